This design comes from an exercise in tuning for small area, a short achievable clock period and few clock cycles per item on the open sky130 flow, not from production work. RTL that was checked went through simulation tests only; none was proved equivalent to the original. Order is by start time. A run may have started before the one above it ended, and the first run may already hold edits. The series may have gaps, and a smaller design here may also do less where the tests do not look. Only the layout flow was run in runs 3 to 6 and 10; the RTL was not checked for function there. Power and IR drop assume default switching activity.

[flow/run.sh]
#!/bin/bash
# synth_recipe.tcl (not shown) runs the flow's synth.tcl, then flattens the netlist and writes it again
# the make line also repeats each setting of config.mk as NAME=value (left out here)
make -C /OpenROAD-flow-scripts/flow DESIGN_CONFIG=/design/flow/config.mk WORK_HOME=/design/flow/orfs CLKGATE_MAP_FILE= SYNTH_SCRIPT=/design/flow/synth_recipe.tcl finish
[flow/config.mk]
export PLATFORM = sky130hd
export DESIGN_NAME = c1_ldpc_enc
export DESIGN_NICKNAME = c1_ldpc_enc
export VERILOG_FILES = /design/flow/design.v
export SDC_FILE = /design/flow/constraint.sdc
export NUM_CORES = 4
export LEC_CHECK = 0
export CAP_MARGIN = 20
export CORE_MARGIN = 2
export CORE_UTILIZATION = 30
export PLACE_DENSITY = 0.5
export SLEW_MARGIN = 20
[flow/constraint.sdc]
create_clock -name core_clock -period 10.0 [get_ports {clk}]
set_input_delay 2.0000 -clock core_clock [delete_from_list [all_inputs] [get_ports {clk}]]
set_output_delay 2.0000 -clock core_clock [all_outputs]
set_load 0.01 [all_outputs]
[flow/design.v]
module c1_ldpc_enc (
    input  wire        clk,
    input  wire        rst,         
    input  wire        in_valid,
    output wire        in_ready,
    input  wire [31:0] in_data,
    output wire        out_valid,
    input  wire        out_ready,
    output wire [31:0] out_data
);
    localparam [1:0] S_IN   = 2'd0,
                     S_DRAIN = 2'd1,
                     S_CALC = 2'd2,
                     S_OUT  = 2'd3;
    reg  [1:0]   state;
    reg  [8:0]   word_cnt;    
    reg  [4:0]   out_cnt;     
    reg  [223:0] blk;         
    reg  [255:0] hold;        
    reg  [5:0]   hold_i;      
    reg          acc_busy;    
    reg  [1:0]   acc_j;       
    reg  [255:0] lam0, lam1, lam2, lam3;   
    wire in_fire  = in_valid  && in_ready;
    wire out_fire = out_valid && out_ready;
    assign in_ready  = (state == S_IN);
    assign out_valid = (state == S_OUT);
    function [31:0] brev32;
        input [31:0] w;
        integer k;
        begin
            for (k = 0; k < 32; k = k + 1)
                brev32[k] = w[31-k];
        end
    endfunction
    function [255:0] rot;
        input [255:0] v;
        input [7:0]   s;
        reg   [511:0] t;
        begin
            t   = {v, v} >> s;
            rot = t[255:0];
        end
    endfunction
    wire blk_last_word = (word_cnt[2:0] == 3'd7);
    wire [7:0] base  = {hold_i[4:0], 3'b000} - {2'b00, hold_i} + 8'd3;
    wire [9:0] prod  = {2'b00, base} * ({8'd0, acc_j} + 10'd1);
    wire [7:0] shamt = prod[7:0];
    wire [255:0] rotated = rot(hold, shamt);
    wire         acc_en  = acc_busy && (hold_i[1:0] != acc_j);
    wire [255:0] p0 = lam0 ^ lam1 ^ lam2 ^ lam3;
    wire [255:0] p1 = lam0 ^ rot(p0, 8'd1);
    wire [255:0] p2 = lam1 ^ p0 ^ p1;
    wire [255:0] p3 = lam3 ^ rot(p0, 8'd1);
    reg  [255:0] out_blk;
    always @(*) begin
        case (out_cnt[4:3])
            2'd0:    out_blk = lam0;
            2'd1:    out_blk = lam1;
            2'd2:    out_blk = lam2;
            default: out_blk = lam3;
        endcase
    end
    wire [31:0] out_word = out_blk[out_cnt[2:0]*32 +: 32];
    assign out_data = brev32(out_word);
    always @(posedge clk) begin
        if (rst) begin
            state    <= S_IN;
            word_cnt <= 9'd0;
            out_cnt  <= 5'd0;
            acc_busy <= 1'b0;
            acc_j    <= 2'd0;
            lam0     <= 256'd0;
            lam1     <= 256'd0;
            lam2     <= 256'd0;
            lam3     <= 256'd0;
        end else begin
            if (acc_busy) begin
                if (acc_en) begin
                    case (acc_j)
                        2'd0:    lam0 <= lam0 ^ rotated;
                        2'd1:    lam1 <= lam1 ^ rotated;
                        2'd2:    lam2 <= lam2 ^ rotated;
                        default: lam3 <= lam3 ^ rotated;
                    endcase
                end
                acc_j <= acc_j + 2'd1;
                if (acc_j == 2'd3)
                    acc_busy <= 1'b0;
            end
            case (state)
                S_IN: begin
                    if (in_fire) begin
                        word_cnt <= word_cnt + 9'd1;
                        if (!blk_last_word) begin
                            blk[word_cnt[2:0]*32 +: 32] <= brev32(in_data);
                        end else begin
                            hold     <= {brev32(in_data), blk};
                            hold_i   <= word_cnt[8:3];
                            acc_busy <= 1'b1;
                            acc_j    <= 2'd0;
                            if (word_cnt == 9'd511)
                                state <= S_DRAIN;
                        end
                    end
                end
                S_DRAIN: begin
                    if (!acc_busy)
                        state <= S_CALC;
                end
                S_CALC: begin
                    lam0    <= p0;
                    lam1    <= p1;
                    lam2    <= p2;
                    lam3    <= p3;
                    out_cnt <= 5'd0;
                    state   <= S_OUT;
                end
                S_OUT: begin
                    if (out_fire) begin
                        out_cnt <= out_cnt + 5'd1;
                        if (out_cnt == 5'd31) begin
                            lam0  <= 256'd0;
                            lam1  <= 256'd0;
                            lam2  <= 256'd0;
                            lam3  <= 256'd0;
                            state <= S_IN;
                        end
                    end
                end
                default: state <= S_IN;
            endcase
        end
    end
endmodule
==> results of run 1 <==
registers in the layout, indices dropped and copies added, names as in the netlist:
signal	flops
word_cnt	9
out_cnt	5
lam0	256
lam3	256
hold_i	6
lam2	256
hold	256
lam1	256
state	2
blk	224
acc_j	2
acc_busy	1
power groups by stage:
| stage | logic [mW] | registers [mW] | clock network, mW |
|---|---|---|---|
| 3_3_place_gp | 6.24 | 8.53 | 0 |
| 2_1_floorplan | 4.72 | 8.24 | 0 |
| 5_1_grt | 6.99 | 8.55 | 7.36 |
| 3_5_place_dp | 6.29 | 8.53 | 0 |
| 4_1_cts | 6.33 | 8.40 | 7.13 |
| 6_report | 6.39 | 8.43 | 7.05 |
Yosys cell counts, drive strengths merged (6+ instances only):
| master | number |
|---|---|
| nand2 | 1515 |
| dfxtp | 1043 |
| a21oi | 1022 |
| nor2 | 934 |
| xor2 | 915 |
| clkbuf | 793 |
| o21ai | 793 |
| xnor2 | 762 |
| mux4 | 627 |
| edfxtp | 486 |
| mux2i | 424 |
| o22ai | 298 |
| nand3 | 281 |
| a22o | 271 |
| a31oi | 265 |
| o211ai | 250 |
| buf | 244 |
| nor3 | 185 |
| a22oi | 183 |
| mux2 | 179 |
| a211oi | 148 |
| a2bb2oi | 145 |
| a32oi | 145 |
| a221oi | 131 |
| and2 | 125 |
| inv | 87 |
| and3 | 34 |
| o32a | 30 |
| ha | 27 |
| a211o | 15 |
| o22a | 13 |
| a21o | 12 |
| nand2b | 10 |
| a311oi | 9 |
| nand4 | 9 |
| a2111oi | 8 |
| fa | 7 |
| or2 | 7 |
| o31ai | 6 |
final timing paths:
| path | slack (ps) | start | end | cells past startpoint |
|---|---|---|---|---|
| min reg2reg | 430 | word_cnt[8]$_SDFFE_PP0P_ | hold_i[5]$_DFFE_PP_ | 0 |
| min | 430 | word_cnt[8]$_SDFFE_PP0P_ | hold_i[5]$_DFFE_PP_ | 0 |
| max reg2reg | 2560 | acc_j[0]$_SDFF_PP0_ | lam1[48]$_SDFF_PP0_ | 16 |
| max | 2560 | acc_j[0]$_SDFF_PP0_ | lam1[48]$_SDFF_PP0_ | 16 |
cells by family after synthesis:
kind of cell               share of synthesized area, %
muxes                                              18.2
DFF                                                31.5
AOI/OAI and AO/OA                                  21.4
and+or+nand+nor                                    11.4
xor gates and xnor gates                           13.1
adders and majority gates                         0.425
buffers and inverters                              4.00
layer usage:
metal	up-vias	global-route usage (%)	wire [um]
met5	-	0	232
met4	32	9.89	21800
met3	713	5.70	49500
met2	5037	35.0	201000
met1	50900	34.9	211000
li1	45400	-	-
stage by stage:
step	setup WS [ps]	total power [mW]
6_report	2560	21.9
5_1_grt	2260	22.9
4_1_cts	2590	21.9
3_5_place_dp	2640	14.8
3_3_place_gp	2720	14.8
2_1_floorplan	630	13.0
final cells by class:
cell class	count	area share (%)
clock inverter	56	0.487
sequential	1529	28.6
inverter	87	0.271
clock buffer	282	4.43
antenna	12	0.0242
multi-input combinational	9821	58.7
tap	4972	5.01
timing repair buffer	324	2.46
critical path, delay by kind of cell, from the launching register on:
family          cells  cell delay, ps
fa+ha+maj           4            2570
compound gates      3            1460
mux                 3            1400
buf+inv             3             930
flops               1             490
simple gates        2             230
xor+xnor            1             150
==> flow_metrics.env, run 1 <==
export IMPL_hpwlAfterDp_um=326000
export IMPL_grt_start_max_net_pins=175
export IMPL_cts_sinks=1529
export IMPL_fin_worst_skew_ps=69.4
export IMPL_clockBufferDepth=4
export IMPL_grt_first_pass_wirelength_um=693000
export IMPL_holdWs_ps=433
export IMPL_cts_tree="built"
export IMPL_path_clk_slew_ps=60
export IMPL_syn_num_nets=12500
export IMPL_path_cells="inv_1 -> ha_1 -> nand2b_1 -> fa_1 -> inv_1 -> ha_1 -> fa_4 -> buf_4 -> mux4_2 -> mux2_2 -> o211ai_1 -> a21oi_1 -> mux4_2 -> nand2_1 -> xor2_1 -> o22ai_1"
export IMPL_leakagePower_nw=43.5
export IMPL_synth_ff_type="dfxtp_1"
export IMPL_power_frac_seq_pct=38.6
export IMPL_ios=70
export IMPL_slew_headroom_pct=13.6
export IMPL_ir_drop_v=0.000134
export IMPL_final_area_sq_um=124000
export IMPL_dpl_cell_area_sq_um=118000
export IMPL_wl_um=484000
export IMPL_cpMaxStageDelayCell="fa_4"
export IMPL_critPathMaxFanout=61
export IMPL_post_drt_wl_per_cell_um=28.4
export IMPL_layout_commonest_cell="nand2_1"
export IMPL_final_seq_area_sq_um=35500
export IMPL_synth_edff_count=486
export IMPL_rsz0062_at_grt="no"
export IMPL_vias_per_cell=5.98
export IMPL_core_area_sq_um=373000
export IMPL_cts_htree_levels=4
export IMPL_die_width_um=616
export IMPL_start_util_pct=30.2
export IMPL_final_nets=12000
export IMPL_syn_inst=12500
export IMPL_start_kind="flop"
export IMPL_setup_tns_ps=0
export IMPL_drt_iter0_markers=12800
export IMPL_finalNonFillerCells=17100
export IMPL_maxSlewViolCount=0
export IMPL_portBuffers=69
export IMPL_tightest_slew_ps=1300
export IMPL_switchingPower_mw=7.94
export IMPL_area_delta_synth_final_pct=10.4
export IMPL_seq_area_frac_synth_pct=31.5
export IMPL_cts_setup_buffers=0
export IMPL_layout_common_cells="nand2_1, dfxtp_1, a21oi_1"
export IMPL_drc_errors=0
export IMPL_grt_use_total_pct=24.4
export IMPL_hold_buffers=0
export IMPL_power_density_nw_per_um2=176
export IMPL_drive_gt1_share_pct=11.9
export IMPL_p_clk_share_pct=32.2
export IMPL_first_pass_iters=8
export IMPL_synth_area_leader_cell="dfxtp_1"
export IMPL_post_route_util_pct=33.3
export IMPL_swShare_pct=36.3
export IMPL_cap_violations=0
export IMPL_die_y_um=616
export IMPL_synth_top_area_share_pct=18.6
export IMPL_worstSkewPairLatency_ps=930
export IMPL_yosysWarnings=1
export IMPL_die_area_sq_um=380000
export IMPL_netlist_top_cells_area="dfxtp_1, edfxtp_1, mux4_2"
export IMPL_synth_async_reset_ratio_pct=0
export IMPL_synthDistinctLibCells=71
export IMPL_endpoint_kind="flop"
export IMPL_multiInputGateArea_sq_um=72900
export IMPL_grt_pass1_vias=92400
export IMPL_dp_cells=16700
export IMPL_antenna_found_initial=38
export IMPL_ys_seq_elements=1529
export IMPL_overflow=0
export IMPL_synth_area_sq_um=112000
export IMPL_rows=224
export IMPL_max_stage_delay_ps=1390
export IMPL_internal_power_mw=13.9
export IMPL_min_path_type="reg -> reg"
export IMPL_critPathKind="reg -> reg"
export IMPL_worstPathArrival_ps=8200
export IMPL_ant_nets=0
export IMPL_p_comb_share_pct=29.2
export IMPL_place_congestion=1.00
export IMPL_required_ps=10760
export IMPL_setup_viol=0
export IMPL_cts_buffers=191
export IMPL_status="no timing/DRC/antenna violations"
export IMPL_avgSynthCellArea_sq_um=9.02
export IMPL_fill_cells=38400
export IMPL_cts_resized=0
export IMPL_final_min_clock_period_ps=7440
export IMPL_timing_fmax_mhz=134
export IMPL_clockRootBuffer="clkbuf_16"
export IMPL_min_period_over_period_pct=74.4
export IMPL_vias=102000
export IMPL_hold_viol=0
Testbench counts, summed over its fixed seeds: cycles 26,400, rows 48.
==> run 2: changes to the inputs <==
==> flow/design.v (replaced) <==
module c1_ldpc_enc (
    input  wire        clk,
    input  wire        rst,         
    input  wire        in_valid,
    output wire        in_ready,
    input  wire [31:0] in_data,
    output wire        out_valid,
    input  wire        out_ready,
    output wire [31:0] out_data
);
    reg  [255:0] A0, A1, A2, A3;
    reg  [8:0]   wc;       
    reg  [7:0]   ic;       
    reg          st_out;   
    reg  [7:0]   os;       
    reg          rec;      
    reg  [4:0]   ow;       
    reg          ov;       
    reg          rdy;      
    reg  [31:0]  oreg;
    reg          p0s;      
    assign in_ready  = rdy;
    assign out_valid = ov;
    assign out_data  = oreg;
    wire in_fire = in_valid & rdy;
    wire last_in = in_fire & (wc == 9'd511);
    wire selb    = in_fire & (wc[2:0] == 3'd7);
    wire clr     = in_fire & (wc[8:3] == 6'd0);
    wire ins0    = in_fire & (wc[4:3] != 2'd0);
    wire ins1    = in_fire & (wc[4:3] != 2'd1);
    wire ins2    = in_fire & (wc[4:3] != 2'd2);
    wire ins3    = in_fire & (wc[4:3] != 2'd3);
    wire pass1   = st_out & ~rec;
    wire [2:0] q = os[2:0];
    wire q0      = (q == 3'd0);
    wire ld      = st_out & (os == {3'd0, ow}) & (~ov | out_ready);
    wire [31:0] din;
    genvar gi;
    generate for (gi = 0; gi < 32; gi = gi + 1) begin : g_din
        assign din[gi] = in_data[31-gi];
    end endgenerate
    wire [31:0] wv0;
    assign wv0[0] = (A0[0] & ~clr) ^ (din[0] & ins0);
    assign wv0[1] = (A0[1] & ~clr) ^ (din[1] & ins0);
    assign wv0[2] = (A0[2] & ~clr) ^ (din[2] & ins0);
    assign wv0[3] = (A0[3] & ~clr) ^ (din[3] & ins0);
    assign wv0[4] = (A0[4] & ~clr) ^ (din[4] & ins0);
    assign wv0[5] = (A0[5] & ~clr) ^ (din[5] & ins0);
    assign wv0[6] = (A0[6] & ~clr) ^ (din[6] & ins0);
    assign wv0[7] = (A0[7] & ~clr) ^ (din[7] & ins0);
    assign wv0[8] = (A0[8] & ~clr) ^ (din[8] & ins0);
    assign wv0[9] = (A0[9] & ~clr) ^ (din[9] & ins0);
    assign wv0[10] = (A0[10] & ~clr) ^ (din[10] & ins0);
    assign wv0[11] = (A0[11] & ~clr) ^ (din[11] & ins0);
    assign wv0[12] = (A0[12] & ~clr) ^ (din[12] & ins0);
    assign wv0[13] = (A0[13] & ~clr) ^ (din[13] & ins0);
    assign wv0[14] = (A0[14] & ~clr) ^ (din[14] & ins0);
    assign wv0[15] = (A0[15] & ~clr) ^ (din[15] & ins0);
    assign wv0[16] = (A0[16] & ~clr) ^ (din[16] & ins0);
    assign wv0[17] = (A0[17] & ~clr) ^ (din[17] & ins0);
    assign wv0[18] = (A0[18] & ~clr) ^ (din[18] & ins0);
    assign wv0[19] = (A0[19] & ~clr) ^ (din[19] & ins0);
    assign wv0[20] = (A0[20] & ~clr) ^ (din[20] & ins0);
    assign wv0[21] = (A0[21] & ~clr) ^ (din[21] & ins0);
    assign wv0[22] = (A0[22] & ~clr) ^ (din[22] & ins0);
    assign wv0[23] = (A0[23] & ~clr) ^ (din[23] & ins0);
    assign wv0[24] = (A0[24] & ~clr) ^ (din[24] & ins0);
    assign wv0[25] = (A0[25] & ~clr) ^ (din[25] & ins0);
    assign wv0[26] = (A0[26] & ~clr) ^ (din[26] & ins0);
    assign wv0[27] = (A0[27] & ~clr) ^ (din[27] & ins0);
    assign wv0[28] = (A0[28] & ~clr) ^ (din[28] & ins0);
    assign wv0[29] = (A0[29] & ~clr) ^ (din[29] & ins0);
    assign wv0[30] = (A0[30] & ~clr) ^ (din[30] & ins0);
    assign wv0[31] = (A0[31] & ~clr) ^ (din[31] & ins0);
    wire [31:0] wv1;
    assign wv1[0] = (A1[0] & ~clr) ^ (din[0] & ins1);
    assign wv1[1] = (A1[1] & ~clr) ^ (din[1] & ins1);
    assign wv1[2] = (A1[2] & ~clr) ^ (din[2] & ins1);
    assign wv1[3] = (A1[3] & ~clr) ^ (din[3] & ins1);
    assign wv1[4] = (A1[4] & ~clr) ^ (din[4] & ins1);
    assign wv1[5] = (A1[5] & ~clr) ^ (din[5] & ins1);
    assign wv1[6] = (A1[6] & ~clr) ^ (din[6] & ins1);
    assign wv1[7] = (A1[7] & ~clr) ^ (din[7] & ins1);
    assign wv1[8] = (A1[8] & ~clr) ^ (din[8] & ins1);
    assign wv1[9] = (A1[9] & ~clr) ^ (din[9] & ins1);
    assign wv1[10] = (A1[10] & ~clr) ^ (din[10] & ins1);
    assign wv1[11] = (A1[11] & ~clr) ^ (din[11] & ins1);
    assign wv1[12] = (A1[12] & ~clr) ^ (din[12] & ins1);
    assign wv1[13] = (A1[13] & ~clr) ^ (din[13] & ins1);
    assign wv1[14] = (A1[14] & ~clr) ^ (din[14] & ins1);
    assign wv1[15] = (A1[15] & ~clr) ^ (din[15] & ins1);
    assign wv1[16] = (A1[16] & ~clr) ^ (din[16] & ins1);
    assign wv1[17] = (A1[17] & ~clr) ^ (din[17] & ins1);
    assign wv1[18] = (A1[18] & ~clr) ^ (din[18] & ins1);
    assign wv1[19] = (A1[19] & ~clr) ^ (din[19] & ins1);
    assign wv1[20] = (A1[20] & ~clr) ^ (din[20] & ins1);
    assign wv1[21] = (A1[21] & ~clr) ^ (din[21] & ins1);
    assign wv1[22] = (A1[22] & ~clr) ^ (din[22] & ins1);
    assign wv1[23] = (A1[23] & ~clr) ^ (din[23] & ins1);
    assign wv1[24] = (A1[24] & ~clr) ^ (din[24] & ins1);
    assign wv1[25] = (A1[25] & ~clr) ^ (din[25] & ins1);
    assign wv1[26] = (A1[26] & ~clr) ^ (din[26] & ins1);
    assign wv1[27] = (A1[27] & ~clr) ^ (din[27] & ins1);
    assign wv1[28] = (A1[28] & ~clr) ^ (din[28] & ins1);
    assign wv1[29] = (A1[29] & ~clr) ^ (din[29] & ins1);
    assign wv1[30] = (A1[30] & ~clr) ^ (din[30] & ins1);
    assign wv1[31] = (A1[31] & ~clr) ^ (din[31] & ins1);
    wire [31:0] wv2;
    assign wv2[0] = (A2[0] & ~clr) ^ (din[0] & ins2);
    assign wv2[1] = (A2[1] & ~clr) ^ (din[1] & ins2);
    assign wv2[2] = (A2[2] & ~clr) ^ (din[2] & ins2);
    assign wv2[3] = (A2[3] & ~clr) ^ (din[3] & ins2);
    assign wv2[4] = (A2[4] & ~clr) ^ (din[4] & ins2);
    assign wv2[5] = (A2[5] & ~clr) ^ (din[5] & ins2);
    assign wv2[6] = (A2[6] & ~clr) ^ (din[6] & ins2);
    assign wv2[7] = (A2[7] & ~clr) ^ (din[7] & ins2);
    assign wv2[8] = (A2[8] & ~clr) ^ (din[8] & ins2);
    assign wv2[9] = (A2[9] & ~clr) ^ (din[9] & ins2);
    assign wv2[10] = (A2[10] & ~clr) ^ (din[10] & ins2);
    assign wv2[11] = (A2[11] & ~clr) ^ (din[11] & ins2);
    assign wv2[12] = (A2[12] & ~clr) ^ (din[12] & ins2);
    assign wv2[13] = (A2[13] & ~clr) ^ (din[13] & ins2);
    assign wv2[14] = (A2[14] & ~clr) ^ (din[14] & ins2);
    assign wv2[15] = (A2[15] & ~clr) ^ (din[15] & ins2);
    assign wv2[16] = (A2[16] & ~clr) ^ (din[16] & ins2);
    assign wv2[17] = (A2[17] & ~clr) ^ (din[17] & ins2);
    assign wv2[18] = (A2[18] & ~clr) ^ (din[18] & ins2);
    assign wv2[19] = (A2[19] & ~clr) ^ (din[19] & ins2);
    assign wv2[20] = (A2[20] & ~clr) ^ (din[20] & ins2);
    assign wv2[21] = (A2[21] & ~clr) ^ (din[21] & ins2);
    assign wv2[22] = (A2[22] & ~clr) ^ (din[22] & ins2);
    assign wv2[23] = (A2[23] & ~clr) ^ (din[23] & ins2);
    assign wv2[24] = (A2[24] & ~clr) ^ (din[24] & ins2);
    assign wv2[25] = (A2[25] & ~clr) ^ (din[25] & ins2);
    assign wv2[26] = (A2[26] & ~clr) ^ (din[26] & ins2);
    assign wv2[27] = (A2[27] & ~clr) ^ (din[27] & ins2);
    assign wv2[28] = (A2[28] & ~clr) ^ (din[28] & ins2);
    assign wv2[29] = (A2[29] & ~clr) ^ (din[29] & ins2);
    assign wv2[30] = (A2[30] & ~clr) ^ (din[30] & ins2);
    assign wv2[31] = (A2[31] & ~clr) ^ (din[31] & ins2);
    wire [31:0] wv3;
    assign wv3[0] = (A3[0] & ~clr) ^ (din[0] & ins3);
    assign wv3[1] = (A3[1] & ~clr) ^ (din[1] & ins3);
    assign wv3[2] = (A3[2] & ~clr) ^ (din[2] & ins3);
    assign wv3[3] = (A3[3] & ~clr) ^ (din[3] & ins3);
    assign wv3[4] = (A3[4] & ~clr) ^ (din[4] & ins3);
    assign wv3[5] = (A3[5] & ~clr) ^ (din[5] & ins3);
    assign wv3[6] = (A3[6] & ~clr) ^ (din[6] & ins3);
    assign wv3[7] = (A3[7] & ~clr) ^ (din[7] & ins3);
    assign wv3[8] = (A3[8] & ~clr) ^ (din[8] & ins3);
    assign wv3[9] = (A3[9] & ~clr) ^ (din[9] & ins3);
    assign wv3[10] = (A3[10] & ~clr) ^ (din[10] & ins3);
    assign wv3[11] = (A3[11] & ~clr) ^ (din[11] & ins3);
    assign wv3[12] = (A3[12] & ~clr) ^ (din[12] & ins3);
    assign wv3[13] = (A3[13] & ~clr) ^ (din[13] & ins3);
    assign wv3[14] = (A3[14] & ~clr) ^ (din[14] & ins3);
    assign wv3[15] = (A3[15] & ~clr) ^ (din[15] & ins3);
    assign wv3[16] = (A3[16] & ~clr) ^ (din[16] & ins3);
    assign wv3[17] = (A3[17] & ~clr) ^ (din[17] & ins3);
    assign wv3[18] = (A3[18] & ~clr) ^ (din[18] & ins3);
    assign wv3[19] = (A3[19] & ~clr) ^ (din[19] & ins3);
    assign wv3[20] = (A3[20] & ~clr) ^ (din[20] & ins3);
    assign wv3[21] = (A3[21] & ~clr) ^ (din[21] & ins3);
    assign wv3[22] = (A3[22] & ~clr) ^ (din[22] & ins3);
    assign wv3[23] = (A3[23] & ~clr) ^ (din[23] & ins3);
    assign wv3[24] = (A3[24] & ~clr) ^ (din[24] & ins3);
    assign wv3[25] = (A3[25] & ~clr) ^ (din[25] & ins3);
    assign wv3[26] = (A3[26] & ~clr) ^ (din[26] & ins3);
    assign wv3[27] = (A3[27] & ~clr) ^ (din[27] & ins3);
    assign wv3[28] = (A3[28] & ~clr) ^ (din[28] & ins3);
    assign wv3[29] = (A3[29] & ~clr) ^ (din[29] & ins3);
    assign wv3[30] = (A3[30] & ~clr) ^ (din[30] & ins3);
    assign wv3[31] = (A3[31] & ~clr) ^ (din[31] & ins3);
    reg [32:0] lam0;
    always @(*) begin
        case (q)
            3'd0, 3'd1: lam0[0] = A0[195];
            default: lam0[0] = A0[202];
        endcase
        case (q)
            3'd0, 3'd1: lam0[1] = A0[196];
            default: lam0[1] = A0[203];
        endcase
        case (q)
            3'd0, 3'd1: lam0[2] = A0[197];
            default: lam0[2] = A0[204];
        endcase
        case (q)
            3'd0, 3'd1: lam0[3] = A0[198];
            default: lam0[3] = A0[205];
        endcase
        case (q)
            3'd0, 3'd1: lam0[4] = A0[199];
            default: lam0[4] = A0[206];
        endcase
        case (q)
            3'd0, 3'd1: lam0[5] = A0[200];
            default: lam0[5] = A0[207];
        endcase
        case (q)
            3'd0, 3'd1: lam0[6] = A0[201];
            default: lam0[6] = A0[208];
        endcase
        case (q)
            3'd0, 3'd1: lam0[7] = A0[202];
            default: lam0[7] = A0[209];
        endcase
        case (q)
            3'd0, 3'd1: lam0[8] = A0[203];
            default: lam0[8] = A0[210];
        endcase
        case (q)
            3'd0, 3'd1: lam0[9] = A0[204];
            default: lam0[9] = A0[211];
        endcase
        case (q)
            3'd0, 3'd1: lam0[10] = A0[205];
            default: lam0[10] = A0[212];
        endcase
        case (q)
            3'd0, 3'd1: lam0[11] = A0[206];
            default: lam0[11] = A0[213];
        endcase
        case (q)
            3'd0, 3'd1: lam0[12] = A0[207];
            default: lam0[12] = A0[214];
        endcase
        case (q)
            3'd0, 3'd1: lam0[13] = A0[208];
            default: lam0[13] = A0[215];
        endcase
        case (q)
            3'd0, 3'd1: lam0[14] = A0[209];
            default: lam0[14] = A0[216];
        endcase
        case (q)
            3'd0, 3'd1: lam0[15] = A0[210];
            default: lam0[15] = A0[217];
        endcase
        case (q)
            3'd0, 3'd1: lam0[16] = A0[211];
            default: lam0[16] = A0[218];
        endcase
        case (q)
            3'd0, 3'd1: lam0[17] = A0[212];
            default: lam0[17] = A0[219];
        endcase
        case (q)
            3'd0, 3'd1: lam0[18] = A0[213];
            default: lam0[18] = A0[220];
        endcase
        case (q)
            3'd0, 3'd1: lam0[19] = A0[214];
            default: lam0[19] = A0[221];
        endcase
        case (q)
            3'd0, 3'd1: lam0[20] = A0[215];
            default: lam0[20] = A0[222];
        endcase
        case (q)
            3'd0, 3'd1: lam0[21] = A0[216];
            default: lam0[21] = A0[223];
        endcase
        case (q)
            3'd0, 3'd1: lam0[22] = A0[217];
            default: lam0[22] = A0[192];
        endcase
        case (q)
            3'd0, 3'd1: lam0[23] = A0[218];
            default: lam0[23] = A0[193];
        endcase
        case (q)
            3'd0, 3'd1: lam0[24] = A0[219];
            default: lam0[24] = A0[194];
        endcase
        case (q)
            3'd0, 3'd1: lam0[25] = A0[220];
            default: lam0[25] = A0[195];
        endcase
        case (q)
            3'd0, 3'd1: lam0[26] = A0[221];
            default: lam0[26] = A0[196];
        endcase
        case (q)
            3'd0, 3'd1: lam0[27] = A0[222];
            default: lam0[27] = A0[197];
        endcase
        case (q)
            3'd0, 3'd1: lam0[28] = A0[223];
            default: lam0[28] = A0[198];
        endcase
        case (q)
            3'd0: lam0[29] = A0[224];
            default: lam0[29] = A0[231];
        endcase
        case (q)
            3'd0: lam0[30] = A0[225];
            default: lam0[30] = A0[232];
        endcase
        case (q)
            3'd0: lam0[31] = A0[226];
            default: lam0[31] = A0[233];
        endcase
        case (q)
            3'd0: lam0[32] = A0[227];
            default: lam0[32] = A0[234];
        endcase
    end
    reg [32:0] lam1;
    always @(*) begin
        case (q)
            3'd4, 3'd5, 3'd6, 3'd7: lam1[0] = A1[148];
            default: lam1[0] = A1[134];
        endcase
        case (q)
            3'd4, 3'd5, 3'd6, 3'd7: lam1[1] = A1[149];
            default: lam1[1] = A1[135];
        endcase
        case (q)
            3'd4, 3'd5, 3'd6, 3'd7: lam1[2] = A1[150];
            default: lam1[2] = A1[136];
        endcase
        case (q)
            3'd4, 3'd5, 3'd6, 3'd7: lam1[3] = A1[151];
            default: lam1[3] = A1[137];
        endcase
        case (q)
            3'd4, 3'd5, 3'd6, 3'd7: lam1[4] = A1[152];
            default: lam1[4] = A1[138];
        endcase
        case (q)
            3'd4, 3'd5, 3'd6, 3'd7: lam1[5] = A1[153];
            default: lam1[5] = A1[139];
        endcase
        case (q)
            3'd4, 3'd5, 3'd6, 3'd7: lam1[6] = A1[154];
            default: lam1[6] = A1[140];
        endcase
        case (q)
            3'd4, 3'd5, 3'd6, 3'd7: lam1[7] = A1[155];
            default: lam1[7] = A1[141];
        endcase
        case (q)
            3'd4, 3'd5, 3'd6, 3'd7: lam1[8] = A1[156];
            default: lam1[8] = A1[142];
        endcase
        case (q)
            3'd4, 3'd5, 3'd6, 3'd7: lam1[9] = A1[157];
            default: lam1[9] = A1[143];
        endcase
        case (q)
            3'd4, 3'd5, 3'd6, 3'd7: lam1[10] = A1[158];
            default: lam1[10] = A1[144];
        endcase
        case (q)
            3'd4, 3'd5, 3'd6, 3'd7: lam1[11] = A1[159];
            default: lam1[11] = A1[145];
        endcase
        case (q)
            3'd4, 3'd5, 3'd6, 3'd7: lam1[12] = A1[128];
            default: lam1[12] = A1[146];
        endcase
        case (q)
            3'd4, 3'd5, 3'd6, 3'd7: lam1[13] = A1[129];
            default: lam1[13] = A1[147];
        endcase
        case (q)
            3'd4, 3'd5, 3'd6, 3'd7: lam1[14] = A1[130];
            default: lam1[14] = A1[148];
        endcase
        case (q)
            3'd4, 3'd5, 3'd6, 3'd7: lam1[15] = A1[131];
            default: lam1[15] = A1[149];
        endcase
        case (q)
            3'd4, 3'd5, 3'd6, 3'd7: lam1[16] = A1[132];
            default: lam1[16] = A1[150];
        endcase
        case (q)
            3'd4, 3'd5, 3'd6, 3'd7: lam1[17] = A1[133];
            default: lam1[17] = A1[151];
        endcase
        case (q)
            3'd4, 3'd5, 3'd6, 3'd7: lam1[18] = A1[134];
            default: lam1[18] = A1[152];
        endcase
        case (q)
            3'd4, 3'd5, 3'd6, 3'd7: lam1[19] = A1[135];
            default: lam1[19] = A1[153];
        endcase
        case (q)
            3'd4, 3'd5, 3'd6, 3'd7: lam1[20] = A1[136];
            default: lam1[20] = A1[154];
        endcase
        case (q)
            3'd4, 3'd5, 3'd6, 3'd7: lam1[21] = A1[137];
            default: lam1[21] = A1[155];
        endcase
        case (q)
            3'd4, 3'd5, 3'd6, 3'd7: lam1[22] = A1[138];
            default: lam1[22] = A1[156];
        endcase
        case (q)
            3'd4, 3'd5, 3'd6, 3'd7: lam1[23] = A1[139];
            default: lam1[23] = A1[157];
        endcase
        case (q)
            3'd4, 3'd5, 3'd6, 3'd7: lam1[24] = A1[140];
            default: lam1[24] = A1[158];
        endcase
        case (q)
            3'd4, 3'd5, 3'd6, 3'd7: lam1[25] = A1[141];
            default: lam1[25] = A1[159];
        endcase
        case (q)
            3'd0, 3'd1, 3'd2: lam1[26] = A1[160];
            default: lam1[26] = A1[174];
        endcase
        case (q)
            3'd0, 3'd1, 3'd2: lam1[27] = A1[161];
            default: lam1[27] = A1[175];
        endcase
        case (q)
            3'd0, 3'd1, 3'd2: lam1[28] = A1[162];
            default: lam1[28] = A1[176];
        endcase
        case (q)
            3'd0, 3'd1, 3'd2: lam1[29] = A1[163];
            default: lam1[29] = A1[177];
        endcase
        case (q)
            3'd0, 3'd1, 3'd2: lam1[30] = A1[164];
            default: lam1[30] = A1[178];
        endcase
        case (q)
            3'd0, 3'd1, 3'd2: lam1[31] = A1[165];
            default: lam1[31] = A1[179];
        endcase
        case (q)
            3'd0, 3'd1, 3'd2: lam1[32] = A1[166];
            default: lam1[32] = A1[180];
        endcase
    end
    reg [32:0] lam2;
    always @(*) begin
        case (q)
            3'd6, 3'd7: lam2[0] = A2[94];
            default: lam2[0] = A2[73];
        endcase
        case (q)
            3'd6, 3'd7: lam2[1] = A2[95];
            default: lam2[1] = A2[74];
        endcase
        case (q)
            3'd6, 3'd7: lam2[2] = A2[64];
            default: lam2[2] = A2[75];
        endcase
        case (q)
            3'd6, 3'd7: lam2[3] = A2[65];
            default: lam2[3] = A2[76];
        endcase
        case (q)
            3'd6, 3'd7: lam2[4] = A2[66];
            default: lam2[4] = A2[77];
        endcase
        case (q)
            3'd6, 3'd7: lam2[5] = A2[67];
            default: lam2[5] = A2[78];
        endcase
        case (q)
            3'd6, 3'd7: lam2[6] = A2[68];
            default: lam2[6] = A2[79];
        endcase
        case (q)
            3'd6, 3'd7: lam2[7] = A2[69];
            default: lam2[7] = A2[80];
        endcase
        case (q)
            3'd6, 3'd7: lam2[8] = A2[70];
            default: lam2[8] = A2[81];
        endcase
        case (q)
            3'd6, 3'd7: lam2[9] = A2[71];
            default: lam2[9] = A2[82];
        endcase
        case (q)
            3'd6, 3'd7: lam2[10] = A2[72];
            default: lam2[10] = A2[83];
        endcase
        case (q)
            3'd6, 3'd7: lam2[11] = A2[73];
            default: lam2[11] = A2[84];
        endcase
        case (q)
            3'd6, 3'd7: lam2[12] = A2[74];
            default: lam2[12] = A2[85];
        endcase
        case (q)
            3'd6, 3'd7: lam2[13] = A2[75];
            default: lam2[13] = A2[86];
        endcase
        case (q)
            3'd6, 3'd7: lam2[14] = A2[76];
            default: lam2[14] = A2[87];
        endcase
        case (q)
            3'd6, 3'd7: lam2[15] = A2[77];
            default: lam2[15] = A2[88];
        endcase
        case (q)
            3'd6, 3'd7: lam2[16] = A2[78];
            default: lam2[16] = A2[89];
        endcase
        case (q)
            3'd6, 3'd7: lam2[17] = A2[79];
            default: lam2[17] = A2[90];
        endcase
        case (q)
            3'd6, 3'd7: lam2[18] = A2[80];
            default: lam2[18] = A2[91];
        endcase
        case (q)
            3'd6, 3'd7: lam2[19] = A2[81];
            default: lam2[19] = A2[92];
        endcase
        case (q)
            3'd6, 3'd7: lam2[20] = A2[82];
            default: lam2[20] = A2[93];
        endcase
        case (q)
            3'd6, 3'd7: lam2[21] = A2[83];
            default: lam2[21] = A2[94];
        endcase
        case (q)
            3'd6, 3'd7: lam2[22] = A2[84];
            default: lam2[22] = A2[95];
        endcase
        case (q)
            3'd5, 3'd6, 3'd7: lam2[23] = A2[117];
            default: lam2[23] = A2[96];
        endcase
        case (q)
            3'd5, 3'd6, 3'd7: lam2[24] = A2[118];
            default: lam2[24] = A2[97];
        endcase
        case (q)
            3'd5, 3'd6, 3'd7: lam2[25] = A2[119];
            default: lam2[25] = A2[98];
        endcase
        case (q)
            3'd5, 3'd6, 3'd7: lam2[26] = A2[120];
            default: lam2[26] = A2[99];
        endcase
        case (q)
            3'd5, 3'd6, 3'd7: lam2[27] = A2[121];
            default: lam2[27] = A2[100];
        endcase
        case (q)
            3'd5, 3'd6, 3'd7: lam2[28] = A2[122];
            default: lam2[28] = A2[101];
        endcase
        case (q)
            3'd5, 3'd6, 3'd7: lam2[29] = A2[123];
            default: lam2[29] = A2[102];
        endcase
        case (q)
            3'd5, 3'd6, 3'd7: lam2[30] = A2[124];
            default: lam2[30] = A2[103];
        endcase
        case (q)
            3'd5, 3'd6, 3'd7: lam2[31] = A2[125];
            default: lam2[31] = A2[104];
        endcase
        case (q)
            3'd5, 3'd6: lam2[32] = A2[126];
            default: lam2[32] = A2[105];
        endcase
    end
    reg [32:0] lam3;
    always @(*) begin
        lam3[0] = A3[12];
        lam3[1] = A3[13];
        lam3[2] = A3[14];
        lam3[3] = A3[15];
        lam3[4] = A3[16];
        lam3[5] = A3[17];
        lam3[6] = A3[18];
        lam3[7] = A3[19];
        lam3[8] = A3[20];
        lam3[9] = A3[21];
        lam3[10] = A3[22];
        lam3[11] = A3[23];
        lam3[12] = A3[24];
        lam3[13] = A3[25];
        lam3[14] = A3[26];
        lam3[15] = A3[27];
        lam3[16] = A3[28];
        lam3[17] = A3[29];
        lam3[18] = A3[30];
        lam3[19] = A3[31];
        case (q)
            3'd7: lam3[20] = A3[60];
            default: lam3[20] = A3[32];
        endcase
        case (q)
            3'd7: lam3[21] = A3[61];
            default: lam3[21] = A3[33];
        endcase
        case (q)
            3'd7: lam3[22] = A3[62];
            default: lam3[22] = A3[34];
        endcase
        case (q)
            3'd7: lam3[23] = A3[63];
            default: lam3[23] = A3[35];
        endcase
        case (q)
            3'd7: lam3[24] = A3[32];
            default: lam3[24] = A3[36];
        endcase
        case (q)
            3'd7: lam3[25] = A3[33];
            default: lam3[25] = A3[37];
        endcase
        case (q)
            3'd7: lam3[26] = A3[34];
            default: lam3[26] = A3[38];
        endcase
        case (q)
            3'd7: lam3[27] = A3[35];
            default: lam3[27] = A3[39];
        endcase
        case (q)
            3'd7: lam3[28] = A3[36];
            default: lam3[28] = A3[40];
        endcase
        case (q)
            3'd7: lam3[29] = A3[37];
            default: lam3[29] = A3[41];
        endcase
        case (q)
            3'd7: lam3[30] = A3[38];
            default: lam3[30] = A3[42];
        endcase
        case (q)
            3'd7: lam3[31] = A3[39];
            default: lam3[31] = A3[43];
        endcase
        lam3[32] = A3[44];
    end
    wire [31:0] p0w = lam0[31:0] ^ lam1[31:0] ^ lam2[31:0] ^ lam3[31:0];
    wire        p0n = (q == 3'd7) ? p0s : (lam0[32] ^ lam1[32] ^ lam2[32] ^ lam3[32]);
    wire [31:0] rp  = {p0n, p0w[31:1]};       
    wire [31:0] p1w = lam0[31:0] ^ rp;
    wire [31:0] p3w = lam3[31:0] ^ rp;
    wire [31:0] p2w = lam1[31:0] ^ p0w ^ p1w;
    wire [255:0] n0;
    assign n0[0] = (selb ? wv0[25] : A0[32]);
    assign n0[1] = (selb ? wv0[26] : A0[33]);
    assign n0[2] = (selb ? wv0[27] : A0[34]);
    assign n0[3] = (selb ? wv0[28] : A0[35]);
    assign n0[4] = (selb ? wv0[29] : A0[36]);
    assign n0[5] = (selb ? wv0[30] : A0[37]);
    assign n0[6] = (selb ? wv0[31] : A0[38]);
    assign n0[7] = A0[39];
    assign n0[8] = A0[40];
    assign n0[9] = A0[41];
    assign n0[10] = A0[42];
    assign n0[11] = A0[43];
    assign n0[12] = A0[44];
    assign n0[13] = A0[45];
    assign n0[14] = A0[46];
    assign n0[15] = A0[47];
    assign n0[16] = A0[48];
    assign n0[17] = A0[49];
    assign n0[18] = A0[50];
    assign n0[19] = A0[51];
    assign n0[20] = A0[52];
    assign n0[21] = A0[53];
    assign n0[22] = A0[54];
    assign n0[23] = A0[55];
    assign n0[24] = A0[56];
    assign n0[25] = A0[57];
    assign n0[26] = A0[58];
    assign n0[27] = A0[59];
    assign n0[28] = A0[60];
    assign n0[29] = A0[61];
    assign n0[30] = A0[62];
    assign n0[31] = A0[63];
    assign n0[32] = (selb ? A0[32] : A0[64]);
    assign n0[33] = (selb ? A0[33] : A0[65]);
    assign n0[34] = (selb ? A0[34] : A0[66]);
    assign n0[35] = (selb ? A0[35] : A0[67]);
    assign n0[36] = (selb ? A0[36] : A0[68]);
    assign n0[37] = (selb ? A0[37] : A0[69]);
    assign n0[38] = (selb ? A0[38] : A0[70]);
    assign n0[39] = A0[71];
    assign n0[40] = A0[72];
    assign n0[41] = A0[73];
    assign n0[42] = A0[74];
    assign n0[43] = A0[75];
    assign n0[44] = A0[76];
    assign n0[45] = A0[77];
    assign n0[46] = A0[78];
    assign n0[47] = A0[79];
    assign n0[48] = A0[80];
    assign n0[49] = A0[81];
    assign n0[50] = A0[82];
    assign n0[51] = A0[83];
    assign n0[52] = A0[84];
    assign n0[53] = A0[85];
    assign n0[54] = A0[86];
    assign n0[55] = A0[87];
    assign n0[56] = A0[88];
    assign n0[57] = A0[89];
    assign n0[58] = A0[90];
    assign n0[59] = A0[91];
    assign n0[60] = A0[92];
    assign n0[61] = A0[93];
    assign n0[62] = A0[94];
    assign n0[63] = A0[95];
    assign n0[64] = (selb ? A0[64] : A0[96]);
    assign n0[65] = (selb ? A0[65] : A0[97]);
    assign n0[66] = (selb ? A0[66] : A0[98]);
    assign n0[67] = (selb ? A0[67] : A0[99]);
    assign n0[68] = (selb ? A0[68] : A0[100]);
    assign n0[69] = (selb ? A0[69] : A0[101]);
    assign n0[70] = (selb ? A0[70] : A0[102]);
    assign n0[71] = A0[103];
    assign n0[72] = A0[104];
    assign n0[73] = A0[105];
    assign n0[74] = A0[106];
    assign n0[75] = A0[107];
    assign n0[76] = A0[108];
    assign n0[77] = A0[109];
    assign n0[78] = A0[110];
    assign n0[79] = A0[111];
    assign n0[80] = A0[112];
    assign n0[81] = A0[113];
    assign n0[82] = A0[114];
    assign n0[83] = A0[115];
    assign n0[84] = A0[116];
    assign n0[85] = A0[117];
    assign n0[86] = A0[118];
    assign n0[87] = A0[119];
    assign n0[88] = A0[120];
    assign n0[89] = A0[121];
    assign n0[90] = A0[122];
    assign n0[91] = A0[123];
    assign n0[92] = A0[124];
    assign n0[93] = A0[125];
    assign n0[94] = A0[126];
    assign n0[95] = A0[127];
    assign n0[96] = (selb ? A0[96] : A0[128]);
    assign n0[97] = (selb ? A0[97] : A0[129]);
    assign n0[98] = (selb ? A0[98] : A0[130]);
    assign n0[99] = (selb ? A0[99] : A0[131]);
    assign n0[100] = (selb ? A0[100] : A0[132]);
    assign n0[101] = (selb ? A0[101] : A0[133]);
    assign n0[102] = (selb ? A0[102] : A0[134]);
    assign n0[103] = A0[135];
    assign n0[104] = A0[136];
    assign n0[105] = A0[137];
    assign n0[106] = A0[138];
    assign n0[107] = A0[139];
    assign n0[108] = A0[140];
    assign n0[109] = A0[141];
    assign n0[110] = A0[142];
    assign n0[111] = A0[143];
    assign n0[112] = A0[144];
    assign n0[113] = A0[145];
    assign n0[114] = A0[146];
    assign n0[115] = A0[147];
    assign n0[116] = A0[148];
    assign n0[117] = A0[149];
    assign n0[118] = A0[150];
    assign n0[119] = A0[151];
    assign n0[120] = A0[152];
    assign n0[121] = A0[153];
    assign n0[122] = A0[154];
    assign n0[123] = A0[155];
    assign n0[124] = A0[156];
    assign n0[125] = A0[157];
    assign n0[126] = A0[158];
    assign n0[127] = A0[159];
    assign n0[128] = (selb ? A0[128] : A0[160]);
    assign n0[129] = (selb ? A0[129] : A0[161]);
    assign n0[130] = (selb ? A0[130] : A0[162]);
    assign n0[131] = (selb ? A0[131] : A0[163]);
    assign n0[132] = (selb ? A0[132] : A0[164]);
    assign n0[133] = (selb ? A0[133] : A0[165]);
    assign n0[134] = (selb ? A0[134] : A0[166]);
    assign n0[135] = A0[167];
    assign n0[136] = A0[168];
    assign n0[137] = A0[169];
    assign n0[138] = A0[170];
    assign n0[139] = A0[171];
    assign n0[140] = A0[172];
    assign n0[141] = A0[173];
    assign n0[142] = A0[174];
    assign n0[143] = A0[175];
    assign n0[144] = A0[176];
    assign n0[145] = A0[177];
    assign n0[146] = A0[178];
    assign n0[147] = A0[179];
    assign n0[148] = A0[180];
    assign n0[149] = A0[181];
    assign n0[150] = A0[182];
    assign n0[151] = A0[183];
    assign n0[152] = A0[184];
    assign n0[153] = A0[185];
    assign n0[154] = A0[186];
    assign n0[155] = A0[187];
    assign n0[156] = A0[188];
    assign n0[157] = A0[189];
    assign n0[158] = A0[190];
    assign n0[159] = A0[191];
    assign n0[160] = (pass1 & ~q0) ? p2w[0] : (selb ? A0[160] : A0[192]);
    assign n0[161] = (pass1 & ~q0) ? p2w[1] : (selb ? A0[161] : A0[193]);
    assign n0[162] = (pass1 & ~q0) ? p2w[2] : (selb ? A0[162] : A0[194]);
    assign n0[163] = pass1 ? p2w[3] : (selb ? A0[163] : A0[195]);
    assign n0[164] = pass1 ? p2w[4] : (selb ? A0[164] : A0[196]);
    assign n0[165] = pass1 ? p2w[5] : (selb ? A0[165] : A0[197]);
    assign n0[166] = pass1 ? p2w[6] : (selb ? A0[166] : A0[198]);
    assign n0[167] = pass1 ? p2w[7] : A0[199];
    assign n0[168] = pass1 ? p2w[8] : A0[200];
    assign n0[169] = pass1 ? p2w[9] : A0[201];
    assign n0[170] = pass1 ? p2w[10] : A0[202];
    assign n0[171] = pass1 ? p2w[11] : A0[203];
    assign n0[172] = pass1 ? p2w[12] : A0[204];
    assign n0[173] = pass1 ? p2w[13] : A0[205];
    assign n0[174] = pass1 ? p2w[14] : A0[206];
    assign n0[175] = pass1 ? p2w[15] : A0[207];
    assign n0[176] = pass1 ? p2w[16] : A0[208];
    assign n0[177] = pass1 ? p2w[17] : A0[209];
    assign n0[178] = pass1 ? p2w[18] : A0[210];
    assign n0[179] = pass1 ? p2w[19] : A0[211];
    assign n0[180] = pass1 ? p2w[20] : A0[212];
    assign n0[181] = pass1 ? p2w[21] : A0[213];
    assign n0[182] = pass1 ? p2w[22] : A0[214];
    assign n0[183] = pass1 ? p2w[23] : A0[215];
    assign n0[184] = pass1 ? p2w[24] : A0[216];
    assign n0[185] = pass1 ? p2w[25] : A0[217];
    assign n0[186] = pass1 ? p2w[26] : A0[218];
    assign n0[187] = pass1 ? p2w[27] : A0[219];
    assign n0[188] = pass1 ? p2w[28] : A0[220];
    assign n0[189] = pass1 ? p2w[29] : A0[221];
    assign n0[190] = pass1 ? p2w[30] : A0[222];
    assign n0[191] = pass1 ? p2w[31] : A0[223];
    assign n0[192] = (selb ? A0[192] : A0[224]);
    assign n0[193] = (selb ? A0[193] : A0[225]);
    assign n0[194] = (selb ? A0[194] : A0[226]);
    assign n0[195] = (selb ? A0[195] : A0[227]);
    assign n0[196] = (selb ? A0[196] : A0[228]);
    assign n0[197] = (selb ? A0[197] : A0[229]);
    assign n0[198] = (selb ? A0[198] : A0[230]);
    assign n0[199] = A0[231];
    assign n0[200] = A0[232];
    assign n0[201] = A0[233];
    assign n0[202] = A0[234];
    assign n0[203] = A0[235];
    assign n0[204] = A0[236];
    assign n0[205] = A0[237];
    assign n0[206] = A0[238];
    assign n0[207] = A0[239];
    assign n0[208] = A0[240];
    assign n0[209] = A0[241];
    assign n0[210] = A0[242];
    assign n0[211] = A0[243];
    assign n0[212] = A0[244];
    assign n0[213] = A0[245];
    assign n0[214] = A0[246];
    assign n0[215] = A0[247];
    assign n0[216] = A0[248];
    assign n0[217] = A0[249];
    assign n0[218] = A0[250];
    assign n0[219] = A0[251];
    assign n0[220] = A0[252];
    assign n0[221] = A0[253];
    assign n0[222] = A0[254];
    assign n0[223] = A0[255];
    assign n0[224] = (selb ? A0[224] : wv0[25]);
    assign n0[225] = (selb ? A0[225] : wv0[26]);
    assign n0[226] = (selb ? A0[226] : wv0[27]);
    assign n0[227] = (selb ? A0[227] : wv0[28]);
    assign n0[228] = (selb ? A0[228] : wv0[29]);
    assign n0[229] = (selb ? A0[229] : wv0[30]);
    assign n0[230] = (selb ? A0[230] : wv0[31]);
    assign n0[231] = wv0[0];
    assign n0[232] = wv0[1];
    assign n0[233] = wv0[2];
    assign n0[234] = wv0[3];
    assign n0[235] = wv0[4];
    assign n0[236] = wv0[5];
    assign n0[237] = wv0[6];
    assign n0[238] = wv0[7];
    assign n0[239] = wv0[8];
    assign n0[240] = wv0[9];
    assign n0[241] = wv0[10];
    assign n0[242] = wv0[11];
    assign n0[243] = wv0[12];
    assign n0[244] = wv0[13];
    assign n0[245] = wv0[14];
    assign n0[246] = wv0[15];
    assign n0[247] = wv0[16];
    assign n0[248] = wv0[17];
    assign n0[249] = wv0[18];
    assign n0[250] = wv0[19];
    assign n0[251] = wv0[20];
    assign n0[252] = wv0[21];
    assign n0[253] = wv0[22];
    assign n0[254] = wv0[23];
    assign n0[255] = wv0[24];
    wire [255:0] n1;
    assign n1[0] = (selb ? wv1[18] : A1[32]);
    assign n1[1] = (selb ? wv1[19] : A1[33]);
    assign n1[2] = (selb ? wv1[20] : A1[34]);
    assign n1[3] = (selb ? wv1[21] : A1[35]);
    assign n1[4] = (selb ? wv1[22] : A1[36]);
    assign n1[5] = (selb ? wv1[23] : A1[37]);
    assign n1[6] = (selb ? wv1[24] : A1[38]);
    assign n1[7] = (selb ? wv1[25] : A1[39]);
    assign n1[8] = (selb ? wv1[26] : A1[40]);
    assign n1[9] = (selb ? wv1[27] : A1[41]);
    assign n1[10] = (selb ? wv1[28] : A1[42]);
    assign n1[11] = (selb ? wv1[29] : A1[43]);
    assign n1[12] = (selb ? wv1[30] : A1[44]);
    assign n1[13] = (selb ? wv1[31] : A1[45]);
    assign n1[14] = A1[46];
    assign n1[15] = A1[47];
    assign n1[16] = A1[48];
    assign n1[17] = A1[49];
    assign n1[18] = A1[50];
    assign n1[19] = A1[51];
    assign n1[20] = A1[52];
    assign n1[21] = A1[53];
    assign n1[22] = A1[54];
    assign n1[23] = A1[55];
    assign n1[24] = A1[56];
    assign n1[25] = A1[57];
    assign n1[26] = A1[58];
    assign n1[27] = A1[59];
    assign n1[28] = A1[60];
    assign n1[29] = A1[61];
    assign n1[30] = A1[62];
    assign n1[31] = A1[63];
    assign n1[32] = (selb ? A1[32] : A1[64]);
    assign n1[33] = (selb ? A1[33] : A1[65]);
    assign n1[34] = (selb ? A1[34] : A1[66]);
    assign n1[35] = (selb ? A1[35] : A1[67]);
    assign n1[36] = (selb ? A1[36] : A1[68]);
    assign n1[37] = (selb ? A1[37] : A1[69]);
    assign n1[38] = (selb ? A1[38] : A1[70]);
    assign n1[39] = (selb ? A1[39] : A1[71]);
    assign n1[40] = (selb ? A1[40] : A1[72]);
    assign n1[41] = (selb ? A1[41] : A1[73]);
    assign n1[42] = (selb ? A1[42] : A1[74]);
    assign n1[43] = (selb ? A1[43] : A1[75]);
    assign n1[44] = (selb ? A1[44] : A1[76]);
    assign n1[45] = (selb ? A1[45] : A1[77]);
    assign n1[46] = A1[78];
    assign n1[47] = A1[79];
    assign n1[48] = A1[80];
    assign n1[49] = A1[81];
    assign n1[50] = A1[82];
    assign n1[51] = A1[83];
    assign n1[52] = A1[84];
    assign n1[53] = A1[85];
    assign n1[54] = A1[86];
    assign n1[55] = A1[87];
    assign n1[56] = A1[88];
    assign n1[57] = A1[89];
    assign n1[58] = A1[90];
    assign n1[59] = A1[91];
    assign n1[60] = A1[92];
    assign n1[61] = A1[93];
    assign n1[62] = A1[94];
    assign n1[63] = A1[95];
    assign n1[64] = (selb ? A1[64] : A1[96]);
    assign n1[65] = (selb ? A1[65] : A1[97]);
    assign n1[66] = (selb ? A1[66] : A1[98]);
    assign n1[67] = (selb ? A1[67] : A1[99]);
    assign n1[68] = (selb ? A1[68] : A1[100]);
    assign n1[69] = (selb ? A1[69] : A1[101]);
    assign n1[70] = (selb ? A1[70] : A1[102]);
    assign n1[71] = (selb ? A1[71] : A1[103]);
    assign n1[72] = (selb ? A1[72] : A1[104]);
    assign n1[73] = (selb ? A1[73] : A1[105]);
    assign n1[74] = (selb ? A1[74] : A1[106]);
    assign n1[75] = (selb ? A1[75] : A1[107]);
    assign n1[76] = (selb ? A1[76] : A1[108]);
    assign n1[77] = (selb ? A1[77] : A1[109]);
    assign n1[78] = A1[110];
    assign n1[79] = A1[111];
    assign n1[80] = A1[112];
    assign n1[81] = A1[113];
    assign n1[82] = A1[114];
    assign n1[83] = A1[115];
    assign n1[84] = A1[116];
    assign n1[85] = A1[117];
    assign n1[86] = A1[118];
    assign n1[87] = A1[119];
    assign n1[88] = A1[120];
    assign n1[89] = A1[121];
    assign n1[90] = A1[122];
    assign n1[91] = A1[123];
    assign n1[92] = A1[124];
    assign n1[93] = A1[125];
    assign n1[94] = A1[126];
    assign n1[95] = A1[127];
    assign n1[96] = (pass1 & ~q0) ? p1w[0] : (selb ? A1[96] : A1[128]);
    assign n1[97] = (pass1 & ~q0) ? p1w[1] : (selb ? A1[97] : A1[129]);
    assign n1[98] = (pass1 & ~q0) ? p1w[2] : (selb ? A1[98] : A1[130]);
    assign n1[99] = (pass1 & ~q0) ? p1w[3] : (selb ? A1[99] : A1[131]);
    assign n1[100] = (pass1 & ~q0) ? p1w[4] : (selb ? A1[100] : A1[132]);
    assign n1[101] = (pass1 & ~q0) ? p1w[5] : (selb ? A1[101] : A1[133]);
    assign n1[102] = pass1 ? p1w[6] : (selb ? A1[102] : A1[134]);
    assign n1[103] = pass1 ? p1w[7] : (selb ? A1[103] : A1[135]);
    assign n1[104] = pass1 ? p1w[8] : (selb ? A1[104] : A1[136]);
    assign n1[105] = pass1 ? p1w[9] : (selb ? A1[105] : A1[137]);
    assign n1[106] = pass1 ? p1w[10] : (selb ? A1[106] : A1[138]);
    assign n1[107] = pass1 ? p1w[11] : (selb ? A1[107] : A1[139]);
    assign n1[108] = pass1 ? p1w[12] : (selb ? A1[108] : A1[140]);
    assign n1[109] = pass1 ? p1w[13] : (selb ? A1[109] : A1[141]);
    assign n1[110] = pass1 ? p1w[14] : A1[142];
    assign n1[111] = pass1 ? p1w[15] : A1[143];
    assign n1[112] = pass1 ? p1w[16] : A1[144];
    assign n1[113] = pass1 ? p1w[17] : A1[145];
    assign n1[114] = pass1 ? p1w[18] : A1[146];
    assign n1[115] = pass1 ? p1w[19] : A1[147];
    assign n1[116] = pass1 ? p1w[20] : A1[148];
    assign n1[117] = pass1 ? p1w[21] : A1[149];
    assign n1[118] = pass1 ? p1w[22] : A1[150];
    assign n1[119] = pass1 ? p1w[23] : A1[151];
    assign n1[120] = pass1 ? p1w[24] : A1[152];
    assign n1[121] = pass1 ? p1w[25] : A1[153];
    assign n1[122] = pass1 ? p1w[26] : A1[154];
    assign n1[123] = pass1 ? p1w[27] : A1[155];
    assign n1[124] = pass1 ? p1w[28] : A1[156];
    assign n1[125] = pass1 ? p1w[29] : A1[157];
    assign n1[126] = pass1 ? p1w[30] : A1[158];
    assign n1[127] = pass1 ? p1w[31] : A1[159];
    assign n1[128] = (selb ? A1[128] : A1[160]);
    assign n1[129] = (selb ? A1[129] : A1[161]);
    assign n1[130] = (selb ? A1[130] : A1[162]);
    assign n1[131] = (selb ? A1[131] : A1[163]);
    assign n1[132] = (selb ? A1[132] : A1[164]);
    assign n1[133] = (selb ? A1[133] : A1[165]);
    assign n1[134] = (selb ? A1[134] : A1[166]);
    assign n1[135] = (selb ? A1[135] : A1[167]);
    assign n1[136] = (selb ? A1[136] : A1[168]);
    assign n1[137] = (selb ? A1[137] : A1[169]);
    assign n1[138] = (selb ? A1[138] : A1[170]);
    assign n1[139] = (selb ? A1[139] : A1[171]);
    assign n1[140] = (selb ? A1[140] : A1[172]);
    assign n1[141] = (selb ? A1[141] : A1[173]);
    assign n1[142] = A1[174];
    assign n1[143] = A1[175];
    assign n1[144] = A1[176];
    assign n1[145] = A1[177];
    assign n1[146] = A1[178];
    assign n1[147] = A1[179];
    assign n1[148] = A1[180];
    assign n1[149] = A1[181];
    assign n1[150] = A1[182];
    assign n1[151] = A1[183];
    assign n1[152] = A1[184];
    assign n1[153] = A1[185];
    assign n1[154] = A1[186];
    assign n1[155] = A1[187];
    assign n1[156] = A1[188];
    assign n1[157] = A1[189];
    assign n1[158] = A1[190];
    assign n1[159] = A1[191];
    assign n1[160] = (selb ? A1[160] : A1[192]);
    assign n1[161] = (selb ? A1[161] : A1[193]);
    assign n1[162] = (selb ? A1[162] : A1[194]);
    assign n1[163] = (selb ? A1[163] : A1[195]);
    assign n1[164] = (selb ? A1[164] : A1[196]);
    assign n1[165] = (selb ? A1[165] : A1[197]);
    assign n1[166] = (selb ? A1[166] : A1[198]);
    assign n1[167] = (selb ? A1[167] : A1[199]);
    assign n1[168] = (selb ? A1[168] : A1[200]);
    assign n1[169] = (selb ? A1[169] : A1[201]);
    assign n1[170] = (selb ? A1[170] : A1[202]);
    assign n1[171] = (selb ? A1[171] : A1[203]);
    assign n1[172] = (selb ? A1[172] : A1[204]);
    assign n1[173] = (selb ? A1[173] : A1[205]);
    assign n1[174] = A1[206];
    assign n1[175] = A1[207];
    assign n1[176] = A1[208];
    assign n1[177] = A1[209];
    assign n1[178] = A1[210];
    assign n1[179] = A1[211];
    assign n1[180] = A1[212];
    assign n1[181] = A1[213];
    assign n1[182] = A1[214];
    assign n1[183] = A1[215];
    assign n1[184] = A1[216];
    assign n1[185] = A1[217];
    assign n1[186] = A1[218];
    assign n1[187] = A1[219];
    assign n1[188] = A1[220];
    assign n1[189] = A1[221];
    assign n1[190] = A1[222];
    assign n1[191] = A1[223];
    assign n1[192] = (selb ? A1[192] : A1[224]);
    assign n1[193] = (selb ? A1[193] : A1[225]);
    assign n1[194] = (selb ? A1[194] : A1[226]);
    assign n1[195] = (selb ? A1[195] : A1[227]);
    assign n1[196] = (selb ? A1[196] : A1[228]);
    assign n1[197] = (selb ? A1[197] : A1[229]);
    assign n1[198] = (selb ? A1[198] : A1[230]);
    assign n1[199] = (selb ? A1[199] : A1[231]);
    assign n1[200] = (selb ? A1[200] : A1[232]);
    assign n1[201] = (selb ? A1[201] : A1[233]);
    assign n1[202] = (selb ? A1[202] : A1[234]);
    assign n1[203] = (selb ? A1[203] : A1[235]);
    assign n1[204] = (selb ? A1[204] : A1[236]);
    assign n1[205] = (selb ? A1[205] : A1[237]);
    assign n1[206] = A1[238];
    assign n1[207] = A1[239];
    assign n1[208] = A1[240];
    assign n1[209] = A1[241];
    assign n1[210] = A1[242];
    assign n1[211] = A1[243];
    assign n1[212] = A1[244];
    assign n1[213] = A1[245];
    assign n1[214] = A1[246];
    assign n1[215] = A1[247];
    assign n1[216] = A1[248];
    assign n1[217] = A1[249];
    assign n1[218] = A1[250];
    assign n1[219] = A1[251];
    assign n1[220] = A1[252];
    assign n1[221] = A1[253];
    assign n1[222] = A1[254];
    assign n1[223] = A1[255];
    assign n1[224] = (selb ? A1[224] : wv1[18]);
    assign n1[225] = (selb ? A1[225] : wv1[19]);
    assign n1[226] = (selb ? A1[226] : wv1[20]);
    assign n1[227] = (selb ? A1[227] : wv1[21]);
    assign n1[228] = (selb ? A1[228] : wv1[22]);
    assign n1[229] = (selb ? A1[229] : wv1[23]);
    assign n1[230] = (selb ? A1[230] : wv1[24]);
    assign n1[231] = (selb ? A1[231] : wv1[25]);
    assign n1[232] = (selb ? A1[232] : wv1[26]);
    assign n1[233] = (selb ? A1[233] : wv1[27]);
    assign n1[234] = (selb ? A1[234] : wv1[28]);
    assign n1[235] = (selb ? A1[235] : wv1[29]);
    assign n1[236] = (selb ? A1[236] : wv1[30]);
    assign n1[237] = (selb ? A1[237] : wv1[31]);
    assign n1[238] = wv1[0];
    assign n1[239] = wv1[1];
    assign n1[240] = wv1[2];
    assign n1[241] = wv1[3];
    assign n1[242] = wv1[4];
    assign n1[243] = wv1[5];
    assign n1[244] = wv1[6];
    assign n1[245] = wv1[7];
    assign n1[246] = wv1[8];
    assign n1[247] = wv1[9];
    assign n1[248] = wv1[10];
    assign n1[249] = wv1[11];
    assign n1[250] = wv1[12];
    assign n1[251] = wv1[13];
    assign n1[252] = wv1[14];
    assign n1[253] = wv1[15];
    assign n1[254] = wv1[16];
    assign n1[255] = wv1[17];
    wire [255:0] n2;
    assign n2[0] = (selb ? wv2[11] : A2[32]);
    assign n2[1] = (selb ? wv2[12] : A2[33]);
    assign n2[2] = (selb ? wv2[13] : A2[34]);
    assign n2[3] = (selb ? wv2[14] : A2[35]);
    assign n2[4] = (selb ? wv2[15] : A2[36]);
    assign n2[5] = (selb ? wv2[16] : A2[37]);
    assign n2[6] = (selb ? wv2[17] : A2[38]);
    assign n2[7] = (selb ? wv2[18] : A2[39]);
    assign n2[8] = (selb ? wv2[19] : A2[40]);
    assign n2[9] = (selb ? wv2[20] : A2[41]);
    assign n2[10] = (selb ? wv2[21] : A2[42]);
    assign n2[11] = (selb ? wv2[22] : A2[43]);
    assign n2[12] = (selb ? wv2[23] : A2[44]);
    assign n2[13] = (selb ? wv2[24] : A2[45]);
    assign n2[14] = (selb ? wv2[25] : A2[46]);
    assign n2[15] = (selb ? wv2[26] : A2[47]);
    assign n2[16] = (selb ? wv2[27] : A2[48]);
    assign n2[17] = (selb ? wv2[28] : A2[49]);
    assign n2[18] = (selb ? wv2[29] : A2[50]);
    assign n2[19] = (selb ? wv2[30] : A2[51]);
    assign n2[20] = (selb ? wv2[31] : A2[52]);
    assign n2[21] = A2[53];
    assign n2[22] = A2[54];
    assign n2[23] = A2[55];
    assign n2[24] = A2[56];
    assign n2[25] = A2[57];
    assign n2[26] = A2[58];
    assign n2[27] = A2[59];
    assign n2[28] = A2[60];
    assign n2[29] = A2[61];
    assign n2[30] = A2[62];
    assign n2[31] = A2[63];
    assign n2[32] = (pass1 & ~q0) ? p3w[0] : (selb ? A2[32] : A2[64]);
    assign n2[33] = (pass1 & ~q0) ? p3w[1] : (selb ? A2[33] : A2[65]);
    assign n2[34] = (pass1 & ~q0) ? p3w[2] : (selb ? A2[34] : A2[66]);
    assign n2[35] = (pass1 & ~q0) ? p3w[3] : (selb ? A2[35] : A2[67]);
    assign n2[36] = (pass1 & ~q0) ? p3w[4] : (selb ? A2[36] : A2[68]);
    assign n2[37] = (pass1 & ~q0) ? p3w[5] : (selb ? A2[37] : A2[69]);
    assign n2[38] = (pass1 & ~q0) ? p3w[6] : (selb ? A2[38] : A2[70]);
    assign n2[39] = (pass1 & ~q0) ? p3w[7] : (selb ? A2[39] : A2[71]);
    assign n2[40] = (pass1 & ~q0) ? p3w[8] : (selb ? A2[40] : A2[72]);
    assign n2[41] = pass1 ? p3w[9] : (selb ? A2[41] : A2[73]);
    assign n2[42] = pass1 ? p3w[10] : (selb ? A2[42] : A2[74]);
    assign n2[43] = pass1 ? p3w[11] : (selb ? A2[43] : A2[75]);
    assign n2[44] = pass1 ? p3w[12] : (selb ? A2[44] : A2[76]);
    assign n2[45] = pass1 ? p3w[13] : (selb ? A2[45] : A2[77]);
    assign n2[46] = pass1 ? p3w[14] : (selb ? A2[46] : A2[78]);
    assign n2[47] = pass1 ? p3w[15] : (selb ? A2[47] : A2[79]);
    assign n2[48] = pass1 ? p3w[16] : (selb ? A2[48] : A2[80]);
    assign n2[49] = pass1 ? p3w[17] : (selb ? A2[49] : A2[81]);
    assign n2[50] = pass1 ? p3w[18] : (selb ? A2[50] : A2[82]);
    assign n2[51] = pass1 ? p3w[19] : (selb ? A2[51] : A2[83]);
    assign n2[52] = pass1 ? p3w[20] : (selb ? A2[52] : A2[84]);
    assign n2[53] = pass1 ? p3w[21] : A2[85];
    assign n2[54] = pass1 ? p3w[22] : A2[86];
    assign n2[55] = pass1 ? p3w[23] : A2[87];
    assign n2[56] = pass1 ? p3w[24] : A2[88];
    assign n2[57] = pass1 ? p3w[25] : A2[89];
    assign n2[58] = pass1 ? p3w[26] : A2[90];
    assign n2[59] = pass1 ? p3w[27] : A2[91];
    assign n2[60] = pass1 ? p3w[28] : A2[92];
    assign n2[61] = pass1 ? p3w[29] : A2[93];
    assign n2[62] = pass1 ? p3w[30] : A2[94];
    assign n2[63] = pass1 ? p3w[31] : A2[95];
    assign n2[64] = (selb ? A2[64] : A2[96]);
    assign n2[65] = (selb ? A2[65] : A2[97]);
    assign n2[66] = (selb ? A2[66] : A2[98]);
    assign n2[67] = (selb ? A2[67] : A2[99]);
    assign n2[68] = (selb ? A2[68] : A2[100]);
    assign n2[69] = (selb ? A2[69] : A2[101]);
    assign n2[70] = (selb ? A2[70] : A2[102]);
    assign n2[71] = (selb ? A2[71] : A2[103]);
    assign n2[72] = (selb ? A2[72] : A2[104]);
    assign n2[73] = (selb ? A2[73] : A2[105]);
    assign n2[74] = (selb ? A2[74] : A2[106]);
    assign n2[75] = (selb ? A2[75] : A2[107]);
    assign n2[76] = (selb ? A2[76] : A2[108]);
    assign n2[77] = (selb ? A2[77] : A2[109]);
    assign n2[78] = (selb ? A2[78] : A2[110]);
    assign n2[79] = (selb ? A2[79] : A2[111]);
    assign n2[80] = (selb ? A2[80] : A2[112]);
    assign n2[81] = (selb ? A2[81] : A2[113]);
    assign n2[82] = (selb ? A2[82] : A2[114]);
    assign n2[83] = (selb ? A2[83] : A2[115]);
    assign n2[84] = (selb ? A2[84] : A2[116]);
    assign n2[85] = A2[117];
    assign n2[86] = A2[118];
    assign n2[87] = A2[119];
    assign n2[88] = A2[120];
    assign n2[89] = A2[121];
    assign n2[90] = A2[122];
    assign n2[91] = A2[123];
    assign n2[92] = A2[124];
    assign n2[93] = A2[125];
    assign n2[94] = A2[126];
    assign n2[95] = A2[127];
    assign n2[96] = (selb ? A2[96] : A2[128]);
    assign n2[97] = (selb ? A2[97] : A2[129]);
    assign n2[98] = (selb ? A2[98] : A2[130]);
    assign n2[99] = (selb ? A2[99] : A2[131]);
    assign n2[100] = (selb ? A2[100] : A2[132]);
    assign n2[101] = (selb ? A2[101] : A2[133]);
    assign n2[102] = (selb ? A2[102] : A2[134]);
    assign n2[103] = (selb ? A2[103] : A2[135]);
    assign n2[104] = (selb ? A2[104] : A2[136]);
    assign n2[105] = (selb ? A2[105] : A2[137]);
    assign n2[106] = (selb ? A2[106] : A2[138]);
    assign n2[107] = (selb ? A2[107] : A2[139]);
    assign n2[108] = (selb ? A2[108] : A2[140]);
    assign n2[109] = (selb ? A2[109] : A2[141]);
    assign n2[110] = (selb ? A2[110] : A2[142]);
    assign n2[111] = (selb ? A2[111] : A2[143]);
    assign n2[112] = (selb ? A2[112] : A2[144]);
    assign n2[113] = (selb ? A2[113] : A2[145]);
    assign n2[114] = (selb ? A2[114] : A2[146]);
    assign n2[115] = (selb ? A2[115] : A2[147]);
    assign n2[116] = (selb ? A2[116] : A2[148]);
    assign n2[117] = A2[149];
    assign n2[118] = A2[150];
    assign n2[119] = A2[151];
    assign n2[120] = A2[152];
    assign n2[121] = A2[153];
    assign n2[122] = A2[154];
    assign n2[123] = A2[155];
    assign n2[124] = A2[156];
    assign n2[125] = A2[157];
    assign n2[126] = A2[158];
    assign n2[127] = A2[159];
    assign n2[128] = (selb ? A2[128] : A2[160]);
    assign n2[129] = (selb ? A2[129] : A2[161]);
    assign n2[130] = (selb ? A2[130] : A2[162]);
    assign n2[131] = (selb ? A2[131] : A2[163]);
    assign n2[132] = (selb ? A2[132] : A2[164]);
    assign n2[133] = (selb ? A2[133] : A2[165]);
    assign n2[134] = (selb ? A2[134] : A2[166]);
    assign n2[135] = (selb ? A2[135] : A2[167]);
    assign n2[136] = (selb ? A2[136] : A2[168]);
    assign n2[137] = (selb ? A2[137] : A2[169]);
    assign n2[138] = (selb ? A2[138] : A2[170]);
    assign n2[139] = (selb ? A2[139] : A2[171]);
    assign n2[140] = (selb ? A2[140] : A2[172]);
    assign n2[141] = (selb ? A2[141] : A2[173]);
    assign n2[142] = (selb ? A2[142] : A2[174]);
    assign n2[143] = (selb ? A2[143] : A2[175]);
    assign n2[144] = (selb ? A2[144] : A2[176]);
    assign n2[145] = (selb ? A2[145] : A2[177]);
    assign n2[146] = (selb ? A2[146] : A2[178]);
    assign n2[147] = (selb ? A2[147] : A2[179]);
    assign n2[148] = (selb ? A2[148] : A2[180]);
    assign n2[149] = A2[181];
    assign n2[150] = A2[182];
    assign n2[151] = A2[183];
    assign n2[152] = A2[184];
    assign n2[153] = A2[185];
    assign n2[154] = A2[186];
    assign n2[155] = A2[187];
    assign n2[156] = A2[188];
    assign n2[157] = A2[189];
    assign n2[158] = A2[190];
    assign n2[159] = A2[191];
    assign n2[160] = (selb ? A2[160] : A2[192]);
    assign n2[161] = (selb ? A2[161] : A2[193]);
    assign n2[162] = (selb ? A2[162] : A2[194]);
    assign n2[163] = (selb ? A2[163] : A2[195]);
    assign n2[164] = (selb ? A2[164] : A2[196]);
    assign n2[165] = (selb ? A2[165] : A2[197]);
    assign n2[166] = (selb ? A2[166] : A2[198]);
    assign n2[167] = (selb ? A2[167] : A2[199]);
    assign n2[168] = (selb ? A2[168] : A2[200]);
    assign n2[169] = (selb ? A2[169] : A2[201]);
    assign n2[170] = (selb ? A2[170] : A2[202]);
    assign n2[171] = (selb ? A2[171] : A2[203]);
    assign n2[172] = (selb ? A2[172] : A2[204]);
    assign n2[173] = (selb ? A2[173] : A2[205]);
    assign n2[174] = (selb ? A2[174] : A2[206]);
    assign n2[175] = (selb ? A2[175] : A2[207]);
    assign n2[176] = (selb ? A2[176] : A2[208]);
    assign n2[177] = (selb ? A2[177] : A2[209]);
    assign n2[178] = (selb ? A2[178] : A2[210]);
    assign n2[179] = (selb ? A2[179] : A2[211]);
    assign n2[180] = (selb ? A2[180] : A2[212]);
    assign n2[181] = A2[213];
    assign n2[182] = A2[214];
    assign n2[183] = A2[215];
    assign n2[184] = A2[216];
    assign n2[185] = A2[217];
    assign n2[186] = A2[218];
    assign n2[187] = A2[219];
    assign n2[188] = A2[220];
    assign n2[189] = A2[221];
    assign n2[190] = A2[222];
    assign n2[191] = A2[223];
    assign n2[192] = (selb ? A2[192] : A2[224]);
    assign n2[193] = (selb ? A2[193] : A2[225]);
    assign n2[194] = (selb ? A2[194] : A2[226]);
    assign n2[195] = (selb ? A2[195] : A2[227]);
    assign n2[196] = (selb ? A2[196] : A2[228]);
    assign n2[197] = (selb ? A2[197] : A2[229]);
    assign n2[198] = (selb ? A2[198] : A2[230]);
    assign n2[199] = (selb ? A2[199] : A2[231]);
    assign n2[200] = (selb ? A2[200] : A2[232]);
    assign n2[201] = (selb ? A2[201] : A2[233]);
    assign n2[202] = (selb ? A2[202] : A2[234]);
    assign n2[203] = (selb ? A2[203] : A2[235]);
    assign n2[204] = (selb ? A2[204] : A2[236]);
    assign n2[205] = (selb ? A2[205] : A2[237]);
    assign n2[206] = (selb ? A2[206] : A2[238]);
    assign n2[207] = (selb ? A2[207] : A2[239]);
    assign n2[208] = (selb ? A2[208] : A2[240]);
    assign n2[209] = (selb ? A2[209] : A2[241]);
    assign n2[210] = (selb ? A2[210] : A2[242]);
    assign n2[211] = (selb ? A2[211] : A2[243]);
    assign n2[212] = (selb ? A2[212] : A2[244]);
    assign n2[213] = A2[245];
    assign n2[214] = A2[246];
    assign n2[215] = A2[247];
    assign n2[216] = A2[248];
    assign n2[217] = A2[249];
    assign n2[218] = A2[250];
    assign n2[219] = A2[251];
    assign n2[220] = A2[252];
    assign n2[221] = A2[253];
    assign n2[222] = A2[254];
    assign n2[223] = A2[255];
    assign n2[224] = (selb ? A2[224] : wv2[11]);
    assign n2[225] = (selb ? A2[225] : wv2[12]);
    assign n2[226] = (selb ? A2[226] : wv2[13]);
    assign n2[227] = (selb ? A2[227] : wv2[14]);
    assign n2[228] = (selb ? A2[228] : wv2[15]);
    assign n2[229] = (selb ? A2[229] : wv2[16]);
    assign n2[230] = (selb ? A2[230] : wv2[17]);
    assign n2[231] = (selb ? A2[231] : wv2[18]);
    assign n2[232] = (selb ? A2[232] : wv2[19]);
    assign n2[233] = (selb ? A2[233] : wv2[20]);
    assign n2[234] = (selb ? A2[234] : wv2[21]);
    assign n2[235] = (selb ? A2[235] : wv2[22]);
    assign n2[236] = (selb ? A2[236] : wv2[23]);
    assign n2[237] = (selb ? A2[237] : wv2[24]);
    assign n2[238] = (selb ? A2[238] : wv2[25]);
    assign n2[239] = (selb ? A2[239] : wv2[26]);
    assign n2[240] = (selb ? A2[240] : wv2[27]);
    assign n2[241] = (selb ? A2[241] : wv2[28]);
    assign n2[242] = (selb ? A2[242] : wv2[29]);
    assign n2[243] = (selb ? A2[243] : wv2[30]);
    assign n2[244] = (selb ? A2[244] : wv2[31]);
    assign n2[245] = wv2[0];
    assign n2[246] = wv2[1];
    assign n2[247] = wv2[2];
    assign n2[248] = wv2[3];
    assign n2[249] = wv2[4];
    assign n2[250] = wv2[5];
    assign n2[251] = wv2[6];
    assign n2[252] = wv2[7];
    assign n2[253] = wv2[8];
    assign n2[254] = wv2[9];
    assign n2[255] = wv2[10];
    wire [255:0] n3;
    assign n3[0] = (selb ? wv3[4] : A3[32]);
    assign n3[1] = (selb ? wv3[5] : A3[33]);
    assign n3[2] = (selb ? wv3[6] : A3[34]);
    assign n3[3] = (selb ? wv3[7] : A3[35]);
    assign n3[4] = (selb ? wv3[8] : A3[36]);
    assign n3[5] = (selb ? wv3[9] : A3[37]);
    assign n3[6] = (selb ? wv3[10] : A3[38]);
    assign n3[7] = (selb ? wv3[11] : A3[39]);
    assign n3[8] = (selb ? wv3[12] : A3[40]);
    assign n3[9] = (selb ? wv3[13] : A3[41]);
    assign n3[10] = (selb ? wv3[14] : A3[42]);
    assign n3[11] = (selb ? wv3[15] : A3[43]);
    assign n3[12] = (selb ? wv3[16] : A3[44]);
    assign n3[13] = (selb ? wv3[17] : A3[45]);
    assign n3[14] = (selb ? wv3[18] : A3[46]);
    assign n3[15] = (selb ? wv3[19] : A3[47]);
    assign n3[16] = (selb ? wv3[20] : A3[48]);
    assign n3[17] = (selb ? wv3[21] : A3[49]);
    assign n3[18] = (selb ? wv3[22] : A3[50]);
    assign n3[19] = (selb ? wv3[23] : A3[51]);
    assign n3[20] = (selb ? wv3[24] : A3[52]);
    assign n3[21] = (selb ? wv3[25] : A3[53]);
    assign n3[22] = (selb ? wv3[26] : A3[54]);
    assign n3[23] = (selb ? wv3[27] : A3[55]);
    assign n3[24] = (selb ? wv3[28] : A3[56]);
    assign n3[25] = (selb ? wv3[29] : A3[57]);
    assign n3[26] = (selb ? wv3[30] : A3[58]);
    assign n3[27] = (selb ? wv3[31] : A3[59]);
    assign n3[28] = A3[60];
    assign n3[29] = A3[61];
    assign n3[30] = A3[62];
    assign n3[31] = A3[63];
    assign n3[32] = (selb ? A3[32] : A3[64]);
    assign n3[33] = (selb ? A3[33] : A3[65]);
    assign n3[34] = (selb ? A3[34] : A3[66]);
    assign n3[35] = (selb ? A3[35] : A3[67]);
    assign n3[36] = (selb ? A3[36] : A3[68]);
    assign n3[37] = (selb ? A3[37] : A3[69]);
    assign n3[38] = (selb ? A3[38] : A3[70]);
    assign n3[39] = (selb ? A3[39] : A3[71]);
    assign n3[40] = (selb ? A3[40] : A3[72]);
    assign n3[41] = (selb ? A3[41] : A3[73]);
    assign n3[42] = (selb ? A3[42] : A3[74]);
    assign n3[43] = (selb ? A3[43] : A3[75]);
    assign n3[44] = (selb ? A3[44] : A3[76]);
    assign n3[45] = (selb ? A3[45] : A3[77]);
    assign n3[46] = (selb ? A3[46] : A3[78]);
    assign n3[47] = (selb ? A3[47] : A3[79]);
    assign n3[48] = (selb ? A3[48] : A3[80]);
    assign n3[49] = (selb ? A3[49] : A3[81]);
    assign n3[50] = (selb ? A3[50] : A3[82]);
    assign n3[51] = (selb ? A3[51] : A3[83]);
    assign n3[52] = (selb ? A3[52] : A3[84]);
    assign n3[53] = (selb ? A3[53] : A3[85]);
    assign n3[54] = (selb ? A3[54] : A3[86]);
    assign n3[55] = (selb ? A3[55] : A3[87]);
    assign n3[56] = (selb ? A3[56] : A3[88]);
    assign n3[57] = (selb ? A3[57] : A3[89]);
    assign n3[58] = (selb ? A3[58] : A3[90]);
    assign n3[59] = (selb ? A3[59] : A3[91]);
    assign n3[60] = A3[92];
    assign n3[61] = A3[93];
    assign n3[62] = A3[94];
    assign n3[63] = A3[95];
    assign n3[64] = (selb ? A3[64] : A3[96]);
    assign n3[65] = (selb ? A3[65] : A3[97]);
    assign n3[66] = (selb ? A3[66] : A3[98]);
    assign n3[67] = (selb ? A3[67] : A3[99]);
    assign n3[68] = (selb ? A3[68] : A3[100]);
    assign n3[69] = (selb ? A3[69] : A3[101]);
    assign n3[70] = (selb ? A3[70] : A3[102]);
    assign n3[71] = (selb ? A3[71] : A3[103]);
    assign n3[72] = (selb ? A3[72] : A3[104]);
    assign n3[73] = (selb ? A3[73] : A3[105]);
    assign n3[74] = (selb ? A3[74] : A3[106]);
    assign n3[75] = (selb ? A3[75] : A3[107]);
    assign n3[76] = (selb ? A3[76] : A3[108]);
    assign n3[77] = (selb ? A3[77] : A3[109]);
    assign n3[78] = (selb ? A3[78] : A3[110]);
    assign n3[79] = (selb ? A3[79] : A3[111]);
    assign n3[80] = (selb ? A3[80] : A3[112]);
    assign n3[81] = (selb ? A3[81] : A3[113]);
    assign n3[82] = (selb ? A3[82] : A3[114]);
    assign n3[83] = (selb ? A3[83] : A3[115]);
    assign n3[84] = (selb ? A3[84] : A3[116]);
    assign n3[85] = (selb ? A3[85] : A3[117]);
    assign n3[86] = (selb ? A3[86] : A3[118]);
    assign n3[87] = (selb ? A3[87] : A3[119]);
    assign n3[88] = (selb ? A3[88] : A3[120]);
    assign n3[89] = (selb ? A3[89] : A3[121]);
    assign n3[90] = (selb ? A3[90] : A3[122]);
    assign n3[91] = (selb ? A3[91] : A3[123]);
    assign n3[92] = A3[124];
    assign n3[93] = A3[125];
    assign n3[94] = A3[126];
    assign n3[95] = A3[127];
    assign n3[96] = (selb ? A3[96] : A3[128]);
    assign n3[97] = (selb ? A3[97] : A3[129]);
    assign n3[98] = (selb ? A3[98] : A3[130]);
    assign n3[99] = (selb ? A3[99] : A3[131]);
    assign n3[100] = (selb ? A3[100] : A3[132]);
    assign n3[101] = (selb ? A3[101] : A3[133]);
    assign n3[102] = (selb ? A3[102] : A3[134]);
    assign n3[103] = (selb ? A3[103] : A3[135]);
    assign n3[104] = (selb ? A3[104] : A3[136]);
    assign n3[105] = (selb ? A3[105] : A3[137]);
    assign n3[106] = (selb ? A3[106] : A3[138]);
    assign n3[107] = (selb ? A3[107] : A3[139]);
    assign n3[108] = (selb ? A3[108] : A3[140]);
    assign n3[109] = (selb ? A3[109] : A3[141]);
    assign n3[110] = (selb ? A3[110] : A3[142]);
    assign n3[111] = (selb ? A3[111] : A3[143]);
    assign n3[112] = (selb ? A3[112] : A3[144]);
    assign n3[113] = (selb ? A3[113] : A3[145]);
    assign n3[114] = (selb ? A3[114] : A3[146]);
    assign n3[115] = (selb ? A3[115] : A3[147]);
    assign n3[116] = (selb ? A3[116] : A3[148]);
    assign n3[117] = (selb ? A3[117] : A3[149]);
    assign n3[118] = (selb ? A3[118] : A3[150]);
    assign n3[119] = (selb ? A3[119] : A3[151]);
    assign n3[120] = (selb ? A3[120] : A3[152]);
    assign n3[121] = (selb ? A3[121] : A3[153]);
    assign n3[122] = (selb ? A3[122] : A3[154]);
    assign n3[123] = (selb ? A3[123] : A3[155]);
    assign n3[124] = A3[156];
    assign n3[125] = A3[157];
    assign n3[126] = A3[158];
    assign n3[127] = A3[159];
    assign n3[128] = (selb ? A3[128] : A3[160]);
    assign n3[129] = (selb ? A3[129] : A3[161]);
    assign n3[130] = (selb ? A3[130] : A3[162]);
    assign n3[131] = (selb ? A3[131] : A3[163]);
    assign n3[132] = (selb ? A3[132] : A3[164]);
    assign n3[133] = (selb ? A3[133] : A3[165]);
    assign n3[134] = (selb ? A3[134] : A3[166]);
    assign n3[135] = (selb ? A3[135] : A3[167]);
    assign n3[136] = (selb ? A3[136] : A3[168]);
    assign n3[137] = (selb ? A3[137] : A3[169]);
    assign n3[138] = (selb ? A3[138] : A3[170]);
    assign n3[139] = (selb ? A3[139] : A3[171]);
    assign n3[140] = (selb ? A3[140] : A3[172]);
    assign n3[141] = (selb ? A3[141] : A3[173]);
    assign n3[142] = (selb ? A3[142] : A3[174]);
    assign n3[143] = (selb ? A3[143] : A3[175]);
    assign n3[144] = (selb ? A3[144] : A3[176]);
    assign n3[145] = (selb ? A3[145] : A3[177]);
    assign n3[146] = (selb ? A3[146] : A3[178]);
    assign n3[147] = (selb ? A3[147] : A3[179]);
    assign n3[148] = (selb ? A3[148] : A3[180]);
    assign n3[149] = (selb ? A3[149] : A3[181]);
    assign n3[150] = (selb ? A3[150] : A3[182]);
    assign n3[151] = (selb ? A3[151] : A3[183]);
    assign n3[152] = (selb ? A3[152] : A3[184]);
    assign n3[153] = (selb ? A3[153] : A3[185]);
    assign n3[154] = (selb ? A3[154] : A3[186]);
    assign n3[155] = (selb ? A3[155] : A3[187]);
    assign n3[156] = A3[188];
    assign n3[157] = A3[189];
    assign n3[158] = A3[190];
    assign n3[159] = A3[191];
    assign n3[160] = (selb ? A3[160] : A3[192]);
    assign n3[161] = (selb ? A3[161] : A3[193]);
    assign n3[162] = (selb ? A3[162] : A3[194]);
    assign n3[163] = (selb ? A3[163] : A3[195]);
    assign n3[164] = (selb ? A3[164] : A3[196]);
    assign n3[165] = (selb ? A3[165] : A3[197]);
    assign n3[166] = (selb ? A3[166] : A3[198]);
    assign n3[167] = (selb ? A3[167] : A3[199]);
    assign n3[168] = (selb ? A3[168] : A3[200]);
    assign n3[169] = (selb ? A3[169] : A3[201]);
    assign n3[170] = (selb ? A3[170] : A3[202]);
    assign n3[171] = (selb ? A3[171] : A3[203]);
    assign n3[172] = (selb ? A3[172] : A3[204]);
    assign n3[173] = (selb ? A3[173] : A3[205]);
    assign n3[174] = (selb ? A3[174] : A3[206]);
    assign n3[175] = (selb ? A3[175] : A3[207]);
    assign n3[176] = (selb ? A3[176] : A3[208]);
    assign n3[177] = (selb ? A3[177] : A3[209]);
    assign n3[178] = (selb ? A3[178] : A3[210]);
    assign n3[179] = (selb ? A3[179] : A3[211]);
    assign n3[180] = (selb ? A3[180] : A3[212]);
    assign n3[181] = (selb ? A3[181] : A3[213]);
    assign n3[182] = (selb ? A3[182] : A3[214]);
    assign n3[183] = (selb ? A3[183] : A3[215]);
    assign n3[184] = (selb ? A3[184] : A3[216]);
    assign n3[185] = (selb ? A3[185] : A3[217]);
    assign n3[186] = (selb ? A3[186] : A3[218]);
    assign n3[187] = (selb ? A3[187] : A3[219]);
    assign n3[188] = A3[220];
    assign n3[189] = A3[221];
    assign n3[190] = A3[222];
    assign n3[191] = A3[223];
    assign n3[192] = (selb ? A3[192] : A3[224]);
    assign n3[193] = (selb ? A3[193] : A3[225]);
    assign n3[194] = (selb ? A3[194] : A3[226]);
    assign n3[195] = (selb ? A3[195] : A3[227]);
    assign n3[196] = (selb ? A3[196] : A3[228]);
    assign n3[197] = (selb ? A3[197] : A3[229]);
    assign n3[198] = (selb ? A3[198] : A3[230]);
    assign n3[199] = (selb ? A3[199] : A3[231]);
    assign n3[200] = (selb ? A3[200] : A3[232]);
    assign n3[201] = (selb ? A3[201] : A3[233]);
    assign n3[202] = (selb ? A3[202] : A3[234]);
    assign n3[203] = (selb ? A3[203] : A3[235]);
    assign n3[204] = (selb ? A3[204] : A3[236]);
    assign n3[205] = (selb ? A3[205] : A3[237]);
    assign n3[206] = (selb ? A3[206] : A3[238]);
    assign n3[207] = (selb ? A3[207] : A3[239]);
    assign n3[208] = (selb ? A3[208] : A3[240]);
    assign n3[209] = (selb ? A3[209] : A3[241]);
    assign n3[210] = (selb ? A3[210] : A3[242]);
    assign n3[211] = (selb ? A3[211] : A3[243]);
    assign n3[212] = (selb ? A3[212] : A3[244]);
    assign n3[213] = (selb ? A3[213] : A3[245]);
    assign n3[214] = (selb ? A3[214] : A3[246]);
    assign n3[215] = (selb ? A3[215] : A3[247]);
    assign n3[216] = (selb ? A3[216] : A3[248]);
    assign n3[217] = (selb ? A3[217] : A3[249]);
    assign n3[218] = (selb ? A3[218] : A3[250]);
    assign n3[219] = (selb ? A3[219] : A3[251]);
    assign n3[220] = A3[252];
    assign n3[221] = A3[253];
    assign n3[222] = A3[254];
    assign n3[223] = A3[255];
    assign n3[224] = (pass1 & ~q0) ? p0w[0] : (selb ? A3[224] : wv3[4]);
    assign n3[225] = (pass1 & ~q0) ? p0w[1] : (selb ? A3[225] : wv3[5]);
    assign n3[226] = (pass1 & ~q0) ? p0w[2] : (selb ? A3[226] : wv3[6]);
    assign n3[227] = (pass1 & ~q0) ? p0w[3] : (selb ? A3[227] : wv3[7]);
    assign n3[228] = (pass1 & ~q0) ? p0w[4] : (selb ? A3[228] : wv3[8]);
    assign n3[229] = (pass1 & ~q0) ? p0w[5] : (selb ? A3[229] : wv3[9]);
    assign n3[230] = (pass1 & ~q0) ? p0w[6] : (selb ? A3[230] : wv3[10]);
    assign n3[231] = (pass1 & ~q0) ? p0w[7] : (selb ? A3[231] : wv3[11]);
    assign n3[232] = pass1 ? (q0 ? p2w[0] : p0w[8]) : (selb ? A3[232] : wv3[12]);
    assign n3[233] = pass1 ? (q0 ? p2w[1] : p0w[9]) : (selb ? A3[233] : wv3[13]);
    assign n3[234] = pass1 ? (q0 ? p2w[2] : p0w[10]) : (selb ? A3[234] : wv3[14]);
    assign n3[235] = pass1 ? (q0 ? p1w[0] : p0w[11]) : (selb ? A3[235] : wv3[15]);
    assign n3[236] = pass1 ? (q0 ? p1w[1] : p0w[12]) : (selb ? A3[236] : wv3[16]);
    assign n3[237] = pass1 ? (q0 ? p1w[2] : p0w[13]) : (selb ? A3[237] : wv3[17]);
    assign n3[238] = pass1 ? (q0 ? p1w[3] : p0w[14]) : (selb ? A3[238] : wv3[18]);
    assign n3[239] = pass1 ? (q0 ? p1w[4] : p0w[15]) : (selb ? A3[239] : wv3[19]);
    assign n3[240] = pass1 ? (q0 ? p1w[5] : p0w[16]) : (selb ? A3[240] : wv3[20]);
    assign n3[241] = pass1 ? (q0 ? p3w[0] : p0w[17]) : (selb ? A3[241] : wv3[21]);
    assign n3[242] = pass1 ? (q0 ? p3w[1] : p0w[18]) : (selb ? A3[242] : wv3[22]);
    assign n3[243] = pass1 ? (q0 ? p3w[2] : p0w[19]) : (selb ? A3[243] : wv3[23]);
    assign n3[244] = pass1 ? (q0 ? p3w[3] : p0w[20]) : (selb ? A3[244] : wv3[24]);
    assign n3[245] = pass1 ? (q0 ? p3w[4] : p0w[21]) : (selb ? A3[245] : wv3[25]);
    assign n3[246] = pass1 ? (q0 ? p3w[5] : p0w[22]) : (selb ? A3[246] : wv3[26]);
    assign n3[247] = pass1 ? (q0 ? p3w[6] : p0w[23]) : (selb ? A3[247] : wv3[27]);
    assign n3[248] = pass1 ? (q0 ? p3w[7] : p0w[24]) : (selb ? A3[248] : wv3[28]);
    assign n3[249] = pass1 ? (q0 ? p3w[8] : p0w[25]) : (selb ? A3[249] : wv3[29]);
    assign n3[250] = (pass1 & ~q0) ? p0w[26] : (selb ? A3[250] : wv3[30]);
    assign n3[251] = (pass1 & ~q0) ? p0w[27] : (selb ? A3[251] : wv3[31]);
    assign n3[252] = (pass1 & ~q0) ? p0w[28] : wv3[0];
    assign n3[253] = (pass1 & ~q0) ? p0w[29] : wv3[1];
    assign n3[254] = (pass1 & ~q0) ? p0w[30] : wv3[2];
    assign n3[255] = (pass1 & ~q0) ? p0w[31] : wv3[3];
    reg [31:0] osrc;
    always @(*) begin
        case (ow)
            5'd1, 5'd2, 5'd3, 5'd4, 5'd5, 5'd6, 5'd7, 5'd16: osrc[0] = A3[4];
            5'd8: osrc[0] = A3[11];
            5'd9, 5'd10, 5'd11, 5'd12, 5'd13, 5'd14, 5'd15: osrc[0] = A1[142];
            5'd17, 5'd18, 5'd19, 5'd20, 5'd21, 5'd22, 5'd23: osrc[0] = A0[206];
            5'd24: osrc[0] = A3[9];
            5'd25, 5'd26, 5'd27, 5'd28, 5'd29, 5'd30, 5'd31: osrc[0] = A2[95];
            default: osrc[0] = 1'b0;
        endcase
        if (~rec) begin if (ow[4:3] == 2'd0) osrc[0] = p0w[0]; end
        case (ow)
            5'd1, 5'd2, 5'd3, 5'd4, 5'd5, 5'd6, 5'd7, 5'd16: osrc[1] = A3[5];
            5'd8: osrc[1] = A3[12];
            5'd9, 5'd10, 5'd11, 5'd12, 5'd13, 5'd14, 5'd15: osrc[1] = A1[143];
            5'd17, 5'd18, 5'd19, 5'd20, 5'd21, 5'd22, 5'd23: osrc[1] = A0[207];
            5'd24: osrc[1] = A3[10];
            5'd25, 5'd26, 5'd27, 5'd28, 5'd29, 5'd30, 5'd31: osrc[1] = A2[64];
            default: osrc[1] = 1'b0;
        endcase
        if (~rec) begin if (ow[4:3] == 2'd0) osrc[1] = p0w[1]; end
        case (ow)
            5'd1, 5'd2, 5'd3, 5'd4, 5'd5, 5'd6, 5'd7, 5'd16: osrc[2] = A3[6];
            5'd8: osrc[2] = A3[13];
            5'd9, 5'd10, 5'd11, 5'd12, 5'd13, 5'd14, 5'd15: osrc[2] = A1[144];
            5'd17, 5'd18, 5'd19, 5'd20, 5'd21, 5'd22, 5'd23: osrc[2] = A0[208];
            5'd24: osrc[2] = A3[11];
            5'd25, 5'd26, 5'd27, 5'd28, 5'd29, 5'd30, 5'd31: osrc[2] = A2[65];
            default: osrc[2] = 1'b0;
        endcase
        if (~rec) begin if (ow[4:3] == 2'd0) osrc[2] = p0w[2]; end
        case (ow)
            5'd1, 5'd2, 5'd3, 5'd4, 5'd5, 5'd6, 5'd7: osrc[3] = A3[7];
            5'd8: osrc[3] = A3[14];
            5'd9, 5'd10, 5'd11, 5'd12, 5'd13, 5'd14, 5'd15: osrc[3] = A1[145];
            5'd16, 5'd17, 5'd18, 5'd19, 5'd20, 5'd21, 5'd22, 5'd23: osrc[3] = A0[209];
            5'd24: osrc[3] = A3[12];
            5'd25, 5'd26, 5'd27, 5'd28, 5'd29, 5'd30, 5'd31: osrc[3] = A2[66];
            default: osrc[3] = 1'b0;
        endcase
        if (~rec) begin if (ow[4:3] == 2'd0) osrc[3] = p0w[3]; end
        case (ow)
            5'd1, 5'd2, 5'd3, 5'd4, 5'd5, 5'd6, 5'd7: osrc[4] = A3[8];
            5'd8: osrc[4] = A3[15];
            5'd9, 5'd10, 5'd11, 5'd12, 5'd13, 5'd14, 5'd15: osrc[4] = A1[146];
            5'd16, 5'd17, 5'd18, 5'd19, 5'd20, 5'd21, 5'd22, 5'd23: osrc[4] = A0[210];
            5'd24: osrc[4] = A3[13];
            5'd25, 5'd26, 5'd27, 5'd28, 5'd29, 5'd30, 5'd31: osrc[4] = A2[67];
            default: osrc[4] = 1'b0;
        endcase
        if (~rec) begin if (ow[4:3] == 2'd0) osrc[4] = p0w[4]; end
        case (ow)
            5'd1, 5'd2, 5'd3, 5'd4, 5'd5, 5'd6, 5'd7: osrc[5] = A3[9];
            5'd8: osrc[5] = A3[16];
            5'd9, 5'd10, 5'd11, 5'd12, 5'd13, 5'd14, 5'd15: osrc[5] = A1[147];
            5'd16, 5'd17, 5'd18, 5'd19, 5'd20, 5'd21, 5'd22, 5'd23: osrc[5] = A0[211];
            5'd24: osrc[5] = A3[14];
            5'd25, 5'd26, 5'd27, 5'd28, 5'd29, 5'd30, 5'd31: osrc[5] = A2[68];
            default: osrc[5] = 1'b0;
        endcase
        if (~rec) begin if (ow[4:3] == 2'd0) osrc[5] = p0w[5]; end
        case (ow)
            5'd1, 5'd2, 5'd3, 5'd4, 5'd5, 5'd6, 5'd7: osrc[6] = A3[10];
            5'd8, 5'd9, 5'd10, 5'd11, 5'd12, 5'd13, 5'd14, 5'd15: osrc[6] = A1[148];
            5'd16, 5'd17, 5'd18, 5'd19, 5'd20, 5'd21, 5'd22, 5'd23: osrc[6] = A0[212];
            5'd24: osrc[6] = A3[15];
            5'd25, 5'd26, 5'd27, 5'd28, 5'd29, 5'd30, 5'd31: osrc[6] = A2[69];
            default: osrc[6] = 1'b0;
        endcase
        if (~rec) begin if (ow[4:3] == 2'd0) osrc[6] = p0w[6]; end
        case (ow)
            5'd1, 5'd2, 5'd3, 5'd4, 5'd5, 5'd6, 5'd7: osrc[7] = A3[11];
            5'd8, 5'd9, 5'd10, 5'd11, 5'd12, 5'd13, 5'd14, 5'd15: osrc[7] = A1[149];
            5'd16, 5'd17, 5'd18, 5'd19, 5'd20, 5'd21, 5'd22, 5'd23: osrc[7] = A0[213];
            5'd24: osrc[7] = A3[16];
            5'd25, 5'd26, 5'd27, 5'd28, 5'd29, 5'd30, 5'd31: osrc[7] = A2[70];
            default: osrc[7] = 1'b0;
        endcase
        if (~rec) begin if (ow[4:3] == 2'd0) osrc[7] = p0w[7]; end
        case (ow)
            5'd1, 5'd2, 5'd3, 5'd4, 5'd5, 5'd6, 5'd7: osrc[8] = A3[12];
            5'd8, 5'd9, 5'd10, 5'd11, 5'd12, 5'd13, 5'd14, 5'd15: osrc[8] = A1[150];
            5'd16, 5'd17, 5'd18, 5'd19, 5'd20, 5'd21, 5'd22, 5'd23: osrc[8] = A0[214];
            5'd24: osrc[8] = A3[17];
            5'd25, 5'd26, 5'd27, 5'd28, 5'd29, 5'd30, 5'd31: osrc[8] = A2[71];
            default: osrc[8] = 1'b0;
        endcase
        if (~rec) begin if (ow[4:3] == 2'd0) osrc[8] = p0w[8]; end
        case (ow)
            5'd1, 5'd2, 5'd3, 5'd4, 5'd5, 5'd6, 5'd7: osrc[9] = A3[13];
            5'd8, 5'd9, 5'd10, 5'd11, 5'd12, 5'd13, 5'd14, 5'd15: osrc[9] = A1[151];
            5'd16, 5'd17, 5'd18, 5'd19, 5'd20, 5'd21, 5'd22, 5'd23: osrc[9] = A0[215];
            5'd24, 5'd25, 5'd26, 5'd27, 5'd28, 5'd29, 5'd30, 5'd31: osrc[9] = A2[72];
            default: osrc[9] = 1'b0;
        endcase
        if (~rec) begin if (ow[4:3] == 2'd0) osrc[9] = p0w[9]; end
        case (ow)
            5'd1, 5'd2, 5'd3, 5'd4, 5'd5, 5'd6, 5'd7: osrc[10] = A3[14];
            5'd8, 5'd9, 5'd10, 5'd11, 5'd12, 5'd13, 5'd14, 5'd15: osrc[10] = A1[152];
            5'd16, 5'd17, 5'd18, 5'd19, 5'd20, 5'd21, 5'd22, 5'd23: osrc[10] = A0[216];
            5'd24, 5'd25, 5'd26, 5'd27, 5'd28, 5'd29, 5'd30, 5'd31: osrc[10] = A2[73];
            default: osrc[10] = 1'b0;
        endcase
        if (~rec) begin if (ow[4:3] == 2'd0) osrc[10] = p0w[10]; end
        case (ow)
            5'd1, 5'd2, 5'd3, 5'd4, 5'd5, 5'd6, 5'd7: osrc[11] = A3[15];
            5'd8, 5'd9, 5'd10, 5'd11, 5'd12, 5'd13, 5'd14, 5'd15: osrc[11] = A1[153];
            5'd16, 5'd17, 5'd18, 5'd19, 5'd20, 5'd21, 5'd22, 5'd23: osrc[11] = A0[217];
            5'd24, 5'd25, 5'd26, 5'd27, 5'd28, 5'd29, 5'd30, 5'd31: osrc[11] = A2[74];
            default: osrc[11] = 1'b0;
        endcase
        if (~rec) begin if (ow[4:3] == 2'd0) osrc[11] = p0w[11]; end
        case (ow)
            5'd1, 5'd2, 5'd3, 5'd4, 5'd5, 5'd6, 5'd7: osrc[12] = A3[16];
            5'd8, 5'd9, 5'd10, 5'd11, 5'd12, 5'd13, 5'd14, 5'd15: osrc[12] = A1[154];
            5'd16, 5'd17, 5'd18, 5'd19, 5'd20, 5'd21, 5'd22, 5'd23: osrc[12] = A0[218];
            5'd24, 5'd25, 5'd26, 5'd27, 5'd28, 5'd29, 5'd30, 5'd31: osrc[12] = A2[75];
            default: osrc[12] = 1'b0;
        endcase
        if (~rec) begin if (ow[4:3] == 2'd0) osrc[12] = p0w[12]; end
        case (ow)
            5'd1, 5'd2, 5'd3, 5'd4, 5'd5, 5'd6, 5'd7: osrc[13] = A3[17];
            5'd8, 5'd9, 5'd10, 5'd11, 5'd12, 5'd13, 5'd14, 5'd15: osrc[13] = A1[155];
            5'd16, 5'd17, 5'd18, 5'd19, 5'd20, 5'd21, 5'd22, 5'd23: osrc[13] = A0[219];
            5'd24, 5'd25, 5'd26, 5'd27, 5'd28, 5'd29, 5'd30, 5'd31: osrc[13] = A2[76];
            default: osrc[13] = 1'b0;
        endcase
        if (~rec) begin if (ow[4:3] == 2'd0) osrc[13] = p0w[13]; end
        case (ow)
            5'd1, 5'd2, 5'd3, 5'd4, 5'd5, 5'd6, 5'd7: osrc[14] = A3[18];
            5'd8, 5'd9, 5'd10, 5'd11, 5'd12, 5'd13, 5'd14, 5'd15: osrc[14] = A1[156];
            5'd16, 5'd17, 5'd18, 5'd19, 5'd20, 5'd21, 5'd22, 5'd23: osrc[14] = A0[220];
            5'd24, 5'd25, 5'd26, 5'd27, 5'd28, 5'd29, 5'd30, 5'd31: osrc[14] = A2[77];
            default: osrc[14] = 1'b0;
        endcase
        if (~rec) begin if (ow[4:3] == 2'd0) osrc[14] = p0w[14]; end
        case (ow)
            5'd1, 5'd2, 5'd3, 5'd4, 5'd5, 5'd6, 5'd7: osrc[15] = A3[19];
            5'd8, 5'd9, 5'd10, 5'd11, 5'd12, 5'd13, 5'd14, 5'd15: osrc[15] = A1[157];
            5'd16, 5'd17, 5'd18, 5'd19, 5'd20, 5'd21, 5'd22, 5'd23: osrc[15] = A0[221];
            5'd24, 5'd25, 5'd26, 5'd27, 5'd28, 5'd29, 5'd30, 5'd31: osrc[15] = A2[78];
            default: osrc[15] = 1'b0;
        endcase
        if (~rec) begin if (ow[4:3] == 2'd0) osrc[15] = p0w[15]; end
        case (ow)
            5'd1, 5'd2, 5'd3, 5'd4, 5'd5, 5'd6, 5'd7: osrc[16] = A3[20];
            5'd8, 5'd9, 5'd10, 5'd11, 5'd12, 5'd13, 5'd14, 5'd15: osrc[16] = A1[158];
            5'd16, 5'd17, 5'd18, 5'd19, 5'd20, 5'd21, 5'd22, 5'd23: osrc[16] = A0[222];
            5'd24, 5'd25, 5'd26, 5'd27, 5'd28, 5'd29, 5'd30, 5'd31: osrc[16] = A2[79];
            default: osrc[16] = 1'b0;
        endcase
        if (~rec) begin if (ow[4:3] == 2'd0) osrc[16] = p0w[16]; end
        case (ow)
            5'd1, 5'd2, 5'd3, 5'd4, 5'd5, 5'd6, 5'd7: osrc[17] = A3[21];
            5'd8, 5'd9, 5'd10, 5'd11, 5'd12, 5'd13, 5'd14, 5'd15: osrc[17] = A1[159];
            5'd16, 5'd17, 5'd18, 5'd19, 5'd20, 5'd21, 5'd22, 5'd23: osrc[17] = A0[223];
            5'd24, 5'd25, 5'd26, 5'd27, 5'd28, 5'd29, 5'd30, 5'd31: osrc[17] = A2[80];
            default: osrc[17] = 1'b0;
        endcase
        if (~rec) begin if (ow[4:3] == 2'd0) osrc[17] = p0w[17]; end
        case (ow)
            5'd1, 5'd2, 5'd3, 5'd4, 5'd5, 5'd6, 5'd7: osrc[18] = A3[22];
            5'd8, 5'd9, 5'd10, 5'd11, 5'd12, 5'd13, 5'd14, 5'd15: osrc[18] = A1[128];
            5'd16, 5'd17, 5'd18, 5'd19, 5'd20, 5'd21, 5'd22, 5'd23: osrc[18] = A0[192];
            5'd24, 5'd25, 5'd26, 5'd27, 5'd28, 5'd29, 5'd30, 5'd31: osrc[18] = A2[81];
            default: osrc[18] = 1'b0;
        endcase
        if (~rec) begin if (ow[4:3] == 2'd0) osrc[18] = p0w[18]; end
        case (ow)
            5'd1, 5'd2, 5'd3, 5'd4, 5'd5, 5'd6, 5'd7: osrc[19] = A3[23];
            5'd8, 5'd9, 5'd10, 5'd11, 5'd12, 5'd13, 5'd14, 5'd15: osrc[19] = A1[129];
            5'd16, 5'd17, 5'd18, 5'd19, 5'd20, 5'd21, 5'd22, 5'd23: osrc[19] = A0[193];
            5'd24, 5'd25, 5'd26, 5'd27, 5'd28, 5'd29, 5'd30, 5'd31: osrc[19] = A2[82];
            default: osrc[19] = 1'b0;
        endcase
        if (~rec) begin if (ow[4:3] == 2'd0) osrc[19] = p0w[19]; end
        case (ow)
            5'd1, 5'd2, 5'd3, 5'd4, 5'd5, 5'd6, 5'd7: osrc[20] = A3[24];
            5'd8, 5'd9, 5'd10, 5'd11, 5'd12, 5'd13, 5'd14, 5'd15: osrc[20] = A1[130];
            5'd16, 5'd17, 5'd18, 5'd19, 5'd20, 5'd21, 5'd22, 5'd23: osrc[20] = A0[194];
            5'd24, 5'd25, 5'd26, 5'd27, 5'd28, 5'd29, 5'd30, 5'd31: osrc[20] = A2[83];
            default: osrc[20] = 1'b0;
        endcase
        if (~rec) begin if (ow[4:3] == 2'd0) osrc[20] = p0w[20]; end
        case (ow)
            5'd1, 5'd2, 5'd3, 5'd4, 5'd5, 5'd6, 5'd7: osrc[21] = A3[25];
            5'd8, 5'd9, 5'd10, 5'd11, 5'd12, 5'd13, 5'd14, 5'd15: osrc[21] = A1[131];
            5'd16, 5'd17, 5'd18, 5'd19, 5'd20, 5'd21, 5'd22, 5'd23: osrc[21] = A0[195];
            5'd24, 5'd25, 5'd26, 5'd27, 5'd28, 5'd29, 5'd30, 5'd31: osrc[21] = A2[84];
            default: osrc[21] = 1'b0;
        endcase
        if (~rec) begin if (ow[4:3] == 2'd0) osrc[21] = p0w[21]; end
        case (ow)
            5'd1, 5'd2, 5'd3, 5'd4, 5'd5, 5'd6, 5'd7: osrc[22] = A3[26];
            5'd8, 5'd9, 5'd10, 5'd11, 5'd12, 5'd13, 5'd14, 5'd15: osrc[22] = A1[132];
            5'd16, 5'd17, 5'd18, 5'd19, 5'd20, 5'd21, 5'd22, 5'd23: osrc[22] = A0[196];
            5'd24, 5'd25, 5'd26, 5'd27, 5'd28, 5'd29, 5'd30, 5'd31: osrc[22] = A2[85];
            default: osrc[22] = 1'b0;
        endcase
        if (~rec) begin if (ow[4:3] == 2'd0) osrc[22] = p0w[22]; end
        case (ow)
            5'd1, 5'd2, 5'd3, 5'd4, 5'd5, 5'd6, 5'd7: osrc[23] = A3[27];
            5'd8, 5'd9, 5'd10, 5'd11, 5'd12, 5'd13, 5'd14, 5'd15: osrc[23] = A1[133];
            5'd16, 5'd17, 5'd18, 5'd19, 5'd20, 5'd21, 5'd22, 5'd23: osrc[23] = A0[197];
            5'd24, 5'd25, 5'd26, 5'd27, 5'd28, 5'd29, 5'd30, 5'd31: osrc[23] = A2[86];
            default: osrc[23] = 1'b0;
        endcase
        if (~rec) begin if (ow[4:3] == 2'd0) osrc[23] = p0w[23]; end
        case (ow)
            5'd1, 5'd2, 5'd3, 5'd4, 5'd5, 5'd6, 5'd7: osrc[24] = A3[28];
            5'd8, 5'd9, 5'd10, 5'd11, 5'd12, 5'd13, 5'd14, 5'd15: osrc[24] = A1[134];
            5'd16, 5'd17, 5'd18, 5'd19, 5'd20, 5'd21, 5'd22, 5'd23: osrc[24] = A0[198];
            5'd24, 5'd25, 5'd26, 5'd27, 5'd28, 5'd29, 5'd30, 5'd31: osrc[24] = A2[87];
            default: osrc[24] = 1'b0;
        endcase
        if (~rec) begin if (ow[4:3] == 2'd0) osrc[24] = p0w[24]; end
        case (ow)
            5'd1, 5'd2, 5'd3, 5'd4, 5'd5, 5'd6, 5'd7: osrc[25] = A3[29];
            5'd8, 5'd9, 5'd10, 5'd11, 5'd12, 5'd13, 5'd14, 5'd15: osrc[25] = A1[135];
            5'd16, 5'd17, 5'd18, 5'd19, 5'd20, 5'd21, 5'd22, 5'd23: osrc[25] = A0[199];
            5'd24, 5'd25, 5'd26, 5'd27, 5'd28, 5'd29, 5'd30, 5'd31: osrc[25] = A2[88];
            default: osrc[25] = 1'b0;
        endcase
        if (~rec) begin if (ow[4:3] == 2'd0) osrc[25] = p0w[25]; end
        case (ow)
            5'd1, 5'd2, 5'd3, 5'd4, 5'd5, 5'd6, 5'd7: osrc[26] = A3[30];
            5'd8, 5'd9, 5'd10, 5'd11, 5'd12, 5'd13, 5'd14, 5'd15: osrc[26] = A1[136];
            5'd16, 5'd17, 5'd18, 5'd19, 5'd20, 5'd21, 5'd22, 5'd23: osrc[26] = A0[200];
            5'd24, 5'd25, 5'd26, 5'd27, 5'd28, 5'd29, 5'd30, 5'd31: osrc[26] = A2[89];
            default: osrc[26] = 1'b0;
        endcase
        if (~rec) begin if (ow[4:3] == 2'd0) osrc[26] = p0w[26]; end
        case (ow)
            5'd1, 5'd2, 5'd3, 5'd4, 5'd5, 5'd6, 5'd7: osrc[27] = A3[31];
            5'd8, 5'd9, 5'd10, 5'd11, 5'd12, 5'd13, 5'd14, 5'd15: osrc[27] = A1[137];
            5'd16, 5'd17, 5'd18, 5'd19, 5'd20, 5'd21, 5'd22, 5'd23: osrc[27] = A0[201];
            5'd24, 5'd25, 5'd26, 5'd27, 5'd28, 5'd29, 5'd30, 5'd31: osrc[27] = A2[90];
            default: osrc[27] = 1'b0;
        endcase
        if (~rec) begin if (ow[4:3] == 2'd0) osrc[27] = p0w[27]; end
        case (ow)
            5'd1, 5'd2, 5'd3, 5'd4, 5'd5, 5'd6, 5'd7: osrc[28] = A3[0];
            5'd8, 5'd9, 5'd10, 5'd11, 5'd12, 5'd13, 5'd14, 5'd15: osrc[28] = A1[138];
            5'd16, 5'd17, 5'd18, 5'd19, 5'd20, 5'd21, 5'd22, 5'd23: osrc[28] = A0[202];
            5'd24, 5'd25, 5'd26, 5'd27, 5'd28, 5'd29, 5'd30, 5'd31: osrc[28] = A2[91];
            default: osrc[28] = 1'b0;
        endcase
        if (~rec) begin if (ow[4:3] == 2'd0) osrc[28] = p0w[28]; end
        case (ow)
            5'd1, 5'd2, 5'd3, 5'd4, 5'd5, 5'd6, 5'd7: osrc[29] = A3[1];
            5'd8, 5'd9, 5'd10, 5'd11, 5'd12, 5'd13, 5'd14, 5'd15: osrc[29] = A1[139];
            5'd16, 5'd17, 5'd18, 5'd19, 5'd20, 5'd21, 5'd22, 5'd23: osrc[29] = A0[203];
            5'd24, 5'd25, 5'd26, 5'd27, 5'd28, 5'd29, 5'd30, 5'd31: osrc[29] = A2[92];
            default: osrc[29] = 1'b0;
        endcase
        if (~rec) begin if (ow[4:3] == 2'd0) osrc[29] = p0w[29]; end
        case (ow)
            5'd1, 5'd2, 5'd3, 5'd4, 5'd5, 5'd6, 5'd7: osrc[30] = A3[2];
            5'd8, 5'd9, 5'd10, 5'd11, 5'd12, 5'd13, 5'd14, 5'd15: osrc[30] = A1[140];
            5'd16, 5'd17, 5'd18, 5'd19, 5'd20, 5'd21, 5'd22, 5'd23: osrc[30] = A0[204];
            5'd24, 5'd25, 5'd26, 5'd27, 5'd28, 5'd29, 5'd30, 5'd31: osrc[30] = A2[93];
            default: osrc[30] = 1'b0;
        endcase
        if (~rec) begin if (ow[4:3] == 2'd0) osrc[30] = p0w[30]; end
        case (ow)
            5'd1, 5'd2, 5'd3, 5'd4, 5'd5, 5'd6, 5'd7: osrc[31] = A3[3];
            5'd8, 5'd9, 5'd10, 5'd11, 5'd12, 5'd13, 5'd14, 5'd15: osrc[31] = A1[141];
            5'd16, 5'd17, 5'd18, 5'd19, 5'd20, 5'd21, 5'd22, 5'd23: osrc[31] = A0[205];
            5'd24, 5'd25, 5'd26, 5'd27, 5'd28, 5'd29, 5'd30, 5'd31: osrc[31] = A2[94];
            default: osrc[31] = 1'b0;
        endcase
        if (~rec) begin if (ow[4:3] == 2'd0) osrc[31] = p0w[31]; end
    end
    wire [31:0] osrc_rev;
    generate for (gi = 0; gi < 32; gi = gi + 1) begin : g_orev
        assign osrc_rev[gi] = osrc[31-gi];
    end endgenerate
    wire       st_out_n = rst ? 1'b0 : last_in ? 1'b1 : (ld & (ow == 5'd31)) ? 1'b0 : st_out;
    wire [8:0] wc_n     = rst ? 9'd0 : in_fire ? wc + 9'd1 : wc;
    wire [7:0] ic_n     = (rst | in_fire) ? 8'd0 : (wc != 9'd0) ? ic + 8'd1 : ic;
    wire       ov_n     = rst ? 1'b0 : ld ? 1'b1 : out_ready ? 1'b0 : ov;
    wire       rdy_n    = ~st_out_n & ((wc_n == 9'd0) | (ic_n == 8'd0)) & ~((wc_n == 9'd511) & ov_n);
    always @(posedge clk) begin
        A0 <= n0; A1 <= n1; A2 <= n2; A3 <= n3;
        st_out <= st_out_n;
        wc     <= wc_n;
        ic     <= ic_n;
        ov     <= ov_n;
        rdy    <= rdy_n;
        os     <= last_in ? 8'd0 : os + 8'd1;
        rec    <= (rst | last_in) ? 1'b0 : (st_out & (q == 3'd7)) ? 1'b1 : rec;
        ow     <= (rst | last_in) ? 5'd0 : ld ? ow + 5'd1 : ow;
        if (ld) oreg <= osrc_rev;
        if (pass1 & q0) p0s <= p0w[0];
    end
endmodule
==> flow_metrics.env, run 2 <==
export IMPL_status="no timing/DRC/antenna violations"
export IMPL_vias=21600
export IMPL_place_congestion=0.984
export IMPL_cts_buffers=107
export IMPL_core_area_sq_um=123000
export IMPL_tightest_slew_ps=1210
export IMPL_seq_area_frac_synth_pct=73.0
export IMPL_p_clk_share_pct=37.4
export IMPL_slew_headroom_pct=18.6
export IMPL_setup_tns_ps=0
export IMPL_endpoint_kind="flop"
export IMPL_holdWs_ps=316
export IMPL_swShare_pct=26.6
export IMPL_dpl_cell_area_sq_um=39800
export IMPL_layout_commonest_cell="nand2_1"
export IMPL_hold_buffers=0
export IMPL_worstSkewPairLatency_ps=690
export IMPL_synth_most_common_cell="nand2_1"
export IMPL_yosysWarnings=1
export IMPL_timing_fmax_mhz=205
export IMPL_path_clk_slew_ps=60
export IMPL_p_comb_share_pct=11.8
export IMPL_fin_worst_skew_ps=37.9
export IMPL_synth_area_sq_um=37100
export IMPL_clockRootBuffer="clkbuf_16"
export IMPL_drc_errors=0
export IMPL_syn_num_nets=2802
export IMPL_portBuffers=69
export IMPL_cts_setup_buffers=0
export IMPL_rsz0062_at_grt="no"
export IMPL_area_delta_synth_final_pct=17.3
export IMPL_power_frac_seq_pct=50.8
export IMPL_final_area_sq_um=43500
export IMPL_wl_um=117000
export IMPL_required_ps=10390
export IMPL_cpMaxStageDelayCell="buf_4"
export IMPL_maxSlewViolCount=0
export IMPL_ys_seq_elements=1091
export IMPL_cap_violations=0
export IMPL_syn_inst=2750
export IMPL_die_y_um=356
export IMPL_critPathKind="in -> reg"
export IMPL_rows=129
export IMPL_post_drt_wl_per_cell_um=25.4
export IMPL_synth_ff_type="dfxtp_1"
export IMPL_post_route_util_pct=35.3
export IMPL_setup_viol=0
export IMPL_worstPathArrival_ps=5280
export IMPL_cts_htree_levels=3
export IMPL_hpwlAfterDp_um=81100
export IMPL_start_util_pct=30.1
export IMPL_hold_viol=0
export IMPL_ios=70
export IMPL_internal_power_mw=8.21
export IMPL_path_cells="clkdlybuf4s50_1 -> and2_1 -> nand3_4 -> buf_4 -> buf_4 -> nand2_1 -> xnor2_1 -> nand2_1 -> o21ai_0 -> a21oi_1"
export IMPL_die_width_um=356
export IMPL_ant_nets=0
export IMPL_synth_top_area_share_pct=42.3
export IMPL_synthTopCellsByCount="nand2_1, dfxtp_1, edfxtp_1"
export IMPL_critPathMaxFanout=49
export IMPL_die_area_sq_um=127000
export IMPL_ir_drop_v=0.000132
export IMPL_grt_pass1_vias=20300
export IMPL_start_kind="input port"
export IMPL_grt_start_max_net_pins=195
export IMPL_first_pass_iters=6
export IMPL_antenna_found_initial=9
export IMPL_synthDistinctLibCells=55
export IMPL_avgSynthCellArea_sq_um=13.5
export IMPL_min_path_type="reg -> reg"
export IMPL_layout_common_cells="nand2_1, dfxtp_1, edfxtp_1"
export IMPL_synth_area_leader_cell="edfxtp_1"
export IMPL_grt_use_total_pct=18.2
export IMPL_overflow=0
export IMPL_power_density_nw_per_um2=257
export IMPL_cts_tree="built"
export IMPL_vias_per_cell=4.72
export IMPL_switchingPower_mw=2.97
export IMPL_drive_gt1_share_pct=8.56
export IMPL_leakagePower_nw=17.0
export IMPL_max_stage_delay_ps=690
export IMPL_synth_async_reset_ratio_pct=0
export IMPL_cts_resized=0
export IMPL_power_mw=11.2
export IMPL_grt_first_pass_wirelength_um=161000
export IMPL_drt_iter0_markers=2811
export IMPL_clockBufferDepth=3
export IMPL_netlist_top_cells_area="edfxtp_1, dfxtp_1, nand2_1"
export IMPL_final_min_clock_period_ps=4890
export IMPL_final_nets=2900
export IMPL_synth_edff_count=523
export IMPL_cts_sinks=1091
export IMPL_min_period_over_period_pct=48.9
==> run 2: kinds of logic after synthesis <==
kind of cell	after synthesis	share of synthesized area, %
AOI/OAI and AO/OA	299	4.97
xor gates and xnor gates	346	8.67
adders and majority gates	16	0.539
buffers and inverters	130	1.41
DFF	1091	73.0
muxes	125	3.38
and+or+nand+nor	743	8.08
==> run 2: power by group through the flow <==
stage,registers (mW),logic [mW],clock network (mW)
2_1_floorplan,5.53,0.723,0
3_3_place_gp,5.75,1.26,0
3_5_place_dp,5.76,1.26,0
4_1_cts,5.67,1.27,4.27
5_1_grt,5.71,1.36,4.44
6_report,5.68,1.32,4.18
==> run 2: worst max-delay path: cells and delay by family <==
family / cells / cell delay, ps
AO/OA/AOI/OAI: 2 / 180
XOR/XNOR: 1 / 200
buffers and inverters: 3 / 1740
AND/OR/NAND/NOR: 4 / 1000
==> run 2: per-stage QoR <==
step                instances  setup slack (ps)
CTS                      4580              5180
floorplan                2750              1540
finish                   4583              5110
global placement         4376              4500
detailed placement       4376              4450
global route             4580              4930
==> run 2: area by class of cell <==
cell class | instances | area, sq um
clock inverter | 40 | 492
sequential | 1091 | 27100
multi-input combinational | 1529 | 9630
timing repair buffer | 105 | 986
antenna | 3 | 7.51
fill | 11900 | 79600
inverter | 14 | 60.1
tap | 1637 | 2050
clock buffer | 164 | 3230
==> run 2: path summary, 6_finish.rpt <==
check	end	cells past startpoint	slack [ps]	startpoint
max reg2reg	A1[101]$_DFFE_PP_	7	5530	os[2]$_SDFF_PP0_
min reg2reg	A0[56]$_DFF_P_	0	320	A0[88]$_DFF_P_
min	A0[56]$_DFF_P_	0	320	A0[88]$_DFF_P_
max	A3[243]$_DFFE_PP_	10	5110	in_valid
==> run 2: metal layers <==
| metal | track usage (%) | vias to the layer above | wire [um] |
|---|---|---|---|
| met2 | 26.1 | 989 | 48600 |
| met1 | 27.1 | 10800 | 54200 |
| li1 | - | 9650 | - |
| met4 | 6.53 | 6 | 4330 |
| met3 | 3.35 | 211 | 9330 |
| met5 | 0 | - | 38 |
Testbench counts for the RTL of run 2, summed over its fixed seeds: cycles 26,120, rows 48.
==> run 3: too many edits to list; what changed since run 2 <==
flow/design.v: 1981 -> 1430 lines; modules unchanged: 0
  c1_ldpc_enc: edited, 1981 -> 1430 lines, shown in part
==> module c1_ldpc_enc, changes in run 3, first 42 of 2601 lines <==
@@ -21,2 +21,11 @@
     reg          p0s;      
+    reg  [31:0]  dr;       
+    reg          selb_r, clr_r, lastr;
+    reg          rs;       
+    reg  [3:0]   ins_r;
+    reg          match;    
+    reg  [7:0]   ge;       
+    reg          wrq0, wrqn;
+    reg          sd;       
+    reg  [3:0]   so, sw;   
     assign in_ready  = rdy;
@@ -25,13 +34,3 @@
     wire in_fire = in_valid & rdy;
-    wire last_in = in_fire & (wc == 9'd511);
-    wire selb    = in_fire & (wc[2:0] == 3'd7);
-    wire clr     = in_fire & (wc[8:3] == 6'd0);
-    wire ins0    = in_fire & (wc[4:3] != 2'd0);
-    wire ins1    = in_fire & (wc[4:3] != 2'd1);
-    wire ins2    = in_fire & (wc[4:3] != 2'd2);
-    wire ins3    = in_fire & (wc[4:3] != 2'd3);
-    wire pass1   = st_out & ~rec;
-    wire [2:0] q = os[2:0];
-    wire q0      = (q == 3'd0);
-    wire ld      = st_out & (os == {3'd0, ow}) & (~ov | out_ready);
+    wire ld      = st_out & match & (~ov | out_ready);
     wire [31:0] din;
@@ -42,612 +41,271 @@
     wire [31:0] wv0;
-    assign wv0[0] = (A0[0] & ~clr) ^ (din[0] & ins0);
-    assign wv0[1] = (A0[1] & ~clr) ^ (din[1] & ins0);
-    assign wv0[2] = (A0[2] & ~clr) ^ (din[2] & ins0);
-    assign wv0[3] = (A0[3] & ~clr) ^ (din[3] & ins0);
-    assign wv0[4] = (A0[4] & ~clr) ^ (din[4] & ins0);
-    assign wv0[5] = (A0[5] & ~clr) ^ (din[5] & ins0);
-    assign wv0[6] = (A0[6] & ~clr) ^ (din[6] & ins0);
-    assign wv0[7] = (A0[7] & ~clr) ^ (din[7] & ins0);
-    assign wv0[8] = (A0[8] & ~clr) ^ (din[8] & ins0);
-    assign wv0[9] = (A0[9] & ~clr) ^ (din[9] & ins0);
-    assign wv0[10] = (A0[10] & ~clr) ^ (din[10] & ins0);
-    assign wv0[11] = (A0[11] & ~clr) ^ (din[11] & ins0);
-    assign wv0[12] = (A0[12] & ~clr) ^ (din[12] & ins0);
--- a/flow/config.mk
+++ b/flow/config.mk
@@ -9,4 +9,4 @@
 export CORE_MARGIN = 2
-export CORE_UTILIZATION = 30
-export PLACE_DENSITY = 0.5
+export CORE_UTILIZATION = 55
+export PLACE_DENSITY = 0.65
 export SLEW_MARGIN = 20
==> flow_metrics.env, run 3 <==
export IMPL_clockRootBuffer="clkbuf_16"
export IMPL_cts_sinks=1149
export IMPL_grt_first_pass_wirelength_um=161000
export IMPL_setup_tns_ps=0
export IMPL_final_nets=2854
export IMPL_rsz0062_at_grt="no"
export IMPL_endpoint_kind="flop"
export IMPL_core_area_sq_um=68800
export IMPL_start_util_pct=55.8
export IMPL_setup_viol=0
export IMPL_place_congestion=0.992
export IMPL_rows=96
export IMPL_synth_ff_type="dfxtp_1"
export IMPL_synth_most_common_cell="dfxtp_1"
export IMPL_grt_pass1_vias=20800
export IMPL_hpwlAfterDp_um=81200
export IMPL_die_area_sq_um=71900
export IMPL_cts_tree="built"
export IMPL_grt_start_max_net_pins=195
export IMPL_drc_errors=0
export IMPL_final_min_clock_period_ps=3880
export IMPL_start_kind="flop"
export IMPL_cap_violations=0
export IMPL_vias_per_cell=5.57
export IMPL_crit_buf_inv=4
export IMPL_portBuffers=69
export IMPL_post_drt_wl_per_cell_um=30.4
export IMPL_drt_iter0_markers=2444
export IMPL_grt_use_total_pct=32.8
export IMPL_tightest_slew_ps=1210
export IMPL_ir_drop_v=0.000178
export IMPL_synthDistinctLibCells=50
export IMPL_first_pass_iters=6
export IMPL_final_seq_area_sq_um=28200
export IMPL_drive_gt1_share_pct=9.21
export IMPL_worstSkewPairLatency_ps=710
export IMPL_syn_num_nets=2757
export IMPL_syn_inst=2710
export IMPL_required_ps=10450
export IMPL_synth_top_area_share_pct=40.9
export IMPL_vias=21400
export IMPL_synthTopCellsByCount="dfxtp_1, edfxtp_1, nor2_1"
export IMPL_timing_fmax_mhz=258
export IMPL_seq_area_frac_synth_pct=73.5
export IMPL_cts_resized=0
export IMPL_min_path_type="reg -> reg"
export IMPL_path_clk_slew_ps=60
export IMPL_maxSlewViolCount=0
export IMPL_ios=70
export IMPL_synth_async_reset_ratio_pct=0
export IMPL_ant_nets=0
export IMPL_synth_area_leader_cell="edfxtp_1"
export IMPL_cts_setup_buffers=0
export IMPL_antenna_found_initial=12
export IMPL_critPathMaxFanout=80
export IMPL_rrSetupSlack_ps=6120
export IMPL_holdWs_ps=281
export IMPL_fin_worst_skew_ps=56.6
export IMPL_dp_cells=3631
export IMPL_power_density_nw_per_um2=252
export IMPL_cts_htree_levels=3
export IMPL_slew_headroom_pct=19.6
export IMPL_worstPathArrival_ps=4320
export IMPL_ys_seq_elements=1149
export IMPL_dpl_cell_area_sq_um=40000
export IMPL_final_area_sq_um=43500
export IMPL_max_stage_delay_ps=820
export IMPL_layout_common_cells="dfxtp_1, edfxtp_1, nor2_1"
export IMPL_leakagePower_nw=16.6
export IMPL_netlist_top_cells_area="edfxtp_1, dfxtp_1, xnor2_1"
export IMPL_critPathKind="reg -> reg"
export IMPL_layout_commonest_cell="dfxtp_1"
export IMPL_yosysWarnings=1
export IMPL_hold_buffers=0
export IMPL_overflow=0
export IMPL_min_period_over_period_pct=38.8
export IMPL_post_route_util_pct=63.2
export IMPL_multiInputGateArea_sq_um=9610
export IMPL_hold_viol=0
export IMPL_cpMaxStageDelayCell="buf_4"
export IMPL_fill_cells=5080
export IMPL_synth_area_sq_um=38400
export IMPL_avgSynthCellArea_sq_um=14.2
export IMPL_wl_um=116000
export IMPL_die_width_um=268
export IMPL_synth_edff_count=523
export IMPL_area_delta_synth_final_pct=13.2
export IMPL_path_cells="buf_4 -> clkinv_1 -> buf_4 -> nand2_4 -> buf_4 -> mux2_2"
export IMPL_finalNonFillerCells=3833
export IMPL_die_y_um=268
export IMPL_cts_buffers=105
export IMPL_status="no timing/DRC/antenna violations"
export IMPL_path_delay_family="buffers and inverters"
export IMPL_clockBufferDepth=3
export IMPL_cpMostUsedCell="buf_4"
## run 3: cell types whose count changed in the layout (fill, tap and decap cells not counted), moves of 28 or more
cell / delta
o21ai_0: -130
xor2_1: -87
mux2_2: +28
a21oi_1: +100
nor2_1: +214
a22o_1: -31
nor2b_1: +91
dfxtp_1: +54
nand2_1: -399
xnor2_1: +77
nand2b_1: +32
## run 3: area by class of cell
cell class / count / area share [%]
antenna: 2 / 0.0115
multi-input combinational: 1437 / 22.1
clock buffer: 147 / 6.83
clock inverter: 53 / 1.13
timing repair buffer: 95 / 2.07
tap: 931 / 2.68
sequential: 1149 / 65.0
inverter: 19 / 0.181
## run 3: through the flow
| stage | power [mW] | setup slack (ps) |
|---|---|---|
| after global routing | 11.2 | 6020 |
| after detailed placement | 7.05 | 5970 |
| after global placement | 7.04 | 6030 |
| final | 11.0 | 6120 |
| after CTS | 11.0 | 6260 |
| after floorplan | 6.40 | 3610 |
## run 3: report_power, final
| part | internal [mW] | switching (mW) |
|---|---|---|
| clock network | 2.18 | 1.75 |
| registers | 5.51 | 0.369 |
| logic | 0.384 | 0.755 |
## run 3: metal layers
| metal | vias up | global-route usage, % | share of wire, % |
|---|---|---|---|
| met2 | 945 | 49.1 | 44 |
| met4 | 4 | 12.4 | 4.1 |
| met3 | 225 | 6.59 | 7.9 |
| met5 | - | 0 | 0.023 |
| met1 | 10700 | 47.4 | 44 |
| li1 | 9527 | - | - |
## run 3: cells by family after synthesis
kind of cell	count (synthesis)	share of synthesized area [%]
flops	1149	73.5
simple gates	667	7.79
compound gates	260	4.18
mux	153	4.20
buf+inv	124	1.43
xor+xnor	346	8.50
fa+ha+maj	11	0.358
## run 3: path summary, 6_finish.rpt
path	from	endpoint	cells past startpoint
min reg2reg	A0[143]$_DFF_P_	A0[111]$_DFF_P_	0
max	wrqn$_DFF_P_	A2[41]$_DFFE_PP_	6
max reg2reg	wrqn$_DFF_P_	A2[41]$_DFFE_PP_	6
min	A0[143]$_DFF_P_	A0[111]$_DFF_P_	0
==> run 4: changes to the inputs <==
==> flow/flow/run.sh (new file) <==
#!/bin/bash
set -euo pipefail
export BUFFER_PORTS_ARGS="-buffer_cell sky130_fd_sc_hd__buf_4"
bash standard.sh > standard.log 2>&1
==> flow/standard.sh (new file) <==
#!/bin/bash
# synth_recipe.tcl (not shown) runs the flow's synth.tcl, then flattens the netlist and writes it again
# the make line also repeats each setting of config.mk as NAME=value (left out here)
make -C /OpenROAD-flow-scripts/flow DESIGN_CONFIG=/design/flow/config.mk WORK_HOME=/design/flow/orfs CLKGATE_MAP_FILE= SYNTH_SCRIPT=/design/flow/synth_recipe.tcl "${@:-finish}"
removed: flow/run.sh
==> flow_metrics.env, run 4 <==
export IMPL_status="no timing/DRC/antenna violations"
export IMPL_post_route_util_pct=63.3
export IMPL_start_kind="flop"
export IMPL_grt_pass1_vias=20600
export IMPL_cp_startpoint="wrqn$_DFF_P_"
export IMPL_clockBufferDepth=3
export IMPL_finalNonFillerCells=3837
export IMPL_synthTopCellsByCount="dfxtp_1, edfxtp_1, nor2_1"
export IMPL_seq_area_frac_synth_pct=73.5
export IMPL_synth_async_reset_ratio_pct=0
export IMPL_crit_end="A2[48]$_DFFE_PP_"
export IMPL_synth_ff_type="dfxtp_1"
export IMPL_synth_edff_count=523
export IMPL_first_pass_iters=7
export IMPL_hold_viol=0
export IMPL_power_density_nw_per_um2=257
export IMPL_post_drt_wl_per_cell_um=29.8
export IMPL_grt_first_pass_wirelength_um=157000
export IMPL_slew_headroom_pct=19.2
export IMPL_setup_tns_ps=0
export IMPL_cts_setup_buffers=0
export IMPL_netlist_top_cells_area="edfxtp_1, dfxtp_1, xnor2_1"
export IMPL_critPathKind="reg -> reg"
export IMPL_ios=70
export IMPL_rsz0062_at_grt="no"
export IMPL_switchingPower_mw=2.85
export IMPL_r2r_start="wrqn$_DFF_P_"
export IMPL_final_area_sq_um=43600
export IMPL_avgSynthCellArea_sq_um=14.2
export IMPL_power_mw=11.2
export IMPL_drc_errors=0
export IMPL_antenna_found_initial=7
export IMPL_critPathMaxFanout=87
export IMPL_dp_cells=3631
export IMPL_layout_commonest_cell="dfxtp_1"
export IMPL_grt_start_max_net_pins=161
export IMPL_cts_sinks=1149
export IMPL_syn_inst=2710
export IMPL_min_from="A0[77]$_DFF_P_"
export IMPL_synth_area_leader_cell="edfxtp_1"
export IMPL_ant_nets=0
export IMPL_ys_seq_elements=1149
export IMPL_die_y_um=268
export IMPL_area_delta_synth_final_pct=13.5
export IMPL_synth_area_sq_um=38400
export IMPL_cap_violations=0
export IMPL_start_util_pct=55.8
export IMPL_dpl_cell_area_sq_um=39800
export IMPL_worstPathArrival_ps=4250
export IMPL_holdWs_ps=311
export IMPL_clockRootBuffer="clkbuf_16"
export IMPL_r2r_cells=6
export IMPL_fill_cells=5121
export IMPL_final_min_clock_period_ps=3810
export IMPL_layout_setup_ws_ps=6190
export IMPL_maxSlewViolCount=0
export IMPL_portBuffers=69
export IMPL_internal_power_mw=8.34
export IMPL_synthDistinctLibCells=50
export IMPL_hold_buffers=0
export IMPL_die_area_sq_um=71900
export IMPL_cts_resized=0
export IMPL_synth_top_area_share_pct=40.9
export IMPL_leakagePower_nw=16.8
export IMPL_swShare_pct=25.5
export IMPL_r2r_end="A2[48]$_DFFE_PP_"
export IMPL_die_width_um=268
export IMPL_cts_htree_levels=3
export IMPL_synth_most_common_cell="dfxtp_1"
export IMPL_drive_gt1_share_pct=11.8
export IMPL_drt_iter0_markers=2737
export IMPL_rows=96
export IMPL_p_comb_share_pct=10.0
export IMPL_required_ps=10440
export IMPL_core_area_sq_um=68800
export IMPL_ir_drop_v=0.000217
export IMPL_syn_num_nets=2757
export IMPL_fin_worst_skew_ps=58.8
export IMPL_place_congestion=0.968
export IMPL_hpwlAfterDp_um=79900
export IMPL_p_clk_share_pct=37.5
export IMPL_min_path_type="reg -> reg"
export IMPL_overflow=0
export IMPL_cts_tree="built"
export IMPL_power_frac_seq_pct=52.4
export IMPL_min_period_over_period_pct=38.1
export IMPL_rrSetupSlack_ps=6190
export IMPL_vias=21500
export IMPL_endpoint_kind="flop"
export IMPL_vias_per_cell=5.62
export IMPL_yosysWarnings=1
export IMPL_cts_buffers=108
export IMPL_tightest_slew_ps=1210
export IMPL_worstSkewPairLatency_ps=700
export IMPL_grt_use_total_pct=32.0
export IMPL_timing_fmax_mhz=262
export IMPL_layout_common_cells="dfxtp_1, edfxtp_1, nor2_1"
export IMPL_setup_viol=0
export IMPL_post_place_ws_ps=6330
export IMPL_wl_um=114000
export IMPL_final_nets=2857
export IMPL_path_clk_slew_ps=60
run 4: cell counts after synthesis:
Identical to the previous run, type by type.
run 4: logic make-up after synthesis:
family	count (synthesis)	synth area share, %
AO/OA/AOI/OAI	260	4.18
XOR/XNOR	346	8.50
AND/OR/NAND/NOR	667	7.79
flip-flops	1149	73.5
multiplexers	153	4.20
buffers and inverters	124	1.43
adder cells (fa/ha/maj)	11	0.358
run 4: worst min path at each step:
stage / to / slack (ps) / cells after the start
floorplan: A0[103]$_DFF_P_ / 310 / 0
global placement: A1[21]$_DFF_P_ / 310 / 0
detailed placement: A2[119]$_DFF_P_ / 310 / 0
CTS: A0[45]$_DFF_P_ / 300 / 0
global route: A0[45]$_DFF_P_ / 300 / 0
finish: A0[45]$_DFF_P_ / 310 / 0
run 4: power by group through the flow:
stage          clock (mW)  sequential (mW)  combinational, mW
6_report             4.20             5.87               1.12
5_1_grt              4.43             5.90               1.15
3_5_place_dp            0             5.95               1.08
3_3_place_gp            0             5.94               1.08
4_1_cts              4.25             5.86               1.09
2_1_floorplan           0             5.72              0.674
run 4: critical path, stage by stage (launching register included):
cell      delay, ps
dfxtp_1         310
buf_4           490
clkinv_1        430
buf_4           390
nand2_4         770
buf_4           660
mux2_2          420
run 4: area by class of cell:
| cell class | count | area (sq um) | share of cell area, % |
|---|---|---|---|
| Clock inverter | 46 | 566 | 1.30 |
| Tap cell | 931 | 1160 | 2.67 |
| Clock buffer | 159 | 3190 | 7.32 |
| Antenna cell | 1 | 2.50 | 0.00574 |
| Multi-Input combinational cell | 1437 | 9610 | 22.1 |
| Sequential cell | 1149 | 28200 | 64.8 |
| Timing Repair Buffer | 95 | 726 | 1.66 |
| Inverter | 19 | 78.8 | 0.181 |
run 4: per-layer routing:
metal | part of all wire (%) | vias up | routed length (um) | track usage [%]
met3 | 7.9 | 199 | 8990 | 5.38
met2 | 44 | 949 | 50700 | 47.8
li1 | - | 9520 | - | -
met4 | 3.7 | 2 | 4260 | 11.7
met5 | 0.010 | - | 12 | 0
met1 | 44 | 10900 | 50400 | 47.4
==> run 5: changes to the inputs <==
==> flow/flow/run.sh (replaced) <==
#!/bin/bash
set -euo pipefail
export BUFFER_PORTS_ARGS="-buffer_cell sky130_fd_sc_hd__buf_4"
export SETUP_SLACK_MARGIN=6.5
bash standard.sh > standard.log 2>&1
==> flow_metrics.env, run 5 <==
export IMPL_required_ps=10550
export IMPL_wl_um=112000
export IMPL_power_mw=11.3
export IMPL_synth_ff_type="dfxtp_1"
export IMPL_cap_violations=0
export IMPL_synth_area_leader_cell="edfxtp_1"
export IMPL_worstSkewPairLatency_ps=710
export IMPL_max_stage_delay_ps=770
export IMPL_area_delta_synth_final_pct=14.0
export IMPL_min_path_type="reg -> reg"
export IMPL_grt_pass1_vias=20900
export IMPL_status="no timing/DRC/antenna violations"
export IMPL_first_pass_iters=10
export IMPL_tightest_slew_ps=960
export IMPL_ant_nets=0
export IMPL_grt_use_total_pct=31.6
export IMPL_layout_commonest_cell="dfxtp_1"
export IMPL_power_density_nw_per_um2=259
export IMPL_hpwlAfterDp_um=79700
export IMPL_path_cells="buf_4 -> nand2b_1 -> nand3_1 -> clkinvlp_4 -> a211oi_1 -> a2111oi_0"
export IMPL_rows=96
export IMPL_endpoint_kind="flop"
export IMPL_critPathKind="in -> reg"
export IMPL_avgSynthCellArea_sq_um=14.2
export IMPL_grt_start_max_net_pins=161
export IMPL_yosysWarnings=1
export IMPL_slew_headroom_pct=35.8
export IMPL_post_drt_wl_per_cell_um=29.3
export IMPL_clockBufferDepth=3
export IMPL_seq_area_frac_synth_pct=73.5
export IMPL_die_width_um=268
export IMPL_rsz0062_at_grt="yes"
export IMPL_cts_tree="built"
export IMPL_drt_iter0_markers=2512
export IMPL_hold_viol=0
export IMPL_ir_drop_v=0.000193
export IMPL_drc_errors=0
export IMPL_grt_first_pass_wirelength_um=156000
export IMPL_core_area_sq_um=68800
export IMPL_timing_fmax_mhz=277
export IMPL_holdWs_ps=288
export IMPL_hold_buffers=0
export IMPL_fin_worst_skew_ps=67.8
export IMPL_ios=70
export IMPL_overflow=0
export IMPL_setup_tns_ps=0
export IMPL_die_y_um=268
export IMPL_start_kind="input port"
export IMPL_vias_per_cell=5.60
export IMPL_crit_buf_inv=2
export IMPL_cpMaxStageDelayCell="clkinvlp_4"
export IMPL_vias=21500
export IMPL_synth_top_area_share_pct=40.9
export IMPL_syn_num_nets=2757
export IMPL_path_delay_family="buffers and inverters"
export IMPL_netlist_top_cells_area="edfxtp_1, dfxtp_1, xnor2_1"
export IMPL_maxSlewViolCount=0
export IMPL_antenna_found_initial=13
export IMPL_min_period_over_period_pct=36.2
export IMPL_cts_sinks=1149
export IMPL_leakagePower_nw=16.8
export IMPL_fill_cells=5040
export IMPL_synthDistinctLibCells=50
export IMPL_start_util_pct=55.8
export IMPL_layout_common_cells="dfxtp_1, edfxtp_1, nor2_1"
export IMPL_path_clk_slew_ps=60
export IMPL_setup_viol=0
export IMPL_synthTopCellsByCount="dfxtp_1, edfxtp_1, nor2_1"
export IMPL_worstPathArrival_ps=4170
export IMPL_synth_area_sq_um=38400
export IMPL_cts_htree_levels=3
export IMPL_final_min_clock_period_ps=3620
export IMPL_syn_inst=2710
export IMPL_place_congestion=0.985
export IMPL_cts_buffers=108
export IMPL_ys_seq_elements=1149
export IMPL_critPathMaxFanout=36
export IMPL_final_nets=2858
export IMPL_synth_edff_count=523
export IMPL_portBuffers=69
export IMPL_die_area_sq_um=71900
export IMPL_drive_gt1_share_pct=12.3
export IMPL_clockRootBuffer="clkbuf_16"
export IMPL_synth_most_common_cell="dfxtp_1"
export IMPL_cts_setup_buffers=0
export IMPL_synth_async_reset_ratio_pct=0
==> run 5: worst paths after layout <==
kind | startpoint | end | slack [ps] | cells after the start
worst max-delay path | out_ready | rdy$_DFF_P_ | 6380 | 6
worst max register to register | wrqn$_DFF_P_ | A2[41]$_DFFE_PP_ | 6730 | 6
worst min register to register | A0[245]$_DFF_P_ | A0[213]$_DFF_P_ | 290 | 0
worst min-delay path | A0[245]$_DFF_P_ | A0[213]$_DFF_P_ | 290 | 0
==> run 5: layer usage <==
layer	GRT usage (%)	share of wire, %	up-vias
met5	0	0.021	-
met4	13.7	4.6	4
met3	5.29	7.3	222
met2	46.9	44	953
met1	46.0	44	10800
li1	-	-	9524
==> run 5: power breakdown <==
part           internal, mW  switching [mW]  total, mW
combinational         0.381           0.749       1.13
sequential             5.51           0.350       5.86
clock                  2.55            1.81       4.36
total                  8.44            2.91       11.3
==> run 5: per-stage QoR <==
stage | setup WS [ps] | area, sq um | util [%] | instances
after floorplan | 6550 | 38400 | - | 2710
after global placement | 5760 | 39800 | 57.9 | 3632
after global routing | 6200 | 43800 | 63.6 | 3839
after detailed placement | 5660 | 39800 | 57.9 | 3632
after CTS | 6380 | 43800 | 63.6 | 3838
final | 6380 | 43800 | 63.6 | 3839
==> run 5: worst reg2reg max path: stages, from the launching register on <==
cell	delay, ps
dfxtp_1	310
buf_4	460
clkinv_1	160
buf_4	330
nand2_4	690
buf_6	640
mux2_2	440
==> run 5: layout make-up <==
type / count / area [sq um] / area share [%]
repair buffers: 96 / 741 / 1.69
multi-input cells: 1437 / 9610 / 22.0
flip-flops and latches: 1149 / 28200 / 64.5
inverters: 19 / 82.6 / 0.189
well taps: 931 / 1160 / 2.66
diodes: 1 / 2.50 / 0.00572
clock inverters: 57 / 732 / 1.67
clock buffers: 149 / 3190 / 7.28
==> run 5: logic make-up (layout without fill, tap and decap cells) <==
logic type,after synthesis,in the layout,synth area share (%)
compound gates,260,260,4.18
xor+xnor,346,346,8.50
fa+ha+maj,11,11,0.358
buf+inv,124,321,1.43
flops,1149,1149,73.5
mux,153,153,4.20
other cells,0,1,0
simple gates,667,667,7.79
==> run 5: what timing repair did <==
action                                  4_1_cts  5_1_grt
cloned                                        0        0
resized for setup                             0        2
endpoints found under the setup margin        2       74
endpoints found under the hold margin         0        0
==> run 6: changes to the inputs <==
==> flow/flow/run.sh (replaced) <==
#!/bin/bash
set -euo pipefail
export BUFFER_PORTS_ARGS="-buffer_cell sky130_fd_sc_hd__buf_4"
export SETUP_SLACK_MARGIN=7.0
bash standard.sh > standard.log 2>&1
==> flow_metrics.env, run 6 <==
export IMPL_use_met3_pct=6.87
export IMPL_grt_first_pass_wirelength_um=161000
export IMPL_hpwlAfterDp_um=81900
export IMPL_synth_area_leader_cell="edfxtp_1"
export IMPL_path_delay_family="flip-flops"
export IMPL_ios=70
export IMPL_rsz0062_at_grt="yes"
export IMPL_crit_buf_inv=1
export IMPL_netlist_top_cells_area="edfxtp_1, dfxtp_1, xnor2_1"
export IMPL_cap_violations=0
export IMPL_use_met1_pct=48.1
export IMPL_final_area_sq_um=43800
export IMPL_grt_busiest_layer="met2"
export IMPL_post_route_util_pct=63.7
export IMPL_setup_viol=0
export IMPL_yosysWarnings=1
export IMPL_finalNonFillerCells=3838
export IMPL_status="no timing/DRC/antenna violations"
export IMPL_antenna_found_initial=12
export IMPL_min_path_type="reg -> reg"
export IMPL_critPathKind="reg -> out"
export IMPL_drt_iter0_markers=2852
export IMPL_path_cells="buf_6"
export IMPL_required_ps=8000
export IMPL_start_util_pct=55.8
export IMPL_die_y_um=268
export IMPL_vias=21800
export IMPL_portBuffers=69
export IMPL_cts_htree_levels=3
export IMPL_ir_drop_v=0.000238
export IMPL_synthDistinctLibCells=50
export IMPL_dp_cells=3630
export IMPL_layout_commonest_cell="dfxtp_1"
export IMPL_post_drt_wl_per_cell_um=30.7
export IMPL_seq_area_frac_synth_pct=73.5
export IMPL_synthTopCellsByCount="dfxtp_1, edfxtp_1, nor2_1"
export IMPL_start_kind="flop"
export IMPL_synth_top_area_share_pct=40.9
export IMPL_synth_most_common_cell="dfxtp_1"
export IMPL_grt_start_max_net_pins=167
export IMPL_worstSkewPairLatency_ps=700
export IMPL_tightest_slew_ps=1050
export IMPL_place_congestion=0.990
export IMPL_path_clk_slew_ps=70
export IMPL_rows=96
export IMPL_synth_area_sq_um=38400
export IMPL_avgSynthCellArea_sq_um=14.2
export IMPL_fin_worst_skew_ps=64.1
export IMPL_timing_fmax_mhz=302
export IMPL_syn_num_nets=2757
export IMPL_synth_async_reset_ratio_pct=0
export IMPL_use_met2_pct=48.6
export IMPL_hold_buffers=0
export IMPL_power_density_nw_per_um2=255
export IMPL_power_mw=11.2
export IMPL_synth_edff_count=523
export IMPL_final_min_clock_period_ps=3310
export IMPL_first_pass_iters=9
export IMPL_min_period_over_period_pct=33.1
export IMPL_dpl_cell_area_sq_um=39900
export IMPL_overflow=0
export IMPL_drc_errors=0
export IMPL_final_nets=2859
export IMPL_vias_per_cell=5.68
export IMPL_layout_common_cells="dfxtp_1, edfxtp_1, nor2_1"
export IMPL_syn_inst=2710
export IMPL_cpMaxStageDelayCell="edfxtp_1"
export IMPL_synth_ff_type="dfxtp_1"
export IMPL_ant_nets=0
export IMPL_ys_seq_elements=1149
export IMPL_worstPathArrival_ps=1310
export IMPL_slew_headroom_pct=29.7
export IMPL_hold_viol=0
export IMPL_area_delta_synth_final_pct=14.2
export IMPL_setup_tns_ps=0
export IMPL_max_stage_delay_ps=480
export IMPL_cts_buffers=108
export IMPL_drive_gt1_share_pct=12.3
export IMPL_clockRootBuffer="clkbuf_16"
export IMPL_critPathMaxFanout=1
export IMPL_maxSlewViolCount=0
export IMPL_leakagePower_nw=16.8
export IMPL_grt_pass1_vias=20800
export IMPL_die_area_sq_um=71900
export IMPL_grt_use_total_pct=32.8
export IMPL_cts_sinks=1149
export IMPL_cts_tree="built"
export IMPL_core_area_sq_um=68800
export IMPL_wl_um=118000
export IMPL_die_width_um=268
export IMPL_clockBufferDepth=3
export IMPL_endpoint_kind="primary output"
export IMPL_antennaDiodeCount=0
[run 6: cells by family after synthesis]
family | Yosys count | synth area share (%)
xor+xnor | 346 | 8.50
fa+ha+maj | 11 | 0.358
mux | 153 | 4.20
compound gates | 260 | 4.18
simple gates | 667 | 7.79
buf+inv | 124 | 1.43
flops | 1149 | 73.5
[run 6: path summary, 6_finish.rpt]
| kind | slack, ps | end | startpoint | cells after the start |
|---|---|---|---|---|
| min reg2reg | 290 | A3[191]$_DFF_P_ | A3[223]$_DFF_P_ | 0 |
| min | 290 | A3[191]$_DFF_P_ | A3[223]$_DFF_P_ | 0 |
| max | 6690 | out_data[12] | oreg[12]$_DFFE_PN_ | 1 |
| max reg2reg | 7040 | A2[58]$_DFF_P_ | ge[5]$_DFF_P_ | 5 |
[run 6: cell type report]
class	count	area, sq um
sequential	1149	28300
fill	5104	25000
multi-input combinational	1438	9710
clock buffer	157	3150
tap	931	1160
timing repair buffer	95	873
clock inverter	48	584
inverter	19	83.8
timing repair inverter	1	7.51
[run 6: through the flow]
step,setup WS (ps),hold WS [ps]
after floorplan,6760,310
after global placement,6200,310
after detailed placement,6120,312
after CTS,6670,280
after global routing,6700,286
final,6690,288
[run 6: layer usage]
| metal | up-vias | part of all wire [%] |
|---|---|---|
| met3 | 220 | 9.0 |
| met4 | 10 | 3.7 |
| met1 | 11000 | 44 |
| li1 | 9530 | - |
| met2 | 1085 | 43 |
| met5 | - | 0.059 |
[run 6: where the power goes]
group          internal (mW)  switching, mW
Clock                   2.40           1.78
Combinational          0.387          0.746
Sequential              5.51          0.366
[run 6: timing repair]
action,in CTS,in global routing
setup endpoints to repair,87,41
gates cloned,1,1
resized for setup,34,11
setup buffers,1,0
pin swaps,0,1
==> run 7: changes to the inputs <==
--- a/flow/design.v
+++ b/flow/design.v
@@ -34,3 +34,4 @@
     wire in_fire = in_valid & rdy;
-    wire ld      = st_out & match & (~ov | out_ready);
+    wire ldp     = st_out & match;
+    wire ld      = ldp & (~ov | out_ready);
     wire [31:0] din;
@@ -1384,6 +1385,13 @@
     wire       ov_n     = ~rst & (ld | (ov & ~out_ready));
-    wire       r_fire   = (wc != 9'd511) & ~((wc == 9'd510) & ov_n);
-    wire       r_idle   = (rs | (wc == 9'd0) | ((wc != 9'd0) ? (ic == 8'd255) : (ic == 8'd0)))
-                          & ~(~rs & (wc == 9'd511) & ov_n);
-    wire       rdy_n    = ~rst & ~st_out_n & (in_fire ? r_fire : r_idle);
+    wire       ow31     = (ow == 5'd31);
+    wire       ld_a     = ldp;
+    wire       ld_b     = ldp & ~ov;
+    wire       ov_a     = ldp;
+    wire       ov_b     = ldp | ov;
+    wire       icz      = (wc != 9'd0) ? (ic == 8'd255) : (ic == 8'd0);
+    wire       ra_f     = ~(st_out_0 & ~(ld_a & ow31)) & (wc != 9'd511) & ~((wc == 9'd510) & ov_a);
+    wire       rb_f     = ~(st_out_0 & ~(ld_b & ow31)) & (wc != 9'd511) & ~((wc == 9'd510) & ov_b);
+    wire       ra_i     = ~(st_out_0 & ~(ld_a & ow31)) & (rs | (wc == 9'd0) | icz) & ~(~rs & (wc == 9'd511) & ov_a);
+    wire       rb_i     = ~(st_out_0 & ~(ld_b & ow31)) & (rs | (wc == 9'd0) | icz) & ~(~rs & (wc == 9'd511) & ov_b);
+    wire       rdy_n    = ~rst & (out_ready ? (in_fire ? ra_f : ra_i) : (in_fire ? rb_f : rb_i));
     wire [7:0] os_n     = lastr ? 8'd0 : os + 8'd1;
==> flow_metrics.env, run 7 <==
export IMPL_status="no timing/DRC/antenna violations"
export IMPL_synth_edff_count=523
export IMPL_drive_gt1_share_pct=12.3
export IMPL_wl_um=114000
export IMPL_p_comb_share_pct=9.9
export IMPL_vias_per_cell=5.64
export IMPL_fill_cells=5149
export IMPL_ios=70
export IMPL_layout_commonest_cell="dfxtp_1"
export IMPL_netlist_top_cells_area="edfxtp_1, dfxtp_1, xnor2_1"
export IMPL_leakagePower_nw=16.8
export IMPL_synth_ff_type="dfxtp_1"
export IMPL_cts_tree="built"
export IMPL_slew_headroom_pct=30.8
export IMPL_tightest_slew_ps=1040
export IMPL_final_nets=2861
export IMPL_setup_tns_ps=0
export IMPL_power_density_nw_per_um2=254
export IMPL_required_ps=8000
export IMPL_max_stage_delay_ps=400
export IMPL_start_util_pct=55.8
export IMPL_hpwlAfterDp_um=79700
export IMPL_layout_common_cells="dfxtp_1, edfxtp_1, nor2_1"
export IMPL_synth_async_reset_ratio_pct=0
export IMPL_critPathMaxFanout=1
export IMPL_first_pass_iters=7
export IMPL_seq_area_frac_synth_pct=73.5
export IMPL_synth_area_leader_cell="edfxtp_1"
export IMPL_critPathKind="reg -> out"
export IMPL_clockBufferDepth=3
export IMPL_setup_viol=0
export IMPL_overflow=0
export IMPL_cap_violations=0
export IMPL_die_area_sq_um=72000
export IMPL_ant_nets=0
export IMPL_grt_start_max_net_pins=182
export IMPL_antenna_found_initial=7
export IMPL_min_period_over_period_pct=32.3
export IMPL_power_mw=11.1
export IMPL_syn_num_nets=2757
export IMPL_synth_most_common_cell="dfxtp_1"
export IMPL_ys_seq_elements=1149
export IMPL_avgSynthCellArea_sq_um=14.2
export IMPL_cts_buffers=107
export IMPL_die_width_um=268
export IMPL_r2r_end="A0[163]$_DFFE_PP_"
export IMPL_power_frac_seq_pct=52.7
export IMPL_min_from="A2[216]$_DFF_P_"
export IMPL_portBuffers=69
export IMPL_drc_errors=0
export IMPL_path_clk_slew_ps=70
export IMPL_rows=96
export IMPL_internal_power_mw=8.30
export IMPL_cts_htree_levels=3
export IMPL_worstPathArrival_ps=1230
export IMPL_p_clk_share_pct=37.4
export IMPL_drt_iter0_markers=2748
export IMPL_place_congestion=0.994
export IMPL_post_drt_wl_per_cell_um=29.8
export IMPL_rsz0062_at_grt="yes"
export IMPL_hold_viol=0
export IMPL_r2r_cells=6
export IMPL_hold_depth=0
export IMPL_synth_area_sq_um=38400
export IMPL_endpoint_kind="primary output"
export IMPL_syn_inst=2710
export IMPL_vias=21700
export IMPL_min_path_type="reg -> reg"
export IMPL_antennaDiodeCount=0
export IMPL_r2r_start="ge[2]$_DFF_P_"
export IMPL_final_min_clock_period_ps=3230
export IMPL_area_delta_synth_final_pct=14.1
export IMPL_grt_first_pass_wirelength_um=156000
export IMPL_worstSkewPairLatency_ps=700
export IMPL_synthDistinctLibCells=48
export IMPL_cpMaxStageDelayCell="edfxtp_1"
export IMPL_cts_sinks=1149
export IMPL_crit_buf_inv=1
export IMPL_clockRootBuffer="clkbuf_16"
export IMPL_maxSlewViolCount=0
export IMPL_grt_pass1_vias=20600
export IMPL_synthTopCellsByCount="dfxtp_1, edfxtp_1, nor2_1"
export IMPL_min_to="A2[184]$_DFF_P_"
export IMPL_yosysWarnings=1
export IMPL_ir_drop_v=0.000195
export IMPL_rrSetupSlack_ps=6900
export IMPL_fin_worst_skew_ps=59.1
export IMPL_core_area_sq_um=68800
export IMPL_switchingPower_mw=2.84
export IMPL_swShare_pct=25.5
export IMPL_path_cells="buf_6"
export IMPL_synth_top_area_share_pct=40.9
export IMPL_start_kind="flop"
export IMPL_grt_use_total_pct=31.9
export IMPL_timing_fmax_mhz=310
export IMPL_path_delay_family="flip-flops"
export IMPL_die_y_um=268
## run 7: cell type report
| class | count | area (sq um) | share of cell area (%) |
|---|---|---|---|
| repair buffers | 99 | 932 | 2.13 |
| well taps | 931 | 1160 | 2.66 |
| clock inverters | 43 | 569 | 1.30 |
| flip-flops and latches | 1149 | 28300 | 64.5 |
| inverters | 19 | 82.6 | 0.188 |
| clock buffers | 159 | 3140 | 7.16 |
| repair inverters | 1 | 7.51 | 0.0171 |
| multi-input cells | 1437 | 9680 | 22.1 |
## run 7: power groups by stage
stage               logic (mW)  registers, mW  clock network [mW]
floorplan                0.670           5.73                   0
global placement          1.05           5.95                   0
detailed placement        1.05           5.96                   0
CTS                       1.06           5.87                4.23
global route              1.13           5.90                4.41
finish                    1.10           5.87                4.17
## run 7: kinds of logic (layout without fill, tap and decap cells)
| kind of cell | count (synthesis) | count (layout) | synth area share, % |
|---|---|---|---|
| compound gates | 253 | 253 | 4.07 |
| xor+xnor | 349 | 349 | 8.56 |
| fa+ha+maj | 11 | 11 | 0.358 |
| buf+inv | 124 | 321 | 1.43 |
| flops | 1149 | 1149 | 73.5 |
| mux | 153 | 153 | 4.20 |
| simple gates | 671 | 671 | 7.86 |
## run 7: repair_timing
action                                  in CTS  in global routing
hold buffers                                 0                  0
endpoints found under the setup margin     209                 46
setup buffers                                3                  1
resized for setup                           37                  8
gates cloned                                 1                  0
hold endpoints to repair                     0                  0
## run 7: per-layer routing
layer	part of all wire (%)	vias to the layer above	global-route usage, %
met5	0.020	-	0
met4	4.4	4	13.4
met3	7.3	221	5.53
met2	44	976	46.9
met1	45	10900	46.9
li1	-	9534	-
## run 7: worst max path at each step
stage                                   from      endpoint  cells after the start
after floorplan                    out_ready   rdy$_DFF_P_                      7
after global placement             out_ready   rdy$_DFF_P_                      8
after detailed placement           out_ready   rdy$_DFF_P_                      8
after CTS                  oreg[4]$_DFFE_PN_   out_data[4]                      1
after global routing      oreg[23]$_DFFE_PN_  out_data[23]                      1
final                      oreg[8]$_DFFE_PN_   out_data[8]                      1
## run 7: stage by stage
stage | instances | util, % | setup slack, ps | cell area (sq um) | hold slack (ps)
CTS | 3836 | 63.6 | 6730 | 43800 | 289
finish | 3838 | 63.7 | 6770 | 43800 | 295
global route | 3838 | 63.7 | 6720 | 43800 | 294
floorplan | 2710 | - | 6710 | 38500 | 310
detailed placement | 3630 | 57.9 | 5990 | 39900 | 312
global placement | 3630 | 57.9 | 6060 | 39900 | 310
## run 7: worst register-to-register path, stage by stage, from the launching register on
cell and delay [ps]:
dfxtp_2 310, buf_4 510, mux2i_1 390, xor2_1 150
xnor2_2 580, xor2_1 170, a21oi_1 690
Testbench counts for the RTL of run 7, summed over its fixed seeds: cycles 26,176, rows 48.
==> run 8: changes to the inputs <==
--- a/flow/config.mk
+++ b/flow/config.mk
@@ -10,2 +10,3 @@
 export CORE_UTILIZATION = 55
+export CTS_BUF_LIST = sky130_fd_sc_hd__clkbuf_4 sky130_fd_sc_hd__clkbuf_8
 export PLACE_DENSITY = 0.65
==> flow_metrics.env, run 8 <==
export IMPL_status="no timing/DRC/antenna violations"
export IMPL_crit_buf_inv=1
export IMPL_hold_buffers=0
export IMPL_r2r_start="sd$_DFF_P_"
export IMPL_required_ps=8000
export IMPL_post_route_util_pct=63.9
export IMPL_critPathMaxFanout=1
export IMPL_power_density_nw_per_um2=254
export IMPL_grt_start_max_net_pins=182
export IMPL_final_seq_area_sq_um=28300
export IMPL_finalNonFillerCells=3959
export IMPL_rows=96
export IMPL_ys_seq_elements=1149
export IMPL_ir_drop_v=0.000197
export IMPL_synth_top_area_share_pct=40.9
export IMPL_die_width_um=268
export IMPL_cts_buffers=172
export IMPL_place_congestion=0.994
export IMPL_first_pass_iters=9
export IMPL_start_kind="flop"
export IMPL_synth_ff_type="dfxtp_1"
export IMPL_fin_worst_skew_ps=55.7
export IMPL_min_path_type="reg -> reg"
export IMPL_wl_um=116000
export IMPL_layout_setup_ws_ps=6590
export IMPL_endpoint_kind="primary output"
export IMPL_post_place_ws_ps=5990
export IMPL_cap_violations=0
export IMPL_grt_pass1_vias=21200
export IMPL_slew_headroom_pct=24.5
export IMPL_cts_sinks=1149
export IMPL_synth_edff_count=523
export IMPL_area_delta_synth_final_pct=14.6
export IMPL_maxSlewViolCount=0
export IMPL_cpMaxStageDelayCell="edfxtp_1"
export IMPL_die_area_sq_um=72000
export IMPL_dp_cells=3630
export IMPL_grt_use_total_pct=32.4
export IMPL_internal_power_mw=8.24
export IMPL_clockBufferDepth=3
export IMPL_avgSynthCellArea_sq_um=14.2
export IMPL_start_util_pct=55.8
export IMPL_layout_commonest_cell="dfxtp_1"
export IMPL_rsz0062_at_grt="yes"
export IMPL_swShare_pct=26.2
export IMPL_multiInputGateArea_sq_um=9680
export IMPL_ant_nets=0
export IMPL_syn_num_nets=2757
export IMPL_leakagePower_nw=17.1
export IMPL_overflow=0
export IMPL_cts_tree="built"
export IMPL_netlist_top_cells_area="edfxtp_1, dfxtp_1, xnor2_1"
export IMPL_synth_area_leader_cell="edfxtp_1"
export IMPL_drc_errors=0
export IMPL_timing_fmax_mhz=293
export IMPL_vias_per_cell=5.56
export IMPL_core_area_sq_um=68800
export IMPL_switchingPower_mw=2.93
export IMPL_syn_inst=2710
export IMPL_yosysWarnings=1
export IMPL_min_from="A3[189]$_DFF_P_"
export IMPL_seq_area_frac_synth_pct=73.5
export IMPL_tightest_slew_ps=1130
export IMPL_critPathKind="reg -> out"
export IMPL_cts_htree_levels=4
export IMPL_drt_iter0_markers=2625
export IMPL_hpwlAfterDp_um=79700
export IMPL_min_period_over_period_pct=34.1
export IMPL_worstPathArrival_ps=1410
export IMPL_clockRootBuffer="clkbuf_8"
export IMPL_synthTopCellsByCount="dfxtp_1, edfxtp_1, nor2_1"
export IMPL_hold_viol=0
export IMPL_setup_tns_ps=0
export IMPL_min_to="A3[157]$_DFF_P_"
export IMPL_vias=22000
export IMPL_r2r_cells=2
export IMPL_rrSetupSlack_ps=6910
export IMPL_synth_async_reset_ratio_pct=0
export IMPL_synth_area_sq_um=38400
export IMPL_final_nets=2923
export IMPL_path_delay_family="flip-flops"
export IMPL_ios=70
export IMPL_grt_first_pass_wirelength_um=159000
export IMPL_max_stage_delay_ps=420
export IMPL_setup_viol=0
export IMPL_post_drt_wl_per_cell_um=29.2
export IMPL_layout_common_cells="dfxtp_1, edfxtp_1, nor2_1"
export IMPL_path_clk_slew_ps=60
export IMPL_synth_most_common_cell="dfxtp_1"
export IMPL_fill_cells=5140
export IMPL_p_comb_share_pct=9.9
export IMPL_drive_gt1_share_pct=16.6
export IMPL_path_cells="buf_6"
export IMPL_hold_depth=0
export IMPL_final_min_clock_period_ps=3410
export IMPL_power_frac_seq_pct=52.6
export IMPL_portBuffers=69
export IMPL_die_y_um=268
export IMPL_r2r_end="oreg[22]$_DFFE_PN_"
export IMPL_worstSkewPairLatency_ps=860
export IMPL_synthDistinctLibCells=48
export IMPL_p_clk_share_pct=37.5
export IMPL_antenna_found_initial=6
-- run 8: power groups by stage --
| stage | Combinational (mW) | Sequential, mW | Clock (mW) |
|---|---|---|---|
| detailed placement | 1.05 | 5.96 | 0 |
| global route | 1.13 | 5.90 | 4.45 |
| floorplan | 0.670 | 5.73 | 0 |
| finish | 1.11 | 5.87 | 4.19 |
| CTS | 1.06 | 5.87 | 4.25 |
| global placement | 1.05 | 5.95 | 0 |
-- run 8: worst register-to-register path: stages, from the launching register on --
cell      delay [ps]
dfxtp_1          970
clkinv_1        1000
o211ai_1         850
-- run 8: through the flow --
stage               hold WS [ps]  power [mW]  cell area [sq um]
detailed placement           312        7.01              39900
global placement             310        7.00              39900
CTS                          296        11.2              43900
finish                       300        11.2              44000
floorplan                    310        6.40              38500
global route                 305        11.5              44000
-- run 8: worst max path at each step --
stage / start / to / slack, ps / cells past startpoint
2_1_floorplan: out_ready / rdy$_DFF_P_ / 6710 / 7
3_3_place_gp: out_ready / rdy$_DFF_P_ / 6060 / 8
3_5_place_dp: out_ready / rdy$_DFF_P_ / 5990 / 8
4_1_cts: oreg[12]$_DFFE_PN_ / out_data[12] / 6530 / 1
5_1_grt: oreg[8]$_DFFE_PN_ / out_data[8] / 6550 / 1
6_report: oreg[12]$_DFFE_PN_ / out_data[12] / 6590 / 1
-- run 8: cell families after synthesis --
family / Yosys count / synth area share [%]
mux: 153 / 4.20
fa+ha+maj: 11 / 0.358
simple gates: 671 / 7.86
buf+inv: 124 / 1.43
flops: 1149 / 73.5
compound gates: 253 / 4.07
xor+xnor: 349 / 8.56
-- run 8: routing by layer --
| metal | GRT usage (%) | part of all wire (%) |
|---|---|---|
| met1 | 46.7 | 44 |
| met2 | 47.2 | 43 |
| met3 | 7.38 | 8.0 |
| met4 | 14.4 | 4.6 |
| met5 | 0 | 0.0086 |
-- run 8: layout make-up --
cell class,count,area share (%)
diodes,2,0.0114
clock buffers,282,7.81
clock inverters,42,1.13
inverters,19,0.188
multi-input cells,1437,22.0
flip-flops and latches,1149,64.2
well taps,931,2.65
repair buffers,96,1.99
repair inverters,1,0.0171
-- run 8: what timing repair did --
| action | 4_1_cts | 5_1_grt |
|---|---|---|
| resized for setup | 34 | 9 |
| setup buffers | 1 | 1 |
| gates cloned | 1 | 0 |
| endpoints found under the setup margin | 169 | 54 |
| pin swaps | 0 | 0 |
==> run 9: changes to the inputs <==
--- a/flow/config.mk
+++ b/flow/config.mk
@@ -10,3 +10,4 @@
 export CORE_UTILIZATION = 55
-export CTS_BUF_LIST = sky130_fd_sc_hd__clkbuf_4 sky130_fd_sc_hd__clkbuf_8
+export CTS_CLUSTER_DIAMETER = 60
+export CTS_CLUSTER_SIZE = 25
 export PLACE_DENSITY = 0.65
==> flow_metrics.env, run 9 <==
export IMPL_status="no timing/DRC/antenna violations"
export IMPL_worstPathArrival_ps=1220
export IMPL_cpMaxStageDelayCell="edfxtp_1"
export IMPL_path_clk_slew_ps=100
export IMPL_leakagePower_nw=16.1
export IMPL_synth_area_sq_um=38400
export IMPL_avgSynthCellArea_sq_um=14.2
export IMPL_required_ps=8000
export IMPL_clockRootBuffer="clkbuf_16"
export IMPL_setup_viol=0
export IMPL_drc_errors=0
export IMPL_first_pass_iters=8
export IMPL_synthDistinctLibCells=48
export IMPL_max_stage_delay_ps=430
export IMPL_r2r_cells=2
export IMPL_cap_violations=0
export IMPL_ys_seq_elements=1149
export IMPL_vias=21300
export IMPL_syn_num_nets=2757
export IMPL_synthTopCellsByCount="dfxtp_1, edfxtp_1, nor2_1"
export IMPL_die_width_um=268
export IMPL_layout_common_cells="dfxtp_1, edfxtp_1, nor2_1"
export IMPL_ir_drop_v=0.000174
export IMPL_final_nets=2819
export IMPL_endpoint_kind="primary output"
export IMPL_finalNonFillerCells=3757
export IMPL_grt_first_pass_wirelength_um=154000
export IMPL_dp_cells=3630
export IMPL_drive_gt1_share_pct=10.3
export IMPL_area_delta_synth_final_pct=10.2
export IMPL_syn_inst=2710
export IMPL_synth_area_leader_cell="edfxtp_1"
export IMPL_tightest_slew_ps=1060
export IMPL_final_min_clock_period_ps=3220
export IMPL_cts_buffers=66
export IMPL_wl_um=113000
export IMPL_timing_fmax_mhz=311
export IMPL_min_path_type="reg -> reg"
export IMPL_power_mw=9.96
export IMPL_post_route_util_pct=61.5
export IMPL_portBuffers=69
export IMPL_fin_worst_skew_ps=38.9
export IMPL_synth_most_common_cell="dfxtp_1"
export IMPL_clockBufferDepth=3
export IMPL_overflow=0
export IMPL_yosysWarnings=1
export IMPL_multiInputGateArea_sq_um=9690
export IMPL_fill_cells=5337
export IMPL_setup_tns_ps=0
export IMPL_cts_htree_levels=3
export IMPL_rsz0062_at_grt="yes"
export IMPL_synth_async_reset_ratio_pct=0
export IMPL_cts_tree="built"
export IMPL_rows=96
export IMPL_grt_use_total_pct=31.5
export IMPL_start_kind="flop"
export IMPL_crit_buf_inv=1
export IMPL_maxSlewViolCount=0
export IMPL_vias_per_cell=5.66
export IMPL_hold_depth=0
export IMPL_min_period_over_period_pct=32.2
export IMPL_synth_top_area_share_pct=40.9
export IMPL_start_util_pct=55.8
export IMPL_path_cells="buf_6"
export IMPL_hold_viol=0
export IMPL_grt_pass1_vias=19900
export IMPL_path_delay_family="flip-flops"
export IMPL_hold_buffers=0
export IMPL_place_congestion=0.994
export IMPL_die_y_um=268
export IMPL_layout_commonest_cell="dfxtp_1"
export IMPL_netlist_top_cells_area="edfxtp_1, dfxtp_1, xnor2_1"
export IMPL_critPathMaxFanout=1
export IMPL_synth_edff_count=523
export IMPL_synth_ff_type="dfxtp_1"
export IMPL_core_area_sq_um=68800
export IMPL_post_drt_wl_per_cell_um=30.1
export IMPL_seq_area_frac_synth_pct=73.5
export IMPL_final_seq_area_sq_um=28300
export IMPL_crit_cells=1
export IMPL_slew_headroom_pct=29.4
export IMPL_critPathKind="reg -> out"
export IMPL_antenna_found_initial=11
export IMPL_cts_sinks=1149
export IMPL_ios=70
export IMPL_holdWs_ps=321
export IMPL_hpwlAfterDp_um=79700
export IMPL_ant_nets=0
export IMPL_die_area_sq_um=72000
export IMPL_grt_start_max_net_pins=182
export IMPL_drt_iter0_markers=2860
export IMPL_power_density_nw_per_um2=235
export IMPL_worstSkewPairLatency_ps=660
==> run 9: kinds of logic after synthesis <==
logic type                 synth area share (%)
DFF                                        73.5
and+or+nand+nor                            7.86
xor gates and xnor gates                   8.56
AOI/OAI and AO/OA                          4.07
muxes                                      4.20
buffers and inverters                      1.43
adders and majority gates                 0.358
==> run 9: through the flow <==
| stage | setup slack [ps] | instance area, sq um |
|---|---|---|
| floorplan | 6710 | 38500 |
| global placement | 6060 | 39900 |
| detailed placement | 5990 | 39900 |
| CTS | 6760 | 42300 |
| global route | 6760 | 42300 |
| finish | 6780 | 42300 |
==> run 9: final cells by class <==
class / count / share of cell area (%)
Sequential cell: 1149 / 66.7
Multi-Input combinational cell: 1437 / 22.9
Clock buffer: 88 / 4.27
Tap cell: 931 / 2.75
Timing Repair Buffer: 98 / 2.12
Clock inverter: 31 / 1.03
Inverter: 19 / 0.195
Timing Repair inverter: 1 / 0.0177
Antenna cell: 3 / 0.0177
==> run 9: routing by layer <==
metal | part of all wire (%) | global-route usage [%] | wire (um) | vias to the layer above
li1 | - | - | - | 9405
met2 | 43 | 46.4 | 49100 | 1000
met3 | 7.8 | 5.42 | 8800 | 223
met4 | 4.2 | 12.1 | 4750 | 2
met1 | 45 | 46.7 | 50400 | 10600
met5 | 0.011 | 0 | 13 | -
==> run 9: where the power goes <==
group	switching [mW]	total [mW]	internal [mW]	leakage, nW
Sequential	0.359	5.86	5.50	11.2
Clock	1.59	3.00	1.41	1.09
Combinational	0.719	1.10	0.381	3.82
Total	2.67	9.96	7.29	16.1
==> run 9: repair_timing <==
item	4_1_cts	5_1_grt
gates cloned	1	0
gates resized for setup	36	10
setup buffers	3	0
setup endpoints to repair	216	49
==> run 9: path summary, 6_finish.rpt <==
check / startpoint / endpoint / slack (ps)
worst max register to register: sd$_DFF_P_ / oreg[22]$_DFFE_PN_ / 6910
worst max-delay path: oreg[12]$_DFFE_PN_ / out_data[12] / 6780
worst min-delay path: A1[211]$_DFF_P_ / A1[179]$_DFF_P_ / 320
worst min register to register: A1[211]$_DFF_P_ / A1[179]$_DFF_P_ / 320
==> run 10: changes to the inputs <==
==> flow/design.v (replaced) <==
module c1_ldpc_enc (
    input  wire        clk,
    input  wire        rst,         
    input  wire        in_valid,
    output wire        in_ready,
    input  wire [31:0] in_data,
    output wire        out_valid,
    input  wire        out_ready,
    output wire [31:0] out_data
);
    reg  [255:0] A0, A1, A2, A3;
    reg  [8:0]   wc;       
    reg  [7:0]   ic;       
    reg          st_out;   
    reg  [7:0]   os;       
    reg          rec;      
    reg  [4:0]   ow;       
    reg          ov;       
    reg          rdy;      
    reg  [31:0]  oreg;
    reg          p0s;      
    reg          rs;       
    reg          match;    
    reg  [7:0]   ge;       
    reg          wrq0, wrqn;
    reg          sd;       
    reg  [3:0]   so, sw;   
    assign in_ready  = rdy;
    assign out_valid = ov;
    assign out_data  = oreg;
    wire in_fire = in_valid & rdy;
    wire ldp     = st_out & match;
    wire selb    = in_fire & (wc[2:0] == 3'd7);
    wire clr     = in_fire & (wc[8:3] == 6'd0);
    wire [3:0] ins = {4{in_fire}} & {wc[4:3] != 2'd3, wc[4:3] != 2'd2, wc[4:3] != 2'd1, wc[4:3] != 2'd0};
    wire lastr   = in_fire & (wc == 9'd511);    
    wire ld      = ldp & (~ov | out_ready);
    wire [31:0] din;
    genvar gi;
    generate for (gi = 0; gi < 32; gi = gi + 1) begin : g_din
        assign din[gi] = in_data[31-gi];
    end endgenerate
    wire [31:0] wv0;
    assign wv0[0] = (A0[0] & ~clr) ^ (din[0] & ins[0]);
    assign wv0[1] = (A0[1] & ~clr) ^ (din[1] & ins[0]);
    assign wv0[2] = (A0[2] & ~clr) ^ (din[2] & ins[0]);
    assign wv0[3] = (A0[3] & ~clr) ^ (din[3] & ins[0]);
    assign wv0[4] = (A0[4] & ~clr) ^ (din[4] & ins[0]);
    assign wv0[5] = (A0[5] & ~clr) ^ (din[5] & ins[0]);
    assign wv0[6] = (A0[6] & ~clr) ^ (din[6] & ins[0]);
    assign wv0[7] = (A0[7] & ~clr) ^ (din[7] & ins[0]);
    assign wv0[8] = (A0[8] & ~clr) ^ (din[8] & ins[0]);
    assign wv0[9] = (A0[9] & ~clr) ^ (din[9] & ins[0]);
    assign wv0[10] = (A0[10] & ~clr) ^ (din[10] & ins[0]);
    assign wv0[11] = (A0[11] & ~clr) ^ (din[11] & ins[0]);
    assign wv0[12] = (A0[12] & ~clr) ^ (din[12] & ins[0]);
    assign wv0[13] = (A0[13] & ~clr) ^ (din[13] & ins[0]);
    assign wv0[14] = (A0[14] & ~clr) ^ (din[14] & ins[0]);
    assign wv0[15] = (A0[15] & ~clr) ^ (din[15] & ins[0]);
    assign wv0[16] = (A0[16] & ~clr) ^ (din[16] & ins[0]);
    assign wv0[17] = (A0[17] & ~clr) ^ (din[17] & ins[0]);
    assign wv0[18] = (A0[18] & ~clr) ^ (din[18] & ins[0]);
    assign wv0[19] = (A0[19] & ~clr) ^ (din[19] & ins[0]);
    assign wv0[20] = (A0[20] & ~clr) ^ (din[20] & ins[0]);
    assign wv0[21] = (A0[21] & ~clr) ^ (din[21] & ins[0]);
    assign wv0[22] = (A0[22] & ~clr) ^ (din[22] & ins[0]);
    assign wv0[23] = (A0[23] & ~clr) ^ (din[23] & ins[0]);
    assign wv0[24] = (A0[24] & ~clr) ^ (din[24] & ins[0]);
    assign wv0[25] = (A0[25] & ~clr) ^ (din[25] & ins[0]);
    assign wv0[26] = (A0[26] & ~clr) ^ (din[26] & ins[0]);
    assign wv0[27] = (A0[27] & ~clr) ^ (din[27] & ins[0]);
    assign wv0[28] = (A0[28] & ~clr) ^ (din[28] & ins[0]);
    assign wv0[29] = (A0[29] & ~clr) ^ (din[29] & ins[0]);
    assign wv0[30] = (A0[30] & ~clr) ^ (din[30] & ins[0]);
    assign wv0[31] = (A0[31] & ~clr) ^ (din[31] & ins[0]);
    wire [31:0] wv1;
    assign wv1[0] = (A1[0] & ~clr) ^ (din[0] & ins[1]);
    assign wv1[1] = (A1[1] & ~clr) ^ (din[1] & ins[1]);
    assign wv1[2] = (A1[2] & ~clr) ^ (din[2] & ins[1]);
    assign wv1[3] = (A1[3] & ~clr) ^ (din[3] & ins[1]);
    assign wv1[4] = (A1[4] & ~clr) ^ (din[4] & ins[1]);
    assign wv1[5] = (A1[5] & ~clr) ^ (din[5] & ins[1]);
    assign wv1[6] = (A1[6] & ~clr) ^ (din[6] & ins[1]);
    assign wv1[7] = (A1[7] & ~clr) ^ (din[7] & ins[1]);
    assign wv1[8] = (A1[8] & ~clr) ^ (din[8] & ins[1]);
    assign wv1[9] = (A1[9] & ~clr) ^ (din[9] & ins[1]);
    assign wv1[10] = (A1[10] & ~clr) ^ (din[10] & ins[1]);
    assign wv1[11] = (A1[11] & ~clr) ^ (din[11] & ins[1]);
    assign wv1[12] = (A1[12] & ~clr) ^ (din[12] & ins[1]);
    assign wv1[13] = (A1[13] & ~clr) ^ (din[13] & ins[1]);
    assign wv1[14] = (A1[14] & ~clr) ^ (din[14] & ins[1]);
    assign wv1[15] = (A1[15] & ~clr) ^ (din[15] & ins[1]);
    assign wv1[16] = (A1[16] & ~clr) ^ (din[16] & ins[1]);
    assign wv1[17] = (A1[17] & ~clr) ^ (din[17] & ins[1]);
    assign wv1[18] = (A1[18] & ~clr) ^ (din[18] & ins[1]);
    assign wv1[19] = (A1[19] & ~clr) ^ (din[19] & ins[1]);
    assign wv1[20] = (A1[20] & ~clr) ^ (din[20] & ins[1]);
    assign wv1[21] = (A1[21] & ~clr) ^ (din[21] & ins[1]);
    assign wv1[22] = (A1[22] & ~clr) ^ (din[22] & ins[1]);
    assign wv1[23] = (A1[23] & ~clr) ^ (din[23] & ins[1]);
    assign wv1[24] = (A1[24] & ~clr) ^ (din[24] & ins[1]);
    assign wv1[25] = (A1[25] & ~clr) ^ (din[25] & ins[1]);
    assign wv1[26] = (A1[26] & ~clr) ^ (din[26] & ins[1]);
    assign wv1[27] = (A1[27] & ~clr) ^ (din[27] & ins[1]);
    assign wv1[28] = (A1[28] & ~clr) ^ (din[28] & ins[1]);
    assign wv1[29] = (A1[29] & ~clr) ^ (din[29] & ins[1]);
    assign wv1[30] = (A1[30] & ~clr) ^ (din[30] & ins[1]);
    assign wv1[31] = (A1[31] & ~clr) ^ (din[31] & ins[1]);
    wire [31:0] wv2;
    assign wv2[0] = (A2[0] & ~clr) ^ (din[0] & ins[2]);
    assign wv2[1] = (A2[1] & ~clr) ^ (din[1] & ins[2]);
    assign wv2[2] = (A2[2] & ~clr) ^ (din[2] & ins[2]);
    assign wv2[3] = (A2[3] & ~clr) ^ (din[3] & ins[2]);
    assign wv2[4] = (A2[4] & ~clr) ^ (din[4] & ins[2]);
    assign wv2[5] = (A2[5] & ~clr) ^ (din[5] & ins[2]);
    assign wv2[6] = (A2[6] & ~clr) ^ (din[6] & ins[2]);
    assign wv2[7] = (A2[7] & ~clr) ^ (din[7] & ins[2]);
    assign wv2[8] = (A2[8] & ~clr) ^ (din[8] & ins[2]);
    assign wv2[9] = (A2[9] & ~clr) ^ (din[9] & ins[2]);
    assign wv2[10] = (A2[10] & ~clr) ^ (din[10] & ins[2]);
    assign wv2[11] = (A2[11] & ~clr) ^ (din[11] & ins[2]);
    assign wv2[12] = (A2[12] & ~clr) ^ (din[12] & ins[2]);
    assign wv2[13] = (A2[13] & ~clr) ^ (din[13] & ins[2]);
    assign wv2[14] = (A2[14] & ~clr) ^ (din[14] & ins[2]);
    assign wv2[15] = (A2[15] & ~clr) ^ (din[15] & ins[2]);
    assign wv2[16] = (A2[16] & ~clr) ^ (din[16] & ins[2]);
    assign wv2[17] = (A2[17] & ~clr) ^ (din[17] & ins[2]);
    assign wv2[18] = (A2[18] & ~clr) ^ (din[18] & ins[2]);
    assign wv2[19] = (A2[19] & ~clr) ^ (din[19] & ins[2]);
    assign wv2[20] = (A2[20] & ~clr) ^ (din[20] & ins[2]);
    assign wv2[21] = (A2[21] & ~clr) ^ (din[21] & ins[2]);
    assign wv2[22] = (A2[22] & ~clr) ^ (din[22] & ins[2]);
    assign wv2[23] = (A2[23] & ~clr) ^ (din[23] & ins[2]);
    assign wv2[24] = (A2[24] & ~clr) ^ (din[24] & ins[2]);
    assign wv2[25] = (A2[25] & ~clr) ^ (din[25] & ins[2]);
    assign wv2[26] = (A2[26] & ~clr) ^ (din[26] & ins[2]);
    assign wv2[27] = (A2[27] & ~clr) ^ (din[27] & ins[2]);
    assign wv2[28] = (A2[28] & ~clr) ^ (din[28] & ins[2]);
    assign wv2[29] = (A2[29] & ~clr) ^ (din[29] & ins[2]);
    assign wv2[30] = (A2[30] & ~clr) ^ (din[30] & ins[2]);
    assign wv2[31] = (A2[31] & ~clr) ^ (din[31] & ins[2]);
    wire [31:0] wv3;
    assign wv3[0] = (A3[0] & ~clr) ^ (din[0] & ins[3]);
    assign wv3[1] = (A3[1] & ~clr) ^ (din[1] & ins[3]);
    assign wv3[2] = (A3[2] & ~clr) ^ (din[2] & ins[3]);
    assign wv3[3] = (A3[3] & ~clr) ^ (din[3] & ins[3]);
    assign wv3[4] = (A3[4] & ~clr) ^ (din[4] & ins[3]);
    assign wv3[5] = (A3[5] & ~clr) ^ (din[5] & ins[3]);
    assign wv3[6] = (A3[6] & ~clr) ^ (din[6] & ins[3]);
    assign wv3[7] = (A3[7] & ~clr) ^ (din[7] & ins[3]);
    assign wv3[8] = (A3[8] & ~clr) ^ (din[8] & ins[3]);
    assign wv3[9] = (A3[9] & ~clr) ^ (din[9] & ins[3]);
    assign wv3[10] = (A3[10] & ~clr) ^ (din[10] & ins[3]);
    assign wv3[11] = (A3[11] & ~clr) ^ (din[11] & ins[3]);
    assign wv3[12] = (A3[12] & ~clr) ^ (din[12] & ins[3]);
    assign wv3[13] = (A3[13] & ~clr) ^ (din[13] & ins[3]);
    assign wv3[14] = (A3[14] & ~clr) ^ (din[14] & ins[3]);
    assign wv3[15] = (A3[15] & ~clr) ^ (din[15] & ins[3]);
    assign wv3[16] = (A3[16] & ~clr) ^ (din[16] & ins[3]);
    assign wv3[17] = (A3[17] & ~clr) ^ (din[17] & ins[3]);
    assign wv3[18] = (A3[18] & ~clr) ^ (din[18] & ins[3]);
    assign wv3[19] = (A3[19] & ~clr) ^ (din[19] & ins[3]);
    assign wv3[20] = (A3[20] & ~clr) ^ (din[20] & ins[3]);
    assign wv3[21] = (A3[21] & ~clr) ^ (din[21] & ins[3]);
    assign wv3[22] = (A3[22] & ~clr) ^ (din[22] & ins[3]);
    assign wv3[23] = (A3[23] & ~clr) ^ (din[23] & ins[3]);
    assign wv3[24] = (A3[24] & ~clr) ^ (din[24] & ins[3]);
    assign wv3[25] = (A3[25] & ~clr) ^ (din[25] & ins[3]);
    assign wv3[26] = (A3[26] & ~clr) ^ (din[26] & ins[3]);
    assign wv3[27] = (A3[27] & ~clr) ^ (din[27] & ins[3]);
    assign wv3[28] = (A3[28] & ~clr) ^ (din[28] & ins[3]);
    assign wv3[29] = (A3[29] & ~clr) ^ (din[29] & ins[3]);
    assign wv3[30] = (A3[30] & ~clr) ^ (din[30] & ins[3]);
    assign wv3[31] = (A3[31] & ~clr) ^ (din[31] & ins[3]);
    wire [32:0] lam0;
    assign lam0[0] = ge[2] ? A0[202] : A0[195];
    assign lam0[1] = ge[2] ? A0[203] : A0[196];
    assign lam0[2] = ge[2] ? A0[204] : A0[197];
    assign lam0[3] = ge[2] ? A0[205] : A0[198];
    assign lam0[4] = ge[2] ? A0[206] : A0[199];
    assign lam0[5] = ge[2] ? A0[207] : A0[200];
    assign lam0[6] = ge[2] ? A0[208] : A0[201];
    assign lam0[7] = ge[2] ? A0[209] : A0[202];
    assign lam0[8] = ge[2] ? A0[210] : A0[203];
    assign lam0[9] = ge[2] ? A0[211] : A0[204];
    assign lam0[10] = ge[2] ? A0[212] : A0[205];
    assign lam0[11] = ge[2] ? A0[213] : A0[206];
    assign lam0[12] = ge[2] ? A0[214] : A0[207];
    assign lam0[13] = ge[2] ? A0[215] : A0[208];
    assign lam0[14] = ge[2] ? A0[216] : A0[209];
    assign lam0[15] = ge[2] ? A0[217] : A0[210];
    assign lam0[16] = ge[2] ? A0[218] : A0[211];
    assign lam0[17] = ge[2] ? A0[219] : A0[212];
    assign lam0[18] = ge[2] ? A0[220] : A0[213];
    assign lam0[19] = ge[2] ? A0[221] : A0[214];
    assign lam0[20] = ge[2] ? A0[222] : A0[215];
    assign lam0[21] = ge[2] ? A0[223] : A0[216];
    assign lam0[22] = ge[2] ? A0[192] : A0[217];
    assign lam0[23] = ge[2] ? A0[193] : A0[218];
    assign lam0[24] = ge[2] ? A0[194] : A0[219];
    assign lam0[25] = ge[2] ? A0[195] : A0[220];
    assign lam0[26] = ge[2] ? A0[196] : A0[221];
    assign lam0[27] = ge[2] ? A0[197] : A0[222];
    assign lam0[28] = ge[2] ? A0[198] : A0[223];
    assign lam0[29] = ge[1] ? A0[231] : A0[224];
    assign lam0[30] = ge[1] ? A0[232] : A0[225];
    assign lam0[31] = ge[1] ? A0[233] : A0[226];
    assign lam0[32] = ge[1] ? A0[234] : A0[227];
    wire [32:0] lam1;
    assign lam1[0] = ge[4] ? A1[148] : A1[134];
    assign lam1[1] = ge[4] ? A1[149] : A1[135];
    assign lam1[2] = ge[4] ? A1[150] : A1[136];
    assign lam1[3] = ge[4] ? A1[151] : A1[137];
    assign lam1[4] = ge[4] ? A1[152] : A1[138];
    assign lam1[5] = ge[4] ? A1[153] : A1[139];
    assign lam1[6] = ge[4] ? A1[154] : A1[140];
    assign lam1[7] = ge[4] ? A1[155] : A1[141];
    assign lam1[8] = ge[4] ? A1[156] : A1[142];
    assign lam1[9] = ge[4] ? A1[157] : A1[143];
    assign lam1[10] = ge[4] ? A1[158] : A1[144];
    assign lam1[11] = ge[4] ? A1[159] : A1[145];
    assign lam1[12] = ge[4] ? A1[128] : A1[146];
    assign lam1[13] = ge[4] ? A1[129] : A1[147];
    assign lam1[14] = ge[4] ? A1[130] : A1[148];
    assign lam1[15] = ge[4] ? A1[131] : A1[149];
    assign lam1[16] = ge[4] ? A1[132] : A1[150];
    assign lam1[17] = ge[4] ? A1[133] : A1[151];
    assign lam1[18] = ge[4] ? A1[134] : A1[152];
    assign lam1[19] = ge[4] ? A1[135] : A1[153];
    assign lam1[20] = ge[4] ? A1[136] : A1[154];
    assign lam1[21] = ge[4] ? A1[137] : A1[155];
    assign lam1[22] = ge[4] ? A1[138] : A1[156];
    assign lam1[23] = ge[4] ? A1[139] : A1[157];
    assign lam1[24] = ge[4] ? A1[140] : A1[158];
    assign lam1[25] = ge[4] ? A1[141] : A1[159];
    assign lam1[26] = ge[3] ? A1[174] : A1[160];
    assign lam1[27] = ge[3] ? A1[175] : A1[161];
    assign lam1[28] = ge[3] ? A1[176] : A1[162];
    assign lam1[29] = ge[3] ? A1[177] : A1[163];
    assign lam1[30] = ge[3] ? A1[178] : A1[164];
    assign lam1[31] = ge[3] ? A1[179] : A1[165];
    assign lam1[32] = ge[3] ? A1[180] : A1[166];
    wire [32:0] lam2;
    assign lam2[0] = ge[6] ? A2[94] : A2[73];
    assign lam2[1] = ge[6] ? A2[95] : A2[74];
    assign lam2[2] = ge[6] ? A2[64] : A2[75];
    assign lam2[3] = ge[6] ? A2[65] : A2[76];
    assign lam2[4] = ge[6] ? A2[66] : A2[77];
    assign lam2[5] = ge[6] ? A2[67] : A2[78];
    assign lam2[6] = ge[6] ? A2[68] : A2[79];
    assign lam2[7] = ge[6] ? A2[69] : A2[80];
    assign lam2[8] = ge[6] ? A2[70] : A2[81];
    assign lam2[9] = ge[6] ? A2[71] : A2[82];
    assign lam2[10] = ge[6] ? A2[72] : A2[83];
    assign lam2[11] = ge[6] ? A2[73] : A2[84];
    assign lam2[12] = ge[6] ? A2[74] : A2[85];
    assign lam2[13] = ge[6] ? A2[75] : A2[86];
    assign lam2[14] = ge[6] ? A2[76] : A2[87];
    assign lam2[15] = ge[6] ? A2[77] : A2[88];
    assign lam2[16] = ge[6] ? A2[78] : A2[89];
    assign lam2[17] = ge[6] ? A2[79] : A2[90];
    assign lam2[18] = ge[6] ? A2[80] : A2[91];
    assign lam2[19] = ge[6] ? A2[81] : A2[92];
    assign lam2[20] = ge[6] ? A2[82] : A2[93];
    assign lam2[21] = ge[6] ? A2[83] : A2[94];
    assign lam2[22] = ge[6] ? A2[84] : A2[95];
    assign lam2[23] = ge[5] ? A2[117] : A2[96];
    assign lam2[24] = ge[5] ? A2[118] : A2[97];
    assign lam2[25] = ge[5] ? A2[119] : A2[98];
    assign lam2[26] = ge[5] ? A2[120] : A2[99];
    assign lam2[27] = ge[5] ? A2[121] : A2[100];
    assign lam2[28] = ge[5] ? A2[122] : A2[101];
    assign lam2[29] = ge[5] ? A2[123] : A2[102];
    assign lam2[30] = ge[5] ? A2[124] : A2[103];
    assign lam2[31] = ge[5] ? A2[125] : A2[104];
    assign lam2[32] = ge[5] ? A2[126] : A2[105];
    wire [32:0] lam3;
    assign lam3[0] = A3[12];
    assign lam3[1] = A3[13];
    assign lam3[2] = A3[14];
    assign lam3[3] = A3[15];
    assign lam3[4] = A3[16];
    assign lam3[5] = A3[17];
    assign lam3[6] = A3[18];
    assign lam3[7] = A3[19];
    assign lam3[8] = A3[20];
    assign lam3[9] = A3[21];
    assign lam3[10] = A3[22];
    assign lam3[11] = A3[23];
    assign lam3[12] = A3[24];
    assign lam3[13] = A3[25];
    assign lam3[14] = A3[26];
    assign lam3[15] = A3[27];
    assign lam3[16] = A3[28];
    assign lam3[17] = A3[29];
    assign lam3[18] = A3[30];
    assign lam3[19] = A3[31];
    assign lam3[20] = ge[7] ? A3[60] : A3[32];
    assign lam3[21] = ge[7] ? A3[61] : A3[33];
    assign lam3[22] = ge[7] ? A3[62] : A3[34];
    assign lam3[23] = ge[7] ? A3[63] : A3[35];
    assign lam3[24] = ge[7] ? A3[32] : A3[36];
    assign lam3[25] = ge[7] ? A3[33] : A3[37];
    assign lam3[26] = ge[7] ? A3[34] : A3[38];
    assign lam3[27] = ge[7] ? A3[35] : A3[39];
    assign lam3[28] = ge[7] ? A3[36] : A3[40];
    assign lam3[29] = ge[7] ? A3[37] : A3[41];
    assign lam3[30] = ge[7] ? A3[38] : A3[42];
    assign lam3[31] = ge[7] ? A3[39] : A3[43];
    assign lam3[32] = A3[44];
    wire [31:0] p0w = lam0[31:0] ^ lam1[31:0] ^ lam2[31:0] ^ lam3[31:0];
    wire        p0n = ge[7] ? p0s : (lam0[32] ^ lam1[32] ^ lam2[32] ^ lam3[32]);
    wire [31:0] rp  = {p0n, p0w[31:1]};       
    wire [31:0] p1w = lam0[31:0] ^ rp;
    wire [31:0] p3w = lam3[31:0] ^ rp;
    wire [31:0] p2w = lam1[31:0] ^ p0w ^ p1w;
    wire [255:0] n0;
    assign n0[0] = (selb ? wv0[25] : A0[32]);
    assign n0[1] = (selb ? wv0[26] : A0[33]);
    assign n0[2] = (selb ? wv0[27] : A0[34]);
    assign n0[3] = (selb ? wv0[28] : A0[35]);
    assign n0[4] = (selb ? wv0[29] : A0[36]);
    assign n0[5] = (selb ? wv0[30] : A0[37]);
    assign n0[6] = (selb ? wv0[31] : A0[38]);
    assign n0[7] = A0[39];
    assign n0[8] = A0[40];
    assign n0[9] = A0[41];
    assign n0[10] = A0[42];
    assign n0[11] = A0[43];
    assign n0[12] = A0[44];
    assign n0[13] = A0[45];
    assign n0[14] = A0[46];
    assign n0[15] = A0[47];
    assign n0[16] = A0[48];
    assign n0[17] = A0[49];
    assign n0[18] = A0[50];
    assign n0[19] = A0[51];
    assign n0[20] = A0[52];
    assign n0[21] = A0[53];
    assign n0[22] = A0[54];
    assign n0[23] = A0[55];
    assign n0[24] = A0[56];
    assign n0[25] = A0[57];
    assign n0[26] = A0[58];
    assign n0[27] = A0[59];
    assign n0[28] = A0[60];
    assign n0[29] = A0[61];
    assign n0[30] = A0[62];
    assign n0[31] = A0[63];
    assign n0[32] = (selb ? A0[32] : A0[64]);
    assign n0[33] = (selb ? A0[33] : A0[65]);
    assign n0[34] = (selb ? A0[34] : A0[66]);
    assign n0[35] = (selb ? A0[35] : A0[67]);
    assign n0[36] = (selb ? A0[36] : A0[68]);
    assign n0[37] = (selb ? A0[37] : A0[69]);
    assign n0[38] = (selb ? A0[38] : A0[70]);
    assign n0[39] = A0[71];
    assign n0[40] = A0[72];
    assign n0[41] = A0[73];
    assign n0[42] = A0[74];
    assign n0[43] = A0[75];
    assign n0[44] = A0[76];
    assign n0[45] = A0[77];
    assign n0[46] = A0[78];
    assign n0[47] = A0[79];
    assign n0[48] = A0[80];
    assign n0[49] = A0[81];
    assign n0[50] = A0[82];
    assign n0[51] = A0[83];
    assign n0[52] = A0[84];
    assign n0[53] = A0[85];
    assign n0[54] = A0[86];
    assign n0[55] = A0[87];
    assign n0[56] = A0[88];
    assign n0[57] = A0[89];
    assign n0[58] = A0[90];
    assign n0[59] = A0[91];
    assign n0[60] = A0[92];
    assign n0[61] = A0[93];
    assign n0[62] = A0[94];
    assign n0[63] = A0[95];
    assign n0[64] = (selb ? A0[64] : A0[96]);
    assign n0[65] = (selb ? A0[65] : A0[97]);
    assign n0[66] = (selb ? A0[66] : A0[98]);
    assign n0[67] = (selb ? A0[67] : A0[99]);
    assign n0[68] = (selb ? A0[68] : A0[100]);
    assign n0[69] = (selb ? A0[69] : A0[101]);
    assign n0[70] = (selb ? A0[70] : A0[102]);
    assign n0[71] = A0[103];
    assign n0[72] = A0[104];
    assign n0[73] = A0[105];
    assign n0[74] = A0[106];
    assign n0[75] = A0[107];
    assign n0[76] = A0[108];
    assign n0[77] = A0[109];
    assign n0[78] = A0[110];
    assign n0[79] = A0[111];
    assign n0[80] = A0[112];
    assign n0[81] = A0[113];
    assign n0[82] = A0[114];
    assign n0[83] = A0[115];
    assign n0[84] = A0[116];
    assign n0[85] = A0[117];
    assign n0[86] = A0[118];
    assign n0[87] = A0[119];
    assign n0[88] = A0[120];
    assign n0[89] = A0[121];
    assign n0[90] = A0[122];
    assign n0[91] = A0[123];
    assign n0[92] = A0[124];
    assign n0[93] = A0[125];
    assign n0[94] = A0[126];
    assign n0[95] = A0[127];
    assign n0[96] = (selb ? A0[96] : A0[128]);
    assign n0[97] = (selb ? A0[97] : A0[129]);
    assign n0[98] = (selb ? A0[98] : A0[130]);
    assign n0[99] = (selb ? A0[99] : A0[131]);
    assign n0[100] = (selb ? A0[100] : A0[132]);
    assign n0[101] = (selb ? A0[101] : A0[133]);
    assign n0[102] = (selb ? A0[102] : A0[134]);
    assign n0[103] = A0[135];
    assign n0[104] = A0[136];
    assign n0[105] = A0[137];
    assign n0[106] = A0[138];
    assign n0[107] = A0[139];
    assign n0[108] = A0[140];
    assign n0[109] = A0[141];
    assign n0[110] = A0[142];
    assign n0[111] = A0[143];
    assign n0[112] = A0[144];
    assign n0[113] = A0[145];
    assign n0[114] = A0[146];
    assign n0[115] = A0[147];
    assign n0[116] = A0[148];
    assign n0[117] = A0[149];
    assign n0[118] = A0[150];
    assign n0[119] = A0[151];
    assign n0[120] = A0[152];
    assign n0[121] = A0[153];
    assign n0[122] = A0[154];
    assign n0[123] = A0[155];
    assign n0[124] = A0[156];
    assign n0[125] = A0[157];
    assign n0[126] = A0[158];
    assign n0[127] = A0[159];
    assign n0[128] = (selb ? A0[128] : A0[160]);
    assign n0[129] = (selb ? A0[129] : A0[161]);
    assign n0[130] = (selb ? A0[130] : A0[162]);
    assign n0[131] = (selb ? A0[131] : A0[163]);
    assign n0[132] = (selb ? A0[132] : A0[164]);
    assign n0[133] = (selb ? A0[133] : A0[165]);
    assign n0[134] = (selb ? A0[134] : A0[166]);
    assign n0[135] = A0[167];
    assign n0[136] = A0[168];
    assign n0[137] = A0[169];
    assign n0[138] = A0[170];
    assign n0[139] = A0[171];
    assign n0[140] = A0[172];
    assign n0[141] = A0[173];
    assign n0[142] = A0[174];
    assign n0[143] = A0[175];
    assign n0[144] = A0[176];
    assign n0[145] = A0[177];
    assign n0[146] = A0[178];
    assign n0[147] = A0[179];
    assign n0[148] = A0[180];
    assign n0[149] = A0[181];
    assign n0[150] = A0[182];
    assign n0[151] = A0[183];
    assign n0[152] = A0[184];
    assign n0[153] = A0[185];
    assign n0[154] = A0[186];
    assign n0[155] = A0[187];
    assign n0[156] = A0[188];
    assign n0[157] = A0[189];
    assign n0[158] = A0[190];
    assign n0[159] = A0[191];
    assign n0[160] = wrqn ? p2w[0] : (selb ? A0[160] : A0[192]);
    assign n0[161] = wrqn ? p2w[1] : (selb ? A0[161] : A0[193]);
    assign n0[162] = wrqn ? p2w[2] : (selb ? A0[162] : A0[194]);
    assign n0[163] = (wrq0 | wrqn) ? p2w[3] : (selb ? A0[163] : A0[195]);
    assign n0[164] = (wrq0 | wrqn) ? p2w[4] : (selb ? A0[164] : A0[196]);
    assign n0[165] = (wrq0 | wrqn) ? p2w[5] : (selb ? A0[165] : A0[197]);
    assign n0[166] = (wrq0 | wrqn) ? p2w[6] : (selb ? A0[166] : A0[198]);
    assign n0[167] = (wrq0 | wrqn) ? p2w[7] : A0[199];
    assign n0[168] = (wrq0 | wrqn) ? p2w[8] : A0[200];
    assign n0[169] = (wrq0 | wrqn) ? p2w[9] : A0[201];
    assign n0[170] = (wrq0 | wrqn) ? p2w[10] : A0[202];
    assign n0[171] = (wrq0 | wrqn) ? p2w[11] : A0[203];
    assign n0[172] = (wrq0 | wrqn) ? p2w[12] : A0[204];
    assign n0[173] = (wrq0 | wrqn) ? p2w[13] : A0[205];
    assign n0[174] = (wrq0 | wrqn) ? p2w[14] : A0[206];
    assign n0[175] = (wrq0 | wrqn) ? p2w[15] : A0[207];
    assign n0[176] = (wrq0 | wrqn) ? p2w[16] : A0[208];
    assign n0[177] = (wrq0 | wrqn) ? p2w[17] : A0[209];
    assign n0[178] = (wrq0 | wrqn) ? p2w[18] : A0[210];
    assign n0[179] = (wrq0 | wrqn) ? p2w[19] : A0[211];
    assign n0[180] = (wrq0 | wrqn) ? p2w[20] : A0[212];
    assign n0[181] = (wrq0 | wrqn) ? p2w[21] : A0[213];
    assign n0[182] = (wrq0 | wrqn) ? p2w[22] : A0[214];
    assign n0[183] = (wrq0 | wrqn) ? p2w[23] : A0[215];
    assign n0[184] = (wrq0 | wrqn) ? p2w[24] : A0[216];
    assign n0[185] = (wrq0 | wrqn) ? p2w[25] : A0[217];
    assign n0[186] = (wrq0 | wrqn) ? p2w[26] : A0[218];
    assign n0[187] = (wrq0 | wrqn) ? p2w[27] : A0[219];
    assign n0[188] = (wrq0 | wrqn) ? p2w[28] : A0[220];
    assign n0[189] = (wrq0 | wrqn) ? p2w[29] : A0[221];
    assign n0[190] = (wrq0 | wrqn) ? p2w[30] : A0[222];
    assign n0[191] = (wrq0 | wrqn) ? p2w[31] : A0[223];
    assign n0[192] = (selb ? A0[192] : A0[224]);
    assign n0[193] = (selb ? A0[193] : A0[225]);
    assign n0[194] = (selb ? A0[194] : A0[226]);
    assign n0[195] = (selb ? A0[195] : A0[227]);
    assign n0[196] = (selb ? A0[196] : A0[228]);
    assign n0[197] = (selb ? A0[197] : A0[229]);
    assign n0[198] = (selb ? A0[198] : A0[230]);
    assign n0[199] = A0[231];
    assign n0[200] = A0[232];
    assign n0[201] = A0[233];
    assign n0[202] = A0[234];
    assign n0[203] = A0[235];
    assign n0[204] = A0[236];
    assign n0[205] = A0[237];
    assign n0[206] = A0[238];
    assign n0[207] = A0[239];
    assign n0[208] = A0[240];
    assign n0[209] = A0[241];
    assign n0[210] = A0[242];
    assign n0[211] = A0[243];
    assign n0[212] = A0[244];
    assign n0[213] = A0[245];
    assign n0[214] = A0[246];
    assign n0[215] = A0[247];
    assign n0[216] = A0[248];
    assign n0[217] = A0[249];
    assign n0[218] = A0[250];
    assign n0[219] = A0[251];
    assign n0[220] = A0[252];
    assign n0[221] = A0[253];
    assign n0[222] = A0[254];
    assign n0[223] = A0[255];
    assign n0[224] = (selb ? A0[224] : wv0[25]);
    assign n0[225] = (selb ? A0[225] : wv0[26]);
    assign n0[226] = (selb ? A0[226] : wv0[27]);
    assign n0[227] = (selb ? A0[227] : wv0[28]);
    assign n0[228] = (selb ? A0[228] : wv0[29]);
    assign n0[229] = (selb ? A0[229] : wv0[30]);
    assign n0[230] = (selb ? A0[230] : wv0[31]);
    assign n0[231] = wv0[0];
    assign n0[232] = wv0[1];
    assign n0[233] = wv0[2];
    assign n0[234] = wv0[3];
    assign n0[235] = wv0[4];
    assign n0[236] = wv0[5];
    assign n0[237] = wv0[6];
    assign n0[238] = wv0[7];
    assign n0[239] = wv0[8];
    assign n0[240] = wv0[9];
    assign n0[241] = wv0[10];
    assign n0[242] = wv0[11];
    assign n0[243] = wv0[12];
    assign n0[244] = wv0[13];
    assign n0[245] = wv0[14];
    assign n0[246] = wv0[15];
    assign n0[247] = wv0[16];
    assign n0[248] = wv0[17];
    assign n0[249] = wv0[18];
    assign n0[250] = wv0[19];
    assign n0[251] = wv0[20];
    assign n0[252] = wv0[21];
    assign n0[253] = wv0[22];
    assign n0[254] = wv0[23];
    assign n0[255] = wv0[24];
    wire [255:0] n1;
    assign n1[0] = (selb ? wv1[18] : A1[32]);
    assign n1[1] = (selb ? wv1[19] : A1[33]);
    assign n1[2] = (selb ? wv1[20] : A1[34]);
    assign n1[3] = (selb ? wv1[21] : A1[35]);
    assign n1[4] = (selb ? wv1[22] : A1[36]);
    assign n1[5] = (selb ? wv1[23] : A1[37]);
    assign n1[6] = (selb ? wv1[24] : A1[38]);
    assign n1[7] = (selb ? wv1[25] : A1[39]);
    assign n1[8] = (selb ? wv1[26] : A1[40]);
    assign n1[9] = (selb ? wv1[27] : A1[41]);
    assign n1[10] = (selb ? wv1[28] : A1[42]);
    assign n1[11] = (selb ? wv1[29] : A1[43]);
    assign n1[12] = (selb ? wv1[30] : A1[44]);
    assign n1[13] = (selb ? wv1[31] : A1[45]);
    assign n1[14] = A1[46];
    assign n1[15] = A1[47];
    assign n1[16] = A1[48];
    assign n1[17] = A1[49];
    assign n1[18] = A1[50];
    assign n1[19] = A1[51];
    assign n1[20] = A1[52];
    assign n1[21] = A1[53];
    assign n1[22] = A1[54];
    assign n1[23] = A1[55];
    assign n1[24] = A1[56];
    assign n1[25] = A1[57];
    assign n1[26] = A1[58];
    assign n1[27] = A1[59];
    assign n1[28] = A1[60];
    assign n1[29] = A1[61];
    assign n1[30] = A1[62];
    assign n1[31] = A1[63];
    assign n1[32] = (selb ? A1[32] : A1[64]);
    assign n1[33] = (selb ? A1[33] : A1[65]);
    assign n1[34] = (selb ? A1[34] : A1[66]);
    assign n1[35] = (selb ? A1[35] : A1[67]);
    assign n1[36] = (selb ? A1[36] : A1[68]);
    assign n1[37] = (selb ? A1[37] : A1[69]);
    assign n1[38] = (selb ? A1[38] : A1[70]);
    assign n1[39] = (selb ? A1[39] : A1[71]);
    assign n1[40] = (selb ? A1[40] : A1[72]);
    assign n1[41] = (selb ? A1[41] : A1[73]);
    assign n1[42] = (selb ? A1[42] : A1[74]);
    assign n1[43] = (selb ? A1[43] : A1[75]);
    assign n1[44] = (selb ? A1[44] : A1[76]);
    assign n1[45] = (selb ? A1[45] : A1[77]);
    assign n1[46] = A1[78];
    assign n1[47] = A1[79];
    assign n1[48] = A1[80];
    assign n1[49] = A1[81];
    assign n1[50] = A1[82];
    assign n1[51] = A1[83];
    assign n1[52] = A1[84];
    assign n1[53] = A1[85];
    assign n1[54] = A1[86];
    assign n1[55] = A1[87];
    assign n1[56] = A1[88];
    assign n1[57] = A1[89];
    assign n1[58] = A1[90];
    assign n1[59] = A1[91];
    assign n1[60] = A1[92];
    assign n1[61] = A1[93];
    assign n1[62] = A1[94];
    assign n1[63] = A1[95];
    assign n1[64] = (selb ? A1[64] : A1[96]);
    assign n1[65] = (selb ? A1[65] : A1[97]);
    assign n1[66] = (selb ? A1[66] : A1[98]);
    assign n1[67] = (selb ? A1[67] : A1[99]);
    assign n1[68] = (selb ? A1[68] : A1[100]);
    assign n1[69] = (selb ? A1[69] : A1[101]);
    assign n1[70] = (selb ? A1[70] : A1[102]);
    assign n1[71] = (selb ? A1[71] : A1[103]);
    assign n1[72] = (selb ? A1[72] : A1[104]);
    assign n1[73] = (selb ? A1[73] : A1[105]);
    assign n1[74] = (selb ? A1[74] : A1[106]);
    assign n1[75] = (selb ? A1[75] : A1[107]);
    assign n1[76] = (selb ? A1[76] : A1[108]);
    assign n1[77] = (selb ? A1[77] : A1[109]);
    assign n1[78] = A1[110];
    assign n1[79] = A1[111];
    assign n1[80] = A1[112];
    assign n1[81] = A1[113];
    assign n1[82] = A1[114];
    assign n1[83] = A1[115];
    assign n1[84] = A1[116];
    assign n1[85] = A1[117];
    assign n1[86] = A1[118];
    assign n1[87] = A1[119];
    assign n1[88] = A1[120];
    assign n1[89] = A1[121];
    assign n1[90] = A1[122];
    assign n1[91] = A1[123];
    assign n1[92] = A1[124];
    assign n1[93] = A1[125];
    assign n1[94] = A1[126];
    assign n1[95] = A1[127];
    assign n1[96] = wrqn ? p1w[0] : (selb ? A1[96] : A1[128]);
    assign n1[97] = wrqn ? p1w[1] : (selb ? A1[97] : A1[129]);
    assign n1[98] = wrqn ? p1w[2] : (selb ? A1[98] : A1[130]);
    assign n1[99] = wrqn ? p1w[3] : (selb ? A1[99] : A1[131]);
    assign n1[100] = wrqn ? p1w[4] : (selb ? A1[100] : A1[132]);
    assign n1[101] = wrqn ? p1w[5] : (selb ? A1[101] : A1[133]);
    assign n1[102] = (wrq0 | wrqn) ? p1w[6] : (selb ? A1[102] : A1[134]);
    assign n1[103] = (wrq0 | wrqn) ? p1w[7] : (selb ? A1[103] : A1[135]);
    assign n1[104] = (wrq0 | wrqn) ? p1w[8] : (selb ? A1[104] : A1[136]);
    assign n1[105] = (wrq0 | wrqn) ? p1w[9] : (selb ? A1[105] : A1[137]);
    assign n1[106] = (wrq0 | wrqn) ? p1w[10] : (selb ? A1[106] : A1[138]);
    assign n1[107] = (wrq0 | wrqn) ? p1w[11] : (selb ? A1[107] : A1[139]);
    assign n1[108] = (wrq0 | wrqn) ? p1w[12] : (selb ? A1[108] : A1[140]);
    assign n1[109] = (wrq0 | wrqn) ? p1w[13] : (selb ? A1[109] : A1[141]);
    assign n1[110] = (wrq0 | wrqn) ? p1w[14] : A1[142];
    assign n1[111] = (wrq0 | wrqn) ? p1w[15] : A1[143];
    assign n1[112] = (wrq0 | wrqn) ? p1w[16] : A1[144];
    assign n1[113] = (wrq0 | wrqn) ? p1w[17] : A1[145];
    assign n1[114] = (wrq0 | wrqn) ? p1w[18] : A1[146];
    assign n1[115] = (wrq0 | wrqn) ? p1w[19] : A1[147];
    assign n1[116] = (wrq0 | wrqn) ? p1w[20] : A1[148];
    assign n1[117] = (wrq0 | wrqn) ? p1w[21] : A1[149];
    assign n1[118] = (wrq0 | wrqn) ? p1w[22] : A1[150];
    assign n1[119] = (wrq0 | wrqn) ? p1w[23] : A1[151];
    assign n1[120] = (wrq0 | wrqn) ? p1w[24] : A1[152];
    assign n1[121] = (wrq0 | wrqn) ? p1w[25] : A1[153];
    assign n1[122] = (wrq0 | wrqn) ? p1w[26] : A1[154];
    assign n1[123] = (wrq0 | wrqn) ? p1w[27] : A1[155];
    assign n1[124] = (wrq0 | wrqn) ? p1w[28] : A1[156];
    assign n1[125] = (wrq0 | wrqn) ? p1w[29] : A1[157];
    assign n1[126] = (wrq0 | wrqn) ? p1w[30] : A1[158];
    assign n1[127] = (wrq0 | wrqn) ? p1w[31] : A1[159];
    assign n1[128] = (selb ? A1[128] : A1[160]);
    assign n1[129] = (selb ? A1[129] : A1[161]);
    assign n1[130] = (selb ? A1[130] : A1[162]);
    assign n1[131] = (selb ? A1[131] : A1[163]);
    assign n1[132] = (selb ? A1[132] : A1[164]);
    assign n1[133] = (selb ? A1[133] : A1[165]);
    assign n1[134] = (selb ? A1[134] : A1[166]);
    assign n1[135] = (selb ? A1[135] : A1[167]);
    assign n1[136] = (selb ? A1[136] : A1[168]);
    assign n1[137] = (selb ? A1[137] : A1[169]);
    assign n1[138] = (selb ? A1[138] : A1[170]);
    assign n1[139] = (selb ? A1[139] : A1[171]);
    assign n1[140] = (selb ? A1[140] : A1[172]);
    assign n1[141] = (selb ? A1[141] : A1[173]);
    assign n1[142] = A1[174];
    assign n1[143] = A1[175];
    assign n1[144] = A1[176];
    assign n1[145] = A1[177];
    assign n1[146] = A1[178];
    assign n1[147] = A1[179];
    assign n1[148] = A1[180];
    assign n1[149] = A1[181];
    assign n1[150] = A1[182];
    assign n1[151] = A1[183];
    assign n1[152] = A1[184];
    assign n1[153] = A1[185];
    assign n1[154] = A1[186];
    assign n1[155] = A1[187];
    assign n1[156] = A1[188];
    assign n1[157] = A1[189];
    assign n1[158] = A1[190];
    assign n1[159] = A1[191];
    assign n1[160] = (selb ? A1[160] : A1[192]);
    assign n1[161] = (selb ? A1[161] : A1[193]);
    assign n1[162] = (selb ? A1[162] : A1[194]);
    assign n1[163] = (selb ? A1[163] : A1[195]);
    assign n1[164] = (selb ? A1[164] : A1[196]);
    assign n1[165] = (selb ? A1[165] : A1[197]);
    assign n1[166] = (selb ? A1[166] : A1[198]);
    assign n1[167] = (selb ? A1[167] : A1[199]);
    assign n1[168] = (selb ? A1[168] : A1[200]);
    assign n1[169] = (selb ? A1[169] : A1[201]);
    assign n1[170] = (selb ? A1[170] : A1[202]);
    assign n1[171] = (selb ? A1[171] : A1[203]);
    assign n1[172] = (selb ? A1[172] : A1[204]);
    assign n1[173] = (selb ? A1[173] : A1[205]);
    assign n1[174] = A1[206];
    assign n1[175] = A1[207];
    assign n1[176] = A1[208];
    assign n1[177] = A1[209];
    assign n1[178] = A1[210];
    assign n1[179] = A1[211];
    assign n1[180] = A1[212];
    assign n1[181] = A1[213];
    assign n1[182] = A1[214];
    assign n1[183] = A1[215];
    assign n1[184] = A1[216];
    assign n1[185] = A1[217];
    assign n1[186] = A1[218];
    assign n1[187] = A1[219];
    assign n1[188] = A1[220];
    assign n1[189] = A1[221];
    assign n1[190] = A1[222];
    assign n1[191] = A1[223];
    assign n1[192] = (selb ? A1[192] : A1[224]);
    assign n1[193] = (selb ? A1[193] : A1[225]);
    assign n1[194] = (selb ? A1[194] : A1[226]);
    assign n1[195] = (selb ? A1[195] : A1[227]);
    assign n1[196] = (selb ? A1[196] : A1[228]);
    assign n1[197] = (selb ? A1[197] : A1[229]);
    assign n1[198] = (selb ? A1[198] : A1[230]);
    assign n1[199] = (selb ? A1[199] : A1[231]);
    assign n1[200] = (selb ? A1[200] : A1[232]);
    assign n1[201] = (selb ? A1[201] : A1[233]);
    assign n1[202] = (selb ? A1[202] : A1[234]);
    assign n1[203] = (selb ? A1[203] : A1[235]);
    assign n1[204] = (selb ? A1[204] : A1[236]);
    assign n1[205] = (selb ? A1[205] : A1[237]);
    assign n1[206] = A1[238];
    assign n1[207] = A1[239];
    assign n1[208] = A1[240];
    assign n1[209] = A1[241];
    assign n1[210] = A1[242];
    assign n1[211] = A1[243];
    assign n1[212] = A1[244];
    assign n1[213] = A1[245];
    assign n1[214] = A1[246];
    assign n1[215] = A1[247];
    assign n1[216] = A1[248];
    assign n1[217] = A1[249];
    assign n1[218] = A1[250];
    assign n1[219] = A1[251];
    assign n1[220] = A1[252];
    assign n1[221] = A1[253];
    assign n1[222] = A1[254];
    assign n1[223] = A1[255];
    assign n1[224] = (selb ? A1[224] : wv1[18]);
    assign n1[225] = (selb ? A1[225] : wv1[19]);
    assign n1[226] = (selb ? A1[226] : wv1[20]);
    assign n1[227] = (selb ? A1[227] : wv1[21]);
    assign n1[228] = (selb ? A1[228] : wv1[22]);
    assign n1[229] = (selb ? A1[229] : wv1[23]);
    assign n1[230] = (selb ? A1[230] : wv1[24]);
    assign n1[231] = (selb ? A1[231] : wv1[25]);
    assign n1[232] = (selb ? A1[232] : wv1[26]);
    assign n1[233] = (selb ? A1[233] : wv1[27]);
    assign n1[234] = (selb ? A1[234] : wv1[28]);
    assign n1[235] = (selb ? A1[235] : wv1[29]);
    assign n1[236] = (selb ? A1[236] : wv1[30]);
    assign n1[237] = (selb ? A1[237] : wv1[31]);
    assign n1[238] = wv1[0];
    assign n1[239] = wv1[1];
    assign n1[240] = wv1[2];
    assign n1[241] = wv1[3];
    assign n1[242] = wv1[4];
    assign n1[243] = wv1[5];
    assign n1[244] = wv1[6];
    assign n1[245] = wv1[7];
    assign n1[246] = wv1[8];
    assign n1[247] = wv1[9];
    assign n1[248] = wv1[10];
    assign n1[249] = wv1[11];
    assign n1[250] = wv1[12];
    assign n1[251] = wv1[13];
    assign n1[252] = wv1[14];
    assign n1[253] = wv1[15];
    assign n1[254] = wv1[16];
    assign n1[255] = wv1[17];
    wire [255:0] n2;
    assign n2[0] = (selb ? wv2[11] : A2[32]);
    assign n2[1] = (selb ? wv2[12] : A2[33]);
    assign n2[2] = (selb ? wv2[13] : A2[34]);
    assign n2[3] = (selb ? wv2[14] : A2[35]);
    assign n2[4] = (selb ? wv2[15] : A2[36]);
    assign n2[5] = (selb ? wv2[16] : A2[37]);
    assign n2[6] = (selb ? wv2[17] : A2[38]);
    assign n2[7] = (selb ? wv2[18] : A2[39]);
    assign n2[8] = (selb ? wv2[19] : A2[40]);
    assign n2[9] = (selb ? wv2[20] : A2[41]);
    assign n2[10] = (selb ? wv2[21] : A2[42]);
    assign n2[11] = (selb ? wv2[22] : A2[43]);
    assign n2[12] = (selb ? wv2[23] : A2[44]);
    assign n2[13] = (selb ? wv2[24] : A2[45]);
    assign n2[14] = (selb ? wv2[25] : A2[46]);
    assign n2[15] = (selb ? wv2[26] : A2[47]);
    assign n2[16] = (selb ? wv2[27] : A2[48]);
    assign n2[17] = (selb ? wv2[28] : A2[49]);
    assign n2[18] = (selb ? wv2[29] : A2[50]);
    assign n2[19] = (selb ? wv2[30] : A2[51]);
    assign n2[20] = (selb ? wv2[31] : A2[52]);
    assign n2[21] = A2[53];
    assign n2[22] = A2[54];
    assign n2[23] = A2[55];
    assign n2[24] = A2[56];
    assign n2[25] = A2[57];
    assign n2[26] = A2[58];
    assign n2[27] = A2[59];
    assign n2[28] = A2[60];
    assign n2[29] = A2[61];
    assign n2[30] = A2[62];
    assign n2[31] = A2[63];
    assign n2[32] = wrqn ? p3w[0] : (selb ? A2[32] : A2[64]);
    assign n2[33] = wrqn ? p3w[1] : (selb ? A2[33] : A2[65]);
    assign n2[34] = wrqn ? p3w[2] : (selb ? A2[34] : A2[66]);
    assign n2[35] = wrqn ? p3w[3] : (selb ? A2[35] : A2[67]);
    assign n2[36] = wrqn ? p3w[4] : (selb ? A2[36] : A2[68]);
    assign n2[37] = wrqn ? p3w[5] : (selb ? A2[37] : A2[69]);
    assign n2[38] = wrqn ? p3w[6] : (selb ? A2[38] : A2[70]);
    assign n2[39] = wrqn ? p3w[7] : (selb ? A2[39] : A2[71]);
    assign n2[40] = wrqn ? p3w[8] : (selb ? A2[40] : A2[72]);
    assign n2[41] = (wrq0 | wrqn) ? p3w[9] : (selb ? A2[41] : A2[73]);
    assign n2[42] = (wrq0 | wrqn) ? p3w[10] : (selb ? A2[42] : A2[74]);
    assign n2[43] = (wrq0 | wrqn) ? p3w[11] : (selb ? A2[43] : A2[75]);
    assign n2[44] = (wrq0 | wrqn) ? p3w[12] : (selb ? A2[44] : A2[76]);
    assign n2[45] = (wrq0 | wrqn) ? p3w[13] : (selb ? A2[45] : A2[77]);
    assign n2[46] = (wrq0 | wrqn) ? p3w[14] : (selb ? A2[46] : A2[78]);
    assign n2[47] = (wrq0 | wrqn) ? p3w[15] : (selb ? A2[47] : A2[79]);
    assign n2[48] = (wrq0 | wrqn) ? p3w[16] : (selb ? A2[48] : A2[80]);
    assign n2[49] = (wrq0 | wrqn) ? p3w[17] : (selb ? A2[49] : A2[81]);
    assign n2[50] = (wrq0 | wrqn) ? p3w[18] : (selb ? A2[50] : A2[82]);
    assign n2[51] = (wrq0 | wrqn) ? p3w[19] : (selb ? A2[51] : A2[83]);
    assign n2[52] = (wrq0 | wrqn) ? p3w[20] : (selb ? A2[52] : A2[84]);
    assign n2[53] = (wrq0 | wrqn) ? p3w[21] : A2[85];
    assign n2[54] = (wrq0 | wrqn) ? p3w[22] : A2[86];
    assign n2[55] = (wrq0 | wrqn) ? p3w[23] : A2[87];
    assign n2[56] = (wrq0 | wrqn) ? p3w[24] : A2[88];
    assign n2[57] = (wrq0 | wrqn) ? p3w[25] : A2[89];
    assign n2[58] = (wrq0 | wrqn) ? p3w[26] : A2[90];
    assign n2[59] = (wrq0 | wrqn) ? p3w[27] : A2[91];
    assign n2[60] = (wrq0 | wrqn) ? p3w[28] : A2[92];
    assign n2[61] = (wrq0 | wrqn) ? p3w[29] : A2[93];
    assign n2[62] = (wrq0 | wrqn) ? p3w[30] : A2[94];
    assign n2[63] = (wrq0 | wrqn) ? p3w[31] : A2[95];
    assign n2[64] = (selb ? A2[64] : A2[96]);
    assign n2[65] = (selb ? A2[65] : A2[97]);
    assign n2[66] = (selb ? A2[66] : A2[98]);
    assign n2[67] = (selb ? A2[67] : A2[99]);
    assign n2[68] = (selb ? A2[68] : A2[100]);
    assign n2[69] = (selb ? A2[69] : A2[101]);
    assign n2[70] = (selb ? A2[70] : A2[102]);
    assign n2[71] = (selb ? A2[71] : A2[103]);
    assign n2[72] = (selb ? A2[72] : A2[104]);
    assign n2[73] = (selb ? A2[73] : A2[105]);
    assign n2[74] = (selb ? A2[74] : A2[106]);
    assign n2[75] = (selb ? A2[75] : A2[107]);
    assign n2[76] = (selb ? A2[76] : A2[108]);
    assign n2[77] = (selb ? A2[77] : A2[109]);
    assign n2[78] = (selb ? A2[78] : A2[110]);
    assign n2[79] = (selb ? A2[79] : A2[111]);
    assign n2[80] = (selb ? A2[80] : A2[112]);
    assign n2[81] = (selb ? A2[81] : A2[113]);
    assign n2[82] = (selb ? A2[82] : A2[114]);
    assign n2[83] = (selb ? A2[83] : A2[115]);
    assign n2[84] = (selb ? A2[84] : A2[116]);
    assign n2[85] = A2[117];
    assign n2[86] = A2[118];
    assign n2[87] = A2[119];
    assign n2[88] = A2[120];
    assign n2[89] = A2[121];
    assign n2[90] = A2[122];
    assign n2[91] = A2[123];
    assign n2[92] = A2[124];
    assign n2[93] = A2[125];
    assign n2[94] = A2[126];
    assign n2[95] = A2[127];
    assign n2[96] = (selb ? A2[96] : A2[128]);
    assign n2[97] = (selb ? A2[97] : A2[129]);
    assign n2[98] = (selb ? A2[98] : A2[130]);
    assign n2[99] = (selb ? A2[99] : A2[131]);
    assign n2[100] = (selb ? A2[100] : A2[132]);
    assign n2[101] = (selb ? A2[101] : A2[133]);
    assign n2[102] = (selb ? A2[102] : A2[134]);
    assign n2[103] = (selb ? A2[103] : A2[135]);
    assign n2[104] = (selb ? A2[104] : A2[136]);
    assign n2[105] = (selb ? A2[105] : A2[137]);
    assign n2[106] = (selb ? A2[106] : A2[138]);
    assign n2[107] = (selb ? A2[107] : A2[139]);
    assign n2[108] = (selb ? A2[108] : A2[140]);
    assign n2[109] = (selb ? A2[109] : A2[141]);
    assign n2[110] = (selb ? A2[110] : A2[142]);
    assign n2[111] = (selb ? A2[111] : A2[143]);
    assign n2[112] = (selb ? A2[112] : A2[144]);
    assign n2[113] = (selb ? A2[113] : A2[145]);
    assign n2[114] = (selb ? A2[114] : A2[146]);
    assign n2[115] = (selb ? A2[115] : A2[147]);
    assign n2[116] = (selb ? A2[116] : A2[148]);
    assign n2[117] = A2[149];
    assign n2[118] = A2[150];
    assign n2[119] = A2[151];
    assign n2[120] = A2[152];
    assign n2[121] = A2[153];
    assign n2[122] = A2[154];
    assign n2[123] = A2[155];
    assign n2[124] = A2[156];
    assign n2[125] = A2[157];
    assign n2[126] = A2[158];
    assign n2[127] = A2[159];
    assign n2[128] = (selb ? A2[128] : A2[160]);
    assign n2[129] = (selb ? A2[129] : A2[161]);
    assign n2[130] = (selb ? A2[130] : A2[162]);
    assign n2[131] = (selb ? A2[131] : A2[163]);
    assign n2[132] = (selb ? A2[132] : A2[164]);
    assign n2[133] = (selb ? A2[133] : A2[165]);
    assign n2[134] = (selb ? A2[134] : A2[166]);
    assign n2[135] = (selb ? A2[135] : A2[167]);
    assign n2[136] = (selb ? A2[136] : A2[168]);
    assign n2[137] = (selb ? A2[137] : A2[169]);
    assign n2[138] = (selb ? A2[138] : A2[170]);
    assign n2[139] = (selb ? A2[139] : A2[171]);
    assign n2[140] = (selb ? A2[140] : A2[172]);
    assign n2[141] = (selb ? A2[141] : A2[173]);
    assign n2[142] = (selb ? A2[142] : A2[174]);
    assign n2[143] = (selb ? A2[143] : A2[175]);
    assign n2[144] = (selb ? A2[144] : A2[176]);
    assign n2[145] = (selb ? A2[145] : A2[177]);
    assign n2[146] = (selb ? A2[146] : A2[178]);
    assign n2[147] = (selb ? A2[147] : A2[179]);
    assign n2[148] = (selb ? A2[148] : A2[180]);
    assign n2[149] = A2[181];
    assign n2[150] = A2[182];
    assign n2[151] = A2[183];
    assign n2[152] = A2[184];
    assign n2[153] = A2[185];
    assign n2[154] = A2[186];
    assign n2[155] = A2[187];
    assign n2[156] = A2[188];
    assign n2[157] = A2[189];
    assign n2[158] = A2[190];
    assign n2[159] = A2[191];
    assign n2[160] = (selb ? A2[160] : A2[192]);
    assign n2[161] = (selb ? A2[161] : A2[193]);
    assign n2[162] = (selb ? A2[162] : A2[194]);
    assign n2[163] = (selb ? A2[163] : A2[195]);
    assign n2[164] = (selb ? A2[164] : A2[196]);
    assign n2[165] = (selb ? A2[165] : A2[197]);
    assign n2[166] = (selb ? A2[166] : A2[198]);
    assign n2[167] = (selb ? A2[167] : A2[199]);
    assign n2[168] = (selb ? A2[168] : A2[200]);
    assign n2[169] = (selb ? A2[169] : A2[201]);
    assign n2[170] = (selb ? A2[170] : A2[202]);
    assign n2[171] = (selb ? A2[171] : A2[203]);
    assign n2[172] = (selb ? A2[172] : A2[204]);
    assign n2[173] = (selb ? A2[173] : A2[205]);
    assign n2[174] = (selb ? A2[174] : A2[206]);
    assign n2[175] = (selb ? A2[175] : A2[207]);
    assign n2[176] = (selb ? A2[176] : A2[208]);
    assign n2[177] = (selb ? A2[177] : A2[209]);
    assign n2[178] = (selb ? A2[178] : A2[210]);
    assign n2[179] = (selb ? A2[179] : A2[211]);
    assign n2[180] = (selb ? A2[180] : A2[212]);
    assign n2[181] = A2[213];
    assign n2[182] = A2[214];
    assign n2[183] = A2[215];
    assign n2[184] = A2[216];
    assign n2[185] = A2[217];
    assign n2[186] = A2[218];
    assign n2[187] = A2[219];
    assign n2[188] = A2[220];
    assign n2[189] = A2[221];
    assign n2[190] = A2[222];
    assign n2[191] = A2[223];
    assign n2[192] = (selb ? A2[192] : A2[224]);
    assign n2[193] = (selb ? A2[193] : A2[225]);
    assign n2[194] = (selb ? A2[194] : A2[226]);
    assign n2[195] = (selb ? A2[195] : A2[227]);
    assign n2[196] = (selb ? A2[196] : A2[228]);
    assign n2[197] = (selb ? A2[197] : A2[229]);
    assign n2[198] = (selb ? A2[198] : A2[230]);
    assign n2[199] = (selb ? A2[199] : A2[231]);
    assign n2[200] = (selb ? A2[200] : A2[232]);
    assign n2[201] = (selb ? A2[201] : A2[233]);
    assign n2[202] = (selb ? A2[202] : A2[234]);
    assign n2[203] = (selb ? A2[203] : A2[235]);
    assign n2[204] = (selb ? A2[204] : A2[236]);
    assign n2[205] = (selb ? A2[205] : A2[237]);
    assign n2[206] = (selb ? A2[206] : A2[238]);
    assign n2[207] = (selb ? A2[207] : A2[239]);
    assign n2[208] = (selb ? A2[208] : A2[240]);
    assign n2[209] = (selb ? A2[209] : A2[241]);
    assign n2[210] = (selb ? A2[210] : A2[242]);
    assign n2[211] = (selb ? A2[211] : A2[243]);
    assign n2[212] = (selb ? A2[212] : A2[244]);
    assign n2[213] = A2[245];
    assign n2[214] = A2[246];
    assign n2[215] = A2[247];
    assign n2[216] = A2[248];
    assign n2[217] = A2[249];
    assign n2[218] = A2[250];
    assign n2[219] = A2[251];
    assign n2[220] = A2[252];
    assign n2[221] = A2[253];
    assign n2[222] = A2[254];
    assign n2[223] = A2[255];
    assign n2[224] = (selb ? A2[224] : wv2[11]);
    assign n2[225] = (selb ? A2[225] : wv2[12]);
    assign n2[226] = (selb ? A2[226] : wv2[13]);
    assign n2[227] = (selb ? A2[227] : wv2[14]);
    assign n2[228] = (selb ? A2[228] : wv2[15]);
    assign n2[229] = (selb ? A2[229] : wv2[16]);
    assign n2[230] = (selb ? A2[230] : wv2[17]);
    assign n2[231] = (selb ? A2[231] : wv2[18]);
    assign n2[232] = (selb ? A2[232] : wv2[19]);
    assign n2[233] = (selb ? A2[233] : wv2[20]);
    assign n2[234] = (selb ? A2[234] : wv2[21]);
    assign n2[235] = (selb ? A2[235] : wv2[22]);
    assign n2[236] = (selb ? A2[236] : wv2[23]);
    assign n2[237] = (selb ? A2[237] : wv2[24]);
    assign n2[238] = (selb ? A2[238] : wv2[25]);
    assign n2[239] = (selb ? A2[239] : wv2[26]);
    assign n2[240] = (selb ? A2[240] : wv2[27]);
    assign n2[241] = (selb ? A2[241] : wv2[28]);
    assign n2[242] = (selb ? A2[242] : wv2[29]);
    assign n2[243] = (selb ? A2[243] : wv2[30]);
    assign n2[244] = (selb ? A2[244] : wv2[31]);
    assign n2[245] = wv2[0];
    assign n2[246] = wv2[1];
    assign n2[247] = wv2[2];
    assign n2[248] = wv2[3];
    assign n2[249] = wv2[4];
    assign n2[250] = wv2[5];
    assign n2[251] = wv2[6];
    assign n2[252] = wv2[7];
    assign n2[253] = wv2[8];
    assign n2[254] = wv2[9];
    assign n2[255] = wv2[10];
    wire [255:0] n3;
    assign n3[0] = (selb ? wv3[4] : A3[32]);
    assign n3[1] = (selb ? wv3[5] : A3[33]);
    assign n3[2] = (selb ? wv3[6] : A3[34]);
    assign n3[3] = (selb ? wv3[7] : A3[35]);
    assign n3[4] = (selb ? wv3[8] : A3[36]);
    assign n3[5] = (selb ? wv3[9] : A3[37]);
    assign n3[6] = (selb ? wv3[10] : A3[38]);
    assign n3[7] = (selb ? wv3[11] : A3[39]);
    assign n3[8] = (selb ? wv3[12] : A3[40]);
    assign n3[9] = (selb ? wv3[13] : A3[41]);
    assign n3[10] = (selb ? wv3[14] : A3[42]);
    assign n3[11] = (selb ? wv3[15] : A3[43]);
    assign n3[12] = (selb ? wv3[16] : A3[44]);
    assign n3[13] = (selb ? wv3[17] : A3[45]);
    assign n3[14] = (selb ? wv3[18] : A3[46]);
    assign n3[15] = (selb ? wv3[19] : A3[47]);
    assign n3[16] = (selb ? wv3[20] : A3[48]);
    assign n3[17] = (selb ? wv3[21] : A3[49]);
    assign n3[18] = (selb ? wv3[22] : A3[50]);
    assign n3[19] = (selb ? wv3[23] : A3[51]);
    assign n3[20] = (selb ? wv3[24] : A3[52]);
    assign n3[21] = (selb ? wv3[25] : A3[53]);
    assign n3[22] = (selb ? wv3[26] : A3[54]);
    assign n3[23] = (selb ? wv3[27] : A3[55]);
    assign n3[24] = (selb ? wv3[28] : A3[56]);
    assign n3[25] = (selb ? wv3[29] : A3[57]);
    assign n3[26] = (selb ? wv3[30] : A3[58]);
    assign n3[27] = (selb ? wv3[31] : A3[59]);
    assign n3[28] = A3[60];
    assign n3[29] = A3[61];
    assign n3[30] = A3[62];
    assign n3[31] = A3[63];
    assign n3[32] = (selb ? A3[32] : A3[64]);
    assign n3[33] = (selb ? A3[33] : A3[65]);
    assign n3[34] = (selb ? A3[34] : A3[66]);
    assign n3[35] = (selb ? A3[35] : A3[67]);
    assign n3[36] = (selb ? A3[36] : A3[68]);
    assign n3[37] = (selb ? A3[37] : A3[69]);
    assign n3[38] = (selb ? A3[38] : A3[70]);
    assign n3[39] = (selb ? A3[39] : A3[71]);
    assign n3[40] = (selb ? A3[40] : A3[72]);
    assign n3[41] = (selb ? A3[41] : A3[73]);
    assign n3[42] = (selb ? A3[42] : A3[74]);
    assign n3[43] = (selb ? A3[43] : A3[75]);
    assign n3[44] = (selb ? A3[44] : A3[76]);
    assign n3[45] = (selb ? A3[45] : A3[77]);
    assign n3[46] = (selb ? A3[46] : A3[78]);
    assign n3[47] = (selb ? A3[47] : A3[79]);
    assign n3[48] = (selb ? A3[48] : A3[80]);
    assign n3[49] = (selb ? A3[49] : A3[81]);
    assign n3[50] = (selb ? A3[50] : A3[82]);
    assign n3[51] = (selb ? A3[51] : A3[83]);
    assign n3[52] = (selb ? A3[52] : A3[84]);
    assign n3[53] = (selb ? A3[53] : A3[85]);
    assign n3[54] = (selb ? A3[54] : A3[86]);
    assign n3[55] = (selb ? A3[55] : A3[87]);
    assign n3[56] = (selb ? A3[56] : A3[88]);
    assign n3[57] = (selb ? A3[57] : A3[89]);
    assign n3[58] = (selb ? A3[58] : A3[90]);
    assign n3[59] = (selb ? A3[59] : A3[91]);
    assign n3[60] = A3[92];
    assign n3[61] = A3[93];
    assign n3[62] = A3[94];
    assign n3[63] = A3[95];
    assign n3[64] = (selb ? A3[64] : A3[96]);
    assign n3[65] = (selb ? A3[65] : A3[97]);
    assign n3[66] = (selb ? A3[66] : A3[98]);
    assign n3[67] = (selb ? A3[67] : A3[99]);
    assign n3[68] = (selb ? A3[68] : A3[100]);
    assign n3[69] = (selb ? A3[69] : A3[101]);
    assign n3[70] = (selb ? A3[70] : A3[102]);
    assign n3[71] = (selb ? A3[71] : A3[103]);
    assign n3[72] = (selb ? A3[72] : A3[104]);
    assign n3[73] = (selb ? A3[73] : A3[105]);
    assign n3[74] = (selb ? A3[74] : A3[106]);
    assign n3[75] = (selb ? A3[75] : A3[107]);
    assign n3[76] = (selb ? A3[76] : A3[108]);
    assign n3[77] = (selb ? A3[77] : A3[109]);
    assign n3[78] = (selb ? A3[78] : A3[110]);
    assign n3[79] = (selb ? A3[79] : A3[111]);
    assign n3[80] = (selb ? A3[80] : A3[112]);
    assign n3[81] = (selb ? A3[81] : A3[113]);
    assign n3[82] = (selb ? A3[82] : A3[114]);
    assign n3[83] = (selb ? A3[83] : A3[115]);
    assign n3[84] = (selb ? A3[84] : A3[116]);
    assign n3[85] = (selb ? A3[85] : A3[117]);
    assign n3[86] = (selb ? A3[86] : A3[118]);
    assign n3[87] = (selb ? A3[87] : A3[119]);
    assign n3[88] = (selb ? A3[88] : A3[120]);
    assign n3[89] = (selb ? A3[89] : A3[121]);
    assign n3[90] = (selb ? A3[90] : A3[122]);
    assign n3[91] = (selb ? A3[91] : A3[123]);
    assign n3[92] = A3[124];
    assign n3[93] = A3[125];
    assign n3[94] = A3[126];
    assign n3[95] = A3[127];
    assign n3[96] = (selb ? A3[96] : A3[128]);
    assign n3[97] = (selb ? A3[97] : A3[129]);
    assign n3[98] = (selb ? A3[98] : A3[130]);
    assign n3[99] = (selb ? A3[99] : A3[131]);
    assign n3[100] = (selb ? A3[100] : A3[132]);
    assign n3[101] = (selb ? A3[101] : A3[133]);
    assign n3[102] = (selb ? A3[102] : A3[134]);
    assign n3[103] = (selb ? A3[103] : A3[135]);
    assign n3[104] = (selb ? A3[104] : A3[136]);
    assign n3[105] = (selb ? A3[105] : A3[137]);
    assign n3[106] = (selb ? A3[106] : A3[138]);
    assign n3[107] = (selb ? A3[107] : A3[139]);
    assign n3[108] = (selb ? A3[108] : A3[140]);
    assign n3[109] = (selb ? A3[109] : A3[141]);
    assign n3[110] = (selb ? A3[110] : A3[142]);
    assign n3[111] = (selb ? A3[111] : A3[143]);
    assign n3[112] = (selb ? A3[112] : A3[144]);
    assign n3[113] = (selb ? A3[113] : A3[145]);
    assign n3[114] = (selb ? A3[114] : A3[146]);
    assign n3[115] = (selb ? A3[115] : A3[147]);
    assign n3[116] = (selb ? A3[116] : A3[148]);
    assign n3[117] = (selb ? A3[117] : A3[149]);
    assign n3[118] = (selb ? A3[118] : A3[150]);
    assign n3[119] = (selb ? A3[119] : A3[151]);
    assign n3[120] = (selb ? A3[120] : A3[152]);
    assign n3[121] = (selb ? A3[121] : A3[153]);
    assign n3[122] = (selb ? A3[122] : A3[154]);
    assign n3[123] = (selb ? A3[123] : A3[155]);
    assign n3[124] = A3[156];
    assign n3[125] = A3[157];
    assign n3[126] = A3[158];
    assign n3[127] = A3[159];
    assign n3[128] = (selb ? A3[128] : A3[160]);
    assign n3[129] = (selb ? A3[129] : A3[161]);
    assign n3[130] = (selb ? A3[130] : A3[162]);
    assign n3[131] = (selb ? A3[131] : A3[163]);
    assign n3[132] = (selb ? A3[132] : A3[164]);
    assign n3[133] = (selb ? A3[133] : A3[165]);
    assign n3[134] = (selb ? A3[134] : A3[166]);
    assign n3[135] = (selb ? A3[135] : A3[167]);
    assign n3[136] = (selb ? A3[136] : A3[168]);
    assign n3[137] = (selb ? A3[137] : A3[169]);
    assign n3[138] = (selb ? A3[138] : A3[170]);
    assign n3[139] = (selb ? A3[139] : A3[171]);
    assign n3[140] = (selb ? A3[140] : A3[172]);
    assign n3[141] = (selb ? A3[141] : A3[173]);
    assign n3[142] = (selb ? A3[142] : A3[174]);
    assign n3[143] = (selb ? A3[143] : A3[175]);
    assign n3[144] = (selb ? A3[144] : A3[176]);
    assign n3[145] = (selb ? A3[145] : A3[177]);
    assign n3[146] = (selb ? A3[146] : A3[178]);
    assign n3[147] = (selb ? A3[147] : A3[179]);
    assign n3[148] = (selb ? A3[148] : A3[180]);
    assign n3[149] = (selb ? A3[149] : A3[181]);
    assign n3[150] = (selb ? A3[150] : A3[182]);
    assign n3[151] = (selb ? A3[151] : A3[183]);
    assign n3[152] = (selb ? A3[152] : A3[184]);
    assign n3[153] = (selb ? A3[153] : A3[185]);
    assign n3[154] = (selb ? A3[154] : A3[186]);
    assign n3[155] = (selb ? A3[155] : A3[187]);
    assign n3[156] = A3[188];
    assign n3[157] = A3[189];
    assign n3[158] = A3[190];
    assign n3[159] = A3[191];
    assign n3[160] = (selb ? A3[160] : A3[192]);
    assign n3[161] = (selb ? A3[161] : A3[193]);
    assign n3[162] = (selb ? A3[162] : A3[194]);
    assign n3[163] = (selb ? A3[163] : A3[195]);
    assign n3[164] = (selb ? A3[164] : A3[196]);
    assign n3[165] = (selb ? A3[165] : A3[197]);
    assign n3[166] = (selb ? A3[166] : A3[198]);
    assign n3[167] = (selb ? A3[167] : A3[199]);
    assign n3[168] = (selb ? A3[168] : A3[200]);
    assign n3[169] = (selb ? A3[169] : A3[201]);
    assign n3[170] = (selb ? A3[170] : A3[202]);
    assign n3[171] = (selb ? A3[171] : A3[203]);
    assign n3[172] = (selb ? A3[172] : A3[204]);
    assign n3[173] = (selb ? A3[173] : A3[205]);
    assign n3[174] = (selb ? A3[174] : A3[206]);
    assign n3[175] = (selb ? A3[175] : A3[207]);
    assign n3[176] = (selb ? A3[176] : A3[208]);
    assign n3[177] = (selb ? A3[177] : A3[209]);
    assign n3[178] = (selb ? A3[178] : A3[210]);
    assign n3[179] = (selb ? A3[179] : A3[211]);
    assign n3[180] = (selb ? A3[180] : A3[212]);
    assign n3[181] = (selb ? A3[181] : A3[213]);
    assign n3[182] = (selb ? A3[182] : A3[214]);
    assign n3[183] = (selb ? A3[183] : A3[215]);
    assign n3[184] = (selb ? A3[184] : A3[216]);
    assign n3[185] = (selb ? A3[185] : A3[217]);
    assign n3[186] = (selb ? A3[186] : A3[218]);
    assign n3[187] = (selb ? A3[187] : A3[219]);
    assign n3[188] = A3[220];
    assign n3[189] = A3[221];
    assign n3[190] = A3[222];
    assign n3[191] = A3[223];
    assign n3[192] = (selb ? A3[192] : A3[224]);
    assign n3[193] = (selb ? A3[193] : A3[225]);
    assign n3[194] = (selb ? A3[194] : A3[226]);
    assign n3[195] = (selb ? A3[195] : A3[227]);
    assign n3[196] = (selb ? A3[196] : A3[228]);
    assign n3[197] = (selb ? A3[197] : A3[229]);
    assign n3[198] = (selb ? A3[198] : A3[230]);
    assign n3[199] = (selb ? A3[199] : A3[231]);
    assign n3[200] = (selb ? A3[200] : A3[232]);
    assign n3[201] = (selb ? A3[201] : A3[233]);
    assign n3[202] = (selb ? A3[202] : A3[234]);
    assign n3[203] = (selb ? A3[203] : A3[235]);
    assign n3[204] = (selb ? A3[204] : A3[236]);
    assign n3[205] = (selb ? A3[205] : A3[237]);
    assign n3[206] = (selb ? A3[206] : A3[238]);
    assign n3[207] = (selb ? A3[207] : A3[239]);
    assign n3[208] = (selb ? A3[208] : A3[240]);
    assign n3[209] = (selb ? A3[209] : A3[241]);
    assign n3[210] = (selb ? A3[210] : A3[242]);
    assign n3[211] = (selb ? A3[211] : A3[243]);
    assign n3[212] = (selb ? A3[212] : A3[244]);
    assign n3[213] = (selb ? A3[213] : A3[245]);
    assign n3[214] = (selb ? A3[214] : A3[246]);
    assign n3[215] = (selb ? A3[215] : A3[247]);
    assign n3[216] = (selb ? A3[216] : A3[248]);
    assign n3[217] = (selb ? A3[217] : A3[249]);
    assign n3[218] = (selb ? A3[218] : A3[250]);
    assign n3[219] = (selb ? A3[219] : A3[251]);
    assign n3[220] = A3[252];
    assign n3[221] = A3[253];
    assign n3[222] = A3[254];
    assign n3[223] = A3[255];
    assign n3[224] = wrqn ? p0w[0] : (selb ? A3[224] : wv3[4]);
    assign n3[225] = wrqn ? p0w[1] : (selb ? A3[225] : wv3[5]);
    assign n3[226] = wrqn ? p0w[2] : (selb ? A3[226] : wv3[6]);
    assign n3[227] = wrqn ? p0w[3] : (selb ? A3[227] : wv3[7]);
    assign n3[228] = wrqn ? p0w[4] : (selb ? A3[228] : wv3[8]);
    assign n3[229] = wrqn ? p0w[5] : (selb ? A3[229] : wv3[9]);
    assign n3[230] = wrqn ? p0w[6] : (selb ? A3[230] : wv3[10]);
    assign n3[231] = wrqn ? p0w[7] : (selb ? A3[231] : wv3[11]);
    assign n3[232] = wrq0 ? p2w[0] : wrqn ? p0w[8] : (selb ? A3[232] : wv3[12]);
    assign n3[233] = wrq0 ? p2w[1] : wrqn ? p0w[9] : (selb ? A3[233] : wv3[13]);
    assign n3[234] = wrq0 ? p2w[2] : wrqn ? p0w[10] : (selb ? A3[234] : wv3[14]);
    assign n3[235] = wrq0 ? p1w[0] : wrqn ? p0w[11] : (selb ? A3[235] : wv3[15]);
    assign n3[236] = wrq0 ? p1w[1] : wrqn ? p0w[12] : (selb ? A3[236] : wv3[16]);
    assign n3[237] = wrq0 ? p1w[2] : wrqn ? p0w[13] : (selb ? A3[237] : wv3[17]);
    assign n3[238] = wrq0 ? p1w[3] : wrqn ? p0w[14] : (selb ? A3[238] : wv3[18]);
    assign n3[239] = wrq0 ? p1w[4] : wrqn ? p0w[15] : (selb ? A3[239] : wv3[19]);
    assign n3[240] = wrq0 ? p1w[5] : wrqn ? p0w[16] : (selb ? A3[240] : wv3[20]);
    assign n3[241] = wrq0 ? p3w[0] : wrqn ? p0w[17] : (selb ? A3[241] : wv3[21]);
    assign n3[242] = wrq0 ? p3w[1] : wrqn ? p0w[18] : (selb ? A3[242] : wv3[22]);
    assign n3[243] = wrq0 ? p3w[2] : wrqn ? p0w[19] : (selb ? A3[243] : wv3[23]);
    assign n3[244] = wrq0 ? p3w[3] : wrqn ? p0w[20] : (selb ? A3[244] : wv3[24]);
    assign n3[245] = wrq0 ? p3w[4] : wrqn ? p0w[21] : (selb ? A3[245] : wv3[25]);
    assign n3[246] = wrq0 ? p3w[5] : wrqn ? p0w[22] : (selb ? A3[246] : wv3[26]);
    assign n3[247] = wrq0 ? p3w[6] : wrqn ? p0w[23] : (selb ? A3[247] : wv3[27]);
    assign n3[248] = wrq0 ? p3w[7] : wrqn ? p0w[24] : (selb ? A3[248] : wv3[28]);
    assign n3[249] = wrq0 ? p3w[8] : wrqn ? p0w[25] : (selb ? A3[249] : wv3[29]);
    assign n3[250] = wrqn ? p0w[26] : (selb ? A3[250] : wv3[30]);
    assign n3[251] = wrqn ? p0w[27] : (selb ? A3[251] : wv3[31]);
    assign n3[252] = wrqn ? p0w[28] : wv3[0];
    assign n3[253] = wrqn ? p0w[29] : wv3[1];
    assign n3[254] = wrqn ? p0w[30] : wv3[2];
    assign n3[255] = wrqn ? p0w[31] : wv3[3];
    wire [31:0] osrc;
    assign osrc[0] = (sd & p0w[0]) | ((so[0] | sw[2]) & A3[4]) | ((sw[1]) & A3[11]) | ((so[1]) & A1[142]) | ((so[2]) & A0[206]) | ((sw[3]) & A3[9]) | ((so[3]) & A2[95]);
    assign osrc[1] = (sd & p0w[1]) | ((so[0] | sw[2]) & A3[5]) | ((sw[1]) & A3[12]) | ((so[1]) & A1[143]) | ((so[2]) & A0[207]) | ((sw[3]) & A3[10]) | ((so[3]) & A2[64]);
    assign osrc[2] = (sd & p0w[2]) | ((so[0] | sw[2]) & A3[6]) | ((sw[1]) & A3[13]) | ((so[1]) & A1[144]) | ((so[2]) & A0[208]) | ((sw[3]) & A3[11]) | ((so[3]) & A2[65]);
    assign osrc[3] = (sd & p0w[3]) | ((so[0]) & A3[7]) | ((sw[1]) & A3[14]) | ((so[1]) & A1[145]) | ((so[2] | sw[2]) & A0[209]) | ((sw[3]) & A3[12]) | ((so[3]) & A2[66]);
    assign osrc[4] = (sd & p0w[4]) | ((so[0]) & A3[8]) | ((sw[1]) & A3[15]) | ((so[1]) & A1[146]) | ((so[2] | sw[2]) & A0[210]) | ((sw[3]) & A3[13]) | ((so[3]) & A2[67]);
    assign osrc[5] = (sd & p0w[5]) | ((so[0]) & A3[9]) | ((sw[1]) & A3[16]) | ((so[1]) & A1[147]) | ((so[2] | sw[2]) & A0[211]) | ((sw[3]) & A3[14]) | ((so[3]) & A2[68]);
    assign osrc[6] = (sd & p0w[6]) | ((so[0]) & A3[10]) | ((so[1] | sw[1]) & A1[148]) | ((so[2] | sw[2]) & A0[212]) | ((sw[3]) & A3[15]) | ((so[3]) & A2[69]);
    assign osrc[7] = (sd & p0w[7]) | ((so[0]) & A3[11]) | ((so[1] | sw[1]) & A1[149]) | ((so[2] | sw[2]) & A0[213]) | ((sw[3]) & A3[16]) | ((so[3]) & A2[70]);
    assign osrc[8] = (sd & p0w[8]) | ((so[0]) & A3[12]) | ((so[1] | sw[1]) & A1[150]) | ((so[2] | sw[2]) & A0[214]) | ((sw[3]) & A3[17]) | ((so[3]) & A2[71]);
    assign osrc[9] = (sd & p0w[9]) | ((so[0]) & A3[13]) | ((so[1] | sw[1]) & A1[151]) | ((so[2] | sw[2]) & A0[215]) | ((so[3] | sw[3]) & A2[72]);
    assign osrc[10] = (sd & p0w[10]) | ((so[0]) & A3[14]) | ((so[1] | sw[1]) & A1[152]) | ((so[2] | sw[2]) & A0[216]) | ((so[3] | sw[3]) & A2[73]);
    assign osrc[11] = (sd & p0w[11]) | ((so[0]) & A3[15]) | ((so[1] | sw[1]) & A1[153]) | ((so[2] | sw[2]) & A0[217]) | ((so[3] | sw[3]) & A2[74]);
    assign osrc[12] = (sd & p0w[12]) | ((so[0]) & A3[16]) | ((so[1] | sw[1]) & A1[154]) | ((so[2] | sw[2]) & A0[218]) | ((so[3] | sw[3]) & A2[75]);
    assign osrc[13] = (sd & p0w[13]) | ((so[0]) & A3[17]) | ((so[1] | sw[1]) & A1[155]) | ((so[2] | sw[2]) & A0[219]) | ((so[3] | sw[3]) & A2[76]);
    assign osrc[14] = (sd & p0w[14]) | ((so[0]) & A3[18]) | ((so[1] | sw[1]) & A1[156]) | ((so[2] | sw[2]) & A0[220]) | ((so[3] | sw[3]) & A2[77]);
    assign osrc[15] = (sd & p0w[15]) | ((so[0]) & A3[19]) | ((so[1] | sw[1]) & A1[157]) | ((so[2] | sw[2]) & A0[221]) | ((so[3] | sw[3]) & A2[78]);
    assign osrc[16] = (sd & p0w[16]) | ((so[0]) & A3[20]) | ((so[1] | sw[1]) & A1[158]) | ((so[2] | sw[2]) & A0[222]) | ((so[3] | sw[3]) & A2[79]);
    assign osrc[17] = (sd & p0w[17]) | ((so[0]) & A3[21]) | ((so[1] | sw[1]) & A1[159]) | ((so[2] | sw[2]) & A0[223]) | ((so[3] | sw[3]) & A2[80]);
    assign osrc[18] = (sd & p0w[18]) | ((so[0]) & A3[22]) | ((so[1] | sw[1]) & A1[128]) | ((so[2] | sw[2]) & A0[192]) | ((so[3] | sw[3]) & A2[81]);
    assign osrc[19] = (sd & p0w[19]) | ((so[0]) & A3[23]) | ((so[1] | sw[1]) & A1[129]) | ((so[2] | sw[2]) & A0[193]) | ((so[3] | sw[3]) & A2[82]);
    assign osrc[20] = (sd & p0w[20]) | ((so[0]) & A3[24]) | ((so[1] | sw[1]) & A1[130]) | ((so[2] | sw[2]) & A0[194]) | ((so[3] | sw[3]) & A2[83]);
    assign osrc[21] = (sd & p0w[21]) | ((so[0]) & A3[25]) | ((so[1] | sw[1]) & A1[131]) | ((so[2] | sw[2]) & A0[195]) | ((so[3] | sw[3]) & A2[84]);
    assign osrc[22] = (sd & p0w[22]) | ((so[0]) & A3[26]) | ((so[1] | sw[1]) & A1[132]) | ((so[2] | sw[2]) & A0[196]) | ((so[3] | sw[3]) & A2[85]);
    assign osrc[23] = (sd & p0w[23]) | ((so[0]) & A3[27]) | ((so[1] | sw[1]) & A1[133]) | ((so[2] | sw[2]) & A0[197]) | ((so[3] | sw[3]) & A2[86]);
    assign osrc[24] = (sd & p0w[24]) | ((so[0]) & A3[28]) | ((so[1] | sw[1]) & A1[134]) | ((so[2] | sw[2]) & A0[198]) | ((so[3] | sw[3]) & A2[87]);
    assign osrc[25] = (sd & p0w[25]) | ((so[0]) & A3[29]) | ((so[1] | sw[1]) & A1[135]) | ((so[2] | sw[2]) & A0[199]) | ((so[3] | sw[3]) & A2[88]);
    assign osrc[26] = (sd & p0w[26]) | ((so[0]) & A3[30]) | ((so[1] | sw[1]) & A1[136]) | ((so[2] | sw[2]) & A0[200]) | ((so[3] | sw[3]) & A2[89]);
    assign osrc[27] = (sd & p0w[27]) | ((so[0]) & A3[31]) | ((so[1] | sw[1]) & A1[137]) | ((so[2] | sw[2]) & A0[201]) | ((so[3] | sw[3]) & A2[90]);
    assign osrc[28] = (sd & p0w[28]) | ((so[0]) & A3[0]) | ((so[1] | sw[1]) & A1[138]) | ((so[2] | sw[2]) & A0[202]) | ((so[3] | sw[3]) & A2[91]);
    assign osrc[29] = (sd & p0w[29]) | ((so[0]) & A3[1]) | ((so[1] | sw[1]) & A1[139]) | ((so[2] | sw[2]) & A0[203]) | ((so[3] | sw[3]) & A2[92]);
    assign osrc[30] = (sd & p0w[30]) | ((so[0]) & A3[2]) | ((so[1] | sw[1]) & A1[140]) | ((so[2] | sw[2]) & A0[204]) | ((so[3] | sw[3]) & A2[93]);
    assign osrc[31] = (sd & p0w[31]) | ((so[0]) & A3[3]) | ((so[1] | sw[1]) & A1[141]) | ((so[2] | sw[2]) & A0[205]) | ((so[3] | sw[3]) & A2[94]);
    wire [31:0] osrc_rev;
    generate for (gi = 0; gi < 32; gi = gi + 1) begin : g_orev
        assign osrc_rev[gi] = osrc[31-gi];
    end endgenerate
    wire       st_out_0 = rs ? 1'b0 : lastr ? 1'b1 : st_out;
    wire       st_out_n = st_out_0 & ~(ld & (ow == 5'd31));
    wire [8:0] wc_n     = rs ? 9'd0 : in_fire ? wc + 9'd1 : wc;
    wire [7:0] ic_n     = (rs | in_fire) ? 8'd0 : (wc != 9'd0) ? ic + 8'd1 : ic;
    wire       ov_n     = ~rst & (ld | (ov & ~out_ready));
    wire       ow31     = (ow == 5'd31);
    wire       ld_a     = ldp;
    wire       ld_b     = ldp & ~ov;
    wire       ov_a     = ldp;
    wire       ov_b     = ldp | ov;
    wire       icz      = (wc != 9'd0) ? (ic == 8'd255) : (ic == 8'd0);
    wire       ra_f     = ~(st_out_0 & ~(ld_a & ow31)) & (wc != 9'd511) & ~((wc == 9'd510) & ov_a);
    wire       rb_f     = ~(st_out_0 & ~(ld_b & ow31)) & (wc != 9'd511) & ~((wc == 9'd510) & ov_b);
    wire       ra_i     = ~(st_out_0 & ~(ld_a & ow31)) & (rs | (wc == 9'd0) | icz) & ~(~rs & (wc == 9'd511) & ov_a);
    wire       rb_i     = ~(st_out_0 & ~(ld_b & ow31)) & (rs | (wc == 9'd0) | icz) & ~(~rs & (wc == 9'd511) & ov_b);
    wire       rdy_n    = ~rst & (out_ready ? (in_fire ? ra_f : ra_i) : (in_fire ? rb_f : rb_i));
    wire [7:0] os_n     = lastr ? 8'd0 : os + 8'd1;
    wire       rec_n    = (rs | lastr) ? 1'b0 : (st_out & (os[2:0] == 3'd7)) ? 1'b1 : rec;
    wire [4:0] owa      = (rs | lastr) ? 5'd0 : ow;
    wire [4:0] owb      = (rs | lastr) ? 5'd0 : ow + 5'd1;
    wire [4:0] ow_n     = ld ? owb : owa;
    wire       pass1_n  = st_out_0 & ~rec_n;
    wire       match_a  = (os_n == {3'd0, owa});
    wire       match_b  = (os_n == {3'd0, owb});
    wire       sd_a = ~rec_n & (owa[4:3] == 2'd0);
    wire       sd_b = ~rec_n & (owb[4:3] == 2'd0);
    wire [3:0] so_a = {owa[4:3] == 2'd3, owa[4:3] == 2'd2, owa[4:3] == 2'd1, rec_n} & {4{owa[2:0] != 3'd0}} & {3'b111, owa[4:3] == 2'd0};
    wire [3:0] so_b = {owb[4:3] == 2'd3, owb[4:3] == 2'd2, owb[4:3] == 2'd1, rec_n} & {4{owb[2:0] != 3'd0}} & {3'b111, owb[4:3] == 2'd0};
    wire [3:0] sw_a = {owa[4:3] == 2'd3, owa[4:3] == 2'd2, owa[4:3] == 2'd1, 1'b0} & {4{owa[2:0] == 3'd0}};
    wire [3:0] sw_b = {owb[4:3] == 2'd3, owb[4:3] == 2'd2, owb[4:3] == 2'd1, 1'b0} & {4{owb[2:0] == 3'd0}};
    always @(posedge clk) begin
        A0 <= n0; A1 <= n1; A2 <= n2; A3 <= n3;
        rs      <= rst;
        st_out  <= st_out_n;
        wc      <= wc_n;
        ic      <= ic_n;
        ov      <= ov_n;
        rdy     <= rdy_n;
        os      <= os_n;
        rec     <= rec_n;
        ow      <= ow_n;
        match   <= ~rst & (ld ? match_b : match_a);
        ge      <= {os_n[2:0] >= 3'd7, os_n[2:0] >= 3'd6, os_n[2:0] >= 3'd5, os_n[2:0] >= 3'd4,
                    os_n[2:0] >= 3'd3, os_n[2:0] >= 3'd2, os_n[2:0] >= 3'd1, 1'b1};
        wrq0    <= pass1_n & (os_n[2:0] == 3'd0);
        wrqn    <= pass1_n & (os_n[2:0] != 3'd0);
        sd      <= ld ? sd_b : sd_a;
        so      <= ld ? so_b : so_a;
        sw      <= ld ? sw_b : sw_a;
        if (ld) oreg <= osrc_rev;
        if (wrq0) p0s <= p0w[0];
    end
endmodule
--- a/flow/config.mk
+++ b/flow/config.mk
@@ -10,4 +10,2 @@
 export CORE_UTILIZATION = 55
-export CTS_CLUSTER_DIAMETER = 60
-export CTS_CLUSTER_SIZE = 25
 export PLACE_DENSITY = 0.65
==> flow_metrics.env, run 10 <==
export IMPL_slew_headroom_pct=27.5
export IMPL_hpwlAfterDp_um=75800
export IMPL_core_area_sq_um=67200
export IMPL_drt_iter0_markers=2761
export IMPL_first_pass_iters=7
export IMPL_final_min_clock_period_ps=3220
export IMPL_rsz0062_at_grt="yes"
export IMPL_post_route_util_pct=65.3
export IMPL_leakagePower_nw=17.1
export IMPL_vias_per_cell=5.86
export IMPL_syn_num_nets=2651
export IMPL_maxSlewViolCount=0
export IMPL_fill_cells=4846
export IMPL_setup_tns_ps=0
export IMPL_synth_top_area_share_pct=42.1
export IMPL_dpl_cell_area_sq_um=39200
export IMPL_critPathMaxFanout=1
export IMPL_worstPathArrival_ps=1220
export IMPL_power_density_nw_per_um2=263
export IMPL_avgSynthCellArea_sq_um=14.3
export IMPL_area_delta_synth_final_pct=17.7
export IMPL_status="no timing/DRC/antenna violations"
export IMPL_yosysWarnings=1
export IMPL_synth_edff_count=523
export IMPL_layout_setup_ws_ps=6780
export IMPL_final_area_sq_um=43900
export IMPL_worstSkewPairLatency_ps=690
export IMPL_seq_area_frac_synth_pct=73.6
export IMPL_portBuffers=69
export IMPL_cts_htree_levels=3
export IMPL_synth_ff_type="dfxtp_1"
export IMPL_overflow=0
export IMPL_synth_area_sq_um=37300
export IMPL_path_cells="buf_6"
export IMPL_required_ps=8000
export IMPL_synthDistinctLibCells=53
export IMPL_crit_buf_inv=1
export IMPL_grt_start_max_net_pins=83
export IMPL_multiInputGateArea_sq_um=10100
export IMPL_timing_fmax_mhz=311
export IMPL_ant_nets=0
export IMPL_clockBufferDepth=3
export IMPL_drive_gt1_share_pct=18.6
export IMPL_cpMaxStageDelayCell="edfxtp_1"
export IMPL_layout_common_cells="dfxtp_1, edfxtp_1, nand2_1"
export IMPL_clockRootBuffer="clkbuf_16"
export IMPL_hold_viol=0
export IMPL_wl_um=116000
export IMPL_max_stage_delay_ps=400
export IMPL_grt_first_pass_wirelength_um=159000
export IMPL_cap_violations=0
export IMPL_netlist_top_cells_area="edfxtp_1, dfxtp_1, xor2_1"
export IMPL_ios=70
export IMPL_drc_errors=0
export IMPL_endpoint_kind="primary output"
export IMPL_start_kind="flop"
export IMPL_min_from="A1[190]$_DFF_P_"
export IMPL_synthTopCellsByCount="dfxtp_1, edfxtp_1, nand2_1"
export IMPL_layout_commonest_cell="dfxtp_1"
export IMPL_r2r_start="ge[7]$_DFF_P_"
export IMPL_vias=21700
export IMPL_die_y_um=264
export IMPL_start_util_pct=55.5
export IMPL_fin_worst_skew_ps=30.1
export IMPL_critPathKind="reg -> out"
export IMPL_setup_viol=0
export IMPL_cts_tree="built"
export IMPL_ys_seq_elements=1110
export IMPL_antenna_found_initial=6
export IMPL_final_nets=2781
export IMPL_die_area_sq_um=69900
export IMPL_path_clk_slew_ps=70
export IMPL_post_place_ws_ps=5310
export IMPL_grt_pass1_vias=20700
export IMPL_synth_area_leader_cell="edfxtp_1"
export IMPL_cp_startpoint="oreg[21]$_DFFE_PP_"
export IMPL_place_congestion=1.01
export IMPL_die_width_um=264
export IMPL_ir_drop_v=0.000199
export IMPL_rows=95
export IMPL_syn_inst=2604
export IMPL_tightest_slew_ps=1090
export IMPL_synth_async_reset_ratio_pct=0
export IMPL_min_period_over_period_pct=32.2
export IMPL_cts_buffers=103
export IMPL_min_path_type="reg -> reg"
export IMPL_post_drt_wl_per_cell_um=31.3
export IMPL_final_seq_area_sq_um=27500
export IMPL_synth_most_common_cell="dfxtp_1"
export IMPL_cts_sinks=1110
export IMPL_path_delay_family="flip-flops"
export IMPL_grt_use_total_pct=33.2
run 10: cell count changes after synthesis, moves of 13 or more:
cell,previous run,this run
nand2_1,188,328
nand2b_1,38,5
o21ai_0,15,40
a21oi_1,136,97
nor2b_1,99,2
xnor2_1,208,157
mux2_2,28,60
xnor2_2,31,0
dfxtp_1,626,587
nor2_1,272,123
xor2_1,110,182
buf_2,3,16
run 10: final timing paths:
kind,cells after the start,slack (ps),to
hold / removal,0,320,A1[158]$_DFF_P_
setup / recovery,1,6780,out_data[21]
hold reg to reg,0,320,A1[158]$_DFF_P_
setup reg to reg,6,6830,A3[245]$_DFFE_PP_
run 10: report_power, final:
group          internal [mW]  switching [mW]  leakage (nW)  total (mW)
combinational          0.531            1.03          4.55        1.56
sequential              5.50           0.412          10.8        5.91
clock                   2.35            1.71          1.79        4.05
total                   8.37            3.15          17.1        11.5
run 10: area by class of cell:
type                       count  area share, %
clock inverter                53           1.35
timing repair buffer         130           3.42
tap                          873           2.49
clock buffer                 143           6.90
multi-input combinational   1373           23.1
sequential                  1110           62.6
inverter                      16          0.154
antenna                        3         0.0171
run 10: kinds of logic after synthesis:
logic type | after synthesis | synth area share (%)
flops | 1110 | 73.6
mux | 197 | 5.52
xor+xnor | 349 | 8.40
fa+ha+maj | 11 | 0.369
simple gates | 546 | 6.18
buf+inv | 129 | 1.48
compound gates | 262 | 4.40
run 10: per-layer routing:
metal / wire length, um / track usage (%) / up-vias
met5: 13 / 0 / -
met4: 6690 / 17.0 / 2
met3: 10500 / 6.28 / 306
met2: 49500 / 48.4 / 1242
met1: 49000 / 47.8 / 10800
li1: - / - / 9346
run 10: repair_timing:
action | 4_1_cts | 5_1_grt
gates resized for setup | 82 | 24
gates cloned | 17 | 0
setup endpoints to repair | 627 | 65
setup buffers | 23 | 3
hold buffers | 0 | 0
hold endpoints to repair | 0 | 0
pin swaps | 6 | 3
run 10: metrics by stage:
stage          hold WS (ps)  cells  total power, mW
2_1_floorplan           310   2604             6.58
3_3_place_gp            310   3459             7.39
3_5_place_dp            312   3459             7.40
4_1_cts                 313   3695             11.5
5_1_grt                 327   3698             11.8
6_report                315   3701             11.5
run 10: worst reg2reg max path: cells and delay by family (launching register included):
family                    cells  cell delay, ps
DFF                           1             680
and+or+nand+nor               1             260
xor gates and xnor gates      2            1010
AOI/OAI and AO/OA             2             470
muxes                         1             620
## Run 11: large edit since run 10, in outline
flow/design.v: 1434 -> 1435 lines; modules unchanged: 0
  c1_ldpc_enc: edited, 1434 -> 1435 lines, shown in part
==> module c1_ldpc_enc, changes in run 11, first 40 of 1662 lines <==
@@ -12,5 +12,4 @@
     reg  [8:0]   wc;       
-    reg  [7:0]   ic;       
     reg          st_out;   
-    reg  [7:0]   os;       
+    reg  [7:0]   cnt;      
     reg          rec;      
@@ -21,3 +20,6 @@
     reg          p0s;      
+    reg  [31:0]  dr;       
+    reg          selb_r, clr_r, lastr;
     reg          rs;       
+    reg  [3:0]   ins_r;
     reg          match;    
@@ -32,6 +34,2 @@
     wire ldp     = st_out & match;
-    wire selb    = in_fire & (wc[2:0] == 3'd7);
-    wire clr     = in_fire & (wc[8:3] == 6'd0);
-    wire [3:0] ins = {4{in_fire}} & {wc[4:3] != 2'd3, wc[4:3] != 2'd2, wc[4:3] != 2'd1, wc[4:3] != 2'd0};
-    wire lastr   = in_fire & (wc == 9'd511);    
     wire ld      = ldp & (~ov | out_ready);
@@ -43,133 +41,133 @@
     wire [31:0] wv0;
-    assign wv0[0] = (A0[0] & ~clr) ^ (din[0] & ins[0]);
-    assign wv0[1] = (A0[1] & ~clr) ^ (din[1] & ins[0]);
-    assign wv0[2] = (A0[2] & ~clr) ^ (din[2] & ins[0]);
-    assign wv0[3] = (A0[3] & ~clr) ^ (din[3] & ins[0]);
-    assign wv0[4] = (A0[4] & ~clr) ^ (din[4] & ins[0]);
-    assign wv0[5] = (A0[5] & ~clr) ^ (din[5] & ins[0]);
-    assign wv0[6] = (A0[6] & ~clr) ^ (din[6] & ins[0]);
-    assign wv0[7] = (A0[7] & ~clr) ^ (din[7] & ins[0]);
-    assign wv0[8] = (A0[8] & ~clr) ^ (din[8] & ins[0]);
-    assign wv0[9] = (A0[9] & ~clr) ^ (din[9] & ins[0]);
-    assign wv0[10] = (A0[10] & ~clr) ^ (din[10] & ins[0]);
-    assign wv0[11] = (A0[11] & ~clr) ^ (din[11] & ins[0]);
-    assign wv0[12] = (A0[12] & ~clr) ^ (din[12] & ins[0]);
-    assign wv0[13] = (A0[13] & ~clr) ^ (din[13] & ins[0]);
-    assign wv0[14] = (A0[14] & ~clr) ^ (din[14] & ins[0]);
-    assign wv0[15] = (A0[15] & ~clr) ^ (din[15] & ins[0]);
-    assign wv0[16] = (A0[16] & ~clr) ^ (din[16] & ins[0]);
==> flow/flow/run.sh (replaced) <==
#!/bin/bash
set -euo pipefail
export BUFFER_PORTS_ARGS="-buffer_cell sky130_fd_sc_hd__buf_4"
export SETUP_SLACK_MARGIN=6.8
bash standard.sh > standard.log 2>&1
--- a/flow/config.mk
+++ b/flow/config.mk
@@ -10,2 +10,4 @@
 export CORE_UTILIZATION = 55
+export CTS_CLUSTER_DIAMETER = 60
+export CTS_CLUSTER_SIZE = 25
 export PLACE_DENSITY = 0.65
==> flow_metrics.env, run 11 <==
export IMPL_start_util_pct=55.8
export IMPL_final_min_clock_period_ps=3340
export IMPL_synth_ff_type="dfxtp_1"
export IMPL_timing_fmax_mhz=299
export IMPL_wl_um=120000
export IMPL_die_y_um=269
export IMPL_synth_edff_count=180
export IMPL_critPathMaxFanout=1
export IMPL_grt_pass1_vias=22800
export IMPL_dpl_cell_area_sq_um=39800
export IMPL_fin_worst_skew_ps=31.4
export IMPL_grt_use_total_pct=33.3
export IMPL_start_kind="flop"
export IMPL_netlist_top_cells_area="dfxtp_1, edfxtp_1, mux2_2"
export IMPL_grt_start_max_net_pins=95
export IMPL_antenna_found_initial=7
export IMPL_crit_buf_inv=1
export IMPL_tightest_slew_ps=1250
export IMPL_hold_buffers=0
export IMPL_endpoint_kind="primary output"
export IMPL_place_congestion=1.03
export IMPL_critPathKind="reg -> out"
export IMPL_core_area_sq_um=68900
export IMPL_layout_setup_ws_ps=6660
export IMPL_maxSlewViolCount=0
export IMPL_slew_headroom_pct=16.0
export IMPL_synth_top_area_share_pct=50.0
export IMPL_cpMaxStageDelayCell="edfxtp_1"
export IMPL_synthDistinctLibCells=57
export IMPL_layout_commonest_cell="dfxtp_1"
export IMPL_cts_sinks=1141
export IMPL_portBuffers=69
export IMPL_max_stage_delay_ps=510
export IMPL_cts_htree_levels=2
export IMPL_crit_cells=1
export IMPL_ant_nets=0
export IMPL_synthTopCellsByCount="dfxtp_1, mux2_2, nor2_1"
export IMPL_synth_most_common_cell="dfxtp_1"
export IMPL_hpwlAfterDp_um=87200
export IMPL_grt_first_pass_wirelength_um=168000
export IMPL_path_delay_family="flip-flops"
export IMPL_die_width_um=269
export IMPL_vias=23500
export IMPL_drt_iter0_markers=2826
export IMPL_synth_async_reset_ratio_pct=0
export IMPL_avgSynthCellArea_sq_um=12.4
export IMPL_status="no timing/DRC/antenna violations"
export IMPL_r2r_cells=6
export IMPL_seq_area_frac_synth_pct=64.0
export IMPL_ir_drop_v=0.000194
export IMPL_cts_buffers=61
export IMPL_yosysWarnings=1
export IMPL_final_area_sq_um=42000
export IMPL_post_place_ws_ps=6070
export IMPL_leakagePower_nw=16.6
export IMPL_cts_tree="built"
export IMPL_drive_gt1_share_pct=17.5
export IMPL_hold_viol=0
export IMPL_final_nets=3163
export IMPL_layout_common_cells="dfxtp_1, mux2_2, nor2_1"
export IMPL_vias_per_cell=5.75
export IMPL_overflow=0
export IMPL_setup_tns_ps=0
export IMPL_synth_area_sq_um=38500
export IMPL_min_path_type="reg -> reg"
export IMPL_drc_errors=0
export IMPL_cap_violations=0
export IMPL_setup_viol=0
export IMPL_required_ps=8000
export IMPL_fill_cells=5627
export IMPL_syn_inst=3106
export IMPL_path_clk_slew_ps=90
export IMPL_worstSkewPairLatency_ps=670
export IMPL_post_drt_wl_per_cell_um=29.4
export IMPL_ios=70
export IMPL_hold_depth=0
export IMPL_min_period_over_period_pct=33.4
export IMPL_syn_num_nets=3151
export IMPL_rsz0062_at_grt="yes"
export IMPL_ys_seq_elements=1141
export IMPL_first_pass_iters=7
export IMPL_synth_area_leader_cell="dfxtp_1"
export IMPL_path_cells="buf_6"
export IMPL_rows=96
export IMPL_clockBufferDepth=3
export IMPL_clockRootBuffer="clkbuf_16"
export IMPL_die_area_sq_um=72100
export IMPL_holdWs_ps=320
export IMPL_area_delta_synth_final_pct=9.18
export IMPL_power_density_nw_per_um2=246
export IMPL_worstPathArrival_ps=1340
-- run 11: through the flow --
stage / std cells / utilization [%] / total power [mW]
6_report: 4097 / 61.0 / 10.3
3_5_place_dp: 3983 / 57.8 / 7.52
3_3_place_gp: 3983 / 57.8 / 7.51
4_1_cts: 4094 / 60.9 / 10.3
2_1_floorplan: 3106 / - / 6.64
5_1_grt: 4095 / 61.0 / 10.6
-- run 11: final timing paths --
path | start | endpoint | slack (ps)
max | oreg[0]$_DFFE_PN_ | out_data[0] | 6660
min | A2[221]$_DFF_P_ | A2[189]$_DFF_P_ | 320
max reg2reg | ge[2]$_DFF_P_ | A1[100]$_DFFE_PP_ | 6850
min reg2reg | A2[221]$_DFF_P_ | A2[189]$_DFF_P_ | 320
-- run 11: cells by family (layout without fill, tap and decap cells) --
group / Yosys count / after routing / synth area share, %
AO/OA/AOI/OAI: 355 / 355 / 5.98
XOR/XNOR: 339 / 339 / 8.39
adder cells (fa/ha/maj): 9 / 9 / 0.293
buffers and inverters: 172 / 230 / 1.80
flip-flops: 1141 / 1141 / 64.0
multiplexers: 391 / 391 / 11.2
other: 0 / 2 / 0
AND/OR/NAND/NOR: 699 / 699 / 8.29
-- run 11: per-layer routing --
layer  share of wire [%]  up-vias  global-route usage [%]
met1                  43    11600                    45.3
met5               0.010        -                       0
met4                 5.4        2                    16.1
met3                 8.8      267                    7.53
li1                    -    10600                       -
met2                  43     1055                    50.4
-- run 11: final cells by class --
type,instances,area [sq um],area share (%)
Antenna cell,2,5.00,0.0119
Clock buffer,82,1700,4.05
Clock inverter,27,322,0.765
Inverter,18,78.8,0.188
Multi-Input combinational cell,1793,13200,31.4
Sequential cell,1141,24700,58.7
Tap cell,931,1160,2.77
Timing Repair Buffer,102,897,2.13
Timing Repair inverter,1,5.00,0.0119
-- run 11: power breakdown --
group          switching (mW)  internal [mW]  leakage, nW
sequential              0.450           5.20         9.98
combinational            1.15          0.704         5.63
clock                    1.57           1.26        0.981
total                    3.17           7.16         16.6
-- run 11: repair_timing --
action                     CTS  global route
setup endpoints to repair   35            36
gates cloned                 1             0
gates resized for setup     35             3
setup buffers                1             0
Testbench counts for the RTL of run 11, summed over its fixed seeds: cycles 26,176, rows 48.
==> run 12: changes to the inputs <==
--- a/flow/config.mk
+++ b/flow/config.mk
@@ -10,4 +10,4 @@
 export CORE_UTILIZATION = 55
-export CTS_CLUSTER_DIAMETER = 60
-export CTS_CLUSTER_SIZE = 25
+export CTS_CLUSTER_DIAMETER = 70
+export CTS_CLUSTER_SIZE = 32
 export PLACE_DENSITY = 0.65
==> flow_metrics.env, run 12 <==
export IMPL_worstPathArrival_ps=1320
export IMPL_rrSetupSlack_ps=6800
export IMPL_clockBufferDepth=3
export IMPL_path_clk_slew_ps=110
export IMPL_required_ps=8000
export IMPL_swShare_pct=30.9
export IMPL_area_delta_synth_final_pct=8.01
export IMPL_overflow=0
export IMPL_fin_worst_skew_ps=43.5
export IMPL_first_pass_iters=6
export IMPL_p_comb_share_pct=18.5
export IMPL_netlist_top_cells_area="dfxtp_1, edfxtp_1, mux2_2"
export IMPL_internal_power_mw=6.91
export IMPL_r2r_cells=6
export IMPL_final_area_sq_um=41600
export IMPL_multiInputGateArea_sq_um=13200
export IMPL_wl_met3_um=10300
export IMPL_antenna_found_initial=8
export IMPL_synth_most_common_cell="dfxtp_1"
export IMPL_synth_area_sq_um=38500
export IMPL_min_path_type="reg -> reg"
export IMPL_hpwlAfterDp_um=87200
export IMPL_max_stage_delay_ps=510
export IMPL_cts_sinks=1141
export IMPL_cts_setup_buffers=0
export IMPL_final_nets=3148
export IMPL_fill_cells=5649
export IMPL_setup_tns_ps=0
export IMPL_p_clk_share_pct=25.0
export IMPL_synthTopCellsByCount="dfxtp_1, mux2_2, nor2_1"
export IMPL_start_kind="flop"
export IMPL_setup_viol=0
export IMPL_slew_headroom_pct=16.3
export IMPL_die_area_sq_um=72100
export IMPL_top_layer="met5"
export IMPL_wl_um=120000
export IMPL_drc_errors=0
export IMPL_cts_htree_levels=2
export IMPL_tightest_slew_ps=1250
export IMPL_r2r_end="A1[100]$_DFFE_PP_"
export IMPL_vias_per_cell=5.72
export IMPL_place_congestion=1.03
export IMPL_holdWs_ps=318
export IMPL_path_cells="buf_6"
export IMPL_ios=70
export IMPL_status="no timing/DRC/antenna violations"
export IMPL_min_period_over_period_pct=33.2
export IMPL_hold_viol=0
export IMPL_final_min_clock_period_ps=3320
export IMPL_hold_buffers=0
export IMPL_avgSynthCellArea_sq_um=12.4
export IMPL_maxSlewViolCount=0
export IMPL_rsz0062_at_grt="yes"
export IMPL_endpoint_kind="primary output"
export IMPL_grt_use_total_pct=33.1
export IMPL_cap_violations=0
export IMPL_start_util_pct=55.8
export IMPL_cpMaxStageDelayCell="edfxtp_1"
export IMPL_power_density_nw_per_um2=241
export IMPL_worstSkewPairLatency_ps=650
export IMPL_min_from="A1[83]$_DFF_P_"
export IMPL_ys_seq_elements=1141
export IMPL_ir_drop_v=0.000171
export IMPL_layout_commonest_cell="dfxtp_1"
export IMPL_hold_depth=0
export IMPL_final_seq_area_sq_um=24700
export IMPL_critPathMaxFanout=1
export IMPL_critPathKind="reg -> out"
export IMPL_yosysWarnings=1
export IMPL_dp_cells=3983
export IMPL_synth_area_leader_cell="dfxtp_1"
export IMPL_vias=23300
export IMPL_drive_gt1_share_pct=16.7
export IMPL_r2r_start="ge[2]$_DFF_P_"
export IMPL_power_frac_seq_pct=56.5
export IMPL_grt_first_pass_wirelength_um=167000
export IMPL_cts_resized=25
export IMPL_layout_common_cells="dfxtp_1, mux2_2, nor2_1"
export IMPL_synth_ff_type="dfxtp_1"
export IMPL_rows=96
export IMPL_post_route_util_pct=60.3
export IMPL_core_area_sq_um=68900
export IMPL_synth_top_area_share_pct=50.0
export IMPL_post_drt_wl_per_cell_um=29.4
export IMPL_timing_fmax_mhz=301
export IMPL_cts_tree="built"
export IMPL_antennaDiodeCount=0
export IMPL_leakagePower_nw=16.4
export IMPL_grt_start_max_net_pins=95
export IMPL_wl_met2_um=51800
export IMPL_grt_pass1_vias=22500
export IMPL_drt_iter0_markers=2800
export IMPL_finalNonFillerCells=4069
export IMPL_die_y_um=269
export IMPL_drt_met1_wl_um=51100
export IMPL_synth_async_reset_ratio_pct=0
export IMPL_crit_buf_inv=1
export IMPL_clockRootBuffer="clkbuf_16"
export IMPL_switchingPower_mw=3.10
export IMPL_ant_nets=0
export IMPL_min_to="A1[51]$_DFF_P_"
export IMPL_portBuffers=69
export IMPL_path_delay_family="flip-flops"
export IMPL_cts_buffers=49
export IMPL_seq_area_frac_synth_pct=64.0
export IMPL_syn_num_nets=3151
export IMPL_synth_edff_count=180
export IMPL_die_width_um=269
export IMPL_syn_inst=3106
export IMPL_dpl_cell_area_sq_um=39800
export IMPL_synthDistinctLibCells=57
run 12: final cells by class:
| cell class | count | area share (%) |
|---|---|---|
| clock buffer | 68 | 3.19 |
| clock inverter | 18 | 0.740 |
| inverter | 18 | 0.190 |
| multi-input combinational | 1793 | 31.7 |
| sequential | 1141 | 59.3 |
| tap | 931 | 2.80 |
| timing repair buffer | 100 | 2.05 |
run 12: worst max path at each step:
stage | from | end | slack (ps) | cells past startpoint
finish | oreg[0]$_DFFE_PN_ | out_data[0] | 6680 | 1
global placement | out_ready | rdy$_DFF_P_ | 6090 | 7
floorplan | out_ready | rdy$_DFF_P_ | 6600 | 7
global route | out_ready | rdy$_DFF_P_ | 6630 | 7
detailed placement | out_ready | rdy$_DFF_P_ | 6070 | 7
CTS | oreg[0]$_DFFE_PN_ | out_data[0] | 6650 | 1
run 12: kinds of logic after synthesis:
logic type | Yosys count | synth area share, %
AO/OA/AOI/OAI | 355 | 5.98
AND/OR/NAND/NOR | 699 | 8.29
buffers and inverters | 172 | 1.80
flip-flops | 1141 | 64.0
XOR/XNOR | 339 | 8.39
adder cells (fa/ha/maj) | 9 | 0.293
multiplexers | 391 | 11.2
run 12: power groups by stage:
stage	clock (mW)	sequential, mW	combinational [mW]
floorplan	0	5.47	1.17
global placement	0	5.74	1.77
detailed placement	0	5.75	1.77
CTS	2.54	5.65	1.79
global route	2.71	5.69	1.89
finish	2.50	5.66	1.85
run 12: per-layer routing:
| layer | up-vias | GRT usage (%) |
|---|---|---|
| met2 | 946 | 50.2 |
| met4 | 6 | 15.6 |
| met1 | 11500 | 45.0 |
| met3 | 258 | 7.59 |
| li1 | 10500 | - |
| met5 | - | 0 |
run 12: worst register-to-register path: stages (launching register included):
cell	delay [ps]
dfxtp_2	330
buf_4	530
mux2i_1	480
xnor2_1	180
xnor2_2	610
xor2_1	670
a21oi_1	160
run 12: through the flow:
| step | setup slack [ps] | power, mW |
|---|---|---|
| after global placement | 6090 | 7.51 |
| after global routing | 6630 | 10.3 |
| final | 6680 | 10.0 |
| after floorplan | 6600 | 6.64 |
| after CTS | 6650 | 9.98 |
| after detailed placement | 6070 | 7.52 |
==> run 13: changes to the inputs <==
--- a/flow/design.v
+++ b/flow/design.v
@@ -12,4 +12,5 @@
     reg  [8:0]   wc;       
+    reg  [7:0]   ic;       
     reg          st_out;   
-    reg  [7:0]   cnt;      
+    reg  [7:0]   os;       
     reg          rec;      
@@ -21,3 +22,3 @@
     reg  [31:0]  dr;       
-    reg          selb_r, clr_r, lastr;
+    reg          selb_r, clr_r, clr0_r, lastr;
     reg          rs;       
@@ -41,34 +42,34 @@
     wire [31:0] wv0;
-    assign wv0[0] = (A0[0] & ~clr_r) ^ (dr[0] & ins_r[0]);
-    assign wv0[1] = (A0[1] & ~clr_r) ^ (dr[1] & ins_r[0]);
-    assign wv0[2] = (A0[2] & ~clr_r) ^ (dr[2] & ins_r[0]);
-    assign wv0[3] = (A0[3] & ~clr_r) ^ (dr[3] & ins_r[0]);
-    assign wv0[4] = (A0[4] & ~clr_r) ^ (dr[4] & ins_r[0]);
-    assign wv0[5] = (A0[5] & ~clr_r) ^ (dr[5] & ins_r[0]);
-    assign wv0[6] = (A0[6] & ~clr_r) ^ (dr[6] & ins_r[0]);
-    assign wv0[7] = (A0[7] & ~clr_r) ^ (dr[7] & ins_r[0]);
-    assign wv0[8] = (A0[8] & ~clr_r) ^ (dr[8] & ins_r[0]);
-    assign wv0[9] = (A0[9] & ~clr_r) ^ (dr[9] & ins_r[0]);
-    assign wv0[10] = (A0[10] & ~clr_r) ^ (dr[10] & ins_r[0]);
-    assign wv0[11] = (A0[11] & ~clr_r) ^ (dr[11] & ins_r[0]);
-    assign wv0[12] = (A0[12] & ~clr_r) ^ (dr[12] & ins_r[0]);
-    assign wv0[13] = (A0[13] & ~clr_r) ^ (dr[13] & ins_r[0]);
-    assign wv0[14] = (A0[14] & ~clr_r) ^ (dr[14] & ins_r[0]);
-    assign wv0[15] = (A0[15] & ~clr_r) ^ (dr[15] & ins_r[0]);
-    assign wv0[16] = (A0[16] & ~clr_r) ^ (dr[16] & ins_r[0]);
-    assign wv0[17] = (A0[17] & ~clr_r) ^ (dr[17] & ins_r[0]);
-    assign wv0[18] = (A0[18] & ~clr_r) ^ (dr[18] & ins_r[0]);
-    assign wv0[19] = (A0[19] & ~clr_r) ^ (dr[19] & ins_r[0]);
-    assign wv0[20] = (A0[20] & ~clr_r) ^ (dr[20] & ins_r[0]);
-    assign wv0[21] = (A0[21] & ~clr_r) ^ (dr[21] & ins_r[0]);
-    assign wv0[22] = (A0[22] & ~clr_r) ^ (dr[22] & ins_r[0]);
-    assign wv0[23] = (A0[23] & ~clr_r) ^ (dr[23] & ins_r[0]);
-    assign wv0[24] = (A0[24] & ~clr_r) ^ (dr[24] & ins_r[0]);
-    assign wv0[25] = (A0[25] & ~clr_r) ^ (dr[25] & ins_r[0]);
-    assign wv0[26] = (A0[26] & ~clr_r) ^ (dr[26] & ins_r[0]);
-    assign wv0[27] = (A0[27] & ~clr_r) ^ (dr[27] & ins_r[0]);
-    assign wv0[28] = (A0[28] & ~clr_r) ^ (dr[28] & ins_r[0]);
-    assign wv0[29] = (A0[29] & ~clr_r) ^ (dr[29] & ins_r[0]);
-    assign wv0[30] = (A0[30] & ~clr_r) ^ (dr[30] & ins_r[0]);
-    assign wv0[31] = (A0[31] & ~clr_r) ^ (dr[31] & ins_r[0]);
+    assign wv0[0] = (A0[0] & ~clr0_r) ^ (dr[0] & ins_r[0]);
+    assign wv0[1] = (A0[1] & ~clr0_r) ^ (dr[1] & ins_r[0]);
+    assign wv0[2] = (A0[2] & ~clr0_r) ^ (dr[2] & ins_r[0]);
+    assign wv0[3] = (A0[3] & ~clr0_r) ^ (dr[3] & ins_r[0]);
+    assign wv0[4] = (A0[4] & ~clr0_r) ^ (dr[4] & ins_r[0]);
+    assign wv0[5] = (A0[5] & ~clr0_r) ^ (dr[5] & ins_r[0]);
+    assign wv0[6] = (A0[6] & ~clr0_r) ^ (dr[6] & ins_r[0]);
+    assign wv0[7] = (A0[7] & ~clr0_r) ^ (dr[7] & ins_r[0]);
+    assign wv0[8] = (A0[8] & ~clr0_r) ^ (dr[8] & ins_r[0]);
+    assign wv0[9] = (A0[9] & ~clr0_r) ^ (dr[9] & ins_r[0]);
+    assign wv0[10] = (A0[10] & ~clr0_r) ^ (dr[10] & ins_r[0]);
+    assign wv0[11] = (A0[11] & ~clr0_r) ^ (dr[11] & ins_r[0]);
+    assign wv0[12] = (A0[12] & ~clr0_r) ^ (dr[12] & ins_r[0]);
+    assign wv0[13] = (A0[13] & ~clr0_r) ^ (dr[13] & ins_r[0]);
+    assign wv0[14] = (A0[14] & ~clr0_r) ^ (dr[14] & ins_r[0]);
+    assign wv0[15] = (A0[15] & ~clr0_r) ^ (dr[15] & ins_r[0]);
+    assign wv0[16] = (A0[16] & ~clr0_r) ^ (dr[16] & ins_r[0]);
+    assign wv0[17] = (A0[17] & ~clr0_r) ^ (dr[17] & ins_r[0]);
+    assign wv0[18] = (A0[18] & ~clr0_r) ^ (dr[18] & ins_r[0]);
+    assign wv0[19] = (A0[19] & ~clr0_r) ^ (dr[19] & ins_r[0]);
+    assign wv0[20] = (A0[20] & ~clr0_r) ^ (dr[20] & ins_r[0]);
+    assign wv0[21] = (A0[21] & ~clr0_r) ^ (dr[21] & ins_r[0]);
+    assign wv0[22] = (A0[22] & ~clr0_r) ^ (dr[22] & ins_r[0]);
+    assign wv0[23] = (A0[23] & ~clr0_r) ^ (dr[23] & ins_r[0]);
+    assign wv0[24] = (A0[24] & ~clr0_r) ^ (dr[24] & ins_r[0]);
+    assign wv0[25] = (A0[25] & ~clr0_r) ^ (dr[25] & ins_r[0]);
+    assign wv0[26] = (A0[26] & ~clr0_r) ^ (dr[26] & ins_r[0]);
+    assign wv0[27] = (A0[27] & ~clr0_r) ^ (dr[27] & ins_r[0]);
+    assign wv0[28] = (A0[28] & ~clr0_r) ^ (dr[28] & ins_r[0]);
+    assign wv0[29] = (A0[29] & ~clr0_r) ^ (dr[29] & ins_r[0]);
+    assign wv0[30] = (A0[30] & ~clr0_r) ^ (dr[30] & ins_r[0]);
+    assign wv0[31] = (A0[31] & ~clr0_r) ^ (dr[31] & ins_r[0]);
     wire [31:0] wv1;
@@ -475,34 +476,34 @@
     assign n0[159] = A0[191];
-    assign n0[160] = wrqn ? p2w[0] : (selb_r ? A0[160] : A0[192]);
-    assign n0[161] = wrqn ? p2w[1] : (selb_r ? A0[161] : A0[193]);
-    assign n0[162] = wrqn ? p2w[2] : (selb_r ? A0[162] : A0[194]);
-    assign n0[163] = (wrq0 | wrqn) ? p2w[3] : (selb_r ? A0[163] : A0[195]);
-    assign n0[164] = (wrq0 | wrqn) ? p2w[4] : (selb_r ? A0[164] : A0[196]);
-    assign n0[165] = (wrq0 | wrqn) ? p2w[5] : (selb_r ? A0[165] : A0[197]);
-    assign n0[166] = (wrq0 | wrqn) ? p2w[6] : (selb_r ? A0[166] : A0[198]);
-    assign n0[167] = (wrq0 | wrqn) ? p2w[7] : A0[199];
-    assign n0[168] = (wrq0 | wrqn) ? p2w[8] : A0[200];
-    assign n0[169] = (wrq0 | wrqn) ? p2w[9] : A0[201];
-    assign n0[170] = (wrq0 | wrqn) ? p2w[10] : A0[202];
-    assign n0[171] = (wrq0 | wrqn) ? p2w[11] : A0[203];
-    assign n0[172] = (wrq0 | wrqn) ? p2w[12] : A0[204];
-    assign n0[173] = (wrq0 | wrqn) ? p2w[13] : A0[205];
-    assign n0[174] = (wrq0 | wrqn) ? p2w[14] : A0[206];
-    assign n0[175] = (wrq0 | wrqn) ? p2w[15] : A0[207];
-    assign n0[176] = (wrq0 | wrqn) ? p2w[16] : A0[208];
-    assign n0[177] = (wrq0 | wrqn) ? p2w[17] : A0[209];
-    assign n0[178] = (wrq0 | wrqn) ? p2w[18] : A0[210];
-    assign n0[179] = (wrq0 | wrqn) ? p2w[19] : A0[211];
-    assign n0[180] = (wrq0 | wrqn) ? p2w[20] : A0[212];
-    assign n0[181] = (wrq0 | wrqn) ? p2w[21] : A0[213];
-    assign n0[182] = (wrq0 | wrqn) ? p2w[22] : A0[214];
-    assign n0[183] = (wrq0 | wrqn) ? p2w[23] : A0[215];
-    assign n0[184] = (wrq0 | wrqn) ? p2w[24] : A0[216];
-    assign n0[185] = (wrq0 | wrqn) ? p2w[25] : A0[217];
-    assign n0[186] = (wrq0 | wrqn) ? p2w[26] : A0[218];
-    assign n0[187] = (wrq0 | wrqn) ? p2w[27] : A0[219];
-    assign n0[188] = (wrq0 | wrqn) ? p2w[28] : A0[220];
-    assign n0[189] = (wrq0 | wrqn) ? p2w[29] : A0[221];
-    assign n0[190] = (wrq0 | wrqn) ? p2w[30] : A0[222];
-    assign n0[191] = (wrq0 | wrqn) ? p2w[31] : A0[223];
+    assign n0[160] = wrqn ? p3w[0] : (selb_r ? A0[160] : A0[192]);
+    assign n0[161] = wrqn ? p3w[1] : (selb_r ? A0[161] : A0[193]);
+    assign n0[162] = wrqn ? p3w[2] : (selb_r ? A0[162] : A0[194]);
+    assign n0[163] = (wrq0 | wrqn) ? p3w[3] : (selb_r ? A0[163] : A0[195]);
+    assign n0[164] = (wrq0 | wrqn) ? p3w[4] : (selb_r ? A0[164] : A0[196]);
+    assign n0[165] = (wrq0 | wrqn) ? p3w[5] : (selb_r ? A0[165] : A0[197]);
+    assign n0[166] = (wrq0 | wrqn) ? p3w[6] : (selb_r ? A0[166] : A0[198]);
+    assign n0[167] = (wrq0 | wrqn) ? p3w[7] : A0[199];
+    assign n0[168] = (wrq0 | wrqn) ? p3w[8] : A0[200];
+    assign n0[169] = (wrq0 | wrqn) ? p3w[9] : A0[201];
+    assign n0[170] = (wrq0 | wrqn) ? p3w[10] : A0[202];
+    assign n0[171] = (wrq0 | wrqn) ? p3w[11] : A0[203];
+    assign n0[172] = (wrq0 | wrqn) ? p3w[12] : A0[204];
+    assign n0[173] = (wrq0 | wrqn) ? p3w[13] : A0[205];
+    assign n0[174] = (wrq0 | wrqn) ? p3w[14] : A0[206];
+    assign n0[175] = (wrq0 | wrqn) ? p3w[15] : A0[207];
+    assign n0[176] = (wrq0 | wrqn) ? p3w[16] : A0[208];
+    assign n0[177] = (wrq0 | wrqn) ? p3w[17] : A0[209];
+    assign n0[178] = (wrq0 | wrqn) ? p3w[18] : A0[210];
+    assign n0[179] = (wrq0 | wrqn) ? p3w[19] : A0[211];
+    assign n0[180] = (wrq0 | wrqn) ? p3w[20] : A0[212];
+    assign n0[181] = (wrq0 | wrqn) ? p3w[21] : A0[213];
+    assign n0[182] = (wrq0 | wrqn) ? p3w[22] : A0[214];
+    assign n0[183] = (wrq0 | wrqn) ? p3w[23] : A0[215];
+    assign n0[184] = (wrq0 | wrqn) ? p3w[24] : A0[216];
+    assign n0[185] = (wrq0 | wrqn) ? p3w[25] : A0[217];
+    assign n0[186] = (wrq0 | wrqn) ? p3w[26] : A0[218];
+    assign n0[187] = (wrq0 | wrqn) ? p3w[27] : A0[219];
+    assign n0[188] = (wrq0 | wrqn) ? p3w[28] : A0[220];
+    assign n0[189] = (wrq0 | wrqn) ? p3w[29] : A0[221];
+    assign n0[190] = (wrq0 | wrqn) ? p3w[30] : A0[222];
+    assign n0[191] = (wrq0 | wrqn) ? p3w[31] : A0[223];
     assign n0[192] = (selb_r ? A0[192] : A0[224]);
@@ -861,34 +862,34 @@
     assign n2[31] = A2[63];
-    assign n2[32] = wrqn ? p3w[0] : (selb_r ? A2[43] : A2[64]);
-    assign n2[33] = wrqn ? p3w[1] : (selb_r ? A2[44] : A2[65]);
-    assign n2[34] = wrqn ? p3w[2] : (selb_r ? A2[45] : A2[66]);
-    assign n2[35] = wrqn ? p3w[3] : (selb_r ? A2[46] : A2[67]);
-    assign n2[36] = wrqn ? p3w[4] : (selb_r ? A2[47] : A2[68]);
-    assign n2[37] = wrqn ? p3w[5] : (selb_r ? A2[48] : A2[69]);
-    assign n2[38] = wrqn ? p3w[6] : (selb_r ? A2[49] : A2[70]);
-    assign n2[39] = wrqn ? p3w[7] : (selb_r ? A2[50] : A2[71]);
-    assign n2[40] = wrqn ? p3w[8] : (selb_r ? A2[51] : A2[72]);
-    assign n2[41] = (wrq0 | wrqn) ? p3w[9] : (selb_r ? A2[52] : A2[73]);
-    assign n2[42] = (wrq0 | wrqn) ? p3w[10] : (selb_r ? A2[32] : A2[74]);
-    assign n2[43] = (wrq0 | wrqn) ? p3w[11] : (selb_r ? A2[33] : A2[75]);
-    assign n2[44] = (wrq0 | wrqn) ? p3w[12] : (selb_r ? A2[34] : A2[76]);
-    assign n2[45] = (wrq0 | wrqn) ? p3w[13] : (selb_r ? A2[35] : A2[77]);
-    assign n2[46] = (wrq0 | wrqn) ? p3w[14] : (selb_r ? A2[36] : A2[78]);
-    assign n2[47] = (wrq0 | wrqn) ? p3w[15] : (selb_r ? A2[37] : A2[79]);
-    assign n2[48] = (wrq0 | wrqn) ? p3w[16] : (selb_r ? A2[38] : A2[80]);
-    assign n2[49] = (wrq0 | wrqn) ? p3w[17] : (selb_r ? A2[39] : A2[81]);
-    assign n2[50] = (wrq0 | wrqn) ? p3w[18] : (selb_r ? A2[40] : A2[82]);
-    assign n2[51] = (wrq0 | wrqn) ? p3w[19] : (selb_r ? A2[41] : A2[83]);
-    assign n2[52] = (wrq0 | wrqn) ? p3w[20] : (selb_r ? A2[42] : A2[84]);
-    assign n2[53] = (wrq0 | wrqn) ? p3w[21] : A2[85];
-    assign n2[54] = (wrq0 | wrqn) ? p3w[22] : A2[86];
-    assign n2[55] = (wrq0 | wrqn) ? p3w[23] : A2[87];
-    assign n2[56] = (wrq0 | wrqn) ? p3w[24] : A2[88];
-    assign n2[57] = (wrq0 | wrqn) ? p3w[25] : A2[89];
-    assign n2[58] = (wrq0 | wrqn) ? p3w[26] : A2[90];
-    assign n2[59] = (wrq0 | wrqn) ? p3w[27] : A2[91];
-    assign n2[60] = (wrq0 | wrqn) ? p3w[28] : A2[92];
-    assign n2[61] = (wrq0 | wrqn) ? p3w[29] : A2[93];
-    assign n2[62] = (wrq0 | wrqn) ? p3w[30] : A2[94];
-    assign n2[63] = (wrq0 | wrqn) ? p3w[31] : A2[95];
+    assign n2[32] = wrqn ? p2w[0] : (selb_r ? A2[43] : A2[64]);
+    assign n2[33] = wrqn ? p2w[1] : (selb_r ? A2[44] : A2[65]);
+    assign n2[34] = wrqn ? p2w[2] : (selb_r ? A2[45] : A2[66]);
+    assign n2[35] = wrqn ? p2w[3] : (selb_r ? A2[46] : A2[67]);
+    assign n2[36] = wrqn ? p2w[4] : (selb_r ? A2[47] : A2[68]);
+    assign n2[37] = wrqn ? p2w[5] : (selb_r ? A2[48] : A2[69]);
+    assign n2[38] = wrqn ? p2w[6] : (selb_r ? A2[49] : A2[70]);
+    assign n2[39] = wrqn ? p2w[7] : (selb_r ? A2[50] : A2[71]);
+    assign n2[40] = wrqn ? p2w[8] : (selb_r ? A2[51] : A2[72]);
+    assign n2[41] = (wrq0 | wrqn) ? p2w[9] : (selb_r ? A2[52] : A2[73]);
+    assign n2[42] = (wrq0 | wrqn) ? p2w[10] : (selb_r ? A2[32] : A2[74]);
+    assign n2[43] = (wrq0 | wrqn) ? p2w[11] : (selb_r ? A2[33] : A2[75]);
+    assign n2[44] = (wrq0 | wrqn) ? p2w[12] : (selb_r ? A2[34] : A2[76]);
+    assign n2[45] = (wrq0 | wrqn) ? p2w[13] : (selb_r ? A2[35] : A2[77]);
+    assign n2[46] = (wrq0 | wrqn) ? p2w[14] : (selb_r ? A2[36] : A2[78]);
+    assign n2[47] = (wrq0 | wrqn) ? p2w[15] : (selb_r ? A2[37] : A2[79]);
+    assign n2[48] = (wrq0 | wrqn) ? p2w[16] : (selb_r ? A2[38] : A2[80]);
+    assign n2[49] = (wrq0 | wrqn) ? p2w[17] : (selb_r ? A2[39] : A2[81]);
+    assign n2[50] = (wrq0 | wrqn) ? p2w[18] : (selb_r ? A2[40] : A2[82]);
+    assign n2[51] = (wrq0 | wrqn) ? p2w[19] : (selb_r ? A2[41] : A2[83]);
+    assign n2[52] = (wrq0 | wrqn) ? p2w[20] : (selb_r ? A2[42] : A2[84]);
+    assign n2[53] = (wrq0 | wrqn) ? p2w[21] : A2[85];
+    assign n2[54] = (wrq0 | wrqn) ? p2w[22] : A2[86];
+    assign n2[55] = (wrq0 | wrqn) ? p2w[23] : A2[87];
+    assign n2[56] = (wrq0 | wrqn) ? p2w[24] : A2[88];
+    assign n2[57] = (wrq0 | wrqn) ? p2w[25] : A2[89];
+    assign n2[58] = (wrq0 | wrqn) ? p2w[26] : A2[90];
+    assign n2[59] = (wrq0 | wrqn) ? p2w[27] : A2[91];
+    assign n2[60] = (wrq0 | wrqn) ? p2w[28] : A2[92];
+    assign n2[61] = (wrq0 | wrqn) ? p2w[29] : A2[93];
+    assign n2[62] = (wrq0 | wrqn) ? p2w[30] : A2[94];
+    assign n2[63] = (wrq0 | wrqn) ? p2w[31] : A2[95];
     assign n2[64] = (selb_r ? A2[75] : A2[96]);
@@ -1310,5 +1311,5 @@
     assign n3[223] = A3[255];
-    assign n3[224] = wrq0 ? p2w[0] : wrqn ? p0w[0] : (selb_r ? A3[228] : wv3[28]);
-    assign n3[225] = wrq0 ? p2w[1] : wrqn ? p0w[1] : (selb_r ? A3[229] : wv3[29]);
-    assign n3[226] = wrq0 ? p2w[2] : wrqn ? p0w[2] : (selb_r ? A3[230] : wv3[30]);
+    assign n3[224] = wrq0 ? p3w[0] : wrqn ? p0w[0] : (selb_r ? A3[228] : wv3[28]);
+    assign n3[225] = wrq0 ? p3w[1] : wrqn ? p0w[1] : (selb_r ? A3[229] : wv3[29]);
+    assign n3[226] = wrq0 ? p3w[2] : wrqn ? p0w[2] : (selb_r ? A3[230] : wv3[30]);
     assign n3[227] = wrq0 ? p1w[0] : wrqn ? p0w[3] : (selb_r ? A3[231] : wv3[31]);
@@ -1327,11 +1328,11 @@
     assign n3[240] = wrq0 ? p1w[5] : wrqn ? p0w[16] : (selb_r ? A3[244] : wv3[16]);
-    assign n3[241] = wrq0 ? p3w[0] : wrqn ? p0w[17] : (selb_r ? A3[245] : wv3[17]);
-    assign n3[242] = wrq0 ? p3w[1] : wrqn ? p0w[18] : (selb_r ? A3[246] : wv3[18]);
-    assign n3[243] = wrq0 ? p3w[2] : wrqn ? p0w[19] : (selb_r ? A3[247] : wv3[19]);
-    assign n3[244] = wrq0 ? p3w[3] : wrqn ? p0w[20] : (selb_r ? A3[248] : wv3[20]);
-    assign n3[245] = wrq0 ? p3w[4] : wrqn ? p0w[21] : (selb_r ? A3[249] : wv3[21]);
-    assign n3[246] = wrq0 ? p3w[5] : wrqn ? p0w[22] : (selb_r ? A3[250] : wv3[22]);
-    assign n3[247] = wrq0 ? p3w[6] : wrqn ? p0w[23] : (selb_r ? A3[251] : wv3[23]);
-    assign n3[248] = wrq0 ? p3w[7] : wrqn ? p0w[24] : (selb_r ? A3[224] : wv3[24]);
-    assign n3[249] = wrq0 ? p3w[8] : wrqn ? p0w[25] : (selb_r ? A3[225] : wv3[25]);
+    assign n3[241] = wrq0 ? p2w[0] : wrqn ? p0w[17] : (selb_r ? A3[245] : wv3[17]);
+    assign n3[242] = wrq0 ? p2w[1] : wrqn ? p0w[18] : (selb_r ? A3[246] : wv3[18]);
+    assign n3[243] = wrq0 ? p2w[2] : wrqn ? p0w[19] : (selb_r ? A3[247] : wv3[19]);
+    assign n3[244] = wrq0 ? p2w[3] : wrqn ? p0w[20] : (selb_r ? A3[248] : wv3[20]);
+    assign n3[245] = wrq0 ? p2w[4] : wrqn ? p0w[21] : (selb_r ? A3[249] : wv3[21]);
+    assign n3[246] = wrq0 ? p2w[5] : wrqn ? p0w[22] : (selb_r ? A3[250] : wv3[22]);
+    assign n3[247] = wrq0 ? p2w[6] : wrqn ? p0w[23] : (selb_r ? A3[251] : wv3[23]);
+    assign n3[248] = wrq0 ? p2w[7] : wrqn ? p0w[24] : (selb_r ? A3[224] : wv3[24]);
+    assign n3[249] = wrq0 ? p2w[8] : wrqn ? p0w[25] : (selb_r ? A3[225] : wv3[25]);
     assign n3[250] = wrqn ? p0w[26] : (selb_r ? A3[226] : wv3[26]);
@@ -1343,34 +1344,34 @@
     wire [31:0] osrc;
-    assign osrc[0] = (sd & p0w[0]) | ((so[0] | sw[2]) & A3[28]) | ((sw[1]) & A3[3]) | ((so[1]) & A1[142]) | ((so[2]) & A0[206]) | ((sw[3]) & A3[17]) | ((so[3]) & A2[85]);
-    assign osrc[1] = (sd & p0w[1]) | ((so[0] | sw[2]) & A3[29]) | ((sw[1]) & A3[12]) | ((so[1]) & A1[143]) | ((so[2]) & A0[207]) | ((sw[3]) & A3[18]) | ((so[3]) & A2[86]);
-    assign osrc[2] = (sd & p0w[2]) | ((so[0] | sw[2]) & A3[30]) | ((sw[1]) & A3[13]) | ((so[1]) & A1[144]) | ((so[2]) & A0[208]) | ((sw[3]) & A3[19]) | ((so[3]) & A2[87]);
-    assign osrc[3] = (sd & p0w[3]) | ((so[0]) & A3[31]) | ((sw[1]) & A3[14]) | ((so[1]) & A1[145]) | ((so[2] | sw[2]) & A0[209]) | ((sw[3]) & A3[20]) | ((so[3]) & A2[88]);
-    assign osrc[4] = (sd & p0w[4]) | ((so[0]) & A3[4]) | ((sw[1]) & A3[15]) | ((so[1]) & A1[146]) | ((so[2] | sw[2]) & A0[210]) | ((sw[3]) & A3[21]) | ((so[3]) & A2[89]);
-    assign osrc[5] = (sd & p0w[5]) | ((so[0]) & A3[5]) | ((sw[1]) & A3[16]) | ((so[1]) & A1[147]) | ((so[2] | sw[2]) & A0[211]) | ((sw[3]) & A3[22]) | ((so[3]) & A2[90]);
-    assign osrc[6] = (sd & p0w[6]) | ((so[0]) & A3[6]) | ((so[1] | sw[1]) & A1[148]) | ((so[2] | sw[2]) & A0[212]) | ((sw[3]) & A3[23]) | ((so[3]) & A2[91]);
-    assign osrc[7] = (sd & p0w[7]) | ((so[0]) & A3[7]) | ((so[1] | sw[1]) & A1[149]) | ((so[2] | sw[2]) & A0[213]) | ((sw[3]) & A3[24]) | ((so[3]) & A2[92]);
-    assign osrc[8] = (sd & p0w[8]) | ((so[0]) & A3[8]) | ((so[1] | sw[1]) & A1[150]) | ((so[2] | sw[2]) & A0[214]) | ((sw[3]) & A3[25]) | ((so[3]) & A2[93]);
-    assign osrc[9] = (sd & p0w[9]) | ((so[0]) & A3[9]) | ((so[1] | sw[1]) & A1[151]) | ((so[2] | sw[2]) & A0[215]) | ((so[3] | sw[3]) & A2[94]);
-    assign osrc[10] = (sd & p0w[10]) | ((so[0]) & A3[10]) | ((so[1] | sw[1]) & A1[152]) | ((so[2] | sw[2]) & A0[216]) | ((so[3] | sw[3]) & A2[95]);
-    assign osrc[11] = (sd & p0w[11]) | ((so[0]) & A3[11]) | ((so[1] | sw[1]) & A1[153]) | ((so[2] | sw[2]) & A0[217]) | ((so[3] | sw[3]) & A2[75]);
-    assign osrc[12] = (sd & p0w[12]) | ((so[0]) & A3[12]) | ((so[1] | sw[1]) & A1[154]) | ((so[2] | sw[2]) & A0[218]) | ((so[3] | sw[3]) & A2[76]);
-    assign osrc[13] = (sd & p0w[13]) | ((so[0]) & A3[13]) | ((so[1] | sw[1]) & A1[155]) | ((so[2] | sw[2]) & A0[219]) | ((so[3] | sw[3]) & A2[77]);
-    assign osrc[14] = (sd & p0w[14]) | ((so[0]) & A3[14]) | ((so[1] | sw[1]) & A1[156]) | ((so[2] | sw[2]) & A0[220]) | ((so[3] | sw[3]) & A2[78]);
-    assign osrc[15] = (sd & p0w[15]) | ((so[0]) & A3[15]) | ((so[1] | sw[1]) & A1[157]) | ((so[2] | sw[2]) & A0[221]) | ((so[3] | sw[3]) & A2[79]);
-    assign osrc[16] = (sd & p0w[16]) | ((so[0]) & A3[16]) | ((so[1] | sw[1]) & A1[158]) | ((so[2] | sw[2]) & A0[222]) | ((so[3] | sw[3]) & A2[80]);
-    assign osrc[17] = (sd & p0w[17]) | ((so[0]) & A3[17]) | ((so[1] | sw[1]) & A1[159]) | ((so[2] | sw[2]) & A0[223]) | ((so[3] | sw[3]) & A2[81]);
-    assign osrc[18] = (sd & p0w[18]) | ((so[0]) & A3[18]) | ((so[1] | sw[1]) & A1[128]) | ((so[2] | sw[2]) & A0[192]) | ((so[3] | sw[3]) & A2[82]);
-    assign osrc[19] = (sd & p0w[19]) | ((so[0]) & A3[19]) | ((so[1] | sw[1]) & A1[129]) | ((so[2] | sw[2]) & A0[193]) | ((so[3] | sw[3]) & A2[83]);
-    assign osrc[20] = (sd & p0w[20]) | ((so[0]) & A3[20]) | ((so[1] | sw[1]) & A1[130]) | ((so[2] | sw[2]) & A0[194]) | ((so[3] | sw[3]) & A2[84]);
-    assign osrc[21] = (sd & p0w[21]) | ((so[0]) & A3[21]) | ((so[1] | sw[1]) & A1[131]) | ((so[2] | sw[2]) & A0[195]) | ((so[3] | sw[3]) & A2[64]);
-    assign osrc[22] = (sd & p0w[22]) | ((so[0]) & A3[22]) | ((so[1] | sw[1]) & A1[132]) | ((so[2] | sw[2]) & A0[196]) | ((so[3] | sw[3]) & A2[65]);
-    assign osrc[23] = (sd & p0w[23]) | ((so[0]) & A3[23]) | ((so[1] | sw[1]) & A1[133]) | ((so[2] | sw[2]) & A0[197]) | ((so[3] | sw[3]) & A2[66]);
-    assign osrc[24] = (sd & p0w[24]) | ((so[0]) & A3[24]) | ((so[1] | sw[1]) & A1[134]) | ((so[2] | sw[2]) & A0[198]) | ((so[3] | sw[3]) & A2[67]);
-    assign osrc[25] = (sd & p0w[25]) | ((so[0]) & A3[25]) | ((so[1] | sw[1]) & A1[135]) | ((so[2] | sw[2]) & A0[199]) | ((so[3] | sw[3]) & A2[68]);
-    assign osrc[26] = (sd & p0w[26]) | ((so[0]) & A3[26]) | ((so[1] | sw[1]) & A1[136]) | ((so[2] | sw[2]) & A0[200]) | ((so[3] | sw[3]) & A2[69]);
-    assign osrc[27] = (sd & p0w[27]) | ((so[0]) & A3[27]) | ((so[1] | sw[1]) & A1[137]) | ((so[2] | sw[2]) & A0[201]) | ((so[3] | sw[3]) & A2[70]);
-    assign osrc[28] = (sd & p0w[28]) | ((so[0]) & A3[0]) | ((so[1] | sw[1]) & A1[138]) | ((so[2] | sw[2]) & A0[202]) | ((so[3] | sw[3]) & A2[71]);
-    assign osrc[29] = (sd & p0w[29]) | ((so[0]) & A3[1]) | ((so[1] | sw[1]) & A1[139]) | ((so[2] | sw[2]) & A0[203]) | ((so[3] | sw[3]) & A2[72]);
-    assign osrc[30] = (sd & p0w[30]) | ((so[0]) & A3[2]) | ((so[1] | sw[1]) & A1[140]) | ((so[2] | sw[2]) & A0[204]) | ((so[3] | sw[3]) & A2[73]);
-    assign osrc[31] = (sd & p0w[31]) | ((so[0]) & A3[3]) | ((so[1] | sw[1]) & A1[141]) | ((so[2] | sw[2]) & A0[205]) | ((so[3] | sw[3]) & A2[74]);
+    assign osrc[0] = (sd & p0w[0]) | ((so[0]) & A3[28]) | ((sw[1]) & A3[3]) | ((so[1]) & A1[142]) | ((sw[2]) & A3[17]) | ((so[2]) & A2[64]) | ((sw[3]) & A3[0]) | ((so[3]) & A0[213]);
+    assign osrc[1] = (sd & p0w[1]) | ((so[0]) & A3[29]) | ((sw[1]) & A3[12]) | ((so[1]) & A1[143]) | ((sw[2]) & A3[18]) | ((so[2]) & A2[65]) | ((sw[3]) & A3[1]) | ((so[3]) & A0[214]);
+    assign osrc[2] = (sd & p0w[2]) | ((so[0]) & A3[30]) | ((sw[1]) & A3[13]) | ((so[1]) & A1[144]) | ((sw[2]) & A3[19]) | ((so[2]) & A2[66]) | ((sw[3]) & A3[2]) | ((so[3]) & A0[215]);
+    assign osrc[3] = (sd & p0w[3]) | ((so[0]) & A3[31]) | ((sw[1]) & A3[14]) | ((so[1]) & A1[145]) | ((sw[2]) & A3[20]) | ((so[2]) & A2[67]) | ((so[3] | sw[3]) & A0[216]);
+    assign osrc[4] = (sd & p0w[4]) | ((so[0]) & A3[4]) | ((sw[1]) & A3[15]) | ((so[1]) & A1[146]) | ((sw[2]) & A3[21]) | ((so[2]) & A2[68]) | ((so[3] | sw[3]) & A0[217]);
+    assign osrc[5] = (sd & p0w[5]) | ((so[0]) & A3[5]) | ((sw[1]) & A3[16]) | ((so[1]) & A1[147]) | ((sw[2]) & A3[22]) | ((so[2]) & A2[69]) | ((so[3] | sw[3]) & A0[218]);
+    assign osrc[6] = (sd & p0w[6]) | ((so[0]) & A3[6]) | ((so[1] | sw[1]) & A1[148]) | ((sw[2]) & A3[23]) | ((so[2]) & A2[70]) | ((so[3] | sw[3]) & A0[219]);
+    assign osrc[7] = (sd & p0w[7]) | ((so[0]) & A3[7]) | ((so[1] | sw[1]) & A1[149]) | ((sw[2]) & A3[24]) | ((so[2]) & A2[71]) | ((so[3] | sw[3]) & A0[220]);
+    assign osrc[8] = (sd & p0w[8]) | ((so[0]) & A3[8]) | ((so[1] | sw[1]) & A1[150]) | ((sw[2]) & A3[25]) | ((so[2]) & A2[72]) | ((so[3] | sw[3]) & A0[221]);
+    assign osrc[9] = (sd & p0w[9]) | ((so[0]) & A3[9]) | ((so[1] | sw[1]) & A1[151]) | ((so[2] | sw[2]) & A2[73]) | ((so[3] | sw[3]) & A0[222]);
+    assign osrc[10] = (sd & p0w[10]) | ((so[0]) & A3[10]) | ((so[1] | sw[1]) & A1[152]) | ((so[2] | sw[2]) & A2[74]) | ((so[3] | sw[3]) & A0[223]);
+    assign osrc[11] = (sd & p0w[11]) | ((so[0]) & A3[11]) | ((so[1] | sw[1]) & A1[153]) | ((so[2] | sw[2]) & A2[75]) | ((so[3] | sw[3]) & A0[192]);
+    assign osrc[12] = (sd & p0w[12]) | ((so[0]) & A3[12]) | ((so[1] | sw[1]) & A1[154]) | ((so[2] | sw[2]) & A2[76]) | ((so[3] | sw[3]) & A0[193]);
+    assign osrc[13] = (sd & p0w[13]) | ((so[0]) & A3[13]) | ((so[1] | sw[1]) & A1[155]) | ((so[2] | sw[2]) & A2[77]) | ((so[3] | sw[3]) & A0[194]);
+    assign osrc[14] = (sd & p0w[14]) | ((so[0]) & A3[14]) | ((so[1] | sw[1]) & A1[156]) | ((so[2] | sw[2]) & A2[78]) | ((so[3] | sw[3]) & A0[195]);
+    assign osrc[15] = (sd & p0w[15]) | ((so[0]) & A3[15]) | ((so[1] | sw[1]) & A1[157]) | ((so[2] | sw[2]) & A2[79]) | ((so[3] | sw[3]) & A0[196]);
+    assign osrc[16] = (sd & p0w[16]) | ((so[0]) & A3[16]) | ((so[1] | sw[1]) & A1[158]) | ((so[2] | sw[2]) & A2[80]) | ((so[3] | sw[3]) & A0[197]);
+    assign osrc[17] = (sd & p0w[17]) | ((so[0]) & A3[17]) | ((so[1] | sw[1]) & A1[159]) | ((so[2] | sw[2]) & A2[81]) | ((so[3] | sw[3]) & A0[198]);
+    assign osrc[18] = (sd & p0w[18]) | ((so[0]) & A3[18]) | ((so[1] | sw[1]) & A1[128]) | ((so[2] | sw[2]) & A2[82]) | ((so[3] | sw[3]) & A0[199]);
+    assign osrc[19] = (sd & p0w[19]) | ((so[0]) & A3[19]) | ((so[1] | sw[1]) & A1[129]) | ((so[2] | sw[2]) & A2[83]) | ((so[3] | sw[3]) & A0[200]);
+    assign osrc[20] = (sd & p0w[20]) | ((so[0]) & A3[20]) | ((so[1] | sw[1]) & A1[130]) | ((so[2] | sw[2]) & A2[84]) | ((so[3] | sw[3]) & A0[201]);
+    assign osrc[21] = (sd & p0w[21]) | ((so[0]) & A3[21]) | ((so[1] | sw[1]) & A1[131]) | ((so[2] | sw[2]) & A2[85]) | ((so[3] | sw[3]) & A0[202]);
+    assign osrc[22] = (sd & p0w[22]) | ((so[0]) & A3[22]) | ((so[1] | sw[1]) & A1[132]) | ((so[2] | sw[2]) & A2[86]) | ((so[3] | sw[3]) & A0[203]);
+    assign osrc[23] = (sd & p0w[23]) | ((so[0]) & A3[23]) | ((so[1] | sw[1]) & A1[133]) | ((so[2] | sw[2]) & A2[87]) | ((so[3] | sw[3]) & A0[204]);
+    assign osrc[24] = (sd & p0w[24]) | ((so[0]) & A3[24]) | ((so[1] | sw[1]) & A1[134]) | ((so[2] | sw[2]) & A2[88]) | ((so[3] | sw[3]) & A0[205]);
+    assign osrc[25] = (sd & p0w[25]) | ((so[0]) & A3[25]) | ((so[1] | sw[1]) & A1[135]) | ((so[2] | sw[2]) & A2[89]) | ((so[3] | sw[3]) & A0[206]);
+    assign osrc[26] = (sd & p0w[26]) | ((so[0]) & A3[26]) | ((so[1] | sw[1]) & A1[136]) | ((so[2] | sw[2]) & A2[90]) | ((so[3] | sw[3]) & A0[207]);
+    assign osrc[27] = (sd & p0w[27]) | ((so[0]) & A3[27]) | ((so[1] | sw[1]) & A1[137]) | ((so[2] | sw[2]) & A2[91]) | ((so[3] | sw[3]) & A0[208]);
+    assign osrc[28] = (sd & p0w[28]) | ((so[0]) & A3[0]) | ((so[1] | sw[1]) & A1[138]) | ((so[2] | sw[2]) & A2[92]) | ((so[3] | sw[3]) & A0[209]);
+    assign osrc[29] = (sd & p0w[29]) | ((so[0]) & A3[1]) | ((so[1] | sw[1]) & A1[139]) | ((so[2] | sw[2]) & A2[93]) | ((so[3] | sw[3]) & A0[210]);
+    assign osrc[30] = (sd & p0w[30]) | ((so[0]) & A3[2]) | ((so[1] | sw[1]) & A1[140]) | ((so[2] | sw[2]) & A2[94]) | ((so[3] | sw[3]) & A0[211]);
+    assign osrc[31] = (sd & p0w[31]) | ((so[0]) & A3[3]) | ((so[1] | sw[1]) & A1[141]) | ((so[2] | sw[2]) & A2[95]) | ((so[3] | sw[3]) & A0[212]);
     wire [31:0] osrc_rev;
@@ -1379,2 +1380,3 @@
     end endgenerate
+    wire [31:0] oreg_n = ({32{ld}} & osrc_rev) | ({32{~ld}} & oreg);
     wire       st_out_0 = rs ? 1'b0 : lastr ? 1'b1 : st_out;
@@ -1382,2 +1384,3 @@
     wire [8:0] wc_n     = rs ? 9'd0 : in_fire ? wc + 9'd1 : wc;
+    wire [7:0] ic_n     = (rs | in_fire) ? 8'd0 : (wc != 9'd0) ? ic + 8'd1 : ic;
     wire       ov_n     = ~rst & (ld | (ov & ~out_ready));
@@ -1388,12 +1391,17 @@
     wire       ov_b     = ldp | ov;
-    wire       icz      = (cnt == 8'd255);
-    wire       ra_f     = ~(st_out_0 & ~(ld_a & ow31)) & (wc != 9'd511) & ~((wc == 9'd510) & ov_a);
-    wire       rb_f     = ~(st_out_0 & ~(ld_b & ow31)) & (wc != 9'd511) & ~((wc == 9'd510) & ov_b);
-    wire       ra_i     = ~(st_out_0 & ~(ld_a & ow31)) & (rs | (wc == 9'd0) | icz) & ~(~rs & (wc == 9'd511) & ov_a);
-    wire       rb_i     = ~(st_out_0 & ~(ld_b & ow31)) & (rs | (wc == 9'd0) | icz) & ~(~rs & (wc == 9'd511) & ov_b);
-    wire       rdy_n    = ~rst & (out_ready ? (in_fire ? ra_f : ra_i) : (in_fire ? rb_f : rb_i));
-    wire [7:0] os_n     = in_fire ? 8'd255 : cnt;    
-    wire       rec_n    = (rs | lastr) ? 1'b0 : (st_out & (cnt[2:0] == 3'd0)) ? 1'b1 : rec;
+    wire       icz      = (wc != 9'd0) ? (ic == 8'd255) : (ic == 8'd0);
+    wire [7:0] os_n     = lastr ? 8'd0 : os + 8'd1;
+    wire       rec_n    = (rs | lastr) ? 1'b0 : (st_out & (os[2:0] == 3'd7)) ? 1'b1 : rec;
     wire [4:0] owa      = (rs | lastr) ? 5'd0 : ow;
     wire [4:0] owb      = (rs | lastr) ? 5'd0 : ow + 5'd1;
+    wire       early    = (os_n >= 8'd25);
+    wire       sto_a    = st_out_0 & ~(ld_a & ow31);
+    wire       sto_b    = st_out_0 & ~(ld_b & ow31);
+    wire       g25_a    = ld_a ? (owb >= 5'd25) : (owa >= 5'd25);
+    wire       g25_b    = ld_b ? (owb >= 5'd25) : (owa >= 5'd25);
+    wire       ra_f     = (~sto_a | (g25_a & early & (wc <= 9'd5))) & (wc != 9'd511) & ~((wc == 9'd510) & ov_a);
+    wire       rb_f     = (~sto_b | (g25_b & early & (wc <= 9'd5))) & (wc != 9'd511) & ~((wc == 9'd510) & ov_b);
+    wire       ra_i     = (~sto_a | (g25_a & early & (rs | (wc <= 9'd6)))) & (rs | (wc == 9'd0) | icz) & ~(~rs & (wc == 9'd511) & ov_a);
+    wire       rb_i     = (~sto_b | (g25_b & early & (rs | (wc <= 9'd6)))) & (rs | (wc == 9'd0) | icz) & ~(~rs & (wc == 9'd511) & ov_b);
+    wire       rdy_n    = ~rst & (out_ready ? (in_fire ? ra_f : ra_i) : (in_fire ? rb_f : rb_i));
     wire [4:0] ow_n     = ld ? owb : owa;
@@ -1414,2 +1422,3 @@
         clr_r   <= ~rst & in_fire & (wc[8:3] == 6'd0);
+        clr0_r  <= ~rst & in_fire & (wc[8:3] == 6'd1);    
         ins_r   <= {4{~rst & in_fire}} & {wc[4:3] != 2'd3, wc[4:3] != 2'd2, wc[4:3] != 2'd1, wc[4:3] != 2'd0};
@@ -1418,5 +1427,6 @@
         wc      <= wc_n;
+        ic      <= ic_n;
         ov      <= ov_n;
         rdy     <= rdy_n;
-        cnt     <= in_fire ? 8'd0 : cnt + 8'd1;
+        os      <= os_n;
         rec     <= rec_n;
@@ -1431,3 +1441,3 @@
         sw      <= ld ? sw_b : sw_a;
-        if (ld) oreg <= osrc_rev;
+        oreg    <= oreg_n;
         if (wrq0) p0s <= p0w[0];
==> flow/flow/run.sh (replaced) <==
#!/bin/bash
set -euo pipefail
export BUFFER_PORTS_ARGS="-buffer_cell sky130_fd_sc_hd__buf_4"
export SETUP_SLACK_MARGIN=7.0
bash standard.sh > standard.log 2>&1
--- a/flow/config.mk
+++ b/flow/config.mk
@@ -10,4 +10,4 @@
 export CORE_UTILIZATION = 55
-export CTS_CLUSTER_DIAMETER = 70
-export CTS_CLUSTER_SIZE = 32
+export CTS_CLUSTER_DIAMETER = 60
+export CTS_CLUSTER_SIZE = 25
 export PLACE_DENSITY = 0.65
==> flow_metrics.env, run 13 <==
export IMPL_ant_nets=0
export IMPL_maxSlewViolCount=0
export IMPL_hold_viol=0
export IMPL_overflow=0
export IMPL_layout_common_cells="dfxtp_1, mux2_1, nand2_1"
export IMPL_hold_depth=0
export IMPL_synth_edff_count=180
export IMPL_post_drt_wl_per_cell_um=29.6
export IMPL_yosysWarnings=1
export IMPL_final_nets=3208
export IMPL_die_width_um=269
export IMPL_timing_fmax_mhz=298
export IMPL_first_pass_iters=10
export IMPL_crit_buf_inv=1
export IMPL_grt_first_pass_wirelength_um=170000
export IMPL_switchingPower_mw=3.25
export IMPL_cts_tree="built"
export IMPL_power_density_nw_per_um2=251
export IMPL_critPathKind="reg -> out"
export IMPL_final_seq_area_sq_um=24800
export IMPL_ys_seq_elements=1150
export IMPL_syn_inst=3133
export IMPL_swShare_pct=30.4
export IMPL_ir_drop_v=0.000191
export IMPL_seq_area_frac_synth_pct=64.4
export IMPL_layout_commonest_cell="dfxtp_1"
export IMPL_min_from="A1[49]$_DFF_P_"
export IMPL_r2r_end="A0[184]$_DFF_P_"
export IMPL_grt_use_total_pct=33.9
export IMPL_finalNonFillerCells=4154
export IMPL_cts_htree_levels=3
export IMPL_min_to="A1[17]$_DFF_P_"
export IMPL_slew_headroom_pct=21.5
export IMPL_leakagePower_nw=16.8
export IMPL_die_y_um=269
export IMPL_worstSkewPairLatency_ps=640
export IMPL_avgSynthCellArea_sq_um=12.3
export IMPL_p_clk_share_pct=28.6
export IMPL_core_area_sq_um=69700
export IMPL_syn_num_nets=3181
export IMPL_path_delay_family="flip-flops"
export IMPL_drt_iter0_markers=2744
export IMPL_cts_sinks=1150
export IMPL_rsz0062_at_grt="yes"
export IMPL_rrSetupSlack_ps=6910
export IMPL_max_stage_delay_ps=550
export IMPL_synth_ff_type="dfxtp_1"
export IMPL_setup_viol=0
export IMPL_path_clk_slew_ps=90
export IMPL_cts_buffers=68
export IMPL_hpwlAfterDp_um=89000
export IMPL_wl_um=123000
export IMPL_multiInputGateArea_sq_um=13200
export IMPL_synth_async_reset_ratio_pct=0
export IMPL_tightest_slew_ps=1170
export IMPL_synthTopCellsByCount="dfxtp_1, mux2_1, nand2_1"
export IMPL_min_path_type="reg -> reg"
export IMPL_rows=97
export IMPL_required_ps=8000
export IMPL_ios=70
export IMPL_grt_pass1_vias=22800
export IMPL_synthDistinctLibCells=58
export IMPL_synth_area_leader_cell="dfxtp_1"
export IMPL_internal_power_mw=7.44
export IMPL_r2r_cells=5
export IMPL_clockRootBuffer="clkbuf_16"
export IMPL_final_min_clock_period_ps=3350
export IMPL_antenna_found_initial=18
export IMPL_synth_area_sq_um=38600
export IMPL_portBuffers=69
export IMPL_start_util_pct=55.4
export IMPL_netlist_top_cells_area="dfxtp_1, edfxtp_1, mux2_1"
export IMPL_min_period_over_period_pct=33.5
export IMPL_path_cells="buf_6"
export IMPL_clockBufferDepth=3
export IMPL_dp_cells=4028
export IMPL_setup_tns_ps=0
export IMPL_drive_gt1_share_pct=8.80
export IMPL_vias_per_cell=5.72
export IMPL_fill_cells=5588
export IMPL_fin_worst_skew_ps=33.2
export IMPL_endpoint_kind="primary output"
export IMPL_die_area_sq_um=72200
export IMPL_place_congestion=1.02
export IMPL_vias=23700
export IMPL_area_delta_synth_final_pct=10.5
export IMPL_status="no timing/DRC/antenna violations"
export IMPL_worstPathArrival_ps=1350
export IMPL_synth_most_common_cell="dfxtp_1"
export IMPL_p_comb_share_pct=15.9
export IMPL_r2r_start="ge[5]$_DFF_P_"
export IMPL_synth_top_area_share_pct=50.4
export IMPL_power_mw=10.7
export IMPL_drc_errors=0
export IMPL_grt_start_max_net_pins=198
export IMPL_cap_violations=0
export IMPL_start_kind="flop"
export IMPL_critPathMaxFanout=1
export IMPL_hold_buffers=0
export IMPL_cpMaxStageDelayCell="edfxtp_1"
export IMPL_power_frac_seq_pct=55.5
run 13: cell count changes after synthesis, moves of 13 or more:
cell / before / now
a211oi_1: 56 / 17
a21boi_1: 0 / 13
a21oi_1: 115 / 77
buf_1: 9 / 26
clkbuf_1: 134 / 119
mux2_1: 0 / 268
mux2_2: 295 / 30
mux2i_1: 88 / 109
nand2_1: 226 / 259
o21ai_0: 48 / 6
o21ai_1: 9 / 73
xnor2_2: 31 / 0
xor2_1: 71 / 105
run 13: repair_timing:
action | in CTS | in global routing
setup buffers | 1 | 0
gates cloned | 0 | 1
endpoints found under the hold margin | 0 | 0
setup endpoints to repair | 34 | 179
pin swaps | 0 | 0
resized for setup | 30 | 12
run 13: stage by stage:
stage,util [%],worst slack (ps),hold slack [ps],instance area [sq um]
floorplan,-,6900,310,38600
global placement,57.6,6570,310,40100
detailed placement,57.6,6590,312,40100
CTS,61.0,6640,307,42500
global route,61.1,6610,312,42600
finish,61.2,6650,314,42600
run 13: power by group through the flow:
stage	sequential, mW	combinational [mW]	clock [mW]
after floorplan	5.67	0.998	0
after global placement	6.01	1.61	0
after detailed placement	6.02	1.63	0
after CTS	5.92	1.65	3.10
after global routing	5.97	1.76	3.27
final	5.93	1.70	3.06
run 13: cell families after synthesis:
kind of cell | Yosys count | share of synthesized area (%)
flops | 1150 | 64.4
simple gates | 705 | 8.23
mux | 407 | 11.5
xor+xnor | 347 | 7.88
compound gates | 337 | 5.85
buf+inv | 175 | 1.75
fa+ha+maj | 12 | 0.389
run 13: worst max-delay path by stage:
stage	startpoint	to	slack, ps	cells past startpoint
floorplan	out_ready	match$_DFF_P_	6900	6
global placement	out_ready	match$_DFF_P_	6570	7
detailed placement	out_ready	match$_DFF_P_	6590	8
CTS	flop	out_data[26]	6640	1
global route	flop	out_data[26]	6610	1
finish	flop	out_data[26]	6650	1
run 13: cell type report:
| type | count | area share (%) |
|---|---|---|
| clock buffers | 87 | 4.43 |
| flip-flops and latches | 1150 | 58.3 |
| multi-input cells | 1808 | 30.9 |
| clock inverters | 29 | 0.908 |
| well taps | 940 | 2.76 |
| repair buffers | 111 | 2.40 |
| diodes | 8 | 0.0470 |
| inverters | 21 | 0.244 |
run 13: metal layers:
layer / up-vias / GRT usage, % / part of all wire (%)
li1: 10600 / - / -
met1: 11700 / 45.9 / 42
met2: 1131 / 50.2 / 43
met3: 291 / 7.73 / 8.5
met4: 12 / 19.3 / 6.0
met5: - / 0 / 0.065
Testbench counts for the RTL of run 13, summed over its fixed seeds: cycles 25,896, rows 48.
==> run 14: changes to the inputs <==
--- a/flow/config.mk
+++ b/flow/config.mk
@@ -10,4 +10,2 @@
 export CORE_UTILIZATION = 55
-export CTS_CLUSTER_DIAMETER = 60
-export CTS_CLUSTER_SIZE = 25
 export PLACE_DENSITY = 0.65
==> flow_metrics.env, run 14 <==
export IMPL_status="no timing/DRC/antenna violations"
export IMPL_setup_tns_ps=0
export IMPL_netlist_top_cells_area="dfxtp_1, edfxtp_1, mux2_1"
export IMPL_power_density_nw_per_um2=272
export IMPL_die_y_um=269
export IMPL_fill_cells=5419
export IMPL_required_ps=8000
export IMPL_synthDistinctLibCells=58
export IMPL_critPathMaxFanout=1
export IMPL_ys_seq_elements=1150
export IMPL_ir_drop_v=0.000170
export IMPL_path_clk_slew_ps=70
export IMPL_overflow=0
export IMPL_ant_nets=0
export IMPL_r2r_end="A0[186]$_DFF_P_"
export IMPL_r2r_cells=6
export IMPL_area_delta_synth_final_pct=14.6
export IMPL_die_area_sq_um=72200
export IMPL_die_width_um=269
export IMPL_hold_viol=0
export IMPL_hpwlAfterDp_um=89000
export IMPL_slew_headroom_pct=22.3
export IMPL_grt_first_pass_wirelength_um=172000
export IMPL_synth_top_area_share_pct=50.4
export IMPL_grt_use_total_pct=34.3
export IMPL_drt_iter0_markers=2672
export IMPL_ios=70
export IMPL_final_min_clock_period_ps=3440
export IMPL_layout_setup_ws_ps=6560
export IMPL_antenna_found_initial=18
export IMPL_min_to="A0[81]$_DFF_P_"
export IMPL_drc_errors=0
export IMPL_hold_buffers=0
export IMPL_rrSetupSlack_ps=6920
export IMPL_maxSlewViolCount=0
export IMPL_start_kind="flop"
export IMPL_syn_num_nets=3181
export IMPL_grt_busiest_layer="met2"
export IMPL_portBuffers=69
export IMPL_layout_commonest_cell="dfxtp_1"
export IMPL_first_pass_iters=8
export IMPL_place_congestion=1.02
export IMPL_clockBufferDepth=3
export IMPL_cts_tree="built"
export IMPL_vias_per_cell=5.67
export IMPL_cap_violations=0
export IMPL_synth_async_reset_ratio_pct=0
export IMPL_use_met3_pct=7.98
export IMPL_tightest_slew_ps=1160
export IMPL_synth_area_leader_cell="dfxtp_1"
export IMPL_seq_area_frac_synth_pct=64.4
export IMPL_cts_sinks=1150
export IMPL_post_drt_wl_per_cell_um=29.3
export IMPL_cts_htree_levels=3
export IMPL_hold_depth=0
export IMPL_max_stage_delay_ps=560
export IMPL_synth_area_sq_um=38600
export IMPL_synth_ff_type="dfxtp_1"
export IMPL_path_cells="buf_6"
export IMPL_worstPathArrival_ps=1440
export IMPL_synth_edff_count=180
export IMPL_power_mw=12.0
export IMPL_setup_viol=0
export IMPL_synthTopCellsByCount="dfxtp_1, mux2_1, nand2_1"
export IMPL_critPathKind="reg -> out"
export IMPL_cpMaxStageDelayCell="edfxtp_1"
export IMPL_grt_pass1_vias=23400
export IMPL_wl_um=124000
export IMPL_worstSkewPairLatency_ps=680
export IMPL_rows=97
export IMPL_crit_buf_inv=1
export IMPL_min_path_type="reg -> reg"
export IMPL_drive_gt1_share_pct=10.9
export IMPL_fin_worst_skew_ps=25.7
export IMPL_cts_buffers=109
export IMPL_path_delay_family="flip-flops"
export IMPL_yosysWarnings=1
export IMPL_min_from="A0[113]$_DFF_P_"
export IMPL_start_util_pct=55.4
export IMPL_core_area_sq_um=69700
export IMPL_synth_most_common_cell="dfxtp_1"
export IMPL_post_place_ws_ps=6590
export IMPL_vias=24000
export IMPL_clockRootBuffer="clkbuf_16"
export IMPL_timing_fmax_mhz=291
export IMPL_rsz0062_at_grt="yes"
export IMPL_use_met2_pct=51.2
export IMPL_layout_common_cells="dfxtp_1, mux2_1, nand2_1"
export IMPL_min_period_over_period_pct=34.4
export IMPL_final_nets=3249
export IMPL_grt_start_max_net_pins=198
export IMPL_syn_inst=3133
export IMPL_endpoint_kind="primary output"
export IMPL_use_met1_pct=46.0
export IMPL_leakagePower_nw=17.7
export IMPL_avgSynthCellArea_sq_um=12.3
export IMPL_r2r_start="ge[5]$_DFF_P_"
## run 14: cell counts after synthesis
Identical to the previous run, type by type.
## run 14: report_power, final
part	internal, mW	leakage [nW]	switching, mW
clock network	2.56	1.91	1.79
registers	5.38	10.1	0.565
logic	0.645	5.68	1.06
## run 14: worst max path at each step
| stage | start | endpoint | slack, ps | cells after the start |
|---|---|---|---|---|
| 4_1_cts | flop | out_data[26] | 6580 | 1 |
| 2_1_floorplan | out_ready | match$_DFF_P_ | 6900 | 6 |
| 5_1_grt | flop | out_data[26] | 6550 | 1 |
| 3_5_place_dp | out_ready | match$_DFF_P_ | 6590 | 8 |
| 6_report | flop | out_data[26] | 6560 | 1 |
| 3_3_place_gp | out_ready | match$_DFF_P_ | 6570 | 7 |
## run 14: per-layer routing
metal,up-vias,wire [um]
li1,10800,-
met3,312,11100
met5,-,64
met1,11800,51700
met2,1171,53900
met4,10,7650
## run 14: cells by family (layout without fill, tap and decap cells)
group / after synthesis / after routing / share of synthesized area (%)
other: 0 / 4 / 0
adder cells (fa/ha/maj): 12 / 12 / 0.389
multiplexers: 407 / 407 / 11.5
buffers and inverters: 175 / 339 / 1.75
XOR/XNOR: 347 / 347 / 7.88
flip-flops: 1150 / 1150 / 64.4
AND/OR/NAND/NOR: 705 / 705 / 8.23
AO/OA/AOI/OAI: 337 / 337 / 5.85
## run 14: final cells by class
type,instances,area (sq um),area share (%)
clock inverter,52,686,1.55
antenna,4,10.0,0.0226
multi-input combinational,1808,13200,29.8
sequential,1150,24800,56.2
clock buffer,155,3190,7.23
tap,940,1180,2.66
inverter,21,104,0.235
timing repair buffer,111,1020,2.31
## run 14: per-stage QoR
step	utilization, %	std cells	hold WS, ps	cell area [sq um]
floorplan	-	3133	310	38600
global placement	57.6	4028	310	40100
detailed placement	57.6	4028	312	40100
CTS	63.3	4236	300	44100
global route	63.4	4237	317	44200
finish	63.4	4241	306	44200
## run 14: what timing repair did
item / in CTS / in global routing
endpoints found under the setup margin: 34 / 158
cloned: 0 / 1
setup buffers: 1 / 0
hold endpoints to repair: 0 / 0
resized for setup: 28 / 14
==> run 15: changes to the inputs <==
--- a/flow/design.v
+++ b/flow/design.v
@@ -1380,3 +1380,2 @@
     end endgenerate
-    wire [31:0] oreg_n = ({32{ld}} & osrc_rev) | ({32{~ld}} & oreg);
     wire       st_out_0 = rs ? 1'b0 : lastr ? 1'b1 : st_out;
@@ -1441,3 +1440,3 @@
         sw      <= ld ? sw_b : sw_a;
-        oreg    <= oreg_n;
+        if (ld) oreg <= osrc_rev;
         if (wrq0) p0s <= p0w[0];
==> flow/flow/run.sh (replaced) <==
#!/bin/bash
set -euo pipefail
export BUFFER_PORTS_ARGS="-buffer_cell sky130_fd_sc_hd__buf_4"
export SETUP_SLACK_MARGIN=6.8
bash standard.sh > standard.log 2>&1
--- a/flow/config.mk
+++ b/flow/config.mk
@@ -10,2 +10,4 @@
 export CORE_UTILIZATION = 55
+export CTS_CLUSTER_DIAMETER = 60
+export CTS_CLUSTER_SIZE = 25
 export PLACE_DENSITY = 0.65
==> flow_metrics.env, run 15 <==
export IMPL_power_frac_seq_pct=56.8
export IMPL_ys_seq_elements=1150
export IMPL_synth_async_reset_ratio_pct=0
export IMPL_wl_um=121000
export IMPL_yosysWarnings=1
export IMPL_internal_power_mw=7.31
export IMPL_holdWs_ps=315
export IMPL_setup_viol=0
export IMPL_swShare_pct=30.5
export IMPL_portBuffers=69
export IMPL_synthXorXnorAreaFrac_pct=8.38
export IMPL_tightest_slew_ps=1200
export IMPL_post_drt_wl_per_cell_um=29.2
export IMPL_clockBufferDepth=3
export IMPL_synth_simple_gate_area_share_pct=8.21
export IMPL_switchingPower_mw=3.22
export IMPL_synthMuxAreaShare_pct=11.3
export IMPL_hold_viol=0
export IMPL_vias=23600
export IMPL_start_util_pct=55.5
export IMPL_path_delay_family="flip-flops"
export IMPL_core_area_sq_um=70000
export IMPL_fill_cells=5734
export IMPL_seq_area_frac_synth_pct=63.9
export IMPL_synth_area_leader_cell="dfxtp_1"
export IMPL_clockRootBuffer="clkbuf_16"
export IMPL_vias_per_cell=5.71
export IMPL_setup_tns_ps=0
export IMPL_endpoint_kind="primary output"
export IMPL_p_comb_share_pct=17.1
export IMPL_layout_setup_ws_ps=6700
export IMPL_layout_common_cells="dfxtp_1, mux2_2, nand2_1"
export IMPL_maxSlewViolCount=0
export IMPL_die_y_um=270
export IMPL_die_area_sq_um=72800
export IMPL_grt_use_total_pct=32.8
export IMPL_rows=97
export IMPL_grt_start_max_net_pins=95
export IMPL_power_density_nw_per_um2=249
export IMPL_synthAdderAreaFrac_pct=0.386
export IMPL_area_delta_synth_final_pct=8.89
export IMPL_avgSynthCellArea_sq_um=12.4
export IMPL_synth_ff_type="dfxtp_1"
export IMPL_cts_sinks=1150
export IMPL_drc_errors=0
export IMPL_hold_buffers=0
export IMPL_synth_comb_area_leader="multiplexers"
export IMPL_hold_depth=0
export IMPL_min_path_type="reg -> reg"
export IMPL_synth_top_area_share_pct=50.0
export IMPL_hpwlAfterDp_um=87500
export IMPL_critPathKind="reg -> out"
export IMPL_synthTopCellsByCount="dfxtp_1, mux2_2, nand2_1"
export IMPL_cts_htree_levels=2
export IMPL_critPathMaxFanout=1
export IMPL_grt_pass1_vias=23000
export IMPL_synth_compound_area_share_pct=5.94
export IMPL_overflow=0
export IMPL_min_period_over_period_pct=33.0
export IMPL_place_congestion=1.01
export IMPL_cts_buffers=60
export IMPL_syn_inst=3137
export IMPL_fin_worst_skew_ps=25.8
export IMPL_status="no timing/DRC/antenna violations"
export IMPL_worstSkewPairLatency_ps=680
export IMPL_synthDistinctLibCells=62
export IMPL_first_pass_iters=6
export IMPL_ir_drop_v=0.000184
export IMPL_syn_num_nets=3185
export IMPL_cpMaxStageDelayCell="edfxtp_1"
export IMPL_path_clk_slew_ps=100
export IMPL_final_min_clock_period_ps=3300
export IMPL_grt_first_pass_wirelength_um=169000
export IMPL_final_nets=3201
export IMPL_path_cells="buf_6"
export IMPL_layout_commonest_cell="dfxtp_1"
export IMPL_synth_area_sq_um=38900
export IMPL_timing_fmax_mhz=303
export IMPL_crit_cells=1
export IMPL_synth_most_common_cell="dfxtp_1"
export IMPL_netlist_top_cells_area="dfxtp_1, edfxtp_1, mux2_2"
export IMPL_rsz0062_at_grt="yes"
export IMPL_antenna_found_initial=16
export IMPL_post_place_ws_ps=6490
export IMPL_start_kind="flop"
export IMPL_die_width_um=270
export IMPL_drive_gt1_share_pct=16.9
export IMPL_cap_violations=0
export IMPL_r2r_cells=7
export IMPL_synth_edff_count=180
export IMPL_cts_tree="built"
export IMPL_crit_buf_inv=1
export IMPL_p_clk_share_pct=26.2
export IMPL_required_ps=8000
export IMPL_post_route_util_pct=60.4
export IMPL_max_stage_delay_ps=470
export IMPL_leakagePower_nw=16.5
export IMPL_worstPathArrival_ps=1300
export IMPL_slew_headroom_pct=19.1
export IMPL_ios=70
export IMPL_ant_nets=0
export IMPL_drt_iter0_markers=2576
-- run 15: cell count changes after synthesis, sizes merged, moves of 3 or more --
| cell | before | now |
|---|---|---|
| xor2 | 105 | 102 |
| mux2 | 298 | 295 |
| xnor2 | 242 | 245 |
| nand2 | 259 | 265 |
| inv | 20 | 25 |
| clkbuf | 119 | 122 |
| buf | 35 | 28 |
| nor3 | 8 | 11 |
| nor2 | 229 | 226 |
-- run 15: metal layers --
metal	global-route usage, %	vias up	wire [um]
met1	45.7	11600	51700
met2	49.4	1090	52500
met4	16.9	2	6820
met5	0	-	13
met3	5.34	250	9850
li1	-	10600	-
-- run 15: area by class of cell --
| class | instances | area (sq um) | share of cell area, % |
|---|---|---|---|
| sequential | 1150 | 24800 | 58.7 |
| multi-input combinational | 1810 | 13300 | 31.5 |
| clock buffer | 82 | 1640 | 3.87 |
| tap | 940 | 1180 | 2.78 |
| timing repair buffer | 104 | 901 | 2.13 |
| clock inverter | 21 | 292 | 0.689 |
| inverter | 27 | 121 | 0.287 |
| antenna | 3 | 7.51 | 0.0177 |
-- run 15: kinds of logic after synthesis --
kind of cell               after synthesis
xor gates and xnor gates               347
AOI/OAI and AO/OA                      342
and+or+nand+nor                        707
DFF                                   1150
buffers and inverters                  177
muxes                                  402
adders and majority gates               12
-- run 15: path summary, 6_finish.rpt --
| check | start | to | slack (ps) |
|---|---|---|---|
| worst max-delay path | oreg[26]$_DFFE_PP_ | out_data[26] | 6700 |
| worst min-delay path | A1[48]$_DFF_P_ | A1[16]$_DFF_P_ | 320 |
| worst max register to register | ge[4]$_DFF_P_ | A3[248]$_DFF_P_ | 6840 |
| worst min register to register | A1[48]$_DFF_P_ | A1[16]$_DFF_P_ | 320 |
-- run 15: power by group through the flow --
stage,sequential [mW],clock (mW),combinational [mW]
2_1_floorplan,5.71,0,1.12
3_3_place_gp,6.05,0,1.72
3_5_place_dp,6.06,0,1.72
4_1_cts,5.97,2.79,1.74
5_1_grt,6.02,2.96,1.84
6_report,5.98,2.75,1.80
-- run 15: through the flow --
stage	instance area (sq um)	power (mW)	instances
2_1_floorplan	38900	6.82	3137
3_3_place_gp	40300	7.77	4030
3_5_place_dp	40300	7.79	4030
4_1_cts	42300	10.5	4133
5_1_grt	42300	10.8	4134
6_report	42300	10.5	4137
-- run 15: timing repair --
| action | in CTS | in global routing |
|---|---|---|
| resized for setup | 30 | 5 |
| endpoints found under the setup margin | 33 | 34 |
| setup buffers | 0 | 1 |
Testbench counts for the RTL of run 15, summed over its fixed seeds: cycles 25,896, rows 48.
==> run 16: changes to the inputs <==
==> flow/flow/run.sh (replaced) <==
#!/bin/bash
set -euo pipefail
export BUFFER_PORTS_ARGS="-buffer_cell sky130_fd_sc_hd__buf_4"
export SETUP_SLACK_MARGIN=6.6
bash standard.sh > standard.log 2>&1
==> flow_metrics.env, run 16 <==
export IMPL_syn_num_nets=3185
export IMPL_ir_drop_v=0.000178
export IMPL_layout_common_cells="dfxtp_1, mux2_2, nand2_1"
export IMPL_fin_worst_skew_ps=38.8
export IMPL_drt_iter0_markers=2604
export IMPL_synthAdderAreaFrac_pct=0.386
export IMPL_syn_inst=3137
export IMPL_tightest_slew_ps=1100
export IMPL_maxSlewViolCount=0
export IMPL_vias=23500
export IMPL_leakagePower_nw=16.6
export IMPL_drive_gt1_share_pct=17.2
export IMPL_grt_start_max_net_pins=186
export IMPL_status="no timing/DRC/antenna violations"
export IMPL_power_frac_seq_pct=55.2
export IMPL_cap_violations=0
export IMPL_hold_buffers=0
export IMPL_p_comb_share_pct=16.9
export IMPL_synthMuxAreaShare_pct=11.3
export IMPL_worstPathArrival_ps=1340
export IMPL_hold_viol=0
export IMPL_cts_tree="built"
export IMPL_synth_area_sq_um=38900
export IMPL_cts_buffers=66
export IMPL_die_width_um=270
export IMPL_max_stage_delay_ps=490
export IMPL_p_clk_share_pct=27.9
export IMPL_die_area_sq_um=72800
export IMPL_cts_setup_buffers=0
export IMPL_synthTopCellsByCount="dfxtp_1, mux2_2, nand2_1"
export IMPL_synthDistinctLibCells=62
export IMPL_clockBufferDepth=3
export IMPL_seq_area_frac_synth_pct=63.9
export IMPL_overflow=0
export IMPL_switchingPower_mw=3.30
export IMPL_final_min_clock_period_ps=3340
export IMPL_rows=97
export IMPL_synth_compound_area_share_pct=5.94
export IMPL_ant_nets=0
export IMPL_timing_fmax_mhz=299
export IMPL_internal_power_mw=7.53
export IMPL_core_area_sq_um=70000
export IMPL_cts_htree_levels=3
export IMPL_cts_resized=0
export IMPL_synth_ff_type="dfxtp_1"
export IMPL_crit_buf_inv=1
export IMPL_path_clk_slew_ps=90
export IMPL_synth_area_leader_cell="dfxtp_1"
export IMPL_synth_edff_count=180
export IMPL_critPathMaxFanout=1
export IMPL_netlist_top_cells_area="dfxtp_1, edfxtp_1, mux2_2"
export IMPL_antenna_found_initial=10
export IMPL_synth_top_area_share_pct=50.0
export IMPL_grt_first_pass_wirelength_um=168000
export IMPL_synth_async_reset_ratio_pct=0
export IMPL_layout_setup_ws_ps=6660
export IMPL_place_congestion=1.02
export IMPL_avgSynthCellArea_sq_um=12.4
export IMPL_required_ps=8000
export IMPL_die_y_um=270
export IMPL_vias_per_cell=5.67
export IMPL_grt_pass1_vias=23100
export IMPL_portBuffers=69
export IMPL_min_path_type="reg -> reg"
export IMPL_start_util_pct=55.5
export IMPL_synth_comb_area_leader="multiplexers"
export IMPL_power_mw=10.8
export IMPL_synth_most_common_cell="dfxtp_1"
export IMPL_yosysWarnings=1
export IMPL_power_density_nw_per_um2=255
export IMPL_grt_use_total_pct=32.6
export IMPL_area_delta_synth_final_pct=9.32
export IMPL_synthXorXnorAreaFrac_pct=8.38
export IMPL_setup_tns_ps=0
export IMPL_post_drt_wl_per_cell_um=28.9
export IMPL_clockRootBuffer="clkbuf_16"
export IMPL_rsz0062_at_grt="no"
export IMPL_synth_simple_gate_area_share_pct=8.21
export IMPL_path_cells="buf_4"
export IMPL_min_period_over_period_pct=33.4
export IMPL_layout_commonest_cell="dfxtp_1"
export IMPL_drc_errors=0
export IMPL_path_delay_family="flip-flops"
export IMPL_fill_cells=5630
export IMPL_critPathKind="reg -> out"
export IMPL_swShare_pct=30.5
export IMPL_hpwlAfterDp_um=86600
export IMPL_worstSkewPairLatency_ps=660
export IMPL_setup_viol=0
export IMPL_post_place_ws_ps=6240
export IMPL_cpMaxStageDelayCell="edfxtp_1"
export IMPL_ios=70
export IMPL_first_pass_iters=8
export IMPL_final_nets=3206
export IMPL_endpoint_kind="primary output"
export IMPL_ys_seq_elements=1150
export IMPL_cts_sinks=1150
export IMPL_start_kind="flop"
export IMPL_wl_um=120000
export IMPL_slew_headroom_pct=26.3
[run 16: routing by layer]
layer | wire length (um) | vias up | part of all wire [%] | track usage [%]
met5 | 31 | - | 0.026 | 0
met3 | 9340 | 251 | 7.8 | 5.64
met2 | 51900 | 990 | 43 | 49.4
met4 | 6410 | 4 | 5.4 | 15.6
met1 | 52000 | 11600 | 43 | 45.6
li1 | - | 10700 | - | -
[run 16: per-stage QoR]
| stage | instances | utilization [%] | hold WS [ps] | instance area [sq um] |
|---|---|---|---|---|
| after CTS | 4144 | 60.6 | 301 | 42500 |
| final | 4146 | 60.7 | 300 | 42500 |
| after global placement | 4029 | 57.5 | 310 | 40200 |
| after global routing | 4145 | 60.7 | 295 | 42500 |
| after detailed placement | 4029 | 57.5 | 312 | 40200 |
| after floorplan | 3137 | - | 310 | 38900 |
[run 16: kinds of logic (layout without fill, tap and decap cells)]
group | Yosys count | in the layout
AOI/OAI and AO/OA | 342 | 342
and+or+nand+nor | 707 | 707
adders and majority gates | 12 | 12
other | 0 | 1
buffers and inverters | 177 | 245
xor gates and xnor gates | 347 | 347
muxes | 402 | 402
DFF | 1150 | 1150
[run 16: final cells by class]
class / instances / area (sq um) / area share (%)
inverters: 27 / 114 / 0.268
clock inverters: 33 / 445 / 1.05
repair buffers: 103 / 818 / 1.93
well taps: 940 / 1180 / 2.77
multi-input cells: 1810 / 13300 / 31.4
diodes: 1 / 2.50 / 0.00589
clock buffers: 82 / 1760 / 4.15
flip-flops and latches: 1150 / 24800 / 58.5
[run 16: power groups by stage]
stage          clock [mW]  combinational (mW)  sequential, mW
4_1_cts              3.07                1.77            5.97
2_1_floorplan           0                1.12            5.71
6_report             3.02                1.83            5.98
3_3_place_gp            0                1.74            6.06
5_1_grt              3.24                1.87            6.02
3_5_place_dp            0                1.75            6.06
[run 16: worst register-to-register path, cell delays in order (launching register included)]
cell      delay [ps]
dfxtp_4          720
buf_12           590
buf_12          1000
nor2b_1          310
a211oi_1         320
a21oi_1           70
[run 16: path summary, 6_finish.rpt]
path / slack, ps / from / to / cells past startpoint
setup reg to reg: 6850 / selb_r$_DFF_P_ / A2[36]$_DFF_P_ / 5
hold / removal: 300 / A1[121]$_DFF_P_ / A1[89]$_DFF_P_ / 0
setup / recovery: 6660 / oreg[14]$_DFFE_PP_ / out_data[14] / 1
hold reg to reg: 300 / A1[121]$_DFF_P_ / A1[89]$_DFF_P_ / 0
## Run 17: large edit since run 16, in outline
flow/design.v: 1444 -> 1440 lines; modules unchanged: 0
  c1_ldpc_enc: edited, 1444 -> 1440 lines, shown in part
==> module c1_ldpc_enc, changes in run 17, first 35 of 1503 lines <==
@@ -21,6 +21,3 @@
     reg          p0s;      
-    reg  [31:0]  dr;       
-    reg          selb_r, clr_r, clr0_r, lastr;
     reg          rs;       
-    reg  [3:0]   ins_r;
     reg          match;    
@@ -35,2 +32,7 @@
     wire ldp     = st_out & match;
+    wire selb    = in_fire & (wc[2:0] == 3'd7);
+    wire clr     = in_fire & (wc[8:3] == 6'd0);
+    wire clr0    = in_fire & (wc[8:3] == 6'd1);    
+    wire [3:0] ins = {4{in_fire}} & {wc[4:3] != 2'd3, wc[4:3] != 2'd2, wc[4:3] != 2'd1, wc[4:3] != 2'd0};
+    wire lastr   = in_fire & (wc == 9'd511);    
     wire ld      = ldp & (~ov | out_ready);
@@ -42,133 +44,133 @@
     wire [31:0] wv0;
-    assign wv0[0] = (A0[0] & ~clr0_r) ^ (dr[0] & ins_r[0]);
-    assign wv0[1] = (A0[1] & ~clr0_r) ^ (dr[1] & ins_r[0]);
-    assign wv0[2] = (A0[2] & ~clr0_r) ^ (dr[2] & ins_r[0]);
-    assign wv0[3] = (A0[3] & ~clr0_r) ^ (dr[3] & ins_r[0]);
-    assign wv0[4] = (A0[4] & ~clr0_r) ^ (dr[4] & ins_r[0]);
-    assign wv0[5] = (A0[5] & ~clr0_r) ^ (dr[5] & ins_r[0]);
-    assign wv0[6] = (A0[6] & ~clr0_r) ^ (dr[6] & ins_r[0]);
-    assign wv0[7] = (A0[7] & ~clr0_r) ^ (dr[7] & ins_r[0]);
-    assign wv0[8] = (A0[8] & ~clr0_r) ^ (dr[8] & ins_r[0]);
-    assign wv0[9] = (A0[9] & ~clr0_r) ^ (dr[9] & ins_r[0]);
-    assign wv0[10] = (A0[10] & ~clr0_r) ^ (dr[10] & ins_r[0]);
-    assign wv0[11] = (A0[11] & ~clr0_r) ^ (dr[11] & ins_r[0]);
-    assign wv0[12] = (A0[12] & ~clr0_r) ^ (dr[12] & ins_r[0]);
-    assign wv0[13] = (A0[13] & ~clr0_r) ^ (dr[13] & ins_r[0]);
-    assign wv0[14] = (A0[14] & ~clr0_r) ^ (dr[14] & ins_r[0]);
-    assign wv0[15] = (A0[15] & ~clr0_r) ^ (dr[15] & ins_r[0]);
-    assign wv0[16] = (A0[16] & ~clr0_r) ^ (dr[16] & ins_r[0]);
-    assign wv0[17] = (A0[17] & ~clr0_r) ^ (dr[17] & ins_r[0]);
==> flow/flow/run.sh (replaced) <==
#!/bin/bash
set -euo pipefail
export BUFFER_PORTS_ARGS="-buffer_cell sky130_fd_sc_hd__buf_4"
export SETUP_SLACK_MARGIN=6.8
bash standard.sh > standard.log 2>&1
==> flow_metrics.env, run 17 <==
export IMPL_layout_setup_ws_ps=6740
export IMPL_post_place_ws_ps=4960
export IMPL_clockRootBuffer="clkbuf_16"
export IMPL_ios=70
export IMPL_maxSlewViolCount=0
export IMPL_post_drt_wl_per_cell_um=26.9
export IMPL_grt_start_max_net_pins=110
export IMPL_required_ps=10450
export IMPL_endpoint_kind="flop"
export IMPL_dpl_cell_area_sq_um=38800
export IMPL_final_nets=3726
export IMPL_drc_errors=0
export IMPL_wl_um=123000
export IMPL_hold_depth=0
export IMPL_power_mw=11.0
export IMPL_ir_drop_v=0.000198
export IMPL_clockBufferDepth=3
export IMPL_die_y_um=265
export IMPL_drt_iter0_markers=3172
export IMPL_holdWs_ps=318
export IMPL_die_width_um=265
export IMPL_min_path_type="reg -> reg"
export IMPL_vias=26000
export IMPL_rsz0062_at_grt="yes"
export IMPL_overflow=0
export IMPL_leakagePower_nw=17.1
export IMPL_synthDistinctLibCells=54
export IMPL_layout_common_cells="nand2_1, dfxtp_1, edfxtp_1"
export IMPL_path_clk_slew_ps=100
export IMPL_post_route_util_pct=61.0
export IMPL_final_min_clock_period_ps=3260
export IMPL_yosysWarnings=1
export IMPL_fin_worst_skew_ps=39.7
export IMPL_ant_nets=0
export IMPL_final_seq_area_sq_um=24000
export IMPL_slew_headroom_pct=14.6
export IMPL_syn_num_nets=3735
export IMPL_syn_inst=3687
export IMPL_die_area_sq_um=70500
export IMPL_r2r_cells=6
export IMPL_avgSynthCellArea_sq_um=10.2
export IMPL_start_util_pct=55.8
export IMPL_synth_ff_type="dfxtp_1"
export IMPL_dp_cells=4477
export IMPL_final_area_sq_um=41100
export IMPL_setup_viol=0
export IMPL_place_congestion=1.01
export IMPL_synth_edff_count=180
export IMPL_worstPathArrival_ps=3700
export IMPL_min_period_over_period_pct=32.6
export IMPL_status="no timing/DRC/antenna violations"
export IMPL_synth_most_common_cell="nand2_1"
export IMPL_layout_commonest_cell="nand2_1"
export IMPL_timing_fmax_mhz=307
export IMPL_fill_cells=5686
export IMPL_grt_use_total_pct=34.8
export IMPL_critPathMaxFanout=83
export IMPL_cts_buffers=57
export IMPL_cts_htree_levels=2
export IMPL_seq_area_frac_synth_pct=63.9
export IMPL_ys_seq_elements=1110
export IMPL_cts_tree="built"
export IMPL_synth_top_area_share_pct=49.5
export IMPL_synth_async_reset_ratio_pct=0
export IMPL_multiInputGateArea_sq_um=12900
export IMPL_first_pass_iters=5
export IMPL_grt_pass1_vias=24600
export IMPL_start_kind="input port"
export IMPL_setup_tns_ps=0
export IMPL_rows=95
export IMPL_antenna_found_initial=8
export IMPL_hold_viol=0
export IMPL_synthTopCellsByCount="nand2_1, dfxtp_1, edfxtp_1"
export IMPL_worstSkewPairLatency_ps=660
export IMPL_portBuffers=69
export IMPL_critPathKind="in -> reg"
export IMPL_drive_gt1_share_pct=7.23
export IMPL_cap_violations=0
export IMPL_power_density_nw_per_um2=267
export IMPL_netlist_top_cells_area="dfxtp_1, edfxtp_1, nand2_1"
export IMPL_synth_area_leader_cell="dfxtp_1"
export IMPL_finalNonFillerCells=4597
export IMPL_vias_per_cell=5.67
export IMPL_core_area_sq_um=67400
export IMPL_area_delta_synth_final_pct=9.33
export IMPL_cts_sinks=1110
export IMPL_hpwlAfterDp_um=86500
export IMPL_tightest_slew_ps=1270
export IMPL_grt_first_pass_wirelength_um=174000
export IMPL_synth_area_sq_um=37600
run 17: cell count changes after synthesis, moves of 17 or more:
cell / before / now
nand2_1: 265 / 1334
mux2_2: 295 / 1
nor2_1: 226 / 115
nor2b_1: 109 / 2
o21ai_0: 58 / 130
xor2_1: 101 / 158
xnor2_1: 217 / 164
dfxtp_1: 970 / 930
clkbuf_1: 120 / 152
nand2b_1: 33 / 2
o211a_1: 19 / 0
o211ai_1: 19 / 36
run 17: timing repair:
action,4_1_cts,5_1_grt
setup buffers,6,2
resized for setup,37,22
cloned,7,0
hold buffers,0,0
pin swaps,2,0
endpoints found under the setup margin,567,227
endpoints found under the hold margin,0,0
run 17: path summary, 6_finish.rpt:
| check | startpoint | endpoint | slack (ps) |
|---|---|---|---|
| min | A2[222]$_DFF_P_ | A2[190]$_DFF_P_ | 320 |
| max reg2reg | ge[2]$_DFF_P_ | A0[170]$_DFF_P_ | 6750 |
| max | in_valid | A3[3]$_DFF_P_ | 6740 |
| min reg2reg | A2[222]$_DFF_P_ | A2[190]$_DFF_P_ | 320 |
run 17: critical path, stage by stage:
cell	delay [ps]
buf_4	180
and3_4	250
inv_16	220
buf_8	480
o21ai_0	380
run 17: kinds of logic (layout without fill, tap and decap cells):
family | Yosys count | after routing | synth area share, %
AOI/OAI and AO/OA | 379 | 379 | 6.09
xor gates and xnor gates | 349 | 349 | 8.67
adders and majority gates | 12 | 12 | 0.399
buffers and inverters | 204 | 235 | 2.25
DFF | 1110 | 1110 | 63.9
muxes | 110 | 110 | 3.02
other | 0 | 3 | 0
and+or+nand+nor | 1523 | 1526 | 15.7
run 17: report_power, final:
part	total [mW]	switching, mW	internal, mW
combinational	2.27	1.53	0.743
clock	2.66	1.46	1.19
sequential	6.05	0.634	5.42
total	11.0	3.63	7.35
run 17: layout make-up:
type / count / area share [%]
diodes: 3 / 0.0183
clock buffers: 79 / 3.90
clock inverters: 23 / 0.642
inverters: 22 / 0.280
multi-input cells: 2376 / 31.4
flip-flops and latches: 1110 / 58.5
well taps: 873 / 2.66
repair buffers: 110 / 2.65
repair inverters: 1 / 0.0213
run 17: metal layers:
metal  up-vias  share of wire [%]  global-route usage [%]
li1      11900                  -                       -
met1     12700                 43                    49.9
met2      1166                 44                    52.9
met3       235                9.0                    5.99
met4         2                4.2                    13.4
met5         -              0.011                       0
Testbench counts for the RTL of run 17, summed over its fixed seeds: cycles 25,848, rows 48.
==> run 18: changes to the inputs <==
==> flow/design.v: back to that of run 15 <==
--- a/flow/config.mk
+++ b/flow/config.mk
@@ -10,4 +10,4 @@
 export CORE_UTILIZATION = 55
-export CTS_CLUSTER_DIAMETER = 60
-export CTS_CLUSTER_SIZE = 25
+export CTS_CLUSTER_DIAMETER = 65
+export CTS_CLUSTER_SIZE = 28
 export PLACE_DENSITY = 0.65
==> flow_metrics.env, run 18 <==
export IMPL_dpl_cell_area_sq_um=40300
export IMPL_ys_seq_elements=1150
export IMPL_rows=97
export IMPL_syn_num_nets=3185
export IMPL_avgSynthCellArea_sq_um=12.4
export IMPL_cts_tree="built"
export IMPL_path_cells="buf_6"
export IMPL_endpoint_kind="primary output"
export IMPL_hpwlAfterDp_um=87500
export IMPL_syn_inst=3137
export IMPL_cap_violations=0
export IMPL_overflow=0
export IMPL_grt_pass1_vias=22900
export IMPL_timing_fmax_mhz=304
export IMPL_maxSlewViolCount=0
export IMPL_worstSkewPairLatency_ps=670
export IMPL_ir_drop_v=0.000187
export IMPL_synthTopCellsByCount="dfxtp_1, mux2_2, nand2_1"
export IMPL_synth_top_area_share_pct=50.0
export IMPL_synth_most_common_cell="dfxtp_1"
export IMPL_leakagePower_nw=16.5
export IMPL_synth_ff_type="dfxtp_1"
export IMPL_rsz0062_at_grt="yes"
export IMPL_cts_sinks=1150
export IMPL_min_period_over_period_pct=32.9
export IMPL_cts_htree_levels=2
export IMPL_grt_first_pass_wirelength_um=169000
export IMPL_tightest_slew_ps=1200
export IMPL_core_area_sq_um=70000
export IMPL_cts_buffers=55
export IMPL_place_congestion=1.01
export IMPL_clockRootBuffer="clkbuf_16"
export IMPL_path_delay_family="flip-flops"
export IMPL_setup_viol=0
export IMPL_synth_area_sq_um=38900
export IMPL_antenna_found_initial=16
export IMPL_drt_iter0_markers=2792
export IMPL_required_ps=8000
export IMPL_vias=23500
export IMPL_portBuffers=69
export IMPL_layout_setup_ws_ps=6710
export IMPL_grt_use_total_pct=32.8
export IMPL_first_pass_iters=6
export IMPL_start_util_pct=55.5
export IMPL_clockBufferDepth=3
export IMPL_power_mw=10.5
export IMPL_final_nets=3196
export IMPL_hold_buffers=0
export IMPL_ios=70
export IMPL_critPathMaxFanout=1
export IMPL_final_area_sq_um=42300
export IMPL_die_width_um=270
export IMPL_yosysWarnings=1
export IMPL_drc_errors=0
export IMPL_worstPathArrival_ps=1290
export IMPL_die_area_sq_um=72800
export IMPL_synth_edff_count=180
export IMPL_seq_area_frac_synth_pct=63.9
export IMPL_drive_gt1_share_pct=16.8
export IMPL_start_kind="flop"
export IMPL_synth_async_reset_ratio_pct=0
export IMPL_post_drt_wl_per_cell_um=29.3
export IMPL_max_stage_delay_ps=470
export IMPL_setup_tns_ps=0
export IMPL_slew_headroom_pct=19.5
export IMPL_power_density_nw_per_um2=249
export IMPL_layout_common_cells="dfxtp_1, mux2_2, nand2_1"
export IMPL_ant_nets=0
export IMPL_post_place_ws_ps=6490
export IMPL_synthDistinctLibCells=62
export IMPL_synth_area_leader_cell="dfxtp_1"
export IMPL_area_delta_synth_final_pct=8.75
export IMPL_holdWs_ps=318
export IMPL_die_y_um=270
export IMPL_min_path_type="reg -> reg"
export IMPL_netlist_top_cells_area="dfxtp_1, edfxtp_1, mux2_2"
export IMPL_layout_commonest_cell="dfxtp_1"
export IMPL_crit_buf_inv=1
export IMPL_cpMaxStageDelayCell="edfxtp_1"
export IMPL_status="no timing/DRC/antenna violations"
export IMPL_final_min_clock_period_ps=3290
export IMPL_grt_start_max_net_pins=95
export IMPL_path_clk_slew_ps=110
export IMPL_critPathKind="reg -> out"
export IMPL_hold_viol=0
export IMPL_wl_um=121000
export IMPL_fin_worst_skew_ps=40.6
export IMPL_vias_per_cell=5.70
==> run 18: power by group <==
part / internal [mW] / leakage [nW] / switching, mW / total (mW)
Combinational: 0.708 / 5.55 / 1.08 / 1.79
Sequential: 5.40 / 10.1 / 0.578 / 5.98
Clock: 1.19 / 0.895 / 1.54 / 2.74
==> run 18: cell families after synthesis <==
kind of cell	count (synthesis)	synth area share, %
flops	1150	63.9
xor+xnor	347	8.38
mux	402	11.3
simple gates	707	8.21
compound gates	342	5.94
fa+ha+maj	12	0.386
buf+inv	177	1.89
==> run 18: final timing paths <==
kind / endpoint / cells after the start / slack, ps / from
worst max-delay path: out_data[26] / 1 / 6710 / oreg[26]$_DFFE_PP_
worst min-delay path: A0[141]$_DFF_P_ / 0 / 320 / A0[173]$_DFF_P_
worst max register to register: A3[248]$_DFF_P_ / 7 / 6790 / ge[2]$_DFF_P_
worst min register to register: A0[141]$_DFF_P_ / 0 / 320 / A0[173]$_DFF_P_
==> run 18: area by class of cell <==
cell class                 instances  area [sq um]
fill                            5716         27800
multi-input combinational       1810         13300
tap                              940          1180
antenna                            2          5.00
timing repair buffer             104           901
sequential                      1150         24800
clock buffer                      73          1540
inverter                          27           121
clock inverter                    20           342
==> run 18: what timing repair did <==
item	4_1_cts	5_1_grt
resized for setup	30	4
endpoints found under the setup margin	33	33
pin swaps	0	0
setup buffers	0	1
==> run 18: per-layer routing <==
| metal | part of all wire, % | GRT usage (%) | vias up |
|---|---|---|---|
| li1 | - | - | 10600 |
| met1 | 43 | 45.9 | 11600 |
| met2 | 44 | 49.8 | 1035 |
| met3 | 8.0 | 5.18 | 262 |
| met4 | 5.6 | 16.0 | 6 |
| met5 | 0.031 | 0 | - |
==> run 18: stage by stage <==
step | util, % | cells
after floorplan | - | 3137
after global placement | 57.5 | 4030
after detailed placement | 57.5 | 4030
after CTS | 60.3 | 4123
after global routing | 60.4 | 4124
final | 60.4 | 4126
Testbench counts for the RTL of run 18, summed over its fixed seeds: cycles 25,896, rows 48.
==> run 19: changes to the inputs <==
==> flow/design.v: back to that of run 17 <==
--- a/flow/config.mk
+++ b/flow/config.mk
@@ -9,6 +9,6 @@
 export CORE_MARGIN = 2
-export CORE_UTILIZATION = 55
-export CTS_CLUSTER_DIAMETER = 65
-export CTS_CLUSTER_SIZE = 28
-export PLACE_DENSITY = 0.65
+export CORE_UTILIZATION = 70
+export CTS_CLUSTER_DIAMETER = 60
+export CTS_CLUSTER_SIZE = 25
+export PLACE_DENSITY = 0.75
 export SLEW_MARGIN = 20
==> flow_metrics.env, run 19 <==
export IMPL_status="no timing/DRC/antenna violations"
export IMPL_cap_violations=0
export IMPL_cpMaxStageDelayCell="edfxtp_1"
export IMPL_drive_gt1_share_pct=7.01
export IMPL_cts_buffers=56
export IMPL_timing_fmax_mhz=307
export IMPL_overflow=0
export IMPL_holdWs_ps=322
export IMPL_clockBufferDepth=3
export IMPL_fin_worst_skew_ps=31.4
export IMPL_min_period_over_period_pct=32.6
export IMPL_syn_num_nets=3735
export IMPL_die_area_sq_um=55600
export IMPL_synth_edff_count=180
export IMPL_min_to="A3[60]$_DFF_P_"
export IMPL_netlist_top_cells_area="dfxtp_1, edfxtp_1, nand2_1"
export IMPL_antenna_found_initial=7
export IMPL_drt_iter0_markers=3895
export IMPL_synthDistinctLibCells=54
export IMPL_setup_viol=0
export IMPL_final_min_clock_period_ps=3260
export IMPL_path_clk_slew_ps=100
export IMPL_ys_seq_elements=1110
export IMPL_rsz0062_at_grt="yes"
export IMPL_die_y_um=236
export IMPL_power_density_nw_per_um2=267
export IMPL_cts_htree_levels=2
export IMPL_cts_tree="built"
export IMPL_start_util_pct=71.1
export IMPL_path_delay_family="flip-flops"
export IMPL_critPathKind="reg -> out"
export IMPL_p_clk_share_pct=23.5
export IMPL_cts_sinks=1110
export IMPL_min_from="A3[92]$_DFF_P_"
export IMPL_grt_start_max_net_pins=148
export IMPL_rrSetupSlack_ps=6800
export IMPL_critPathMaxFanout=1
export IMPL_hold_depth=0
export IMPL_synth_ff_type="dfxtp_1"
export IMPL_syn_inst=3687
export IMPL_avgSynthCellArea_sq_um=10.2
export IMPL_worstSkewPairLatency_ps=670
export IMPL_power_frac_seq_pct=55.7
export IMPL_layout_common_cells="nand2_1, dfxtp_1, edfxtp_1"
export IMPL_hpwlAfterDp_um=82500
export IMPL_first_pass_iters=8
export IMPL_max_stage_delay_ps=450
export IMPL_grt_use_total_pct=44.1
export IMPL_crit_buf_inv=1
export IMPL_die_width_um=236
export IMPL_synth_area_sq_um=37600
export IMPL_layout_setup_ws_ps=6740
export IMPL_ios=70
export IMPL_portBuffers=69
export IMPL_internal_power_mw=7.24
export IMPL_core_area_sq_um=52900
export IMPL_path_cells="buf_6"
export IMPL_grt_first_pass_wirelength_um=176000
export IMPL_vias_per_cell=6.19
export IMPL_clockRootBuffer="clkbuf_16"
export IMPL_vias=27300
export IMPL_start_kind="flop"
export IMPL_r2r_end="A0[189]$_DFF_P_"
export IMPL_yosysWarnings=1
export IMPL_synth_area_leader_cell="dfxtp_1"
export IMPL_area_delta_synth_final_pct=8.72
export IMPL_seq_area_frac_synth_pct=63.9
export IMPL_rows=84
export IMPL_required_ps=8000
export IMPL_swShare_pct=33.7
export IMPL_synthTopCellsByCount="nand2_1, dfxtp_1, edfxtp_1"
export IMPL_p_comb_share_pct=20.8
export IMPL_wl_um=125000
export IMPL_synth_async_reset_ratio_pct=0
export IMPL_switchingPower_mw=3.68
export IMPL_post_place_ws_ps=4950
export IMPL_hold_viol=0
export IMPL_post_drt_wl_per_cell_um=28.4
export IMPL_setup_tns_ps=0
export IMPL_final_nets=3725
export IMPL_ir_drop_v=0.000211
export IMPL_worstPathArrival_ps=1260
export IMPL_min_path_type="reg -> reg"
export IMPL_synth_top_area_share_pct=49.5
export IMPL_leakagePower_nw=17.1
export IMPL_grt_pass1_vias=26100
export IMPL_tightest_slew_ps=1300
export IMPL_synth_most_common_cell="nand2_1"
export IMPL_maxSlewViolCount=0
export IMPL_place_congestion=1.07
export IMPL_layout_commonest_cell="nand2_1"
export IMPL_r2r_cells=5
export IMPL_endpoint_kind="primary output"
export IMPL_slew_headroom_pct=12.9
export IMPL_fill_cells=3219
export IMPL_r2r_start="ge[1]$_DFF_P_"
export IMPL_ant_nets=0
export IMPL_drc_errors=0
run 19: final cells by class:
cell class	count	area [sq um]	area share, %
tap	688	861	2.11
timing repair buffer	108	1180	2.88
antenna	5	12.5	0.0306
multi-input combinational	2376	12900	31.6
inverter	22	125	0.306
timing repair inverter	3	42.5	0.104
sequential	1110	24000	58.8
clock buffer	76	1500	3.66
clock inverter	15	209	0.511
run 19: logic make-up (layout without fill, tap and decap cells):
| logic type | after synthesis | count (layout) | share of synthesized area, % |
|---|---|---|---|
| other cells | 0 | 5 | 0 |
| xor+xnor | 349 | 349 | 8.67 |
| flops | 1110 | 1110 | 63.9 |
| fa+ha+maj | 12 | 12 | 0.399 |
| compound gates | 379 | 379 | 6.09 |
| buf+inv | 204 | 224 | 2.25 |
| mux | 110 | 110 | 3.02 |
| simple gates | 1523 | 1526 | 15.7 |
run 19: how the worst max path moves through the flow:
stage | to | slack (ps) | depth (start not counted) | startpoint
floorplan | A0[100]$_DFFE_PN_ | 6590 | 6 | in_valid
global placement | A3[241]$_DFF_P_ | 4940 | 8 | in_valid
detailed placement | A3[241]$_DFF_P_ | 4950 | 8 | in_valid
CTS | out_data[19] | 6750 | 1 | oreg[19]$_DFFE_PP_
global route | rdy$_DFF_P_ | 6690 | 8 | in_valid
finish | out_data[20] | 6740 | 1 | oreg[20]$_DFFE_PP_
run 19: through the flow:
step	cells	cell area (sq um)	total power, mW	utilization (%)
finish	4403	40900	10.9	77.3
global route	4398	40900	11.1	77.3
CTS	4390	40600	10.7	76.8
detailed placement	4286	38500	8.20	72.8
global placement	4286	38500	8.13	72.8
floorplan	3687	37800	7.06	-
run 19: timing repair:
item | 4_1_cts | 5_1_grt
hold buffers | 0 | 0
setup buffers | 4 | 4
cloned | 9 | 4
setup endpoints to repair | 495 | 194
resized for setup | 37 | 28
pin swaps | 2 | 2
run 19: power by group through the flow:
stage | clock network (mW) | logic (mW) | registers (mW)
after floorplan | 0 | 1.27 | 5.79
after global placement | 0 | 2.05 | 6.09
after detailed placement | 0 | 2.08 | 6.12
after CTS | 2.54 | 2.12 | 6.04
after global routing | 2.71 | 2.32 | 6.12
final | 2.57 | 2.27 | 6.08
run 19: routing by layer:
layer  part of all wire (%)  GRT usage [%]  up-vias
li1                       -              -    11900
met1                     37           57.8    13100
met2                     44           66.2     1835
met3                     13           11.4      446
met4                    7.2           26.7        2
met5                 0.0080              0        -
Testbench counts for the RTL of run 19, summed over its fixed seeds: cycles 25,848, rows 48.
==> run 20: changes to the inputs <==
==> flow/flow/run.sh (replaced) <==
#!/bin/bash
set -euo pipefail
export BUFFER_PORTS_ARGS="-buffer_cell sky130_fd_sc_hd__buf_4"
export SETUP_SLACK_MARGIN=7.0
bash standard.sh > standard.log 2>&1
==> flow_metrics.env, run 20 <==
export IMPL_status="no timing/DRC/antenna violations"
export IMPL_synthTopCellsByCount="nand2_1, dfxtp_1, edfxtp_1"
export IMPL_overflow=0
export IMPL_synth_top_area_share_pct=49.5
export IMPL_required_ps=8000
export IMPL_finalNonFillerCells=4446
export IMPL_core_area_sq_um=52900
export IMPL_final_seq_area_sq_um=24000
export IMPL_setup_tns_ps=0
export IMPL_r2r_end="A2[43]$_DFF_P_"
export IMPL_min_path_type="reg -> reg"
export IMPL_die_y_um=236
export IMPL_power_mw=11.2
export IMPL_grt_pass1_vias=27800
export IMPL_clockRootBuffer="clkbuf_16"
export IMPL_layout_setup_ws_ps=6730
export IMPL_min_from="A1[80]$_DFF_P_"
export IMPL_slew_headroom_pct=16.5
export IMPL_post_drt_wl_per_cell_um=30.8
export IMPL_synth_async_reset_ratio_pct=0
export IMPL_cts_buffers=55
export IMPL_post_route_util_pct=79.5
export IMPL_portBuffers=69
export IMPL_endpoint_kind="primary output"
export IMPL_dp_cells=4290
export IMPL_final_area_sq_um=42000
export IMPL_netlist_top_cells_area="dfxtp_1, edfxtp_1, nand2_1"
export IMPL_crit_end="out_data[31]"
export IMPL_clockBufferDepth=3
export IMPL_ys_seq_elements=1110
export IMPL_worstSkewPairLatency_ps=660
export IMPL_timing_fmax_mhz=306
export IMPL_holdWs_ps=321
export IMPL_first_pass_iters=7
export IMPL_cts_tree="built"
export IMPL_dpl_cell_area_sq_um=38800
export IMPL_synth_area_leader_cell="dfxtp_1"
export IMPL_power_density_nw_per_um2=266
export IMPL_synthDistinctLibCells=54
export IMPL_path_delay_family="flip-flops"
export IMPL_setup_viol=0
export IMPL_drc_errors=0
export IMPL_layout_commonest_cell="nand2_1"
export IMPL_ios=70
export IMPL_hold_depth=0
export IMPL_rrSetupSlack_ps=6820
export IMPL_grt_first_pass_wirelength_um=190000
export IMPL_synthMuxAreaShare_pct=3.02
export IMPL_cts_htree_levels=2
export IMPL_drt_iter0_markers=4554
export IMPL_start_kind="flop"
export IMPL_maxSlewViolCount=0
export IMPL_worstPathArrival_ps=1270
export IMPL_fill_cells=2984
export IMPL_multiInputGateArea_sq_um=13600
export IMPL_crit_buf_inv=1
export IMPL_hold_viol=0
export IMPL_synth_compound_area_share_pct=6.09
export IMPL_r2r_cells=7
export IMPL_final_min_clock_period_ps=3270
export IMPL_cts_sinks=1110
export IMPL_ant_nets=0
export IMPL_antenna_found_initial=6
export IMPL_critPathMaxFanout=1
export IMPL_syn_inst=3687
export IMPL_synth_simple_gate_area_share_pct=15.7
export IMPL_synth_area_sq_um=37600
export IMPL_avgSynthCellArea_sq_um=10.2
export IMPL_ir_drop_v=0.000222
export IMPL_rsz0062_at_grt="yes"
export IMPL_path_cells="buf_6"
export IMPL_synth_edff_count=180
export IMPL_syn_num_nets=3735
export IMPL_min_period_over_period_pct=32.7
export IMPL_hold_buffers=0
export IMPL_cp_startpoint="oreg[31]$_DFFE_PP_"
export IMPL_drive_gt1_share_pct=10.7
export IMPL_final_nets=3764
export IMPL_max_stage_delay_ps=460
export IMPL_vias_per_cell=6.51
export IMPL_grt_use_total_pct=47.9
export IMPL_crit_cells=1
export IMPL_fin_worst_skew_ps=33.7
export IMPL_synth_ff_type="dfxtp_1"
export IMPL_vias=29000
export IMPL_start_util_pct=71.1
export IMPL_rows=84
export IMPL_seq_area_frac_synth_pct=63.9
export IMPL_wl_um=137000
export IMPL_leakagePower_nw=17.5
export IMPL_synthAdderAreaFrac_pct=0.399
export IMPL_critPathKind="reg -> out"
export IMPL_r2r_start="ge[4]$_DFF_P_"
export IMPL_synth_most_common_cell="nand2_1"
export IMPL_synth_comb_area_leader="simple AND/OR/NAND/NOR gates"
export IMPL_path_clk_slew_ps=100
export IMPL_tightest_slew_ps=1240
export IMPL_post_place_ws_ps=5200
export IMPL_die_width_um=236
export IMPL_hpwlAfterDp_um=86700
export IMPL_cpMaxStageDelayCell="edfxtp_1"
export IMPL_yosysWarnings=1
export IMPL_die_area_sq_um=55600
export IMPL_area_delta_synth_final_pct=11.8
export IMPL_cap_violations=0
export IMPL_grt_start_max_net_pins=115
export IMPL_place_congestion=1.07
export IMPL_synthXorXnorAreaFrac_pct=8.67
export IMPL_layout_common_cells="nand2_1, dfxtp_1, edfxtp_1"
==> run 20: worst min-delay path by stage <==
stage / endpoint
after global routing: A1[48]$_DFF_P_
after floorplan: A0[103]$_DFF_P_
after CTS: A3[189]$_DFF_P_
after detailed placement: A0[143]$_DFF_P_
after global placement: A2[182]$_DFF_P_
final: A1[48]$_DFF_P_
==> run 20: where the power goes <==
group	switching, mW	leakage, nW	total [mW]	internal, mW
logic	1.69	6.97	2.50	0.809
registers	0.694	9.73	6.12	5.42
clock network	1.49	0.801	2.58	1.08
total	3.88	17.5	11.2	7.32
==> run 20: layer usage <==
| layer | track usage [%] | vias to the layer above | share of wire (%) |
|---|---|---|---|
| li1 | - | 12000 | - |
| met1 | 58.9 | 13800 | 34 |
| met2 | 72.7 | 2477 | 44 |
| met4 | 33.9 | 7 | 9.1 |
| met3 | 14.5 | 699 | 13 |
| met5 | 0 | - | 0.091 |
==> run 20: cell families (layout without fill, tap and decap cells) <==
group	count (synthesis)	count (layout)
AND/OR/NAND/NOR	1523	1528
flip-flops	1110	1110
AO/OA/AOI/OAI	379	380
XOR/XNOR	349	349
buffers and inverters	204	262
multiplexers	110	110
adder cells (fa/ha/maj)	12	12
other	0	7
==> run 20: layout make-up <==
cell class	instances	area share (%)
Antenna cell	7	0.0417
Clock buffer	80	3.57
Clock inverter	12	0.420
Inverter	22	0.274
Multi-Input combinational cell	2379	32.3
Sequential cell	1110	57.2
Tap cell	688	2.05
Timing Repair Buffer	147	4.07
Timing Repair inverter	1	0.0208
==> run 20: timing repair <==
| item | CTS | global route |
|---|---|---|
| gates resized for setup | 98 | 56 |
| setup buffers | 26 | 14 |
| gates cloned | 14 | 3 |
| endpoints found under the setup margin | 613 | 273 |
| pin swaps | 9 | 21 |

[re-timing with driven ports]
No port has a modelled driver above. Below, the same layouts with a new extraction and two added sets of constraints.
Step 1 (the two cells are an assumption about what drives the block):
set clk [get_ports {clk}]
set_driving_cell -lib_cell sky130_fd_sc_hd__clkbuf_16 $clk
set_driving_cell -lib_cell sky130_fd_sc_hd__buf_2 [delete_from_list [all_inputs] $clk]
Step 2 moves the port delays by t, midway between the first and last clock arrival at a register: inputs arrive t later, outputs are due t later. That takes back most of the time a late clock gives input paths.
a / b / c = no drivers / after step 1 / after step 2; a / b = the first two.
run | t (ns) | slack for setup (ns) | worst hold slack (ns) | worst setup path at the end | worst data-port slew with drivers (ns)
run 1 | 1.007 | 2.558 / 2.522 / 2.558 | 0.433 / 0.433 / 0.433 | register to register | 0.45
run 2 | 0.748 | 5.111 / 5.165 / 4.417 | 0.316 / 0.316 / 0.316 | input to register | 0.07
run 3 | 0.749 | 6.122 / 6.122 / 5.947 | 0.281 / 0.281 / 0.281 | input to register | 0.04
run 4 | 0.734 | 6.189 / 6.189 / 6.189 | 0.311 / 0.311 / 0.311 | register to register | 0.04
run 5 | 0.743 | 6.384 / 6.425 / 5.682 | 0.288 / 0.288 / 0.288 | input to register | 0.05
run 6 | 0.740 | 6.693 / 6.625 / 6.341 | 0.288 / 0.288 / 0.288 | input to register | 0.04
run 7 | 0.735 | 6.774 / 6.707 / 6.466 | 0.295 / 0.295 / 0.295 | input to register | 0.06
run 8 | 0.899 | 6.587 / 6.526 / 6.309 | 0.300 / 0.300 / 0.300 | input to register | 0.06
run 9 | 0.709 | 6.781 / 6.711 / 6.435 | 0.321 / 0.321 / 0.321 | input to register | 0.08
run 10 | 0.742 | 6.779 / 6.713 / 6.165 | 0.315 / 0.315 / 0.315 | input to register | 0.05
run 11 | 0.727 | 6.657 / 6.589 / 6.380 | 0.320 / 0.320 / 0.320 | input to register | 0.06
run 12 | 0.702 | 6.679 / 6.610 / 6.061 | 0.318 / 0.318 / 0.318 | input to register | 0.06
run 13 | 0.694 | 6.646 / 6.572 / 6.588 | 0.314 / 0.314 / 0.314 | input to register | 0.04
run 14 | 0.743 | 6.563 / 6.491 / 6.605 | 0.306 / 0.306 / 0.306 | input to register | 0.04
run 15 | 0.737 | 6.695 / 6.623 / 6.510 | 0.315 / 0.315 / 0.315 | input to register | 0.04
run 16 | 0.704 | 6.661 / 6.595 / 6.210 | 0.300 / 0.300 / 0.300 | input to register | 0.04
run 17 | 0.710 | 6.744 / 6.736 / 6.065 | 0.318 / 0.318 / 0.318 | input to register | 0.04
run 18 | 0.727 | 6.706 / 6.634 / 6.518 | 0.318 / 0.318 / 0.318 | input to register | 0.04
run 19 | 0.710 | 6.744 / 6.683 / 6.094 | 0.322 / 0.322 / 0.322 | input to register | 0.07
run 20 | 0.714 | 6.727 / 6.662 / 6.220 | 0.321 / 0.321 / 0.321 | input to register | 0.11
After both steps setup and hold are still met in every run listed. For run 5, which loses most, drivers alone change the setup slack by +0.041 ns; drivers and shift together by -0.702 ns.
